Background: an optimization exercise with open tools, aiming at small area, a short achievable clock period and few clock cycles. Do not read the settings as production practice.
At most, simulation tests tie the RTL to the original design; equivalence was not proved.
The runs stand in the order in which they began. Some may have run side by side, so a run need not build on the results above it, and the first need not be the original design.
The series may have gaps, and a smaller design here may also do less where the tests do not look.
Function not checked in run 14: the RTL went through the layout flow alone.
No activity file was given, so power comes from the tool's default toggle rates.

`flow/run.sh`:
```
#!/bin/bash
# synth_recipe.tcl (not shown) runs the flow's synth.tcl, then flattens the netlist and writes it again
# the make line also repeats each setting of config.mk as NAME=value (left out here)
make -C /OpenROAD-flow-scripts/flow DESIGN_CONFIG=/design/flow/config.mk WORK_HOME=/design/flow/orfs CLKGATE_MAP_FILE= SYNTH_SCRIPT=/design/flow/synth_recipe.tcl finish
```
`flow/constraint.sdc`:
```
create_clock -name core_clock -period 25.0 [get_ports {clk}]
set_input_delay 5.0000 -clock core_clock [delete_from_list [all_inputs] [get_ports {clk}]]
set_output_delay 5.0000 -clock core_clock [all_outputs]
set_load 0.01 [all_outputs]
```
`flow/design.v`:
```
module loop_sample_unit (
    input  wire        clk,
    input  wire        rst,
    input  wire        start,
    input  wire        first,
    input  wire        restart,
    input  wire [31:0] pv_raw,
    input  wire [31:0] target,
    output wire        ready,
    output reg         done,
    output reg  [31:0] out_val,
    output reg         limited,
    output reg  [4:0]  sat_cnt,
    output reg         mem_re,
    output reg  [6:0]  mem_raddr,
    input  wire [31:0] mem_rdata,
    output reg         mem_we,
    output reg  [6:0]  mem_waddr,
    output reg  [31:0] mem_wdata
);
    localparam [6:0] W_IN_GAIN  = 7'd1,  W_IN_OFS = 7'd2,  W_SP_DB  = 7'd5,
                     W_RAMP     = 7'd6,  W_UMIN   = 7'd7,  W_UMAX   = 7'd8,
                     W_RLIM     = 7'd9,  W_OUT_GAIN = 7'd11, W_MASK = 7'd13,
                     W_MODE     = 7'd14, W_W      = 7'd15, W_T_REF  = 7'd16,
                     W_U_LAST   = 7'd17, W_SEC0   = 7'd20;
    localparam [3:0] S_IDLE  = 4'd0,  S_LOAD  = 4'd1,  S_PV1   = 4'd2,
                     S_PV2   = 4'd3,  S_SP    = 4'd4,  S_FIND  = 4'd5,
                     S_SLOAD = 4'd6,  S_SCALC = 4'd7,  S_LIM   = 4'd8,
                     S_OUT1  = 4'd9,  S_OUT2  = 4'd10, S_WR    = 4'd11,
                     S_DONE  = 4'd12;
    localparam signed [65:0] SLIM_P = 66'sh0_0FFF_FFFF_E000_0000;
    localparam signed [65:0] SLIM_N = -66'sh0_0FFF_FFFF_E000_0000;
    reg [3:0] state;
    reg [4:0] cnt;
    reg [2:0] sec;
    reg        first_q, restart_q;
    reg signed [31:0] raw_q, t_q;
    reg signed [31:0] in_gain, in_ofs, umin, umax, out_gain, w_r, tref_r, ulast;
    reg [31:0] sp_db, ramp, rlim, mode;
    reg [7:0]  en_mask, integ_mask;
    reg signed [31:0] pvv, x, u_c, u;
    reg               lim_flag;
    reg signed [63:0] prod;
    reg signed [65:0] acc;
    reg signed [31:0] b0, b1, b2, a1, a2;
    reg signed [63:0] s1, s2;
    reg signed [63:0] n1_p [0:7];
    reg signed [63:0] n2_p [0:7];
    reg [7:0] mv_pos, mv_neg;
    reg [7:0] commit;
    assign ready = (state == S_IDLE) || (state == S_DONE);
    reg signed [31:0] ma, mb;
    always @(*) begin
        ma = 32'sd0;
        mb = 32'sd0;
        case (state)
            S_PV1:   begin ma = raw_q; mb = in_gain; end
            S_SCALC: begin
                case (cnt)
                    5'd0: begin ma = b0; mb = x; end
                    5'd2: begin ma = b1; mb = x; end
                    5'd3: begin ma = a1; mb = u_c; end
                    5'd4: begin ma = b2; mb = x; end
                    5'd5: begin ma = a2; mb = u_c; end
                    default: ;
                endcase
            end
            S_OUT2:  begin ma = u; mb = out_gain; end
            default: ;
        endcase
    end
    wire signed [63:0] mul = ma * mb;
    wire signed [34:0] pv_q   = prod[63:29];
    wire               pv_up  = prod[28] & ((|prod[27:0]) | prod[29]);
    wire signed [35:0] pv_sum = {pv_q[34], pv_q} + {{4{in_ofs[31]}}, in_ofs} + {35'd0, pv_up};
    wire signed [31:0] pv_sat = (pv_sum > 36'sh0_7FFF_FFFF)  ? 32'sh7FFF_FFFF :
                                (pv_sum < -36'sh0_8000_0000) ? 32'sh8000_0000 :
                                pv_sum[31:0];
    wire signed [34:0] o_q   = prod[63:29];
    wire               o_up  = prod[28] & ((|prod[27:0]) | prod[29]);
    wire signed [35:0] o_sum = {o_q[34], o_q} + {35'd0, o_up};
    wire signed [31:0] o_sat = (o_sum > 36'sh0_7FFF_FFFF)  ? 32'sh7FFF_FFFF :
                               (o_sum < -36'sh0_8000_0000) ? 32'sh8000_0000 :
                               o_sum[31:0];
    reg signed [31:0] sp_w, sp_tref, sp_e;
    reg               sp_ramping;
    reg signed [32:0] sp_diff, sp_abs, sp_step, sp_rampv, sp_wn, sp_ev;
    always @(*) begin
        sp_w       = w_r;
        sp_tref    = tref_r;
        sp_ramping = mode[26];
        sp_diff    = 33'sd0;
        sp_abs     = 33'sd0;
        sp_step    = 33'sd0;
        sp_rampv   = 33'sd0;
        sp_wn      = 33'sd0;
        if (restart_q) begin
            sp_w       = pvv;
            sp_ramping = (ramp != 32'd0);
        end
        if (first_q) begin
            sp_tref    = t_q;
            sp_w       = pvv;
            sp_ramping = (ramp != 32'd0);
        end else begin
            sp_diff = {t_q[31], t_q} - {sp_tref[31], sp_tref};
            sp_abs  = sp_diff[32] ? -sp_diff : sp_diff;
            if ($unsigned(sp_abs) > {1'b0, sp_db}) begin
                sp_tref    = t_q;
                sp_w       = pvv;
                sp_ramping = (ramp != 32'd0);
            end
            if (sp_ramping) begin
                sp_step  = {t_q[31], t_q} - {sp_w[31], sp_w};
                sp_rampv = {1'b0, ramp};
                if (sp_step > sp_rampv)
                    sp_step = sp_rampv;
                else if (sp_step < -sp_rampv)
                    sp_step = -sp_rampv;
                sp_wn = {sp_w[31], sp_w} + sp_step;
                sp_w  = sp_wn[31:0];
                if (sp_w == t_q)
                    sp_ramping = 1'b0;
            end else begin
                sp_w = t_q;
            end
        end
        sp_ev = {sp_w[31], sp_w} - {pvv[31], pvv};
        if (sp_ev > 33'sh0_7FFF_FFFF)
            sp_e = 32'sh7FFF_FFFF;
        else if (sp_ev < -33'sh0_8000_0000)
            sp_e = 32'sh8000_0000;
        else
            sp_e = sp_ev[31:0];
    end
    wire signed [65:0] prod66 = {{2{prod[63]}}, prod};
    wire signed [65:0] s1_66  = {{2{s1[63]}}, s1};
    wire signed [65:0] s2_66  = {{2{s2[63]}}, s2};
    wire signed [65:0] y_sum = prod66 + s1_66;
    wire               y_sat = (y_sum > SLIM_P) || (y_sum < SLIM_N);
    wire signed [65:0] y_acc = (y_sum > SLIM_P) ? SLIM_P : (y_sum < SLIM_N) ? SLIM_N : y_sum;
    wire signed [36:0] y_q   = y_acc[65:29];
    wire               y_up  = y_acc[28] & ((|y_acc[27:0]) | y_acc[29]);
    wire signed [37:0] y_r   = {y_q[36], y_q} + {37'd0, y_up};
    wire signed [31:0] y_val = (y_r > 38'sh0_7FFF_FFFF)  ? 32'sh7FFF_FFFF :
                               (y_r < -38'sh0_8000_0000) ? 32'sh8000_0000 :
                               y_r[31:0];
    wire               acc_sat = (acc > SLIM_P) || (acc < SLIM_N);
    wire signed [65:0] acc_s   = (acc > SLIM_P) ? SLIM_P : (acc < SLIM_N) ? SLIM_N : acc;
    wire signed [64:0] n1_mv   = {acc_s[63], acc_s[63:0]} - {s1[63], s1};
    reg signed [32:0] rl_diff, rl_lim, rl_ur;
    reg signed [31:0] lim_ur, lim_u;
    always @(*) begin
        rl_lim  = {1'b0, rlim};
        rl_diff = {u_c[31], u_c} - {ulast[31], ulast};
        if (rl_diff > rl_lim)
            rl_diff = rl_lim;
        else if (rl_diff < -rl_lim)
            rl_diff = -rl_lim;
        rl_ur = {ulast[31], ulast} + rl_diff;
        lim_ur = (rlim != 32'd0) ? rl_ur[31:0] : u_c;
        lim_u  = (lim_ur < umin) ? umin : lim_ur;
        lim_u  = (lim_u > umax) ? umax : lim_u;
    end
    wire signed [32:0] d_val = {u_c[31], u_c} - {u[31], u};
    wire               d_pos = !d_val[32] && (d_val != 33'sd0);
    wire               d_neg = d_val[32];
    wire [7:0] frozen = integ_mask & (({8{d_pos}} & mv_pos) | ({8{d_neg}} & mv_neg));
    reg [6:0] load_addr;
    always @(*) begin
        case (cnt)
            5'd0:  load_addr = W_IN_GAIN;
            5'd1:  load_addr = W_IN_OFS;
            5'd2:  load_addr = W_SP_DB;
            5'd3:  load_addr = W_RAMP;
            5'd4:  load_addr = W_UMIN;
            5'd5:  load_addr = W_UMAX;
            5'd6:  load_addr = W_RLIM;
            5'd7:  load_addr = W_OUT_GAIN;
            5'd8:  load_addr = W_MASK;
            5'd9:  load_addr = W_MODE;
            5'd10: load_addr = W_W;
            5'd11: load_addr = W_T_REF;
            default: load_addr = W_U_LAST;
        endcase
    end
    wire [6:0] sec_base = W_SEC0 + {sec, 3'b000} + {2'b00, sec, 1'b0};
    reg  [3:0] sec_off;
    always @(*) begin
        case (cnt)
            5'd0: sec_off = 4'd0;
            5'd1: sec_off = 4'd1;
            5'd2: sec_off = 4'd2;
            5'd3: sec_off = 4'd3;
            5'd4: sec_off = 4'd4;
            5'd5: sec_off = 4'd6;
            5'd6: sec_off = 4'd7;
            5'd7: sec_off = 4'd8;
            default: sec_off = 4'd9;
        endcase
    end
    always @(posedge clk) begin
        if (rst) begin
            state   <= S_IDLE;
            cnt     <= 5'd0;
            sec     <= 3'd0;
            done    <= 1'b0;
            mem_re  <= 1'b0;
            mem_we  <= 1'b0;
            out_val <= 32'd0;
            limited <= 1'b0;
            sat_cnt <= 5'd0;
        end else begin
            done   <= 1'b0;
            mem_re <= 1'b0;
            mem_we <= 1'b0;
            case (state)
                S_IDLE, S_DONE: begin
                    state <= S_IDLE;
                    if (start) begin
                        first_q   <= first;
                        restart_q <= restart;
                        raw_q     <= pv_raw;
                        t_q       <= target;
                        sat_cnt   <= 5'd0;
                        cnt       <= 5'd0;
                        state     <= S_LOAD;
                    end
                end
                S_LOAD: begin
                    if (cnt < 5'd13) begin
                        mem_re    <= 1'b1;
                        mem_raddr <= load_addr;
                    end
                    if (cnt >= 5'd2) begin
                        case (cnt - 5'd2)
                            5'd0:  in_gain  <= mem_rdata;
                            5'd1:  in_ofs   <= mem_rdata;
                            5'd2:  sp_db    <= mem_rdata;
                            5'd3:  ramp     <= mem_rdata;
                            5'd4:  umin     <= mem_rdata;
                            5'd5:  umax     <= mem_rdata;
                            5'd6:  rlim     <= mem_rdata;
                            5'd7:  out_gain <= mem_rdata;
                            5'd8:  begin
                                en_mask    <= mem_rdata[7:0];
                                integ_mask <= mem_rdata[23:16];
                            end
                            5'd9:  mode     <= mem_rdata;
                            5'd10: w_r      <= mem_rdata;
                            5'd11: tref_r   <= mem_rdata;
                            default: ulast  <= mem_rdata;
                        endcase
                    end
                    if (cnt == 5'd14) begin
                        cnt   <= 5'd0;
                        state <= S_PV1;
                    end else begin
                        cnt <= cnt + 5'd1;
                    end
                end
                S_PV1: begin
                    prod  <= mul;
                    state <= S_PV2;
                end
                S_PV2: begin
                    pvv   <= pv_sat;
                    state <= S_SP;
                end
                S_SP: begin
                    w_r           <= sp_w;
                    tref_r        <= sp_tref;
                    mode[26]      <= sp_ramping;
                    x             <= sp_e;
                    mv_pos        <= 8'd0;
                    mv_neg        <= 8'd0;
                    sec           <= 3'd0;
                    state         <= S_FIND;
                end
                S_FIND: begin
                    cnt <= 5'd0;
                    if (en_mask[sec]) begin
                        state <= S_SLOAD;
                    end else if (sec == 3'd7) begin
                        state <= S_LIM;
                    end else begin
                        sec <= sec + 3'd1;
                    end
                end
                S_SLOAD: begin
                    if (cnt < 5'd9) begin
                        mem_re    <= 1'b1;
                        mem_raddr <= sec_base + {3'b000, sec_off};
                    end
                    if (cnt >= 5'd2) begin
                        case (cnt - 5'd2)
                            5'd0: b0 <= mem_rdata;
                            5'd1: b1 <= mem_rdata;
                            5'd2: b2 <= mem_rdata;
                            5'd3: a1 <= mem_rdata;
                            5'd4: a2 <= mem_rdata;
                            5'd5: s1[31:0]  <= mem_rdata;
                            5'd6: s1[63:32] <= mem_rdata;
                            5'd7: s2[31:0]  <= mem_rdata;
                            default: s2[63:32] <= mem_rdata;
                        endcase
                    end
                    if (cnt == 5'd10) begin
                        cnt   <= 5'd0;
                        state <= S_SCALC;
                    end else begin
                        cnt <= cnt + 5'd1;
                    end
                end
                S_SCALC: begin
                    cnt <= cnt + 5'd1;
                    case (cnt)
                        5'd0: prod <= mul;                           
                        5'd1: begin                                  
                            u_c     <= y_val;
                            sat_cnt <= sat_cnt + {4'd0, y_sat};
                        end
                        5'd2: begin                                  
                            prod <= mul;
                        end
                        5'd3: begin                                  
                            acc  <= prod66 + s2_66;
                            prod <= mul;
                        end
                        5'd4: begin                                  
                            acc  <= acc - prod66;
                            prod <= mul;
                        end
                        5'd5: begin                                  
                            n1_p[sec]   <= acc_s[63:0];
                            sat_cnt     <= sat_cnt + {4'd0, acc_sat};
                            mv_pos[sec] <= !n1_mv[64] && (n1_mv != 65'sd0);
                            mv_neg[sec] <= n1_mv[64];
                            acc  <= prod66;
                            prod <= mul;
                        end
                        5'd6: begin                                  
                            acc <= acc - prod66;
                        end
                        default: begin                               
                            n2_p[sec] <= acc_s[63:0];
                            sat_cnt   <= sat_cnt + {4'd0, acc_sat};
                            x         <= u_c;
                            cnt       <= 5'd0;
                            if (sec == 3'd7) begin
                                state <= S_LIM;
                            end else begin
                                sec   <= sec + 3'd1;
                                state <= S_FIND;
                            end
                        end
                    endcase
                end
                S_LIM: begin
                    u_c      <= x;
                    state    <= S_OUT1;
                end
                S_OUT1: begin
                    u        <= lim_u;
                    lim_flag <= (lim_ur != u_c) || (lim_u != lim_ur);
                    state    <= S_OUT2;
                end
                S_OUT2: begin
                    prod   <= mul;
                    commit <= en_mask & ~frozen;
                    cnt    <= 5'd0;
                    sec    <= 3'd0;
                    state  <= S_WR;
                end
                S_WR: begin
                    if (cnt < 5'd4) begin
                        mem_we <= 1'b1;
                        case (cnt)
                            5'd0: begin mem_waddr <= W_W;      mem_wdata <= w_r;    end
                            5'd1: begin mem_waddr <= W_T_REF;  mem_wdata <= tref_r; end
                            5'd2: begin mem_waddr <= W_U_LAST; mem_wdata <= u;      end
                            default: begin
                                mem_waddr <= W_MODE;
                                mem_wdata <= {mode[31:26], lim_flag, mode[24], mode[23:0] + 24'd1};
                            end
                        endcase
                        cnt <= cnt + 5'd1;
                    end else begin
                        if (commit[sec] && cnt < 5'd8) begin
                            mem_we <= 1'b1;
                            case (cnt)
                                5'd4: begin mem_waddr <= sec_base + 7'd6; mem_wdata <= n1_p[sec][31:0];  end
                                5'd5: begin mem_waddr <= sec_base + 7'd7; mem_wdata <= n1_p[sec][63:32]; end
                                5'd6: begin mem_waddr <= sec_base + 7'd8; mem_wdata <= n2_p[sec][31:0];  end
                                default: begin mem_waddr <= sec_base + 7'd9; mem_wdata <= n2_p[sec][63:32]; end
                            endcase
                            cnt <= cnt + 5'd1;
                        end else begin
                            cnt <= 5'd4;
                            if (sec == 3'd7) begin
                                out_val <= o_sat;
                                limited <= lim_flag;
                                done    <= 1'b1;
                                state   <= S_DONE;
                            end else begin
                                sec <= sec + 3'd1;
                            end
                        end
                    end
                end
                default: state <= S_IDLE;
            endcase
        end
    end
endmodule
```
`flow/config.mk`:
```
export PLATFORM = sky130hd
export DESIGN_NAME = loop_sample_unit
export DESIGN_NICKNAME = loop_sample_unit
export VERILOG_FILES = /design/flow/design.v
export SDC_FILE = /design/flow/constraint.sdc
export NUM_CORES = 8
export LEC_CHECK = 0
export CAP_MARGIN = 20
export CORE_MARGIN = 2
export CORE_UTILIZATION = 40
export PLACE_DENSITY = 0.6
export SLEW_MARGIN = 20
```
==> metrics.md, run 1 <==
| Metric | Value |
|---|---|
| Max clock buf depth | 4 |
| End of the worst hold path | limited |
| Pin count of the biggest net entering global routing | 127 |
| Post-route minimum period | 22.74 ns |
| Final setup vio count | 0 |
| Critical hold path startpoint | limited |
| Total vias in the final route | 119,268 |
| Detailed Route WL | 572,900 um |
| Required time at the worst-slack endpoint | 25.74 ns |
| Root cell of the clock tree | clkbuf_16 |
| Postcts setup bufs | 0 |
| Fraction of post-synthesis cell area in the top cell type by area | 39.86% |
| Via density per instance | 5.863 |
| Top-level port count | 189 |
| Category of the most critical setup path | flop to flop |
| Top flip-flop cell by instance count after synthesis | edfxtp_1 |
| Distinct cell type count after synthesis | 113 |
| Areal power density over the cells | 93.52 nW/um^2 |
| Die Y-Extent | 633.8 um |
| DRC violation total after the first TritonRoute iteration | 13,949 |
| Chip Width | 633.8 um |
| Count of endpoints failing hold in the final timing report | 0 |
| Wire length per cell | 28.16 um |
| Depth of the worst register-to-register path | 95 |
| Total number of placement rows | 231 |
| Critical path startpoint category | flop |
| Total Die Area | 401,700 sq um |
| Worst IR Drop VDD | 0.0001305 V |
| Initial core utilization | 40.13% |
| Post-route antenna net violation count | 0 |
| Max-cap violation count | 0 |
| Crit path DAT | 23.49 ns |
| Relative slew slack | 10.93% |
| Count of flip-flops with a built-in enable after synthesis | 2,106 |
| Crit path from | t_q[5] |
| Post-route worst setup slack | 2.256 ns |
| Ys Warns | 1 |
| Detailed-router iteration count before antenna repair | 9 |
| Worst path max stage delay | 0.77 ns |
| RSZ-0062 raised after global routing | no |
| CTS Hold Buffers Added | 0 |
| Clock Sink Count | 2,171 |
| Dpl hpwl | 415,800 um |
| Endpoint of the worst register-to-register path | x[30] |
| Most area-consuming cells after synthesis | edfxtp_1 40%, fa_1 14%, ha_1 7.4% |
| Clock tree from TritonCTS | built |
| Sequential area share after synthesis | 40.68% |
| Number of instances resized during post-cts repair | 0 |
| Port bufs | 188 |
| Area of the placeable core | 395,400 sq um |
| Worst setup EP type | flop |
| Residual DRC | 0 |
| Leakage power total | 67.13 nW |
| Leading area contributor after synthesis | edfxtp_1 |
| Clock-pin slew on the worst setup and hold paths | 0.06 ns |
| Fraction of layout instances using a drive strength above 1 | 8.482% |
| Final-layout setup total negative slack | 0 ns |
| Layout Cells excl Fill | 20,344 |
| Launch instance of the worst register-to-register path | t_q[5] |
| Critical path fanouts, max | 56 |
| Worst Tran Pin Value | 1.336 ns |
| Layout Nets | 16,963 |
| Number of global-route vias before repair | 114,530 |
| Final Max Tran Viols | 0 |
| Number of nets produced by synthesis | 16,793 |
| Pre-CTS setup slack | 2.807 ns |
| Total congestion overflow | 0 |
| CP dominant cell by count | o21ai_0 |
| Placed instance area | 168,100 sq um |
| Insertion delay to the later sink of the worst-skew pair | 1.10 ns |
| Tot GR Track Use | 28.16% |
| Status | finished clean |
| FF-to-FF setup slack | 2.26 ns |
| Worst hold stages | 2 |
| Average cell area after synthesis | 10.83 sq um |
| Classification of the worst-slack hold path | flop to flop |
| Setup Skew | 0.1852 ns |
| Post-Route Utilization | 44.55% |
| Post-synth ARST share | 0% |
| Share of the clock period used by the worst path | 90.98% |
| Final RePlAce weighted congestion | 0.9735 |
| Maximum operating frequency | 43.97 MHz |
| Area overhead of the layout relative to synthesis | 11.03% |
| Wire length of the first global-routing pass | 817,500 um |
| Number of antenna violations at the first check in global routing | 60 |
| Slowest CP cell | or2_1 |
| Cell area after synthesis | 158,700 sq um |
| Post-Layout Inst Area | 176,200 sq um |
| TritonCTS buffer count | 237 |
| CTS H-tree lvls | 4 |
| Gate count of the mapped netlist | 14,649 |
| Number of register bits inferred by synthesis | 2,171 |
| Placed instance count | 19,819 |
## cell usage after synthesis, types with 32 or more instances
cell type,n
a211oi_1,72
a21boi_0,100
a21o_1,309
a21oi_1,706
a221o_1,69
a221oi_1,63
a22oi_1,191
a31oi_1,119
and2_1,122
and3_1,92
buf_1,66
clkbuf_1,534
dfxtp_1,65
edfxtp_1,2106
fa_1,1101
ha_1,942
inv_1,1926
mux2_2,49
mux2i_1,175
mux4_2,258
nand2_1,1520
nand2b_1,128
nand3_1,202
nand4_1,124
nor2_1,884
nor2b_1,151
nor3_1,250
nor4_1,70
o211ai_1,90
o21a_1,77
o21ai_0,657
o21ai_1,44
o21bai_1,58
o221ai_1,32
o22ai_1,84
o31ai_1,58
or2_2,38
or3_1,54
xnor2_1,460
xor2_1,187
## logic make-up (layout without fill, tap and decap cells)
kind of cell / after synthesis / after routing / share of synthesized area, %
simple gates: 3745 / 3745 / 10.77
other cells: 0 / 93 / 0
flops: 2171 / 2171 / 40.68
buf+inv: 2539 / 2899 / 6.022
mux: 483 / 483 / 5.124
compound gates: 3012 / 3012 / 12.40
fa+ha+maj: 2045 / 2045 / 21.33
xor+xnor: 654 / 654 / 3.673
## how the worst max path moves through the flow
stage | cells after the start | end
after CTS | 96 | x[30]
after detailed placement | 96 | x[30]
final | 95 | x[30]
after global routing | 96 | x[24]
after floorplan | 100 | x[31]
after global placement | 95 | x[20]
## worst max-delay path, delay by kind of cell (launching register included)
kind	cells	cell delay (ns)
simple gates	16	3.91
fa+ha+maj	8	2.78
buf+inv	5	1.08
xor+xnor	3	0.59
flops	1	0.61
compound gates	63	13.54
## through the flow
stage          power [mW]  hold WS [ns]
5_1_grt             17.22        0.4941
6_report            16.47        0.4621
2_1_floorplan       9.878        0.4762
4_1_cts             16.31        0.4661
3_5_place_dp        12.69        0.4573
3_3_place_gp        12.69        0.4549
## sequential cells by signal (all words and copies together), names as in the netlist, 64 cells and up, named ones only
name,cells
n1_p,512
n2_p,512
prod,64
s1,64
acc,66
s2,64
## layout make-up
type,instances,area [sq um]
Sequential cell,2171,64550
Timing Repair Buffer,539,4441
Clock inverter,140,1539
Inverter,1931,7251
Clock buffer,289,6212
Tap cell,5242,6559
Antenna cell,93,232.7
Fill cell,37015,219200
Multi-Input combinational cell,9939,85380
## placed cells by master, fill, tap and decap left out, types with 124 or more instances in the layout
cell type / n
nor3_1: 236
nor2_1: 856
nand4_1: 124
a21oi_1: 701
edfxtp_1: 2106
xor2_1: 187
inv_1: 1925
buf_4: 345
o21ai_0: 649
a21o_1: 309
mux4_2: 258
nand3_1: 198
clkdlybuf4s50_1: 155
mux2i_1: 174
fa_1: 1101
a22oi_1: 191
nand2_1: 1516
nor2b_1: 149
ha_1: 942
xnor2_1: 460
clkbuf_16: 241
nand2b_1: 128
## per-layer routing
metal	vias to the layer above	wire length (um)	GRT usage, %
li1	52023	-	-
met1	59966	226400	37.18
met2	6150	259200	43.99
met3	1119	53160	4.936
met4	10	34030	15.56
met5	-	67	0
## power by group
part / internal [mW] / leakage [nW] / switching [mW]
clock: 2.03 / 3.75 / 1.58
sequential: 4.19 / 19.5 / 0.117
combinational: 3.02 / 43.8 / 5.54
Testbench counts, summed over its fixed seeds: cycles 33,986.
## Run 2: large edit since run 1, in outline
flow/design.v: 415 -> 1969 lines; modules unchanged: 0
  loop_sample_unit: edited, 415 -> 465 lines
  lsu_mac: new, 1504 lines, shown in part
==> module loop_sample_unit as of run 2 <==
module loop_sample_unit (
    input  wire        clk,
    input  wire        rst,
    input  wire        start,
    input  wire        first,
    input  wire        restart,
    input  wire [31:0] pv_raw,
    input  wire [31:0] target,
    output wire        ready,
    output reg         done,
    output reg  [31:0] out_val,
    output wire        limited,
    output wire [4:0]  sat_cnt,
    output reg         mem_re,
    output reg  [6:0]  mem_raddr,
    input  wire [31:0] mem_rdata,
    output reg         mem_we,
    output reg  [6:0]  mem_waddr,
    output reg  [31:0] mem_wdata
);
    localparam [6:0] W_IN_GAIN = 7'd1,  W_IN_OFS = 7'd2,  W_SP_DB = 7'd5,
                     W_RAMP    = 7'd6,  W_UMIN   = 7'd7,  W_UMAX  = 7'd8,
                     W_RLIM    = 7'd9,  W_OUT_GAIN = 7'd11, W_MASK = 7'd13,
                     W_MODE    = 7'd14, W_W      = 7'd15, W_T_REF = 7'd16,
                     W_U_LAST  = 7'd17;
    localparam [4:0] T_NONE = 5'd0,  T_INGAIN = 5'd1,  T_INOFS = 5'd2,  T_MASK = 5'd3,
                     T_TREF = 5'd4,  T_SPDB   = 5'd5,  T_MODE  = 5'd6,  T_W    = 5'd7,
                     T_RAMP = 5'd8,  T_AS1L   = 5'd9,  T_AS1H  = 5'd10, T_AB0  = 5'd11,
                     T_UMIN = 5'd12, T_RLIM   = 5'd13, T_ULAST = 5'd14, T_UMAX = 5'd15,
                     T_BS2L = 5'd16, T_BS2H   = 5'd17, T_BB1   = 5'd18, T_BA1  = 5'd19,
                     T_BA1V = 5'd20, T_BS1L   = 5'd21, T_BS1H  = 5'd22, T_BB2  = 5'd23,
                     T_BA2  = 5'd24, T_OUTG   = 5'd25, T_BUB   = 5'd26;
    localparam [2:0] O_NONE = 3'd0, O_PV = 3'd1, O_Y = 3'd2, O_N1 = 3'd3,
                     O_N1V = 3'd4, O_N2 = 3'd5, O_OUT = 3'd6;
    localparam [1:0] P_IDLE = 2'd0, P_RUN = 2'd1, P_WAIT = 2'd2;
    localparam signed [65:0] SLIM_P = 66'sh0_0FFF_FFFF_E000_0000;
    localparam signed [65:0] SLIM_N = -66'sh0_0FFF_FFFF_E000_0000;
    function [6:0] sec_base;
        input [2:0] j;
        begin
            sec_base = 7'd20 + {j, 3'b000} + {3'b000, j, 1'b0};
        end
    endfunction
    function [2:0] lowest;
        input [7:0] m;
        begin
            casez (m)
                8'b???????1: lowest = 3'd0;
                8'b??????10: lowest = 3'd1;
                8'b?????100: lowest = 3'd2;
                8'b????1000: lowest = 3'd3;
                8'b???10000: lowest = 3'd4;
                8'b??100000: lowest = 3'd5;
                8'b?1000000: lowest = 3'd6;
                default:     lowest = 3'd7;
            endcase
        end
    endfunction
    reg [1:0]  phase;
    reg        ready_q;
    reg [2:0]  wcnt;
    reg [7:0]  en_q, ig_q, remA, remB;
    reg [3:0]  ordA, ordB;
    reg [4:0]  rtag, tag1, tag0, tagd;
    reg [2:0]  rsec, sec1, sec0;
    reg [3:0]  rord, ord1, ord0;
    assign ready = ready_q;
    wire accept = start & ready_q;
    reg [31:0] raw_d, tgt_d;
    reg        first_d, restart_d;
    reg [31:0] t_q;
    reg        first_q, restart_q;
    reg [31:0] rd0, rd1, rd2, rd3;
    reg        dpos, dneg;
    wire       dnz = dpos | dneg;
    wire [2:0] jA = lowest(remA);
    wire [2:0] jB = lowest(remB);
    reg  [6:0] nx_addr;
    reg  [4:0] nx_tag;
    reg  [2:0] nx_sec;
    reg        nx_re;
    always @(*) begin
        nx_re   = 1'b1;
        nx_addr = W_IN_GAIN;
        nx_tag  = T_NONE;
        nx_sec  = jA;
        case (rtag)
            T_INOFS: begin nx_addr = W_MASK;  nx_tag = T_MASK; end
            T_MASK:  begin nx_addr = W_T_REF; nx_tag = T_TREF; end
            T_TREF:  begin nx_addr = W_SP_DB; nx_tag = T_SPDB; end
            T_SPDB:  begin nx_addr = W_MODE;  nx_tag = T_MODE; end
            T_MODE:  begin nx_addr = W_W;     nx_tag = T_W;    end
            T_W:     begin nx_addr = W_RAMP;  nx_tag = T_RAMP; end
            T_RAMP, T_AB0: begin
                if (remA != 8'd0) begin
                    nx_addr = sec_base(jA) + 7'd6; nx_tag = T_AS1L;
                end else begin
                    nx_addr = W_UMIN; nx_tag = T_UMIN;
                end
            end
            T_AS1L:  begin nx_addr = sec_base(jA) + 7'd7; nx_tag = T_AS1H; end
            T_AS1H:  begin nx_addr = sec_base(jA);        nx_tag = T_AB0;  end
            T_UMIN:  begin nx_addr = W_RLIM;   nx_tag = T_RLIM;  end
            T_RLIM:  begin nx_addr = W_U_LAST; nx_tag = T_ULAST; end
            T_ULAST: begin nx_addr = W_UMAX;   nx_tag = T_UMAX;  end
            T_UMAX, T_BA2: begin
                nx_sec = jB;
                if (remB != 8'd0) begin
                    nx_addr = sec_base(jB) + 7'd8; nx_tag = T_BS2L;
                end else if (rtag == T_UMAX) begin
                    nx_re = 1'b0; nx_tag = T_BUB;        
                end else begin
                    nx_addr = W_OUT_GAIN; nx_tag = T_OUTG;
                end
            end
            T_BUB:   begin nx_addr = W_OUT_GAIN; nx_tag = T_OUTG; end
            T_BS2L:  begin nx_sec = jB; nx_addr = sec_base(jB) + 7'd9; nx_tag = T_BS2H; end
            T_BS2H:  begin nx_sec = jB; nx_addr = sec_base(jB) + 7'd1; nx_tag = T_BB1;  end
            T_BB1:   begin
                nx_sec = jB; nx_addr = sec_base(jB) + 7'd3;
                nx_tag = (ig_q[jB] & dnz) ? T_BA1V : T_BA1;
            end
            T_BA1V:  begin nx_sec = jB; nx_addr = sec_base(jB) + 7'd6; nx_tag = T_BS1L; end
            T_BS1L:  begin nx_sec = jB; nx_addr = sec_base(jB) + 7'd7; nx_tag = T_BS1H; end
            T_BA1, T_BS1H: begin nx_sec = jB; nx_addr = sec_base(jB) + 7'd2; nx_tag = T_BB2; end
            T_BB2:   begin nx_sec = jB; nx_addr = sec_base(jB) + 7'd4; nx_tag = T_BA2; end
            default: ;
        endcase
        if (phase == P_IDLE) begin
            nx_addr = accept ? W_IN_OFS : W_IN_GAIN;
            nx_tag  = accept ? T_INOFS : T_NONE;
            nx_re   = 1'b1;
        end
    end
    always @(posedge clk) begin
        if (rst) begin
            phase     <= P_IDLE;
            ready_q   <= 1'b1;
            done      <= 1'b0;
            mem_re    <= 1'b1;
            mem_raddr <= W_IN_GAIN;
            rtag      <= T_NONE;
            tag1      <= T_NONE;
            wcnt      <= 3'd0;
        end else begin
            done      <= 1'b0;
            mem_re    <= nx_re;
            mem_raddr <= nx_addr;
            rtag      <= nx_tag;
            rsec      <= nx_sec;
            rord      <= (nx_tag == T_AS1L || nx_tag == T_AS1H || nx_tag == T_AB0) ? ordA : ordB;
            tag1      <= (phase == P_IDLE && accept) ? T_INGAIN : rtag;
            if (nx_tag == T_AB0) begin
                remA <= remA & ~(8'd1 << jA);
                ordA <= ordA + 4'd1;
            end
            if (nx_tag == T_BA2) begin
                remB <= remB & ~(8'd1 << jB);
                ordB <= ordB + 4'd1;
            end
            if (tag0 == T_MASK) begin
                remA <= rd0[7:0];
                remB <= rd0[7:0];
            end
            case (phase)
                P_IDLE: if (accept) begin
                    phase   <= P_RUN;
                    ready_q <= 1'b0;
                    ordA    <= 4'd0;
                    ordB    <= 4'd0;
                end
                P_RUN: if (rtag == T_OUTG) begin
                    phase <= P_WAIT;
                    wcnt  <= 3'd4;
                end
                default: begin
                    wcnt <= wcnt - 3'd1;
                    if (wcnt == 3'd0) begin
                        phase   <= P_IDLE;
                        ready_q <= 1'b1;
                        done    <= 1'b1;
                    end
                end
            endcase
        end
    end
    always @(posedge clk) begin
        sec1 <= rsec;
        ord1 <= rord;
        sec0 <= sec1;
        ord0 <= ord1;
        rd0  <= mem_rdata;
        rd1  <= rd0;
        rd2  <= rd1;
        rd3  <= rd2;
        raw_d     <= pv_raw;
        tgt_d     <= target;
        first_d   <= first;
        restart_d <= restart;
        if (tag1 == T_INGAIN) begin
            t_q       <= tgt_d;
            first_q   <= first_d;
            restart_q <= restart_d;
        end
        if (tag0 == T_MASK) begin
            en_q <= rd0[7:0];
            ig_q <= rd0[23:16];
        end
    end
    reg  [31:0] mb;
    reg  [65:0] cs_s, cs_c, racc;
    reg  [2:0]  m2op, pop;
    reg  [2:0]  m2sec, psec;
    reg  [3:0]  m2ord, pord;
    wire m_acc = (tag0 == T_BA1) || (tag0 == T_BA1V) || (tag0 == T_BA2);
    wire m_e1  = (tag0 == T_AB0) || (tag0 == T_BB1);
    wire [65:0] m_d0 = m_e1 ? {{2{rd1[31]}}, rd1, rd2} : 66'd0;
    wire [65:0] m_d1 = m_acc ? cs_s : 66'd0;
    wire [65:0] m_d2 = m_acc ? cs_c : 66'd0;
    wire [65:0] m_s, m_c;
    lsu_mac mac (.a(rd0), .b(mb), .neg(m_acc), .d0(m_d0), .d1(m_d1), .d2(m_d2), .s(m_s), .c(m_c));
    reg [2:0] m1op;
    always @(*) begin
        case (tag0)
            T_INGAIN: m1op = O_PV;
            T_AB0:    m1op = O_Y;
            T_BA1:    m1op = O_N1;
            T_BA1V:   m1op = O_N1V;
            T_BA2:    m1op = O_N2;
            T_OUTG:   m1op = O_OUT;
            default:  m1op = O_NONE;
        endcase
    end
    always @(posedge clk) begin
        cs_s  <= m_s;
        cs_c  <= m_c;
        racc  <= cs_s + cs_c;
        m2sec <= sec0;
        m2ord <= ord0;
        psec  <= m2sec;
        pord  <= m2ord;
        if (rst) begin
            m2op <= O_NONE;
            pop  <= O_NONE;
        end else begin
            m2op <= m1op;
            pop  <= m2op;
        end
    end
    wire        p_rb   = racc[28] & (racc[29] | (|racc[27:0]));
    wire [31:0] p_ofs  = (pop == O_PV) ? rd1 : 32'd0;
    wire signed [37:0] p_rt = {racc[65], racc[65:29]} + {{6{p_ofs[31]}}, p_ofs} + {37'd0, p_rb};
    wire [31:0] p_r32  = (p_rt > 38'sh0_7FFF_FFFF)  ? 32'h7FFF_FFFF :
                         (p_rt < -38'sh0_8000_0000) ? 32'h8000_0000 : p_rt[31:0];
    wire signed [65:0] racc_s = racc;
    wire        p_satp = racc_s > SLIM_P;
    wire        p_satn = racc_s < SLIM_N;
    wire        p_sat  = p_satp | p_satn;
    wire [31:0] p_y    = p_satp ? 32'h7FFF_FFFF : p_satn ? 32'h8000_0001 : p_rt[31:0];
    wire [63:0] p_n    = p_satp ? SLIM_P[63:0] : p_satn ? SLIM_N[63:0] : racc[63:0];
    reg  [31:0] pv_q, w0_q, w1_q, mode_q;
    reg  signed [32:0] dT_q, diff_q;
    reg         wsel_q, ramp_q;
    wire signed [32:0] t_s    = {t_q[31], t_q};
    wire        [32:0] absdT  = dT_q[32] ? (33'd0 - dT_q) : dT_q;
    wire               exceed = absdT > {1'b0, rd0};
    wire        [31:0] w0     = wsel_q ? pv_q : rd0;
    wire               ramping0 = wsel_q ? (rd0 != 32'd0) : mode_q[26];
    wire signed [33:0] sp_lim   = {2'b00, rd0};
    wire signed [33:0] sp_d     = {diff_q[32], diff_q};
    wire               sp_gt    = sp_d > sp_lim;
    wire               sp_lt    = sp_d < -sp_lim;
    wire        [31:0] sp_w1    = first_q ? w0_q :
                                  (ramping0 & (sp_gt | sp_lt)) ? (sp_gt ? w0_q + rd0 : w0_q - rd0) :
                                  t_q;
    wire               sp_rnew  = first_q ? ramping0 : (ramping0 & (sp_gt | sp_lt));
    wire signed [32:0] x0_v  = {w1_q[31], w1_q} - {pv_q[31], pv_q};
    wire        [31:0] x0    = (x0_v > 33'sh0_7FFF_FFFF)  ? 32'h7FFF_FFFF :
                               (x0_v < -33'sh0_8000_0000) ? 32'h8000_0000 : x0_v[31:0];
    reg  [31:0] xc, ur_q, u_q;
    reg         flagR_q, lim_q;
    wire signed [32:0] rl_d   = {xc[31], xc} - {rd0[31], rd0};
    wire signed [33:0] rl_lim = {2'b00, rd1};
    wire signed [33:0] rl_d34 = {rl_d[32], rl_d};
    wire               rl_gt  = rl_d34 > rl_lim;
    wire               rl_lt  = rl_d34 < -rl_lim;
    wire               rl_0   = (rd1 == 32'd0);
    wire        [31:0] rl_ur  = (!rl_0 && rl_gt) ? rd0 + rd1 :
                                (!rl_0 && rl_lt) ? rd0 - rd1 : xc;
    wire signed [31:0] ur_s   = ur_q;
    wire signed [31:0] umin_s = rd3;
    wire signed [31:0] umax_s = rd0;
    wire signed [31:0] xc_s   = xc;
    wire signed [31:0] cl_v   = (ur_s < umin_s) ? umin_s : ur_s;
    wire signed [31:0] cl_u   = (cl_v > umax_s) ? umax_s : cl_v;
    assign limited = lim_q;
    reg [31:0] fifo0, fifo1, fifo2, fifo3, fifo4, fifo5, fifo6, fifo7, fifo8;
    reg [31:0] fifo_rd;
    wire [3:0] fifo_ra = ord1 + {3'd0, (tag1 == T_BA1) || (tag1 == T_BA1V) || (tag1 == T_BA2)};
    always @(*) begin
        case (fifo_ra)
            4'd0: fifo_rd = fifo0;
            4'd1: fifo_rd = fifo1;
            4'd2: fifo_rd = fifo2;
            4'd3: fifo_rd = fifo3;
            4'd4: fifo_rd = fifo4;
            4'd5: fifo_rd = fifo5;
            4'd6: fifo_rd = fifo6;
            4'd7: fifo_rd = fifo7;
            default: fifo_rd = fifo8;
        endcase
    end
    reg  [31:0] hhi;
    reg  [2:0]  wsec;
    reg         commit_q;
    reg         ws_n1hi, ws_mv, ws_n2hi, ws_ulast, ws_mode;
    reg  [4:0]  satc;
    assign sat_cnt = satc;
    wire [63:0] mv_n1 = {hhi, mem_wdata};
    wire [63:0] mv_s1 = {rd1, rd2};
    wire signed [63:0] mv_n1s = mv_n1;
    wire signed [63:0] mv_s1s = mv_s1;
    wire        mv_gt = mv_n1s > mv_s1s;
    wire        mv_lt = mv_n1s < mv_s1s;
    wire        mv_commit = !((dpos & mv_gt) | (dneg & mv_lt));
    always @(posedge clk) begin
        tagd <= tag0;
        if (tag1 == T_INGAIN)
            mb <= raw_d;
        else if (tagd == T_RAMP)
            mb <= x0;
        else if (pop == O_Y)
            mb <= p_y;
        else if (tag1 == T_OUTG)
            mb <= u_q;
        else if (tag1 == T_BB1 || tag1 == T_BB2 || tag1 == T_BA1 || tag1 == T_BA1V || tag1 == T_BA2)
            mb <= fifo_rd;
        if (pop == O_PV)
            pv_q <= p_r32;
        if (tag0 == T_TREF)
            dT_q <= t_s - {rd0[31], rd0};
        if (tag0 == T_SPDB)
            wsel_q <= first_q | restart_q | exceed;
        if (tag0 == T_MODE)
            mode_q <= rd0;
        if (tag0 == T_W) begin
            w0_q   <= w0;
            diff_q <= t_s - {w0[31], w0};
        end
        if (tag0 == T_RAMP) begin
            w1_q   <= sp_w1;
            ramp_q <= sp_rnew;
        end
        if (tagd == T_RAMP) begin
            xc    <= x0;
            fifo0 <= x0;
        end
        if (pop == O_Y) begin
            xc <= p_y;
            case (pord)
                4'd0: fifo1 <= p_y;
                4'd1: fifo2 <= p_y;
                4'd2: fifo3 <= p_y;
                4'd3: fifo4 <= p_y;
                4'd4: fifo5 <= p_y;
                4'd5: fifo6 <= p_y;
                4'd6: fifo7 <= p_y;
                default: fifo8 <= p_y;
            endcase
        end
        if (tag0 == T_ULAST) begin
            ur_q    <= rl_ur;
            flagR_q <= !rl_0 && (rl_gt || rl_lt);
        end
        if (tag0 == T_UMAX) begin
            u_q   <= cl_u;
            lim_q <= flagR_q | (cl_u != ur_q);
            dpos  <= xc_s > cl_u;
            dneg  <= xc_s < cl_u;
        end
        if (pop == O_OUT)
            out_val <= p_r32;
        if (tag1 == T_INGAIN)
            satc <= 5'd0;
        else if ((pop == O_Y || pop == O_N1 || pop == O_N1V || pop == O_N2) && p_sat)
            satc <= satc + 5'd1;
        if (rst) begin
            mem_we   <= 1'b0;
            ws_n1hi  <= 1'b0;
            ws_mv    <= 1'b0;
            ws_n2hi  <= 1'b0;
            ws_ulast <= 1'b0;
            ws_mode  <= 1'b0;
        end else begin
            mem_we   <= 1'b0;
            ws_n1hi  <= 1'b0;
            ws_mv    <= 1'b0;
            ws_n2hi  <= 1'b0;
            ws_ulast <= (tag0 == T_UMAX);
            ws_mode  <= ws_ulast;
            if (tag0 == T_SPDB) begin
                mem_we    <= 1'b1;
                mem_waddr <= W_T_REF;
                mem_wdata <= (first_q | exceed) ? t_q : rd1;
            end
            if (tagd == T_RAMP) begin
                mem_we    <= 1'b1;
                mem_waddr <= W_W;
                mem_wdata <= w1_q;
            end
            if (ws_ulast) begin
                mem_we    <= 1'b1;
                mem_waddr <= W_U_LAST;
                mem_wdata <= u_q;
            end
            if (ws_mode) begin
                mem_we    <= 1'b1;
                mem_waddr <= W_MODE;
                mem_wdata <= {mode_q[31:27], ramp_q, lim_q, mode_q[24], mode_q[23:0] + 24'd1};
            end
            if (pop == O_N1 || pop == O_N1V) begin
                wsec      <= psec;
                mem_waddr <= sec_base(psec) + 7'd6;
                mem_wdata <= p_n[31:0];
                hhi       <= p_n[63:32];
                commit_q  <= 1'b1;
                if (pop == O_N1) begin
                    mem_we  <= 1'b1;
                    ws_n1hi <= 1'b1;
                end else begin
                    ws_mv   <= 1'b1;
                end
            end
            if (ws_mv) begin
                mem_we   <= mv_commit;
                commit_q <= mv_commit;
                ws_n1hi  <= 1'b1;
            end
            if (ws_n1hi) begin
                mem_we    <= commit_q;
                mem_waddr <= sec_base(wsec) + 7'd7;
                mem_wdata <= hhi;
            end
            if (pop == O_N2) begin
                mem_we    <= commit_q;
                mem_waddr <= sec_base(wsec) + 7'd8;
                mem_wdata <= p_n[31:0];
                hhi       <= p_n[63:32];
                ws_n2hi   <= 1'b1;
            end
            if (ws_n2hi) begin
                mem_we    <= commit_q;
                mem_waddr <= sec_base(wsec) + 7'd9;
                mem_wdata <= hhi;
            end
        end
    end
    always @(posedge clk) begin
        if (rst) begin
            tag0 <= T_NONE;
        end else begin
            tag0 <= tag1;
        end
    end
endmodule
==> module lsu_mac as of run 2, first 43 of 1504 lines <==
module lsu_mac(input [31:0] a, input [31:0] b, input neg, input [65:0] d0, input [65:0] d1, input [65:0] d2, output [65:0] s, output [65:0] c);
  wire [32:0] bx = {b, 1'b0};
  wire [34:0] ax = {{2{a[31]}}, a, 1'b0};
  wire one0 = bx[1] ^ bx[0];
  wire two0 = (bx[2] & ~bx[1] & ~bx[0]) | (~bx[2] & bx[1] & bx[0]);
  wire ng0 = bx[2] ^ neg;
  wire [33:0] pp0;
  genvar g0; for (g0 = 0; g0 < 34; g0 = g0 + 1) begin : r0
    assign pp0[g0] = ((one0 & ax[g0+1]) | (two0 & ax[g0])) ^ ng0;
  end
  wire one1 = bx[3] ^ bx[2];
  wire two1 = (bx[4] & ~bx[3] & ~bx[2]) | (~bx[4] & bx[3] & bx[2]);
  wire ng1 = bx[4] ^ neg;
  wire [33:0] pp1;
  genvar g1; for (g1 = 0; g1 < 34; g1 = g1 + 1) begin : r1
    assign pp1[g1] = ((one1 & ax[g1+1]) | (two1 & ax[g1])) ^ ng1;
  end
  wire one2 = bx[5] ^ bx[4];
  wire two2 = (bx[6] & ~bx[5] & ~bx[4]) | (~bx[6] & bx[5] & bx[4]);
  wire ng2 = bx[6] ^ neg;
  wire [33:0] pp2;
  genvar g2; for (g2 = 0; g2 < 34; g2 = g2 + 1) begin : r2
    assign pp2[g2] = ((one2 & ax[g2+1]) | (two2 & ax[g2])) ^ ng2;
  end
  wire one3 = bx[7] ^ bx[6];
  wire two3 = (bx[8] & ~bx[7] & ~bx[6]) | (~bx[8] & bx[7] & bx[6]);
  wire ng3 = bx[8] ^ neg;
  wire [33:0] pp3;
  genvar g3; for (g3 = 0; g3 < 34; g3 = g3 + 1) begin : r3
    assign pp3[g3] = ((one3 & ax[g3+1]) | (two3 & ax[g3])) ^ ng3;
  end
  wire one4 = bx[9] ^ bx[8];
  wire two4 = (bx[10] & ~bx[9] & ~bx[8]) | (~bx[10] & bx[9] & bx[8]);
  wire ng4 = bx[10] ^ neg;
  wire [33:0] pp4;
  genvar g4; for (g4 = 0; g4 < 34; g4 = g4 + 1) begin : r4
    assign pp4[g4] = ((one4 & ax[g4+1]) | (two4 & ax[g4])) ^ ng4;
  end
  wire one5 = bx[11] ^ bx[10];
  wire two5 = (bx[12] & ~bx[11] & ~bx[10]) | (~bx[12] & bx[11] & bx[10]);
  wire ng5 = bx[12] ^ neg;
  wire [33:0] pp5;
  genvar g5; for (g5 = 0; g5 < 34; g5 = g5 + 1) begin : r5
==> metrics.md, run 2 <==
| Metric | Value |
|---|---|
| Final-layout setup total negative slack | 0 ns (unchanged) |
| Fraction of layout instances using a drive strength above 1 | 7.531% (-0.95 points) |
| TritonCTS buffer count | 158 (-33%) |
| Critical path startpoint category | flop |
| Count of endpoints failing hold in the final timing report | 0 (unchanged) |
| DRC violation total after the first TritonRoute iteration | 12,956 (-7.1%) |
| Status | finished clean |
| Clock Sink Count | 1,266 (-42%) |
| Maximum operating frequency | 105.3 MHz (+140%) |
| Final-layout worst hold slack | 0.3238 ns (-0.1384 ns) |
| Worst Tran Pin Value | 1.427 ns (+0.09057 ns) |
| Pin count of the biggest net entering global routing | 66 (-48%) |
| Count of flip-flops with a built-in enable after synthesis | 795 (-62%) |
| Ys Warns | 1 (unchanged) |
| CP dominant cell by count | a21o_1 |
| Sequential area share after synthesis | 33.16% (-7.5 points) |
| Required time at the worst-slack endpoint | 25.61 ns (-0.13 ns) |
| Fraction of post-synthesis cell area in the top cell type by area | 23.77% (-16 points) |
| Number of register bits inferred by synthesis | 1,266 (-42%) |
| CTS Hold Buffers Added | 0 (unchanged) |
| Leading cell types by count after synthesis | 1,145 x inv_1, 795 x edfxtp_1, 743 x ha_1, 693 x xnor2_1, 662 x nand2_1 |
| Top flip-flop cell by instance count after synthesis | edfxtp_1 |
| Classification of the worst-slack hold path | flop to flop |
| Clock-pin slew on the worst setup and hold paths | 0.07 ns (about the same) |
| Number of global-route vias before repair | 84,625 (-26%) |
| Detailed Route WL | 480,500 um (-16%) |
| Critical path fanouts, max | 50 (-11%) |
| Largest regs | cs_s (66), racc (66), cs_c (65) |
| Max-cap violation count | 0 (unchanged) |
| Top-level port count | 189 (unchanged) |
| Area of the placeable core | 249,100 sq um (-37%) |
| Gate count of the mapped netlist | 10,389 (-29%) |
| Detailed-router iteration count before antenna repair | 7 (-2) |
| Post-route minimum period | 9.501 ns (-13.24 ns) |
| Layout Cells excl Fill | 13,997 (-31%) |
| Library cell with the highest instance count after synthesis | inv_1 |
| Post-route worst setup slack | 15.50 ns (+13.24 ns) |
| Category of the most critical setup path | flop to flop |
| Die Y-Extent | 505.1 um (-20%) |
| Wire length per cell | 34.33 um (+22%) |
| Average cell area after synthesis | 9.666 sq um (-11%) |
| Relative slew slack | 4.896% (-6.0 points) |
| Post-route antenna net violation count | 0 (unchanged) |
| Dpl hpwl | 365,300 um (-12%) |
| Most common library cell in the layout ignoring fill and taps | inv_1 |
| CTS H-tree lvls | 4 (unchanged) |
| Total vias in the final route | 88,118 (-26%) |
| Placed instance count | 13,655 (-31%) |
| Max clock buf depth | 3 (-1) |
| Wire length of the first global-routing pass | 660,300 um (-19%) |
| Insertion delay to the later sink of the worst-skew pair | 0.87 ns (-0.23 ns) |
| Number of antenna violations at the first check in global routing | 90 (+50%) |
| Worst IR Drop VDD | 0.00009507 V (-27%) |
| Layout Nets | 11,965 (-29%) |
| Cell area after synthesis | 100,400 sq um (-37%) |
| Port bufs | 188 (unchanged) |
| Number of instances resized during post-cts repair | 0 (unchanged) |
| Setup Skew | 0.05696 ns (-0.1283 ns) |
| Via density per instance | 6.295 (+7.4%) |
| Chip Width | 505.1 um (-20%) |
| Distinct cell type count after synthesis | 89 (-21%) |
| Initial core utilization | 40.31% (+0.18 points) |
| Most area-consuming cells after synthesis | edfxtp_1 24%, fa_1 13%, dfxtp_1 9.4% |
| Final setup vio count | 0 (unchanged) |
| Final Max Tran Viols | 0 (unchanged) |
| Total congestion overflow | 0 (unchanged) |
| Share of the clock period used by the worst path | 38.00% (-53 points) |
| Crit path DAT | 10.11 ns (-13.38 ns) |
| Total Die Area | 255,100 sq um (-37%) |
| Total number of placement rows | 183 (-21%) |
| Clock tree from TritonCTS | built |
| Post-synth ARST share | 0% (unchanged) |
| Pre-CTS setup slack | 15.99 ns (+13.18 ns) |
| Leading area contributor after synthesis | edfxtp_1 |
| Leakage power total | 46.56 nW (-31%) |
| Number of nets produced by synthesis | 11,867 (-29%) |
| Worst path max stage delay | 0.81 ns (+0.04 ns) |
| Worst setup EP type | flop |
| Postcts setup bufs | 0 (unchanged) |
| Areal power density over the cells | 95.21 nW/um^2 (+1.8%) |
| Commonest cells after routing, fill and taps aside | 1,144 x inv_1, 795 x edfxtp_1, 743 x ha_1 |
| Final RePlAce weighted congestion | 1.075 (+10%) |
| Slowest CP cell | nor4_1 |
| Residual DRC | 0 (unchanged) |
| Tot GR Track Use | 36.67% (+8.5 points) |
| Area overhead of the layout relative to synthesis | 12.59% |
| Post-Route Utilization | 45.38% (+0.83 points) |
| FF-to-FF setup slack | 15.50 ns (+13.24 ns) |
| Root cell of the clock tree | clkbuf_16 |
| RSZ-0062 raised after global routing | no |
-- run 2: changes by cell type in the layout (fill, tap and decap cells not counted), moves of 364 or more --
cell      previous run  this run
a22oi_1            191       585
dfxtp_1             62       438
edfxtp_1          2106       795
fa_1              1101       634
inv_1             1925      1144
nand2_1           1516       662
nor2_1             856       492
-- run 2: worst max-delay path: cells and delay by family, from the launching register on --
family | cells | cell delay, ns
compound gates | 17 | 4.09
fa+ha+maj | 3 | 1.01
buf+inv | 3 | 1.09
flops | 1 | 0.51
simple gates | 9 | 2.47
-- run 2: cells by family after synthesis --
logic type	Yosys count	synth area share, %
AOI/OAI and AO/OA	2646	17.40
muxes	147	1.496
DFF	1266	33.16
buffers and inverters	1720	6.480
and+or+nand+nor	2236	10.86
adders and majority gates	1386	21.99
xor gates and xnor gates	988	8.617
-- run 2: metal layers --
layer | share of wire [%] | wire [um] | up-vias | track usage (%)
met5 | 0.051 | 246 | - | 0
met1 | 39 | 188400 | 43788 | 48.52
met3 | 12 | 58450 | 1428 | 10.86
li1 | - | - | 36683 | -
met4 | 7.0 | 33430 | 36 | 21.08
met2 | 42 | 199900 | 6183 | 53.08
-- run 2: per-stage QoR --
stage | total power [mW] | instance area, sq um
2_1_floorplan | 6.272 | 100400
3_3_place_gp | 8.100 | 107300
3_5_place_dp | 8.164 | 107300
4_1_cts | 10.71 | 112900
5_1_grt | 11.55 | 113000
6_report | 10.76 | 113100
-- run 2: final timing paths --
check	endpoint	cells past startpoint	startpoint
setup / recovery	dpos	32	ur_q[30]
hold / removal	m2ord[3]	0	ord0[3]
setup reg to reg	dpos	32	ur_q[30]
hold reg to reg	m2ord[3]	0	ord0[3]
-- run 2: cell type report --
class | instances | area [sq um]
fillers | 23637 | 136100
multi-input cells | 7403 | 61240
diodes | 44 | 110.1
repair buffers | 504 | 4289
inverters | 1154 | 4332
flip-flops and latches | 1266 | 33340
clock buffers | 194 | 4317
clock inverters | 102 | 1265
well taps | 3330 | 4167
-- run 2: where the power goes --
| part | leakage, nW | internal, mW | switching (mW) | total, mW |
|---|---|---|---|---|
| clock | 2.71 | 1.42 | 1.06 | 2.48 |
| combinational | 32.7 | 1.96 | 3.40 | 5.36 |
| sequential | 11.1 | 2.67 | 0.250 | 2.92 |
| total | 46.6 | 6.05 | 4.71 | 10.8 |
Testbench counts for the RTL of run 2, summed over its fixed seeds: cycles 14,388.
--- run 3: outline of the changes from run 2 ---
flow/design.v: 1969 -> 1892 lines; modules unchanged: 0
  loop_sample_unit: edited, 465 -> 521 lines
  lsu_mac: edited, 1504 -> 1371 lines, shown in part
==> module loop_sample_unit as of run 3 <==
module loop_sample_unit (
    input  wire        clk,
    input  wire        rst,
    input  wire        start,
    input  wire        first,
    input  wire        restart,
    input  wire [31:0] pv_raw,
    input  wire [31:0] target,
    output wire        ready,
    output reg         done,
    output reg  [31:0] out_val,
    output wire        limited,
    output wire [4:0]  sat_cnt,
    output reg         mem_re,
    output reg  [6:0]  mem_raddr,
    input  wire [31:0] mem_rdata,
    output reg         mem_we,
    output reg  [6:0]  mem_waddr,
    output reg  [31:0] mem_wdata
);
    localparam [6:0] W_IN_GAIN = 7'd1,  W_IN_OFS = 7'd2,  W_SP_DB = 7'd5,
                     W_RAMP    = 7'd6,  W_UMIN   = 7'd7,  W_UMAX  = 7'd8,
                     W_RLIM    = 7'd9,  W_OUT_GAIN = 7'd11, W_MASK = 7'd13,
                     W_MODE    = 7'd14, W_W      = 7'd15, W_T_REF = 7'd16,
                     W_U_LAST  = 7'd17;
    localparam [4:0] T_NONE = 5'd0,  T_INGAIN = 5'd1,  T_INOFS = 5'd2,  T_MASK = 5'd3,
                     T_TREF = 5'd4,  T_SPDB   = 5'd5,  T_MODE  = 5'd6,  T_W    = 5'd7,
                     T_RAMP = 5'd8,  T_AS1L   = 5'd9,  T_AS1H  = 5'd10, T_AB0  = 5'd11,
                     T_RLIM = 5'd12, T_UMIN   = 5'd13, T_UMAX  = 5'd14, T_ULAST = 5'd15,
                     T_BS2L = 5'd16, T_BS2H   = 5'd17, T_BB1   = 5'd18, T_BA1  = 5'd19,
                     T_BS1L = 5'd21, T_BS1H = 5'd22, T_BB2  = 5'd23,
                     T_BA2  = 5'd24, T_OUTG   = 5'd25, T_BUB1  = 5'd26, T_BUB2 = 5'd27;
    localparam [2:0] O_NONE = 3'd0, O_PV = 3'd1, O_Y = 3'd2, O_N1 = 3'd3,
                     O_N1V = 3'd4, O_N2 = 3'd5, O_OUT = 3'd6;
    localparam [1:0] P_IDLE = 2'd0, P_RUN = 2'd1, P_WAIT = 2'd2;
    localparam signed [65:0] SLIM_P = 66'sh0_0FFF_FFFF_E000_0000;
    localparam signed [65:0] SLIM_N = -66'sh0_0FFF_FFFF_E000_0000;
    function [6:0] sec_base;
        input [2:0] j;
        begin
            sec_base = 7'd20 + {j, 3'b000} + {3'b000, j, 1'b0};
        end
    endfunction
    function sat_hi;
        input [65:0] v;
        begin
            sat_hi = !v[65] & ((|v[64:60]) | ((&v[59:29]) & (|v[28:0])));
        end
    endfunction
    function sat_lo;
        input [65:0] v;
        begin
            sat_lo = v[65] & (!(&v[64:60]) | !(|v[59:29]));
        end
    endfunction
    function [47:0] booth_enc;
        input [31:0] b;
        input        neg;
        integer i;
        reg [32:0] bx;
        begin
            bx = {b, 1'b0};
            for (i = 0; i < 16; i = i + 1) begin
                booth_enc[i]      = bx[2*i+1] ^ bx[2*i];
                booth_enc[16 + i] = (bx[2*i+2] & ~bx[2*i+1] & ~bx[2*i]) | (~bx[2*i+2] & bx[2*i+1] & bx[2*i]);
                booth_enc[32 + i] = bx[2*i+2] ^ neg;
            end
        end
    endfunction
    function [2:0] lowest;
        input [7:0] m;
        begin
            casez (m)
                8'b???????1: lowest = 3'd0;
                8'b??????10: lowest = 3'd1;
                8'b?????100: lowest = 3'd2;
                8'b????1000: lowest = 3'd3;
                8'b???10000: lowest = 3'd4;
                8'b??100000: lowest = 3'd5;
                8'b?1000000: lowest = 3'd6;
                default:     lowest = 3'd7;
            endcase
        end
    endfunction
    reg [1:0]  phase;
    reg        ready_q;
    reg [2:0]  wcnt;
    reg [7:0]  ig_q, remA, remB;
    reg [3:0]  ordA, ordB;
    reg [4:0]  rtag, tag1, tag0, tagd;
    reg [2:0]  rsec, sec1, sec0;
    reg [3:0]  rord, ord1, ord0;
    assign ready = ready_q;
    wire accept = start & ready_q;
    reg [31:0] t_q;
    reg        first_q, restart_q;
    reg [31:0] rd0, rd1, rd2, rd3;
    reg        dpos, dneg;
    wire       dnz = dpos | dneg;
    wire [2:0] jA = lowest(remA);
    wire [2:0] jB = lowest(remB);
    wire [6:0] baseA = sec_base(jA);
    wire [6:0] baseB = sec_base(jB);
    reg  [6:0] nx_addr;
    reg  [4:0] nx_tag;
    reg  [2:0] nx_sec;
    reg        nx_re;
    always @(*) begin
        nx_re   = 1'b1;
        nx_addr = W_IN_GAIN;
        nx_tag  = T_NONE;
        nx_sec  = jB;
        case (rtag)
            T_INOFS: begin nx_addr = W_MASK;  nx_tag = T_MASK; end
            T_MASK:  begin nx_addr = W_T_REF; nx_tag = T_TREF; end
            T_TREF:  begin nx_addr = W_SP_DB; nx_tag = T_SPDB; end
            T_SPDB:  begin nx_addr = W_MODE;  nx_tag = T_MODE; end
            T_MODE:  begin nx_addr = W_W;     nx_tag = T_W;    end
            T_W:     begin nx_addr = W_RAMP;  nx_tag = T_RAMP; end
            T_RAMP, T_AB0: begin
                nx_sec = jA;
                if (remA != 8'd0) begin
                    nx_addr = baseA + 7'd6; nx_tag = T_AS1L;
                end else begin
                    nx_addr = W_RLIM; nx_tag = T_RLIM;
                end
            end
            T_AS1L:  begin nx_sec = jA; nx_addr = baseA + 7'd7; nx_tag = T_AS1H; end
            T_AS1H:  begin nx_sec = jA; nx_addr = baseA;        nx_tag = T_AB0;  end
            T_RLIM:  begin nx_addr = W_UMIN;   nx_tag = T_UMIN;  end
            T_UMIN:  begin nx_addr = W_UMAX;   nx_tag = T_UMAX;  end
            T_UMAX, T_ULAST, T_BA2: begin
                if (rtag == T_UMAX && rd0 != 32'd0) begin
                    nx_addr = W_U_LAST; nx_tag = T_ULAST;
                end else if (remB != 8'd0) begin
                    nx_addr = baseB + 7'd8; nx_tag = T_BS2L;
                end else if (rtag != T_BA2) begin
                    nx_re = 1'b0; nx_tag = T_BUB1;       
                end else begin
                    nx_addr = W_OUT_GAIN; nx_tag = T_OUTG;
                end
            end
            T_BUB1:  begin nx_re = 1'b0; nx_tag = T_BUB2; end
            T_BUB2:  begin nx_addr = W_OUT_GAIN; nx_tag = T_OUTG; end
            T_BS2L:  begin nx_addr = baseB + 7'd9; nx_tag = T_BS2H; end
            T_BS2H:  begin nx_addr = baseB + 7'd1; nx_tag = T_BB1;  end
            T_BB1:   begin nx_addr = baseB + 7'd3; nx_tag = T_BA1; end
            T_BA1:   begin
                if (ig_q[jB] & dnz) begin
                    nx_addr = baseB + 7'd6; nx_tag = T_BS1L;
                end else begin
                    nx_addr = baseB + 7'd2; nx_tag = T_BB2;
                end
            end
            T_BS1L:  begin nx_addr = baseB + 7'd7; nx_tag = T_BS1H; end
            T_BS1H:  begin nx_addr = baseB + 7'd2; nx_tag = T_BB2; end
            T_BB2:   begin nx_addr = baseB + 7'd4; nx_tag = T_BA2; end
            default: ;
        endcase
        if (phase == P_IDLE) begin
            nx_addr = accept ? W_IN_OFS : W_IN_GAIN;
            nx_tag  = accept ? T_INOFS : T_NONE;
            nx_re   = 1'b1;
        end
    end
    always @(posedge clk) begin
        if (rst) begin
            phase     <= P_IDLE;
            ready_q   <= 1'b1;
            done      <= 1'b0;
            mem_re    <= 1'b1;
            mem_raddr <= W_IN_GAIN;
            rtag      <= T_NONE;
            tag1      <= T_NONE;
            tag0      <= T_NONE;
            tagd      <= T_NONE;
        end else begin
            done      <= 1'b0;
            mem_re    <= nx_re;
            mem_raddr <= nx_addr;
            rtag      <= nx_tag;
            tag1      <= (phase == P_IDLE && accept) ? T_INGAIN : rtag;
            tag0      <= tag1;
            tagd      <= tag0;
            case (phase)
                P_IDLE: if (accept) begin
                    phase   <= P_RUN;
                    ready_q <= 1'b0;
                end
                P_RUN: if (rtag == T_OUTG) begin
                    phase <= P_WAIT;
                    wcnt  <= 3'd3;
                end
                default: begin
                    wcnt <= wcnt - 3'd1;
                    if (wcnt == 3'd0) begin
                        phase   <= P_IDLE;
                        ready_q <= 1'b1;
                        done    <= 1'b1;
                    end
                end
            endcase
        end
    end
    always @(posedge clk) begin
        rsec <= nx_sec;
        rord <= (nx_tag == T_AS1L || nx_tag == T_AS1H || nx_tag == T_AB0) ? ordA : ordB;
        sec1 <= rsec;
        ord1 <= rord;
        sec0 <= sec1;
        ord0 <= ord1;
        if (nx_tag == T_AB0) begin
            remA <= remA & ~(8'd1 << jA);
            ordA <= ordA + 4'd1;
        end
        if (nx_tag == T_BA2) begin
            remB <= remB & ~(8'd1 << jB);
            ordB <= ordB + 4'd1;
        end
        if (tag0 == T_MASK) begin
            remA <= rd0[7:0];
            remB <= rd0[7:0];
            ig_q <= rd0[23:16];
        end
        if (tag1 == T_INGAIN) begin
            ordA <= 4'd0;
            ordB <= 4'd0;
        end
        rd0  <= mem_rdata;
        rd1  <= rd0;
        rd2  <= rd1;
        rd3  <= rd2;
        if (accept) begin
            t_q       <= target;
            first_q   <= first;
            restart_q <= restart;
        end
    end
    reg  [15:0] bone, btwo, bng;     
    reg  [31:0] ma;                  
    reg         acc_q, e1_q;
    reg  [65:0] cs_s, cs_c, racc;
    reg  [2:0]  m2op, pop;
    reg  [2:0]  m2sec;
    reg  [3:0]  pord, m2ord;
    wire [65:0] m_d0 = acc_q ? cs_s : e1_q ? {{2{rd1[31]}}, rd1, rd2} : 66'd0;
    wire [65:0] m_d1 = acc_q ? cs_c : 66'd0;
    wire [65:0] m_s, m_c;
    lsu_mac mac (.a(ma), .bone(bone), .btwo(btwo), .bng(bng), .d0(m_d0), .d1(m_d1), .s(m_s), .c(m_c));
    always @(posedge clk) begin
        acc_q <= (tag1 == T_BA1) || (tag1 == T_BA2);
        e1_q  <= (tag1 == T_AB0) || (tag1 == T_BB1);
        if (tag1 == T_INGAIN || tag1 == T_AB0 || tag1 == T_BB1 || tag1 == T_BA1 ||
            tag1 == T_BB2 || tag1 == T_BA2 || tag1 == T_OUTG)
            ma <= mem_rdata;
    end
    reg [2:0] m1op;
    always @(*) begin
        case (tag0)
            T_INGAIN: m1op = O_PV;
            T_AB0:    m1op = O_Y;
            T_BA1:    m1op = (tag1 == T_BS1L) ? O_N1V : O_N1;
            T_BA2:    m1op = O_N2;
            T_OUTG:   m1op = O_OUT;
            default:  m1op = O_NONE;
        endcase
    end
    wire [65:0]        m2_sum  = cs_s + cs_c;
    wire signed [65:0] m2_sums = m2_sum;
    wire               m2_satp = sat_hi(m2_sum);
    wire               m2_satn = sat_lo(m2_sum);
    wire [63:0]        m2_n    = m2_satp ? SLIM_P[63:0] : m2_satn ? SLIM_N[63:0] : m2_sum[63:0];
    wire               m2_isn  = (m2op == O_N1) || (m2op == O_N1V) || (m2op == O_N2);
    always @(posedge clk) begin
        cs_s  <= m_s;
        cs_c  <= m_c;
        racc  <= m2_sum;
        m2sec <= sec0;
        m2ord <= ord0;
        pord  <= m2ord;
        if (rst) begin
            m2op <= O_NONE;
            pop  <= O_NONE;
        end else begin
            m2op <= m1op;
            pop  <= m2op;
        end
    end
    wire        p_rb   = racc[28] & (racc[29] | (|racc[27:0]));
    wire [34:0] p_rnd  = racc[63:29] + {34'd0, p_rb};
    wire signed [65:0] racc_s = racc;
    wire        p_ovf  = !racc[65] & ((|racc[64:60]) | (&racc[59:28]));
    wire        p_unf  = racc[65] & (!(&racc[64:61]) | (!racc[60] & !(&racc[59:28])));
    wire [31:0] p_r32  = p_ovf ? 32'h7FFF_FFFF : p_unf ? 32'h8000_0000 : p_rnd[31:0];
    wire        p_satp = sat_hi(racc);
    wire        p_satn = sat_lo(racc);
    wire        p_sat  = p_satp | p_satn;
    wire [31:0] p_y    = p_satp ? 32'h7FFF_FFFF : p_satn ? 32'h8000_0001 : p_rnd[31:0];
    reg  [31:0] pv_q, mode_q;
    reg  [34:0] pvr_q;               
    reg         pv2;
    wire signed [35:0] pv_sum = {pvr_q[34], pvr_q} + {{4{rd2[31]}}, rd2};    
    wire        [31:0] pv_sat = (!pv_sum[35] & (|pv_sum[34:31]))  ? 32'h7FFF_FFFF :
                                (pv_sum[35] & !(&pv_sum[34:31])) ? 32'h8000_0000 : pv_sum[31:0];
    reg  signed [32:0] diff_q;       
    reg         wsel_q, ramp_q;
    wire signed [32:0] t_s    = {t_q[31], t_q};
    wire signed [32:0] sub_b  = (tag0 == T_W && wsel_q) ? {pv_q[31], pv_q} : {rd0[31], rd0};
    wire signed [32:0] sub_r  = t_s - sub_b;
    wire signed [34:0] lim35  = {3'b000, rd0};
    wire signed [34:0] dif35  = {{2{diff_q[32]}}, diff_q};
    wire signed [34:0] c_hi   = lim35 - dif35;            
    wire signed [34:0] c_lo   = dif35 + lim35;            
    wire               c_gt   = c_hi[34];
    wire               c_lt   = c_lo[34];
    wire               exceed = c_gt | c_lt;
    wire        [31:0] w0       = wsel_q ? pv_q : rd1;
    wire               ramping0 = wsel_q ? (rd0 != 32'd0) : mode_q[26];
    wire        [31:0] sp_w1    = first_q ? w0 :
                                  (ramping0 & c_gt) ? w0 + rd0 :
                                  (ramping0 & c_lt) ? w0 - rd0 : t_q;
    wire               sp_rnew  = first_q ? ramping0 : (ramping0 & (c_gt | c_lt));
    wire signed [32:0] x0_v  = diff_q - {pv_q[31], pv_q};
    wire        [31:0] x0    = (!x0_v[32] & x0_v[31]) ? 32'h7FFF_FFFF :
                               (x0_v[32] & !x0_v[31]) ? 32'h8000_0000 : x0_v[31:0];
    reg  [31:0] xc;                  
    reg         rz_q, rlgt_q, rllt_q, lim_q;
    wire signed [34:0] xc35   = {{3{xc[31]}}, xc};
    wire signed [34:0] ul35   = {{3{rd0[31]}}, rd0};
    wire signed [34:0] rl35   = {3'b000, rd3};
    wire signed [34:0] rl_hi  = rl35 + ul35 - xc35;       
    wire signed [34:0] rl_lo  = xc35 - ul35 + rl35;       
    wire               rl_gt  = rl_hi[34];
    wire               rl_lt  = rl_lo[34];
    wire        [31:0] rl_ur  = rl_gt ? rd0 + rd3 : rl_lt ? rd0 - rd3 : xc;
    wire               cl_now = (tagd == T_UMAX && rz_q) || (tagd == T_ULAST);
    wire signed [31:0] cl_max = rz_q ? rd1 : rd2;
    wire signed [31:0] cl_min = rz_q ? rd2 : rd3;
    wire signed [31:0] cl_ur  = rz_q ? xc : diff_q[31:0];
    wire signed [31:0] xc_s   = xc;
    wire               cl_blo = cl_ur < cl_min;
    wire               cl_bhi = cl_ur > cl_max;
    wire               cl_mm  = cl_min > cl_max;
    wire               cl_eqx = cl_ur == cl_max;
    wire               cl_tmx = cl_blo ? cl_mm : cl_bhi;           
    wire               cl_tmn = cl_blo & !cl_mm;                    
    wire        [31:0] cl_u   = cl_tmx ? cl_max : cl_tmn ? cl_min : cl_ur;
    wire               cl_flg = cl_tmx ? !cl_eqx : cl_tmn;
    wire signed [32:0] cd_mx  = {xc_s[31], xc_s} - {cl_max[31], cl_max};
    wire signed [32:0] cd_mn  = {xc_s[31], xc_s} - {cl_min[31], cl_min};
    wire               cl_dp  = cl_tmx ? (!cd_mx[32] && cd_mx != 33'sd0) :
                                cl_tmn ? (!cd_mn[32] && cd_mn != 33'sd0) : (!rz_q & rlgt_q);
    wire               cl_dn  = cl_tmx ? cd_mx[32] : cl_tmn ? cd_mn[32] : (!rz_q & rllt_q);
    assign limited = lim_q;
    reg [31:0] fifo0, fifo1, fifo2, fifo3, fifo4, fifo5, fifo6, fifo7, fifo8;
    reg [31:0] fifo_rd;
    wire [3:0] fifo_ra = ord1 + {3'd0, (tag1 == T_BA1) || (tag1 == T_BA2)};
    always @(*) begin
        case (fifo_ra)
            4'd0: fifo_rd = fifo0;
            4'd1: fifo_rd = fifo1;
            4'd2: fifo_rd = fifo2;
            4'd3: fifo_rd = fifo3;
            4'd4: fifo_rd = fifo4;
            4'd5: fifo_rd = fifo5;
            4'd6: fifo_rd = fifo6;
            4'd7: fifo_rd = fifo7;
            default: fifo_rd = fifo8;
        endcase
    end
    reg  [31:0] mb_n;
    reg         mb_ld, mb_neg;
    always @(*) begin
        mb_ld  = 1'b1;
        mb_neg = 1'b0;
        mb_n   = fifo_rd;
        if (accept)
            mb_n = pv_raw;
        else if (tagd == T_RAMP)
            mb_n = x0;
        else if (pop == O_Y)
            mb_n = p_y;
        else if (tag1 == T_OUTG)
            mb_n = xc;
        else if (tag1 == T_BA1 || tag1 == T_BA2)
            mb_neg = 1'b1;
        else if (tag1 != T_BB1 && tag1 != T_BB2)
            mb_ld = 1'b0;
    end
    reg  [31:0] hhi, nlo;
    reg  [2:0]  wsec;
    reg         commit_q;
    reg         ws_n1hi, ws_mv, ws_n2hi, ws_ulast, ws_mode;
    reg  [4:0]  satc;
    assign sat_cnt = satc;
    wire signed [64:0] mv_d  = {hhi[31], hhi, nlo} - {rd0[31], rd0, rd1};
    wire               mv_gt = !mv_d[64] && (mv_d != 65'sd0);
    wire               mv_lt = mv_d[64];
    wire               mv_commit = !((dpos & mv_gt) | (dneg & mv_lt));
    always @(posedge clk) begin
        if (mb_ld)
            {bng, btwo, bone} <= booth_enc(mb_n, mb_neg);
        pv2 <= (pop == O_PV);
        if (pop == O_PV)
            pvr_q <= p_rnd;
        if (pv2)
            pv_q <= pv_sat;
        if (tag0 == T_TREF || tag0 == T_W)
            diff_q <= sub_r;
        if (tag0 == T_RAMP)
            diff_q <= {sp_w1[31], sp_w1};
        if (tag0 == T_ULAST)
            diff_q <= {rl_ur[31], rl_ur};
        if (tag0 == T_SPDB)
            wsel_q <= first_q | restart_q | exceed;
        if (tag0 == T_MODE)
            mode_q <= rd0;
        if (tag0 == T_RAMP)
            ramp_q <= sp_rnew;
        if (tagd == T_RAMP) begin
            xc    <= x0;
            fifo0 <= x0;
        end
        if (pop == O_Y) begin
            xc <= p_y;
            case (pord)
                4'd0: fifo1 <= p_y;
                4'd1: fifo2 <= p_y;
                4'd2: fifo3 <= p_y;
                4'd3: fifo4 <= p_y;
                4'd4: fifo5 <= p_y;
                4'd5: fifo6 <= p_y;
                4'd6: fifo7 <= p_y;
                default: fifo8 <= p_y;
            endcase
        end
        if (tag0 == T_RLIM)
            rz_q <= (rd0 == 32'd0);
        if (tag0 == T_ULAST) begin
            rlgt_q <= rl_gt;
            rllt_q <= rl_lt;
        end
        if (cl_now) begin
            xc    <= cl_u;
            lim_q <= cl_flg | (!rz_q & (rlgt_q | rllt_q));
            dpos  <= cl_dp;
            dneg  <= cl_dn;
        end
        if (pop == O_OUT)
            out_val <= p_r32;
        if (tag1 == T_INGAIN)
            satc <= 5'd0;
        else if ((pop == O_Y && p_sat) || (m2_isn && (m2_satp || m2_satn)))
            satc <= satc + 5'd1;
    end
    wire wr_tref = (tag0 == T_SPDB);
    wire wr_w    = (tag0 == T_RAMP);
    wire wr_n1   = (m2op == O_N1) || (m2op == O_N1V);
    wire wr_n2   = (m2op == O_N2);
    always @(posedge clk) begin
        if (rst) begin
            mem_we   <= 1'b0;
            ws_n1hi  <= 1'b0;
            ws_mv    <= 1'b0;
            ws_n2hi  <= 1'b0;
            ws_ulast <= 1'b0;
            ws_mode  <= 1'b0;
        end else begin
            ws_ulast <= cl_now;
            ws_mode  <= ws_ulast;
            ws_mv    <= (m2op == O_N1V);
            ws_n1hi  <= (m2op == O_N1) || ws_mv;
            ws_n2hi  <= wr_n2;
            mem_we   <= wr_tref || wr_w || ws_ulast || ws_mode || (m2op == O_N1) ||
                        (ws_mv & mv_commit) || ((ws_n1hi || wr_n2 || ws_n2hi) & commit_q);
        end
    end
    always @(posedge clk) begin
        if (wr_tref) begin
            mem_waddr <= W_T_REF;
            mem_wdata <= (first_q | exceed) ? t_q : rd1;
        end
        if (wr_w) begin
            mem_waddr <= W_W;
            mem_wdata <= sp_w1;
        end
        if (ws_ulast) begin
            mem_waddr <= W_U_LAST;
            mem_wdata <= xc;
        end
        if (ws_mode) begin
            mem_waddr <= W_MODE;
            mem_wdata <= {mode_q[31:27], ramp_q, lim_q, mode_q[24], mode_q[23:0] + 24'd1};
        end
        if (wr_n1) begin
            wsec      <= m2sec;
            mem_waddr <= sec_base(m2sec) + 7'd6;
            mem_wdata <= m2_n[31:0];
            nlo       <= m2_n[31:0];
            hhi       <= m2_n[63:32];
            commit_q  <= 1'b1;
        end
        if (ws_mv) begin
            mem_wdata <= nlo;
            commit_q  <= mv_commit;
        end
        if (ws_n1hi) begin
            mem_waddr <= sec_base(wsec) + 7'd7;
            mem_wdata <= hhi;
        end
        if (wr_n2) begin
            mem_waddr <= sec_base(wsec) + 7'd8;
            mem_wdata <= m2_n[31:0];
            hhi       <= m2_n[63:32];
        end
        if (ws_n2hi) begin
            mem_waddr <= sec_base(wsec) + 7'd9;
            mem_wdata <= hhi;
        end
    end
endmodule
==> module lsu_mac, changes in run 3, first 45 of 2806 lines <==
@@ -1,1504 +1,1371 @@
-module lsu_mac(input [31:0] a, input [31:0] b, input neg, input [65:0] d0, input [65:0] d1, input [65:0] d2, output [65:0] s, output [65:0] c);
-  wire [32:0] bx = {b, 1'b0};
+module lsu_mac(input [31:0] a, input [15:0] bone, input [15:0] btwo, input [15:0] bng, input [65:0] d0, input [65:0] d1, output [65:0] s, output [65:0] c);
   wire [34:0] ax = {{2{a[31]}}, a, 1'b0};
-  wire one0 = bx[1] ^ bx[0];
-  wire two0 = (bx[2] & ~bx[1] & ~bx[0]) | (~bx[2] & bx[1] & bx[0]);
-  wire ng0 = bx[2] ^ neg;
+  wire one0 = bone[0];
+  wire two0 = btwo[0];
+  wire ng0 = bng[0];
   wire [33:0] pp0;
   genvar g0; for (g0 = 0; g0 < 34; g0 = g0 + 1) begin : r0
     assign pp0[g0] = ((one0 & ax[g0+1]) | (two0 & ax[g0])) ^ ng0;
   end
-  wire one1 = bx[3] ^ bx[2];
-  wire two1 = (bx[4] & ~bx[3] & ~bx[2]) | (~bx[4] & bx[3] & bx[2]);
-  wire ng1 = bx[4] ^ neg;
+  wire one1 = bone[1];
+  wire two1 = btwo[1];
+  wire ng1 = bng[1];
   wire [33:0] pp1;
   genvar g1; for (g1 = 0; g1 < 34; g1 = g1 + 1) begin : r1
     assign pp1[g1] = ((one1 & ax[g1+1]) | (two1 & ax[g1])) ^ ng1;
   end
-  wire one2 = bx[5] ^ bx[4];
-  wire two2 = (bx[6] & ~bx[5] & ~bx[4]) | (~bx[6] & bx[5] & bx[4]);
-  wire ng2 = bx[6] ^ neg;
+  wire one2 = bone[2];
+  wire two2 = btwo[2];
+  wire ng2 = bng[2];
   wire [33:0] pp2;
   genvar g2; for (g2 = 0; g2 < 34; g2 = g2 + 1) begin : r2
     assign pp2[g2] = ((one2 & ax[g2+1]) | (two2 & ax[g2])) ^ ng2;
   end
-  wire one3 = bx[7] ^ bx[6];
-  wire two3 = (bx[8] & ~bx[7] & ~bx[6]) | (~bx[8] & bx[7] & bx[6]);
-  wire ng3 = bx[8] ^ neg;
+  wire one3 = bone[3];
+  wire two3 = btwo[3];
+  wire ng3 = bng[3];
   wire [33:0] pp3;
   genvar g3; for (g3 = 0; g3 < 34; g3 = g3 + 1) begin : r3
     assign pp3[g3] = ((one3 & ax[g3+1]) | (two3 & ax[g3])) ^ ng3;
   end
==> metrics.md, run 3 <==
| Metric | Value |
|---|---|
| Number of global-route vias before repair | 89,766 (+6.1%) |
| DRC violation total after the first TritonRoute iteration | 13,430 (+3.7%) |
| Post-route antenna net violation count | 0 (unchanged) |
| Distinct cell type count after synthesis | 105 (+18%) |
| Top flip-flop cell by instance count after synthesis | edfxtp_1 |
| CTS Hold Buffers Added | 0 (unchanged) |
| Port bufs | 188 (unchanged) |
| Clock-pin slew on the worst setup and hold paths | 0.06 ns (about the same) |
| Slowest CP cell | nand2_1 |
| Critical path fanouts, max | 51 (+2.0%) |
| Pin count of the biggest net entering global routing | 101 (+53%) |
| Number of antenna violations at the first check in global routing | 67 (-26%) |
| Sequential area share after synthesis | 29.83% (-3.3 points) |
| Detailed-router iteration count before antenna repair | 7 (unchanged) |
| Largest family of logic cells by synthesized area | adder cells |
| Count of endpoints failing hold in the final timing report | 0 (unchanged) |
| Area share of fa/ha/maj cells after synthesis | 21.58% (-0.41 points) |
| Via density per instance | 6.363 (+1.1%) |
| RSZ-0062 raised after global routing | no |
| Wire length per cell | 33.28 um (-3.0%) |
| Crit-path leading delay family | simple AND/OR/NAND/NOR gates |
| Count of flip-flops with a built-in enable after synthesis | 739 (-7.0%) |
| CTS H-tree lvls | 4 (unchanged) |
| Category of the most critical setup path | input pin to flop |
| Most common library cell in the layout ignoring fill and taps | inv_1 |
| Total vias in the final route | 94,354 (+7.1%) |
| Library cell with the highest instance count after synthesis | inv_1 |
| Post-synth ARST share | 0% (unchanged) |
| Area overhead of the layout relative to synthesis | 11.04% |
| Commonest cells after routing, fill and taps aside | 1,277 x inv_1, 784 x nand2_1, 768 x o21ai_0 |
| Relative slew slack | 13.07% (+8.2 points) |
| Postcts setup bufs | 0 (unchanged) |
| Tot GR Track Use | 36.87% (+0.20 points) |
| Die Y-Extent | 509.9 um (+0.97%) |
| Clock tree from TritonCTS | built |
| Initial core utilization | 40.25% (-0.061 points) |
| Areal power density over the cells | 106.9 nW/um^2 (+12%) |
| Setup Skew | 0.1131 ns (+0.05610 ns) |
| Wire length of the first global-routing pass | 683,800 um (+3.5%) |
| Max-cap violation count | 0 (unchanged) |
| Number of register bits inferred by synthesis | 1,156 (-8.7%) |
| Total number of placement rows | 185 (+1.1%) |
| Dpl hpwl | 379,600 um (+3.9%) |
| Pre-CTS setup slack | 16.74 ns (+0.7551 ns) |
| Residual DRC | 0 (unchanged) |
| Final RePlAce weighted congestion | 1.070 (-0.40%) |
| Gate count of the mapped netlist | 11,287 (+8.6%) |
| Maximum operating frequency | 133.2 MHz (+27%) |
| Worst path max stage delay | 0.74 ns (-0.07 ns) |
| Most area-consuming cells after synthesis | edfxtp_1 22%, fa_1 12%, ha_1 9.1% |
| Number of instances resized during post-cts repair | 0 (unchanged) |
| Average cell area after synthesis | 9.071 sq um (-6.2%) |
| Final Max Tran Viols | 0 (unchanged) |
| Fraction of synthesized cell area in xor and xnor cells | 7.287% (-1.3 points) |
| Number of nets produced by synthesis | 12,766 (+7.6%) |
| Crit path DAT | 8.04 ns (-2.07 ns) |
| Post-route minimum period | 7.507 ns (-1.993 ns) |
| Leading area contributor after synthesis | edfxtp_1 |
| Cell area after synthesis | 102,400 sq um (+2.0%) |
| Chip Width | 509.9 um (+0.97%) |
| Area of the placeable core | 254,400 sq um (+2.1%) |
| Top-level port count | 189 (unchanged) |
| Post-route worst setup slack | 17.49 ns (+1.993 ns) |
| Leakage power total | 46.96 nW (+0.87%) |
| Status | finished clean |
| Number of fillers in the final layout | 24,480 (+3.6%) |
| Worst Tran Pin Value | 1.290 ns (-0.1362 ns) |
| Total Die Area | 260,000 sq um (+1.9%) |
| TritonCTS buffer count | 148 (-6.3%) |
| Detailed Route WL | 493,500 um (+2.7%) |
| Fraction of post-synthesis cell area in the top cell type by area | 21.67% (-2.1 points) |
| Max clock buf depth | 4 (+1) |
| Final-layout setup total negative slack | 0 ns (unchanged) |
| Worst IR Drop VDD | 0.0001137 V (+20%) |
| Classification of the worst-slack hold path | flop to flop |
| Required time at the worst-slack endpoint | 25.53 ns (-0.08 ns) |
| Simple logic cell fraction of the synthesized area | 11.65% (+0.80 points) |
| Final setup vio count | 0 (unchanged) |
| Crit-path cells | clkdlybuf4s50_1 > nand2_1 > buf_4 > inv_2 > buf_4 > nor4_1 > nand2_1 > xor2_1 |
| Insertion delay to the later sink of the worst-skew pair | 0.87 ns (about the same) |
| Critical path startpoint category | input pin |
| Total congestion overflow | 0 (unchanged) |
| Largest regs | cs_s (66), racc (66), cs_c (65) |
| Worst setup EP type | flop |
| Clock Sink Count | 1,156 (-8.7%) |
| Ys Warns | 1 (unchanged) |
| Root cell of the clock tree | clkbuf_16 |
| Share of cell area taken by muxes after synthesis | 1.600% (+0.10 points) |
| Layout Nets | 12,793 (+6.9%) |
| Fraction of layout instances using a drive strength above 1 | 6.188% (-1.3 points) |
| Share of the synthesized area in compound gates (AO/OA/AOI/OAI) | 20.92% (+3.5 points) |
| Crit path buffers/inverters | 4 (+1) |
| Share of the clock period used by the worst path | 30.03% (-8.0 points) |
| Leading cell types by count after synthesis | 1,279 x inv_1, 785 x nand2_1, 777 x o21ai_0, 746 x ha_1, 739 x edfxtp_1 |
run 3: cell count changes after synthesis, moves of 41 or more:
cell,delta
o21ai_0,+296
nor2_1,+146
a21oi_1,+174
a221oi_1,+41
dfxtp_1,-54
and2_1,-115
inv_1,+134
xnor2_1,-287
xor2_1,+149
edfxtp_1,-56
nor2b_1,+43
buf_1,+55
nand2_1,+123
run 3: cell families after synthesis:
family | Yosys count
buf+inv | 1936
flops | 1156
fa+ha+maj | 1389
mux | 158
xor+xnor | 851
compound gates | 3293
simple gates | 2504
run 3: metal layers:
layer	vias to the layer above	wire (um)	track usage [%]	part of all wire, %
met2	6430	204900	53.72	42
li1	39939	-	-	-
met1	46466	189300	47.52	38
met3	1497	62620	11.64	13
met5	-	151	0.03655	0.031
met4	22	36620	22.46	7.4
run 3: through the flow:
step / hold slack, ns / area, sq um / cells / power [mW] / util [%]
after global placement: 0.3106 / 108700 / 14528 / 9.616 / 42.75
after CTS: 0.2864 / 113600 / 14792 / 12.02 / 44.66
final: 0.3068 / 113700 / 14828 / 12.15 / 44.69
after global routing: 0.3037 / 113600 / 14801 / 13.07 / 44.67
after floorplan: 0.3096 / 102400 / 11287 / 7.333 / -
after detailed placement: 0.3121 / 108800 / 14530 / 9.844 / 42.75
run 3: final timing paths:
path            from            to  slack (ns)  cells past startpoint
max            start       bng[10]       17.49                      8
min          rord[3]       ord1[3]        0.31                      0
max reg2reg  cs_s[2]  mem_wdata[8]       17.76                     18
min reg2reg  rord[3]       ord1[3]        0.31                      0
run 3: power by group:
group	total, mW	switching (mW)	internal [mW]
sequential	2.72	0.182	2.54
combinational	7.24	4.72	2.52
clock	2.20	0.911	1.29
total	12.2	5.81	6.35
run 3: worst register-to-register path, delay by kind of cell (launching register included):
family / cells / cell delay [ns]
compound gates: 7 / 3.23
xor+xnor: 1 / 0.86
buf+inv: 3 / 0.66
flops: 1 / 0.34
simple gates: 6 / 1.44
fa+ha+maj: 1 / 0.32
run 3: cell type report:
class	instances	area (sq um)	share of cell area [%]
Timing Repair Buffer	526	4412	3.880
Clock inverter	66	690.7	0.6075
Inverter	1287	4831	4.249
Tap cell	3366	4212	3.704
Multi-Input combinational cell	8195	64770	56.97
Sequential cell	1156	30550	26.87
Clock buffer	196	4146	3.647
Antenna cell	36	90.09	0.07924
Testbench counts for the RTL of run 3, summed over its fixed seeds: cycles 13,739.
==> run 4: changes to the inputs <==
--- a/flow/design.v
+++ b/flow/design.v
@@ -29,9 +29,10 @@
                      T_RLIM = 5'd12, T_UMIN   = 5'd13, T_UMAX  = 5'd14, T_ULAST = 5'd15,
                      T_BS2L = 5'd16, T_BS2H   = 5'd17, T_BB1   = 5'd18, T_BA1  = 5'd19,
                      T_BS1L = 5'd21, T_BS1H = 5'd22, T_BB2  = 5'd23,
-                     T_BA2  = 5'd24, T_OUTG   = 5'd25, T_BUB1  = 5'd26, T_BUB2 = 5'd27;
+                     T_BA2  = 5'd24, T_OUTG   = 5'd25, T_BUB1  = 5'd26, T_BUB2 = 5'd27,
+                     T_RS1L = 5'd28, T_RS1H   = 5'd29, T_RB0   = 5'd30;
     localparam [2:0] O_NONE = 3'd0, O_PV = 3'd1, O_Y = 3'd2, O_N1 = 3'd3,
-                     O_N1V = 3'd4, O_N2 = 3'd5, O_OUT = 3'd6;
+                     O_N1V = 3'd4, O_N2 = 3'd5, O_OUT = 3'd6, O_YR = 3'd7;
     localparam [1:0] P_IDLE = 2'd0, P_RUN = 2'd1, P_WAIT = 2'd2;
     localparam signed [65:0] SLIM_P = 66'sh0_0FFF_FFFF_E000_0000;
     localparam signed [65:0] SLIM_N = -66'sh0_0FFF_FFFF_E000_0000;
@@ -86,15 +87,19 @@
     reg        ready_q;
     reg [2:0]  wcnt;
     reg [7:0]  ig_q, remA, remB;
-    reg [3:0]  ordA, ordB;
+    reg [3:0]  ordc;
     reg [4:0]  rtag, tag1, tag0, tagd;
     reg [2:0]  rsec, sec1, sec0;
     reg [3:0]  rord, ord1, ord0;
     assign ready = ready_q;
     wire accept = start & ready_q;
-    reg [31:0] t_q;
+    reg [31:0] t_q, raw_d;
     reg        first_q, restart_q;
     reg [31:0] rd0, rd1, rd2, rd3;
+    reg        ru_ul, ru_spdb, ru_ramp, ru_w;
+    reg        wsel_q;
+    wire       sp_now = (ru_ramp && wsel_q) || ru_w;
+    reg        sp_nowd, sp_nowdd;
     reg        dpos, dneg;
     wire       dnz = dpos | dneg;
     wire [2:0] jA = lowest(remA);
@@ -111,15 +116,16 @@
         nx_tag  = T_NONE;
         nx_sec  = jB;
         case (rtag)
-            T_INOFS: begin nx_addr = W_MASK;  nx_tag = T_MASK; end
-            T_MASK:  begin nx_addr = W_T_REF; nx_tag = T_TREF; end
-            T_TREF:  begin nx_addr = W_SP_DB; nx_tag = T_SPDB; end
-            T_SPDB:  begin nx_addr = W_MODE;  nx_tag = T_MODE; end
-            T_MODE:  begin nx_addr = W_W;     nx_tag = T_W;    end
-            T_W:     begin nx_addr = W_RAMP;  nx_tag = T_RAMP; end
-            T_RAMP, T_AB0: begin
+            T_TREF:  begin nx_addr = W_SP_DB; nx_tag = T_SPDB;  end
+            T_SPDB:  begin nx_addr = W_MASK;  nx_tag = T_MASK;  end
+            T_MASK:  begin nx_addr = W_IN_OFS; nx_tag = T_INOFS; end
+            T_INOFS: begin nx_addr = W_MODE;  nx_tag = T_MODE;  end
+            T_MODE:  begin nx_addr = W_RAMP;  nx_tag = T_RAMP;  end
+            T_RAMP, T_W, T_AB0: begin
                 nx_sec = jA;
-                if (remA != 8'd0) begin
+                if (rtag == T_RAMP && !wsel_q) begin
+                    nx_addr = W_W; nx_tag = T_W;
+                end else if (remA != 8'd0) begin
                     nx_addr = baseA + 7'd6; nx_tag = T_AS1L;
                 end else begin
                     nx_addr = W_RLIM; nx_tag = T_RLIM;
@@ -132,6 +138,8 @@
             T_UMAX, T_ULAST, T_BA2: begin
                 if (rtag == T_UMAX && rd0 != 32'd0) begin
                     nx_addr = W_U_LAST; nx_tag = T_ULAST;
+                end else if (remB != 8'd0 && ordc[3:2] != 2'd0) begin
+                    nx_addr = baseB + 7'd6; nx_tag = T_RS1L;    
                 end else if (remB != 8'd0) begin
                     nx_addr = baseB + 7'd8; nx_tag = T_BS2L;
                 end else if (rtag != T_BA2) begin
@@ -142,6 +150,9 @@
             end
             T_BUB1:  begin nx_re = 1'b0; nx_tag = T_BUB2; end
             T_BUB2:  begin nx_addr = W_OUT_GAIN; nx_tag = T_OUTG; end
+            T_RS1L:  begin nx_addr = baseB + 7'd7; nx_tag = T_RS1H; end
+            T_RS1H:  begin nx_addr = baseB;        nx_tag = T_RB0;  end
+            T_RB0:   begin nx_addr = baseB + 7'd8; nx_tag = T_BS2L; end
             T_BS2L:  begin nx_addr = baseB + 7'd9; nx_tag = T_BS2H; end
             T_BS2H:  begin nx_addr = baseB + 7'd1; nx_tag = T_BB1;  end
             T_BB1:   begin nx_addr = baseB + 7'd3; nx_tag = T_BA1; end
@@ -158,8 +169,8 @@
             default: ;
         endcase
         if (phase == P_IDLE) begin
-            nx_addr = accept ? W_IN_OFS : W_IN_GAIN;
-            nx_tag  = accept ? T_INOFS : T_NONE;
+            nx_addr = accept ? W_T_REF : W_IN_GAIN;
+            nx_tag  = accept ? T_TREF : T_NONE;
             nx_re   = 1'b1;
         end
     end
@@ -174,6 +185,10 @@
             tag1      <= T_NONE;
             tag0      <= T_NONE;
             tagd      <= T_NONE;
+            ru_ramp   <= 1'b0;
+            ru_w      <= 1'b0;
+            sp_nowd   <= 1'b0;
+            sp_nowdd  <= 1'b0;
         end else begin
             done      <= 1'b0;
             mem_re    <= nx_re;
@@ -182,6 +197,10 @@
             tag1      <= (phase == P_IDLE && accept) ? T_INGAIN : rtag;
             tag0      <= tag1;
             tagd      <= tag0;
+            ru_ramp   <= (tag1 == T_RAMP);
+            ru_w      <= (tag1 == T_W);
+            sp_nowd   <= sp_now;
+            sp_nowdd  <= sp_nowd;
             case (phase)
                 P_IDLE: if (accept) begin
                     phase   <= P_RUN;
@@ -204,32 +223,33 @@
     end
     always @(posedge clk) begin
         rsec <= nx_sec;
-        rord <= (nx_tag == T_AS1L || nx_tag == T_AS1H || nx_tag == T_AB0) ? ordA : ordB;
+        rord <= ordc;
         sec1 <= rsec;
         ord1 <= rord;
         sec0 <= sec1;
         ord0 <= ord1;
-        if (nx_tag == T_AB0) begin
-            remA <= remA & ~(8'd1 << jA);
-            ordA <= ordA + 4'd1;
-        end
-        if (nx_tag == T_BA2) begin
-            remB <= remB & ~(8'd1 << jB);
-            ordB <= ordB + 4'd1;
-        end
+        raw_d <= pv_raw;
+        if (rtag == T_AS1H)
+            remA <= remA & (remA - 8'd1);
+        if (rtag == T_BB2)
+            remB <= remB & (remB - 8'd1);
+        if (rtag == T_AS1H || rtag == T_BB2)
+            ordc <= ordc + 4'd1;
+        if (rtag == T_RLIM)
+            ordc <= 4'd0;
         if (tag0 == T_MASK) begin
             remA <= rd0[7:0];
             remB <= rd0[7:0];
             ig_q <= rd0[23:16];
         end
-        if (tag1 == T_INGAIN) begin
-            ordA <= 4'd0;
-            ordB <= 4'd0;
-        end
+        if (tag1 == T_INGAIN)
+            ordc <= 4'd0;
         rd0  <= mem_rdata;
         rd1  <= rd0;
         rd2  <= rd1;
         rd3  <= rd2;
+        if (pop == O_YR)
+            t_q <= p_y;
         if (accept) begin
             t_q       <= target;
             first_q   <= first;
@@ -249,8 +269,8 @@
     lsu_mac mac (.a(ma), .bone(bone), .btwo(btwo), .bng(bng), .d0(m_d0), .d1(m_d1), .s(m_s), .c(m_c));
     always @(posedge clk) begin
         acc_q <= (tag1 == T_BA1) || (tag1 == T_BA2);
-        e1_q  <= (tag1 == T_AB0) || (tag1 == T_BB1);
-        if (tag1 == T_INGAIN || tag1 == T_AB0 || tag1 == T_BB1 || tag1 == T_BA1 ||
+        e1_q  <= (tag1 == T_AB0) || (tag1 == T_BB1) || (tag1 == T_RB0);
+        if (tag1 == T_INGAIN || tag1 == T_AB0 || tag1 == T_RB0 || tag1 == T_BB1 || tag1 == T_BA1 ||
             tag1 == T_BB2 || tag1 == T_BA2 || tag1 == T_OUTG)
             ma <= mem_rdata;
     end
@@ -259,6 +279,7 @@
         case (tag0)
             T_INGAIN: m1op = O_PV;
             T_AB0:    m1op = O_Y;
+            T_RB0:    m1op = O_YR;
             T_BA1:    m1op = (tag1 == T_BS1L) ? O_N1V : O_N1;
             T_BA2:    m1op = O_N2;
             T_OUTG:   m1op = O_OUT;
@@ -297,64 +318,61 @@
     wire        p_sat  = p_satp | p_satn;
     wire [31:0] p_y    = p_satp ? 32'h7FFF_FFFF : p_satn ? 32'h8000_0001 : p_rnd[31:0];
     reg  [31:0] pv_q, mode_q;
-    reg  [34:0] pvr_q;               
-    reg         pv2;
-    wire signed [35:0] pv_sum = {pvr_q[34], pvr_q} + {{4{rd2[31]}}, rd2};    
+    wire        pv2 = (tag0 == T_INOFS);
+    reg  [31:0] xc;                  
+    reg  [34:0] diff_q;
+    wire signed [32:0] dq33   = diff_q[32:0];
+    wire signed [35:0] pv_sum = {diff_q[34], diff_q} + {{4{rd0[31]}}, rd0};    
     wire        [31:0] pv_sat = (!pv_sum[35] & (|pv_sum[34:31]))  ? 32'h7FFF_FFFF :
                                 (pv_sum[35] & !(&pv_sum[34:31])) ? 32'h8000_0000 : pv_sum[31:0];
-    reg  signed [32:0] diff_q;       
-    reg         wsel_q, ramp_q;
-    wire signed [32:0] t_s    = {t_q[31], t_q};
-    wire signed [32:0] sub_b  = (tag0 == T_W && wsel_q) ? {pv_q[31], pv_q} : {rd0[31], rd0};
-    wire signed [32:0] sub_r  = t_s - sub_b;
-    wire signed [34:0] lim35  = {3'b000, rd0};
-    wire signed [34:0] dif35  = {{2{diff_q[32]}}, diff_q};
-    wire signed [34:0] c_hi   = lim35 - dif35;            
-    wire signed [34:0] c_lo   = dif35 + lim35;            
-    wire               c_gt   = c_hi[34];
-    wire               c_lt   = c_lo[34];
-    wire               exceed = c_gt | c_lt;
-    wire        [31:0] w0       = wsel_q ? pv_q : rd1;
-    wire               ramping0 = wsel_q ? (rd0 != 32'd0) : mode_q[26];
-    wire        [31:0] sp_w1    = first_q ? w0 :
-                                  (ramping0 & c_gt) ? w0 + rd0 :
-                                  (ramping0 & c_lt) ? w0 - rd0 : t_q;
-    wire               sp_rnew  = first_q ? ramping0 : (ramping0 & (c_gt | c_lt));
-    wire signed [32:0] x0_v  = diff_q - {pv_q[31], pv_q};
+    reg         ramp_q;
+    wire        [31:0] ru_base = ru_spdb ? rd1 : ru_ramp ? pv_q : rd0;
+    wire        [31:0] ru_tgt  = ru_ul ? xc : t_q;
+    wire        [31:0] ru_lim  = ru_ul ? rd3 : ru_w ? rd1 : rd0;
+    wire signed [34:0] ru_b35  = {{3{ru_base[31]}}, ru_base};
+    wire signed [34:0] ru_t35  = {{3{ru_tgt[31]}}, ru_tgt};
+    wire signed [34:0] ru_l35  = {3'b000, ru_lim};
+    wire signed [34:0] ru_hi   = ru_l35 + ru_b35 - ru_t35;       
+    wire signed [34:0] ru_lo   = ru_t35 - ru_b35 + ru_l35;       
+    wire               ru_gt   = ru_hi[34];
+    wire               ru_lt   = ru_lo[34];
+    wire        [31:0] ru_res  = ru_gt ? ru_base + ru_lim : ru_lt ? ru_base - ru_lim : ru_tgt;
+    wire               exceed  = ru_gt | ru_lt;
+    wire        [31:0] w0       = wsel_q ? pv_q : rd0;
+    wire               ramping0 = wsel_q ? (ru_lim != 32'd0) : mode_q[26];
+    wire        [31:0] sp_w1    = first_q ? w0 : ramping0 ? ru_res : t_q;
+    wire               sp_rnew  = first_q ? ramping0 : (ramping0 & (ru_gt | ru_lt));
+    reg                rz_q;
+    wire signed [31:0] cl_max = rz_q ? rd1 : rd2;
+    wire signed [31:0] cl_min = rz_q ? rd2 : rd3;
+    wire        [31:0] sb_a  = sp_nowd ? diff_q[31:0] : xc;
+    wire        [31:0] sb_b  = sp_nowd ? pv_q : rd0;
+    wire signed [32:0] x0_v  = {sb_a[31], sb_a} - {sb_b[31], sb_b};
     wire        [31:0] x0    = (!x0_v[32] & x0_v[31]) ? 32'h7FFF_FFFF :
                                (x0_v[32] & !x0_v[31]) ? 32'h8000_0000 : x0_v[31:0];
-    reg  [31:0] xc;                  
-    reg         rz_q, rlgt_q, rllt_q, lim_q;
-    wire signed [34:0] xc35   = {{3{xc[31]}}, xc};
-    wire signed [34:0] ul35   = {{3{rd0[31]}}, rd0};
-    wire signed [34:0] rl35   = {3'b000, rd3};
-    wire signed [34:0] rl_hi  = rl35 + ul35 - xc35;       
-    wire signed [34:0] rl_lo  = xc35 - ul35 + rl35;       
-    wire               rl_gt  = rl_hi[34];
-    wire               rl_lt  = rl_lo[34];
-    wire        [31:0] rl_ur  = rl_gt ? rd0 + rd3 : rl_lt ? rd0 - rd3 : xc;
+    reg         rlgt_q, rllt_q, lim_q;
     wire               cl_now = (tagd == T_UMAX && rz_q) || (tagd == T_ULAST);
-    wire signed [31:0] cl_max = rz_q ? rd1 : rd2;
-    wire signed [31:0] cl_min = rz_q ? rd2 : rd3;
-    wire signed [31:0] cl_ur  = rz_q ? xc : diff_q[31:0];
+    reg                xmx_gt, xmx_lt, xmn_gt, xmn_lt, cmm_q;
     wire signed [31:0] xc_s   = xc;
-    wire               cl_blo = cl_ur < cl_min;
-    wire               cl_bhi = cl_ur > cl_max;
-    wire               cl_mm  = cl_min > cl_max;
-    wire               cl_eqx = cl_ur == cl_max;
-    wire               cl_tmx = cl_blo ? cl_mm : cl_bhi;           
-    wire               cl_tmn = cl_blo & !cl_mm;                    
+    wire signed [31:0] rd1_s  = rd1;
+    wire signed [31:0] rd0_s  = rd0;
+    wire signed [32:0] cd_mx  = x0_v;
+    wire signed [32:0] cd_mn  = {xc_s[31], xc_s} - {rd1_s[31], rd1_s};
+    wire signed [31:0] cl_ur  = rz_q ? xc : diff_q[31:0];
+    wire               cl_blo = rz_q ? xmn_lt : (cl_ur < cl_min);
+    wire               cl_bhi = rz_q ? xmx_gt : (cl_ur > cl_max);
+    wire               cl_eqx = rz_q ? !(xmx_gt | xmx_lt) : (cl_ur == cl_max);
+    wire               cl_tmx = cl_blo ? cmm_q : cl_bhi;           
+    wire               cl_tmn = cl_blo & !cmm_q;                    
     wire        [31:0] cl_u   = cl_tmx ? cl_max : cl_tmn ? cl_min : cl_ur;
     wire               cl_flg = cl_tmx ? !cl_eqx : cl_tmn;
-    wire signed [32:0] cd_mx  = {xc_s[31], xc_s} - {cl_max[31], cl_max};
-    wire signed [32:0] cd_mn  = {xc_s[31], xc_s} - {cl_min[31], cl_min};
-    wire               cl_dp  = cl_tmx ? (!cd_mx[32] && cd_mx != 33'sd0) :
-                                cl_tmn ? (!cd_mn[32] && cd_mn != 33'sd0) : (!rz_q & rlgt_q);
-    wire               cl_dn  = cl_tmx ? cd_mx[32] : cl_tmn ? cd_mn[32] : (!rz_q & rllt_q);
+    wire               cl_dp  = cl_tmx ? xmx_gt : cl_tmn ? xmn_gt : (!rz_q & rlgt_q);
+    wire               cl_dn  = cl_tmx ? xmx_lt : cl_tmn ? xmn_lt : (!rz_q & rllt_q);
     assign limited = lim_q;
-    reg [31:0] fifo0, fifo1, fifo2, fifo3, fifo4, fifo5, fifo6, fifo7, fifo8;
+    reg [31:0] fifo0, fifo1, fifo2, fifo3, fifo4;
     reg [31:0] fifo_rd;
-    wire [3:0] fifo_ra = ord1 + {3'd0, (tag1 == T_BA1) || (tag1 == T_BA2)};
+    wire       fifo_y  = (tag1 == T_BA1) || (tag1 == T_BA2);
+    wire [3:0] fifo_ra = (ord1[3:2] != 2'd0) ? {3'd2, fifo_y} : ord1 + {3'd0, fifo_y};
     always @(*) begin
         case (fifo_ra)
             4'd0: fifo_rd = fifo0;
@@ -362,10 +380,7 @@
             4'd2: fifo_rd = fifo2;
             4'd3: fifo_rd = fifo3;
             4'd4: fifo_rd = fifo4;
-            4'd5: fifo_rd = fifo5;
-            4'd6: fifo_rd = fifo6;
-            4'd7: fifo_rd = fifo7;
-            default: fifo_rd = fifo8;
+            default: fifo_rd = t_q;
         endcase
     end
     reg  [31:0] mb_n;
@@ -374,50 +389,54 @@
         mb_ld  = 1'b1;
         mb_neg = 1'b0;
         mb_n   = fifo_rd;
-        if (accept)
-            mb_n = pv_raw;
-        else if (tagd == T_RAMP)
-            mb_n = x0;
+        if (tag1 == T_INGAIN)
+            mb_n = raw_d;
+        else if (sp_nowdd)
+            mb_n = xc;                   
         else if (pop == O_Y)
             mb_n = p_y;
         else if (tag1 == T_OUTG)
             mb_n = xc;
         else if (tag1 == T_BA1 || tag1 == T_BA2)
             mb_neg = 1'b1;
-        else if (tag1 != T_BB1 && tag1 != T_BB2)
+        else if (tag1 != T_BB1 && tag1 != T_BB2 && tag1 != T_RB0)
             mb_ld = 1'b0;
     end
-    reg  [31:0] hhi, nlo;
     reg  [2:0]  wsec;
     reg         commit_q;
     reg         ws_n1hi, ws_mv, ws_n2hi, ws_ulast, ws_mode;
     reg  [4:0]  satc;
     assign sat_cnt = satc;
-    wire signed [64:0] mv_d  = {hhi[31], hhi, nlo} - {rd0[31], rd0, rd1};
+    wire signed [64:0] mv_d  = {diff_q[31], diff_q[31:0], pv_q} - {rd0[31], rd0, rd1};
     wire               mv_gt = !mv_d[64] && (mv_d != 65'sd0);
     wire               mv_lt = mv_d[64];
     wire               mv_commit = !((dpos & mv_gt) | (dneg & mv_lt));
     always @(posedge clk) begin
         if (mb_ld)
             {bng, btwo, bone} <= booth_enc(mb_n, mb_neg);
-        pv2 <= (pop == O_PV);
+        ru_ul   <= (tag1 == T_ULAST);
+        ru_spdb <= (tag1 == T_SPDB);
         if (pop == O_PV)
-            pvr_q <= p_rnd;
+            diff_q <= p_rnd;
         if (pv2)
             pv_q <= pv_sat;
-        if (tag0 == T_TREF || tag0 == T_W)
-            diff_q <= sub_r;
-        if (tag0 == T_RAMP)
-            diff_q <= {sp_w1[31], sp_w1};
+        if (sp_now)
+            diff_q <= {{3{sp_w1[31]}}, sp_w1};
         if (tag0 == T_ULAST)
-            diff_q <= {rl_ur[31], rl_ur};
+            diff_q <= {{3{ru_res[31]}}, ru_res};
+        if (m2op == O_N1 || m2op == O_N1V) begin
+            pv_q   <= m2_n[31:0];
+            diff_q <= {3'd0, m2_n[63:32]};
+        end
+        if (m2op == O_N2)
+            diff_q <= {3'd0, m2_n[63:32]};
         if (tag0 == T_SPDB)
             wsel_q <= first_q | restart_q | exceed;
         if (tag0 == T_MODE)
             mode_q <= rd0;
-        if (tag0 == T_RAMP)
+        if (sp_now)
             ramp_q <= sp_rnew;
-        if (tagd == T_RAMP) begin
+        if (sp_nowd) begin
             xc    <= x0;
             fifo0 <= x0;
         end
@@ -428,17 +447,23 @@
                 4'd1: fifo2 <= p_y;
                 4'd2: fifo3 <= p_y;
                 4'd3: fifo4 <= p_y;
-                4'd4: fifo5 <= p_y;
-                4'd5: fifo6 <= p_y;
-                4'd6: fifo7 <= p_y;
-                default: fifo8 <= p_y;
+                default: ;
             endcase
         end
+        if (tag1 == T_BA2 && ord1[3:2] != 2'd0)
+            fifo4 <= t_q;
         if (tag0 == T_RLIM)
             rz_q <= (rd0 == 32'd0);
+        if (tag0 == T_UMAX) begin
+            xmx_gt <= !cd_mx[32] && (cd_mx != 33'sd0);
+            xmx_lt <= cd_mx[32];
+            xmn_gt <= !cd_mn[32] && (cd_mn != 33'sd0);
+            xmn_lt <= cd_mn[32];
+            cmm_q  <= rd1_s > rd0_s;
+        end
         if (tag0 == T_ULAST) begin
-            rlgt_q <= rl_gt;
-            rllt_q <= rl_lt;
+            rlgt_q <= ru_gt;
+            rllt_q <= ru_lt;
         end
         if (cl_now) begin
             xc    <= cl_u;
@@ -453,8 +478,9 @@
         else if ((pop == O_Y && p_sat) || (m2_isn && (m2_satp || m2_satn)))
             satc <= satc + 5'd1;
     end
-    wire wr_tref = (tag0 == T_SPDB);
-    wire wr_w    = (tag0 == T_RAMP);
+    reg  exc_q;
+    wire wr_tref = (tag0 == T_MASK);
+    wire wr_w    = sp_nowd;
     wire wr_n1   = (m2op == O_N1) || (m2op == O_N1V);
     wire wr_n2   = (m2op == O_N2);
     always @(posedge clk) begin
@@ -475,48 +501,35 @@
                         (ws_mv & mv_commit) || ((ws_n1hi || wr_n2 || ws_n2hi) & commit_q);
         end
     end
+    wire [31:0] wd_mode = {mode_q[31:27], ramp_q, lim_q, mode_q[24], mode_q[23:0] + 24'd1};
+    wire        wd_hi   = ws_n1hi | ws_n2hi;
+    wire        wd_any  = wr_tref | wr_w | ws_ulast | ws_mode | wr_n1 | ws_mv | wr_n2 | wd_hi;
+    wire [31:0] wd      = ({32{wr_tref}}       & ((first_q | exc_q) ? t_q : rd2)) |
+                          ({32{ws_ulast}}      & xc) |
+                          ({32{ws_mode}}       & wd_mode) |
+                          ({32{wr_n1 | wr_n2}} & m2_n[31:0]) |
+                          ({32{ws_mv}}         & pv_q) |
+                          ({32{wd_hi | wr_w}}  & diff_q[31:0]);
+    wire [2:0]  wa_sec  = wr_n1 ? m2sec : wsec;
+    wire [6:0]  wa      = ({7{wr_tref}}  & W_T_REF) |
+                          ({7{wr_w}}     & W_W) |
+                          ({7{ws_ulast}} & W_U_LAST) |
+                          ({7{ws_mode}}  & W_MODE) |
+                          ({7{wr_n1 | ws_n1hi | wr_n2 | ws_n2hi}} &
+                           (sec_base(wa_sec) + {5'd0, wr_n2 | ws_n2hi, ws_n1hi | ws_n2hi}) + 7'd6);
     always @(posedge clk) begin
-        if (wr_tref) begin
-            mem_waddr <= W_T_REF;
-            mem_wdata <= (first_q | exceed) ? t_q : rd1;
-        end
-        if (wr_w) begin
-            mem_waddr <= W_W;
-            mem_wdata <= sp_w1;
-        end
-        if (ws_ulast) begin
-            mem_waddr <= W_U_LAST;
-            mem_wdata <= xc;
-        end
-        if (ws_mode) begin
-            mem_waddr <= W_MODE;
-            mem_wdata <= {mode_q[31:27], ramp_q, lim_q, mode_q[24], mode_q[23:0] + 24'd1};
-        end
-        if (wr_n1) begin
-            wsec      <= m2sec;
-            mem_waddr <= sec_base(m2sec) + 7'd6;
-            mem_wdata <= m2_n[31:0];
-            nlo       <= m2_n[31:0];
-            hhi       <= m2_n[63:32];
-            commit_q  <= 1'b1;
-        end
-        if (ws_mv) begin
-            mem_wdata <= nlo;
-            commit_q  <= mv_commit;
-        end
-        if (ws_n1hi) begin
-            mem_waddr <= sec_base(wsec) + 7'd7;
-            mem_wdata <= hhi;
-        end
-        if (wr_n2) begin
-            mem_waddr <= sec_base(wsec) + 7'd8;
-            mem_wdata <= m2_n[31:0];
-            hhi       <= m2_n[63:32];
-        end
-        if (ws_n2hi) begin
-            mem_waddr <= sec_base(wsec) + 7'd9;
-            mem_wdata <= hhi;
-        end
+        if (wd_any)
+            mem_wdata <= wd;
+        if (wd_any & !ws_mv)
+            mem_waddr <= wa;
+        if (wr_n1)
+            wsec <= m2sec;
+        if (wr_n1)
+            commit_q <= 1'b1;
+        if (ws_mv)
+            commit_q <= mv_commit;
+        if (tag0 == T_SPDB)
+            exc_q <= exceed;
     end
 endmodule
 module lsu_mac(input [31:0] a, input [15:0] bone, input [15:0] btwo, input [15:0] bng, input [65:0] d0, input [65:0] d1, output [65:0] s, output [65:0] c);
==> metrics.md, run 4 <==
| Metric | Value |
|---|---|
| Maximum operating frequency | 116.8 MHz (-12%) |
| Top flip-flop cell by instance count after synthesis | edfxtp_1 |
| Count of flip-flops with a built-in enable after synthesis | 514 (-30%) |
| Area of the placeable core | 227,100 sq um (-11%) |
| Leakage power total | 42.30 nW (-9.9%) |
| Average cell area after synthesis | 8.981 sq um (-1.0%) |
| Number of nets produced by synthesis | 11,425 (-11%) |
| Critical path startpoint category | flop |
| Total congestion overflow | 0 (unchanged) |
| Number of register bits inferred by synthesis | 970 (-16%) |
| Number of antenna violations at the first check in global routing | 57 (-15%) |
| Final-layout setup total negative slack | 0 ns (unchanged) |
| Worst path max stage delay | 0.87 ns (+0.13 ns) |
| Initial core utilization | 40.16% (-0.085 points) |
| Footprint of the multi-input gates | 60,030 sq um (-7.3%) |
| Worst IR Drop VDD | 0.0001464 V (+29%) |
| Count of endpoints failing hold in the final timing report | 0 (unchanged) |
| Layout Nets | 11,436 (-11%) |
| Worst Tran Pin Value | 1.344 ns (+0.05411 ns) |
| Share of cell area taken by muxes after synthesis | 4.858% (+3.3 points) |
| Total vias in the final route | 86,084 (-8.8%) |
| TritonCTS buffer count | 114 (-23%) |
| Number of instances resized during post-cts repair | 0 (unchanged) |
| Post-synth ARST share | 0% (unchanged) |
| DRC violation total after the first TritonRoute iteration | 13,840 (+3.1%) |
| Gate count of the mapped netlist | 10,155 (-10%) |
| CTS Hold Buffers Added | 0 (unchanged) |
| Share of the synthesized area in compound gates (AO/OA/AOI/OAI) | 20.03% (-0.89 points) |
| Fraction of synthesized cell area in xor and xnor cells | 7.510% (+0.22 points) |
| Detailed-router iteration count before antenna repair | 7 (unchanged) |
| Number of global-route vias before repair | 81,749 (-8.9%) |
| Post-route antenna net violation count | 0 (unchanged) |
| Worst setup EP type | flop |
| Postcts setup bufs | 0 (unchanged) |
| Leading area contributor after synthesis | edfxtp_1 |
| Clock tree from TritonCTS | built |
| Largest regs | cs_s (66), racc (66), cs_c (65) |
| RSZ-0062 raised after global routing | no |
| Critical path fanouts, max | 70 (+37%) |
| Die Y-Extent | 481.5 um (-5.6%) |
| Most area-consuming cells after synthesis | edfxtp_1 17%, fa_1 14%, dfxtp_1 10% |
| Final Max Tran Viols | 0 (unchanged) |
| Root cell of the clock tree | clkbuf_16 |
| Top-level port count | 189 (unchanged) |
| Post-route worst setup slack | 16.44 ns (-1.056 ns) |
| Required time at the worst-slack endpoint | 25.53 ns (about the same) |
| Crit path DAT | 9.09 ns (+1.05 ns) |
| Number of fillers in the final layout | 21,913 (-10%) |
| Pre-CTS setup slack | 16.78 ns (+0.03450 ns) |
| Fraction of layout instances using a drive strength above 1 | 8.162% (+2.0 points) |
| Status | finished clean |
| Crit-path cells | buf_4 > nor2_1 > a21oi_1 > fa_1 > inv_1 > ha_1 > a21o_1 > a21o_1 > a21oi_1 > nor4_1 > a211o_1 > a21o_1 > o21ai_0 > and2_1 > clkinv_1 > buf_4 > nand2_1 > a2bb2oi_1 > mux2i_1 > a2111oi_0 > a211oi_1 |
| Residual DRC | 0 (unchanged) |
| Simple logic cell fraction of the synthesized area | 11.63% (-0.020 points) |
| CTS H-tree lvls | 3 (-1) |
| Commonest cells after routing, fill and taps aside | 1,137 x inv_1, 721 x nand2_1, 640 x a21oi_1 |
| Ys Warns | 1 (unchanged) |
| Register area | 24,580 sq um (-20%) |
| Area overhead of the layout relative to synthesis | 11.32% |
| Wire length per cell | 35.42 um (+6.4%) |
| Final RePlAce weighted congestion | 1.141 (+6.7%) |
| Port bufs | 188 (unchanged) |
| Category of the most critical setup path | flop to flop |
| Setup Skew | 0.08890 ns (-0.02416 ns) |
| Library cell with the highest instance count after synthesis | inv_1 |
| Clock-pin slew on the worst setup and hold paths | 0.06 ns (about the same) |
| Insertion delay to the later sink of the worst-skew pair | 0.86 ns (about the same) |
| Slowest CP cell | nand2_1 |
| Post-route total power | 11.81 mW (-2.8%) |
| Classification of the worst-slack hold path | flop to flop |
| Clock Sink Count | 970 (-16%) |
| Relative slew slack | 9.425% (-3.6 points) |
| Post-route minimum period | 8.563 ns (+1.056 ns) |
| Areal power density over the cells | 116.4 nW/um^2 (+8.9%) |
| Crit path buffers/inverters | 4 (unchanged) |
| Total number of placement rows | 175 (-5.4%) |
| CP dominant cell by count | a21o_1 |
| Chip Width | 481.5 um (-5.6%) |
| Via density per instance | 6.470 (+1.7%) |
| Area share of fa/ha/maj cells after synthesis | 21.53% (-0.046 points) |
| Max clock buf depth | 3 (-1) |
| Max-cap violation count | 0 (unchanged) |
| Most common library cell in the layout ignoring fill and taps | inv_1 |
| Tot GR Track Use | 39.61% (+2.7 points) |
| Wire length of the first global-routing pass | 646,200 um (-5.5%) |
| Detailed Route WL | 471,300 um (-4.5%) |
| Total Die Area | 231,800 sq um (-11%) |
| Distinct cell type count after synthesis | 103 (-1.9%) |
| Largest family of logic cells by synthesized area | adder cells |
| Sequential area share after synthesis | 26.93% (-2.9 points) |
| Pin count of the biggest net entering global routing | 102 (+0.99%) |
| Fraction of post-synthesis cell area in the top cell type by area | 16.92% (-4.7 points) |
| Crit-path leading delay family | compound AO/OA/AOI/OAI gates |
| Cell area after synthesis | 91,200 sq um (-11%) |
| Final setup vio count | 0 (unchanged) |
| Dpl hpwl | 362,300 um (-4.6%) |
| Leading cell types by count after synthesis | 1,137 x inv_1, 722 x nand2_1, 643 x a21oi_1, 625 x fa_1, 598 x nor2_1 |
| Share of the clock period used by the worst path | 34.25% (+4.2 points) |
[run 4: path summary, 6_finish.rpt]
check	startpoint	to	slack, ns	cells past startpoint
worst max-delay path	ru_ul	diff_q[27]	16.44	21
worst min-delay path	sec1[1]	sec0[1]	0.33	0
worst max register to register	ru_ul	diff_q[27]	16.44	21
worst min register to register	sec1[1]	sec0[1]	0.33	0
[run 4: cell families (layout without fill, tap and decap cells)]
group	Yosys count	in the layout
AOI/OAI and AO/OA	2742	2742
and+or+nand+nor	2244	2244
buffers and inverters	1811	1923
adders and majority gates	1201	1201
DFF	970	970
xor gates and xnor gates	782	782
muxes	405	405
other	0	30
[run 4: metal layers]
| metal | share of wire [%] | wire [um] | GRT usage (%) | vias up |
|---|---|---|---|---|
| li1 | - | - | - | 35738 |
| met1 | 38 | 178300 | 51.57 | 42812 |
| met2 | 40 | 187800 | 54.66 | 6174 |
| met3 | 13 | 62710 | 12.69 | 1344 |
| met4 | 9.0 | 42320 | 28.94 | 16 |
| met5 | 0.045 | 210 | 0.06214 | - |
[run 4: report_power, final]
| group | internal, mW | switching, mW |
|---|---|---|
| clock network | 1.04 | 0.796 |
| logic | 2.60 | 5.07 |
| registers | 2.12 | 0.188 |
[run 4: stage by stage]
step / hold WS, ns / instances / util (%) / area (sq um)
after floorplan: 0.3096 / 10155 / - / 91200
after global placement: 0.3117 / 13057 / 42.86 / 97320
after detailed placement: 0.3128 / 13058 / 42.88 / 97360
after CTS: 0.3267 / 13275 / 44.67 / 101400
after global routing: 0.3295 / 13283 / 44.69 / 101500
final: 0.3265 / 13306 / 44.71 / 101500
[run 4: layout make-up]
type	instances	share of cell area, %
diodes	30	0.07394
clock buffers	155	3.260
clock inverters	62	0.7419
inverters	1143	4.226
multi-input cells	7374	59.13
flip-flops and latches	970	24.21
well taps	3009	3.708
repair buffers	563	4.646
Testbench counts for the RTL of run 4, summed over its fixed seeds: cycles 13,536.
==> run 5: changes to the inputs <==
--- a/flow/design.v
+++ b/flow/design.v
@@ -98,11 +98,13 @@
     reg [31:0] rd0, rd1, rd2, rd3;
     reg        ru_ul, ru_spdb, ru_ramp, ru_w;
     reg        wsel_q;
-    wire       sp_now = (ru_ramp && wsel_q) || ru_w;
+    reg  [31:0] mode_q;
+    wire       sp_now = ru_ramp || (ru_w && !mode_q[26]);
     reg        sp_nowd, sp_nowdd;
     reg        dpos, dneg;
     wire       dnz = dpos | dneg;
-    wire [2:0] jA = lowest(remA);
+    wire [7:0] remA_e = (tag0 == T_MASK) ? rd0[7:0] : remA;
+    wire [2:0] jA = lowest(remA_e);
     wire [2:0] jB = lowest(remB);
     wire [6:0] baseA = sec_base(jA);
     wire [6:0] baseB = sec_base(jB);
@@ -117,15 +119,21 @@
         nx_sec  = jB;
         case (rtag)
             T_TREF:  begin nx_addr = W_SP_DB; nx_tag = T_SPDB;  end
-            T_SPDB:  begin nx_addr = W_MASK;  nx_tag = T_MASK;  end
+            T_SPDB:  begin nx_addr = W_MODE;  nx_tag = T_MODE;  end
+            T_MODE:  begin nx_addr = W_MASK;  nx_tag = T_MASK;  end
             T_MASK:  begin nx_addr = W_IN_OFS; nx_tag = T_INOFS; end
-            T_INOFS: begin nx_addr = W_MODE;  nx_tag = T_MODE;  end
-            T_MODE:  begin nx_addr = W_RAMP;  nx_tag = T_RAMP;  end
+            T_INOFS: begin
+                if (wsel_q) begin
+                    nx_addr = W_RAMP; nx_tag = T_RAMP;
+                end else begin
+                    nx_addr = W_W;    nx_tag = T_W;
+                end
+            end
             T_RAMP, T_W, T_AB0: begin
                 nx_sec = jA;
-                if (rtag == T_RAMP && !wsel_q) begin
-                    nx_addr = W_W; nx_tag = T_W;
-                end else if (remA != 8'd0) begin
+                if (rtag == T_W && mode_q[26]) begin
+                    nx_addr = W_RAMP; nx_tag = T_RAMP;
+                end else if (remA_e != 8'd0) begin
                     nx_addr = baseA + 7'd6; nx_tag = T_AS1L;
                 end else begin
                     nx_addr = W_RLIM; nx_tag = T_RLIM;
@@ -286,7 +294,9 @@
             default:  m1op = O_NONE;
         endcase
     end
-    wire [65:0]        m2_sum  = cs_s + cs_c;
+    wire [65:0]        m2_sum;
+    wire               m2_co;
+    lsu_add66 m2add (.a(cs_s), .b(cs_c), .cin(1'b0), .s(m2_sum), .cout(m2_co));
     wire signed [65:0] m2_sums = m2_sum;
     wire               m2_satp = sat_hi(m2_sum);
     wire               m2_satn = sat_lo(m2_sum);
@@ -308,7 +318,9 @@
         end
     end
     wire        p_rb   = racc[28] & (racc[29] | (|racc[27:0]));
-    wire [34:0] p_rnd  = racc[63:29] + {34'd0, p_rb};
+    wire [34:0] p_rnd;
+    wire        p_rnd_co;
+    lsu_add35 rndadd (.a(racc[63:29]), .b(35'd0), .cin(p_rb), .s(p_rnd), .cout(p_rnd_co));
     wire signed [65:0] racc_s = racc;
     wire        p_ovf  = !racc[65] & ((|racc[64:60]) | (&racc[59:28]));
     wire        p_unf  = racc[65] & (!(&racc[64:61]) | (!racc[60] & !(&racc[59:28])));
@@ -317,28 +329,40 @@
     wire        p_satn = sat_lo(racc);
     wire        p_sat  = p_satp | p_satn;
     wire [31:0] p_y    = p_satp ? 32'h7FFF_FFFF : p_satn ? 32'h8000_0001 : p_rnd[31:0];
-    reg  [31:0] pv_q, mode_q;
+    reg  [31:0] pv_q;
     wire        pv2 = (tag0 == T_INOFS);
     reg  [31:0] xc;                  
     reg  [34:0] diff_q;
     wire signed [32:0] dq33   = diff_q[32:0];
-    wire signed [35:0] pv_sum = {diff_q[34], diff_q} + {{4{rd0[31]}}, rd0};    
+    wire signed [35:0] pv_sum;       
+    wire               pv_co;
+    lsu_add36 pvadd (.a({diff_q[34], diff_q}), .b({{4{rd0[31]}}, rd0}), .cin(1'b0), .s(pv_sum), .cout(pv_co));
     wire        [31:0] pv_sat = (!pv_sum[35] & (|pv_sum[34:31]))  ? 32'h7FFF_FFFF :
                                 (pv_sum[35] & !(&pv_sum[34:31])) ? 32'h8000_0000 : pv_sum[31:0];
     reg         ramp_q;
-    wire        [31:0] ru_base = ru_spdb ? rd1 : ru_ramp ? pv_q : rd0;
+    wire        [31:0] ru_base = ru_spdb ? rd1 : (ru_ramp && wsel_q) ? pv_q : ru_ramp ? rd1 : rd0;
     wire        [31:0] ru_tgt  = ru_ul ? xc : t_q;
-    wire        [31:0] ru_lim  = ru_ul ? rd3 : ru_w ? rd1 : rd0;
+    wire        [31:0] ru_lim  = ru_ul ? rd3 : rd0;
     wire signed [34:0] ru_b35  = {{3{ru_base[31]}}, ru_base};
     wire signed [34:0] ru_t35  = {{3{ru_tgt[31]}}, ru_tgt};
     wire signed [34:0] ru_l35  = {3'b000, ru_lim};
-    wire signed [34:0] ru_hi   = ru_l35 + ru_b35 - ru_t35;       
-    wire signed [34:0] ru_lo   = ru_t35 - ru_b35 + ru_l35;       
+    wire        [34:0] ru_hs   = ru_l35 ^ ru_b35 ^ ~ru_t35;
+    wire        [34:0] ru_hc   = (ru_l35 & ru_b35) | (ru_l35 & ~ru_t35) | (ru_b35 & ~ru_t35);
+    wire        [34:0] ru_ls   = ru_l35 ^ ~ru_b35 ^ ru_t35;
+    wire        [34:0] ru_lc   = (ru_l35 & ~ru_b35) | (ru_l35 & ru_t35) | (~ru_b35 & ru_t35);
+    wire        [34:0] ru_hi, ru_lo;
+    wire               ru_hco, ru_lco;
+    lsu_add35 ruhi (.a(ru_hs), .b({ru_hc[33:0], 1'b0}), .cin(1'b1), .s(ru_hi), .cout(ru_hco));
+    lsu_add35 rulo (.a(ru_ls), .b({ru_lc[33:0], 1'b0}), .cin(1'b1), .s(ru_lo), .cout(ru_lco));
     wire               ru_gt   = ru_hi[34];
     wire               ru_lt   = ru_lo[34];
-    wire        [31:0] ru_res  = ru_gt ? ru_base + ru_lim : ru_lt ? ru_base - ru_lim : ru_tgt;
+    wire        [31:0] ru_bpl, ru_bml;
+    wire               ru_pco, ru_mco;
+    lsu_add32 ruadd (.a(ru_base), .b(ru_lim), .cin(1'b0), .s(ru_bpl), .cout(ru_pco));
+    lsu_add32 rusub (.a(ru_base), .b(~ru_lim), .cin(1'b1), .s(ru_bml), .cout(ru_mco));
+    wire        [31:0] ru_res  = ru_gt ? ru_bpl : ru_lt ? ru_bml : ru_tgt;
     wire               exceed  = ru_gt | ru_lt;
-    wire        [31:0] w0       = wsel_q ? pv_q : rd0;
+    wire        [31:0] w0       = wsel_q ? pv_q : rd1;
     wire               ramping0 = wsel_q ? (ru_lim != 32'd0) : mode_q[26];
     wire        [31:0] sp_w1    = first_q ? w0 : ramping0 ? ru_res : t_q;
     wire               sp_rnew  = first_q ? ramping0 : (ramping0 & (ru_gt | ru_lt));
@@ -347,7 +371,9 @@
     wire signed [31:0] cl_min = rz_q ? rd2 : rd3;
     wire        [31:0] sb_a  = sp_nowd ? diff_q[31:0] : xc;
     wire        [31:0] sb_b  = sp_nowd ? pv_q : rd0;
-    wire signed [32:0] x0_v  = {sb_a[31], sb_a} - {sb_b[31], sb_b};
+    wire signed [32:0] x0_v;
+    wire               x0_co;
+    lsu_add33 x0sub (.a({sb_a[31], sb_a}), .b(~{sb_b[31], sb_b}), .cin(1'b1), .s(x0_v), .cout(x0_co));
     wire        [31:0] x0    = (!x0_v[32] & x0_v[31]) ? 32'h7FFF_FFFF :
                                (x0_v[32] & !x0_v[31]) ? 32'h8000_0000 : x0_v[31:0];
     reg         rlgt_q, rllt_q, lim_q;
@@ -357,10 +383,19 @@
     wire signed [31:0] rd1_s  = rd1;
     wire signed [31:0] rd0_s  = rd0;
     wire signed [32:0] cd_mx  = x0_v;
-    wire signed [32:0] cd_mn  = {xc_s[31], xc_s} - {rd1_s[31], rd1_s};
+    wire signed [32:0] cd_mn;
+    wire               cd_co;
+    lsu_add33 cdsub (.a({xc_s[31], xc_s}), .b(~{rd1_s[31], rd1_s}), .cin(1'b1), .s(cd_mn), .cout(cd_co));
+    wire        [32:0] mm_d;
+    wire               mm_co;
+    lsu_add33 mmsub (.a({rd0[31], rd0}), .b(~{rd1[31], rd1}), .cin(1'b1), .s(mm_d), .cout(mm_co));
     wire signed [31:0] cl_ur  = rz_q ? xc : diff_q[31:0];
-    wire               cl_blo = rz_q ? xmn_lt : (cl_ur < cl_min);
-    wire               cl_bhi = rz_q ? xmx_gt : (cl_ur > cl_max);
+    wire        [32:0] cb_lo, cb_hi;
+    wire               cb_lco, cb_hco;
+    lsu_add33 cblo (.a({cl_ur[31], cl_ur}), .b(~{cl_min[31], cl_min}), .cin(1'b1), .s(cb_lo), .cout(cb_lco));
+    lsu_add33 cbhi (.a({cl_max[31], cl_max}), .b(~{cl_ur[31], cl_ur}), .cin(1'b1), .s(cb_hi), .cout(cb_hco));
+    wire               cl_blo = rz_q ? xmn_lt : cb_lo[32];
+    wire               cl_bhi = rz_q ? xmx_gt : cb_hi[32];
     wire               cl_eqx = rz_q ? !(xmx_gt | xmx_lt) : (cl_ur == cl_max);
     wire               cl_tmx = cl_blo ? cmm_q : cl_bhi;           
     wire               cl_tmn = cl_blo & !cmm_q;                    
@@ -407,7 +442,10 @@
     reg         ws_n1hi, ws_mv, ws_n2hi, ws_ulast, ws_mode;
     reg  [4:0]  satc;
     assign sat_cnt = satc;
-    wire signed [64:0] mv_d  = {diff_q[31], diff_q[31:0], pv_q} - {rd0[31], rd0, rd1};
+    wire signed [64:0] mv_d;
+    wire               mv_co;
+    lsu_add65 mvsub (.a({diff_q[31], diff_q[31:0], pv_q}), .b(~{rd0[31], rd0, rd1}), .cin(1'b1),
+                     .s(mv_d), .cout(mv_co));
     wire               mv_gt = !mv_d[64] && (mv_d != 65'sd0);
     wire               mv_lt = mv_d[64];
     wire               mv_commit = !((dpos & mv_gt) | (dneg & mv_lt));
@@ -459,7 +497,7 @@
             xmx_lt <= cd_mx[32];
             xmn_gt <= !cd_mn[32] && (cd_mn != 33'sd0);
             xmn_lt <= cd_mn[32];
-            cmm_q  <= rd1_s > rd0_s;
+            cmm_q  <= mm_d[32];
         end
         if (tag0 == T_ULAST) begin
             rlgt_q <= ru_gt;
@@ -471,8 +509,7 @@
             dpos  <= cl_dp;
             dneg  <= cl_dn;
         end
-        if (pop == O_OUT)
-            out_val <= p_r32;
+        out_val <= p_r32;
         if (tag1 == T_INGAIN)
             satc <= 5'd0;
         else if ((pop == O_Y && p_sat) || (m2_isn && (m2_satp || m2_satn)))
@@ -501,10 +538,12 @@
                         (ws_mv & mv_commit) || ((ws_n1hi || wr_n2 || ws_n2hi) & commit_q);
         end
     end
-    wire [31:0] wd_mode = {mode_q[31:27], ramp_q, lim_q, mode_q[24], mode_q[23:0] + 24'd1};
+    wire [23:0] mode_inc;
+    wire        mode_co;
+    lsu_add24 modeinc (.a(mode_q[23:0]), .b(24'd0), .cin(1'b1), .s(mode_inc), .cout(mode_co));
+    wire [31:0] wd_mode = {mode_q[31:27], ramp_q, lim_q, mode_q[24], mode_inc};
     wire        wd_hi   = ws_n1hi | ws_n2hi;
-    wire        wd_any  = wr_tref | wr_w | ws_ulast | ws_mode | wr_n1 | ws_mv | wr_n2 | wd_hi;
-    wire [31:0] wd      = ({32{wr_tref}}       & ((first_q | exc_q) ? t_q : rd2)) |
+    wire [31:0] wd      = ({32{wr_tref}}       & ((first_q | exc_q) ? t_q : rd3)) |
                           ({32{ws_ulast}}      & xc) |
                           ({32{ws_mode}}       & wd_mode) |
                           ({32{wr_n1 | wr_n2}} & m2_n[31:0]) |
@@ -515,13 +554,11 @@
                           ({7{wr_w}}     & W_W) |
                           ({7{ws_ulast}} & W_U_LAST) |
                           ({7{ws_mode}}  & W_MODE) |
-                          ({7{wr_n1 | ws_n1hi | wr_n2 | ws_n2hi}} &
+                          ({7{wr_n1 | ws_mv | ws_n1hi | wr_n2 | ws_n2hi}} &
                            (sec_base(wa_sec) + {5'd0, wr_n2 | ws_n2hi, ws_n1hi | ws_n2hi}) + 7'd6);
     always @(posedge clk) begin
-        if (wd_any)
-            mem_wdata <= wd;
-        if (wd_any & !ws_mv)
-            mem_waddr <= wa;
+        mem_wdata <= wd;
+        mem_waddr <= wa;
         if (wr_n1)
             wsec <= m2sec;
         if (wr_n1)
@@ -1903,3 +1940,825 @@
   assign s = {t1252, t1250, t1248, t1246, t1244, t1242, t1240, t1238, t1236, t1234, t1232, t1230, t1228, t1226, t1224, t1222, t1220, t1218, t1216, t1214, t1212, t1210, t1208, t1206, t1204, t1202, t1200, t1198, t1196, t1194, t1192, t1190, t1188, t1186, t1184, t1182, t1180, t1178, t1176, t1174, t1172, t1170, t1168, t1166, t1164, t1162, t1160, t1158, t1156, t1154, t1152, t1150, t1148, t1146, t1144, t1142, t1140, t1138, t1136, t1134, t1132, t1130, t1128, t1126, t1124, t1123};
   assign c = {t1253, t1251, t1249, t1247, t1245, t1243, t1241, t1239, t1237, t1235, t1233, t1231, t1229, t1227, t1225, t1223, t1221, t1219, t1217, t1215, t1213, t1211, t1209, t1207, t1205, t1203, t1201, t1199, t1197, t1195, t1193, t1191, t1189, t1187, t1185, t1183, t1181, t1179, t1177, t1175, t1173, t1171, t1169, t1167, t1165, t1163, t1161, t1159, t1157, t1155, t1153, t1151, t1149, t1147, t1145, t1143, t1141, t1139, t1137, t1135, t1133, t1131, t1129, t1127, t1125, d1[0]};
 endmodule
+module lsu_add24(input [23:0] a, input [23:0] b, input cin, output [23:0] s, output cout);
+  wire [23:0] p0 = a ^ b;
+  wire [23:0] g0 = a & b;
+  wire G1 = g0[0] | (p0[0] & cin);
+  wire G2 = g0[1] | (p0[1] & G1);
+  wire G3 = g0[3] | (p0[3] & g0[2]);
+  wire P3 = p0[3] & p0[2];
+  wire G4 = g0[5] | (p0[5] & g0[4]);
+  wire P4 = p0[5] & p0[4];
+  wire G5 = g0[7] | (p0[7] & g0[6]);
+  wire P5 = p0[7] & p0[6];
+  wire G6 = g0[9] | (p0[9] & g0[8]);
+  wire P6 = p0[9] & p0[8];
+  wire G7 = g0[11] | (p0[11] & g0[10]);
+  wire P7 = p0[11] & p0[10];
+  wire G8 = g0[13] | (p0[13] & g0[12]);
+  wire P8 = p0[13] & p0[12];
+  wire G9 = g0[15] | (p0[15] & g0[14]);
+  wire P9 = p0[15] & p0[14];
+  wire G10 = g0[17] | (p0[17] & g0[16]);
+  wire P10 = p0[17] & p0[16];
+  wire G11 = g0[19] | (p0[19] & g0[18]);
+  wire P11 = p0[19] & p0[18];
+  wire G12 = g0[21] | (p0[21] & g0[20]);
+  wire P12 = p0[21] & p0[20];
+  wire G13 = g0[23] | (p0[23] & g0[22]);
+  wire P13 = p0[23] & p0[22];
+  wire G14 = G3 | (P3 & G2);
+  wire G15 = G5 | (P5 & G4);
+  wire P15 = P5 & P4;
+  wire G16 = G7 | (P7 & G6);
+  wire P16 = P7 & P6;
+  wire G17 = G9 | (P9 & G8);
+  wire P17 = P9 & P8;
+  wire G18 = G11 | (P11 & G10);
+  wire P18 = P11 & P10;
+  wire G19 = G13 | (P13 & G12);
+  wire P19 = P13 & P12;
+  wire G20 = G15 | (P15 & G14);
+  wire G21 = G17 | (P17 & G16);
+  wire P21 = P17 & P16;
+  wire G22 = G19 | (P19 & G18);
+  wire P22 = P19 & P18;
+  wire G23 = G21 | (P21 & G20);
+  wire G24 = G22 | (P22 & G23);
+  wire G25 = G16 | (P16 & G20);
+  wire G26 = G18 | (P18 & G23);
+  wire G27 = G4 | (P4 & G14);
+  wire G28 = G6 | (P6 & G20);
+  wire G29 = G8 | (P8 & G25);
+  wire G30 = G10 | (P10 & G23);
+  wire G31 = G12 | (P12 & G26);
+  wire G32 = g0[2] | (p0[2] & G2);
+  wire G33 = g0[4] | (p0[4] & G14);
+  wire G34 = g0[6] | (p0[6] & G27);
+  wire G35 = g0[8] | (p0[8] & G20);
+  wire G36 = g0[10] | (p0[10] & G28);
+  wire G37 = g0[12] | (p0[12] & G25);
+  wire G38 = g0[14] | (p0[14] & G29);
+  wire G39 = g0[16] | (p0[16] & G23);
+  wire G40 = g0[18] | (p0[18] & G30);
+  wire G41 = g0[20] | (p0[20] & G26);
+  wire G42 = g0[22] | (p0[22] & G31);
+  wire [24:0] c = {G24, G42, G31, G41, G26, G40, G30, G39, G23, G38, G29, G37, G25, G36, G28, G35, G20, G34, G27, G33, G14, G32, G2, G1, cin};
+  assign s = p0 ^ c[23:0];
+  assign cout = c[24];
+endmodule
+module lsu_add32(input [31:0] a, input [31:0] b, input cin, output [31:0] s, output cout);
+  wire [31:0] p0 = a ^ b;
+  wire [31:0] g0 = a & b;
+  wire G1 = g0[0] | (p0[0] & cin);
+  wire G2 = g0[1] | (p0[1] & G1);
+  wire G3 = g0[3] | (p0[3] & g0[2]);
+  wire P3 = p0[3] & p0[2];
+  wire G4 = g0[5] | (p0[5] & g0[4]);
+  wire P4 = p0[5] & p0[4];
+  wire G5 = g0[7] | (p0[7] & g0[6]);
+  wire P5 = p0[7] & p0[6];
+  wire G6 = g0[9] | (p0[9] & g0[8]);
+  wire P6 = p0[9] & p0[8];
+  wire G7 = g0[11] | (p0[11] & g0[10]);
+  wire P7 = p0[11] & p0[10];
+  wire G8 = g0[13] | (p0[13] & g0[12]);
+  wire P8 = p0[13] & p0[12];
+  wire G9 = g0[15] | (p0[15] & g0[14]);
+  wire P9 = p0[15] & p0[14];
+  wire G10 = g0[17] | (p0[17] & g0[16]);
+  wire P10 = p0[17] & p0[16];
+  wire G11 = g0[19] | (p0[19] & g0[18]);
+  wire P11 = p0[19] & p0[18];
+  wire G12 = g0[21] | (p0[21] & g0[20]);
+  wire P12 = p0[21] & p0[20];
+  wire G13 = g0[23] | (p0[23] & g0[22]);
+  wire P13 = p0[23] & p0[22];
+  wire G14 = g0[25] | (p0[25] & g0[24]);
+  wire P14 = p0[25] & p0[24];
+  wire G15 = g0[27] | (p0[27] & g0[26]);
+  wire P15 = p0[27] & p0[26];
+  wire G16 = g0[29] | (p0[29] & g0[28]);
+  wire P16 = p0[29] & p0[28];
+  wire G17 = g0[31] | (p0[31] & g0[30]);
+  wire P17 = p0[31] & p0[30];
+  wire G18 = G3 | (P3 & G2);
+  wire G19 = G5 | (P5 & G4);
+  wire P19 = P5 & P4;
+  wire G20 = G7 | (P7 & G6);
+  wire P20 = P7 & P6;
+  wire G21 = G9 | (P9 & G8);
+  wire P21 = P9 & P8;
+  wire G22 = G11 | (P11 & G10);
+  wire P22 = P11 & P10;
+  wire G23 = G13 | (P13 & G12);
+  wire P23 = P13 & P12;
+  wire G24 = G15 | (P15 & G14);
+  wire P24 = P15 & P14;
+  wire G25 = G17 | (P17 & G16);
+  wire P25 = P17 & P16;
+  wire G26 = G19 | (P19 & G18);
+  wire G27 = G21 | (P21 & G20);
+  wire P27 = P21 & P20;
+  wire G28 = G23 | (P23 & G22);
+  wire P28 = P23 & P22;
+  wire G29 = G25 | (P25 & G24);
+  wire P29 = P25 & P24;
+  wire G30 = G27 | (P27 & G26);
+  wire G31 = G29 | (P29 & G28);
+  wire P31 = P29 & P28;
+  wire G32 = G31 | (P31 & G30);
+  wire G33 = G28 | (P28 & G30);
+  wire G34 = G20 | (P20 & G26);
+  wire G35 = G22 | (P22 & G30);
+  wire G36 = G24 | (P24 & G33);
+  wire G37 = G4 | (P4 & G18);
+  wire G38 = G6 | (P6 & G26);
+  wire G39 = G8 | (P8 & G34);
+  wire G40 = G10 | (P10 & G30);
+  wire G41 = G12 | (P12 & G35);
+  wire G42 = G14 | (P14 & G33);
+  wire G43 = G16 | (P16 & G36);
+  wire G44 = g0[2] | (p0[2] & G2);
+  wire G45 = g0[4] | (p0[4] & G18);
+  wire G46 = g0[6] | (p0[6] & G37);
+  wire G47 = g0[8] | (p0[8] & G26);
+  wire G48 = g0[10] | (p0[10] & G38);
+  wire G49 = g0[12] | (p0[12] & G34);
+  wire G50 = g0[14] | (p0[14] & G39);
+  wire G51 = g0[16] | (p0[16] & G30);
+  wire G52 = g0[18] | (p0[18] & G40);
+  wire G53 = g0[20] | (p0[20] & G35);
+  wire G54 = g0[22] | (p0[22] & G41);
+  wire G55 = g0[24] | (p0[24] & G33);
+  wire G56 = g0[26] | (p0[26] & G42);
+  wire G57 = g0[28] | (p0[28] & G36);
+  wire G58 = g0[30] | (p0[30] & G43);
+  wire [32:0] c = {G32, G58, G43, G57, G36, G56, G42, G55, G33, G54, G41, G53, G35, G52, G40, G51, G30, G50, G39, G49, G34, G48, G38, G47, G26, G46, G37, G45, G18, G44, G2, G1, cin};
+  assign s = p0 ^ c[31:0];
+  assign cout = c[32];
+endmodule
+module lsu_add33(input [32:0] a, input [32:0] b, input cin, output [32:0] s, output cout);
+  wire [32:0] p0 = a ^ b;
+  wire [32:0] g0 = a & b;
+  wire G1 = g0[0] | (p0[0] & cin);
+  wire G2 = g0[1] | (p0[1] & G1);
+  wire G3 = g0[3] | (p0[3] & g0[2]);
+  wire P3 = p0[3] & p0[2];
+  wire G4 = g0[5] | (p0[5] & g0[4]);
+  wire P4 = p0[5] & p0[4];
+  wire G5 = g0[7] | (p0[7] & g0[6]);
+  wire P5 = p0[7] & p0[6];
+  wire G6 = g0[9] | (p0[9] & g0[8]);
+  wire P6 = p0[9] & p0[8];
+  wire G7 = g0[11] | (p0[11] & g0[10]);
+  wire P7 = p0[11] & p0[10];
+  wire G8 = g0[13] | (p0[13] & g0[12]);
+  wire P8 = p0[13] & p0[12];
+  wire G9 = g0[15] | (p0[15] & g0[14]);
+  wire P9 = p0[15] & p0[14];
+  wire G10 = g0[17] | (p0[17] & g0[16]);
+  wire P10 = p0[17] & p0[16];
+  wire G11 = g0[19] | (p0[19] & g0[18]);
+  wire P11 = p0[19] & p0[18];
+  wire G12 = g0[21] | (p0[21] & g0[20]);
+  wire P12 = p0[21] & p0[20];
+  wire G13 = g0[23] | (p0[23] & g0[22]);
+  wire P13 = p0[23] & p0[22];
+  wire G14 = g0[25] | (p0[25] & g0[24]);
+  wire P14 = p0[25] & p0[24];
+  wire G15 = g0[27] | (p0[27] & g0[26]);
+  wire P15 = p0[27] & p0[26];
+  wire G16 = g0[29] | (p0[29] & g0[28]);
+  wire P16 = p0[29] & p0[28];
+  wire G17 = g0[31] | (p0[31] & g0[30]);
+  wire P17 = p0[31] & p0[30];
+  wire G18 = G3 | (P3 & G2);
+  wire G19 = G5 | (P5 & G4);
+  wire P19 = P5 & P4;
+  wire G20 = G7 | (P7 & G6);
+  wire P20 = P7 & P6;
+  wire G21 = G9 | (P9 & G8);
+  wire P21 = P9 & P8;
+  wire G22 = G11 | (P11 & G10);
+  wire P22 = P11 & P10;
+  wire G23 = G13 | (P13 & G12);
+  wire P23 = P13 & P12;
+  wire G24 = G15 | (P15 & G14);
+  wire P24 = P15 & P14;
+  wire G25 = G17 | (P17 & G16);
+  wire P25 = P17 & P16;
+  wire G26 = G19 | (P19 & G18);
+  wire G27 = G21 | (P21 & G20);
+  wire P27 = P21 & P20;
+  wire G28 = G23 | (P23 & G22);
+  wire P28 = P23 & P22;
+  wire G29 = G25 | (P25 & G24);
+  wire P29 = P25 & P24;
+  wire G30 = G27 | (P27 & G26);
+  wire G31 = G29 | (P29 & G28);
+  wire P31 = P29 & P28;
+  wire G32 = G31 | (P31 & G30);
+  wire G33 = G28 | (P28 & G30);
+  wire G34 = G20 | (P20 & G26);
+  wire G35 = G22 | (P22 & G30);
+  wire G36 = G24 | (P24 & G33);
+  wire G37 = G4 | (P4 & G18);
+  wire G38 = G6 | (P6 & G26);
+  wire G39 = G8 | (P8 & G34);
+  wire G40 = G10 | (P10 & G30);
+  wire G41 = G12 | (P12 & G35);
+  wire G42 = G14 | (P14 & G33);
+  wire G43 = G16 | (P16 & G36);
+  wire G44 = g0[2] | (p0[2] & G2);
+  wire G45 = g0[4] | (p0[4] & G18);
+  wire G46 = g0[6] | (p0[6] & G37);
+  wire G47 = g0[8] | (p0[8] & G26);
+  wire G48 = g0[10] | (p0[10] & G38);
+  wire G49 = g0[12] | (p0[12] & G34);
+  wire G50 = g0[14] | (p0[14] & G39);
+  wire G51 = g0[16] | (p0[16] & G30);
+  wire G52 = g0[18] | (p0[18] & G40);
+  wire G53 = g0[20] | (p0[20] & G35);
+  wire G54 = g0[22] | (p0[22] & G41);
+  wire G55 = g0[24] | (p0[24] & G33);
+  wire G56 = g0[26] | (p0[26] & G42);
+  wire G57 = g0[28] | (p0[28] & G36);
+  wire G58 = g0[30] | (p0[30] & G43);
+  wire G59 = g0[32] | (p0[32] & G32);
+  wire [33:0] c = {G59, G32, G58, G43, G57, G36, G56, G42, G55, G33, G54, G41, G53, G35, G52, G40, G51, G30, G50, G39, G49, G34, G48, G38, G47, G26, G46, G37, G45, G18, G44, G2, G1, cin};
+  assign s = p0 ^ c[32:0];
+  assign cout = c[33];
+endmodule
+module lsu_add35(input [34:0] a, input [34:0] b, input cin, output [34:0] s, output cout);
+  wire [34:0] p0 = a ^ b;
+  wire [34:0] g0 = a & b;
+  wire G1 = g0[0] | (p0[0] & cin);
+  wire G2 = g0[1] | (p0[1] & G1);
+  wire G3 = g0[3] | (p0[3] & g0[2]);
+  wire P3 = p0[3] & p0[2];
+  wire G4 = g0[5] | (p0[5] & g0[4]);
+  wire P4 = p0[5] & p0[4];
+  wire G5 = g0[7] | (p0[7] & g0[6]);
+  wire P5 = p0[7] & p0[6];
+  wire G6 = g0[9] | (p0[9] & g0[8]);
+  wire P6 = p0[9] & p0[8];
+  wire G7 = g0[11] | (p0[11] & g0[10]);
+  wire P7 = p0[11] & p0[10];
+  wire G8 = g0[13] | (p0[13] & g0[12]);
+  wire P8 = p0[13] & p0[12];
+  wire G9 = g0[15] | (p0[15] & g0[14]);
+  wire P9 = p0[15] & p0[14];
+  wire G10 = g0[17] | (p0[17] & g0[16]);
+  wire P10 = p0[17] & p0[16];
+  wire G11 = g0[19] | (p0[19] & g0[18]);
+  wire P11 = p0[19] & p0[18];
+  wire G12 = g0[21] | (p0[21] & g0[20]);
+  wire P12 = p0[21] & p0[20];
+  wire G13 = g0[23] | (p0[23] & g0[22]);
+  wire P13 = p0[23] & p0[22];
+  wire G14 = g0[25] | (p0[25] & g0[24]);
+  wire P14 = p0[25] & p0[24];
+  wire G15 = g0[27] | (p0[27] & g0[26]);
+  wire P15 = p0[27] & p0[26];
+  wire G16 = g0[29] | (p0[29] & g0[28]);
+  wire P16 = p0[29] & p0[28];
+  wire G17 = g0[31] | (p0[31] & g0[30]);
+  wire P17 = p0[31] & p0[30];
+  wire G18 = g0[33] | (p0[33] & g0[32]);
+  wire P18 = p0[33] & p0[32];
+  wire G19 = G3 | (P3 & G2);
+  wire G20 = G5 | (P5 & G4);
+  wire P20 = P5 & P4;
+  wire G21 = G7 | (P7 & G6);
+  wire P21 = P7 & P6;
+  wire G22 = G9 | (P9 & G8);
+  wire P22 = P9 & P8;
+  wire G23 = G11 | (P11 & G10);
+  wire P23 = P11 & P10;
+  wire G24 = G13 | (P13 & G12);
+  wire P24 = P13 & P12;
+  wire G25 = G15 | (P15 & G14);
+  wire P25 = P15 & P14;
+  wire G26 = G17 | (P17 & G16);
+  wire P26 = P17 & P16;
+  wire G27 = G20 | (P20 & G19);
+  wire G28 = G22 | (P22 & G21);
+  wire P28 = P22 & P21;
+  wire G29 = G24 | (P24 & G23);
+  wire P29 = P24 & P23;
+  wire G30 = G26 | (P26 & G25);
+  wire P30 = P26 & P25;
+  wire G31 = G28 | (P28 & G27);
+  wire G32 = G30 | (P30 & G29);
+  wire P32 = P30 & P29;
+  wire G33 = G32 | (P32 & G31);
+  wire G34 = G29 | (P29 & G31);
+  wire G35 = G21 | (P21 & G27);
+  wire G36 = G23 | (P23 & G31);
+  wire G37 = G25 | (P25 & G34);
+  wire G38 = G4 | (P4 & G19);
+  wire G39 = G6 | (P6 & G27);
+  wire G40 = G8 | (P8 & G35);
+  wire G41 = G10 | (P10 & G31);
+  wire G42 = G12 | (P12 & G36);
+  wire G43 = G14 | (P14 & G34);
+  wire G44 = G16 | (P16 & G37);
+  wire G45 = G18 | (P18 & G33);
+  wire G46 = g0[2] | (p0[2] & G2);
+  wire G47 = g0[4] | (p0[4] & G19);
+  wire G48 = g0[6] | (p0[6] & G38);
+  wire G49 = g0[8] | (p0[8] & G27);
+  wire G50 = g0[10] | (p0[10] & G39);
+  wire G51 = g0[12] | (p0[12] & G35);
+  wire G52 = g0[14] | (p0[14] & G40);
+  wire G53 = g0[16] | (p0[16] & G31);
+  wire G54 = g0[18] | (p0[18] & G41);
+  wire G55 = g0[20] | (p0[20] & G36);
+  wire G56 = g0[22] | (p0[22] & G42);
+  wire G57 = g0[24] | (p0[24] & G34);
+  wire G58 = g0[26] | (p0[26] & G43);
+  wire G59 = g0[28] | (p0[28] & G37);
+  wire G60 = g0[30] | (p0[30] & G44);
+  wire G61 = g0[32] | (p0[32] & G33);
+  wire G62 = g0[34] | (p0[34] & G45);
+  wire [35:0] c = {G62, G45, G61, G33, G60, G44, G59, G37, G58, G43, G57, G34, G56, G42, G55, G36, G54, G41, G53, G31, G52, G40, G51, G35, G50, G39, G49, G27, G48, G38, G47, G19, G46, G2, G1, cin};
+  assign s = p0 ^ c[34:0];
+  assign cout = c[35];
+endmodule
+module lsu_add36(input [35:0] a, input [35:0] b, input cin, output [35:0] s, output cout);
+  wire [35:0] p0 = a ^ b;
+  wire [35:0] g0 = a & b;
+  wire G1 = g0[0] | (p0[0] & cin);
+  wire G2 = g0[1] | (p0[1] & G1);
+  wire G3 = g0[3] | (p0[3] & g0[2]);
+  wire P3 = p0[3] & p0[2];
+  wire G4 = g0[5] | (p0[5] & g0[4]);
+  wire P4 = p0[5] & p0[4];
+  wire G5 = g0[7] | (p0[7] & g0[6]);
+  wire P5 = p0[7] & p0[6];
+  wire G6 = g0[9] | (p0[9] & g0[8]);
+  wire P6 = p0[9] & p0[8];
+  wire G7 = g0[11] | (p0[11] & g0[10]);
+  wire P7 = p0[11] & p0[10];
+  wire G8 = g0[13] | (p0[13] & g0[12]);
+  wire P8 = p0[13] & p0[12];
+  wire G9 = g0[15] | (p0[15] & g0[14]);
+  wire P9 = p0[15] & p0[14];
+  wire G10 = g0[17] | (p0[17] & g0[16]);
+  wire P10 = p0[17] & p0[16];
+  wire G11 = g0[19] | (p0[19] & g0[18]);
+  wire P11 = p0[19] & p0[18];
+  wire G12 = g0[21] | (p0[21] & g0[20]);
+  wire P12 = p0[21] & p0[20];
+  wire G13 = g0[23] | (p0[23] & g0[22]);
+  wire P13 = p0[23] & p0[22];
+  wire G14 = g0[25] | (p0[25] & g0[24]);
+  wire P14 = p0[25] & p0[24];
+  wire G15 = g0[27] | (p0[27] & g0[26]);
+  wire P15 = p0[27] & p0[26];
+  wire G16 = g0[29] | (p0[29] & g0[28]);
+  wire P16 = p0[29] & p0[28];
+  wire G17 = g0[31] | (p0[31] & g0[30]);
+  wire P17 = p0[31] & p0[30];
+  wire G18 = g0[33] | (p0[33] & g0[32]);
+  wire P18 = p0[33] & p0[32];
+  wire G19 = g0[35] | (p0[35] & g0[34]);
+  wire P19 = p0[35] & p0[34];
+  wire G20 = G3 | (P3 & G2);
+  wire G21 = G5 | (P5 & G4);
+  wire P21 = P5 & P4;
+  wire G22 = G7 | (P7 & G6);
+  wire P22 = P7 & P6;
+  wire G23 = G9 | (P9 & G8);
+  wire P23 = P9 & P8;
+  wire G24 = G11 | (P11 & G10);
+  wire P24 = P11 & P10;
+  wire G25 = G13 | (P13 & G12);
+  wire P25 = P13 & P12;
+  wire G26 = G15 | (P15 & G14);
+  wire P26 = P15 & P14;
+  wire G27 = G17 | (P17 & G16);
+  wire P27 = P17 & P16;
+  wire G28 = G19 | (P19 & G18);
+  wire P28 = P19 & P18;
+  wire G29 = G21 | (P21 & G20);
+  wire G30 = G23 | (P23 & G22);
+  wire P30 = P23 & P22;
+  wire G31 = G25 | (P25 & G24);
+  wire P31 = P25 & P24;
+  wire G32 = G27 | (P27 & G26);
+  wire P32 = P27 & P26;
+  wire G33 = G30 | (P30 & G29);
+  wire G34 = G32 | (P32 & G31);
+  wire P34 = P32 & P31;
+  wire G35 = G34 | (P34 & G33);
+  wire G36 = G31 | (P31 & G33);
+  wire G37 = G22 | (P22 & G29);
+  wire G38 = G24 | (P24 & G33);
+  wire G39 = G26 | (P26 & G36);
+  wire G40 = G28 | (P28 & G35);
+  wire G41 = G4 | (P4 & G20);
+  wire G42 = G6 | (P6 & G29);
+  wire G43 = G8 | (P8 & G37);
+  wire G44 = G10 | (P10 & G33);
+  wire G45 = G12 | (P12 & G38);
+  wire G46 = G14 | (P14 & G36);
+  wire G47 = G16 | (P16 & G39);
+  wire G48 = G18 | (P18 & G35);
+  wire G49 = g0[2] | (p0[2] & G2);
+  wire G50 = g0[4] | (p0[4] & G20);
+  wire G51 = g0[6] | (p0[6] & G41);
+  wire G52 = g0[8] | (p0[8] & G29);
+  wire G53 = g0[10] | (p0[10] & G42);
+  wire G54 = g0[12] | (p0[12] & G37);
+  wire G55 = g0[14] | (p0[14] & G43);
+  wire G56 = g0[16] | (p0[16] & G33);
+  wire G57 = g0[18] | (p0[18] & G44);
+  wire G58 = g0[20] | (p0[20] & G38);
+  wire G59 = g0[22] | (p0[22] & G45);
+  wire G60 = g0[24] | (p0[24] & G36);
+  wire G61 = g0[26] | (p0[26] & G46);
+  wire G62 = g0[28] | (p0[28] & G39);
+  wire G63 = g0[30] | (p0[30] & G47);
+  wire G64 = g0[32] | (p0[32] & G35);
+  wire G65 = g0[34] | (p0[34] & G48);
+  wire [36:0] c = {G40, G65, G48, G64, G35, G63, G47, G62, G39, G61, G46, G60, G36, G59, G45, G58, G38, G57, G44, G56, G33, G55, G43, G54, G37, G53, G42, G52, G29, G51, G41, G50, G20, G49, G2, G1, cin};
+  assign s = p0 ^ c[35:0];
+  assign cout = c[36];
+endmodule
+module lsu_add65(input [64:0] a, input [64:0] b, input cin, output [64:0] s, output cout);
+  wire [64:0] p0 = a ^ b;
+  wire [64:0] g0 = a & b;
+  wire G1 = g0[0] | (p0[0] & cin);
+  wire G2 = g0[1] | (p0[1] & G1);
+  wire G3 = g0[3] | (p0[3] & g0[2]);
+  wire P3 = p0[3] & p0[2];
+  wire G4 = g0[5] | (p0[5] & g0[4]);
+  wire P4 = p0[5] & p0[4];
+  wire G5 = g0[7] | (p0[7] & g0[6]);
+  wire P5 = p0[7] & p0[6];
+  wire G6 = g0[9] | (p0[9] & g0[8]);
+  wire P6 = p0[9] & p0[8];
+  wire G7 = g0[11] | (p0[11] & g0[10]);
+  wire P7 = p0[11] & p0[10];
+  wire G8 = g0[13] | (p0[13] & g0[12]);
+  wire P8 = p0[13] & p0[12];
+  wire G9 = g0[15] | (p0[15] & g0[14]);
+  wire P9 = p0[15] & p0[14];
+  wire G10 = g0[17] | (p0[17] & g0[16]);
+  wire P10 = p0[17] & p0[16];
+  wire G11 = g0[19] | (p0[19] & g0[18]);
+  wire P11 = p0[19] & p0[18];
+  wire G12 = g0[21] | (p0[21] & g0[20]);
+  wire P12 = p0[21] & p0[20];
+  wire G13 = g0[23] | (p0[23] & g0[22]);
+  wire P13 = p0[23] & p0[22];
+  wire G14 = g0[25] | (p0[25] & g0[24]);
+  wire P14 = p0[25] & p0[24];
+  wire G15 = g0[27] | (p0[27] & g0[26]);
+  wire P15 = p0[27] & p0[26];
+  wire G16 = g0[29] | (p0[29] & g0[28]);
+  wire P16 = p0[29] & p0[28];
+  wire G17 = g0[31] | (p0[31] & g0[30]);
+  wire P17 = p0[31] & p0[30];
+  wire G18 = g0[33] | (p0[33] & g0[32]);
+  wire P18 = p0[33] & p0[32];
+  wire G19 = g0[35] | (p0[35] & g0[34]);
+  wire P19 = p0[35] & p0[34];
+  wire G20 = g0[37] | (p0[37] & g0[36]);
+  wire P20 = p0[37] & p0[36];
+  wire G21 = g0[39] | (p0[39] & g0[38]);
+  wire P21 = p0[39] & p0[38];
+  wire G22 = g0[41] | (p0[41] & g0[40]);
+  wire P22 = p0[41] & p0[40];
+  wire G23 = g0[43] | (p0[43] & g0[42]);
+  wire P23 = p0[43] & p0[42];
+  wire G24 = g0[45] | (p0[45] & g0[44]);
+  wire P24 = p0[45] & p0[44];
+  wire G25 = g0[47] | (p0[47] & g0[46]);
+  wire P25 = p0[47] & p0[46];
+  wire G26 = g0[49] | (p0[49] & g0[48]);
+  wire P26 = p0[49] & p0[48];
+  wire G27 = g0[51] | (p0[51] & g0[50]);
+  wire P27 = p0[51] & p0[50];
+  wire G28 = g0[53] | (p0[53] & g0[52]);
+  wire P28 = p0[53] & p0[52];
+  wire G29 = g0[55] | (p0[55] & g0[54]);
+  wire P29 = p0[55] & p0[54];
+  wire G30 = g0[57] | (p0[57] & g0[56]);
+  wire P30 = p0[57] & p0[56];
+  wire G31 = g0[59] | (p0[59] & g0[58]);
+  wire P31 = p0[59] & p0[58];
+  wire G32 = g0[61] | (p0[61] & g0[60]);
+  wire P32 = p0[61] & p0[60];
+  wire G33 = g0[63] | (p0[63] & g0[62]);
+  wire P33 = p0[63] & p0[62];
+  wire G34 = G3 | (P3 & G2);
+  wire G35 = G5 | (P5 & G4);
+  wire P35 = P5 & P4;
+  wire G36 = G7 | (P7 & G6);
+  wire P36 = P7 & P6;
+  wire G37 = G9 | (P9 & G8);
+  wire P37 = P9 & P8;
+  wire G38 = G11 | (P11 & G10);
+  wire P38 = P11 & P10;
+  wire G39 = G13 | (P13 & G12);
+  wire P39 = P13 & P12;
+  wire G40 = G15 | (P15 & G14);
+  wire P40 = P15 & P14;
+  wire G41 = G17 | (P17 & G16);
+  wire P41 = P17 & P16;
+  wire G42 = G19 | (P19 & G18);
+  wire P42 = P19 & P18;
+  wire G43 = G21 | (P21 & G20);
+  wire P43 = P21 & P20;
+  wire G44 = G23 | (P23 & G22);
+  wire P44 = P23 & P22;
+  wire G45 = G25 | (P25 & G24);
+  wire P45 = P25 & P24;
+  wire G46 = G27 | (P27 & G26);
+  wire P46 = P27 & P26;
+  wire G47 = G29 | (P29 & G28);
+  wire P47 = P29 & P28;
+  wire G48 = G31 | (P31 & G30);
+  wire P48 = P31 & P30;
+  wire G49 = G33 | (P33 & G32);
+  wire P49 = P33 & P32;
+  wire G50 = G35 | (P35 & G34);
+  wire G51 = G37 | (P37 & G36);
+  wire P51 = P37 & P36;
+  wire G52 = G39 | (P39 & G38);
+  wire P52 = P39 & P38;
+  wire G53 = G41 | (P41 & G40);
+  wire P53 = P41 & P40;
+  wire G54 = G43 | (P43 & G42);
+  wire P54 = P43 & P42;
+  wire G55 = G45 | (P45 & G44);
+  wire P55 = P45 & P44;
+  wire G56 = G47 | (P47 & G46);
+  wire P56 = P47 & P46;
+  wire G57 = G49 | (P49 & G48);
+  wire P57 = P49 & P48;
+  wire G58 = G51 | (P51 & G50);
+  wire G59 = G53 | (P53 & G52);
+  wire P59 = P53 & P52;
+  wire G60 = G55 | (P55 & G54);
+  wire P60 = P55 & P54;
+  wire G61 = G57 | (P57 & G56);
+  wire P61 = P57 & P56;
+  wire G62 = G59 | (P59 & G58);
+  wire G63 = G61 | (P61 & G60);
+  wire P63 = P61 & P60;
+  wire G64 = G63 | (P63 & G62);
+  wire G65 = G60 | (P60 & G62);
+  wire G66 = G52 | (P52 & G58);
+  wire G67 = G54 | (P54 & G62);
+  wire G68 = G56 | (P56 & G65);
+  wire G69 = G36 | (P36 & G50);
+  wire G70 = G38 | (P38 & G58);
+  wire G71 = G40 | (P40 & G66);
+  wire G72 = G42 | (P42 & G62);
+  wire G73 = G44 | (P44 & G67);
+  wire G74 = G46 | (P46 & G65);
+  wire G75 = G48 | (P48 & G68);
+  wire G76 = G4 | (P4 & G34);
+  wire G77 = G6 | (P6 & G50);
+  wire G78 = G8 | (P8 & G69);
+  wire G79 = G10 | (P10 & G58);
+  wire G80 = G12 | (P12 & G70);
+  wire G81 = G14 | (P14 & G66);
+  wire G82 = G16 | (P16 & G71);
+  wire G83 = G18 | (P18 & G62);
+  wire G84 = G20 | (P20 & G72);
+  wire G85 = G22 | (P22 & G67);
+  wire G86 = G24 | (P24 & G73);
+  wire G87 = G26 | (P26 & G65);
+  wire G88 = G28 | (P28 & G74);
+  wire G89 = G30 | (P30 & G68);
+  wire G90 = G32 | (P32 & G75);
+  wire G91 = g0[2] | (p0[2] & G2);
+  wire G92 = g0[4] | (p0[4] & G34);
+  wire G93 = g0[6] | (p0[6] & G76);
+  wire G94 = g0[8] | (p0[8] & G50);
+  wire G95 = g0[10] | (p0[10] & G77);
+  wire G96 = g0[12] | (p0[12] & G69);
+  wire G97 = g0[14] | (p0[14] & G78);
+  wire G98 = g0[16] | (p0[16] & G58);
+  wire G99 = g0[18] | (p0[18] & G79);
+  wire G100 = g0[20] | (p0[20] & G70);
+  wire G101 = g0[22] | (p0[22] & G80);
+  wire G102 = g0[24] | (p0[24] & G66);
+  wire G103 = g0[26] | (p0[26] & G81);
+  wire G104 = g0[28] | (p0[28] & G71);
+  wire G105 = g0[30] | (p0[30] & G82);
+  wire G106 = g0[32] | (p0[32] & G62);
+  wire G107 = g0[34] | (p0[34] & G83);
+  wire G108 = g0[36] | (p0[36] & G72);
+  wire G109 = g0[38] | (p0[38] & G84);
+  wire G110 = g0[40] | (p0[40] & G67);
+  wire G111 = g0[42] | (p0[42] & G85);
+  wire G112 = g0[44] | (p0[44] & G73);
+  wire G113 = g0[46] | (p0[46] & G86);
+  wire G114 = g0[48] | (p0[48] & G65);
+  wire G115 = g0[50] | (p0[50] & G87);
+  wire G116 = g0[52] | (p0[52] & G74);
+  wire G117 = g0[54] | (p0[54] & G88);
+  wire G118 = g0[56] | (p0[56] & G68);
+  wire G119 = g0[58] | (p0[58] & G89);
+  wire G120 = g0[60] | (p0[60] & G75);
+  wire G121 = g0[62] | (p0[62] & G90);
+  wire G122 = g0[64] | (p0[64] & G64);
+  wire [65:0] c = {G122, G64, G121, G90, G120, G75, G119, G89, G118, G68, G117, G88, G116, G74, G115, G87, G114, G65, G113, G86, G112, G73, G111, G85, G110, G67, G109, G84, G108, G72, G107, G83, G106, G62, G105, G82, G104, G71, G103, G81, G102, G66, G101, G80, G100, G70, G99, G79, G98, G58, G97, G78, G96, G69, G95, G77, G94, G50, G93, G76, G92, G34, G91, G2, G1, cin};
+  assign s = p0 ^ c[64:0];
+  assign cout = c[65];
+endmodule
+module lsu_add66(input [65:0] a, input [65:0] b, input cin, output [65:0] s, output cout);
+  wire [65:0] p0 = a ^ b;
+  wire [65:0] g0 = a & b;
+  wire G1 = g0[0] | (p0[0] & cin);
+  wire G2 = g0[1] | (p0[1] & G1);
+  wire G3 = g0[3] | (p0[3] & g0[2]);
+  wire P3 = p0[3] & p0[2];
+  wire G4 = g0[5] | (p0[5] & g0[4]);
+  wire P4 = p0[5] & p0[4];
+  wire G5 = g0[7] | (p0[7] & g0[6]);
+  wire P5 = p0[7] & p0[6];
+  wire G6 = g0[9] | (p0[9] & g0[8]);
+  wire P6 = p0[9] & p0[8];
+  wire G7 = g0[11] | (p0[11] & g0[10]);
+  wire P7 = p0[11] & p0[10];
+  wire G8 = g0[13] | (p0[13] & g0[12]);
+  wire P8 = p0[13] & p0[12];
+  wire G9 = g0[15] | (p0[15] & g0[14]);
+  wire P9 = p0[15] & p0[14];
+  wire G10 = g0[17] | (p0[17] & g0[16]);
+  wire P10 = p0[17] & p0[16];
+  wire G11 = g0[19] | (p0[19] & g0[18]);
+  wire P11 = p0[19] & p0[18];
+  wire G12 = g0[21] | (p0[21] & g0[20]);
+  wire P12 = p0[21] & p0[20];
+  wire G13 = g0[23] | (p0[23] & g0[22]);
+  wire P13 = p0[23] & p0[22];
+  wire G14 = g0[25] | (p0[25] & g0[24]);
+  wire P14 = p0[25] & p0[24];
+  wire G15 = g0[27] | (p0[27] & g0[26]);
+  wire P15 = p0[27] & p0[26];
+  wire G16 = g0[29] | (p0[29] & g0[28]);
+  wire P16 = p0[29] & p0[28];
+  wire G17 = g0[31] | (p0[31] & g0[30]);
+  wire P17 = p0[31] & p0[30];
+  wire G18 = g0[33] | (p0[33] & g0[32]);
+  wire P18 = p0[33] & p0[32];
+  wire G19 = g0[35] | (p0[35] & g0[34]);
+  wire P19 = p0[35] & p0[34];
+  wire G20 = g0[37] | (p0[37] & g0[36]);
+  wire P20 = p0[37] & p0[36];
+  wire G21 = g0[39] | (p0[39] & g0[38]);
+  wire P21 = p0[39] & p0[38];
+  wire G22 = g0[41] | (p0[41] & g0[40]);
+  wire P22 = p0[41] & p0[40];
+  wire G23 = g0[43] | (p0[43] & g0[42]);
+  wire P23 = p0[43] & p0[42];
+  wire G24 = g0[45] | (p0[45] & g0[44]);
+  wire P24 = p0[45] & p0[44];
+  wire G25 = g0[47] | (p0[47] & g0[46]);
+  wire P25 = p0[47] & p0[46];
+  wire G26 = g0[49] | (p0[49] & g0[48]);
+  wire P26 = p0[49] & p0[48];
+  wire G27 = g0[51] | (p0[51] & g0[50]);
+  wire P27 = p0[51] & p0[50];
+  wire G28 = g0[53] | (p0[53] & g0[52]);
+  wire P28 = p0[53] & p0[52];
+  wire G29 = g0[55] | (p0[55] & g0[54]);
+  wire P29 = p0[55] & p0[54];
+  wire G30 = g0[57] | (p0[57] & g0[56]);
+  wire P30 = p0[57] & p0[56];
+  wire G31 = g0[59] | (p0[59] & g0[58]);
+  wire P31 = p0[59] & p0[58];
+  wire G32 = g0[61] | (p0[61] & g0[60]);
+  wire P32 = p0[61] & p0[60];
+  wire G33 = g0[63] | (p0[63] & g0[62]);
+  wire P33 = p0[63] & p0[62];
+  wire G34 = g0[65] | (p0[65] & g0[64]);
+  wire P34 = p0[65] & p0[64];
+  wire G35 = G3 | (P3 & G2);
+  wire G36 = G5 | (P5 & G4);
+  wire P36 = P5 & P4;
+  wire G37 = G7 | (P7 & G6);
+  wire P37 = P7 & P6;
+  wire G38 = G9 | (P9 & G8);
+  wire P38 = P9 & P8;
+  wire G39 = G11 | (P11 & G10);
+  wire P39 = P11 & P10;
+  wire G40 = G13 | (P13 & G12);
+  wire P40 = P13 & P12;
+  wire G41 = G15 | (P15 & G14);
+  wire P41 = P15 & P14;
+  wire G42 = G17 | (P17 & G16);
+  wire P42 = P17 & P16;
+  wire G43 = G19 | (P19 & G18);
+  wire P43 = P19 & P18;
+  wire G44 = G21 | (P21 & G20);
+  wire P44 = P21 & P20;
+  wire G45 = G23 | (P23 & G22);
+  wire P45 = P23 & P22;
+  wire G46 = G25 | (P25 & G24);
+  wire P46 = P25 & P24;
+  wire G47 = G27 | (P27 & G26);
+  wire P47 = P27 & P26;
+  wire G48 = G29 | (P29 & G28);
+  wire P48 = P29 & P28;
+  wire G49 = G31 | (P31 & G30);
+  wire P49 = P31 & P30;
+  wire G50 = G33 | (P33 & G32);
+  wire P50 = P33 & P32;
+  wire G51 = G36 | (P36 & G35);
+  wire G52 = G38 | (P38 & G37);
+  wire P52 = P38 & P37;
+  wire G53 = G40 | (P40 & G39);
+  wire P53 = P40 & P39;
+  wire G54 = G42 | (P42 & G41);
+  wire P54 = P42 & P41;
+  wire G55 = G44 | (P44 & G43);
+  wire P55 = P44 & P43;
+  wire G56 = G46 | (P46 & G45);
+  wire P56 = P46 & P45;
+  wire G57 = G48 | (P48 & G47);
+  wire P57 = P48 & P47;
+  wire G58 = G50 | (P50 & G49);
+  wire P58 = P50 & P49;
+  wire G59 = G52 | (P52 & G51);
+  wire G60 = G54 | (P54 & G53);
+  wire P60 = P54 & P53;
+  wire G61 = G56 | (P56 & G55);
+  wire P61 = P56 & P55;
+  wire G62 = G58 | (P58 & G57);
+  wire P62 = P58 & P57;
+  wire G63 = G60 | (P60 & G59);
+  wire G64 = G62 | (P62 & G61);
+  wire P64 = P62 & P61;
+  wire G65 = G64 | (P64 & G63);
+  wire G66 = G61 | (P61 & G63);
+  wire G67 = G53 | (P53 & G59);
+  wire G68 = G55 | (P55 & G63);
+  wire G69 = G57 | (P57 & G66);
+  wire G70 = G37 | (P37 & G51);
+  wire G71 = G39 | (P39 & G59);
+  wire G72 = G41 | (P41 & G67);
+  wire G73 = G43 | (P43 & G63);
+  wire G74 = G45 | (P45 & G68);
+  wire G75 = G47 | (P47 & G66);
+  wire G76 = G49 | (P49 & G69);
+  wire G77 = G4 | (P4 & G35);
+  wire G78 = G6 | (P6 & G51);
+  wire G79 = G8 | (P8 & G70);
+  wire G80 = G10 | (P10 & G59);
+  wire G81 = G12 | (P12 & G71);
+  wire G82 = G14 | (P14 & G67);
+  wire G83 = G16 | (P16 & G72);
+  wire G84 = G18 | (P18 & G63);
+  wire G85 = G20 | (P20 & G73);
+  wire G86 = G22 | (P22 & G68);
+  wire G87 = G24 | (P24 & G74);
+  wire G88 = G26 | (P26 & G66);
+  wire G89 = G28 | (P28 & G75);
+  wire G90 = G30 | (P30 & G69);
+  wire G91 = G32 | (P32 & G76);
+  wire G92 = G34 | (P34 & G65);
+  wire G93 = g0[2] | (p0[2] & G2);
+  wire G94 = g0[4] | (p0[4] & G35);
+  wire G95 = g0[6] | (p0[6] & G77);
+  wire G96 = g0[8] | (p0[8] & G51);
+  wire G97 = g0[10] | (p0[10] & G78);
+  wire G98 = g0[12] | (p0[12] & G70);
+  wire G99 = g0[14] | (p0[14] & G79);
+  wire G100 = g0[16] | (p0[16] & G59);
+  wire G101 = g0[18] | (p0[18] & G80);
+  wire G102 = g0[20] | (p0[20] & G71);
+  wire G103 = g0[22] | (p0[22] & G81);
+  wire G104 = g0[24] | (p0[24] & G67);
+  wire G105 = g0[26] | (p0[26] & G82);
+  wire G106 = g0[28] | (p0[28] & G72);
+  wire G107 = g0[30] | (p0[30] & G83);
+  wire G108 = g0[32] | (p0[32] & G63);
+  wire G109 = g0[34] | (p0[34] & G84);
+  wire G110 = g0[36] | (p0[36] & G73);
+  wire G111 = g0[38] | (p0[38] & G85);
+  wire G112 = g0[40] | (p0[40] & G68);
+  wire G113 = g0[42] | (p0[42] & G86);
+  wire G114 = g0[44] | (p0[44] & G74);
+  wire G115 = g0[46] | (p0[46] & G87);
+  wire G116 = g0[48] | (p0[48] & G66);
+  wire G117 = g0[50] | (p0[50] & G88);
+  wire G118 = g0[52] | (p0[52] & G75);
+  wire G119 = g0[54] | (p0[54] & G89);
+  wire G120 = g0[56] | (p0[56] & G69);
+  wire G121 = g0[58] | (p0[58] & G90);
+  wire G122 = g0[60] | (p0[60] & G76);
+  wire G123 = g0[62] | (p0[62] & G91);
+  wire G124 = g0[64] | (p0[64] & G65);
+  wire [66:0] c = {G92, G124, G65, G123, G91, G122, G76, G121, G90, G120, G69, G119, G89, G118, G75, G117, G88, G116, G66, G115, G87, G114, G74, G113, G86, G112, G68, G111, G85, G110, G73, G109, G84, G108, G63, G107, G83, G106, G72, G105, G82, G104, G67, G103, G81, G102, G71, G101, G80, G100, G59, G99, G79, G98, G70, G97, G78, G96, G51, G95, G77, G94, G35, G93, G2, G1, cin};
+  assign s = p0 ^ c[65:0];
+  assign cout = c[66];
+endmodule
==> flow/flow/run.sh (new file) <==
#!/bin/bash
# Layout flow: the standard synthesis and layout (standard.sh), with timing
# repair aimed below the design's period (a setup margin; the constraints and
# the period are the standard flow's own) and port buffers that drive their pins quickly.
# Each step's full output goes to a log file of its own in the work folder.
set -euo pipefail
bash standard.sh synth > synth.log 2>&1
bash standard.sh SETUP_SLACK_MARGIN=18.5 \
    "BUFFER_PORTS_ARGS=-buffer_cell sky130_fd_sc_hd__buf_2" \
    finish > layout.log 2>&1
==> flow/standard.sh (new file) <==
#!/bin/bash
# synth_recipe.tcl (not shown) runs the flow's synth.tcl, then flattens the netlist and writes it again
# the make line also repeats each setting of config.mk as NAME=value (left out here)
make -C /OpenROAD-flow-scripts/flow DESIGN_CONFIG=/design/flow/config.mk WORK_HOME=/design/flow/orfs CLKGATE_MAP_FILE= SYNTH_SCRIPT=/design/flow/synth_recipe.tcl "${@:-finish}"
removed: flow/run.sh
==> metrics.md, run 5 <==
| Metric | Value |
|---|---|
| Number of global-route vias before repair | 75,081 (-8.2%) |
| Max clock buf depth | 3 (unchanged) |
| Largest regs | cs_s (66), racc (66), cs_c (65) |
| Count of flip-flops with a built-in enable after synthesis | 443 (-14%) |
| Final RePlAce weighted congestion | 1.145 (+0.32%) |
| Count of endpoints failing hold in the final timing report | 0 (unchanged) |
| Gate count of the mapped netlist | 9,164 (-9.8%) |
| Port bufs | 188 (unchanged) |
| Final setup vio count | 0 (unchanged) |
| Worst setup EP type | flop |
| Commonest cells after routing, fill and taps aside | 1,137 x inv_1, 766 x fa_1, 666 x nand2_1 |
| Worst IR Drop VDD | 0.0001077 V (-26%) |
| Register area | 23,890 sq um (-2.8%) |
| Critical hold path startpoint | rord[2] |
| Leading area contributor after synthesis | fa_1 |
| Insertion delay to the later sink of the worst-skew pair | 0.86 ns (about the same) |
| Met2 usage in global routing | 57.34% (+2.7 points) |
| Fraction of post-synthesis cell area in the top cell type by area | 17.75% (+0.83 points) |
| Wire length per cell | 37.01 um (+4.5%) |
| Wire length of the first global-routing pass | 616,800 um (-4.6%) |
| Post-Layout Inst Area | 96,160 sq um (-5.3%) |
| Distinct cell type count after synthesis | 115 (+12%) |
| GR Util met1 | 52.00% (+0.43 points) |
| Grt peak-use layer | met2 |
| Final Max Tran Viols | 0 (unchanged) |
| Switch share | 47.76% (-3.5 points) |
| Leakage power total | 41.69 nW (-1.4%) |
| Classification of the worst-slack hold path | flop to flop |
| Relative slew slack | 9.300% (-0.12 points) |
| Fraction of synthesized cell area in xor and xnor cells | 7.320% (-0.19 points) |
| Number of antenna violations at the first check in global routing | 69 (+21%) |
| Fraction of layout instances using a drive strength above 1 | 10.62% (+2.5 points) |
| Clock share of power | 21.0% (+5.5 points) |
| Crit path buffers/inverters | 3 (-1) |
| Pin count of the biggest net entering global routing | 95 (-6.9%) |
| Clock tree from TritonCTS | built |
| Category of the most critical setup path | flop to flop |
| Footprint of the multi-input gates | 56,400 sq um (-6.1%) |
| Post-synth ARST share | 0% (unchanged) |
| Areal power density over the cells | 95.14 nW/um^2 (-18%) |
| Setup Skew | 0.09397 ns (+0.005079 ns) |
| Area of the placeable core | 214,600 sq um (-5.5%) |
| Slowest CP cell | a31oi_1 |
| Post-route antenna net violation count | 0 (unchanged) |
| Detailed-router iteration count before antenna repair | 9 (+2) |
| End of the worst hold path | ord1[2] |
| Worst Tran Pin Value | 1.346 ns (+0.001849 ns) |
| Number of register bits inferred by synthesis | 970 (unchanged) |
| Layout Nets | 10,684 (-6.6%) |
| Dpl hpwl | 344,100 um (-5.0%) |
| Pre-CTS setup slack | 17.95 ns (+1.174 ns) |
| Status | finished clean |
| Residual DRC | 0 (unchanged) |
| Worst path max stage delay | 0.73 ns (-0.14 ns) |
| Share of the clock period used by the worst path | 26.39% (-7.9 points) |
| Total vias in the final route | 78,804 (-8.5%) |
| Total Die Area | 219,700 sq um (-5.2%) |
| Detailed Route WL | 452,400 um (-4.0%) |
| Share of cell area taken by muxes after synthesis | 3.702% (-1.2 points) |
| Number of nets produced by synthesis | 10,620 (-7.0%) |
| Chip Width | 468.7 um (-2.6%) |
| Met3 GRT Util | 12.89% (+0.21 points) |
| Required time at the worst-slack endpoint | 25.67 ns (+0.14 ns) |
| RSZ-0062 raised after global routing | yes |
| Post-route minimum period | 6.598 ns (-1.965 ns) |
| Launch instance of the worst register-to-register path | rd0[0] |
| Critical path startpoint category | flop |
| Library cell with the highest instance count after synthesis | inv_1 |
| Via density per instance | 6.448 (-0.34%) |
| Final-layout setup total negative slack | 0 ns (unchanged) |
| Most common library cell in the layout ignoring fill and taps | inv_1 |
| Maximum operating frequency | 151.6 MHz (+30%) |
| Worst hold stages | 0 (unchanged) |
| Clock Sink Count | 970 (unchanged) |
| Max-cap violation count | 0 (unchanged) |
| Simple logic cell fraction of the synthesized area | 9.876% (-1.8 points) |
| Leading cell types by count after synthesis | 1,138 x inv_1, 766 x fa_1, 667 x nand2_1, 589 x ha_1, 527 x dfxtp_1 |
| Die Y-Extent | 468.7 um (-2.6%) |
| Post-route total power | 9.149 mW (-23%) |
| Gate power share | 54.7% (-10 points) |
| CTS H-tree lvls | 3 (unchanged) |
| Flop pwr share | 24.3% (+4.8 points) |
| Crit-path leading delay family | compound AO/OA/AOI/OAI gates |
| Initial core utilization | 40.25% (+0.090 points) |
| Most area-consuming cells after synthesis | fa_1 18%, edfxtp_1 15%, dfxtp_1 12% |
| Ys Warns | 1 (unchanged) |
| Clock-pin slew on the worst setup and hold paths | 0.06 ns (about the same) |
| Top flip-flop cell by instance count after synthesis | dfxtp_1 |
| Depth of the worst register-to-register path | 21 (unchanged) |
| Total number of placement rows | 170 (-2.9%) |
| FF-to-FF setup slack | 18.40 ns (+1.96 ns) |
| Placed instance area | 91,280 sq um (-6.2%) |
| Total congestion overflow | 0 (unchanged) |
| Area share of fa/ha/maj cells after synthesis | 26.32% (+4.8 points) |
| TritonCTS buffer count | 119 (+4.4%) |
| Largest family of logic cells by synthesized area | adder cells |
| Number of fillers in the final layout | 20,671 (-5.7%) |
| DRC violation total after the first TritonRoute iteration | 12,908 (-6.7%) |
| Endpoint of the worst register-to-register path | xc[21] |
| Tot GR Track Use | 40.36% (+0.75 points) |
| Top-level port count | 189 (unchanged) |
| Sequential area share after synthesis | 27.61% (+0.68 points) |
| Net load switching power | 4.370 mW (-28%) |
| Critical path fanouts, max | 10 (-86%) |
| Cell area after synthesis | 86,390 sq um (-5.3%) |
| Post-route worst setup slack | 18.40 ns (+1.965 ns) |
| Cell internal power dissipation | 4.780 mW (-17%) |
| Crit-path cells | buf_4 > inv_1 > o21ai_0 > ha_1 > inv_1 > fa_1 > a211oi_1 > o21ai_1 > and4_1 > or2_2 > a31oi_1 > nor2b_1 > o21ai_0 > nand2b_1 > a21o_1 > a21o_1 > fa_1 > xor2_1 > nand2_1 > a211o_1 > o2111ai_1 |
| Average cell area after synthesis | 9.427 sq um (+5.0%) |
| Root cell of the clock tree | clkbuf_16 |
| Crit path DAT | 7.26 ns (-1.83 ns) |
| Share of the synthesized area in compound gates (AO/OA/AOI/OAI) | 17.55% (-2.5 points) |
| Area overhead of the layout relative to synthesis | 11.31% (about the same) |
## run 5: changes by cell type after synthesis, moves of 74 or more
cell      previous run  this run
xnor2_1            383       301
clkbuf_1           575       455
nor2_1             598       440
fa_1               625       766
a21oi_1            643       475
mux2i_1            284       210
## run 5: logic make-up after synthesis
logic type	after synthesis
adders and majority gates	1358
AOI/OAI and AO/OA	2270
and+or+nand+nor	1818
muxes	299
buffers and inverters	1730
xor gates and xnor gates	719
DFF	970
## run 5: area by class of cell
type / instances / share of cell area (%)
multi-input combinational: 6464 / 58.65
sequential: 970 / 24.84
inverter: 1147 / 4.481
timing repair buffer: 526 / 3.725
tap: 2838 / 3.693
clock buffer: 152 / 3.561
clock inverter: 75 / 0.9225
antenna: 50 / 0.1301
## run 5: what timing repair did
item                                    4_1_cts  5_1_grt
pin swaps                                     0        3
endpoints found under the setup margin       59       80
cloned                                        0        1
setup buffers                                 2        5
hold buffers                                  0        0
gates resized for setup                      33       46
## run 5: worst max path at each step
stage,cells after the start,endpoint,start
2_1_floorplan,3,t_q[0],start
3_3_place_gp,21,mem_wdata[18],cs_s[2]
3_5_place_dp,24,mem_wdata[18],cs_s[2]
4_1_cts,24,mem_wdata[18],cs_s[17]
5_1_grt,2,limited,lim_q
6_report,21,xc[21],rd0[0]
## run 5: power by group through the flow
stage	Sequential, mW	Combinational, mW	Clock, mW
3_3_place_gp	2.24	4.64	0
2_1_floorplan	2.19	2.73	0
6_report	2.22	5.00	1.92
4_1_cts	2.22	4.82	1.94
5_1_grt	2.24	5.36	1.99
3_5_place_dp	2.25	4.79	0
## run 5: routing by layer
metal / vias up / part of all wire, %
li1: 31797 / -
met1: 39294 / 38
met2: 6125 / 41
met3: 1552 / 13
met4: 36 / 8.4
met5: - / 0.060
## run 5: stage by stage
step | util, % | instances | hold WS, ns
2_1_floorplan | - | 9164 | 0.3096
4_1_cts | 44.60 | 12163 | 0.3264
3_5_place_dp | 42.53 | 11934 | 0.3121
5_1_grt | 44.75 | 12178 | 0.3307
3_3_place_gp | 42.47 | 11928 | 0.3109
6_report | 44.81 | 12222 | 0.3265
Testbench counts for the RTL of run 5, summed over its fixed seeds: cycles 13,425.
==> run 6: changes to the inputs <==
--- a/flow/design.v
+++ b/flow/design.v
@@ -9,8 +9,8 @@
     output wire        ready,
     output reg         done,
     output reg  [31:0] out_val,
-    output wire        limited,
-    output wire [4:0]  sat_cnt,
+    output reg         limited,
+    output reg  [4:0]  sat_cnt,
     output reg         mem_re,
     output reg  [6:0]  mem_raddr,
     input  wire [31:0] mem_rdata,
@@ -93,7 +93,7 @@
     reg [3:0]  rord, ord1, ord0;
     assign ready = ready_q;
     wire accept = start & ready_q;
-    reg [31:0] t_q, raw_d;
+    reg [31:0] t_q;                  
     reg        first_q, restart_q;
     reg [31:0] rd0, rd1, rd2, rd3;
     reg        ru_ul, ru_spdb, ru_ramp, ru_w;
@@ -146,7 +146,7 @@
             T_UMAX, T_ULAST, T_BA2: begin
                 if (rtag == T_UMAX && rd0 != 32'd0) begin
                     nx_addr = W_U_LAST; nx_tag = T_ULAST;
-                end else if (remB != 8'd0 && ordc[3:2] != 2'd0) begin
+                end else if (remB != 8'd0 && ordc >= 4'd3) begin
                     nx_addr = baseB + 7'd6; nx_tag = T_RS1L;    
                 end else if (remB != 8'd0) begin
                     nx_addr = baseB + 7'd8; nx_tag = T_BS2L;
@@ -236,7 +236,6 @@
         ord1 <= rord;
         sec0 <= sec1;
         ord0 <= ord1;
-        raw_d <= pv_raw;
         if (rtag == T_AS1H)
             remA <= remA & (remA - 8'd1);
         if (rtag == T_BB2)
@@ -256,31 +255,32 @@
         rd1  <= rd0;
         rd2  <= rd1;
         rd3  <= rd2;
-        if (pop == O_YR)
-            t_q <= p_y;
-        if (accept) begin
-            t_q       <= target;
+        if (ready_q | (m2op == O_YR) | yrd | (m2op == O_OUT))
+            t_q <= ({32{ready_q}} & target) | ({32{m2op == O_YR}} & m2_rnd[31:0]) |
+                   ({32{yrd}} & ycorr_t) |
+                   ({32{m2op == O_OUT}} & m2_out);
+        if (ready_q) begin
             first_q   <= first;
             restart_q <= restart;
         end
     end
     reg  [15:0] bone, btwo, bng;     
-    reg  [31:0] ma;                  
-    reg         acc_q, e1_q;
-    reg  [65:0] cs_s, cs_c, racc;
-    reg  [2:0]  m2op, pop;
+    reg         acc_q, e1_q, rnd_q;
+    reg  [65:0] cs_s, cs_c;
+    reg  [2:0]  m2op;
     reg  [2:0]  m2sec;
-    reg  [3:0]  pord, m2ord;
+    reg  [3:0]  m2ord;
+    reg         yd, yrd;
+    reg         ysp_q, ysn_q, satinc_q;
+    reg  [3:0]  yord;
     wire [65:0] m_d0 = acc_q ? cs_s : e1_q ? {{2{rd1[31]}}, rd1, rd2} : 66'd0;
-    wire [65:0] m_d1 = acc_q ? cs_c : 66'd0;
+    wire [65:0] m_d1 = acc_q ? cs_c : {37'd0, rnd_q, 28'd0};
     wire [65:0] m_s, m_c;
-    lsu_mac mac (.a(ma), .bone(bone), .btwo(btwo), .bng(bng), .d0(m_d0), .d1(m_d1), .s(m_s), .c(m_c));
+    lsu_mac mac (.a(rd0), .bone(bone), .btwo(btwo), .bng(bng), .d0(m_d0), .d1(m_d1), .s(m_s), .c(m_c));
     always @(posedge clk) begin
         acc_q <= (tag1 == T_BA1) || (tag1 == T_BA2);
         e1_q  <= (tag1 == T_AB0) || (tag1 == T_BB1) || (tag1 == T_RB0);
-        if (tag1 == T_INGAIN || tag1 == T_AB0 || tag1 == T_RB0 || tag1 == T_BB1 || tag1 == T_BA1 ||
-            tag1 == T_BB2 || tag1 == T_BA2 || tag1 == T_OUTG)
-            ma <= mem_rdata;
+        rnd_q <= (tag1 == T_INGAIN) || (tag1 == T_AB0) || (tag1 == T_RB0) || (tag1 == T_OUTG);
     end
     reg [2:0] m1op;
     always @(*) begin
@@ -302,33 +302,33 @@
     wire               m2_satn = sat_lo(m2_sum);
     wire [63:0]        m2_n    = m2_satp ? SLIM_P[63:0] : m2_satn ? SLIM_N[63:0] : m2_sum[63:0];
     wire               m2_isn  = (m2op == O_N1) || (m2op == O_N1V) || (m2op == O_N2);
+    wire               m2_isy  = (m2op == O_Y);
     always @(posedge clk) begin
         cs_s  <= m_s;
         cs_c  <= m_c;
-        racc  <= m2_sum;
         m2sec <= sec0;
         m2ord <= ord0;
-        pord  <= m2ord;
         if (rst) begin
             m2op <= O_NONE;
-            pop  <= O_NONE;
+            yd   <= 1'b0;
+            yrd  <= 1'b0;
         end else begin
             m2op <= m1op;
-            pop  <= m2op;
+            yd   <= (m2op == O_Y);
+            yrd  <= (m2op == O_YR);
         end
     end
-    wire        p_rb   = racc[28] & (racc[29] | (|racc[27:0]));
-    wire [34:0] p_rnd;
-    wire        p_rnd_co;
-    lsu_add35 rndadd (.a(racc[63:29]), .b(35'd0), .cin(p_rb), .s(p_rnd), .cout(p_rnd_co));
-    wire signed [65:0] racc_s = racc;
-    wire        p_ovf  = !racc[65] & ((|racc[64:60]) | (&racc[59:28]));
-    wire        p_unf  = racc[65] & (!(&racc[64:61]) | (!racc[60] & !(&racc[59:28])));
-    wire [31:0] p_r32  = p_ovf ? 32'h7FFF_FFFF : p_unf ? 32'h8000_0000 : p_rnd[31:0];
-    wire        p_satp = sat_hi(racc);
-    wire        p_satn = sat_lo(racc);
-    wire        p_sat  = p_satp | p_satn;
-    wire [31:0] p_y    = p_satp ? 32'h7FFF_FFFF : p_satn ? 32'h8000_0001 : p_rnd[31:0];
+    localparam signed [65:0] YS_HI = 66'sh0_0FFF_FFFF_F000_0000;
+    localparam signed [65:0] YS_LO = -66'sh0_0FFF_FFFF_D000_0000;
+    wire        m2_tie  = ~|m2_sum[28:0];
+    wire [34:0] m2_rnd  = {m2_sum[63:30], m2_sum[29] & ~m2_tie};
+    wire        m2_ysp  = m2_sums > YS_HI;
+    wire        m2_ysn  = m2_sums < YS_LO;
+    wire [31:0] ycorr_x = ysp_q ? 32'h7FFF_FFFF : ysn_q ? 32'h8000_0001 : xc;
+    wire [31:0] ycorr_t = ysp_q ? 32'h7FFF_FFFF : ysn_q ? 32'h8000_0001 : t_q;
+    wire        m2_ovf  = !m2_sum[65] & (|m2_sum[64:60]);
+    wire        m2_unf  = m2_sum[65] & !(&m2_sum[64:60]);
+    wire [31:0] m2_out  = m2_ovf ? 32'h7FFF_FFFF : m2_unf ? 32'h8000_0000 : m2_rnd[31:0];
     reg  [31:0] pv_q;
     wire        pv2 = (tag0 == T_INOFS);
     reg  [31:0] xc;                  
@@ -374,8 +374,8 @@
     wire signed [32:0] x0_v;
     wire               x0_co;
     lsu_add33 x0sub (.a({sb_a[31], sb_a}), .b(~{sb_b[31], sb_b}), .cin(1'b1), .s(x0_v), .cout(x0_co));
-    wire        [31:0] x0    = (!x0_v[32] & x0_v[31]) ? 32'h7FFF_FFFF :
-                               (x0_v[32] & !x0_v[31]) ? 32'h8000_0000 : x0_v[31:0];
+    wire        [31:0] x0    = (!diff_q[32] & diff_q[31]) ? 32'h7FFF_FFFF :
+                               (diff_q[32] & !diff_q[31]) ? 32'h8000_0000 : diff_q[31:0];
     reg         rlgt_q, rllt_q, lim_q;
     wire               cl_now = (tagd == T_UMAX && rz_q) || (tagd == T_ULAST);
     reg                xmx_gt, xmx_lt, xmn_gt, xmn_lt, cmm_q;
@@ -403,99 +403,107 @@
     wire               cl_flg = cl_tmx ? !cl_eqx : cl_tmn;
     wire               cl_dp  = cl_tmx ? xmx_gt : cl_tmn ? xmn_gt : (!rz_q & rlgt_q);
     wire               cl_dn  = cl_tmx ? xmx_lt : cl_tmn ? xmn_lt : (!rz_q & rllt_q);
-    assign limited = lim_q;
-    reg [31:0] fifo0, fifo1, fifo2, fifo3, fifo4;
+    always @(posedge clk) begin
+        limited <= lim_q;
+        sat_cnt <= satc;
+    end
+    reg [31:0] fifo0, fifo1, fifo2, fifo3;
     reg [31:0] fifo_rd;
     wire       fifo_y  = (tag1 == T_BA1) || (tag1 == T_BA2);
-    wire [3:0] fifo_ra = (ord1[3:2] != 2'd0) ? {3'd2, fifo_y} : ord1 + {3'd0, fifo_y};
+    wire [3:0] fifo_ra = (ord1 >= 4'd3) ? (fifo_y ? 4'd4 : 4'd3) : ord1 + {3'd0, fifo_y};
     always @(*) begin
         case (fifo_ra)
             4'd0: fifo_rd = fifo0;
             4'd1: fifo_rd = fifo1;
             4'd2: fifo_rd = fifo2;
             4'd3: fifo_rd = fifo3;
-            4'd4: fifo_rd = fifo4;
             default: fifo_rd = t_q;
         endcase
     end
-    reg  [31:0] mb_n;
-    reg         mb_ld, mb_neg;
-    always @(*) begin
-        mb_ld  = 1'b1;
-        mb_neg = 1'b0;
-        mb_n   = fifo_rd;
-        if (tag1 == T_INGAIN)
-            mb_n = raw_d;
-        else if (sp_nowdd)
-            mb_n = xc;                   
-        else if (pop == O_Y)
-            mb_n = p_y;
-        else if (tag1 == T_OUTG)
-            mb_n = xc;
-        else if (tag1 == T_BA1 || tag1 == T_BA2)
-            mb_neg = 1'b1;
-        else if (tag1 != T_BB1 && tag1 != T_BB2 && tag1 != T_RB0)
-            mb_ld = 1'b0;
-    end
+    wire        mb_raw = ready_q;         
+    wire        mb_y   = yd;
+    wire        mb_u   = (tag1 == T_OUTG);
+    wire        mb_neg = (tag1 == T_BA1) || (tag1 == T_BA2);
+    wire        mb_f   = mb_neg || (tag1 == T_BB1) || (tag1 == T_BB2) || (tag1 == T_RB0);
+    wire        mb_ld  = mb_raw | sp_nowdd | mb_y | mb_u | mb_f;
+    wire [31:0] mb_n   = ({32{mb_raw}}   & pv_raw) |
+                         ({32{sp_nowdd}} & x0) |
+                         ({32{mb_y}}     & ycorr_x) |
+                         ({32{mb_u}}     & xc) |
+                         ({32{mb_f}}     & fifo_rd);
     reg  [2:0]  wsec;
     reg         commit_q;
     reg         ws_n1hi, ws_mv, ws_n2hi, ws_ulast, ws_mode;
     reg  [4:0]  satc;
-    assign sat_cnt = satc;
     wire signed [64:0] mv_d;
     wire               mv_co;
     lsu_add65 mvsub (.a({diff_q[31], diff_q[31:0], pv_q}), .b(~{rd0[31], rd0, rd1}), .cin(1'b1),
                      .s(mv_d), .cout(mv_co));
-    wire               mv_gt = !mv_d[64] && (mv_d != 65'sd0);
+    wire               mv_eq = ({diff_q[31:0], pv_q} == {rd0, rd1});
+    wire               mv_gt = !mv_d[64] && !mv_eq;
     wire               mv_lt = mv_d[64];
     wire               mv_commit = !((dpos & mv_gt) | (dneg & mv_lt));
+    wire        dq_pv  = (m2op == O_PV);
+    wire        dq_n   = (m2op == O_N1) || (m2op == O_N1V) || (m2op == O_N2);
+    wire        dq_lim = ru_ul | (sp_now & !first_q & ramping0);   
+    wire        dq_w0  = sp_now & first_q;
+    wire        dq_t   = sp_now & !first_q & !ramping0;
+    wire        dq_bpl = dq_lim & ru_gt;
+    wire        dq_bml = dq_lim & !ru_gt & ru_lt;
+    wire        dq_tgt = (dq_lim & !ru_gt & !ru_lt) | dq_t;
+    wire        dq_any = dq_pv | dq_n | sp_now | ru_ul | sp_nowd;
+    wire [31:0] dq_32  = ({32{dq_w0}}  & w0) |
+                         ({32{dq_bpl}} & ru_bpl) |
+                         ({32{dq_bml}} & ru_bml) |
+                         ({32{dq_tgt}} & ru_tgt);
+    wire [34:0] dq_d   = ({35{dq_pv}}   & m2_rnd) |
+                         ({35{dq_n}}    & {3'd0, m2_n[63:32]}) |
+                         ({35{sp_nowd}} & {{2{x0_v[32]}}, x0_v}) |
+                         {{3{dq_32[31]}}, dq_32};
     always @(posedge clk) begin
         if (mb_ld)
             {bng, btwo, bone} <= booth_enc(mb_n, mb_neg);
         ru_ul   <= (tag1 == T_ULAST);
         ru_spdb <= (tag1 == T_SPDB);
-        if (pop == O_PV)
-            diff_q <= p_rnd;
+        if (dq_any)
+            diff_q <= dq_d;
         if (pv2)
             pv_q <= pv_sat;
-        if (sp_now)
-            diff_q <= {{3{sp_w1[31]}}, sp_w1};
-        if (tag0 == T_ULAST)
-            diff_q <= {{3{ru_res[31]}}, ru_res};
-        if (m2op == O_N1 || m2op == O_N1V) begin
-            pv_q   <= m2_n[31:0];
-            diff_q <= {3'd0, m2_n[63:32]};
-        end
-        if (m2op == O_N2)
-            diff_q <= {3'd0, m2_n[63:32]};
+        if (m2op == O_N1 || m2op == O_N1V)
+            pv_q <= m2_n[31:0];
         if (tag0 == T_SPDB)
             wsel_q <= first_q | restart_q | exceed;
         if (tag0 == T_MODE)
             mode_q <= rd0;
         if (sp_now)
             ramp_q <= sp_rnew;
-        if (sp_nowd) begin
-            xc    <= x0;
+        if (sp_nowdd | m2_isy | yd | cl_now)
+            xc <= ({32{sp_nowdd}} & x0) | ({32{m2_isy}} & m2_rnd[31:0]) |
+                  ({32{yd}} & ycorr_x) | ({32{cl_now}} & cl_u);
+        if (sp_nowdd)
             fifo0 <= x0;
-        end
-        if (pop == O_Y) begin
-            xc <= p_y;
-            case (pord)
-                4'd0: fifo1 <= p_y;
-                4'd1: fifo2 <= p_y;
-                4'd2: fifo3 <= p_y;
-                4'd3: fifo4 <= p_y;
+        if (yd) begin
+            case (yord)
+                4'd0: fifo1 <= ycorr_x;
+                4'd1: fifo2 <= ycorr_x;
+                4'd2: fifo3 <= ycorr_x;
                 default: ;
             endcase
         end
-        if (tag1 == T_BA2 && ord1[3:2] != 2'd0)
-            fifo4 <= t_q;
+        if (m2_isy | (m2op == O_YR)) begin
+            ysp_q <= m2_ysp;
+            ysn_q <= m2_ysn;
+        end
+        yord     <= m2ord;
+        satinc_q <= (m2_isy && (m2_ysp || m2_ysn)) || (m2_isn && (m2_satp || m2_satn));
+        if (tag1 == T_BA2 && ord1 >= 4'd3)
+            fifo3 <= t_q;
         if (tag0 == T_RLIM)
             rz_q <= (rd0 == 32'd0);
         if (tag0 == T_UMAX) begin
-            xmx_gt <= !cd_mx[32] && (cd_mx != 33'sd0);
+            xmx_gt <= !cd_mx[32] && (xc != rd0);
             xmx_lt <= cd_mx[32];
-            xmn_gt <= !cd_mn[32] && (cd_mn != 33'sd0);
+            xmn_gt <= !cd_mn[32] && (xc != rd1);
             xmn_lt <= cd_mn[32];
             cmm_q  <= mm_d[32];
         end
@@ -504,15 +512,14 @@
             rllt_q <= ru_lt;
         end
         if (cl_now) begin
-            xc    <= cl_u;
             lim_q <= cl_flg | (!rz_q & (rlgt_q | rllt_q));
             dpos  <= cl_dp;
             dneg  <= cl_dn;
         end
-        out_val <= p_r32;
+        out_val <= t_q;
         if (tag1 == T_INGAIN)
             satc <= 5'd0;
-        else if ((pop == O_Y && p_sat) || (m2_isn && (m2_satp || m2_satn)))
+        else if (satinc_q)
             satc <= satc + 5'd1;
     end
     reg  exc_q;
--- a/flow/flow/run.sh
+++ b/flow/flow/run.sh
@@ -5,6 +5,6 @@
 # Each step's full output goes to a log file of its own in the work folder.
 set -euo pipefail
 bash standard.sh synth > synth.log 2>&1
-bash standard.sh SETUP_SLACK_MARGIN=18.5 \
+bash standard.sh SETUP_SLACK_MARGIN=18.6 \
     "BUFFER_PORTS_ARGS=-buffer_cell sky130_fd_sc_hd__buf_2" \
     finish > layout.log 2>&1
==> metrics.md, run 6 <==
| Metric | Value |
|---|---|
| Dpl hpwl | 305,300 um (-11%) |
| Area overhead of the layout relative to synthesis | 11.08% |
| Classification of the worst-slack hold path | flop to flop |
| Library cell with the highest instance count after synthesis | inv_1 |
| Status | finished clean |
| Fraction of layout instances using a drive strength above 1 | 11.82% (+1.2 points) |
| CTS Hold Buffers Added | 0 (unchanged) |
| Register area | 20,330 sq um (-15%) |
| Commonest cells after routing, fill and taps aside | 1,154 x inv_1, 713 x fa_1, 573 x ha_1 |
| End of the worst hold path | sec0[0] |
| Critical hold path startpoint | sec1[0] |
| Setup Skew | 0.06440 ns (-0.02957 ns) |
| TritonCTS buffer count | 100 (-16%) |
| Category of the most critical setup path | flop to flop |
| Root cell of the clock tree | clkbuf_16 |
| Fraction of post-synthesis cell area in the top cell type by area | 18.19% (+0.44 points) |
| Final Max Tran Viols | 0 (unchanged) |
| Leading cell types by count after synthesis | 1,154 x inv_1, 718 x fa_1, 573 x ha_1, 545 x a22oi_1, 467 x nand2_1 |
| Layout Nets | 9,802 (-8.3%) |
| Relative slew slack | 12.56% (+3.3 points) |
| CTS H-tree lvls | 3 (unchanged) |
| Endpoint of the worst register-to-register path | xc[24] |
| Ys Warns | 1 (unchanged) |
| Average cell area after synthesis | 9.401 sq um (-0.28%) |
| Max clock buf depth | 3 (unchanged) |
| Register with the most flip-flops | cs_s |
| Depth of the worst register-to-register path | 15 (-29%) |
| Top flip-flop cell by instance count after synthesis | dfxtp_1 |
| Critical path fanouts, max | 60 (+50) |
| Final-layout setup total negative slack | 0 ns (unchanged) |
| Clock tree from TritonCTS | built |
| Count of endpoints failing hold in the final timing report | 0 (unchanged) |
| Largest regs | cs_s (66), cs_c (65), diff_q (35) |
| Pin count of the biggest net entering global routing | 94 (-1.1%) |
| Worst Tran Pin Value | 1.312 ns (-0.03467 ns) |
| Final RePlAce weighted congestion | 1.103 (-3.7%) |
| Number of global-route vias before repair | 69,441 (-7.5%) |
| Final setup vio count | 0 (unchanged) |
| Worst path max stage delay | 0.64 ns (-0.09 ns) |
| Number of fillers in the final layout | 19,015 (-8.0%) |
| Post-synth ARST share | 0% (unchanged) |
| Sequential area share after synthesis | 25.57% (-2.0 points) |
| Number of register bits inferred by synthesis | 817 (-16%) |
| FF-to-FF setup slack | 18.53 ns (+0.13 ns) |
| Most area-consuming cells after synthesis | fa_1 18%, edfxtp_1 15%, dfxtp_1 11% |
| Total congestion overflow | 0 (unchanged) |
| CP dominant cell by count | buf_6 |
| Post-route antenna net violation count | 0 (unchanged) |
| Detailed-router iteration count before antenna repair | 7 (-2) |
| Total number of placement rows | 163 (-4.1%) |
| Via density per instance | 6.399 (-0.76%) |
| Slowest CP cell | edfxtp_1 |
| Launch instance of the worst register-to-register path | rz_q |
| Wire length of the first global-routing pass | 561,400 um (-9.0%) |
| Maximum operating frequency | 154.6 MHz (+2.0%) |
| Critical path startpoint category | flop |
| Number of nets produced by synthesis | 9,796 (-7.8%) |
| Distinct cell type count after synthesis | 88 (-23%) |
| Die Y-Extent | 448.4 um (-4.3%) |
| Insertion delay to the later sink of the worst-skew pair | 0.80 ns (-0.06 ns) |
| Share of the clock period used by the worst path | 25.87% (-0.53 points) |
| Max-cap violation count | 0 (unchanged) |
| Crit-path cells | buf_6 > buf_6 > mux2_2 > ha_1 > nand2_1 > nor4_2 > nand4_1 > or3_1 > a21o_1 > a31o_2 > nand3b_2 > and2_2 > buf_4 > o21ai_1 > o31ai_1 |
| Count of flip-flops with a built-in enable after synthesis | 384 (-13%) |
| Footprint of the multi-input gates | 52,940 sq um (-6.1%) |
| Most common library cell in the layout ignoring fill and taps | inv_1 |
| Wire length per cell | 36.48 um (-1.5%) |
| Top-level port count | 189 (unchanged) |
| Leading area contributor after synthesis | fa_1 |
| Clock Sink Count | 817 (-16%) |
| Tot GR Track Use | 40.09% (-0.27 points) |
| Worst setup EP type | flop |
| Crit path DAT | 7.03 ns (-0.23 ns) |
| Initial core utilization | 40.14% (-0.11 points) |
| Residual DRC | 0 (unchanged) |
| Post-route minimum period | 6.467 ns (-0.1314 ns) |
| Port bufs | 188 (unchanged) |
| Required time at the worst-slack endpoint | 25.56 ns (-0.11 ns) |
| Total vias in the final route | 71,470 (-9.3%) |
| Cell area after synthesis | 79,010 sq um (-8.5%) |
| Worst hold stages | 0 (unchanged) |
| Largest register FFs | 66 |
| Number of antenna violations at the first check in global routing | 62 (-10%) |
| Total Die Area | 201,100 sq um (-8.5%) |
| Clock-pin slew on the worst setup and hold paths | 0.06 ns (about the same) |
| RSZ-0062 raised after global routing | yes |
| DRC violation total after the first TritonRoute iteration | 10,015 (-22%) |
| Gate count of the mapped netlist | 8,404 (-8.3%) |
| Chip Width | 448.4 um (-4.3%) |
| Detailed Route WL | 407,400 um (-9.9%) |
| Area of the placeable core | 196,800 sq um (-8.3%) |
==> run 6: cell count changes in the layout (fill, tap and decap cells not counted), moves of 53 or more <==
cell and change:
dfxtp_1 -141, edfxtp_1 -59, nand2_1 -205, mux2i_1 -85, mux2_2 +66, fa_1 -53, a31oi_1 -55, o21ai_0 -159
a21oi_1 -90
==> run 6: what timing repair did <==
item / in CTS / in global routing
gates resized for setup: 94 / 44
endpoints found under the setup margin: 168 / 98
setup buffers: 0 / 11
pin swaps: 1 / 5
cloned: 0 / 0
==> run 6: worst max path at each step <==
| stage | from | cells after the start | slack [ns] | to |
|---|---|---|---|---|
| after floorplan | start | 8 | 18.72 | mem_raddr[4] |
| after global placement | cs_s[3] | 21 | 17.73 | pv_q[10] |
| after detailed placement | cs_c[3] | 21 | 17.74 | pv_q[6] |
| after CTS | rd0[16] | 20 | 18.54 | pv_q[10] |
| after global routing | rd0[2] | 19 | 18.59 | pv_q[1] |
| final | rz_q | 15 | 18.53 | xc[24] |
==> run 6: area by class of cell <==
type,count,area share [%]
antenna,35,0.09979
clock buffer,133,3.299
clock inverter,53,0.5888
inverter,1158,4.953
multi-input combinational,5842,60.32
sequential,817,23.16
tap,2640,3.764
timing repair buffer,491,3.816
==> run 6: kinds of logic after synthesis <==
group	synth area share, %
mux	3.677
compound gates	17.98
fa+ha+maj	27.31
flops	25.57
xor+xnor	8.170
simple gates	8.959
buf+inv	8.341
==> run 6: through the flow <==
step | setup WS (ns) | cells | instance area [sq um] | hold slack [ns] | utilization (%)
floorplan | 18.72 | 8404 | 79010 | 0.3096 | -
global placement | 17.73 | 10934 | 83490 | 0.3117 | 42.42
detailed placement | 17.74 | 10935 | 83530 | 0.3121 | 42.44
CTS | 18.54 | 11121 | 87280 | 0.3223 | 44.35
global route | 18.59 | 11136 | 87680 | 0.3260 | 44.55
finish | 18.53 | 11169 | 87760 | 0.3116 | 44.59
==> run 6: worst max-delay path: cells and delay by family, from the launching register on <==
| kind | cells | cell delay (ns) |
|---|---|---|
| buf+inv | 3 | 1.54 |
| fa+ha+maj | 1 | 0.38 |
| mux | 1 | 0.43 |
| simple gates | 6 | 2.19 |
| flops | 1 | 0.64 |
| compound gates | 4 | 0.95 |
==> run 6: metal layers <==
metal / track usage, % / up-vias / share of wire [%]
li1: - / 28861 / -
met1: 50.39 / 35613 / 37
met2: 56.30 / 5605 / 40
met3: 13.32 / 1351 / 13
met4: 31.17 / 40 / 9.6
met5: 0.4570 / - / 0.11
Testbench counts for the RTL of run 6, summed over its fixed seeds: cycles 13,455.
Power of run 6 is not shown: the default activity estimate is doubtful for this run.
==> run 7: changes to the inputs <==
--- a/flow/design.v
+++ b/flow/design.v
@@ -177,8 +177,8 @@
             default: ;
         endcase
         if (phase == P_IDLE) begin
-            nx_addr = accept ? W_T_REF : W_IN_GAIN;
-            nx_tag  = accept ? T_TREF : T_NONE;
+            nx_addr = !accept ? W_IN_GAIN : first ? W_MODE : W_T_REF;
+            nx_tag  = !accept ? T_NONE : first ? T_MODE : T_TREF;
             nx_re   = 1'b1;
         end
     end
@@ -320,7 +320,8 @@
     end
     localparam signed [65:0] YS_HI = 66'sh0_0FFF_FFFF_F000_0000;
     localparam signed [65:0] YS_LO = -66'sh0_0FFF_FFFF_D000_0000;
-    wire        m2_tie  = ~|m2_sum[28:0];
+    wire [28:0] m2_zt   = (cs_s[28:0] ^ cs_c[28:0]) ^ {cs_s[27:0] | cs_c[27:0], 1'b0};
+    wire        m2_tie  = ~|m2_zt;
     wire [34:0] m2_rnd  = {m2_sum[63:30], m2_sum[29] & ~m2_tie};
     wire        m2_ysp  = m2_sums > YS_HI;
     wire        m2_ysn  = m2_sums < YS_LO;
@@ -336,7 +337,7 @@
     wire signed [32:0] dq33   = diff_q[32:0];
     wire signed [35:0] pv_sum;       
     wire               pv_co;
-    lsu_add36 pvadd (.a({diff_q[34], diff_q}), .b({{4{rd0[31]}}, rd0}), .cin(1'b0), .s(pv_sum), .cout(pv_co));
+    assign {pv_co, pv_sum} = {1'b0, diff_q[34], diff_q} + {1'b0, {4{rd0[31]}}, rd0};
     wire        [31:0] pv_sat = (!pv_sum[35] & (|pv_sum[34:31]))  ? 32'h7FFF_FFFF :
                                 (pv_sum[35] & !(&pv_sum[34:31])) ? 32'h8000_0000 : pv_sum[31:0];
     reg         ramp_q;
@@ -352,8 +353,8 @@
     wire        [34:0] ru_lc   = (ru_l35 & ~ru_b35) | (ru_l35 & ru_t35) | (~ru_b35 & ru_t35);
     wire        [34:0] ru_hi, ru_lo;
     wire               ru_hco, ru_lco;
-    lsu_add35 ruhi (.a(ru_hs), .b({ru_hc[33:0], 1'b0}), .cin(1'b1), .s(ru_hi), .cout(ru_hco));
-    lsu_add35 rulo (.a(ru_ls), .b({ru_lc[33:0], 1'b0}), .cin(1'b1), .s(ru_lo), .cout(ru_lco));
+    assign {ru_hco, ru_hi} = {1'b0, ru_hs} + {1'b0, ru_hc[33:0], 1'b0} + 36'd1;
+    assign {ru_lco, ru_lo} = {1'b0, ru_ls} + {1'b0, ru_lc[33:0], 1'b0} + 36'd1;
     wire               ru_gt   = ru_hi[34];
     wire               ru_lt   = ru_lo[34];
     wire        [31:0] ru_bpl, ru_bml;
@@ -392,11 +393,11 @@
     wire signed [31:0] cl_ur  = rz_q ? xc : diff_q[31:0];
     wire        [32:0] cb_lo, cb_hi;
     wire               cb_lco, cb_hco;
-    lsu_add33 cblo (.a({cl_ur[31], cl_ur}), .b(~{cl_min[31], cl_min}), .cin(1'b1), .s(cb_lo), .cout(cb_lco));
-    lsu_add33 cbhi (.a({cl_max[31], cl_max}), .b(~{cl_ur[31], cl_ur}), .cin(1'b1), .s(cb_hi), .cout(cb_hco));
+    lsu_add33 cblo (.a({diff_q[31], diff_q[31:0]}), .b(~{rd3[31], rd3}), .cin(1'b1), .s(cb_lo), .cout(cb_lco));
+    lsu_add33 cbhi (.a({rd2[31], rd2}), .b(~{diff_q[31], diff_q[31:0]}), .cin(1'b1), .s(cb_hi), .cout(cb_hco));
     wire               cl_blo = rz_q ? xmn_lt : cb_lo[32];
     wire               cl_bhi = rz_q ? xmx_gt : cb_hi[32];
-    wire               cl_eqx = rz_q ? !(xmx_gt | xmx_lt) : (cl_ur == cl_max);
+    wire               cl_eqx = rz_q ? !(xmx_gt | xmx_lt) : (diff_q[31:0] == rd2);
     wire               cl_tmx = cl_blo ? cmm_q : cl_bhi;           
     wire               cl_tmn = cl_blo & !cmm_q;                    
     wire        [31:0] cl_u   = cl_tmx ? cl_max : cl_tmn ? cl_min : cl_ur;
@@ -473,6 +474,8 @@
             pv_q <= m2_n[31:0];
         if (tag0 == T_SPDB)
             wsel_q <= first_q | restart_q | exceed;
+        if (ready_q)
+            wsel_q <= first | restart;
         if (tag0 == T_MODE)
             mode_q <= rd0;
         if (sp_now)
@@ -2197,203 +2200,6 @@
   assign s = p0 ^ c[32:0];
   assign cout = c[33];
 endmodule
-module lsu_add35(input [34:0] a, input [34:0] b, input cin, output [34:0] s, output cout);
-  wire [34:0] p0 = a ^ b;
-  wire [34:0] g0 = a & b;
-  wire G1 = g0[0] | (p0[0] & cin);
-  wire G2 = g0[1] | (p0[1] & G1);
-  wire G3 = g0[3] | (p0[3] & g0[2]);
-  wire P3 = p0[3] & p0[2];
-  wire G4 = g0[5] | (p0[5] & g0[4]);
-  wire P4 = p0[5] & p0[4];
-  wire G5 = g0[7] | (p0[7] & g0[6]);
-  wire P5 = p0[7] & p0[6];
-  wire G6 = g0[9] | (p0[9] & g0[8]);
-  wire P6 = p0[9] & p0[8];
-  wire G7 = g0[11] | (p0[11] & g0[10]);
-  wire P7 = p0[11] & p0[10];
-  wire G8 = g0[13] | (p0[13] & g0[12]);
-  wire P8 = p0[13] & p0[12];
-  wire G9 = g0[15] | (p0[15] & g0[14]);
-  wire P9 = p0[15] & p0[14];
-  wire G10 = g0[17] | (p0[17] & g0[16]);
-  wire P10 = p0[17] & p0[16];
-  wire G11 = g0[19] | (p0[19] & g0[18]);
-  wire P11 = p0[19] & p0[18];
-  wire G12 = g0[21] | (p0[21] & g0[20]);
-  wire P12 = p0[21] & p0[20];
-  wire G13 = g0[23] | (p0[23] & g0[22]);
-  wire P13 = p0[23] & p0[22];
-  wire G14 = g0[25] | (p0[25] & g0[24]);
-  wire P14 = p0[25] & p0[24];
-  wire G15 = g0[27] | (p0[27] & g0[26]);
-  wire P15 = p0[27] & p0[26];
-  wire G16 = g0[29] | (p0[29] & g0[28]);
-  wire P16 = p0[29] & p0[28];
-  wire G17 = g0[31] | (p0[31] & g0[30]);
-  wire P17 = p0[31] & p0[30];
-  wire G18 = g0[33] | (p0[33] & g0[32]);
-  wire P18 = p0[33] & p0[32];
-  wire G19 = G3 | (P3 & G2);
-  wire G20 = G5 | (P5 & G4);
-  wire P20 = P5 & P4;
-  wire G21 = G7 | (P7 & G6);
-  wire P21 = P7 & P6;
-  wire G22 = G9 | (P9 & G8);
-  wire P22 = P9 & P8;
-  wire G23 = G11 | (P11 & G10);
-  wire P23 = P11 & P10;
-  wire G24 = G13 | (P13 & G12);
-  wire P24 = P13 & P12;
-  wire G25 = G15 | (P15 & G14);
-  wire P25 = P15 & P14;
-  wire G26 = G17 | (P17 & G16);
-  wire P26 = P17 & P16;
-  wire G27 = G20 | (P20 & G19);
-  wire G28 = G22 | (P22 & G21);
-  wire P28 = P22 & P21;
-  wire G29 = G24 | (P24 & G23);
-  wire P29 = P24 & P23;
-  wire G30 = G26 | (P26 & G25);
-  wire P30 = P26 & P25;
-  wire G31 = G28 | (P28 & G27);
-  wire G32 = G30 | (P30 & G29);
-  wire P32 = P30 & P29;
-  wire G33 = G32 | (P32 & G31);
-  wire G34 = G29 | (P29 & G31);
-  wire G35 = G21 | (P21 & G27);
-  wire G36 = G23 | (P23 & G31);
-  wire G37 = G25 | (P25 & G34);
-  wire G38 = G4 | (P4 & G19);
-  wire G39 = G6 | (P6 & G27);
-  wire G40 = G8 | (P8 & G35);
-  wire G41 = G10 | (P10 & G31);
-  wire G42 = G12 | (P12 & G36);
-  wire G43 = G14 | (P14 & G34);
-  wire G44 = G16 | (P16 & G37);
-  wire G45 = G18 | (P18 & G33);
-  wire G46 = g0[2] | (p0[2] & G2);
-  wire G47 = g0[4] | (p0[4] & G19);
-  wire G48 = g0[6] | (p0[6] & G38);
-  wire G49 = g0[8] | (p0[8] & G27);
-  wire G50 = g0[10] | (p0[10] & G39);
-  wire G51 = g0[12] | (p0[12] & G35);
-  wire G52 = g0[14] | (p0[14] & G40);
-  wire G53 = g0[16] | (p0[16] & G31);
-  wire G54 = g0[18] | (p0[18] & G41);
-  wire G55 = g0[20] | (p0[20] & G36);
-  wire G56 = g0[22] | (p0[22] & G42);
-  wire G57 = g0[24] | (p0[24] & G34);
-  wire G58 = g0[26] | (p0[26] & G43);
-  wire G59 = g0[28] | (p0[28] & G37);
-  wire G60 = g0[30] | (p0[30] & G44);
-  wire G61 = g0[32] | (p0[32] & G33);
-  wire G62 = g0[34] | (p0[34] & G45);
-  wire [35:0] c = {G62, G45, G61, G33, G60, G44, G59, G37, G58, G43, G57, G34, G56, G42, G55, G36, G54, G41, G53, G31, G52, G40, G51, G35, G50, G39, G49, G27, G48, G38, G47, G19, G46, G2, G1, cin};
-  assign s = p0 ^ c[34:0];
-  assign cout = c[35];
-endmodule
-module lsu_add36(input [35:0] a, input [35:0] b, input cin, output [35:0] s, output cout);
-  wire [35:0] p0 = a ^ b;
-  wire [35:0] g0 = a & b;
-  wire G1 = g0[0] | (p0[0] & cin);
-  wire G2 = g0[1] | (p0[1] & G1);
-  wire G3 = g0[3] | (p0[3] & g0[2]);
-  wire P3 = p0[3] & p0[2];
-  wire G4 = g0[5] | (p0[5] & g0[4]);
-  wire P4 = p0[5] & p0[4];
-  wire G5 = g0[7] | (p0[7] & g0[6]);
-  wire P5 = p0[7] & p0[6];
-  wire G6 = g0[9] | (p0[9] & g0[8]);
-  wire P6 = p0[9] & p0[8];
-  wire G7 = g0[11] | (p0[11] & g0[10]);
-  wire P7 = p0[11] & p0[10];
-  wire G8 = g0[13] | (p0[13] & g0[12]);
-  wire P8 = p0[13] & p0[12];
-  wire G9 = g0[15] | (p0[15] & g0[14]);
-  wire P9 = p0[15] & p0[14];
-  wire G10 = g0[17] | (p0[17] & g0[16]);
-  wire P10 = p0[17] & p0[16];
-  wire G11 = g0[19] | (p0[19] & g0[18]);
-  wire P11 = p0[19] & p0[18];
-  wire G12 = g0[21] | (p0[21] & g0[20]);
-  wire P12 = p0[21] & p0[20];
-  wire G13 = g0[23] | (p0[23] & g0[22]);
-  wire P13 = p0[23] & p0[22];
-  wire G14 = g0[25] | (p0[25] & g0[24]);
-  wire P14 = p0[25] & p0[24];
-  wire G15 = g0[27] | (p0[27] & g0[26]);
-  wire P15 = p0[27] & p0[26];
-  wire G16 = g0[29] | (p0[29] & g0[28]);
-  wire P16 = p0[29] & p0[28];
-  wire G17 = g0[31] | (p0[31] & g0[30]);
-  wire P17 = p0[31] & p0[30];
-  wire G18 = g0[33] | (p0[33] & g0[32]);
-  wire P18 = p0[33] & p0[32];
-  wire G19 = g0[35] | (p0[35] & g0[34]);
-  wire P19 = p0[35] & p0[34];
-  wire G20 = G3 | (P3 & G2);
-  wire G21 = G5 | (P5 & G4);
-  wire P21 = P5 & P4;
-  wire G22 = G7 | (P7 & G6);
-  wire P22 = P7 & P6;
-  wire G23 = G9 | (P9 & G8);
-  wire P23 = P9 & P8;
-  wire G24 = G11 | (P11 & G10);
-  wire P24 = P11 & P10;
-  wire G25 = G13 | (P13 & G12);
-  wire P25 = P13 & P12;
-  wire G26 = G15 | (P15 & G14);
-  wire P26 = P15 & P14;
-  wire G27 = G17 | (P17 & G16);
-  wire P27 = P17 & P16;
-  wire G28 = G19 | (P19 & G18);
-  wire P28 = P19 & P18;
-  wire G29 = G21 | (P21 & G20);
-  wire G30 = G23 | (P23 & G22);
-  wire P30 = P23 & P22;
-  wire G31 = G25 | (P25 & G24);
-  wire P31 = P25 & P24;
-  wire G32 = G27 | (P27 & G26);
-  wire P32 = P27 & P26;
-  wire G33 = G30 | (P30 & G29);
-  wire G34 = G32 | (P32 & G31);
-  wire P34 = P32 & P31;
-  wire G35 = G34 | (P34 & G33);
-  wire G36 = G31 | (P31 & G33);
-  wire G37 = G22 | (P22 & G29);
-  wire G38 = G24 | (P24 & G33);
-  wire G39 = G26 | (P26 & G36);
-  wire G40 = G28 | (P28 & G35);
-  wire G41 = G4 | (P4 & G20);
-  wire G42 = G6 | (P6 & G29);
-  wire G43 = G8 | (P8 & G37);
-  wire G44 = G10 | (P10 & G33);
-  wire G45 = G12 | (P12 & G38);
-  wire G46 = G14 | (P14 & G36);
-  wire G47 = G16 | (P16 & G39);
-  wire G48 = G18 | (P18 & G35);
-  wire G49 = g0[2] | (p0[2] & G2);
-  wire G50 = g0[4] | (p0[4] & G20);
-  wire G51 = g0[6] | (p0[6] & G41);
-  wire G52 = g0[8] | (p0[8] & G29);
-  wire G53 = g0[10] | (p0[10] & G42);
-  wire G54 = g0[12] | (p0[12] & G37);
-  wire G55 = g0[14] | (p0[14] & G43);
-  wire G56 = g0[16] | (p0[16] & G33);
-  wire G57 = g0[18] | (p0[18] & G44);
-  wire G58 = g0[20] | (p0[20] & G38);
-  wire G59 = g0[22] | (p0[22] & G45);
-  wire G60 = g0[24] | (p0[24] & G36);
-  wire G61 = g0[26] | (p0[26] & G46);
-  wire G62 = g0[28] | (p0[28] & G39);
-  wire G63 = g0[30] | (p0[30] & G47);
-  wire G64 = g0[32] | (p0[32] & G35);
-  wire G65 = g0[34] | (p0[34] & G48);
-  wire [36:0] c = {G40, G65, G48, G64, G35, G63, G47, G62, G39, G61, G46, G60, G36, G59, G45, G58, G38, G57, G44, G56, G33, G55, G43, G54, G37, G53, G42, G52, G29, G51, G41, G50, G20, G49, G2, G1, cin};
-  assign s = p0 ^ c[35:0];
-  assign cout = c[36];
-endmodule
 module lsu_add65(input [64:0] a, input [64:0] b, input cin, output [64:0] s, output cout);
   wire [64:0] p0 = a ^ b;
   wire [64:0] g0 = a & b;
==> metrics.md, run 7 <==
| Metric | Value |
|---|---|
| Number of global-route vias before repair | 71,734 (+3.3%) |
| Wire length of the first global-routing pass | 585,400 um (+4.3%) |
| Largest register FFs | 66 (unchanged) |
| Commonest cells after routing, fill and taps aside | 1,135 x inv_1, 697 x fa_1, 570 x ha_1 |
| Number of antenna violations at the first check in global routing | 54 (-13%) |
| Final Max Tran Viols | 0 (unchanged) |
| Count of endpoints failing hold in the final timing report | 0 (unchanged) |
| Final RePlAce weighted congestion | 1.101 (-0.15%) |
| Depth of the worst register-to-register path | 12 (-3) |
| Fraction of layout instances using a drive strength above 1 | 11.42% (-0.40 points) |
| Total number of placement rows | 163 (unchanged) |
| TritonCTS buffer count | 101 (+1.0%) |
| DRC violation total after the first TritonRoute iteration | 10,777 (+7.6%) |
| Placed instance count | 10,983 (+0.44%) |
| Register with the most flip-flops | cs_s |
| Number of fillers in the final layout | 19,037 (+0.12%) |
| Distinct cell type count after synthesis | 96 (+9.1%) |
| Worst hold stages | 0 (unchanged) |
| Post-route antenna net violation count | 0 (unchanged) |
| Initial core utilization | 40.20% (+0.060 points) |
| Gate count of the mapped netlist | 8,466 (+0.74%) |
| Dpl hpwl | 317,400 um (+4.0%) |
| Leading cell types by count after synthesis | 1,137 x inv_1, 701 x fa_1, 574 x ha_1, 539 x a22oi_1, 500 x clkbuf_1 |
| Relative slew slack | 11.00% (-1.6 points) |
| Number of nets produced by synthesis | 9,842 (+0.47%) |
| Wire length per cell | 38.41 um (+5.3%) |
| Most area-consuming cells after synthesis | fa_1 18%, edfxtp_1 15%, dfxtp_1 11% |
| Maximum operating frequency | 154.5 MHz (-0.11%) |
| Classification of the worst-slack hold path | flop to flop |
| Category of the most critical setup path | flop to flop |
| Cell area after synthesis | 79,210 sq um (+0.25%) |
| Via density per instance | 6.512 (+1.8%) |
| Library cell with the highest instance count after synthesis | inv_1 |
| Ys Warns | 1 (unchanged) |
| End of the worst hold path | yord[1] |
| Launch instance of the worst register-to-register path | diff_q[17] |
| Final setup vio count | 0 (unchanged) |
| Clock Sink Count | 817 (unchanged) |
| Critical hold path startpoint | m2ord[1] |
| Residual DRC | 0 (unchanged) |
| Fraction of post-synthesis cell area in the top cell type by area | 17.72% (-0.48 points) |
| Tot GR Track Use | 41.62% (+1.5 points) |
| Top flip-flop cell by instance count after synthesis | dfxtp_1 |
| Top-level port count | 189 (unchanged) |
| Average cell area after synthesis | 9.356 sq um (-0.48%) |
| Layout Cells excl Fill | 11,228 (+0.53%) |
| Total congestion overflow | 0 (unchanged) |
| Critical path fanouts, max | 39 (-35%) |
| Crit-path cells | inv_1 > ha_1 > nand3_1 > nor3_1 > nand4_1 > a211oi_2 > o311ai_0 > nand3_1 > a21bo_2 > buf_4 > o221ai_1 > o221ai_1 |
| Slowest CP cell | edfxtp_1 |
| Clock-pin slew on the worst setup and hold paths | 0.07 ns (about the same) |
| Sequential area share after synthesis | 25.50% (-0.065 points) |
| Post-synth ARST share | 0% (unchanged) |
| Root cell of the clock tree | clkbuf_16 |
| Port bufs | 188 (unchanged) |
| Status | finished clean |
| Most common library cell in the layout ignoring fill and taps | inv_1 |
| Final-layout worst hold slack | 0.3229 ns (+0.01132 ns) |
| Crit path DAT | 6.97 ns (-0.06 ns) |
| Post-route minimum period | 6.474 ns (+0.006800 ns) |
| CTS H-tree lvls | 3 (unchanged) |
| RSZ-0062 raised after global routing | yes |
| Chip Width | 449.0 um (+0.12%) |
| Worst Tran Pin Value | 1.334 ns (+0.02231 ns) |
| Number of register bits inferred by synthesis | 817 (unchanged) |
| Worst path max stage delay | 0.97 ns (+0.33 ns) |
| FF-to-FF setup slack | 18.53 ns (about the same) |
| Share of the clock period used by the worst path | 25.89% (+0.027 points) |
| Worst setup EP type | flop |
| Max-cap violation count | 0 (unchanged) |
| Final-layout setup total negative slack | 0 ns (unchanged) |
| Detailed Route WL | 431,300 um (+5.9%) |
| Required time at the worst-slack endpoint | 25.50 ns (-0.06 ns) |
| Crit path from | diff_q[17] |
| Crit-path leading delay family | compound AO/OA/AOI/OAI gates |
| Largest regs | cs_s (66), cs_c (65), diff_q (35) |
| Area of the placeable core | 197,000 sq um (+0.10%) |
| Setup Skew | 0.09516 ns (+0.03076 ns) |
| Endpoint of the worst register-to-register path | xc[31] |
| Insertion delay to the later sink of the worst-skew pair | 0.83 ns (+0.03 ns) |
| Crit path buffers/inverters | 2 (-1) |
| Total Die Area | 201,600 sq um (+0.25%) |
| Leading area contributor after synthesis | fa_1 |
| Detailed-router iteration count before antenna repair | 12 (+5) |
| CTS Hold Buffers Added | 0 (unchanged) |
| Die Y-Extent | 449.0 um (+0.12%) |
| Max clock buf depth | 3 (unchanged) |
| Critical path startpoint category | flop |
| Total vias in the final route | 73,118 (+2.3%) |
| Clock tree from TritonCTS | built |
| Count of flip-flops with a built-in enable after synthesis | 384 (unchanged) |
| Layout Nets | 9,849 (+0.48%) |
| Pin count of the biggest net entering global routing | 164 (+74%) |
| Area overhead of the layout relative to synthesis | 11.71% |
==> run 7: worst max-delay path by stage <==
| stage | end | slack, ns | cells after the start |
|---|---|---|---|
| floorplan | btwo[1] | 18.94 | 4 |
| global placement | diff_q[22] | 16.98 | 25 |
| detailed placement | diff_q[31] | 17.45 | 23 |
| CTS | diff_q[22] | 18.58 | 26 |
| global route | diff_q[8] | 18.54 | 26 |
| finish | xc[31] | 18.53 | 12 |
==> run 7: layout make-up <==
class	instances	area (sq um)	share of cell area [%]
inverters	1141	4299	4.859
diodes	27	67.56	0.07636
flip-flops and latches	817	20390	23.04
multi-input cells	5875	52960	59.86
well taps	2640	3303	3.733
clock inverters	45	521.8	0.5896
clock buffers	146	3064	3.463
repair buffers	537	3877	4.382
==> run 7: metrics by stage <==
stage	area (sq um)	util, %	setup WS [ns]
floorplan	79210	-	18.94
global placement	83820	42.54	16.98
detailed placement	83840	42.56	17.45
CTS	87870	44.60	18.58
global route	88430	44.88	18.54
finish	88490	44.91	18.53
==> run 7: logic make-up after synthesis <==
| group | Yosys count | synth area share, % |
|---|---|---|
| simple gates | 1474 | 8.819 |
| mux | 211 | 2.823 |
| xor+xnor | 778 | 8.603 |
| fa+ha+maj | 1278 | 26.82 |
| buf+inv | 1775 | 8.461 |
| compound gates | 2133 | 18.97 |
| flops | 817 | 25.50 |
==> run 7: what timing repair did <==
item,4_1_cts,5_1_grt
cloned,1,3
setup endpoints to repair,168,119
pin swaps,3,10
gates resized for setup,113,54
setup buffers,7,13
==> run 7: layer usage <==
layer | GRT usage (%) | up-vias | routed length [um]
met5 | 0.6392 | - | 387
met4 | 36.35 | 36 | 47670
met3 | 13.56 | 1759 | 52700
met2 | 60.67 | 5704 | 178300
met1 | 49.07 | 36296 | 152200
li1 | - | 29323 | -
Testbench counts for the RTL of run 7, summed over its fixed seeds: cycles 13,377.
Power of run 7 is not shown: the default activity estimate is doubtful for this run.
==> run 8: changes to the inputs <==
--- a/flow/design.v
+++ b/flow/design.v
@@ -30,7 +30,7 @@
                      T_BS2L = 5'd16, T_BS2H   = 5'd17, T_BB1   = 5'd18, T_BA1  = 5'd19,
                      T_BS1L = 5'd21, T_BS1H = 5'd22, T_BB2  = 5'd23,
                      T_BA2  = 5'd24, T_OUTG   = 5'd25, T_BUB1  = 5'd26, T_BUB2 = 5'd27,
-                     T_RS1L = 5'd28, T_RS1H   = 5'd29, T_RB0   = 5'd30;
+                     T_RS1L = 5'd28, T_RS1H   = 5'd29, T_RB0   = 5'd30, T_BUB3 = 5'd31;
     localparam [2:0] O_NONE = 3'd0, O_PV = 3'd1, O_Y = 3'd2, O_N1 = 3'd3,
                      O_N1V = 3'd4, O_N2 = 3'd5, O_OUT = 3'd6, O_YR = 3'd7;
     localparam [1:0] P_IDLE = 2'd0, P_RUN = 2'd1, P_WAIT = 2'd2;
@@ -101,8 +101,9 @@
     reg  [31:0] mode_q;
     wire       sp_now = ru_ramp || (ru_w && !mode_q[26]);
     reg        sp_nowd, sp_nowdd;
+    reg        cl_s2;                    
     reg        dpos, dneg;
-    wire       dnz = dpos | dneg;
+    wire       dnz;
     wire [7:0] remA_e = (tag0 == T_MASK) ? rd0[7:0] : remA;
     wire [2:0] jA = lowest(remA_e);
     wire [2:0] jB = lowest(remB);
@@ -157,7 +158,8 @@
                 end
             end
             T_BUB1:  begin nx_re = 1'b0; nx_tag = T_BUB2; end
-            T_BUB2:  begin nx_addr = W_OUT_GAIN; nx_tag = T_OUTG; end
+            T_BUB2:  begin nx_re = 1'b0; nx_tag = T_BUB3; end
+            T_BUB3:  begin nx_addr = W_OUT_GAIN; nx_tag = T_OUTG; end
             T_RS1L:  begin nx_addr = baseB + 7'd7; nx_tag = T_RS1H; end
             T_RS1H:  begin nx_addr = baseB;        nx_tag = T_RB0;  end
             T_RB0:   begin nx_addr = baseB + 7'd8; nx_tag = T_BS2L; end
@@ -197,6 +199,7 @@
             ru_w      <= 1'b0;
             sp_nowd   <= 1'b0;
             sp_nowdd  <= 1'b0;
+            cl_s2     <= 1'b0;
         end else begin
             done      <= 1'b0;
             mem_re    <= nx_re;
@@ -209,6 +212,7 @@
             ru_w      <= (tag1 == T_W);
             sp_nowd   <= sp_now;
             sp_nowdd  <= sp_nowd;
+            cl_s2     <= (tagd == T_ULAST);
             case (phase)
                 P_IDLE: if (accept) begin
                     phase   <= P_RUN;
@@ -368,8 +372,6 @@
     wire        [31:0] sp_w1    = first_q ? w0 : ramping0 ? ru_res : t_q;
     wire               sp_rnew  = first_q ? ramping0 : (ramping0 & (ru_gt | ru_lt));
     reg                rz_q;
-    wire signed [31:0] cl_max = rz_q ? rd1 : rd2;
-    wire signed [31:0] cl_min = rz_q ? rd2 : rd3;
     wire        [31:0] sb_a  = sp_nowd ? diff_q[31:0] : xc;
     wire        [31:0] sb_b  = sp_nowd ? pv_q : rd0;
     wire signed [32:0] x0_v;
@@ -378,8 +380,11 @@
     wire        [31:0] x0    = (!diff_q[32] & diff_q[31]) ? 32'h7FFF_FFFF :
                                (diff_q[32] & !diff_q[31]) ? 32'h8000_0000 : diff_q[31:0];
     reg         rlgt_q, rllt_q, lim_q;
-    wire               cl_now = (tagd == T_UMAX && rz_q) || (tagd == T_ULAST);
+    wire               cl_rz  = (tagd == T_UMAX) && rz_q;
+    wire               cl_s1  = (tagd == T_ULAST);
+    wire               cl_now = cl_rz | cl_s2;
     reg                xmx_gt, xmx_lt, xmn_gt, xmn_lt, cmm_q;
+    reg                blo_q, bhi_q, eqx_q;
     wire signed [31:0] xc_s   = xc;
     wire signed [31:0] rd1_s  = rd1;
     wire signed [31:0] rd0_s  = rd0;
@@ -390,20 +395,22 @@
     wire        [32:0] mm_d;
     wire               mm_co;
     lsu_add33 mmsub (.a({rd0[31], rd0}), .b(~{rd1[31], rd1}), .cin(1'b1), .s(mm_d), .cout(mm_co));
-    wire signed [31:0] cl_ur  = rz_q ? xc : diff_q[31:0];
     wire        [32:0] cb_lo, cb_hi;
     wire               cb_lco, cb_hco;
     lsu_add33 cblo (.a({diff_q[31], diff_q[31:0]}), .b(~{rd3[31], rd3}), .cin(1'b1), .s(cb_lo), .cout(cb_lco));
     lsu_add33 cbhi (.a({rd2[31], rd2}), .b(~{diff_q[31], diff_q[31:0]}), .cin(1'b1), .s(cb_hi), .cout(cb_hco));
-    wire               cl_blo = rz_q ? xmn_lt : cb_lo[32];
-    wire               cl_bhi = rz_q ? xmx_gt : cb_hi[32];
-    wire               cl_eqx = rz_q ? !(xmx_gt | xmx_lt) : (diff_q[31:0] == rd2);
+    wire        [31:0] cl_mx1 = cb_lo[32] ? rd3 : diff_q[31:0];    
+    wire               cl_blo = rz_q ? xmn_lt : blo_q;
+    wire               cl_bhi = rz_q ? xmx_gt : bhi_q;
+    wire               cl_eqx = rz_q ? !(xmx_gt | xmx_lt) : eqx_q;
     wire               cl_tmx = cl_blo ? cmm_q : cl_bhi;           
     wire               cl_tmn = cl_blo & !cmm_q;                    
-    wire        [31:0] cl_u   = cl_tmx ? cl_max : cl_tmn ? cl_min : cl_ur;
+    wire        [31:0] cl_u   = rz_q ? (cl_tmx ? rd1 : cl_tmn ? rd2 : xc) :
+                                       (cl_tmx ? rd3 : diff_q[31:0]);
     wire               cl_flg = cl_tmx ? !cl_eqx : cl_tmn;
     wire               cl_dp  = cl_tmx ? xmx_gt : cl_tmn ? xmn_gt : (!rz_q & rlgt_q);
     wire               cl_dn  = cl_tmx ? xmx_lt : cl_tmn ? xmn_lt : (!rz_q & rllt_q);
+    assign dnz = cl_s2 ? (cl_dp | cl_dn) : (dpos | dneg);
     always @(posedge clk) begin
         limited <= lim_q;
         sat_cnt <= satc;
@@ -452,7 +459,7 @@
     wire        dq_bpl = dq_lim & ru_gt;
     wire        dq_bml = dq_lim & !ru_gt & ru_lt;
     wire        dq_tgt = (dq_lim & !ru_gt & !ru_lt) | dq_t;
-    wire        dq_any = dq_pv | dq_n | sp_now | ru_ul | sp_nowd;
+    wire        dq_any = dq_pv | dq_n | sp_now | ru_ul | sp_nowd | cl_s1;
     wire [31:0] dq_32  = ({32{dq_w0}}  & w0) |
                          ({32{dq_bpl}} & ru_bpl) |
                          ({32{dq_bml}} & ru_bml) |
@@ -460,6 +467,7 @@
     wire [34:0] dq_d   = ({35{dq_pv}}   & m2_rnd) |
                          ({35{dq_n}}    & {3'd0, m2_n[63:32]}) |
                          ({35{sp_nowd}} & {{2{x0_v[32]}}, x0_v}) |
+                         ({35{cl_s1}}   & {3'd0, cl_mx1}) |
                          {{3{dq_32[31]}}, dq_32};
     always @(posedge clk) begin
         if (mb_ld)
@@ -514,6 +522,11 @@
             rlgt_q <= ru_gt;
             rllt_q <= ru_lt;
         end
+        if (cl_s1) begin
+            blo_q <= cb_lo[32];
+            bhi_q <= cb_hi[32];
+            eqx_q <= (diff_q[31:0] == rd2);
+        end
         if (cl_now) begin
             lim_q <= cl_flg | (!rz_q & (rlgt_q | rllt_q));
             dpos  <= cl_dp;
==> metrics.md, run 8 <==
| Metric | Value |
|---|---|
| Worst Tran Pin Value | 1.762 ns (+0.4277 ns) |
| Crit path DAT | 1.42 ns (-5.55 ns) |
| Final RePlAce weighted congestion | 1.097 (-0.34%) |
| CTS H-tree lvls | 3 (unchanged) |
| Wire length of the first global-routing pass | 582,900 um (-0.42%) |
| Largest regs | cs_s (66), cs_c (65), diff_q (35) |
| Largest register FFs | 66 (unchanged) |
| Ys Warns | 1 (unchanged) |
| Classification of the worst-slack hold path | flop to flop |
| Chip Width | 453.1 um (+0.91%) |
| Violated checks | capacitance limit, slew limit |
| Wire length per cell | 37.82 um (-1.5%) |
| Setup Skew | 0.06649 ns (-0.02867 ns) |
| Count of flip-flops with a built-in enable after synthesis | 387 (+0.78%) |
| Relative slew slack | -18.23% (-29 points) |
| Residual DRC | 0 (unchanged) |
| Number of fillers in the final layout | 19,247 (+1.1%) |
| Die Y-Extent | 453.1 um (+0.91%) |
| CTS Hold Buffers Added | 0 (unchanged) |
| Number of global-route vias before repair | 71,333 (-0.56%) |
| DRC violation total after the first TritonRoute iteration | 10,788 (+0.10%) |
| Port bufs | 188 (unchanged) |
| TritonCTS buffer count | 103 (+2.0%) |
| Dpl hpwl | 320,600 um (+1.0%) |
| Category of the most critical setup path | flop to output port |
| Number of register bits inferred by synthesis | 821 (+0.49%) |
| Count of endpoints failing hold in the final timing report | 0 (unchanged) |
| Max clock buf depth | 3 (unchanged) |
| Area of the placeable core | 200,100 sq um (+1.6%) |
| Commonest cells after routing, fill and taps aside | 1,108 x inv_1, 693 x fa_1, 602 x ha_1 |
| Sequential area share after synthesis | 25.17% (-0.33 points) |
| Register area | 20,470 sq um (+0.39%) |
| Most area-consuming cells after synthesis | fa_1 17%, edfxtp_1 14%, dfxtp_1 11% |
| Fraction of post-synthesis cell area in the top cell type by area | 17.40% (-0.32 points) |
| Total Die Area | 205,300 sq um (+1.8%) |
| Total vias in the final route | 73,412 (+0.40%) |
| Total congestion overflow | 0 (unchanged) |
| Leading area contributor after synthesis | fa_1 |
| Max-cap violation count | 1 (+1) |
| Cell area after synthesis | 80,670 sq um (+1.9%) |
| Number of nets produced by synthesis | 9,957 (+1.2%) |
| Status | complete, but fails checks |
| Crit-path cells | buf_2 |
| Final-layout setup total negative slack | 0 ns (unchanged) |
| Clock Sink Count | 821 (+0.49%) |
| Post-route antenna net violation count | 0 (unchanged) |
| Required time at the worst-slack endpoint | 20.00 ns (-5.50 ns) |
| Number of antenna violations at the first check in global routing | 63 (+17%) |
| Register with the most flip-flops | cs_s |
| RSZ-0062 raised after global routing | yes |
| Via density per instance | 6.473 (-0.60%) |
| Critical path fanouts, max | 1 (-97%) |
| Detailed-router iteration count before antenna repair | 9 (-3) |
| Clock tree from TritonCTS | built |
| Maximum operating frequency | 155.9 MHz (+0.89%) |
| Footprint of the multi-input gates | 54,570 sq um (+3.0%) |
| Detailed Route WL | 428,900 um (-0.55%) |
| Distinct cell type count after synthesis | 98 (+2.1%) |
| Crit path buffers/inverters | 1 (-1) |
| Slowest CP cell | dfxtp_4 |
| Final-layout worst hold slack | 0.3261 ns (+0.003256 ns) |
| Top flip-flop cell by instance count after synthesis | dfxtp_1 |
| Pin count of the biggest net entering global routing | 88 (-46%) |
| Post-route minimum period | 6.416 ns (-0.05740 ns) |
| Root cell of the clock tree | clkbuf_16 |
| Layout Nets | 9,958 (+1.1%) |
| Final setup vio count | 0 (unchanged) |
| Leading cell types by count after synthesis | 1,109 x inv_1, 701 x fa_1, 602 x ha_1, 552 x a22oi_1, 523 x nand2_1 |
| Total number of placement rows | 164 (+0.61%) |
| Tot GR Track Use | 40.87% (-0.75 points) |
| Fraction of layout instances using a drive strength above 1 | 12.35% (+0.93 points) |
| Worst path max stage delay | 0.41 ns (-0.56 ns) |
| Clock-pin slew on the worst setup and hold paths | 0.06 ns (about the same) |
| Worst setup EP type | output port |
| Critical path startpoint category | flop |
| Share of the clock period used by the worst path | 25.66% (-0.23 points) |
| Top-level port count | 189 (unchanged) |
| Final Max Tran Viols | 5 (+5) |
| Post-synth ARST share | 0% (unchanged) |
| Gate count of the mapped netlist | 8,553 (+1.0%) |
| Library cell with the highest instance count after synthesis | inv_1 |
| Most common library cell in the layout ignoring fill and taps | inv_1 |
| Crit-path leading delay family | flip-flops |
| Average cell area after synthesis | 9.432 sq um (+0.82%) |
| Insertion delay to the later sink of the worst-skew pair | 0.82 ns (about the same) |
| Initial core utilization | 40.32% (+0.12 points) |
| Area overhead of the layout relative to synthesis | 11.54% |
[run 8: final timing paths]
| path | depth (start not counted) | start | slack (ns) | end |
|---|---|---|---|---|
| min | 0 | m2ord[1] | 0.33 | yord[1] |
| max reg2reg | 22 | cs_c[41] | 18.68 | t_q[25] |
| max | 1 | mem_wdata[0] | 18.58 | mem_wdata[0] |
| min reg2reg | 0 | m2ord[1] | 0.33 | yord[1] |
[run 8: cell families (layout without fill, tap and decap cells)]
kind of cell | Yosys count | after routing | synth area share [%]
AO/OA/AOI/OAI | 2136 | 2136 | 18.85
XOR/XNOR | 759 | 759 | 8.240
multiplexers | 261 | 261 | 3.857
adder cells (fa/ha/maj) | 1306 | 1306 | 26.77
buffers and inverters | 1748 | 1839 | 8.248
AND/OR/NAND/NOR | 1522 | 1523 | 8.863
flip-flops | 821 | 821 | 25.17
other | 0 | 40 | 0
[run 8: final cells by class]
cell class	count	area share [%]
Antenna cell	40	0.1112
Clock buffer	146	3.412
Clock inverter	50	0.6647
Inverter	1117	4.662
Multi-Input combinational cell	5985	60.64
Sequential cell	821	22.75
Tap cell	2656	3.693
Timing Repair Buffer	526	4.067
[run 8: what timing repair did]
action | in CTS | in global routing
resized for setup | 120 | 62
setup buffers | 6 | 7
pin swaps | 3 | 6
cloned | 0 | 1
endpoints found under the setup margin | 137 | 103
endpoints found under the hold margin | 0 | 0
[run 8: through the flow]
| step | cell area, sq um | setup WS, ns | util (%) | instances |
|---|---|---|---|---|
| floorplan | 80670 | 18.80 | - | 8553 |
| global placement | 85220 | 17.07 | 42.60 | 11088 |
| detailed placement | 85260 | 17.54 | 42.62 | 11090 |
| CTS | 89400 | 18.53 | 44.69 | 11292 |
| global route | 89890 | 18.58 | 44.93 | 11303 |
| finish | 89980 | 18.58 | 44.98 | 11341 |
[run 8: layer usage]
metal	track usage, %	vias up	wire length (um)
met2	60.23	5551	182200
li1	-	29605	-
met3	13.91	1453	53200
met1	50.03	36777	157400
met4	28.54	26	35920
met5	0.04664	-	178
Testbench counts for the RTL of run 8, summed over its fixed seeds: cycles 13,377.
Power of run 8 is not shown: the default activity estimate is doubtful for this run.
==> run 9: changes to the inputs <==
==> flow/flow/run.sh (replaced) <==
#!/bin/bash
# Layout flow: the standard synthesis and layout (standard.sh), with timing
# repair aimed below the design's period (a setup margin; the constraints and
# the period are the standard flow's own), port buffers that drive their pins quickly, no
# gate cloning in timing repair, and wider slew/capacitance repair margins.
# Each step's full output goes to a log file of its own in the work folder.
set -euo pipefail
bash standard.sh synth > synth.log 2>&1
bash standard.sh SETUP_SLACK_MARGIN=18.6 \
    "BUFFER_PORTS_ARGS=-buffer_cell sky130_fd_sc_hd__buf_2" \
    SKIP_GATE_CLONING=1 SLEW_MARGIN=30 CAP_MARGIN=30 \
    finish > layout.log 2>&1
==> metrics.md, run 9 <==
| Metric | Value |
|---|---|
| Relative slew slack | 21.26% (+39 points) |
| Wire length per cell | 37.73 um (-0.24%) |
| Via density per instance | 6.450 (-0.36%) |
| Chip Width | 453.1 um (unchanged) |
| Worst setup EP type | output port |
| Initial core utilization | 40.32% (unchanged) |
| Most common library cell in the layout ignoring fill and taps | inv_1 |
| Commonest cells after routing, fill and taps aside | 1,108 x inv_1, 693 x fa_1, 602 x ha_1 |
| Critical path fanouts, max | 1 (unchanged) |
| Leading area contributor after synthesis | fa_1 |
| Gate count of the mapped netlist | 8,553 (unchanged) |
| Classification of the worst-slack hold path | flop to flop |
| Final setup vio count | 0 (unchanged) |
| Total Die Area | 205,300 sq um (unchanged) |
| RSZ-0062 raised after global routing | yes |
| Share of the clock period used by the worst path | 25.67% (about the same) |
| Wire length of the first global-routing pass | 582,100 um (-0.13%) |
| Count of endpoints failing hold in the final timing report | 0 (unchanged) |
| Detailed-router iteration count before antenna repair | 8 (-1) |
| Maximum operating frequency | 155.8 MHz (about the same) |
| Number of register bits inferred by synthesis | 821 (unchanged) |
| Required time at the worst-slack endpoint | 20.00 ns (about the same) |
| Number of nets produced by synthesis | 9,957 (unchanged) |
| Leading cell types by count after synthesis | 1,109 x inv_1, 701 x fa_1, 602 x ha_1, 552 x a22oi_1, 523 x nand2_1 |
| Ys Warns | 1 (unchanged) |
| Final RePlAce weighted congestion | 1.097 (unchanged) |
| Die Y-Extent | 453.1 um (unchanged) |
| Category of the most critical setup path | flop to output port |
| Slowest CP cell | dfxtp_4 |
| Max clock buf depth | 3 (unchanged) |
| Total vias in the final route | 73,099 (-0.43%) |
| Cell area after synthesis | 80,670 sq um (unchanged) |
| Final Max Tran Viols | 0 (-5) |
| Average cell area after synthesis | 9.432 sq um (unchanged) |
| Crit path buffers/inverters | 1 (unchanged) |
| Max-cap violation count | 0 (-1) |
| Crit path DAT | 1.42 ns (about the same) |
| Clock Sink Count | 821 (unchanged) |
| Status | finished clean |
| Clock-pin slew on the worst setup and hold paths | 0.07 ns (about the same) |
| Root cell of the clock tree | clkbuf_16 |
| Crit-path leading delay family | flip-flops |
| Crit-path cells | buf_6 |
| Total congestion overflow | 0 (unchanged) |
| TritonCTS buffer count | 103 (unchanged) |
| Largest register FFs | 66 (unchanged) |
| Number of global-route vias before repair | 71,637 (+0.43%) |
| Pin count of the biggest net entering global routing | 88 (unchanged) |
| Library cell with the highest instance count after synthesis | inv_1 |
| Fraction of post-synthesis cell area in the top cell type by area | 17.40% (unchanged) |
| Critical path startpoint category | flop |
| Detailed Route WL | 427,600 um (-0.30%) |
| Post-route antenna net violation count | 0 (unchanged) |
| Worst Tran Pin Value | 1.173 ns (-0.5889 ns) |
| Insertion delay to the later sink of the worst-skew pair | 0.83 ns (about the same) |
| Post-route minimum period | 6.417 ns (+0.0007000 ns) |
| Clock tree from TritonCTS | built |
| Most area-consuming cells after synthesis | fa_1 17%, edfxtp_1 14%, dfxtp_1 11% |
| CTS Hold Buffers Added | 0 (unchanged) |
| Distinct cell type count after synthesis | 98 (unchanged) |
| Count of flip-flops with a built-in enable after synthesis | 387 (unchanged) |
| Port bufs | 188 (unchanged) |
| Setup Skew | 0.08376 ns (+0.01727 ns) |
| Post-synth ARST share | 0% (unchanged) |
| Largest regs | cs_s (66), cs_c (65), diff_q (35) |
| CTS H-tree lvls | 3 (unchanged) |
| Top flip-flop cell by instance count after synthesis | dfxtp_1 |
| Worst path max stage delay | 0.45 ns (+0.04 ns) |
| Total number of placement rows | 164 (unchanged) |
| Sequential area share after synthesis | 25.17% (unchanged) |
| Final-layout setup total negative slack | 0 ns (unchanged) |
| Number of antenna violations at the first check in global routing | 56 (-11%) |
| Area of the placeable core | 200,100 sq um (unchanged) |
| Residual DRC | 0 (unchanged) |
| Register with the most flip-flops | cs_s |
| Top-level port count | 189 (unchanged) |
| Area overhead of the layout relative to synthesis | 11.64% (about the same) |
| DRC violation total after the first TritonRoute iteration | 10,395 (-3.6%) |
| Layout Nets | 9,964 (+0.060%) |
| Fraction of layout instances using a drive strength above 1 | 12.43% (+0.074 points) |
| Dpl hpwl | 320,700 um (about the same) |
| Tot GR Track Use | 40.78% (-0.093 points) |
run 9: cell counts after synthesis:
No cell type changed its count.
run 9: final cells by class:
| class | instances | area (sq um) |
|---|---|---|
| multi-input cells | 5984 | 54530 |
| repair buffers | 533 | 3747 |
| clock inverters | 69 | 799.5 |
| well taps | 2656 | 3323 |
| diodes | 28 | 70.07 |
| flip-flops and latches | 821 | 20480 |
| inverters | 1117 | 4197 |
| clock buffers | 126 | 2923 |
| fillers | 19194 | 110000 |
run 9: metal layers:
metal	global-route usage, %	vias up	part of all wire [%]
li1	-	29611	-
met1	49.48	36590	36
met2	59.71	5354	42
met3	14.29	1514	12
met4	29.66	30	8.8
met5	0.4664	-	0.054
run 9: what timing repair did:
item	in CTS	in global routing
endpoints found under the setup margin	138	102
setup buffers	6	6
gates resized for setup	128	61
pin swaps	3	5
run 9: worst paths after layout:
kind                     start           end  slack, ns  depth (start not counted)
setup / recovery  mem_wdata[7]  mem_wdata[7]      18.58                          1
hold / removal        m2ord[3]       yord[3]       0.32                          0
setup reg to reg      cs_s[43]       t_q[25]      18.64                         21
hold reg to reg       m2ord[3]       yord[3]       0.32                          0
run 9: kinds of logic after synthesis:
kind of cell | share of synthesized area [%]
AOI/OAI and AO/OA | 18.85
buffers and inverters | 8.248
and+or+nand+nor | 8.863
adders and majority gates | 26.77
DFF | 25.17
xor gates and xnor gates | 8.240
muxes | 3.857
run 9: metrics by stage:
| step | worst slack [ns] | cell area (sq um) | utilization [%] | cells | hold slack (ns) |
|---|---|---|---|---|---|
| after floorplan | 18.80 | 80670 | - | 8553 | 0.3096 |
| after global placement | 17.07 | 85220 | 42.60 | 11088 | 0.3105 |
| after detailed placement | 17.87 | 85340 | 42.65 | 11096 | 0.3128 |
| after CTS | 18.50 | 89540 | 44.76 | 11297 | 0.3263 |
| after global routing | 18.54 | 90010 | 44.99 | 11309 | 0.3291 |
| final | 18.58 | 90070 | 45.02 | 11334 | 0.3233 |
Power of run 9 is not shown: the default activity estimate is doubtful for this run.
==> run 10: changes to the inputs <==
==> flow/design.v: back to that of run 7 <==
==> flow/flow/run.sh (replaced) <==
#!/bin/bash
# Layout flow: the standard synthesis and layout (standard.sh), with timing
# repair aimed below the design's period (a setup margin; the constraints and
# the period are the standard flow's own) and port buffers that drive their pins quickly.
# Each step's full output goes to a log file of its own in the work folder.
set -euo pipefail
bash standard.sh synth > synth.log 2>&1
bash standard.sh SETUP_SLACK_MARGIN=18.4 \
    "BUFFER_PORTS_ARGS=-buffer_cell sky130_fd_sc_hd__buf_2" \
    finish > layout.log 2>&1
==> metrics.md, run 10 <==
| Metric | Value |
|---|---|
| Status | finished clean |
| Die Y-Extent | 449.0 um (-0.91%) |
| Count of flip-flops with a built-in enable after synthesis | 384 (-0.78%) |
| Total congestion overflow | 0 (unchanged) |
| Detailed-router iteration count before antenna repair | 13 (+5) |
| Leading area contributor after synthesis | fa_1 |
| Critical path fanouts, max | 39 (+38) |
| Average cell area after synthesis | 9.356 sq um (-0.81%) |
| Met2 WL | 178,300 um (-1.3%) |
| Top flip-flop cell by instance count after synthesis | dfxtp_1 |
| Leading cell types by count after synthesis | 1,137 x inv_1, 701 x fa_1, 574 x ha_1, 539 x a22oi_1, 500 x clkbuf_1 |
| Clock tree from TritonCTS | built |
| Post-route minimum period | 6.723 ns (+0.3056 ns) |
| Initial core utilization | 40.20% (-0.12 points) |
| Max clock buf depth | 3 (unchanged) |
| Fraction of layout instances using a drive strength above 1 | 10.82% (-1.6 points) |
| Detailed Route WL | 430,000 um (+0.54%) |
| Clock-pin slew on the worst setup and hold paths | 0.07 ns (about the same) |
| Sequential area share after synthesis | 25.50% (+0.33 points) |
| Post-route antenna net violation count | 0 (unchanged) |
| Setup Skew | 0.09277 ns (+0.009012 ns) |
| Top-level port count | 189 (unchanged) |
| Area of the placeable core | 197,000 sq um (-1.5%) |
| Gate count of the mapped netlist | 8,466 (-1.0%) |
| Total Die Area | 201,600 sq um (-1.8%) |
| Final Max Tran Viols | 0 (unchanged) |
| Uppermost layer routed | met5 |
| Residual DRC | 0 (unchanged) |
| RSZ-0062 raised after global routing | yes |
| Final-layout setup total negative slack | 0 ns (unchanged) |
| Final setup vio count | 0 (unchanged) |
| Commonest cells after routing, fill and taps aside | 1,135 x inv_1, 697 x fa_1, 572 x ha_1 |
| Clock Sink Count | 817 (-0.49%) |
| Maximum operating frequency | 148.8 MHz (-4.5%) |
| Dpl hpwl | 317,400 um (-1.0%) |
| Number of register bits inferred by synthesis | 817 (-0.49%) |
| Pin count of the biggest net entering global routing | 164 (+86%) |
| Library cell with the highest instance count after synthesis | inv_1 |
| Cell area after synthesis | 79,210 sq um (-1.8%) |
| Crit-path cells | inv_1 > ha_1 > nand3_1 > nor3_1 > nand4_1 > a211oi_1 > o311ai_0 > nand3_1 > a21bo_2 > buf_4 > o221ai_1 > o221ai_1 |
| DRC violation total after the first TritonRoute iteration | 10,642 (+2.4%) |
| Slowest CP cell | a211oi_1 |
| Port bufs | 188 (unchanged) |
| Fraction of post-synthesis cell area in the top cell type by area | 17.72% (+0.32 points) |
| Max-cap violation count | 0 (unchanged) |
| Most common library cell in the layout ignoring fill and taps | inv_1 |
| Root cell of the clock tree | clkbuf_16 |
| Chip Width | 449.0 um (-0.91%) |
| Count of endpoints failing hold in the final timing report | 0 (unchanged) |
| Area overhead of the layout relative to synthesis | 11.19% |
| Largest register FFs | 66 (unchanged) |
| Worst setup EP type | flop |
| Crit path buffers/inverters | 2 (+1) |
| Worst path max stage delay | 1.01 ns (+0.56 ns) |
| Tot GR Track Use | 41.62% (+0.84 points) |
| TritonCTS buffer count | 101 (-1.9%) |
| Post-synth ARST share | 0% (unchanged) |
| Number of global-route vias before repair | 71,490 (-0.21%) |
| Category of the most critical setup path | flop to flop |
| Number of antenna violations at the first check in global routing | 60 (+7.1%) |
| Number of nets produced by synthesis | 9,842 (-1.2%) |
| CTS H-tree lvls | 3 (unchanged) |
| Classification of the worst-slack hold path | flop to flop |
| Critical path startpoint category | flop |
| Worst Tran Pin Value | 1.351 ns (+0.1780 ns) |
| Final-layout worst hold slack | 0.3218 ns (-0.001509 ns) |
| Insertion delay to the later sink of the worst-skew pair | 0.81 ns (-0.02 ns) |
| Layout Nets | 9,834 (-1.3%) |
| Relative slew slack | 9.879% (-11 points) |
| Most area-consuming cells after synthesis | fa_1 18%, edfxtp_1 15%, dfxtp_1 11% |
| Distinct cell type count after synthesis | 96 (-2.0%) |
| Wire length of the first global-routing pass | 585,600 um (+0.59%) |
| Total number of placement rows | 163 (-0.61%) |
| Layout Cells excl Fill | 11,223 (-0.98%) |
| Wire length the detailed router placed on met1 | 151,500 um (-2.6%) |
| Wire length per cell | 38.31 um (+1.5%) |
| Register with the most flip-flops | cs_s |
| Post-Route Utilization | 44.70% (-0.32 points) |
| Final RePlAce weighted congestion | 1.101 (+0.34%) |
| Met3 layer wire length in the routed design | 52,540 um (-1.7%) |
| Required time at the worst-slack endpoint | 25.49 ns (+5.49 ns) |
| Ys Warns | 1 (unchanged) |
| Crit-path leading delay family | compound AO/OA/AOI/OAI gates |
| Largest regs | cs_s (66), cs_c (65), diff_q (35) |
| Placed instance count | 10,983 (-1.0%) |
| Share of the clock period used by the worst path | 26.89% (+1.2 points) |
| Total vias in the final route | 73,113 (+0.019%) |
| Crit path DAT | 7.22 ns (+5.80 ns) |
| Via density per instance | 6.515 (+1.0%) |
[run 10: worst register-to-register path: stages, from the launching register on]
cell and delay [ns]:
edfxtp_1 0.98, inv_1 0.24, ha_1 0.38, nand3_1 0.08, nor3_1 0.64, nand4_1 0.81, a211oi_1 1.02, o311ai_0 0.38
nand3_1 0.16, a21bo_2 0.24, buf_4 0.35, o221ai_1 0.82, o221ai_1 0.31
[run 10: per-stage QoR]
step                      worst slack (ns)  cell area (sq um)
after global routing                 18.28              87990
after floorplan                      18.94              79210
after CTS                            18.41              87650
after global placement               16.98              83820
after detailed placement             17.45              83840
final                                18.28              88070
[run 10: cell families after synthesis]
kind of cell    count (synthesis)  synth area share [%]
buf+inv                      1775                 8.461
compound gates               2133                 18.97
mux                           211                 2.823
flops                         817                 25.50
fa+ha+maj                    1278                 26.82
simple gates                 1474                 8.819
xor+xnor                      778                 8.603
[run 10: repair_timing]
item | CTS | global route
gates resized for setup | 35 | 48
endpoints found under the setup margin | 140 | 90
gates cloned | 0 | 2
hold buffers | 0 | 0
setup buffers | 4 | 5
pin swaps | 1 | 5
[run 10: per-layer routing]
metal  GRT usage [%]  vias up
li1                -    29311
met1           49.11    36195
met2           60.50     5825
met3           13.57     1750
met4           36.58       32
met5          0.6392        -
[run 10: cell type report]
class	count	area, sq um
Fill cell	19088	108900
Multi-Input combinational cell	5875	52880
Sequential cell	817	20280
Inverter	1141	4299
Timing Repair Buffer	522	3636
Tap cell	2640	3303
Clock buffer	146	3064
Clock inverter	45	521.8
Antenna cell	37	92.59
[run 10: worst paths after layout]
kind | start | to | slack, ns | cells past startpoint
max | diff_q[17] | xc[31] | 18.28 | 12
min | m2ord[1] | yord[1] | 0.32 | 0
max reg2reg | diff_q[17] | xc[31] | 18.28 | 12
min reg2reg | m2ord[1] | yord[1] | 0.32 | 0
Testbench counts for the RTL of run 10, summed over its fixed seeds: cycles 13,377.
Power of run 10 is not shown: the default activity estimate is doubtful for this run.
==> run 11: changes to the inputs <==
--- a/flow/flow/run.sh
+++ b/flow/flow/run.sh
@@ -5,6 +5,6 @@
 # Each step's full output goes to a log file of its own in the work folder.
 set -euo pipefail
 bash standard.sh synth > synth.log 2>&1
-bash standard.sh SETUP_SLACK_MARGIN=18.4 \
+bash standard.sh SETUP_SLACK_MARGIN=18.8 \
     "BUFFER_PORTS_ARGS=-buffer_cell sky130_fd_sc_hd__buf_2" \
     finish > layout.log 2>&1
==> metrics.md, run 11 <==
| Metric | Value |
|---|---|
| Distinct cell type count after synthesis | 96 (unchanged) |
| Sequential area share after synthesis | 25.50% (unchanged) |
| Max-cap violation count | 0 (unchanged) |
| Status | finished clean |
| CTS H-tree lvls | 3 (unchanged) |
| Share of the clock period used by the worst path | 25.79% (-1.1 points) |
| Total Die Area | 201,600 sq um (unchanged) |
| Residual DRC | 0 (unchanged) |
| DRC violation total after the first TritonRoute iteration | 10,727 (+0.80%) |
| Classification of the worst-slack hold path | flop to flop |
| Area of the placeable core | 197,000 sq um (unchanged) |
| Pre-CTS setup slack | 17.45 ns (unchanged) |
| Tot GR Track Use | 41.65% (about the same) |
| Via density per instance | 6.526 (+0.17%) |
| Fraction of post-synthesis cell area in the top cell type by area | 17.72% (unchanged) |
| Number of nets produced by synthesis | 9,842 (unchanged) |
| Port bufs | 188 (unchanged) |
| Category of the most critical setup path | flop to flop |
| Final RePlAce weighted congestion | 1.101 (unchanged) |
| Gate count of the mapped netlist | 8,466 (unchanged) |
| Fraction of layout instances using a drive strength above 1 | 12.09% (+1.3 points) |
| Maximum operating frequency | 155.1 MHz (+4.3%) |
| Final-layout setup total negative slack | 0 ns (unchanged) |
| Register with the most flip-flops | cs_s |
| Relative slew slack | 10.54% (+0.66 points) |
| Count of flip-flops with a built-in enable after synthesis | 384 (unchanged) |
| Post-route minimum period | 6.448 ns (-0.2746 ns) |
| Required time at the worst-slack endpoint | 25.51 ns (+0.02 ns) |
| Ys Warns | 1 (unchanged) |
| Total vias in the final route | 73,338 (+0.31%) |
| Chip Width | 449.0 um (unchanged) |
| Root cell of the clock tree | clkbuf_16 |
| Cell area after synthesis | 79,210 sq um (unchanged) |
| Average cell area after synthesis | 9.356 sq um (unchanged) |
| Post-synth ARST share | 0% (unchanged) |
| Detailed Route WL | 432,000 um (+0.47%) |
| Area overhead of the layout relative to synthesis | 12.53% |
| Largest regs | cs_s (66), cs_c (65), diff_q (35) |
| Top-level port count | 189 (unchanged) |
| Final Max Tran Viols | 0 (unchanged) |
| Largest register FFs | 66 (unchanged) |
| Layout Nets | 9,856 (+0.22%) |
| Insertion delay to the later sink of the worst-skew pair | 0.83 ns (+0.02 ns) |
| Total congestion overflow | 0 (unchanged) |
| Die Y-Extent | 449.0 um (unchanged) |
| Placed instance area | 83,840 sq um (unchanged) |
| Clock-pin slew on the worst setup and hold paths | 0.07 ns (about the same) |
| Most common library cell in the layout ignoring fill and taps | inv_1 |
| Top flip-flop cell by instance count after synthesis | dfxtp_1 |
| Clock Sink Count | 817 (unchanged) |
| Crit path DAT | 6.96 ns (-0.26 ns) |
| Post-Route Utilization | 45.24% (+0.54 points) |
| Library cell with the highest instance count after synthesis | inv_1 |
| Total number of placement rows | 163 (unchanged) |
| TritonCTS buffer count | 101 (unchanged) |
| Final setup vio count | 0 (unchanged) |
| Most area-consuming cells after synthesis | fa_1 18%, edfxtp_1 15%, dfxtp_1 11% |
| Wire length of the first global-routing pass | 585,900 um (about the same) |
| Clock tree from TritonCTS | built |
| Critical path fanouts, max | 39 (unchanged) |
| Post-route worst setup slack | 18.55 ns (+0.2746 ns) |
| Post-Layout Inst Area | 89,130 sq um (+1.2%) |
| RSZ-0062 raised after global routing | yes |
| Number of register bits inferred by synthesis | 817 (unchanged) |
| Commonest cells after routing, fill and taps aside | 1,133 x inv_1, 696 x fa_1, 565 x ha_1 |
| Number of antenna violations at the first check in global routing | 49 (-18%) |
| Max clock buf depth | 3 (unchanged) |
| Count of endpoints failing hold in the final timing report | 0 (unchanged) |
| Detailed-router iteration count before antenna repair | 9 (-4) |
| Pin count of the biggest net entering global routing | 164 (unchanged) |
| Critical path startpoint category | flop |
| Wire length per cell | 38.44 um (+0.33%) |
| Leading cell types by count after synthesis | 1,137 x inv_1, 701 x fa_1, 574 x ha_1, 539 x a22oi_1, 500 x clkbuf_1 |
| Worst setup EP type | flop |
| Setup Skew | 0.09098 ns (-0.001787 ns) |
| Dpl hpwl | 317,400 um (unchanged) |
| Worst Tran Pin Value | 1.341 ns (-0.009893 ns) |
| Post-route antenna net violation count | 0 (unchanged) |
| Leading area contributor after synthesis | fa_1 |
| Number of global-route vias before repair | 71,846 (+0.50%) |
| Initial core utilization | 40.20% (unchanged) |
==> run 11: cell counts after synthesis <==
No cell type changed its count.
==> run 11: cell type report <==
type / instances / area, sq um
diodes: 30 / 75.07
clock buffers: 146 / 3064
clock inverters: 45 / 521.8
fillers: 18996 / 107900
inverters: 1141 / 4300
multi-input cells: 5876 / 53110
flip-flops and latches: 817 / 20450
well taps: 2640 / 3303
repair buffers: 543 / 4307
==> run 11: cell families after synthesis <==
kind of cell               after synthesis  share of synthesized area (%)
buffers and inverters                 1775                          8.461
DFF                                    817                          25.50
adders and majority gates             1278                          26.82
and+or+nand+nor                       1474                          8.819
xor gates and xnor gates               778                          8.603
muxes                                  211                          2.823
AOI/OAI and AO/OA                     2133                          18.97
==> run 11: final timing paths <==
kind                                  from  endpoint  slack (ns)  cells after the start
worst min register to register    m2ord[1]   yord[1]        0.32                      0
worst max-delay path            diff_q[17]    xc[31]       18.55                     12
worst min-delay path              m2ord[1]   yord[1]        0.32                      0
worst max register to register  diff_q[17]    xc[31]       18.55                     12
==> run 11: critical path, cell delays in order, from the launching register on <==
cell and delay (ns):
edfxtp_1 0.99, inv_1 0.24, ha_1 0.37, nand3_1 0.07
nor3_1 0.63, nand4_1 0.84, a211oi_2 0.75, o311ai_0 0.32
nand3_1 0.16, a21bo_2 0.24, buf_4 0.34, o221ai_1 0.81
o221ai_1 0.32
==> run 11: what timing repair did <==
action / CTS / global route
pin swaps: 8 / 15
resized for setup: 203 / 102
gates cloned: 1 / 4
hold buffers: 0 / 0
endpoints found under the setup margin: 219 / 207
setup buffers: 11 / 17
==> run 11: through the flow <==
stage | hold WS, ns | std cells
3_3_place_gp | 0.3107 | 10983
6_report | 0.3225 | 11238
5_1_grt | 0.3281 | 11211
4_1_cts | 0.3262 | 11186
3_5_place_dp | 0.3121 | 10983
2_1_floorplan | 0.3096 | 8466
==> run 11: metal layers <==
layer | share of wire [%] | global-route usage [%]
met3 | 12 | 13.51
met1 | 35 | 49.12
met2 | 41 | 60.67
met5 | 0.072 | 0.6392
met4 | 11 | 36.50
Power of run 11 is not shown: the default activity estimate is doubtful for this run.
==> run 12: changes to the inputs <==
==> flow/flow/run.sh (replaced) <==
#!/bin/bash
# Layout flow: the standard synthesis and layout (standard.sh), with timing
# repair aimed below the design's period (a setup margin; the constraints and
# the period are the standard flow's own), port buffers that drive their pins quickly, and
# a denser global placement. Each step's full output goes to a log file of its
# own in the work folder.
set -euo pipefail
bash standard.sh synth > synth.log 2>&1
bash standard.sh SETUP_SLACK_MARGIN=18.6 \
    "BUFFER_PORTS_ARGS=-buffer_cell sky130_fd_sc_hd__buf_2" \
    PLACE_DENSITY=0.7 \
    finish > layout.log 2>&1
==> metrics.md, run 12 <==
| Metric | Value |
|---|---|
| Endpoint of the worst register-to-register path | mem_wdata[18] |
| Number of register bits inferred by synthesis | 817 (unchanged) |
| Largest register FFs | 66 (unchanged) |
| Required time at the worst-slack endpoint | 20.00 ns (-5.51 ns) |
| Max clock buf depth | 3 (unchanged) |
| Leading area contributor after synthesis | fa_1 |
| Clock-pin slew on the worst setup and hold paths | 0.07 ns (about the same) |
| Total vias in the final route | 74,980 (+2.2%) |
| Number of global-route vias before repair | 72,762 (+1.3%) |
| TritonCTS buffer count | 98 (-3.0%) |
| Area of the placeable core | 197,000 sq um (unchanged) |
| Area overhead of the layout relative to synthesis | 11.75% |
| Max-cap violation count | 0 (unchanged) |
| Top flip-flop cell by instance count after synthesis | dfxtp_1 |
| Post-Route Utilization | 44.93% (-0.31 points) |
| Final Max Tran Viols | 0 (unchanged) |
| Crit-path leading delay family | flip-flops |
| Leading cell types by count after synthesis | 1,137 x inv_1, 701 x fa_1, 574 x ha_1, 539 x a22oi_1, 500 x clkbuf_1 |
| Wire length of the first global-routing pass | 591,000 um (+0.87%) |
| Library cell with the highest instance count after synthesis | inv_1 |
| Chip Width | 449.0 um (unchanged) |
| Slowest CP cell | dfxtp_4 |
| Residual DRC | 0 (unchanged) |
| Number of nets produced by synthesis | 9,842 (unchanged) |
| CTS H-tree lvls | 3 (unchanged) |
| Clock tree from TritonCTS | built |
| Total number of placement rows | 163 (unchanged) |
| Tot GR Track Use | 41.90% (+0.26 points) |
| Die Y-Extent | 449.0 um (unchanged) |
| Depth of the worst register-to-register path | 22 (+10) |
| Post-route minimum period | 6.433 ns (-0.01500 ns) |
| Layout Nets | 9,874 (+0.18%) |
| Pin count of the biggest net entering global routing | 105 (-36%) |
| Final RePlAce weighted congestion | 1.123 (+2.0%) |
| Final-layout setup total negative slack | 0 ns (unchanged) |
| Initial core utilization | 40.20% (unchanged) |
| Setup Skew | 0.1103 ns (+0.01936 ns) |
| Placed instance area | 84,030 sq um (+0.22%) |
| Worst setup EP type | output port |
| Average cell area after synthesis | 9.356 sq um (unchanged) |
| Register with the most flip-flops | cs_s |
| Commonest cells after routing, fill and taps aside | 1,136 x inv_1, 690 x fa_1, 573 x ha_1 |
| Post-synth ARST share | 0% (unchanged) |
| Cell area after synthesis | 79,210 sq um (unchanged) |
| Post-route antenna net violation count | 0 (unchanged) |
| Number of antenna violations at the first check in global routing | 60 (+22%) |
| Worst Tran Pin Value | 1.420 ns (+0.07898 ns) |
| Gate count of the mapped netlist | 8,466 (unchanged) |
| Count of flip-flops with a built-in enable after synthesis | 384 (unchanged) |
| Worst path max stage delay | 0.42 ns (-0.57 ns) |
| Detailed-router iteration count before antenna repair | 13 (+4) |
| Total congestion overflow | 0 (unchanged) |
| Post-Layout Inst Area | 88,510 sq um (-0.69%) |
| Path length in cells of the critical path | 1 (-11) |
| Crit-path cells | buf_2 |
| Detailed Route WL | 434,600 um (+0.61%) |
| Clock Sink Count | 817 (unchanged) |
| Wire length per cell | 38.58 um (+0.36%) |
| Top-level port count | 189 (unchanged) |
| Critical path startpoint category | flop |
| End of the critical path | mem_wdata[0] |
| Final-layout worst hold slack | 0.3237 ns (+0.001178 ns) |
| Relative slew slack | 5.026% (-5.5 points) |
| FF-to-FF setup slack | 18.58 ns (+0.03 ns) |
| Root cell of the clock tree | clkbuf_16 |
| RSZ-0062 raised after global routing | yes |
| Distinct cell type count after synthesis | 96 (unchanged) |
| Count of endpoints failing hold in the final timing report | 0 (unchanged) |
| Most area-consuming cells after synthesis | fa_1 18%, edfxtp_1 15%, dfxtp_1 11% |
| Via density per instance | 6.655 (+2.0%) |
| Fraction of layout instances using a drive strength above 1 | 11.64% (-0.45 points) |
| Launch instance of the worst register-to-register path | cs_s[2] |
| Share of the clock period used by the worst path | 25.73% (-0.060 points) |
| Crit path DAT | 1.43 ns (-5.53 ns) |
| Ys Warns | 1 (unchanged) |
| Most common library cell in the layout ignoring fill and taps | inv_1 |
| Crit path from | mem_wdata[0] |
| Sequential area share after synthesis | 25.50% (unchanged) |
| Critical path fanouts, max | 1 (-97%) |
| Category of the most critical setup path | flop to output port |
| Largest regs | cs_s (66), cs_c (65), diff_q (35) |
| CTS Hold Buffers Added | 0 (unchanged) |
| Dpl hpwl | 319,000 um (+0.49%) |
| Port bufs | 188 (unchanged) |
| Status | finished clean |
| Classification of the worst-slack hold path | flop to flop |
| Total Die Area | 201,600 sq um (unchanged) |
| DRC violation total after the first TritonRoute iteration | 12,199 (+14%) |
| Maximum operating frequency | 155.5 MHz (+0.23%) |
| Crit path buffers/inverters | 1 (-1) |
| Insertion delay to the later sink of the worst-skew pair | 0.84 ns (about the same) |
| Fraction of post-synthesis cell area in the top cell type by area | 17.72% (unchanged) |
| Final setup vio count | 0 (unchanged) |
[run 12: cell counts after synthesis]
Identical to the previous run, type by type.
[run 12: layer usage]
layer / part of all wire (%) / GRT usage [%] / vias up
met3: 15 / 17.72 / 1994
met4: 11 / 36.56 / 30
met1: 34 / 49.33 / 36797
met2: 40 / 58.11 / 6785
li1: - / - / 29374
met5: 0.069 / 0.4735 / -
[run 12: cells by family (layout without fill, tap and decap cells)]
| kind of cell | Yosys count | after routing | synth area share, % |
|---|---|---|---|
| other | 0 | 44 | 0 |
| and+or+nand+nor | 1474 | 1475 | 8.819 |
| DFF | 817 | 817 | 25.50 |
| adders and majority gates | 1278 | 1278 | 26.82 |
| muxes | 211 | 211 | 2.823 |
| xor gates and xnor gates | 778 | 778 | 8.603 |
| AOI/OAI and AO/OA | 2133 | 2133 | 18.97 |
| buffers and inverters | 1775 | 1890 | 8.461 |
[run 12: worst min path at each step]
stage,startpoint,endpoint,depth (start not counted)
after floorplan,ord0[0],m2ord[0],0
final,rord[3],ord1[3],0
after global placement,ord0[1],m2ord[1],0
after global routing,sec1[2],sec0[2],0
after CTS,rord[3],ord1[3],0
after detailed placement,sec0[1],m2sec[1],0
[run 12: repair_timing]
item                       CTS  global route
pin swaps                    6             7
gates cloned                 0             2
setup buffers                5            13
resized for setup          106            56
setup endpoints to repair  167            96
[run 12: per-stage QoR]
step / instances / worst slack [ns]
floorplan: 8466 / 18.94
global placement: 11015 / 16.69
detailed placement: 11016 / 16.91
CTS: 11205 / 18.58
global route: 11225 / 18.56
finish: 11266 / 18.57
[run 12: layout make-up]
| class | count | area (sq um) |
|---|---|---|
| fill | 18963 | 108500 |
| multi-input combinational | 5875 | 52950 |
| sequential | 817 | 20360 |
| inverter | 1141 | 4299 |
| timing repair buffer | 565 | 4000 |
| tap | 2640 | 3303 |
| clock buffer | 136 | 2964 |
| clock inverter | 48 | 525.5 |
| antenna | 44 | 110.1 |
Power of run 12 is not shown: the default activity estimate is doubtful for this run.
==> run 13: changes to the inputs <==
--- a/flow/design.v
+++ b/flow/design.v
@@ -31,8 +31,8 @@
                      T_BS1L = 5'd21, T_BS1H = 5'd22, T_BB2  = 5'd23,
                      T_BA2  = 5'd24, T_OUTG   = 5'd25, T_BUB1  = 5'd26, T_BUB2 = 5'd27,
                      T_RS1L = 5'd28, T_RS1H   = 5'd29, T_RB0   = 5'd30;
-    localparam [2:0] O_NONE = 3'd0, O_PV = 3'd1, O_Y = 3'd2, O_N1 = 3'd3,
-                     O_N1V = 3'd4, O_N2 = 3'd5, O_OUT = 3'd6, O_YR = 3'd7;
+    localparam [3:0] O_NONE = 4'd0, O_PV = 4'd1, O_Y = 4'd2, O_N1 = 4'd3,
+                     O_N1V = 4'd4, O_N2 = 4'd5, O_OUT = 4'd6, O_YR = 4'd7, O_MV = 4'd8;
     localparam [1:0] P_IDLE = 2'd0, P_RUN = 2'd1, P_WAIT = 2'd2;
     localparam signed [65:0] SLIM_P = 66'sh0_0FFF_FFFF_E000_0000;
     localparam signed [65:0] SLIM_N = -66'sh0_0FFF_FFFF_E000_0000;
@@ -265,24 +265,26 @@
         end
     end
     reg  [15:0] bone, btwo, bng;     
-    reg         acc_q, e1_q, rnd_q;
+    reg         acc_q, e1_q, rnd_q, mv_q;
     reg  [65:0] cs_s, cs_c;
-    reg  [2:0]  m2op;
+    reg  [3:0]  m2op;
     reg  [2:0]  m2sec;
     reg  [3:0]  m2ord;
     reg         yd, yrd;
     reg         ysp_q, ysn_q, satinc_q;
     reg  [3:0]  yord;
-    wire [65:0] m_d0 = acc_q ? cs_s : e1_q ? {{2{rd1[31]}}, rd1, rd2} : 66'd0;
-    wire [65:0] m_d1 = acc_q ? cs_c : {37'd0, rnd_q, 28'd0};
+    wire [65:0] m_d0 = acc_q ? cs_s : e1_q ? {{2{rd1[31]}}, rd1, rd2} :
+                       mv_q ? {{2{diff_q[31]}}, diff_q[31:0], pv_q} : 66'd0;
+    wire [65:0] m_d1 = acc_q ? cs_c : mv_q ? ~{{2{rd0[31]}}, rd0, rd1} : {37'd0, rnd_q, 28'd0};
     wire [65:0] m_s, m_c;
     lsu_mac mac (.a(rd0), .bone(bone), .btwo(btwo), .bng(bng), .d0(m_d0), .d1(m_d1), .s(m_s), .c(m_c));
     always @(posedge clk) begin
         acc_q <= (tag1 == T_BA1) || (tag1 == T_BA2);
+        mv_q  <= (tag1 == T_BS1H);
         e1_q  <= (tag1 == T_AB0) || (tag1 == T_BB1) || (tag1 == T_RB0);
         rnd_q <= (tag1 == T_INGAIN) || (tag1 == T_AB0) || (tag1 == T_RB0) || (tag1 == T_OUTG);
     end
-    reg [2:0] m1op;
+    reg [3:0] m1op;
     always @(*) begin
         case (tag0)
             T_INGAIN: m1op = O_PV;
@@ -290,6 +292,7 @@
             T_RB0:    m1op = O_YR;
             T_BA1:    m1op = (tag1 == T_BS1L) ? O_N1V : O_N1;
             T_BA2:    m1op = O_N2;
+            T_BS1H:   m1op = O_MV;
             T_OUTG:   m1op = O_OUT;
             default:  m1op = O_NONE;
         endcase
@@ -426,7 +429,7 @@
     wire        mb_u   = (tag1 == T_OUTG);
     wire        mb_neg = (tag1 == T_BA1) || (tag1 == T_BA2);
     wire        mb_f   = mb_neg || (tag1 == T_BB1) || (tag1 == T_BB2) || (tag1 == T_RB0);
-    wire        mb_ld  = mb_raw | sp_nowdd | mb_y | mb_u | mb_f;
+    wire        mb_ld  = mb_raw | sp_nowdd | mb_y | mb_u | mb_f | (tag1 == T_BS1H);
     wire [31:0] mb_n   = ({32{mb_raw}}   & pv_raw) |
                          ({32{sp_nowdd}} & x0) |
                          ({32{mb_y}}     & ycorr_x) |
@@ -434,15 +437,11 @@
                          ({32{mb_f}}     & fifo_rd);
     reg  [2:0]  wsec;
     reg         commit_q;
-    reg         ws_n1hi, ws_mv, ws_n2hi, ws_ulast, ws_mode;
+    reg         ws_n1hi, ws_n2hi, ws_ulast, ws_mode;
+    wire        ws_mv = (m2op == O_MV);
     reg  [4:0]  satc;
-    wire signed [64:0] mv_d;
-    wire               mv_co;
-    lsu_add65 mvsub (.a({diff_q[31], diff_q[31:0], pv_q}), .b(~{rd0[31], rd0, rd1}), .cin(1'b1),
-                     .s(mv_d), .cout(mv_co));
-    wire               mv_eq = ({diff_q[31:0], pv_q} == {rd0, rd1});
-    wire               mv_gt = !mv_d[64] && !mv_eq;
-    wire               mv_lt = mv_d[64];
+    wire               mv_gt = !m2_sum[65];
+    wire               mv_lt = m2_sum[65] && !(&m2_sum);
     wire               mv_commit = !((dpos & mv_gt) | (dneg & mv_lt));
     wire        dq_pv  = (m2op == O_PV);
     wire        dq_n   = (m2op == O_N1) || (m2op == O_N1V) || (m2op == O_N2);
@@ -534,14 +533,12 @@
         if (rst) begin
             mem_we   <= 1'b0;
             ws_n1hi  <= 1'b0;
-            ws_mv    <= 1'b0;
             ws_n2hi  <= 1'b0;
             ws_ulast <= 1'b0;
             ws_mode  <= 1'b0;
         end else begin
             ws_ulast <= cl_now;
             ws_mode  <= ws_ulast;
-            ws_mv    <= (m2op == O_N1V);
             ws_n1hi  <= (m2op == O_N1) || ws_mv;
             ws_n2hi  <= wr_n2;
             mem_we   <= wr_tref || wr_w || ws_ulast || ws_mode || (m2op == O_N1) ||
@@ -2200,192 +2197,6 @@
   assign s = p0 ^ c[32:0];
   assign cout = c[33];
 endmodule
-module lsu_add65(input [64:0] a, input [64:0] b, input cin, output [64:0] s, output cout);
-  wire [64:0] p0 = a ^ b;
-  wire [64:0] g0 = a & b;
-  wire G1 = g0[0] | (p0[0] & cin);
-  wire G2 = g0[1] | (p0[1] & G1);
-  wire G3 = g0[3] | (p0[3] & g0[2]);
-  wire P3 = p0[3] & p0[2];
-  wire G4 = g0[5] | (p0[5] & g0[4]);
-  wire P4 = p0[5] & p0[4];
-  wire G5 = g0[7] | (p0[7] & g0[6]);
-  wire P5 = p0[7] & p0[6];
-  wire G6 = g0[9] | (p0[9] & g0[8]);
-  wire P6 = p0[9] & p0[8];
-  wire G7 = g0[11] | (p0[11] & g0[10]);
-  wire P7 = p0[11] & p0[10];
-  wire G8 = g0[13] | (p0[13] & g0[12]);
-  wire P8 = p0[13] & p0[12];
-  wire G9 = g0[15] | (p0[15] & g0[14]);
-  wire P9 = p0[15] & p0[14];
-  wire G10 = g0[17] | (p0[17] & g0[16]);
-  wire P10 = p0[17] & p0[16];
-  wire G11 = g0[19] | (p0[19] & g0[18]);
-  wire P11 = p0[19] & p0[18];
-  wire G12 = g0[21] | (p0[21] & g0[20]);
-  wire P12 = p0[21] & p0[20];
-  wire G13 = g0[23] | (p0[23] & g0[22]);
-  wire P13 = p0[23] & p0[22];
-  wire G14 = g0[25] | (p0[25] & g0[24]);
-  wire P14 = p0[25] & p0[24];
-  wire G15 = g0[27] | (p0[27] & g0[26]);
-  wire P15 = p0[27] & p0[26];
-  wire G16 = g0[29] | (p0[29] & g0[28]);
-  wire P16 = p0[29] & p0[28];
-  wire G17 = g0[31] | (p0[31] & g0[30]);
-  wire P17 = p0[31] & p0[30];
-  wire G18 = g0[33] | (p0[33] & g0[32]);
-  wire P18 = p0[33] & p0[32];
-  wire G19 = g0[35] | (p0[35] & g0[34]);
-  wire P19 = p0[35] & p0[34];
-  wire G20 = g0[37] | (p0[37] & g0[36]);
-  wire P20 = p0[37] & p0[36];
-  wire G21 = g0[39] | (p0[39] & g0[38]);
-  wire P21 = p0[39] & p0[38];
-  wire G22 = g0[41] | (p0[41] & g0[40]);
-  wire P22 = p0[41] & p0[40];
-  wire G23 = g0[43] | (p0[43] & g0[42]);
-  wire P23 = p0[43] & p0[42];
-  wire G24 = g0[45] | (p0[45] & g0[44]);
-  wire P24 = p0[45] & p0[44];
-  wire G25 = g0[47] | (p0[47] & g0[46]);
-  wire P25 = p0[47] & p0[46];
-  wire G26 = g0[49] | (p0[49] & g0[48]);
-  wire P26 = p0[49] & p0[48];
-  wire G27 = g0[51] | (p0[51] & g0[50]);
-  wire P27 = p0[51] & p0[50];
-  wire G28 = g0[53] | (p0[53] & g0[52]);
-  wire P28 = p0[53] & p0[52];
-  wire G29 = g0[55] | (p0[55] & g0[54]);
-  wire P29 = p0[55] & p0[54];
-  wire G30 = g0[57] | (p0[57] & g0[56]);
-  wire P30 = p0[57] & p0[56];
-  wire G31 = g0[59] | (p0[59] & g0[58]);
-  wire P31 = p0[59] & p0[58];
-  wire G32 = g0[61] | (p0[61] & g0[60]);
-  wire P32 = p0[61] & p0[60];
-  wire G33 = g0[63] | (p0[63] & g0[62]);
-  wire P33 = p0[63] & p0[62];
-  wire G34 = G3 | (P3 & G2);
-  wire G35 = G5 | (P5 & G4);
-  wire P35 = P5 & P4;
-  wire G36 = G7 | (P7 & G6);
-  wire P36 = P7 & P6;
-  wire G37 = G9 | (P9 & G8);
-  wire P37 = P9 & P8;
-  wire G38 = G11 | (P11 & G10);
-  wire P38 = P11 & P10;
-  wire G39 = G13 | (P13 & G12);
-  wire P39 = P13 & P12;
-  wire G40 = G15 | (P15 & G14);
-  wire P40 = P15 & P14;
-  wire G41 = G17 | (P17 & G16);
-  wire P41 = P17 & P16;
-  wire G42 = G19 | (P19 & G18);
-  wire P42 = P19 & P18;
-  wire G43 = G21 | (P21 & G20);
-  wire P43 = P21 & P20;
-  wire G44 = G23 | (P23 & G22);
-  wire P44 = P23 & P22;
-  wire G45 = G25 | (P25 & G24);
-  wire P45 = P25 & P24;
-  wire G46 = G27 | (P27 & G26);
-  wire P46 = P27 & P26;
-  wire G47 = G29 | (P29 & G28);
-  wire P47 = P29 & P28;
-  wire G48 = G31 | (P31 & G30);
-  wire P48 = P31 & P30;
-  wire G49 = G33 | (P33 & G32);
-  wire P49 = P33 & P32;
-  wire G50 = G35 | (P35 & G34);
-  wire G51 = G37 | (P37 & G36);
-  wire P51 = P37 & P36;
-  wire G52 = G39 | (P39 & G38);
-  wire P52 = P39 & P38;
-  wire G53 = G41 | (P41 & G40);
-  wire P53 = P41 & P40;
-  wire G54 = G43 | (P43 & G42);
-  wire P54 = P43 & P42;
-  wire G55 = G45 | (P45 & G44);
-  wire P55 = P45 & P44;
-  wire G56 = G47 | (P47 & G46);
-  wire P56 = P47 & P46;
-  wire G57 = G49 | (P49 & G48);
-  wire P57 = P49 & P48;
-  wire G58 = G51 | (P51 & G50);
-  wire G59 = G53 | (P53 & G52);
-  wire P59 = P53 & P52;
-  wire G60 = G55 | (P55 & G54);
-  wire P60 = P55 & P54;
-  wire G61 = G57 | (P57 & G56);
-  wire P61 = P57 & P56;
-  wire G62 = G59 | (P59 & G58);
-  wire G63 = G61 | (P61 & G60);
-  wire P63 = P61 & P60;
-  wire G64 = G63 | (P63 & G62);
-  wire G65 = G60 | (P60 & G62);
-  wire G66 = G52 | (P52 & G58);
-  wire G67 = G54 | (P54 & G62);
-  wire G68 = G56 | (P56 & G65);
-  wire G69 = G36 | (P36 & G50);
-  wire G70 = G38 | (P38 & G58);
-  wire G71 = G40 | (P40 & G66);
-  wire G72 = G42 | (P42 & G62);
-  wire G73 = G44 | (P44 & G67);
-  wire G74 = G46 | (P46 & G65);
-  wire G75 = G48 | (P48 & G68);
-  wire G76 = G4 | (P4 & G34);
-  wire G77 = G6 | (P6 & G50);
-  wire G78 = G8 | (P8 & G69);
-  wire G79 = G10 | (P10 & G58);
-  wire G80 = G12 | (P12 & G70);
-  wire G81 = G14 | (P14 & G66);
-  wire G82 = G16 | (P16 & G71);
-  wire G83 = G18 | (P18 & G62);
-  wire G84 = G20 | (P20 & G72);
-  wire G85 = G22 | (P22 & G67);
-  wire G86 = G24 | (P24 & G73);
-  wire G87 = G26 | (P26 & G65);
-  wire G88 = G28 | (P28 & G74);
-  wire G89 = G30 | (P30 & G68);
-  wire G90 = G32 | (P32 & G75);
-  wire G91 = g0[2] | (p0[2] & G2);
-  wire G92 = g0[4] | (p0[4] & G34);
-  wire G93 = g0[6] | (p0[6] & G76);
-  wire G94 = g0[8] | (p0[8] & G50);
-  wire G95 = g0[10] | (p0[10] & G77);
-  wire G96 = g0[12] | (p0[12] & G69);
-  wire G97 = g0[14] | (p0[14] & G78);
-  wire G98 = g0[16] | (p0[16] & G58);
-  wire G99 = g0[18] | (p0[18] & G79);
-  wire G100 = g0[20] | (p0[20] & G70);
-  wire G101 = g0[22] | (p0[22] & G80);
-  wire G102 = g0[24] | (p0[24] & G66);
-  wire G103 = g0[26] | (p0[26] & G81);
-  wire G104 = g0[28] | (p0[28] & G71);
-  wire G105 = g0[30] | (p0[30] & G82);
-  wire G106 = g0[32] | (p0[32] & G62);
-  wire G107 = g0[34] | (p0[34] & G83);
-  wire G108 = g0[36] | (p0[36] & G72);
-  wire G109 = g0[38] | (p0[38] & G84);
-  wire G110 = g0[40] | (p0[40] & G67);
-  wire G111 = g0[42] | (p0[42] & G85);
-  wire G112 = g0[44] | (p0[44] & G73);
-  wire G113 = g0[46] | (p0[46] & G86);
-  wire G114 = g0[48] | (p0[48] & G65);
-  wire G115 = g0[50] | (p0[50] & G87);
-  wire G116 = g0[52] | (p0[52] & G74);
-  wire G117 = g0[54] | (p0[54] & G88);
-  wire G118 = g0[56] | (p0[56] & G68);
-  wire G119 = g0[58] | (p0[58] & G89);
-  wire G120 = g0[60] | (p0[60] & G75);
-  wire G121 = g0[62] | (p0[62] & G90);
-  wire G122 = g0[64] | (p0[64] & G64);
-  wire [65:0] c = {G122, G64, G121, G90, G120, G75, G119, G89, G118, G68, G117, G88, G116, G74, G115, G87, G114, G65, G113, G86, G112, G73, G111, G85, G110, G67, G109, G84, G108, G72, G107, G83, G106, G62, G105, G82, G104, G71, G103, G81, G102, G66, G101, G80, G100, G70, G99, G79, G98, G58, G97, G78, G96, G69, G95, G77, G94, G50, G93, G76, G92, G34, G91, G2, G1, cin};
-  assign s = p0 ^ c[64:0];
-  assign cout = c[65];
-endmodule
 module lsu_add66(input [65:0] a, input [65:0] b, input cin, output [65:0] s, output cout);
   wire [65:0] p0 = a ^ b;
   wire [65:0] g0 = a & b;
==> flow/flow/run.sh (replaced) <==
#!/bin/bash
# Layout flow: the standard synthesis and layout (standard.sh), with timing
# repair aimed below the design's period (a setup margin; the constraints and
# the period are the standard flow's own) and port buffers that drive their pins quickly.
# Each step's full output goes to a log file of its own in the work folder.
set -euo pipefail
bash standard.sh synth > synth.log 2>&1
bash standard.sh SETUP_SLACK_MARGIN=18.6 \
    "BUFFER_PORTS_ARGS=-buffer_cell sky130_fd_sc_hd__buf_2" \
    finish > layout.log 2>&1
==> metrics.md, run 13 <==
| Metric | Value |
|---|---|
| Status | finished clean |
| Required time at the worst-slack endpoint | 20.00 ns (about the same) |
| End of the critical path | mem_wdata[4] |
| Tot GR Track Use | 38.74% (-3.2 points) |
| TritonCTS buffer count | 98 (unchanged) |
| Clock tree from TritonCTS | built |
| Category of the most critical setup path | flop to output port |
| Endpoint of the worst register-to-register path | diff_q[8] |
| Dpl hpwl | 300,700 um (-5.7%) |
| Number of register bits inferred by synthesis | 819 (+0.24%) |
| Launch instance of the worst register-to-register path | cs_c[0] |
| Pre-CTS setup slack | 16.89 ns (-0.02270 ns) |
| Clock Sink Count | 819 (+0.24%) |
| Total vias in the final route | 73,440 (-2.1%) |
| Most area-consuming cells after synthesis | fa_1 18%, edfxtp_1 15%, dfxtp_1 11% |
| Distinct cell type count after synthesis | 88 (-8.3%) |
| Chip Width | 449.5 um (+0.12%) |
| Die Y-Extent | 449.5 um (+0.12%) |
| Crit path from | mem_wdata[4] |
| Post-route minimum period | 6.419 ns (-0.01440 ns) |
| Critical path startpoint category | flop |
| Maximum operating frequency | 155.8 MHz (+0.22%) |
| Classification of the worst-slack hold path | flop to flop |
| Worst Tran Pin Value | 1.298 ns (-0.1214 ns) |
| Number of nets produced by synthesis | 9,910 (+0.69%) |
| Setup Skew | 0.04533 ns (-0.06501 ns) |
| Gate count of the mapped netlist | 8,596 (+1.5%) |
| Path length in cells of the critical path | 1 (unchanged) |
| Area of the placeable core | 197,200 sq um (+0.10%) |
| Final Max Tran Viols | 0 (unchanged) |
| Count of endpoints failing hold in the final timing report | 0 (unchanged) |
| CTS H-tree lvls | 3 (unchanged) |
| CTS Hold Buffers Added | 0 (unchanged) |
| Post-route worst setup slack | 18.58 ns (+0.01440 ns) |
| Leading cell types by count after synthesis | 1,061 x inv_1, 702 x fa_1, 563 x a22oi_1, 511 x ha_1, 507 x clkbuf_1 |
| Total number of placement rows | 163 (unchanged) |
| Share of the clock period used by the worst path | 25.67% (-0.058 points) |
| Critical path fanouts, max | 2 (+1) |
| Ys Warns | 1 (unchanged) |
| Commonest cells after routing, fill and taps aside | 1,059 x inv_1, 691 x fa_1, 563 x a22oi_1 |
| Crit path DAT | 1.42 ns (about the same) |
| Post-synth ARST share | 0% (unchanged) |
| Cell area after synthesis | 79,390 sq um (+0.23%) |
| Footprint of the multi-input gates | 53,470 sq um (+0.98%) |
| Detailed-router iteration count before antenna repair | 9 (-4) |
| Worst setup EP type | output port |
| Placed instance count | 11,082 (+0.60%) |
| Crit-path cells | buf_6 |
| FF-to-FF setup slack | 18.59 ns (about the same) |
| Max-cap violation count | 0 (unchanged) |
| Crit path buffers/inverters | 1 (unchanged) |
| Sequential area share after synthesis | 25.51% (about the same) |
| Total congestion overflow | 0 (unchanged) |
| Post-route antenna net violation count | 0 (unchanged) |
| Final-layout setup total negative slack | 0 ns (unchanged) |
| Fraction of post-synthesis cell area in the top cell type by area | 17.70% (about the same) |
| Number of fillers in the final layout | 19,055 (+0.49%) |
| Residual DRC | 0 (unchanged) |
| Average cell area after synthesis | 9.236 sq um (-1.3%) |
| Final setup vio count | 0 (unchanged) |
| Wire length per cell | 35.52 um (-7.9%) |
| Root cell of the clock tree | clkbuf_16 |
| Relative slew slack | 13.15% (+8.1 points) |
| Layout Cells excl Fill | 11,322 (+0.50%) |
| Most common library cell in the layout ignoring fill and taps | inv_1 |
| Max clock buf depth | 3 (unchanged) |
| Library cell with the highest instance count after synthesis | inv_1 |
| Number of antenna violations at the first check in global routing | 58 (-3.3%) |
| Count of flip-flops with a built-in enable after synthesis | 385 (+0.26%) |
| Wire length of the first global-routing pass | 557,600 um (-5.7%) |
| RSZ-0062 raised after global routing | yes |
| Leading area contributor after synthesis | fa_1 |
| Worst path max stage delay | 0.49 ns (+0.07 ns) |
| Fraction of layout instances using a drive strength above 1 | 11.40% (-0.24 points) |
| Detailed Route WL | 402,100 um (-7.5%) |
| Layout Nets | 9,879 (+0.051%) |
| Total Die Area | 202,100 sq um (+0.23%) |
| Slowest CP cell | dfxtp_4 |
| Largest regs | cs_c (66), cs_s (66), diff_q (35) |
| Area overhead of the layout relative to synthesis | 11.06% |
| Depth of the worst register-to-register path | 24 (+9.1%) |
| Clock-pin slew on the worst setup and hold paths | 0.07 ns (about the same) |
| Crit-path leading delay family | flip-flops |
| Insertion delay to the later sink of the worst-skew pair | 0.79 ns (-0.05 ns) |
| Via density per instance | 6.486 (-2.5%) |
| DRC violation total after the first TritonRoute iteration | 11,029 (-9.6%) |
| Top-level port count | 189 (unchanged) |
| Top flip-flop cell by instance count after synthesis | dfxtp_1 |
| Register area | 20,400 sq um (+0.22%) |
| Port bufs | 188 (unchanged) |
| Number of global-route vias before repair | 70,800 (-2.7%) |
| Pin count of the biggest net entering global routing | 167 (+59%) |
| Initial core utilization | 40.26% (+0.052 points) |
| Final RePlAce weighted congestion | 1.086 (-3.3%) |
[run 13: changes by cell type in the layout (fill, tap and decap cells not counted), sizes merged, moves of 41 or more]
cell    before   now
a21oi      330   456
ha         574   511
inv       1152  1072
buf        563   509
o221ai     131    61
a21boi      62    11
xnor2      366   501
a221o       37    78
xor2       412   282
mux2i      152   220
nor2       419   484
a222oi      66    21
o21ai      322   448
[run 13: final cells by class]
cell class	count	area share, %
well taps	2640	3.746
repair buffers	511	4.061
multi-input cells	6066	60.65
clock buffers	138	3.183
diodes	33	0.09366
clock inverters	46	0.5747
flip-flops and latches	819	23.14
inverters	1069	4.559
[run 13: timing repair]
item                                    in CTS  in global routing
cloned                                       1                  0
endpoints found under the setup margin     152                115
pin swaps                                    6                 14
setup buffers                               10                 10
resized for setup                          128                 59
[run 13: cells by family after synthesis]
| group | after synthesis | synth area share, % |
|---|---|---|
| compound gates | 2242 | 19.08 |
| buf+inv | 1711 | 8.135 |
| fa+ha+maj | 1216 | 25.79 |
| simple gates | 1526 | 8.942 |
| mux | 299 | 3.894 |
| xor+xnor | 783 | 8.647 |
| flops | 819 | 25.51 |
[run 13: per-layer routing]
metal	share of wire, %	GRT usage [%]	up-vias
met5	0.16	0.7576	-
met4	8.5	26.23	42
met3	13	13.26	1530
met2	42	56.71	5684
met1	36	47.94	36553
li1	-	-	29631
[run 13: how the worst min path moves through the flow]
| stage | from | end | slack, ns | depth (start not counted) |
|---|---|---|---|---|
| after floorplan | ord0[0] | m2ord[0] | 0.31 | 0 |
| after global placement | m2ord[3] | yord[3] | 0.31 | 0 |
| after detailed placement | rord[3] | ord1[3] | 0.31 | 0 |
| after CTS | rord[1] | ord1[1] | 0.33 | 0 |
| after global routing | rsec[0] | sec1[0] | 0.32 | 0 |
| final | rsec[0] | sec1[0] | 0.33 | 0 |
[run 13: per-stage QoR]
stage,hold WS [ns],cell area [sq um],utilization (%)
global placement,0.3106,83750,42.47
finish,0.3251,88170,44.71
global route,0.3243,88100,44.67
CTS,0.3254,87650,44.44
detailed placement,0.3121,83780,42.48
floorplan,0.3096,79390,-
Testbench counts for the RTL of run 13, summed over its fixed seeds: cycles 13,377.
Power of run 13 is not shown: the default activity estimate is doubtful for this run.
==> run 14: changes to the inputs <==
--- a/flow/design.v
+++ b/flow/design.v
@@ -30,7 +30,7 @@
                      T_BS2L = 5'd16, T_BS2H   = 5'd17, T_BB1   = 5'd18, T_BA1  = 5'd19,
                      T_BS1L = 5'd21, T_BS1H = 5'd22, T_BB2  = 5'd23,
                      T_BA2  = 5'd24, T_OUTG   = 5'd25, T_BUB1  = 5'd26, T_BUB2 = 5'd27,
-                     T_RS1L = 5'd28, T_RS1H   = 5'd29, T_RB0   = 5'd30;
+                     T_RS1L = 5'd28, T_RS1H   = 5'd29, T_RB0   = 5'd30, T_BUB3 = 5'd31;
     localparam [3:0] O_NONE = 4'd0, O_PV = 4'd1, O_Y = 4'd2, O_N1 = 4'd3,
                      O_N1V = 4'd4, O_N2 = 4'd5, O_OUT = 4'd6, O_YR = 4'd7, O_MV = 4'd8;
     localparam [1:0] P_IDLE = 2'd0, P_RUN = 2'd1, P_WAIT = 2'd2;
@@ -101,8 +101,9 @@
     reg  [31:0] mode_q;
     wire       sp_now = ru_ramp || (ru_w && !mode_q[26]);
     reg        sp_nowd, sp_nowdd;
+    reg        cl_s2;                    
     reg        dpos, dneg;
-    wire       dnz = dpos | dneg;
+    wire       dnz;
     wire [7:0] remA_e = (tag0 == T_MASK) ? rd0[7:0] : remA;
     wire [2:0] jA = lowest(remA_e);
     wire [2:0] jB = lowest(remB);
@@ -157,7 +158,8 @@
                 end
             end
             T_BUB1:  begin nx_re = 1'b0; nx_tag = T_BUB2; end
-            T_BUB2:  begin nx_addr = W_OUT_GAIN; nx_tag = T_OUTG; end
+            T_BUB2:  begin nx_re = 1'b0; nx_tag = T_BUB3; end
+            T_BUB3:  begin nx_addr = W_OUT_GAIN; nx_tag = T_OUTG; end
             T_RS1L:  begin nx_addr = baseB + 7'd7; nx_tag = T_RS1H; end
             T_RS1H:  begin nx_addr = baseB;        nx_tag = T_RB0;  end
             T_RB0:   begin nx_addr = baseB + 7'd8; nx_tag = T_BS2L; end
@@ -197,6 +199,7 @@
             ru_w      <= 1'b0;
             sp_nowd   <= 1'b0;
             sp_nowdd  <= 1'b0;
+            cl_s2     <= 1'b0;
         end else begin
             done      <= 1'b0;
             mem_re    <= nx_re;
@@ -209,6 +212,7 @@
             ru_w      <= (tag1 == T_W);
             sp_nowd   <= sp_now;
             sp_nowdd  <= sp_nowd;
+            cl_s2     <= (tagd == T_ULAST);
             case (phase)
                 P_IDLE: if (accept) begin
                     phase   <= P_RUN;
@@ -371,8 +375,6 @@
     wire        [31:0] sp_w1    = first_q ? w0 : ramping0 ? ru_res : t_q;
     wire               sp_rnew  = first_q ? ramping0 : (ramping0 & (ru_gt | ru_lt));
     reg                rz_q;
-    wire signed [31:0] cl_max = rz_q ? rd1 : rd2;
-    wire signed [31:0] cl_min = rz_q ? rd2 : rd3;
     wire        [31:0] sb_a  = sp_nowd ? diff_q[31:0] : xc;
     wire        [31:0] sb_b  = sp_nowd ? pv_q : rd0;
     wire signed [32:0] x0_v;
@@ -381,8 +383,11 @@
     wire        [31:0] x0    = (!diff_q[32] & diff_q[31]) ? 32'h7FFF_FFFF :
                                (diff_q[32] & !diff_q[31]) ? 32'h8000_0000 : diff_q[31:0];
     reg         rlgt_q, rllt_q, lim_q;
-    wire               cl_now = (tagd == T_UMAX && rz_q) || (tagd == T_ULAST);
+    wire               cl_rz  = (tagd == T_UMAX) && rz_q;
+    wire               cl_s1  = (tagd == T_ULAST);
+    wire               cl_now = cl_rz | cl_s2;
     reg                xmx_gt, xmx_lt, xmn_gt, xmn_lt, cmm_q;
+    reg                blo_q, bhi_q, eqx_q;
     wire signed [31:0] xc_s   = xc;
     wire signed [31:0] rd1_s  = rd1;
     wire signed [31:0] rd0_s  = rd0;
@@ -393,20 +398,22 @@
     wire        [32:0] mm_d;
     wire               mm_co;
     lsu_add33 mmsub (.a({rd0[31], rd0}), .b(~{rd1[31], rd1}), .cin(1'b1), .s(mm_d), .cout(mm_co));
-    wire signed [31:0] cl_ur  = rz_q ? xc : diff_q[31:0];
     wire        [32:0] cb_lo, cb_hi;
     wire               cb_lco, cb_hco;
     lsu_add33 cblo (.a({diff_q[31], diff_q[31:0]}), .b(~{rd3[31], rd3}), .cin(1'b1), .s(cb_lo), .cout(cb_lco));
     lsu_add33 cbhi (.a({rd2[31], rd2}), .b(~{diff_q[31], diff_q[31:0]}), .cin(1'b1), .s(cb_hi), .cout(cb_hco));
-    wire               cl_blo = rz_q ? xmn_lt : cb_lo[32];
-    wire               cl_bhi = rz_q ? xmx_gt : cb_hi[32];
-    wire               cl_eqx = rz_q ? !(xmx_gt | xmx_lt) : (diff_q[31:0] == rd2);
+    wire        [31:0] cl_mx1 = cb_lo[32] ? rd3 : diff_q[31:0];    
+    wire               cl_blo = rz_q ? xmn_lt : blo_q;
+    wire               cl_bhi = rz_q ? xmx_gt : bhi_q;
+    wire               cl_eqx = rz_q ? !(xmx_gt | xmx_lt) : eqx_q;
     wire               cl_tmx = cl_blo ? cmm_q : cl_bhi;           
     wire               cl_tmn = cl_blo & !cmm_q;                    
-    wire        [31:0] cl_u   = cl_tmx ? cl_max : cl_tmn ? cl_min : cl_ur;
+    wire        [31:0] cl_u   = rz_q ? (cl_tmx ? rd1 : cl_tmn ? rd2 : xc) :
+                                       (cl_tmx ? rd3 : diff_q[31:0]);
     wire               cl_flg = cl_tmx ? !cl_eqx : cl_tmn;
     wire               cl_dp  = cl_tmx ? xmx_gt : cl_tmn ? xmn_gt : (!rz_q & rlgt_q);
     wire               cl_dn  = cl_tmx ? xmx_lt : cl_tmn ? xmn_lt : (!rz_q & rllt_q);
+    assign dnz = cl_s2 ? (cl_dp | cl_dn) : (dpos | dneg);
     always @(posedge clk) begin
         limited <= lim_q;
         sat_cnt <= satc;
@@ -451,7 +458,7 @@
     wire        dq_bpl = dq_lim & ru_gt;
     wire        dq_bml = dq_lim & !ru_gt & ru_lt;
     wire        dq_tgt = (dq_lim & !ru_gt & !ru_lt) | dq_t;
-    wire        dq_any = dq_pv | dq_n | sp_now | ru_ul | sp_nowd;
+    wire        dq_any = dq_pv | dq_n | sp_now | ru_ul | sp_nowd | cl_s1;
     wire [31:0] dq_32  = ({32{dq_w0}}  & w0) |
                          ({32{dq_bpl}} & ru_bpl) |
                          ({32{dq_bml}} & ru_bml) |
@@ -459,6 +466,7 @@
     wire [34:0] dq_d   = ({35{dq_pv}}   & m2_rnd) |
                          ({35{dq_n}}    & {3'd0, m2_n[63:32]}) |
                          ({35{sp_nowd}} & {{2{x0_v[32]}}, x0_v}) |
+                         ({35{cl_s1}}   & {3'd0, cl_mx1}) |
                          {{3{dq_32[31]}}, dq_32};
     always @(posedge clk) begin
         if (mb_ld)
@@ -513,6 +521,11 @@
             rlgt_q <= ru_gt;
             rllt_q <= ru_lt;
         end
+        if (cl_s1) begin
+            blo_q <= cb_lo[32];
+            bhi_q <= cb_hi[32];
+            eqx_q <= (diff_q[31:0] == rd2);
+        end
         if (cl_now) begin
             lim_q <= cl_flg | (!rz_q & (rlgt_q | rllt_q));
             dpos  <= cl_dp;
==> metrics.md, run 14 <==
| Metric | Value |
|---|---|
| Crit path DAT | 1.41 ns (about the same) |
| Chip Width | 450.8 um (+0.29%) |
| TritonCTS buffer count | 102 (+4.1%) |
| Required time at the worst-slack endpoint | 20.00 ns (about the same) |
| Clock Sink Count | 823 (+0.49%) |
| Depth of the worst register-to-register path | 13 (-46%) |
| Tot GR Track Use | 39.00% (+0.26 points) |
| Final Max Tran Viols | 0 (unchanged) |
| Layout Nets | 9,874 (-0.051%) |
| Slowest CP cell | dfxtp_4 |
| Wire length of the first global-routing pass | 560,500 um (+0.52%) |
| Final-layout setup total negative slack | 0 ns (unchanged) |
| Area of the placeable core | 199,000 sq um (+0.93%) |
| Total Die Area | 203,200 sq um (+0.58%) |
| Top-level port count | 189 (unchanged) |
| Initial core utilization | 40.12% (-0.14 points) |
| Library cell with the highest instance count after synthesis | inv_1 |
| Number of nets produced by synthesis | 9,922 (+0.12%) |
| Sequential area share after synthesis | 25.50% (about the same) |
| Placed instance area | 84,050 sq um (+0.33%) |
| Crit-path cells | buf_2 |
| Max clock buf depth | 3 (unchanged) |
| Distinct cell type count after synthesis | 96 (+9.1%) |
| Classification of the worst-slack hold path | flop to flop |
| Average cell area after synthesis | 9.276 sq um (+0.44%) |
| Worst Tran Pin Value | 1.271 ns (-0.02709 ns) |
| Dpl hpwl | 307,700 um (+2.3%) |
| Total congestion overflow | 0 (unchanged) |
| Post-route antenna net violation count | 0 (unchanged) |
| Port bufs | 188 (unchanged) |
| Largest regs | cs_c (66), cs_s (66), diff_q (35) |
| Commonest cells after routing, fill and taps aside | 1,075 x inv_1, 695 x fa_1, 593 x a22oi_1 |
| Insertion delay to the later sink of the worst-skew pair | 0.82 ns (+0.03 ns) |
| Clock tree from TritonCTS | built |
| Residual DRC | 0 (unchanged) |
| Clock-pin slew on the worst setup and hold paths | 0.06 ns (about the same) |
| Number of register bits inferred by synthesis | 823 (+0.49%) |
| Category of the most critical setup path | flop to output port |
| RSZ-0062 raised after global routing | no |
| Most area-consuming cells after synthesis | fa_1 18%, edfxtp_1 15%, dfxtp_1 11% |
| Post-route minimum period | 6.408 ns (-0.01090 ns) |
| Detailed Route WL | 408,500 um (+1.6%) |
| Relative slew slack | 14.68% (+1.5 points) |
| Final RePlAce weighted congestion | 1.070 (-1.5%) |
| Wire length per cell | 36.08 um (+1.6%) |
| Number of antenna violations at the first check in global routing | 44 (-24%) |
| Detailed-router iteration count before antenna repair | 10 (+1) |
| Via density per instance | 6.467 (-0.29%) |
| Die Y-Extent | 450.8 um (+0.29%) |
| Max-cap violation count | 0 (unchanged) |
| Worst setup EP type | output port |
| CTS H-tree lvls | 3 (unchanged) |
| Critical path fanouts, max | 1 (-1) |
| Pin count of the biggest net entering global routing | 70 (-58%) |
| Share of the clock period used by the worst path | 25.63% (-0.044 points) |
| Critical path startpoint category | flop |
| Most common library cell in the layout ignoring fill and taps | inv_1 |
| Count of flip-flops with a built-in enable after synthesis | 388 (+0.78%) |
| Leading cell types by count after synthesis | 1,076 x inv_1, 702 x fa_1, 593 x a22oi_1, 558 x nor2_1, 519 x a21oi_1 |
| Ys Warns | 1 (unchanged) |
| Cell area after synthesis | 79,850 sq um (+0.58%) |
| Count of endpoints failing hold in the final timing report | 0 (unchanged) |
| Top flip-flop cell by instance count after synthesis | dfxtp_1 |
| Post-Route Utilization | 44.49% (-0.22 points) |
| Total vias in the final route | 73,225 (-0.29%) |
| Number of global-route vias before repair | 70,899 (+0.14%) |
| Post-Layout Inst Area | 88,560 sq um (+0.44%) |
| Final setup vio count | 0 (unchanged) |
| Setup Skew | 0.08915 ns (+0.04381 ns) |
| Crit-path leading delay family | flip-flops |
| Maximum operating frequency | 156.1 MHz (+0.17%) |
| Root cell of the clock tree | clkbuf_16 |
| Fraction of layout instances using a drive strength above 1 | 11.21% (-0.19 points) |
| Status | finished clean |
| Crit path buffers/inverters | 1 (unchanged) |
| Path length in cells of the critical path | 1 (unchanged) |
| Worst path max stage delay | 0.45 ns (-0.04 ns) |
| Fraction of post-synthesis cell area in the top cell type by area | 17.60% (-0.10 points) |
| DRC violation total after the first TritonRoute iteration | 10,728 (-2.7%) |
| Total number of placement rows | 164 (+0.61%) |
| Leading area contributor after synthesis | fa_1 |
| CTS Hold Buffers Added | 0 (unchanged) |
| Number of fillers in the final layout | 19,371 (+1.7%) |
| Gate count of the mapped netlist | 8,608 (+0.14%) |
| Post-synth ARST share | 0% (unchanged) |
| Area overhead of the layout relative to synthesis | 10.90% |
| Worst hold stages | 0 (unchanged) |
==> run 14: cell types whose count changed in the layout (fill, tap and decap cells not counted), sizes merged, moves of 30 or more <==
cell,previous run,this run
a22oi,563,593
o221ai,61,104
nand2,484,375
o21ai,448,301
nor2,484,559
a21oi,456,520
a22o,45,15
==> run 14: final timing paths <==
check                              startpoint            end  slack, ns
worst max-delay path            mem_wdata[27]  mem_wdata[27]      18.59
worst min-delay path                  rord[3]        ord1[3]       0.32
worst max register to register         rd0[7]       pv_q[27]      18.70
worst min register to register        rord[3]        ord1[3]       0.32
==> run 14: repair_timing <==
| action | CTS | global route |
|---|---|---|
| gates cloned | 0 | 1 |
| setup buffers | 11 | 9 |
| resized for setup | 116 | 54 |
| setup endpoints to repair | 138 | 99 |
| pin swaps | 5 | 8 |
| endpoints found under the hold margin | 0 | 0 |
==> run 14: kinds of logic after synthesis <==
family / synth area share [%]
compound gates: 19.01
buf+inv: 8.203
mux: 3.892
flops: 25.50
simple gates: 9.306
fa+ha+maj: 25.64
xor+xnor: 8.444
==> run 14: worst register-to-register path, delay by kind of cell, from the launching register on <==
kind	cells	cell delay, ns
buffers and inverters	2	1.04
AOI/OAI and AO/OA	8	2.91
DFF	1	0.63
and+or+nand+nor	2	1.04
adders and majority gates	1	0.38
==> run 14: layout make-up <==
| type | instances | area [sq um] | share of cell area [%] |
|---|---|---|---|
| Antenna cell | 19 | 47.55 | 0.05369 |
| Clock buffer | 139 | 2953 | 3.334 |
| Timing Repair Buffer | 488 | 3351 | 3.784 |
| Clock inverter | 52 | 585.6 | 0.6612 |
| Multi-Input combinational cell | 6060 | 53700 | 60.64 |
| Inverter | 1085 | 4073 | 4.599 |
| Tap cell | 2656 | 3323 | 3.753 |
| Sequential cell | 823 | 20530 | 23.18 |
==> run 14: layer usage <==
layer | vias to the layer above | global-route usage [%] | part of all wire [%] | wire length, um
li1 | 29753 | - | - | -
met5 | - | 0 | 0.021 | 87
met1 | 36527 | 48.39 | 37 | 149700
met4 | 12 | 26.89 | 8.5 | 34690
met2 | 5543 | 57.74 | 42 | 173100
met3 | 1390 | 12.10 | 12 | 50990
==> run 14: stage by stage <==
| step | cells | setup slack (ns) | hold WS, ns |
|---|---|---|---|
| 2_1_floorplan | 8608 | 18.85 | 0.3096 |
| 3_3_place_gp | 11091 | 17.15 | 0.3104 |
| 3_5_place_dp | 11091 | 17.07 | 0.3121 |
| 4_1_cts | 11293 | 18.60 | 0.3253 |
| 5_1_grt | 11305 | 18.58 | 0.3302 |
| 6_report | 11322 | 18.59 | 0.3246 |
Power of run 14 is not shown: the default activity estimate is doubtful for this run.
==> run 15: changes to the inputs <==
==> flow/design.v: back to that of run 13 <==
==> flow/flow/run.sh (replaced) <==
#!/bin/bash
# Layout flow: the standard synthesis (with ABC's area script) and layout
# (standard.sh), with timing repair aimed below the design's period (a setup
# margin; the constraints and the period are the standard flow's own) and port buffers that
# drive their pins quickly. Each step's full output goes to a log file of its
# own in the work folder.
set -euo pipefail
bash standard.sh ABC_AREA=1 synth > synth.log 2>&1
bash standard.sh SETUP_SLACK_MARGIN=18.6 \
    "BUFFER_PORTS_ARGS=-buffer_cell sky130_fd_sc_hd__buf_2" \
    finish > layout.log 2>&1
==> metrics.md, run 15 <==
| Metric | Value |
|---|---|
| Final-layout setup total negative slack | 0 ns (unchanged) |
| CP dominant cell by count | nand2_1 |
| Final setup vio count | 0 (unchanged) |
| Final Max Tran Viols | 0 (unchanged) |
| Root cell of the clock tree | clkbuf_16 |
| Leading cell types by count after synthesis | 1,540 x inv_1, 1,336 x nand2_1, 702 x fa_1, 659 x xor2_1, 628 x o21ai_0 |
| Count of endpoints failing hold in the final timing report | 0 (unchanged) |
| Average cell area after synthesis | 8.203 sq um (-12%) |
| Die Y-Extent | 449.6 um (-0.27%) |
| Library cell with the highest instance count after synthesis | inv_1 |
| CTS H-tree lvls | 3 (unchanged) |
| Fraction of layout instances using a drive strength above 1 | 9.303% (-1.9 points) |
| Distinct cell type count after synthesis | 66 (-31%) |
| Total number of placement rows | 163 (-0.61%) |
| Initial core utilization | 40.27% (+0.15 points) |
| Post-Route Utilization | 44.89% (+0.40 points) |
| Leakage power total | 40.62 nW |
| Post-Layout Inst Area | 88,530 sq um (about the same) |
| Leading area contributor after synthesis | fa_1 |
| Critical path startpoint category | flop |
| RSZ-0062 raised after global routing | yes |
| Total Die Area | 202,100 sq um (-0.55%) |
| Gate count of the mapped netlist | 9,681 (+12%) |
| Placed instance area | 84,410 sq um (+0.42%) |
| Slowest CP cell | edfxtp_1 |
| Total congestion overflow | 0 (unchanged) |
| Relative slew slack | 3.975% (-11 points) |
| Commonest cells after routing, fill and taps aside | 1,517 x inv_1, 1,332 x nand2_1, 702 x fa_1 |
| Largest regs | cs_c (66), cs_s (66), diff_q (35) |
| Post-route antenna net violation count | 0 (unchanged) |
| Crit-path leading delay family | simple AND/OR/NAND/NOR gates |
| Post-route total power | 12.91 mW |
| Max-cap violation count | 0 (unchanged) |
| Number of nets produced by synthesis | 10,995 (+11%) |
| Cell area after synthesis | 79,410 sq um (-0.55%) |
| Top-level port count | 189 (unchanged) |
| Dpl hpwl | 394,500 um (+28%) |
| Pin count of the biggest net entering global routing | 68 (-2.9%) |
| Chip Width | 449.6 um (-0.27%) |
| Number of fillers in the final layout | 19,690 (+1.6%) |
| Post-route minimum period | 6.643 ns (+0.2351 ns) |
| Critical path fanouts, max | 28 (+27) |
| Crit-path cells | inv_1 > ha_1 > nand2_1 > nor4_2 > nand2_1 > nand2_1 > nand2_1 > nand3_1 > nand2_1 > nand2_2 > buf_4 > nand2_1 > inv_1 > nand2_1 > nand2_1 > nand2_1 |
| Wire length of the first global-routing pass | 681,100 um (+22%) |
| Top flip-flop cell by instance count after synthesis | dfxtp_1 |
| Clock tree from TritonCTS | built |
| TritonCTS buffer count | 103 (+0.98%) |
| Number of register bits inferred by synthesis | 819 (-0.49%) |
| Clock-pin slew on the worst setup and hold paths | 0.07 ns (about the same) |
| Area of the placeable core | 197,200 sq um (-0.92%) |
| DRC violation total after the first TritonRoute iteration | 14,330 (+34%) |
| Crit path buffers/inverters | 3 (+2) |
| Worst path max stage delay | 0.90 ns (+0.45 ns) |
| Required time at the worst-slack endpoint | 25.42 ns (+5.42 ns) |
| Most area-consuming cells after synthesis | fa_1 18%, edfxtp_1 15%, dfxtp_1 11% |
| Share of the clock period used by the worst path | 26.57% (+0.94 points) |
| Post-synth ARST share | 0% (unchanged) |
| Max clock buf depth | 3 (unchanged) |
| Tot GR Track Use | 49.29% (+10 points) |
| Most common library cell in the layout ignoring fill and taps | inv_1 |
| Crit path DAT | 7.07 ns (+5.66 ns) |
| Fraction of post-synthesis cell area in the top cell type by area | 17.70% (+0.098 points) |
| Residual DRC | 0 (unchanged) |
| Number of global-route vias before repair | 77,178 (+8.9%) |
| Wire length per cell | 40.83 um (+13%) |
| Status | finished clean |
| Worst setup EP type | flop |
| Worst Tran Pin Value | 1.438 ns (+0.1671 ns) |
| Final RePlAce weighted congestion | 1.157 (+8.2%) |
| Category of the most critical setup path | flop to flop |
| Maximum operating frequency | 150.5 MHz (-3.5%) |
| CTS Hold Buffers Added | 0 (unchanged) |
| Layout Nets | 11,081 (+12%) |
| Ys Warns | 1 (unchanged) |
| Insertion delay to the later sink of the worst-skew pair | 0.83 ns (about the same) |
| Clock Sink Count | 819 (-0.49%) |
| Areal power density over the cells | 145.8 nW/um^2 |
| Via density per instance | 6.539 (+1.1%) |
| Classification of the worst-slack hold path | flop to flop |
| Sequential area share after synthesis | 25.50% (about the same) |
| Total vias in the final route | 82,294 (+12%) |
| Number of antenna violations at the first check in global routing | 99 (+130%) |
| Area overhead of the layout relative to synthesis | 11.48% |
| Detailed Route WL | 513,800 um (+26%) |
| Count of flip-flops with a built-in enable after synthesis | 385 (-0.77%) |
| Setup Skew | 0.07933 ns (-0.009813 ns) |
| Worst IR Drop VDD | 0.0002004 V |
| Detailed-router iteration count before antenna repair | 9 (-1) |
| Port bufs | 188 (unchanged) |
==> run 15: final timing paths <==
kind / from / endpoint / slack (ns) / cells after the start
worst max register to register: diff_q[16] / xc[25] / 18.36 / 16
worst max-delay path: diff_q[16] / xc[25] / 18.36 / 16
worst min-delay path: rord[0] / ord1[0] / 0.33 / 0
worst min register to register: rord[0] / ord1[0] / 0.33 / 0
==> run 15: final cells by class <==
type	count	area (sq um)	share of cell area [%]
Antenna cell	88	220.2	0.2487
Clock inverter	55	628.1	0.7095
Timing Repair Buffer	548	3724	4.206
Sequential cell	819	20310	22.95
Inverter	1596	6006	6.784
Clock buffer	140	3004	3.393
Tap cell	2640	3303	3.731
Multi-Input combinational cell	6699	51330	57.98
==> run 15: stage by stage <==
| stage | std cells | worst slack (ns) | hold slack, ns |
|---|---|---|---|
| finish | 12585 | 18.36 | 0.3270 |
| global route | 12511 | 18.60 | 0.3299 |
| CTS | 12490 | 18.44 | 0.3258 |
| detailed placement | 12295 | 18.39 | 0.3121 |
| global placement | 12291 | 18.33 | 0.3115 |
| floorplan | 9681 | 19.06 | 0.3096 |
==> run 15: repair_timing <==
| item | 4_1_cts | 5_1_grt |
|---|---|---|
| resized for setup | 32 | 24 |
| endpoints found under the setup margin | 83 | 102 |
| gates cloned | 0 | 1 |
| setup buffers | 0 | 6 |
==> run 15: per-layer routing <==
| layer | global-route usage, % | vias up | wire length [um] |
|---|---|---|---|
| met5 | 0.5208 | - | 825 |
| met4 | 32.84 | 58 | 43600 |
| met3 | 21.11 | 1771 | 75840 |
| met2 | 66.14 | 7347 | 198400 |
| met1 | 63.60 | 40577 | 195100 |
| li1 | - | 32541 | - |
==> run 15: cells by family (layout without fill, tap and decap cells) <==
kind of cell | Yosys count | count (layout) | synth area share [%]
other | 0 | 88 | 0
muxes | 6 | 6 | 0.08350
and+or+nand+nor | 2537 | 2537 | 13.82
buffers and inverters | 2163 | 2339 | 10.39
DFF | 819 | 819 | 25.50
adders and majority gates | 1213 | 1213 | 25.75
AOI/OAI and AO/OA | 2240 | 2240 | 16.71
xor gates and xnor gates | 703 | 703 | 7.754
==> run 15: power by group <==
group	total (mW)	switching (mW)	internal, mW	leakage (nW)
Clock	1.65	0.729	0.916	1.79
Sequential	1.97	0.208	1.76	7.21
Combinational	9.29	6.17	3.12	31.6
Total	12.9	7.11	5.79	40.6
Testbench counts for the RTL of run 15, summed over its fixed seeds: cycles 13,377.
==> run 16: changes to the inputs <==
==> flow/flow/run.sh (replaced) <==
#!/bin/bash
# Layout flow: the standard synthesis and layout (standard.sh) on a denser
# core, with timing repair aimed below the design's period (a setup margin; the
# constraints and the period are the standard flow's own) and port buffers that drive their
# pins quickly. Each step's full output goes to a log file of its own in the
# work folder.
set -euo pipefail
bash standard.sh synth > synth.log 2>&1
bash standard.sh SETUP_SLACK_MARGIN=18.6 \
    "BUFFER_PORTS_ARGS=-buffer_cell sky130_fd_sc_hd__buf_2" \
    CORE_UTILIZATION=50 \
    finish > layout.log 2>&1
==> metrics.md, run 16 <==
| Metric | Value |
|---|---|
| Total vias in the final route | 75,455 (-8.3%) |
| Relative slew slack | 11.65% (+7.7 points) |
| Crit path buffers/inverters | 1 (-2) |
| DRC violation total after the first TritonRoute iteration | 12,936 (-9.7%) |
| Fraction of layout instances using a drive strength above 1 | 11.38% (+2.1 points) |
| Library cell with the highest instance count after synthesis | inv_1 |
| Average cell area after synthesis | 9.236 sq um (+13%) |
| Worst path max stage delay | 0.46 ns (-0.44 ns) |
| Total Die Area | 162,000 sq um (-20%) |
| Final Max Tran Viols | 0 (unchanged) |
| Launch instance of the worst register-to-register path | cs_c[0] |
| Clock-pin slew on the worst setup and hold paths | 0.07 ns (about the same) |
| Top-level port count | 189 (unchanged) |
| Classification of the worst-slack hold path | flop to flop |
| End of the worst hold path | m2ord[0] |
| Clock Sink Count | 819 (unchanged) |
| Crit-path leading delay family | flip-flops |
| RSZ-0062 raised after global routing | yes |
| Insertion delay to the later sink of the worst-skew pair | 0.77 ns (-0.06 ns) |
| Post-Route Utilization | 55.33% (+10 points) |
| Final-layout worst hold slack | 0.3198 ns (-0.007231 ns) |
| Depth of the worst register-to-register path | 23 (+7) |
| Root cell of the clock tree | clkbuf_16 |
| Sequential area share after synthesis | 25.51% (about the same) |
| Tot GR Track Use | 51.98% (+2.7 points) |
| Count of flip-flops with a built-in enable after synthesis | 385 (unchanged) |
| Post-route antenna net violation count | 0 (unchanged) |
| Number of nets produced by synthesis | 9,910 (-9.9%) |
| Number of antenna violations at the first check in global routing | 80 (-19%) |
| Critical path startpoint category | flop |
| Gate count of the mapped netlist | 8,596 (-11%) |
| Area of the placeable core | 158,000 sq um (-20%) |
| FF-to-FF setup slack | 18.61 ns (+0.25 ns) |
| Worst setup EP type | output port |
| Worst Tran Pin Value | 1.325 ns (-0.1132 ns) |
| Fraction of post-synthesis cell area in the top cell type by area | 17.70% (about the same) |
| Number of register bits inferred by synthesis | 819 (unchanged) |
| Most common library cell in the layout ignoring fill and taps | inv_1 |
| Slowest CP cell | dfxtp_2 |
| Setup Skew | 0.04322 ns (-0.03611 ns) |
| Largest regs | cs_c (66), cs_s (66), diff_q (35) |
| Dpl hpwl | 312,600 um (-21%) |
| Post-route minimum period | 6.415 ns (-0.2279 ns) |
| Final setup vio count | 0 (unchanged) |
| Crit path DAT | 1.41 ns (-5.66 ns) |
| Most area-consuming cells after synthesis | fa_1 18%, edfxtp_1 15%, dfxtp_1 11% |
| Clock tree from TritonCTS | built |
| Top flip-flop cell by instance count after synthesis | dfxtp_1 |
| Critical path fanouts, max | 1 (-96%) |
| Total number of placement rows | 146 (-10%) |
| Port bufs | 188 (unchanged) |
| Cell area after synthesis | 79,390 sq um (about the same) |
| Share of the clock period used by the worst path | 25.66% (-0.91 points) |
| Worst hold stages | 0 (unchanged) |
| Area overhead of the layout relative to synthesis | 10.12% |
| Layout Nets | 9,890 (-11%) |
| Wire length of the first global-routing pass | 583,400 um (-14%) |
| Category of the most critical setup path | flop to output port |
| Required time at the worst-slack endpoint | 20.00 ns (-5.42 ns) |
| Maximum operating frequency | 155.9 MHz (+3.6%) |
| Detailed Route WL | 430,300 um (-16%) |
| Crit-path cells | buf_2 |
| Count of endpoints failing hold in the final timing report | 0 (unchanged) |
| Post-synth ARST share | 0% (unchanged) |
| Via density per instance | 6.998 (+7.0%) |
| Number of global-route vias before repair | 72,194 (-6.5%) |
| Leading area contributor after synthesis | fa_1 |
| TritonCTS buffer count | 93 (-9.7%) |
| Initial core utilization | 50.24% (+10 points) |
| Commonest cells after routing, fill and taps aside | 1,059 x inv_1, 695 x fa_1, 562 x a22oi_1 |
| Residual DRC | 0 (unchanged) |
| Critical hold path startpoint | ord0[0] |
| Wire length per cell | 39.90 um (-2.3%) |
| Total congestion overflow | 0 (unchanged) |
| CTS H-tree lvls | 3 (unchanged) |
| Final RePlAce weighted congestion | 1.152 (-0.44%) |
| Max clock buf depth | 3 (unchanged) |
| Status | finished clean |
| Max-cap violation count | 0 (unchanged) |
| Chip Width | 402.5 um (-10%) |
| Pin count of the biggest net entering global routing | 149 (+120%) |
| Die Y-Extent | 402.5 um (-10%) |
| Post-Layout Inst Area | 87,430 sq um (-1.2%) |
| Detailed-router iteration count before antenna repair | 13 (+4) |
| Endpoint of the worst register-to-register path | pv_q[2] |
| Distinct cell type count after synthesis | 88 (+33%) |
| Final-layout setup total negative slack | 0 ns (unchanged) |
| Leading cell types by count after synthesis | 1,061 x inv_1, 702 x fa_1, 563 x a22oi_1, 511 x ha_1, 507 x clkbuf_1 |
| Placed instance area | 83,040 sq um (-1.6%) |
| Ys Warns | 1 (unchanged) |
[run 16: how the worst max path moves through the flow]
stage | start | endpoint | slack (ns) | cells past startpoint
finish | mem_wdata[17] | mem_wdata[17] | 18.59 | 1
global route | wsel_q | diff_q[33] | 18.54 | 26
CTS | wsel_q | diff_q[28] | 18.60 | 20
detailed placement | cs_c[0] | pv_q[2] | 17.08 | 24
global placement | cs_c[0] | pv_q[2] | 17.13 | 24
floorplan | start | mem_raddr[4] | 18.85 | 7
[run 16: cell type report]
cell class,count,area (sq um)
Fill cell,14349,70590
Multi-Input combinational cell,6069,53490
Sequential cell,819,20340
Inverter,1069,4013
Timing Repair Buffer,524,3641
Clock buffer,119,2611
Tap cell,2072,2592
Clock inverter,57,603.1
Antenna cell,54,135.1
[run 16: what timing repair did]
action | 4_1_cts | 5_1_grt
pin swaps | 5 | 14
cloned | 4 | 0
hold buffers | 0 | 0
setup buffers | 7 | 13
setup endpoints to repair | 149 | 108
gates resized for setup | 78 | 68
[run 16: kinds of logic after synthesis]
kind of cell	synth area share [%]
flops	25.51
simple gates	8.942
buf+inv	8.135
compound gates	19.08
mux	3.894
fa+ha+maj	25.79
xor+xnor	8.647
[run 16: routing by layer]
metal  part of all wire (%)  global-route usage, %  vias up
met5                   0.25                  3.301        -
met3                     15                  24.37     2027
met2                     40                  72.03     6732
met4                     10                  40.52       71
li1                       -                      -    29674
met1                     35                  61.53    36951
[run 16: stage by stage]
step / instances / worst slack, ns
2_1_floorplan: 8596 / 18.85
6_report: 10783 / 18.59
5_1_grt: 10740 / 18.54
3_3_place_gp: 10522 / 17.13
3_5_place_dp: 10522 / 17.08
4_1_cts: 10709 / 18.60
Power of run 16 is not shown: the default activity estimate is doubtful for this run.
==> run 17: changes to the inputs <==
==> flow/flow/run.sh (replaced) <==
#!/bin/bash
# Layout flow: the standard synthesis and layout (standard.sh) with
# timing-driven global placement, timing repair aimed below the design's period
# (a setup margin; the constraints and the period are the standard flow's own) and port
# buffers that drive their pins quickly. Each step's full output goes to a log
# file of its own in the work folder.
set -euo pipefail
bash standard.sh synth > synth.log 2>&1
bash standard.sh SETUP_SLACK_MARGIN=18.6 \
    "BUFFER_PORTS_ARGS=-buffer_cell sky130_fd_sc_hd__buf_2" \
    GPL_TIMING_DRIVEN=1 \
    finish > layout.log 2>&1
==> metrics.md, run 17 <==
| Metric | Value |
|---|---|
| Status | finished clean |
| Worst setup EP type | output port |
| Cell area after synthesis | 79,390 sq um (unchanged) |
| Most common library cell in the layout ignoring fill and taps | inv_1 |
| Layout Cells excl Fill | 11,322 (+5.0%) |
| Critical path fanouts, max | 2 (+1) |
| Count of endpoints failing hold in the final timing report | 0 (unchanged) |
| Ys Warns | 1 (unchanged) |
| DRC violation total after the first TritonRoute iteration | 11,029 (-15%) |
| Max-cap violation count | 0 (unchanged) |
| Distinct cell type count after synthesis | 88 (unchanged) |
| Clock Sink Count | 819 (unchanged) |
| Number of antenna violations at the first check in global routing | 58 (-28%) |
| Crit path DAT | 1.42 ns (about the same) |
| Total vias in the final route | 73,440 (-2.7%) |
| Crit-path cells | buf_6 |
| Max clock buf depth | 3 (unchanged) |
| Clock-pin slew on the worst setup and hold paths | 0.07 ns (about the same) |
| Final-layout setup total negative slack | 0 ns (unchanged) |
| Post-Layout Inst Area | 88,170 sq um (+0.85%) |
| Most area-consuming cells after synthesis | fa_1 18%, edfxtp_1 15%, dfxtp_1 11% |
| End of the worst hold path | sec1[0] |
| Via density per instance | 6.486 (-7.3%) |
| Footprint of the multi-input gates | 53,470 sq um (about the same) |
| Residual DRC | 0 (unchanged) |
| Final Max Tran Viols | 0 (unchanged) |
| Post-synth ARST share | 0% (unchanged) |
| Total congestion overflow | 0 (unchanged) |
| Worst Tran Pin Value | 1.298 ns (-0.02684 ns) |
| Detailed-router iteration count before antenna repair | 9 (-4) |
| Port bufs | 188 (unchanged) |
| Wire length of the first global-routing pass | 557,600 um (-4.4%) |
| Fraction of post-synthesis cell area in the top cell type by area | 17.70% (unchanged) |
| Commonest cells after routing, fill and taps aside | 1,059 x inv_1, 691 x fa_1, 563 x a22oi_1 |
| TritonCTS buffer count | 98 (+5.4%) |
| Top flip-flop cell by instance count after synthesis | dfxtp_1 |
| Detailed Route WL | 402,100 um (-6.5%) |
| Path length in cells of the critical path | 1 (unchanged) |
| Clock tree from TritonCTS | built |
| Post-route minimum period | 6.419 ns (+0.003700 ns) |
| Worst hold stages | 0 (unchanged) |
| Chip Width | 449.5 um (+12%) |
| Fraction of layout instances using a drive strength above 1 | 11.40% (+0.022 points) |
| Total number of placement rows | 163 (+12%) |
| Critical path startpoint category | flop |
| Gate count of the mapped netlist | 8,596 (unchanged) |
| Worst path max stage delay | 0.49 ns (+0.03 ns) |
| Initial core utilization | 40.26% (-10 points) |
| RSZ-0062 raised after global routing | yes |
| Leading cell types by count after synthesis | 1,061 x inv_1, 702 x fa_1, 563 x a22oi_1, 511 x ha_1, 507 x clkbuf_1 |
| Number of nets produced by synthesis | 9,910 (unchanged) |
| CTS H-tree lvls | 3 (unchanged) |
| Largest regs | cs_c (66), cs_s (66), diff_q (35) |
| Insertion delay to the later sink of the worst-skew pair | 0.79 ns (+0.02 ns) |
| Dpl hpwl | 300,700 um (-3.8%) |
| Placed instance area | 83,780 sq um (+0.89%) |
| Post-route antenna net violation count | 0 (unchanged) |
| Critical hold path startpoint | rsec[0] |
| Average cell area after synthesis | 9.236 sq um (unchanged) |
| Required time at the worst-slack endpoint | 20.00 ns (about the same) |
| Endpoint of the worst register-to-register path | diff_q[8] |
| Tot GR Track Use | 38.74% (-13 points) |
| Sequential area share after synthesis | 25.51% (unchanged) |
| Root cell of the clock tree | clkbuf_16 |
| Register area | 20,400 sq um (+0.30%) |
| Share of the clock period used by the worst path | 25.67% (about the same) |
| Slowest CP cell | dfxtp_4 |
| Maximum operating frequency | 155.8 MHz (about the same) |
| Crit-path leading delay family | flip-flops |
| Area overhead of the layout relative to synthesis | 11.06% |
| Wire length per cell | 35.52 um (-11%) |
| Leading area contributor after synthesis | fa_1 |
| Top-level port count | 189 (unchanged) |
| Library cell with the highest instance count after synthesis | inv_1 |
| Count of flip-flops with a built-in enable after synthesis | 385 (unchanged) |
| Area of the placeable core | 197,200 sq um (+25%) |
| Pin count of the biggest net entering global routing | 167 (+12%) |
| Depth of the worst register-to-register path | 24 (+4.3%) |
| FF-to-FF setup slack | 18.59 ns (-0.02 ns) |
| CTS Hold Buffers Added | 0 (unchanged) |
| Number of fillers in the final layout | 19,055 (+33%) |
| Number of register bits inferred by synthesis | 819 (unchanged) |
| Crit path buffers/inverters | 1 (unchanged) |
| Classification of the worst-slack hold path | flop to flop |
| Setup Skew | 0.04533 ns (+0.002114 ns) |
| Category of the most critical setup path | flop to output port |
| Relative slew slack | 13.15% (+1.5 points) |
| Die Y-Extent | 449.5 um (+12%) |
| Placed instance count | 11,082 (+5.3%) |
| Layout Nets | 9,879 (-0.11%) |
| Launch instance of the worst register-to-register path | cs_c[0] |
| Number of global-route vias before repair | 70,800 (-1.9%) |
| Final RePlAce weighted congestion | 1.086 (-5.8%) |
| Final setup vio count | 0 (unchanged) |
| Total Die Area | 202,100 sq um (+25%) |
run 17: cell counts after synthesis:
No cell type changed its count.
run 17: worst max-delay path by stage:
stage	slack (ns)	startpoint	to
global route	18.57	mem_wdata[8]	mem_wdata[8]
global placement	16.99	wsel_q	diff_q[33]
finish	18.58	mem_wdata[4]	mem_wdata[4]
detailed placement	16.89	wsel_q	diff_q[34]
floorplan	18.85	start	mem_raddr[4]
CTS	18.57	mem_wdata[8]	mem_wdata[8]
run 17: what timing repair did:
action                                 in CTS  in global routing
endpoints found under the hold margin       0                  0
gates cloned                                1                  0
setup endpoints to repair                 152                115
setup buffers                              10                 10
pin swaps                                   6                 14
gates resized for setup                   128                 59
run 17: area by class of cell:
cell class              instances  area share, %
clock inverters                46         0.5747
repair buffers                511          4.061
clock buffers                 138          3.183
inverters                    1069          4.559
flip-flops and latches        819          23.14
multi-input cells            6066          60.65
well taps                    2640          3.746
diodes                         33        0.09366
run 17: stage by stage:
stage          hold slack, ns  setup WS (ns)  utilization, %
6_report               0.3251          18.58           44.71
5_1_grt                0.3243          18.57           44.67
4_1_cts                0.3254          18.57           44.44
3_5_place_dp           0.3121          16.89           42.48
3_3_place_gp           0.3106          16.99           42.47
2_1_floorplan          0.3096          18.85               -
run 17: worst reg2reg max path, stage by stage (launching register included):
cell and delay (ns):
edfxtp_1 0.35, ha_1 0.14, inv_1 0.05, fa_1 0.40, nand2b_1 0.20, a21oi_2 0.18, o21ai_2 0.11, o21ai_2 0.23
a21o_4 0.24, o2111a_1 0.34, o21a_1 0.14, nor2_1 0.06, o21bai_1 0.20, a21oi_2 0.10, fa_2 0.40, xor2_1 1.02
nand4_1 0.22, nor4_2 0.32, inv_1 0.13, o21ai_4 0.26, buf_6 0.25, o21ai_0 0.11, a211o_1 0.41, a21oi_1 0.15
o221ai_1 0.13
run 17: logic make-up (layout without fill, tap and decap cells):
group                      count (synthesis)  in the layout  synth area share [%]
muxes                                    299            299                 3.894
adders and majority gates               1216           1216                 25.79
and+or+nand+nor                         1526           1526                 8.942
xor gates and xnor gates                 783            783                 8.647
buffers and inverters                   1711           1764                 8.135
AOI/OAI and AO/OA                       2242           2242                 19.08
other                                      0             33                     0
DFF                                      819            819                 25.51
run 17: layer usage:
layer  global-route usage (%)  vias to the layer above  routed length (um)
met3                    13.26                     1530               51760
li1                         -                    29631                   -
met2                    56.71                     5684              169300
met5                   0.7576                        -                 642
met4                    26.23                       42               34250
met1                    47.94                    36553              146200
Power of run 17 is not shown: the default activity estimate is doubtful for this run.
==> run 18: changes to the inputs <==
==> flow/flow/run.sh (replaced) <==
#!/bin/bash
# Layout flow: the standard synthesis and layout (standard.sh), with timing
# repair aimed below the design's period (a setup margin; the constraints and
# the period are the standard flow's own), port buffers that drive their pins quickly, and
# clock-tree sink clustering set explicitly (30 sinks within 60 um, one level).
# Each step's full output goes to a log file of its own in the work folder.
set -euo pipefail
bash standard.sh synth > synth.log 2>&1
bash standard.sh SETUP_SLACK_MARGIN=18.6 \
    "BUFFER_PORTS_ARGS=-buffer_cell sky130_fd_sc_hd__buf_2" \
    "CTS_ARGS=-sink_clustering_enable -repair_clock_nets -sink_clustering_size 30 -sink_clustering_max_diameter 60 -sink_clustering_levels 1" \
    finish > layout.log 2>&1
==> metrics.md, run 18 <==
| Metric | Value |
|---|---|
| Status | finished clean |
| End of the critical path | bone[11] |
| Leading area contributor after synthesis | fa_1 |
| Total number of placement rows | 163 (unchanged) |
| TritonCTS buffer count | 92 (-6.1%) |
| Depth of the worst register-to-register path | 24 (unchanged) |
| Count of endpoints failing hold in the final timing report | 0 (unchanged) |
| Classification of the worst-slack hold path | flop to flop |
| Residual DRC | 0 (unchanged) |
| Post-route antenna net violation count | 0 (unchanged) |
| Fraction of post-synthesis cell area in the top cell type by area | 17.70% (unchanged) |
| Number of register bits inferred by synthesis | 819 (unchanged) |
| Worst Tran Pin Value | 1.330 ns (+0.03193 ns) |
| Critical path startpoint category | input pin |
| Total Die Area | 202,100 sq um (unchanged) |
| Sequential area share after synthesis | 25.51% (unchanged) |
| Crit path from | pv_raw[21] |
| Wire length of the first global-routing pass | 556,500 um (-0.20%) |
| Number of fillers in the final layout | 19,037 (-0.094%) |
| Met3 GRT Util | 13.41% (+0.15 points) |
| RSZ-0062 raised after global routing | yes |
| Total vias in the final route | 73,533 (+0.13%) |
| Die Y-Extent | 449.5 um (unchanged) |
| Final-layout setup total negative slack | 0 ns (unchanged) |
| Final RePlAce weighted congestion | 1.086 (unchanged) |
| Max-cap violation count | 0 (unchanged) |
| Number of global-route vias before repair | 70,696 (-0.15%) |
| Worst setup EP type | flop |
| Commonest cells after routing, fill and taps aside | 1,059 x inv_1, 691 x fa_1, 563 x a22oi_1 |
| Root cell of the clock tree | clkbuf_16 |
| Endpoint of the worst register-to-register path | diff_q[8] |
| Distinct cell type count after synthesis | 88 (unchanged) |
| Most area-consuming cells after synthesis | fa_1 18%, edfxtp_1 15%, dfxtp_1 11% |
| Gate count of the mapped netlist | 8,596 (unchanged) |
| Grt peak-use layer | met2 |
| Chip Width | 449.5 um (unchanged) |
| Tot GR Track Use | 38.65% (-0.092 points) |
| Port bufs | 188 (unchanged) |
| Post-synth ARST share | 0% (unchanged) |
| Largest regs | cs_c (66), cs_s (66), diff_q (35) |
| Top flip-flop cell by instance count after synthesis | dfxtp_1 |
| Final setup vio count | 0 (unchanged) |
| Pin count of the biggest net entering global routing | 167 (unchanged) |
| Share of the clock period used by the worst path | 25.98% (+0.31 points) |
| Library cell with the highest instance count after synthesis | inv_1 |
| Leading cell types by count after synthesis | 1,061 x inv_1, 702 x fa_1, 563 x a22oi_1, 511 x ha_1, 507 x clkbuf_1 |
| Clock-pin slew on the worst setup and hold paths | 0.10 ns (+0.03 ns) |
| Category of the most critical setup path | input pin to flop |
| FF-to-FF setup slack | 18.65 ns (+0.06 ns) |
| Launch instance of the worst register-to-register path | cs_c[0] |
| Setup Skew | 0.06606 ns (+0.02073 ns) |
| Wire length per cell | 35.48 um (-0.11%) |
| Initial core utilization | 40.26% (unchanged) |
| CTS H-tree lvls | 3 (unchanged) |
| Number of antenna violations at the first check in global routing | 56 (-3.4%) |
| Clock Sink Count | 819 (unchanged) |
| Detailed Route WL | 402,000 um (about the same) |
| Most common library cell in the layout ignoring fill and taps | inv_1 |
| Relative slew slack | 11.01% (-2.1 points) |
| Maximum operating frequency | 154.0 MHz (-1.2%) |
| Max clock buf depth | 3 (unchanged) |
| Ys Warns | 1 (unchanged) |
| Detailed-router iteration count before antenna repair | 7 (-2) |
| Total congestion overflow | 0 (unchanged) |
| Post-route minimum period | 6.495 ns (+0.07670 ns) |
| Fraction of layout instances using a drive strength above 1 | 11.52% (+0.12 points) |
| Insertion delay to the later sink of the worst-skew pair | 0.78 ns (about the same) |
| Clock tree from TritonCTS | built |
| Top-level port count | 189 (unchanged) |
| Met2 usage in global routing | 56.57% (-0.13 points) |
| Final Max Tran Viols | 0 (unchanged) |
| Crit path DAT | 6.89 ns (+5.47 ns) |
| Cell area after synthesis | 79,390 sq um (unchanged) |
| Average cell area after synthesis | 9.236 sq um (unchanged) |
| GR Util met1 | 47.60% (-0.35 points) |
| Layout Nets | 9,874 (-0.051%) |
| Count of flip-flops with a built-in enable after synthesis | 385 (unchanged) |
| Required time at the worst-slack endpoint | 25.39 ns (+5.39 ns) |
| Critical path fanouts, max | 6 (+4) |
| Via density per instance | 6.490 (about the same) |
| DRC violation total after the first TritonRoute iteration | 10,913 (-1.1%) |
| Dpl hpwl | 300,700 um (unchanged) |
| Area overhead of the layout relative to synthesis | 11.29% |
| Area of the placeable core | 197,200 sq um (unchanged) |
| Critical hold path startpoint | rord[1] |
| Number of nets produced by synthesis | 9,910 (unchanged) |
-- run 18: worst min path at each step --
stage / depth (start not counted) / endpoint
floorplan: 0 / m2ord[0]
global placement: 0 / yord[3]
detailed placement: 0 / ord1[3]
CTS: 0 / ord1[1]
global route: 0 / ord1[1]
finish: 0 / ord1[1]
-- run 18: cells by family (layout without fill, tap and decap cells) --
family	count (synthesis)	count (layout)	synth area share [%]
AOI/OAI and AO/OA	2242	2242	19.08
buffers and inverters	1711	1754	8.135
and+or+nand+nor	1526	1526	8.942
adders and majority gates	1216	1216	25.79
DFF	819	819	25.51
xor gates and xnor gates	783	783	8.647
muxes	299	299	3.894
other	0	51	0
-- run 18: through the flow --
step                      cell area, sq um  utilization (%)  hold WS, ns  cells  setup WS (ns)
after floorplan                      79390                -       0.3096   8596          18.85
after global placement               83750            42.47       0.3106  11082          16.99
after detailed placement             83780            42.48       0.3121  11082          16.89
after CTS                            87730            44.49       0.3183  11266          18.58
after global routing                 88240            44.74       0.3295  11285          18.55
final                                88350            44.80       0.3221  11330          18.50
-- run 18: cell type report --
type,instances,area (sq um),share of cell area (%)
repair buffers,512,3576,4.047
inverters,1069,4020,4.550
clock inverters,62,872.1,0.9870
multi-input cells,6066,53500,60.55
clock buffers,111,2561,2.899
well taps,2640,3303,3.739
diodes,51,127.6,0.1444
flip-flops and latches,819,20400,23.09
-- run 18: worst max-delay path: stages --
cell,delay [ns]
buf_2,0.11
a221o_1,0.34
nor2_1,0.54
xor2_1,0.89
-- run 18: timing repair --
action | in CTS | in global routing
hold buffers | 0 | 0
gates resized for setup | 121 | 70
pin swaps | 6 | 16
setup endpoints to repair | 152 | 118
endpoints found under the hold margin | 0 | 0
setup buffers | 10 | 12
cloned | 1 | 0
-- run 18: per-layer routing --
layer	wire (um)	share of wire, %	vias to the layer above
li1	-	-	29659
met1	146300	36	36578
met2	170000	42	5729
met3	51700	13	1531
met4	33550	8.3	36
met5	442	0.11	-
Power of run 18 is not shown: the default activity estimate is doubtful for this run.

[afterwards: timing with drivers on the ports]
No port has a modelled driver above. Below, the same layouts with a new extraction and two added sets of constraints. Step 1: set_driving_cell puts a clkbuf_16 on clk and a buf_2 on each other input, an assumption about the parent block. Step 2, shift: input delay + t, output delay - t, t = (earliest + latest rising clock arrival at the registers) / 2. This alone moves slack from input paths to output paths. Three values: ideal ports, drivers, drivers and shift; two values: the first two.
run	shift t [ns]	setup WS [ns]	worst setup path at the end	latest minus earliest clock arrival (ns)	worst slew at a driven data input, ns
run 1	1.101	2.256 / 2.256 / 2.256	register to register	0.200 / 0.200	0.12
run 2	0.938	15.500 / 15.500 / 15.500	register to register	0.061 / 0.060	0.11
run 3	0.907	17.493 / 17.564 / 16.657	input to register	0.114 / 0.114	0.10
run 4	0.918	16.437 / 16.437 / 16.437	register to register	0.088 / 0.089	0.10
run 5	0.908	18.402 / 18.384 / 17.951	input to register	0.094 / 0.095	0.11
run 6	0.855	18.533 / 18.465 / 18.029	input to register	0.065 / 0.065	0.17
run 7	0.879	18.526 / 18.462 / 17.971	input to register	0.095 / 0.095	0.12
run 8	0.877	18.584 / 18.488 / 18.074	input to register	0.070 / 0.071	0.17
run 9	0.882	18.583 / 18.491 / 18.126	input to register	0.084 / 0.084	0.19
run 10	0.855	18.277 / 18.250 / 17.987	input to register	0.093 / 0.093	0.13
run 11	0.881	18.552 / 18.464 / 18.238	input to register	0.092 / 0.091	0.14
run 12	0.875	18.567 / 18.483 / 17.891	input to register	0.112 / 0.111	0.12
run 13	0.863	18.581 / 18.489 / 17.857	input to register	0.045 / 0.045	0.18
run 14	0.859	18.592 / 18.509 / 18.110	input to register	0.089 / 0.089	0.11
run 15	0.890	18.357 / 18.357 / 18.357	register to register	0.080 / 0.080	0.07
run 16	0.854	18.585 / 18.483 / 17.876	input to register	0.044 / 0.044	0.19
run 17	0.863	18.581 / 18.489 / 17.857	input to register	0.045 / 0.045	0.18
run 18	0.857	18.505 / 18.469 / 17.734	input to register	0.067 / 0.067	0.17
For run 3, which loses most, drivers alone change the setup slack by +0.071 ns; drivers and shift together by -0.836 ns.
